What follows belongs to an exercise in optimizing a design on an open flow for small area, a short achievable clock period and few clock cycles per item; a production flow would make more cautious choices. At most, simulation tests tie the RTL to the original design; equivalence was not proved. Runs are listed by start time; runs that overlapped did not see each other's results, and the first one shown may already differ from the original design. Not every run is shown, and edits may drop behaviour that the tests do not exercise. Only the layout flow was run in run 3; the RTL was not checked for function there.

<file path="design/flow/run.sh">
#!/bin/bash
# synth_recipe.tcl (not shown) runs the flow's synth.tcl, then flattens the netlist and writes it again
# the make line also repeats each setting of config.mk as NAME=value (left out here)
make -C /OpenROAD-flow-scripts/flow DESIGN_CONFIG=/design/flow/config.mk WORK_HOME=/design/flow/orfs CLKGATE_MAP_FILE= SYNTH_SCRIPT=/design/flow/synth_recipe.tcl finish
</file>
<file path="design/flow/config.mk">
export PLATFORM = sky130hd
export DESIGN_NAME = comp_core
export DESIGN_NICKNAME = comp_core
export VERILOG_FILES = /design/flow/design.v
export SDC_FILE = /design/flow/constraint.sdc
export NUM_CORES = 4
export LEC_CHECK = 0
export CAP_MARGIN = 20
export CORE_MARGIN = 2
export CORE_UTILIZATION = 40
export SLEW_MARGIN = 20
</file>
<file path="design/flow/constraint.sdc">
create_clock -name core_clock -period 19.0 [get_ports {clk}]
set_input_delay 3.8000 -clock core_clock [delete_from_list [all_inputs] [get_ports {clk}]]
set_output_delay 3.8000 -clock core_clock [all_outputs]
set_load 0.01 [all_outputs]
</file>
<file path="design/flow/design.v">
module comp_core (
    input  wire        clk,
    input  wire        rst,           
    input  wire        smp_valid,
    input  wire [9:0]  smp_code,
    input  wire        preset,
    input  wire [23:0] preset_duty,
    input  wire        start,
    output wire        ready,
    output reg         done,
    output reg  [23:0] duty,
    output reg  [18:0] cmp,
    input  wire [1:0]  wavg,
    input  wire [19:0] b0,
    input  wire [19:0] b1,
    input  wire [19:0] b2,
    input  wire [19:0] c1,
    input  wire [19:0] c2,
    input  wire [3:0]  gshift,
    input  wire [15:0] dmax,
    input  wire [25:0] d_ff,
    input  wire [11:0] top,
    input  wire [8:0]  trim
);
    localparam [2:0] S_IDLE = 3'd0, S_U = 3'd1, S_V1 = 3'd2, S_V2 = 3'd3, S_OUT = 3'd4;
    localparam signed [26:0] V_MAX = 27'sh3FFFFFF;
    localparam signed [26:0] V_MIN = -27'sh4000000;
    reg [2:0] state;
    reg [9:0] hist [0:7];
    reg        [23:0] u;
    reg signed [26:0] v1, v2;
    reg signed [10:0] e0, e1, e2;
    assign ready = (state == S_IDLE);
    wire [10:0] sum2 = hist[0] + hist[1];
    wire [11:0] sum4 = sum2 + hist[2] + hist[3];
    wire [12:0] sum8 = sum4 + hist[4] + hist[5] + hist[6] + hist[7];
    reg  [9:0]  wmean;
    always @(*) begin
        case (wavg)
            2'd0: wmean = hist[0];
            2'd1: wmean = (sum2 + 11'd1) >> 1;
            2'd2: wmean = (sum4 + 12'd2) >> 2;
            default: wmean = (sum8 + 13'd4) >> 3;
        endcase
    end
    wire signed [10:0] err_now = 11'sd512 - $signed({1'b0, wmean});
    wire signed [19:0] sb0 = b0, sb1 = b1, sb2 = b2, sc1 = c1, sc2 = c2;
    wire signed [30:0] acc = sb0 * e0 + sb1 * e1 + sb2 * e2;
    wire signed [45:0] acc_sh = $signed({{15{acc[30]}}, acc}) <<< gshift;
    wire signed [45:0] acc_rnd = acc_sh + 46'sd131072 - {45'd0, acc_sh[45]};
    wire signed [27:0] du = acc_rnd[45:18];
    wire signed [24:0] lim = {1'b0, dmax, 8'd0};
    wire signed [28:0] u_sum = $signed({5'd0, u}) + du;
    wire        [23:0] u_next = (u_sum < 0) ? 24'd0 :
                                (u_sum > lim) ? lim[23:0] : u_sum[23:0];
    function automatic signed [26:0] pole_step(input signed [26:0] v,
                                               input signed [27:0] x,
                                               input signed [19:0] c);
        reg signed [27:0] diff;
        reg signed [47:0] prod;
        reg signed [47:0] prnd;
        reg signed [30:0] sum;
        begin
            diff = x - v;
            prod = c * diff;
            prnd = prod + 48'sd131072 - {47'd0, prod[47]};
            sum  = v + $signed(prnd[47:18]);
            if (sum > V_MAX)
                pole_step = V_MAX;
            else if (sum < V_MIN)
                pole_step = V_MIN;
            else
                pole_step = sum[26:0];
        end
    endfunction
    wire signed [26:0] v1_next = pole_step(v1, $signed({4'd0, u}), sc1);
    wire signed [26:0] v2_next = pole_step(v2, {v1[26], v1}, sc2);
    wire signed [25:0] sdff = d_ff;
    wire signed [27:0] d_sum = v2 + sdff;
    wire        [23:0] d_now = (d_sum < 0) ? 24'd0 :
                               (d_sum > lim) ? lim[23:0] : d_sum[23:0];
    wire [11:0] top_eff = (top < 12'd100) ? 12'd100 :
                          (top > 12'd4000) ? 12'd4000 : top;
    wire [18:0] t80 = top_eff * 7'd80;
    wire [42:0] dprod = d_now * t80;
    wire [19:0] cmp_raw = (dprod + 43'd8388608) >> 24;
    wire signed [8:0]  strim = trim;
    wire signed [21:0] cmp_trim = (cmp_raw != 20'd0) ? $signed({2'b00, cmp_raw}) + strim
                                                     : 22'sd0;
    wire [18:0] cmp_now = (cmp_trim < 0) ? 19'd0 :
                          (cmp_trim > $signed({3'b000, t80})) ? t80 : cmp_trim[18:0];
    integer i;
    always @(posedge clk) begin
        if (rst) begin
            state <= S_IDLE;
            done  <= 1'b0;
            duty  <= 24'd0;
            cmp   <= 19'd0;
            u     <= 24'd0;
            v1    <= 27'sd0;
            v2    <= 27'sd0;
            e0    <= 11'sd0;
            e1    <= 11'sd0;
            e2    <= 11'sd0;
            for (i = 0; i < 8; i = i + 1)
                hist[i] <= 10'd512;
        end else begin
            done <= 1'b0;
            if (smp_valid) begin
                hist[0] <= smp_code;
                for (i = 1; i < 8; i = i + 1)
                    hist[i] <= hist[i-1];
            end
            case (state)
                S_IDLE: begin
                    if (start) begin
                        e0    <= err_now;
                        state <= S_U;
                    end else if (preset) begin
                        u  <= preset_duty;
                        v1 <= $signed({3'd0, preset_duty});
                        v2 <= $signed({3'd0, preset_duty});
                        e1 <= 11'sd0;
                        e2 <= 11'sd0;
                    end
                end
                S_U: begin
                    u     <= u_next;
                    e1    <= e0;
                    e2    <= e1;
                    state <= S_V1;
                end
                S_V1: begin
                    v1    <= v1_next;
                    state <= S_V2;
                end
                S_V2: begin
                    v2    <= v2_next;
                    state <= S_OUT;
                end
                S_OUT: begin
                    duty  <= d_now;
                    cmp   <= cmp_now;
                    done  <= 1'b1;
                    state <= S_IDLE;
                end
                default: state <= S_IDLE;
            endcase
        end
    end
endmodule
</file>
==> summary.txt, run 1 <==
Worst hold path
  • Worst Hold Launch: cmp[5]$_SDFFE_PP0P_
  • HP Class: flip-flop to flip-flop

Critical path
  • Crit path arrival time: 18.89 ns
  • CP max-delay cell: and3_1
  • R2r startpoint: v2[1]$_SDFFE_PP0P_
  • Critical Path Max Stage Delay: 0.62 ns
  • Crit-path max FO: 9
  • Crit path kind: input port to flip-flop
  • Worst Setup End Kind: flip-flop
  • Crit path from: d_ff[0]
  • CP required: 19.57 ns
  • Critical path launch point type: input port

Floorplanning
  • Chip Height: 513 um
  • Initial core utilization: 40.3%
  • Core footprint: 0.257 mm2
  • I/O pin cnt: 253
  • DIE AREA: 0.263 mm2
  • Chip width: 513 um
  • Row count: 186

Yosys
  • Synth Instances: 12100
  • Main synth FF type: dfxtp_1
  • Post-synth EDFFs: 0
  • Distinct cell type count after synthesis: 105
  • Syn Nets: 15400
  • Asr flop ratio synth: 0%
  • Synthesized area: 0.104 mm2
  • Flops & latches, synth: 238
  • Avg Inst Size Synth: 8.55 um2
  • Top cells by area, synth: fa_1, ha_1, inv_1
  • Synthesis Warnings: 2
  • Post-synth top area share: 41.6%
  • Seq/Total Area, Yosys: 4.59%
  • Synth area leader: fa_1

Placement
  • Routability congestion estimate: 0.983
  • Number of port buffers: 252
  • Pre-CTS setup slack: -0.177 ns
  • Placed cell area: 0.112 mm2
  • DP Wirelength: 259 mm

STA
  • Minimum clock period: 18.33 ns
  • Slew HR: 21.7%
  • Setup Total Neg Slack: 0 ns
  • Slew @ Worst Pin: 1.17 ns
  • Max Fclk: 54.6 MHz
  • # setup viols final: 0
  • Max Transition Viols Final: 0
  • Final worst slack: 0.674 ns
  • Final period util: 96.5%
  • Final clock skew: 0.0521 ns
  • Hold slack: 0.444 ns
  • Final Hold Viols: 0

Clock network
  • Clk buf depth: 3
  • Worst skew pair latency: 0.67 ns
  • Clk slew on worst S/H paths: 0.06 ns
  • Post-CTS Hold Buffers: 0
  • CTS buffer count: 30
  • Clock sinks: 238
  • H-tree depth: 1
  • TritonCTS clock tree: done
  • Root buffer cell: clkbuf_16

Outcome
  • Result of the run: complete, no violations

Routing
  • DR vias: 82100
  • Metal2 WL: 142 mm
  • Via density: 5.24
  • WL met1: 133 mm
  • DR DRC count: 0
  • DRT Pass-1 Iters: 6
  • DR top layer: met5
  • Met3 wire length: 21.3 mm
  • WL/cell: 19.7 um
  • Initial DRC count: 5541
  • Drt total wl: 309 mm
  • Routed Antenna Nets: 0

Global routing
  • Vias in the first global route: 84900
  • Overall routing resource usage: 23.6%
  • Largest net degree at the start of global routing: 73
  • First-pass GRT wire length: 489 mm
  • Antenna violations before repair: 42
  • Grt ovf: 0

Finish
  • Commonest non-fill, non-tap cells in the layout: inv_1, fa_1, nand2_1
  • Layout Cell Area excl Fill: 0.113 mm2
  • Fraction of layout cells with a size suffix above 1: 5.28%
  • Commonest non-fill, non-tap cell in the layout: inv_1
  • Synth-to-Final Area Change: 8.92%
  • Final net count: 15500

Job
  • Max Cap Viol: 0
## per-layer routing
layer	vias to the layer above	global-route usage, %
li1	37800	-
met1	41400	32.0
met2	2450	38.7
met3	468	3.68
met4	12	7.41
met5	-	0
## flip-flops by register name, indices dropped and copies added (netlist names)
signal and count:
done 1, e1 11, v2 27, hist 80, cmp 19, v1 27
e0 11, u 24, e2 11, duty 24, state 3
## cell usage after synthesis (all sizes together) (195+ instances only)
master / number
ha: 897
nand2: 1548
and2: 571
o21ai: 312
inv: 2433
xnor2: 306
fa: 2154
nor2: 706
dfxtp: 238
clkbuf: 513
a21oi: 447
nand2b: 200
a21o: 195
## layout make-up
| class | count | area (um2) |
|---|---|---|
| antenna | 23 | 57.6 |
| clock buffer | 42 | 836 |
| clock inverter | 11 | 119 |
| fill | 25700 | 144000 |
| inverter | 2441 | 9160 |
| multi-input combinational | 8917 | 88400 |
| sequential | 238 | 4760 |
| tap | 3384 | 4230 |
| timing repair buffer | 621 | 5330 |
## worst paths after layout
path	depth (start not counted)	endpoint	slack, ns
worst max-delay path	74	cmp[15]$_SDFFE_PP0P_	0.67
worst min-delay path	2	cmp[5]$_SDFFE_PP0P_	0.44
worst max register to register	61	v2[4]$_SDFFE_PP0P_	1.12
worst min register to register	2	cmp[5]$_SDFFE_PP0P_	0.44
## critical path, delay by kind of cell
kind | cells | cell delay, ns
adders and majority gates | 12 | 4.82
AOI/OAI and AO/OA | 29 | 4.75
and+or+nand+nor | 19 | 2.98
buffers and inverters | 10 | 1.55
xor gates and xnor gates | 3 | 0.79
muxes | 1 | 0.19
## through the flow
step | instances | utilization, %
2_1_floorplan | 12100 | -
3_3_place_gp | 15600 | 43.3
3_5_place_dp | 15600 | 43.3
4_1_cts | 15600 | 43.7
5_1_grt | 15700 | 43.9
6_report | 15700 | 43.9
## kinds of logic after synthesis
group / synth area share, %
xor+xnor: 3.92
mux: 1.79
simple gates: 16.4
buf+inv: 10.8
fa+ha+maj: 52.4
flops: 4.59
compound gates: 10.1
## timing repair
item / CTS / global route
setup buffers: 0 / 6
endpoints found under the setup margin: 0 / 72
gates resized for setup: 0 / 63
Testbench counts, summed over its fixed seeds: cycles 16,000, items 3,200.
Power of run 1 is left out: the tool's default activity adds up to more than one toggle a clock period on the data nets, which glitch-free logic cannot reach.
==> inputs of run 2 (changes only) <==
==> design/flow/design.v (replaced) <==
module comp_core (
    input  wire        clk,
    input  wire        rst,           
    input  wire        smp_valid,
    input  wire [9:0]  smp_code,
    input  wire        preset,
    input  wire [23:0] preset_duty,
    input  wire        start,
    output wire        ready,
    output reg         done,
    output wire [23:0] duty,
    output wire [18:0] cmp,
    input  wire [1:0]  wavg,
    input  wire [19:0] b0,
    input  wire [19:0] b1,
    input  wire [19:0] b2,
    input  wire [19:0] c1,
    input  wire [19:0] c2,
    input  wire [3:0]  gshift,
    input  wire [15:0] dmax,
    input  wire [25:0] d_ff,
    input  wire [11:0] top,
    input  wire [8:0]  trim
);
    localparam [3:0] S_IDLE = 4'd0, S_P1 = 4'd1, S_P2 = 4'd2, S_P3 = 4'd3,
                     S_U1 = 4'd4, S_U2 = 4'd5, S_PC1 = 4'd6, S_V1 = 4'd7,
                     S_PC2 = 4'd8, S_V2 = 4'd9, S_PT = 4'd10, S_C = 4'd11;
    localparam signed [26:0] V_MAX = 27'sh3FFFFFF;
    localparam signed [26:0] V_MIN = -27'sh4000000;
    reg [3:0] state;
    reg [9:0] hist [0:7];
    reg        [23:0] u;
    reg signed [26:0] v1, v2;
    reg signed [10:0] e1, e2;
    reg signed [27:0] opa;
    reg signed [19:0] opb;
    reg        [47:0] acc;
    reg        [3:0]  gsh_r;
    reg        [15:0] dmax_r;
    reg signed [25:0] dff_r;
    reg        [11:0] top_r;
    reg signed [8:0]  trim_r;
    assign ready = (state == S_IDLE);
    assign duty  = opa[23:0];
    assign cmp   = opb[18:0];
    wire [10:0] sum2 = hist[0] + hist[1];
    wire [11:0] sum4 = sum2 + hist[2] + hist[3];
    wire [12:0] sum8 = sum4 + hist[4] + hist[5] + hist[6] + hist[7];
    wire [10:0] sr2 = sum2 + 11'd1;
    wire [11:0] sr4 = sum4 + 12'd2;
    wire [12:0] sr8 = sum8 + 13'd4;
    wire signed [10:0] ew0 = 11'sd512 - $signed({1'b0, hist[0]});
    wire signed [10:0] ew1 = 11'sd512 - $signed({1'b0, sr2[10:1]});
    wire signed [10:0] ew2 = 11'sd512 - $signed({1'b0, sr4[11:2]});
    wire signed [10:0] ew3 = 11'sd512 - $signed({1'b0, sr8[12:3]});
    reg  signed [10:0] err_now;
    always @(*) begin
        case (wavg)
            2'd0: err_now = ew0;
            2'd1: err_now = ew1;
            2'd2: err_now = ew2;
            default: err_now = ew3;
        endcase
    end
    function automatic [27:0] eshift(input [10:0] e, input [3:0] g);
        eshift = $signed({{17{e[10]}}, e}) <<< g;
    endfunction
    wire st_u1  = (state == S_U1);
    wire st_pc  = (state == S_PC1) | (state == S_PC2);
    wire st_pt  = (state == S_PT);
    wire use_acc = (state == S_P2) | (state == S_P3) | st_u1;
    reg [47:0] x_row;
    always @(*) begin
        case (state)
            S_U1:    x_row = {6'd0, u, 18'd0};
            S_PC1:   x_row = {{3{v1[26]}}, v1, 18'd0};
            S_PC2:   x_row = {{3{v2[26]}}, v2, 18'd0};
            S_PT:    x_row = {{19{trim_r[8]}}, trim_r, 20'd0};
            default: x_row = 48'd0;
        endcase
    end
    wire rnd_sgn = st_u1 ? acc[47] : (opa[27] ^ opb[19]);
    wire rnd_on  = st_u1 | st_pc;
    wire [19:0] rnd_bits = {st_pt, 1'b0, rnd_on & ~rnd_sgn, {17{rnd_on & rnd_sgn}}};
    wire [28:0] aext = {opa[27], opa};
    wire [20:0] bext = {opb, 1'b0};
    reg  [47:0] rows [0:12];
    reg  [47:0] row;
    reg  [28:0] m;
    reg         bn, b_one, b_two, lastneg;
    integer k, j;
    always @(*) begin
        lastneg = 1'b0;
        for (k = 0; k < 10; k = k + 1) begin
            bn    = bext[2*k+2];
            b_one = bext[2*k+1] ^ bext[2*k];
            b_two = (bext[2*k+2] & ~bext[2*k+1] & ~bext[2*k]) |
                    (~bext[2*k+2] & bext[2*k+1] & bext[2*k]);
            for (j = 0; j < 29; j = j + 1)
                m[j] = ((b_one & aext[j]) | (b_two & ((j == 0) ? 1'b0 : aext[j-1]))) ^ bn;
            row = 48'd0;
            row[28:0] = {~m[28], m[27:0]};
            row = row << (2*k);
            if (k > 0) row[2*k-2] = lastneg;
            rows[k] = row;
            lastneg = bn;
        end
        rows[10] = 48'hAAAAB0000000 | {28'd0, rnd_bits[19], lastneg, rnd_bits[17:0]};
        rows[11] = use_acc ? acc : 48'd0;
        rows[12] = x_row;
    end
    function automatic [95:0] csa(input [47:0] x, input [47:0] y, input [47:0] z);
        csa = {((x & y) | (x & z) | (y & z)) << 1, x ^ y ^ z};
    endfunction
    wire [95:0] l1a = csa(rows[0], rows[1], rows[2]);
    wire [95:0] l1b = csa(rows[3], rows[4], rows[5]);
    wire [95:0] l1c = csa(rows[6], rows[7], rows[8]);
    wire [95:0] l1d = csa(rows[9], rows[10], rows[11]);
    wire [95:0] l2a = csa(l1a[47:0], l1a[95:48], l1b[47:0]);
    wire [95:0] l2b = csa(l1b[95:48], l1c[47:0], l1c[95:48]);
    wire [95:0] l2c = csa(l1d[47:0], l1d[95:48], rows[12]);
    wire [95:0] l3a = csa(l2a[47:0], l2a[95:48], l2b[47:0]);
    wire [95:0] l3b = csa(l2b[95:48], l2c[47:0], l2c[95:48]);
    wire [95:0] l4a = csa(l3a[47:0], l3a[95:48], l3b[47:0]);
    wire [95:0] l5a = csa(l4a[47:0], l4a[95:48], l3b[95:48]);
    wire [47:0] prod_sum = l5a[47:0] + l5a[95:48];
    wire st_u2 = (state == S_U2);
    wire st_v1 = (state == S_V1);
    wire st_v2 = (state == S_V2);
    wire st_c  = (state == S_C);
    wire signed [29:0] s   = acc[47:18];
    wire        [23:0] lim = {dmax_r, 8'd0};
    wire s_ovf = (s[29:26] != 4'b0000) & (s[29:26] != 4'b1111);
    wire [26:0] s_sat = s_ovf ? (s[29] ? V_MIN : V_MAX) : s[26:0];
    wire signed [20:0] t    = acc[40:20];
    wire        [18:0] tcap = {opb[14:0], 4'd0};
    wire signed [29:0] ca   = st_c ? $signed({{9{t[20]}}, t}) : s;
    wire        [23:0] cb   = st_c ? {5'd0, tcap} : lim;
    wire c_hi = ca > $signed({6'd0, cb});
    wire [23:0] u_new = s[29] ? 24'd0 : c_hi ? lim : s[23:0];
    wire signed [27:0] ax = st_u2 ? $signed({4'd0, u_new}) :
                            st_v1 ? $signed({s_sat[26], s_sat}) : s[27:0];
    wire signed [27:0] ay = st_u2 ? ~$signed({v1[26], v1}) :
                            st_v1 ? ~$signed({v2[26], v2}) : $signed({{2{dff_r[25]}}, dff_r});
    wire        ac = ~st_v2;
    wire signed [27:0] asum = ax + ay + $signed({27'd0, ac});
    wire d_hi = asum > $signed({4'd0, lim});
    wire [23:0] d_now = s_ovf ? (s[29] ? 24'd0 : lim) :
                        asum[27] ? 24'd0 : d_hi ? lim : asum[23:0];
    wire        c_zero = (t == $signed({{12{trim_r[8]}}, trim_r}));
    wire [18:0] cmp_now = (c_zero | t[20]) ? 19'd0 : c_hi ? tcap : t[18:0];
    wire [11:0] top_eff = (top_r < 12'd100) ? 12'd100 :
                          (top_r > 12'd4000) ? 12'd4000 : top_r;
    wire [14:0] top5 = {3'd0, top_eff} + {1'b0, top_eff, 2'd0};
    integer i;
    always @(posedge clk) begin
        gsh_r  <= gshift;
        dmax_r <= dmax;
        dff_r  <= d_ff;
        top_r  <= top;
        trim_r <= trim;
        acc    <= prod_sum;
        if (rst) begin
            state <= S_IDLE;
            done  <= 1'b0;
            u     <= 24'd0;
            v1    <= 27'sd0;
            v2    <= 27'sd0;
            e1    <= 11'sd0;
            e2    <= 11'sd0;
            for (i = 0; i < 8; i = i + 1)
                hist[i] <= 10'd512;
        end else begin
            done <= st_c;
            if (smp_valid) begin
                hist[0] <= smp_code;
                for (i = 1; i < 8; i = i + 1)
                    hist[i] <= hist[i-1];
            end
            case (state)
                S_IDLE: begin
                    if (start) begin
                        opa   <= eshift(e2, gshift);
                        opb   <= b2;
                        e2    <= e1;
                        e1    <= err_now;
                        state <= S_P1;
                    end else if (preset) begin
                        u  <= preset_duty;
                        v1 <= $signed({3'd0, preset_duty});
                        v2 <= $signed({3'd0, preset_duty});
                        e1 <= 11'sd0;
                        e2 <= 11'sd0;
                    end
                end
                S_P1: begin
                    opa   <= eshift(e2, gsh_r);
                    opb   <= b1;
                    state <= S_P2;
                end
                S_P2: begin
                    opa   <= eshift(e1, gsh_r);
                    opb   <= b0;
                    state <= S_P3;
                end
                S_P3: begin
                    opb   <= 20'd0;
                    state <= S_U1;
                end
                S_U1: begin
                    state <= S_U2;
                end
                S_U2: begin
                    u     <= u_new;
                    opa   <= asum;
                    opb   <= c1;
                    state <= S_PC1;
                end
                S_PC1: begin
                    state <= S_V1;
                end
                S_V1: begin
                    v1    <= s_sat;
                    opa   <= asum;
                    opb   <= c2;
                    state <= S_PC2;
                end
                S_PC2: begin
                    state <= S_V2;
                end
                S_V2: begin
                    v2    <= s_sat;
                    opa   <= {4'd0, d_now};
                    opb   <= {5'd0, top5};
                    state <= S_PT;
                end
                S_PT: begin
                    state <= S_C;
                end
                S_C: begin
                    opb   <= {1'b0, cmp_now};
                    state <= S_IDLE;
                end
                default: state <= S_IDLE;
            endcase
        end
    end
endmodule
==> summary.txt, run 2 <==
Floorplanning
  • Chip width: 336 um
  • Row count: 121
  • DIE AREA: 0.113 mm2
  • Initial core utilization: 40.5%
  • Chip Height: 336 um
  • Core footprint: 0.109 mm2
  • I/O pin cnt: 253

Clock network
  • CTS buffer count: 44
  • Post-CTS Resized: 0
  • Clk buf depth: 3
  • Post-CTS Setup Inserts: 0
  • Root buffer cell: clkbuf_16
  • Clk slew on worst S/H paths: 0.06 ns
  • Post-CTS Hold Buffers: 0
  • H-tree depth: 2
  • Clock sinks: 348
  • TritonCTS clock tree: done
  • Worst skew pair latency: 0.67 ns

Global routing
  • Antenna violations before repair: 13
  • First-pass GRT wire length: 249 mm
  • Met1 Use GR: 38.9%
  • Top Usage Layer GRT: met2
  • Grt ovf: 0
  • M3 GR Usage: 4.48%
  • Largest net degree at the start of global routing: 129
  • Overall routing resource usage: 28.3%
  • Vias in the first global route: 39900
  • Met2 global-route usage: 44.6%

STA
  • Max Transition Viols Final: 0
  • Slew @ Worst Pin: 1.16 ns
  • Final Hold Viols: 0
  • # setup viols final: 0
  • Minimum clock period: 10.46 ns
  • RSZ-0062 raised after global routing: false
  • Slew HR: 22.6%
  • Setup Total Neg Slack: 0 ns
  • Final period util: 55.0%
  • Final clock skew: 0.0805 ns
  • Max Fclk: 95.6 MHz

Worst hold path
  • HP Class: flip-flop to flip-flop

Critical path
  • CP max-delay cell: dfxtp_2
  • R2R setup slack: 8.54 ns
  • CP required: 19.47 ns
  • Crit path kind: flip-flop to flip-flop
  • Critical path launch point type: flip-flop
  • Critical Path Max Stage Delay: 0.76 ns
  • Crit path arrival time: 10.93 ns
  • Crit-path max FO: 39
  • Worst Setup End Kind: flip-flop

Finish
  • Final net count: 6392
  • Fraction of layout cells with a size suffix above 1: 4.80%
  • Synth-to-Final Area Change: 10.5%
  • Max reg flops: 80
  • Commonest non-fill, non-tap cell in the layout: nand2_1
  • Most flops, register: hist
  • FILL cells: 10900
  • Layout Cell Area excl Fill: 0.0488 mm2
  • Commonest non-fill, non-tap cells in the layout: nand2_1, inv_1, nor2_1
  • Top Registers: hist x80, acc x48, opa x28

Routing
  • Via density: 5.99
  • WL/cell: 23.0 um
  • DR DRC count: 0
  • DRT Pass-1 Iters: 9
  • Drt total wl: 163 mm
  • Initial DRC count: 4812
  • Routed Antenna Nets: 0
  • DR vias: 42400

Yosys
  • Commonest cells in the netlist: nand2_1, inv_1, nor2_1, a21oi_1, clkbuf_1
  • Synth area leader: fa_1
  • Avg Inst Size Synth: 7.71 um2
  • Count leader, synth: nand2_1
  • Main synth FF type: dfxtp_1
  • Flops & latches, synth: 348
  • Synthesis Warnings: 3
  • Syn Nets: 6553
  • Distinct cell type count after synthesis: 84
  • Top cells by area, synth: fa_1, dfxtp_1, ha_1
  • Seq/Total Area, Yosys: 16.9%
  • Synth Instances: 5728
  • Synthesized area: 0.0442 mm2
  • Post-synth EDFFs: 48
  • Post-synth top area share: 15.4%
  • Asr flop ratio synth: 0%

Placement
  • DP Wirelength: 120 mm
  • Placed cell area: 0.0472 mm2
  • Number of port buffers: 252
  • Routability congestion estimate: 0.947

Job
  • Max Cap Viol: 0

Outcome
  • Result of the run: complete, no violations
==> run 2: cell count changes in the layout (fill, tap and decap cells not counted), moves of 158 or more <==
cell | before | now
and2_1 | 569 | 76
buf_4 | 362 | 109
fa_1 | 2153 | 340
ha_1 | 896 | 277
inv_1 | 2433 | 514
nand2_1 | 1547 | 577
nand2b_1 | 198 | 40
nor2_1 | 700 | 469
o22ai_1 | 23 | 189
xnor2_1 | 272 | 82
==> run 2: path summary, 6_finish.rpt <==
check	start	end	cells past startpoint
worst max-delay path	state[1]$_SDFFE_PP0P_	opa[3]$_DFFE_PP_	36
worst min-delay path	hist[2][9]$_SDFFE_PP1P_	hist[3][9]$_SDFFE_PP1P_	2
worst max register to register	state[1]$_SDFFE_PP0P_	opa[3]$_DFFE_PP_	36
worst min register to register	hist[2][9]$_SDFFE_PP1P_	hist[3][9]$_SDFFE_PP1P_	2
==> run 2: per-layer routing <==
layer / part of all wire [%] / wire length (um)
met2: 45 / 72500
met3: 8.8 / 14300
met4: 4.0 / 6530
met1: 43 / 69500
met5: 0.017 / 27
==> run 2: cell families (layout without fill, tap and decap cells) <==
family | count (synthesis) | count (layout) | synth area share (%)
DFF | 348 | 348 | 16.9
AOI/OAI and AO/OA | 1682 | 1682 | 24.8
muxes | 239 | 239 | 5.55
buffers and inverters | 1086 | 958 | 9.51
adders and majority gates | 710 | 710 | 25.4
xor gates and xnor gates | 133 | 133 | 2.64
and+or+nand+nor | 1530 | 1530 | 15.3
other | 0 | 6 | 0
==> run 2: metrics by stage <==
stage / hold slack, ns / utilization [%] / cells / worst slack, ns
after floorplan: 0.439 / - / 5728 / 10.87
after global placement: 0.461 / 43.2 / 6997 / 8.92
after detailed placement: 0.466 / 43.2 / 6997 / 8.74
after CTS: 0.479 / 44.7 / 7076 / 8.71
after global routing: 0.515 / 44.7 / 7081 / 7.80
final: 0.476 / 44.7 / 7082 / 8.54
==> run 2: layout make-up <==
class	count	area, um2	area share [%]
Multi-Input combinational cell	4294	32600	66.8
Sequential cell	348	7450	15.3
Timing Repair Buffer	360	3330	6.82
Inverter	519	1950	3.99
Tap cell	1476	1850	3.78
Clock buffer	56	1260	2.58
Clock inverter	23	354	0.725
Antenna cell	6	15.0	0.0307
==> run 2: critical path, delay by kind of cell (launching register included) <==
family / cells / cell delay [ns]
AOI/OAI and AO/OA: 20 / 4.79
xor gates and xnor gates: 1 / 0.19
adders and majority gates: 3 / 0.99
buffers and inverters: 2 / 0.46
DFF: 1 / 0.76
and+or+nand+nor: 10 / 3.03
Testbench counts for the RTL of run 2, summed over its fixed seeds: cycles 38,400, items 3,200.
Power of run 2 is left out for the same reason.
==> inputs of run 3 (changes only) <==
==> design/flow/design.v (replaced) <==
module comp_core (
    input  wire        clk,
    input  wire        rst,           
    input  wire        smp_valid,
    input  wire [9:0]  smp_code,
    input  wire        preset,
    input  wire [23:0] preset_duty,
    input  wire        start,
    output wire        ready,
    output reg         done,
    output wire [23:0] duty,
    output wire [18:0] cmp,
    input  wire [1:0]  wavg,
    input  wire [19:0] b0,
    input  wire [19:0] b1,
    input  wire [19:0] b2,
    input  wire [19:0] c1,
    input  wire [19:0] c2,
    input  wire [3:0]  gshift,
    input  wire [15:0] dmax,
    input  wire [25:0] d_ff,
    input  wire [11:0] top,
    input  wire [8:0]  trim
);
    localparam [3:0] S_IDLE = 4'd0, S_P1 = 4'd1, S_P2 = 4'd2, S_P3 = 4'd3,
                     S_U = 4'd4, S_UT1 = 4'd5, S_UT2 = 4'd6, S_UL = 4'd7,
                     S_PC1 = 4'd8, S_V1 = 4'd9, S_PC2 = 4'd10, S_V2 = 4'd11,
                     S_PT = 4'd12, S_C = 4'd13;
    localparam signed [26:0] V_MAX = 27'sh3FFFFFF;
    localparam signed [26:0] V_MIN = -27'sh4000000;
    reg [3:0] state;
    reg       tie_done;
    reg [9:0] hist [0:7];
    reg        [23:0] u;
    reg signed [26:0] v1, v2;
    reg signed [10:0] e1, e2;
    reg signed [27:0] opa;
    reg signed [19:0] opb;
    reg        [47:0] acc;
    reg        [3:0]  gsh_r;
    reg        [15:0] dmax_r;
    reg signed [25:0] dff_r;
    reg        [11:0] top_r;
    reg signed [8:0]  trim_r;
    assign ready = (state == S_IDLE);
    assign duty  = opa[23:0];
    assign cmp   = opb[18:0];
    wire [10:0] p01 = hist[0] + hist[1] + 1'b1;
    wire [10:0] p23 = hist[2] + hist[3] + 1'b1;
    wire [10:0] p45 = hist[4] + hist[5] + 1'b1;
    wire [10:0] p67 = hist[6] + hist[7] + 1'b1;
    wire [11:0] q03 = p01 + p23;
    wire [11:0] q47 = p45 + p67;
    wire [12:0] r07 = q03 + q47;
    reg  [9:0] wmean;
    always @(*) begin
        case (wavg)
            2'd0: wmean = hist[0];
            2'd1: wmean = p01[10:1];
            2'd2: wmean = q03[11:2];
            default: wmean = r07[12:3];
        endcase
    end
    wire [10:0] nerr_now = {~wmean[9], ~wmean[9], wmean[8:0]};
    function automatic [27:0] eshift(input [10:0] e, input [3:0] g);
        eshift = $signed({{17{e[10]}}, e}) <<< g;
    endfunction
    wire st_p3  = (state == S_P3);
    wire st_pc  = (state == S_PC1) | (state == S_PC2);
    wire mneg   = (state == S_P1) | (state == S_P2) | st_p3;
    wire use_acc = (state == S_P2) | st_p3 | (state == S_U) | (state == S_UT1) |
                   (state == S_UT2);
    wire psgn = opa[27] ^ opb[19];
    wire [17:0] rnd_pc = {~psgn, {17{psgn}}};
    reg  [47:0] x_row;
    always @(*) begin
        case (state)
            S_P3:    x_row = {6'd0, u, 18'h20000};
            S_UT2:   x_row = {{30{1'b1}}, 18'd0};
            S_PC1:   x_row = {{3{v1[26]}}, v1, rnd_pc};
            S_PC2:   x_row = {{3{v2[26]}}, v2, rnd_pc};
            S_PT:    x_row = {{19{trim_r[8]}}, trim_r, 1'b1, 19'd0};
            default: x_row = 48'd0;
        endcase
    end
    wire [47:0] acc_g = use_acc ? acc : 48'd0;
    wire bn0 = opb[1] ^ mneg;
    wire bo0 = opb[0] ^ 1'b0;
    wire bt0 = (opb[1] & ~opb[0] & ~1'b0) | (~opb[1] & opb[0] & 1'b0);
    wire bn1 = opb[3] ^ mneg;
    wire bo1 = opb[2] ^ opb[1];
    wire bt1 = (opb[3] & ~opb[2] & ~opb[1]) | (~opb[3] & opb[2] & opb[1]);
    wire bn2 = opb[5] ^ mneg;
    wire bo2 = opb[4] ^ opb[3];
    wire bt2 = (opb[5] & ~opb[4] & ~opb[3]) | (~opb[5] & opb[4] & opb[3]);
    wire bn3 = opb[7] ^ mneg;
    wire bo3 = opb[6] ^ opb[5];
    wire bt3 = (opb[7] & ~opb[6] & ~opb[5]) | (~opb[7] & opb[6] & opb[5]);
    wire bn4 = opb[9] ^ mneg;
    wire bo4 = opb[8] ^ opb[7];
    wire bt4 = (opb[9] & ~opb[8] & ~opb[7]) | (~opb[9] & opb[8] & opb[7]);
    wire bn5 = opb[11] ^ mneg;
    wire bo5 = opb[10] ^ opb[9];
    wire bt5 = (opb[11] & ~opb[10] & ~opb[9]) | (~opb[11] & opb[10] & opb[9]);
    wire bn6 = opb[13] ^ mneg;
    wire bo6 = opb[12] ^ opb[11];
    wire bt6 = (opb[13] & ~opb[12] & ~opb[11]) | (~opb[13] & opb[12] & opb[11]);
    wire bn7 = opb[15] ^ mneg;
    wire bo7 = opb[14] ^ opb[13];
    wire bt7 = (opb[15] & ~opb[14] & ~opb[13]) | (~opb[15] & opb[14] & opb[13]);
    wire bn8 = opb[17] ^ mneg;
    wire bo8 = opb[16] ^ opb[15];
    wire bt8 = (opb[17] & ~opb[16] & ~opb[15]) | (~opb[17] & opb[16] & opb[15]);
    wire bn9 = opb[19] ^ mneg;
    wire bo9 = opb[18] ^ opb[17];
    wire bt9 = (opb[19] & ~opb[18] & ~opb[17]) | (~opb[19] & opb[18] & opb[17]);
    wire pp0_0 = ((bo0 & opa[0])) ^ bn0;
    wire pp0_1 = ((bo0 & opa[1]) | (bt0 & opa[0])) ^ bn0;
    wire pp0_2 = ((bo0 & opa[2]) | (bt0 & opa[1])) ^ bn0;
    wire pp0_3 = ((bo0 & opa[3]) | (bt0 & opa[2])) ^ bn0;
    wire pp0_4 = ((bo0 & opa[4]) | (bt0 & opa[3])) ^ bn0;
    wire pp0_5 = ((bo0 & opa[5]) | (bt0 & opa[4])) ^ bn0;
    wire pp0_6 = ((bo0 & opa[6]) | (bt0 & opa[5])) ^ bn0;
    wire pp0_7 = ((bo0 & opa[7]) | (bt0 & opa[6])) ^ bn0;
    wire pp0_8 = ((bo0 & opa[8]) | (bt0 & opa[7])) ^ bn0;
    wire pp0_9 = ((bo0 & opa[9]) | (bt0 & opa[8])) ^ bn0;
    wire pp0_10 = ((bo0 & opa[10]) | (bt0 & opa[9])) ^ bn0;
    wire pp0_11 = ((bo0 & opa[11]) | (bt0 & opa[10])) ^ bn0;
    wire pp0_12 = ((bo0 & opa[12]) | (bt0 & opa[11])) ^ bn0;
    wire pp0_13 = ((bo0 & opa[13]) | (bt0 & opa[12])) ^ bn0;
    wire pp0_14 = ((bo0 & opa[14]) | (bt0 & opa[13])) ^ bn0;
    wire pp0_15 = ((bo0 & opa[15]) | (bt0 & opa[14])) ^ bn0;
    wire pp0_16 = ((bo0 & opa[16]) | (bt0 & opa[15])) ^ bn0;
    wire pp0_17 = ((bo0 & opa[17]) | (bt0 & opa[16])) ^ bn0;
    wire pp0_18 = ((bo0 & opa[18]) | (bt0 & opa[17])) ^ bn0;
    wire pp0_19 = ((bo0 & opa[19]) | (bt0 & opa[18])) ^ bn0;
    wire pp0_20 = ((bo0 & opa[20]) | (bt0 & opa[19])) ^ bn0;
    wire pp0_21 = ((bo0 & opa[21]) | (bt0 & opa[20])) ^ bn0;
    wire pp0_22 = ((bo0 & opa[22]) | (bt0 & opa[21])) ^ bn0;
    wire pp0_23 = ((bo0 & opa[23]) | (bt0 & opa[22])) ^ bn0;
    wire pp0_24 = ((bo0 & opa[24]) | (bt0 & opa[23])) ^ bn0;
    wire pp0_25 = ((bo0 & opa[25]) | (bt0 & opa[24])) ^ bn0;
    wire pp0_26 = ((bo0 & opa[26]) | (bt0 & opa[25])) ^ bn0;
    wire pp0_27 = ((bo0 & opa[27]) | (bt0 & opa[26])) ^ bn0;
    wire pp0_28 = ~(((bo0 & opa[27]) | (bt0 & opa[27])) ^ bn0);
    wire pp1_0 = ((bo1 & opa[0])) ^ bn1;
    wire pp1_1 = ((bo1 & opa[1]) | (bt1 & opa[0])) ^ bn1;
    wire pp1_2 = ((bo1 & opa[2]) | (bt1 & opa[1])) ^ bn1;
    wire pp1_3 = ((bo1 & opa[3]) | (bt1 & opa[2])) ^ bn1;
    wire pp1_4 = ((bo1 & opa[4]) | (bt1 & opa[3])) ^ bn1;
    wire pp1_5 = ((bo1 & opa[5]) | (bt1 & opa[4])) ^ bn1;
    wire pp1_6 = ((bo1 & opa[6]) | (bt1 & opa[5])) ^ bn1;
    wire pp1_7 = ((bo1 & opa[7]) | (bt1 & opa[6])) ^ bn1;
    wire pp1_8 = ((bo1 & opa[8]) | (bt1 & opa[7])) ^ bn1;
    wire pp1_9 = ((bo1 & opa[9]) | (bt1 & opa[8])) ^ bn1;
    wire pp1_10 = ((bo1 & opa[10]) | (bt1 & opa[9])) ^ bn1;
    wire pp1_11 = ((bo1 & opa[11]) | (bt1 & opa[10])) ^ bn1;
    wire pp1_12 = ((bo1 & opa[12]) | (bt1 & opa[11])) ^ bn1;
    wire pp1_13 = ((bo1 & opa[13]) | (bt1 & opa[12])) ^ bn1;
    wire pp1_14 = ((bo1 & opa[14]) | (bt1 & opa[13])) ^ bn1;
    wire pp1_15 = ((bo1 & opa[15]) | (bt1 & opa[14])) ^ bn1;
    wire pp1_16 = ((bo1 & opa[16]) | (bt1 & opa[15])) ^ bn1;
    wire pp1_17 = ((bo1 & opa[17]) | (bt1 & opa[16])) ^ bn1;
    wire pp1_18 = ((bo1 & opa[18]) | (bt1 & opa[17])) ^ bn1;
    wire pp1_19 = ((bo1 & opa[19]) | (bt1 & opa[18])) ^ bn1;
    wire pp1_20 = ((bo1 & opa[20]) | (bt1 & opa[19])) ^ bn1;
    wire pp1_21 = ((bo1 & opa[21]) | (bt1 & opa[20])) ^ bn1;
    wire pp1_22 = ((bo1 & opa[22]) | (bt1 & opa[21])) ^ bn1;
    wire pp1_23 = ((bo1 & opa[23]) | (bt1 & opa[22])) ^ bn1;
    wire pp1_24 = ((bo1 & opa[24]) | (bt1 & opa[23])) ^ bn1;
    wire pp1_25 = ((bo1 & opa[25]) | (bt1 & opa[24])) ^ bn1;
    wire pp1_26 = ((bo1 & opa[26]) | (bt1 & opa[25])) ^ bn1;
    wire pp1_27 = ((bo1 & opa[27]) | (bt1 & opa[26])) ^ bn1;
    wire pp1_28 = ~(((bo1 & opa[27]) | (bt1 & opa[27])) ^ bn1);
    wire pp2_0 = ((bo2 & opa[0])) ^ bn2;
    wire pp2_1 = ((bo2 & opa[1]) | (bt2 & opa[0])) ^ bn2;
    wire pp2_2 = ((bo2 & opa[2]) | (bt2 & opa[1])) ^ bn2;
    wire pp2_3 = ((bo2 & opa[3]) | (bt2 & opa[2])) ^ bn2;
    wire pp2_4 = ((bo2 & opa[4]) | (bt2 & opa[3])) ^ bn2;
    wire pp2_5 = ((bo2 & opa[5]) | (bt2 & opa[4])) ^ bn2;
    wire pp2_6 = ((bo2 & opa[6]) | (bt2 & opa[5])) ^ bn2;
    wire pp2_7 = ((bo2 & opa[7]) | (bt2 & opa[6])) ^ bn2;
    wire pp2_8 = ((bo2 & opa[8]) | (bt2 & opa[7])) ^ bn2;
    wire pp2_9 = ((bo2 & opa[9]) | (bt2 & opa[8])) ^ bn2;
    wire pp2_10 = ((bo2 & opa[10]) | (bt2 & opa[9])) ^ bn2;
    wire pp2_11 = ((bo2 & opa[11]) | (bt2 & opa[10])) ^ bn2;
    wire pp2_12 = ((bo2 & opa[12]) | (bt2 & opa[11])) ^ bn2;
    wire pp2_13 = ((bo2 & opa[13]) | (bt2 & opa[12])) ^ bn2;
    wire pp2_14 = ((bo2 & opa[14]) | (bt2 & opa[13])) ^ bn2;
    wire pp2_15 = ((bo2 & opa[15]) | (bt2 & opa[14])) ^ bn2;
    wire pp2_16 = ((bo2 & opa[16]) | (bt2 & opa[15])) ^ bn2;
    wire pp2_17 = ((bo2 & opa[17]) | (bt2 & opa[16])) ^ bn2;
    wire pp2_18 = ((bo2 & opa[18]) | (bt2 & opa[17])) ^ bn2;
    wire pp2_19 = ((bo2 & opa[19]) | (bt2 & opa[18])) ^ bn2;
    wire pp2_20 = ((bo2 & opa[20]) | (bt2 & opa[19])) ^ bn2;
    wire pp2_21 = ((bo2 & opa[21]) | (bt2 & opa[20])) ^ bn2;
    wire pp2_22 = ((bo2 & opa[22]) | (bt2 & opa[21])) ^ bn2;
    wire pp2_23 = ((bo2 & opa[23]) | (bt2 & opa[22])) ^ bn2;
    wire pp2_24 = ((bo2 & opa[24]) | (bt2 & opa[23])) ^ bn2;
    wire pp2_25 = ((bo2 & opa[25]) | (bt2 & opa[24])) ^ bn2;
    wire pp2_26 = ((bo2 & opa[26]) | (bt2 & opa[25])) ^ bn2;
    wire pp2_27 = ((bo2 & opa[27]) | (bt2 & opa[26])) ^ bn2;
    wire pp2_28 = ~(((bo2 & opa[27]) | (bt2 & opa[27])) ^ bn2);
    wire pp3_0 = ((bo3 & opa[0])) ^ bn3;
    wire pp3_1 = ((bo3 & opa[1]) | (bt3 & opa[0])) ^ bn3;
    wire pp3_2 = ((bo3 & opa[2]) | (bt3 & opa[1])) ^ bn3;
    wire pp3_3 = ((bo3 & opa[3]) | (bt3 & opa[2])) ^ bn3;
    wire pp3_4 = ((bo3 & opa[4]) | (bt3 & opa[3])) ^ bn3;
    wire pp3_5 = ((bo3 & opa[5]) | (bt3 & opa[4])) ^ bn3;
    wire pp3_6 = ((bo3 & opa[6]) | (bt3 & opa[5])) ^ bn3;
    wire pp3_7 = ((bo3 & opa[7]) | (bt3 & opa[6])) ^ bn3;
    wire pp3_8 = ((bo3 & opa[8]) | (bt3 & opa[7])) ^ bn3;
    wire pp3_9 = ((bo3 & opa[9]) | (bt3 & opa[8])) ^ bn3;
    wire pp3_10 = ((bo3 & opa[10]) | (bt3 & opa[9])) ^ bn3;
    wire pp3_11 = ((bo3 & opa[11]) | (bt3 & opa[10])) ^ bn3;
    wire pp3_12 = ((bo3 & opa[12]) | (bt3 & opa[11])) ^ bn3;
    wire pp3_13 = ((bo3 & opa[13]) | (bt3 & opa[12])) ^ bn3;
    wire pp3_14 = ((bo3 & opa[14]) | (bt3 & opa[13])) ^ bn3;
    wire pp3_15 = ((bo3 & opa[15]) | (bt3 & opa[14])) ^ bn3;
    wire pp3_16 = ((bo3 & opa[16]) | (bt3 & opa[15])) ^ bn3;
    wire pp3_17 = ((bo3 & opa[17]) | (bt3 & opa[16])) ^ bn3;
    wire pp3_18 = ((bo3 & opa[18]) | (bt3 & opa[17])) ^ bn3;
    wire pp3_19 = ((bo3 & opa[19]) | (bt3 & opa[18])) ^ bn3;
    wire pp3_20 = ((bo3 & opa[20]) | (bt3 & opa[19])) ^ bn3;
    wire pp3_21 = ((bo3 & opa[21]) | (bt3 & opa[20])) ^ bn3;
    wire pp3_22 = ((bo3 & opa[22]) | (bt3 & opa[21])) ^ bn3;
    wire pp3_23 = ((bo3 & opa[23]) | (bt3 & opa[22])) ^ bn3;
    wire pp3_24 = ((bo3 & opa[24]) | (bt3 & opa[23])) ^ bn3;
    wire pp3_25 = ((bo3 & opa[25]) | (bt3 & opa[24])) ^ bn3;
    wire pp3_26 = ((bo3 & opa[26]) | (bt3 & opa[25])) ^ bn3;
    wire pp3_27 = ((bo3 & opa[27]) | (bt3 & opa[26])) ^ bn3;
    wire pp3_28 = ~(((bo3 & opa[27]) | (bt3 & opa[27])) ^ bn3);
    wire pp4_0 = ((bo4 & opa[0])) ^ bn4;
    wire pp4_1 = ((bo4 & opa[1]) | (bt4 & opa[0])) ^ bn4;
    wire pp4_2 = ((bo4 & opa[2]) | (bt4 & opa[1])) ^ bn4;
    wire pp4_3 = ((bo4 & opa[3]) | (bt4 & opa[2])) ^ bn4;
    wire pp4_4 = ((bo4 & opa[4]) | (bt4 & opa[3])) ^ bn4;
    wire pp4_5 = ((bo4 & opa[5]) | (bt4 & opa[4])) ^ bn4;
    wire pp4_6 = ((bo4 & opa[6]) | (bt4 & opa[5])) ^ bn4;
    wire pp4_7 = ((bo4 & opa[7]) | (bt4 & opa[6])) ^ bn4;
    wire pp4_8 = ((bo4 & opa[8]) | (bt4 & opa[7])) ^ bn4;
    wire pp4_9 = ((bo4 & opa[9]) | (bt4 & opa[8])) ^ bn4;
    wire pp4_10 = ((bo4 & opa[10]) | (bt4 & opa[9])) ^ bn4;
    wire pp4_11 = ((bo4 & opa[11]) | (bt4 & opa[10])) ^ bn4;
    wire pp4_12 = ((bo4 & opa[12]) | (bt4 & opa[11])) ^ bn4;
    wire pp4_13 = ((bo4 & opa[13]) | (bt4 & opa[12])) ^ bn4;
    wire pp4_14 = ((bo4 & opa[14]) | (bt4 & opa[13])) ^ bn4;
    wire pp4_15 = ((bo4 & opa[15]) | (bt4 & opa[14])) ^ bn4;
    wire pp4_16 = ((bo4 & opa[16]) | (bt4 & opa[15])) ^ bn4;
    wire pp4_17 = ((bo4 & opa[17]) | (bt4 & opa[16])) ^ bn4;
    wire pp4_18 = ((bo4 & opa[18]) | (bt4 & opa[17])) ^ bn4;
    wire pp4_19 = ((bo4 & opa[19]) | (bt4 & opa[18])) ^ bn4;
    wire pp4_20 = ((bo4 & opa[20]) | (bt4 & opa[19])) ^ bn4;
    wire pp4_21 = ((bo4 & opa[21]) | (bt4 & opa[20])) ^ bn4;
    wire pp4_22 = ((bo4 & opa[22]) | (bt4 & opa[21])) ^ bn4;
    wire pp4_23 = ((bo4 & opa[23]) | (bt4 & opa[22])) ^ bn4;
    wire pp4_24 = ((bo4 & opa[24]) | (bt4 & opa[23])) ^ bn4;
    wire pp4_25 = ((bo4 & opa[25]) | (bt4 & opa[24])) ^ bn4;
    wire pp4_26 = ((bo4 & opa[26]) | (bt4 & opa[25])) ^ bn4;
    wire pp4_27 = ((bo4 & opa[27]) | (bt4 & opa[26])) ^ bn4;
    wire pp4_28 = ~(((bo4 & opa[27]) | (bt4 & opa[27])) ^ bn4);
    wire pp5_0 = ((bo5 & opa[0])) ^ bn5;
    wire pp5_1 = ((bo5 & opa[1]) | (bt5 & opa[0])) ^ bn5;
    wire pp5_2 = ((bo5 & opa[2]) | (bt5 & opa[1])) ^ bn5;
    wire pp5_3 = ((bo5 & opa[3]) | (bt5 & opa[2])) ^ bn5;
    wire pp5_4 = ((bo5 & opa[4]) | (bt5 & opa[3])) ^ bn5;
    wire pp5_5 = ((bo5 & opa[5]) | (bt5 & opa[4])) ^ bn5;
    wire pp5_6 = ((bo5 & opa[6]) | (bt5 & opa[5])) ^ bn5;
    wire pp5_7 = ((bo5 & opa[7]) | (bt5 & opa[6])) ^ bn5;
    wire pp5_8 = ((bo5 & opa[8]) | (bt5 & opa[7])) ^ bn5;
    wire pp5_9 = ((bo5 & opa[9]) | (bt5 & opa[8])) ^ bn5;
    wire pp5_10 = ((bo5 & opa[10]) | (bt5 & opa[9])) ^ bn5;
    wire pp5_11 = ((bo5 & opa[11]) | (bt5 & opa[10])) ^ bn5;
    wire pp5_12 = ((bo5 & opa[12]) | (bt5 & opa[11])) ^ bn5;
    wire pp5_13 = ((bo5 & opa[13]) | (bt5 & opa[12])) ^ bn5;
    wire pp5_14 = ((bo5 & opa[14]) | (bt5 & opa[13])) ^ bn5;
    wire pp5_15 = ((bo5 & opa[15]) | (bt5 & opa[14])) ^ bn5;
    wire pp5_16 = ((bo5 & opa[16]) | (bt5 & opa[15])) ^ bn5;
    wire pp5_17 = ((bo5 & opa[17]) | (bt5 & opa[16])) ^ bn5;
    wire pp5_18 = ((bo5 & opa[18]) | (bt5 & opa[17])) ^ bn5;
    wire pp5_19 = ((bo5 & opa[19]) | (bt5 & opa[18])) ^ bn5;
    wire pp5_20 = ((bo5 & opa[20]) | (bt5 & opa[19])) ^ bn5;
    wire pp5_21 = ((bo5 & opa[21]) | (bt5 & opa[20])) ^ bn5;
    wire pp5_22 = ((bo5 & opa[22]) | (bt5 & opa[21])) ^ bn5;
    wire pp5_23 = ((bo5 & opa[23]) | (bt5 & opa[22])) ^ bn5;
    wire pp5_24 = ((bo5 & opa[24]) | (bt5 & opa[23])) ^ bn5;
    wire pp5_25 = ((bo5 & opa[25]) | (bt5 & opa[24])) ^ bn5;
    wire pp5_26 = ((bo5 & opa[26]) | (bt5 & opa[25])) ^ bn5;
    wire pp5_27 = ((bo5 & opa[27]) | (bt5 & opa[26])) ^ bn5;
    wire pp5_28 = ~(((bo5 & opa[27]) | (bt5 & opa[27])) ^ bn5);
    wire pp6_0 = ((bo6 & opa[0])) ^ bn6;
    wire pp6_1 = ((bo6 & opa[1]) | (bt6 & opa[0])) ^ bn6;
    wire pp6_2 = ((bo6 & opa[2]) | (bt6 & opa[1])) ^ bn6;
    wire pp6_3 = ((bo6 & opa[3]) | (bt6 & opa[2])) ^ bn6;
    wire pp6_4 = ((bo6 & opa[4]) | (bt6 & opa[3])) ^ bn6;
    wire pp6_5 = ((bo6 & opa[5]) | (bt6 & opa[4])) ^ bn6;
    wire pp6_6 = ((bo6 & opa[6]) | (bt6 & opa[5])) ^ bn6;
    wire pp6_7 = ((bo6 & opa[7]) | (bt6 & opa[6])) ^ bn6;
    wire pp6_8 = ((bo6 & opa[8]) | (bt6 & opa[7])) ^ bn6;
    wire pp6_9 = ((bo6 & opa[9]) | (bt6 & opa[8])) ^ bn6;
    wire pp6_10 = ((bo6 & opa[10]) | (bt6 & opa[9])) ^ bn6;
    wire pp6_11 = ((bo6 & opa[11]) | (bt6 & opa[10])) ^ bn6;
    wire pp6_12 = ((bo6 & opa[12]) | (bt6 & opa[11])) ^ bn6;
    wire pp6_13 = ((bo6 & opa[13]) | (bt6 & opa[12])) ^ bn6;
    wire pp6_14 = ((bo6 & opa[14]) | (bt6 & opa[13])) ^ bn6;
    wire pp6_15 = ((bo6 & opa[15]) | (bt6 & opa[14])) ^ bn6;
    wire pp6_16 = ((bo6 & opa[16]) | (bt6 & opa[15])) ^ bn6;
    wire pp6_17 = ((bo6 & opa[17]) | (bt6 & opa[16])) ^ bn6;
    wire pp6_18 = ((bo6 & opa[18]) | (bt6 & opa[17])) ^ bn6;
    wire pp6_19 = ((bo6 & opa[19]) | (bt6 & opa[18])) ^ bn6;
    wire pp6_20 = ((bo6 & opa[20]) | (bt6 & opa[19])) ^ bn6;
    wire pp6_21 = ((bo6 & opa[21]) | (bt6 & opa[20])) ^ bn6;
    wire pp6_22 = ((bo6 & opa[22]) | (bt6 & opa[21])) ^ bn6;
    wire pp6_23 = ((bo6 & opa[23]) | (bt6 & opa[22])) ^ bn6;
    wire pp6_24 = ((bo6 & opa[24]) | (bt6 & opa[23])) ^ bn6;
    wire pp6_25 = ((bo6 & opa[25]) | (bt6 & opa[24])) ^ bn6;
    wire pp6_26 = ((bo6 & opa[26]) | (bt6 & opa[25])) ^ bn6;
    wire pp6_27 = ((bo6 & opa[27]) | (bt6 & opa[26])) ^ bn6;
    wire pp6_28 = ~(((bo6 & opa[27]) | (bt6 & opa[27])) ^ bn6);
    wire pp7_0 = ((bo7 & opa[0])) ^ bn7;
    wire pp7_1 = ((bo7 & opa[1]) | (bt7 & opa[0])) ^ bn7;
    wire pp7_2 = ((bo7 & opa[2]) | (bt7 & opa[1])) ^ bn7;
    wire pp7_3 = ((bo7 & opa[3]) | (bt7 & opa[2])) ^ bn7;
    wire pp7_4 = ((bo7 & opa[4]) | (bt7 & opa[3])) ^ bn7;
    wire pp7_5 = ((bo7 & opa[5]) | (bt7 & opa[4])) ^ bn7;
    wire pp7_6 = ((bo7 & opa[6]) | (bt7 & opa[5])) ^ bn7;
    wire pp7_7 = ((bo7 & opa[7]) | (bt7 & opa[6])) ^ bn7;
    wire pp7_8 = ((bo7 & opa[8]) | (bt7 & opa[7])) ^ bn7;
    wire pp7_9 = ((bo7 & opa[9]) | (bt7 & opa[8])) ^ bn7;
    wire pp7_10 = ((bo7 & opa[10]) | (bt7 & opa[9])) ^ bn7;
    wire pp7_11 = ((bo7 & opa[11]) | (bt7 & opa[10])) ^ bn7;
    wire pp7_12 = ((bo7 & opa[12]) | (bt7 & opa[11])) ^ bn7;
    wire pp7_13 = ((bo7 & opa[13]) | (bt7 & opa[12])) ^ bn7;
    wire pp7_14 = ((bo7 & opa[14]) | (bt7 & opa[13])) ^ bn7;
    wire pp7_15 = ((bo7 & opa[15]) | (bt7 & opa[14])) ^ bn7;
    wire pp7_16 = ((bo7 & opa[16]) | (bt7 & opa[15])) ^ bn7;
    wire pp7_17 = ((bo7 & opa[17]) | (bt7 & opa[16])) ^ bn7;
    wire pp7_18 = ((bo7 & opa[18]) | (bt7 & opa[17])) ^ bn7;
    wire pp7_19 = ((bo7 & opa[19]) | (bt7 & opa[18])) ^ bn7;
    wire pp7_20 = ((bo7 & opa[20]) | (bt7 & opa[19])) ^ bn7;
    wire pp7_21 = ((bo7 & opa[21]) | (bt7 & opa[20])) ^ bn7;
    wire pp7_22 = ((bo7 & opa[22]) | (bt7 & opa[21])) ^ bn7;
    wire pp7_23 = ((bo7 & opa[23]) | (bt7 & opa[22])) ^ bn7;
    wire pp7_24 = ((bo7 & opa[24]) | (bt7 & opa[23])) ^ bn7;
    wire pp7_25 = ((bo7 & opa[25]) | (bt7 & opa[24])) ^ bn7;
    wire pp7_26 = ((bo7 & opa[26]) | (bt7 & opa[25])) ^ bn7;
    wire pp7_27 = ((bo7 & opa[27]) | (bt7 & opa[26])) ^ bn7;
    wire pp7_28 = ~(((bo7 & opa[27]) | (bt7 & opa[27])) ^ bn7);
    wire pp8_0 = ((bo8 & opa[0])) ^ bn8;
    wire pp8_1 = ((bo8 & opa[1]) | (bt8 & opa[0])) ^ bn8;
    wire pp8_2 = ((bo8 & opa[2]) | (bt8 & opa[1])) ^ bn8;
    wire pp8_3 = ((bo8 & opa[3]) | (bt8 & opa[2])) ^ bn8;
    wire pp8_4 = ((bo8 & opa[4]) | (bt8 & opa[3])) ^ bn8;
    wire pp8_5 = ((bo8 & opa[5]) | (bt8 & opa[4])) ^ bn8;
    wire pp8_6 = ((bo8 & opa[6]) | (bt8 & opa[5])) ^ bn8;
    wire pp8_7 = ((bo8 & opa[7]) | (bt8 & opa[6])) ^ bn8;
    wire pp8_8 = ((bo8 & opa[8]) | (bt8 & opa[7])) ^ bn8;
    wire pp8_9 = ((bo8 & opa[9]) | (bt8 & opa[8])) ^ bn8;
    wire pp8_10 = ((bo8 & opa[10]) | (bt8 & opa[9])) ^ bn8;
    wire pp8_11 = ((bo8 & opa[11]) | (bt8 & opa[10])) ^ bn8;
    wire pp8_12 = ((bo8 & opa[12]) | (bt8 & opa[11])) ^ bn8;
    wire pp8_13 = ((bo8 & opa[13]) | (bt8 & opa[12])) ^ bn8;
    wire pp8_14 = ((bo8 & opa[14]) | (bt8 & opa[13])) ^ bn8;
    wire pp8_15 = ((bo8 & opa[15]) | (bt8 & opa[14])) ^ bn8;
    wire pp8_16 = ((bo8 & opa[16]) | (bt8 & opa[15])) ^ bn8;
    wire pp8_17 = ((bo8 & opa[17]) | (bt8 & opa[16])) ^ bn8;
    wire pp8_18 = ((bo8 & opa[18]) | (bt8 & opa[17])) ^ bn8;
    wire pp8_19 = ((bo8 & opa[19]) | (bt8 & opa[18])) ^ bn8;
    wire pp8_20 = ((bo8 & opa[20]) | (bt8 & opa[19])) ^ bn8;
    wire pp8_21 = ((bo8 & opa[21]) | (bt8 & opa[20])) ^ bn8;
    wire pp8_22 = ((bo8 & opa[22]) | (bt8 & opa[21])) ^ bn8;
    wire pp8_23 = ((bo8 & opa[23]) | (bt8 & opa[22])) ^ bn8;
    wire pp8_24 = ((bo8 & opa[24]) | (bt8 & opa[23])) ^ bn8;
    wire pp8_25 = ((bo8 & opa[25]) | (bt8 & opa[24])) ^ bn8;
    wire pp8_26 = ((bo8 & opa[26]) | (bt8 & opa[25])) ^ bn8;
    wire pp8_27 = ((bo8 & opa[27]) | (bt8 & opa[26])) ^ bn8;
    wire pp8_28 = ~(((bo8 & opa[27]) | (bt8 & opa[27])) ^ bn8);
    wire pp9_0 = ((bo9 & opa[0])) ^ bn9;
    wire pp9_1 = ((bo9 & opa[1]) | (bt9 & opa[0])) ^ bn9;
    wire pp9_2 = ((bo9 & opa[2]) | (bt9 & opa[1])) ^ bn9;
    wire pp9_3 = ((bo9 & opa[3]) | (bt9 & opa[2])) ^ bn9;
    wire pp9_4 = ((bo9 & opa[4]) | (bt9 & opa[3])) ^ bn9;
    wire pp9_5 = ((bo9 & opa[5]) | (bt9 & opa[4])) ^ bn9;
    wire pp9_6 = ((bo9 & opa[6]) | (bt9 & opa[5])) ^ bn9;
    wire pp9_7 = ((bo9 & opa[7]) | (bt9 & opa[6])) ^ bn9;
    wire pp9_8 = ((bo9 & opa[8]) | (bt9 & opa[7])) ^ bn9;
    wire pp9_9 = ((bo9 & opa[9]) | (bt9 & opa[8])) ^ bn9;
    wire pp9_10 = ((bo9 & opa[10]) | (bt9 & opa[9])) ^ bn9;
    wire pp9_11 = ((bo9 & opa[11]) | (bt9 & opa[10])) ^ bn9;
    wire pp9_12 = ((bo9 & opa[12]) | (bt9 & opa[11])) ^ bn9;
    wire pp9_13 = ((bo9 & opa[13]) | (bt9 & opa[12])) ^ bn9;
    wire pp9_14 = ((bo9 & opa[14]) | (bt9 & opa[13])) ^ bn9;
    wire pp9_15 = ((bo9 & opa[15]) | (bt9 & opa[14])) ^ bn9;
    wire pp9_16 = ((bo9 & opa[16]) | (bt9 & opa[15])) ^ bn9;
    wire pp9_17 = ((bo9 & opa[17]) | (bt9 & opa[16])) ^ bn9;
    wire pp9_18 = ((bo9 & opa[18]) | (bt9 & opa[17])) ^ bn9;
    wire pp9_19 = ((bo9 & opa[19]) | (bt9 & opa[18])) ^ bn9;
    wire pp9_20 = ((bo9 & opa[20]) | (bt9 & opa[19])) ^ bn9;
    wire pp9_21 = ((bo9 & opa[21]) | (bt9 & opa[20])) ^ bn9;
    wire pp9_22 = ((bo9 & opa[22]) | (bt9 & opa[21])) ^ bn9;
    wire pp9_23 = ((bo9 & opa[23]) | (bt9 & opa[22])) ^ bn9;
    wire pp9_24 = ((bo9 & opa[24]) | (bt9 & opa[23])) ^ bn9;
    wire pp9_25 = ((bo9 & opa[25]) | (bt9 & opa[24])) ^ bn9;
    wire pp9_26 = ((bo9 & opa[26]) | (bt9 & opa[25])) ^ bn9;
    wire pp9_27 = ((bo9 & opa[27]) | (bt9 & opa[26])) ^ bn9;
    wire pp9_28 = ~(((bo9 & opa[27]) | (bt9 & opa[27])) ^ bn9);
    wire hs0 = acc_g[12] ^ x_row[12];
    wire hc0 = acc_g[12] & x_row[12];
    wire hs1 = acc_g[13] ^ x_row[13];
    wire hc1 = acc_g[13] & x_row[13];
    wire fs0 = acc_g[14] ^ x_row[14] ^ pp0_14;
    wire fc0 = (acc_g[14] & x_row[14]) | (acc_g[14] & pp0_14) | (x_row[14] & pp0_14);
    wire hs2 = pp1_12 ^ pp2_10;
    wire hc2 = pp1_12 & pp2_10;
    wire fs1 = acc_g[15] ^ x_row[15] ^ pp0_15;
    wire fc1 = (acc_g[15] & x_row[15]) | (acc_g[15] & pp0_15) | (x_row[15] & pp0_15);
    wire hs3 = pp1_13 ^ pp2_11;
    wire hc3 = pp1_13 & pp2_11;
    wire fs2 = acc_g[16] ^ x_row[16] ^ pp0_16;
    wire fc2 = (acc_g[16] & x_row[16]) | (acc_g[16] & pp0_16) | (x_row[16] & pp0_16);
    wire fs3 = pp1_14 ^ pp2_12 ^ pp3_10;
    wire fc3 = (pp1_14 & pp2_12) | (pp1_14 & pp3_10) | (pp2_12 & pp3_10);
    wire hs4 = pp4_8 ^ pp5_6;
    wire hc4 = pp4_8 & pp5_6;
    wire fs4 = acc_g[17] ^ x_row[17] ^ pp0_17;
    wire fc4 = (acc_g[17] & x_row[17]) | (acc_g[17] & pp0_17) | (x_row[17] & pp0_17);
    wire fs5 = pp1_15 ^ pp2_13 ^ pp3_11;
    wire fc5 = (pp1_15 & pp2_13) | (pp1_15 & pp3_11) | (pp2_13 & pp3_11);
    wire hs5 = pp4_9 ^ pp5_7;
    wire hc5 = pp4_9 & pp5_7;
    wire fs6 = acc_g[18] ^ x_row[18] ^ pp0_18;
    wire fc6 = (acc_g[18] & x_row[18]) | (acc_g[18] & pp0_18) | (x_row[18] & pp0_18);
    wire fs7 = pp1_16 ^ pp2_14 ^ pp3_12;
    wire fc7 = (pp1_16 & pp2_14) | (pp1_16 & pp3_12) | (pp2_14 & pp3_12);
    wire fs8 = pp4_10 ^ pp5_8 ^ pp6_6;
    wire fc8 = (pp4_10 & pp5_8) | (pp4_10 & pp6_6) | (pp5_8 & pp6_6);
    wire hs6 = pp7_4 ^ pp8_2;
    wire hc6 = pp7_4 & pp8_2;
    wire fs9 = acc_g[19] ^ x_row[19] ^ pp0_19;
    wire fc9 = (acc_g[19] & x_row[19]) | (acc_g[19] & pp0_19) | (x_row[19] & pp0_19);
    wire fs10 = pp1_17 ^ pp2_15 ^ pp3_13;
    wire fc10 = (pp1_17 & pp2_15) | (pp1_17 & pp3_13) | (pp2_15 & pp3_13);
    wire fs11 = pp4_11 ^ pp5_9 ^ pp6_7;
    wire fc11 = (pp4_11 & pp5_9) | (pp4_11 & pp6_7) | (pp5_9 & pp6_7);
    wire hs7 = pp7_5 ^ pp8_3;
    wire hc7 = pp7_5 & pp8_3;
    wire fs12 = acc_g[20] ^ x_row[20] ^ pp0_20;
    wire fc12 = (acc_g[20] & x_row[20]) | (acc_g[20] & pp0_20) | (x_row[20] & pp0_20);
    wire fs13 = pp1_18 ^ pp2_16 ^ pp3_14;
    wire fc13 = (pp1_18 & pp2_16) | (pp1_18 & pp3_14) | (pp2_16 & pp3_14);
    wire fs14 = pp4_12 ^ pp5_10 ^ pp6_8;
    wire fc14 = (pp4_12 & pp5_10) | (pp4_12 & pp6_8) | (pp5_10 & pp6_8);
    wire hs8 = pp7_6 ^ pp8_4;
    wire hc8 = pp7_6 & pp8_4;
    wire fs15 = acc_g[21] ^ x_row[21] ^ pp0_21;
    wire fc15 = (acc_g[21] & x_row[21]) | (acc_g[21] & pp0_21) | (x_row[21] & pp0_21);
    wire fs16 = pp1_19 ^ pp2_17 ^ pp3_15;
    wire fc16 = (pp1_19 & pp2_17) | (pp1_19 & pp3_15) | (pp2_17 & pp3_15);
    wire fs17 = pp4_13 ^ pp5_11 ^ pp6_9;
    wire fc17 = (pp4_13 & pp5_11) | (pp4_13 & pp6_9) | (pp5_11 & pp6_9);
    wire hs9 = pp7_7 ^ pp8_5;
    wire hc9 = pp7_7 & pp8_5;
    wire fs18 = acc_g[22] ^ x_row[22] ^ pp0_22;
    wire fc18 = (acc_g[22] & x_row[22]) | (acc_g[22] & pp0_22) | (x_row[22] & pp0_22);
    wire fs19 = pp1_20 ^ pp2_18 ^ pp3_16;
    wire fc19 = (pp1_20 & pp2_18) | (pp1_20 & pp3_16) | (pp2_18 & pp3_16);
    wire fs20 = pp4_14 ^ pp5_12 ^ pp6_10;
    wire fc20 = (pp4_14 & pp5_12) | (pp4_14 & pp6_10) | (pp5_12 & pp6_10);
    wire hs10 = pp7_8 ^ pp8_6;
    wire hc10 = pp7_8 & pp8_6;
    wire fs21 = acc_g[23] ^ x_row[23] ^ pp0_23;
    wire fc21 = (acc_g[23] & x_row[23]) | (acc_g[23] & pp0_23) | (x_row[23] & pp0_23);
    wire fs22 = pp1_21 ^ pp2_19 ^ pp3_17;
    wire fc22 = (pp1_21 & pp2_19) | (pp1_21 & pp3_17) | (pp2_19 & pp3_17);
    wire fs23 = pp4_15 ^ pp5_13 ^ pp6_11;
    wire fc23 = (pp4_15 & pp5_13) | (pp4_15 & pp6_11) | (pp5_13 & pp6_11);
    wire hs11 = pp7_9 ^ pp8_7;
    wire hc11 = pp7_9 & pp8_7;
    wire fs24 = acc_g[24] ^ x_row[24] ^ pp0_24;
    wire fc24 = (acc_g[24] & x_row[24]) | (acc_g[24] & pp0_24) | (x_row[24] & pp0_24);
    wire fs25 = pp1_22 ^ pp2_20 ^ pp3_18;
    wire fc25 = (pp1_22 & pp2_20) | (pp1_22 & pp3_18) | (pp2_20 & pp3_18);
    wire fs26 = pp4_16 ^ pp5_14 ^ pp6_12;
    wire fc26 = (pp4_16 & pp5_14) | (pp4_16 & pp6_12) | (pp5_14 & pp6_12);
    wire hs12 = pp7_10 ^ pp8_8;
    wire hc12 = pp7_10 & pp8_8;
    wire fs27 = acc_g[25] ^ x_row[25] ^ pp0_25;
    wire fc27 = (acc_g[25] & x_row[25]) | (acc_g[25] & pp0_25) | (x_row[25] & pp0_25);
    wire fs28 = pp1_23 ^ pp2_21 ^ pp3_19;
    wire fc28 = (pp1_23 & pp2_21) | (pp1_23 & pp3_19) | (pp2_21 & pp3_19);
    wire fs29 = pp4_17 ^ pp5_15 ^ pp6_13;
    wire fc29 = (pp4_17 & pp5_15) | (pp4_17 & pp6_13) | (pp5_15 & pp6_13);
    wire hs13 = pp7_11 ^ pp8_9;
    wire hc13 = pp7_11 & pp8_9;
    wire fs30 = acc_g[26] ^ x_row[26] ^ pp0_26;
    wire fc30 = (acc_g[26] & x_row[26]) | (acc_g[26] & pp0_26) | (x_row[26] & pp0_26);
    wire fs31 = pp1_24 ^ pp2_22 ^ pp3_20;
    wire fc31 = (pp1_24 & pp2_22) | (pp1_24 & pp3_20) | (pp2_22 & pp3_20);
    wire fs32 = pp4_18 ^ pp5_16 ^ pp6_14;
    wire fc32 = (pp4_18 & pp5_16) | (pp4_18 & pp6_14) | (pp5_16 & pp6_14);
    wire hs14 = pp7_12 ^ pp8_10;
    wire hc14 = pp7_12 & pp8_10;
    wire fs33 = acc_g[27] ^ x_row[27] ^ pp0_27;
    wire fc33 = (acc_g[27] & x_row[27]) | (acc_g[27] & pp0_27) | (x_row[27] & pp0_27);
    wire fs34 = pp1_25 ^ pp2_23 ^ pp3_21;
    wire fc34 = (pp1_25 & pp2_23) | (pp1_25 & pp3_21) | (pp2_23 & pp3_21);
    wire fs35 = pp4_19 ^ pp5_17 ^ pp6_15;
    wire fc35 = (pp4_19 & pp5_17) | (pp4_19 & pp6_15) | (pp5_17 & pp6_15);
    wire hs15 = pp7_13 ^ pp8_11;
    wire hc15 = pp7_13 & pp8_11;
    wire fs36 = acc_g[28] ^ x_row[28] ^ 1'b1;
    wire fc36 = (acc_g[28] & x_row[28]) | (acc_g[28] & 1'b1) | (x_row[28] & 1'b1);
    wire fs37 = pp0_28 ^ pp1_26 ^ pp2_24;
    wire fc37 = (pp0_28 & pp1_26) | (pp0_28 & pp2_24) | (pp1_26 & pp2_24);
    wire fs38 = pp3_22 ^ pp4_20 ^ pp5_18;
    wire fc38 = (pp3_22 & pp4_20) | (pp3_22 & pp5_18) | (pp4_20 & pp5_18);
    wire fs39 = pp6_16 ^ pp7_14 ^ pp8_12;
    wire fc39 = (pp6_16 & pp7_14) | (pp6_16 & pp8_12) | (pp7_14 & pp8_12);
    wire fs40 = acc_g[29] ^ x_row[29] ^ 1'b1;
    wire fc40 = (acc_g[29] & x_row[29]) | (acc_g[29] & 1'b1) | (x_row[29] & 1'b1);
    wire fs41 = pp1_27 ^ pp2_25 ^ pp3_23;
    wire fc41 = (pp1_27 & pp2_25) | (pp1_27 & pp3_23) | (pp2_25 & pp3_23);
    wire fs42 = pp4_21 ^ pp5_19 ^ pp6_17;
    wire fc42 = (pp4_21 & pp5_19) | (pp4_21 & pp6_17) | (pp5_19 & pp6_17);
    wire hs16 = pp7_15 ^ pp8_13;
    wire hc16 = pp7_15 & pp8_13;
    wire fs43 = acc_g[30] ^ x_row[30] ^ pp1_28;
    wire fc43 = (acc_g[30] & x_row[30]) | (acc_g[30] & pp1_28) | (x_row[30] & pp1_28);
    wire fs44 = pp2_26 ^ pp3_24 ^ pp4_22;
    wire fc44 = (pp2_26 & pp3_24) | (pp2_26 & pp4_22) | (pp3_24 & pp4_22);
    wire fs45 = pp5_20 ^ pp6_18 ^ pp7_16;
    wire fc45 = (pp5_20 & pp6_18) | (pp5_20 & pp7_16) | (pp6_18 & pp7_16);
    wire fs46 = acc_g[31] ^ x_row[31] ^ 1'b1;
    wire fc46 = (acc_g[31] & x_row[31]) | (acc_g[31] & 1'b1) | (x_row[31] & 1'b1);
    wire fs47 = pp2_27 ^ pp3_25 ^ pp4_23;
    wire fc47 = (pp2_27 & pp3_25) | (pp2_27 & pp4_23) | (pp3_25 & pp4_23);
    wire hs17 = pp5_21 ^ pp6_19;
    wire hc17 = pp5_21 & pp6_19;
    wire fs48 = acc_g[32] ^ x_row[32] ^ pp2_28;
    wire fc48 = (acc_g[32] & x_row[32]) | (acc_g[32] & pp2_28) | (x_row[32] & pp2_28);
    wire fs49 = pp3_26 ^ pp4_24 ^ pp5_22;
    wire fc49 = (pp3_26 & pp4_24) | (pp3_26 & pp5_22) | (pp4_24 & pp5_22);
    wire fs50 = acc_g[33] ^ x_row[33] ^ 1'b1;
    wire fc50 = (acc_g[33] & x_row[33]) | (acc_g[33] & 1'b1) | (x_row[33] & 1'b1);
    wire hs18 = pp3_27 ^ pp4_25;
    wire hc18 = pp3_27 & pp4_25;
    wire fs51 = acc_g[34] ^ x_row[34] ^ pp3_28;
    wire fc51 = (acc_g[34] & x_row[34]) | (acc_g[34] & pp3_28) | (x_row[34] & pp3_28);
    wire hs19 = acc_g[35] ^ x_row[35];
    wire hc19 = acc_g[35] & x_row[35];
    wire hs20 = acc_g[6] ^ x_row[6];
    wire hc20 = acc_g[6] & x_row[6];
    wire hs21 = acc_g[7] ^ x_row[7];
    wire hc21 = acc_g[7] & x_row[7];
    wire fs52 = acc_g[8] ^ x_row[8] ^ pp0_8;
    wire fc52 = (acc_g[8] & x_row[8]) | (acc_g[8] & pp0_8) | (x_row[8] & pp0_8);
    wire hs22 = pp1_6 ^ pp2_4;
    wire hc22 = pp1_6 & pp2_4;
    wire fs53 = acc_g[9] ^ x_row[9] ^ pp0_9;
    wire fc53 = (acc_g[9] & x_row[9]) | (acc_g[9] & pp0_9) | (x_row[9] & pp0_9);
    wire hs23 = pp1_7 ^ pp2_5;
    wire hc23 = pp1_7 & pp2_5;
    wire fs54 = acc_g[10] ^ x_row[10] ^ pp0_10;
    wire fc54 = (acc_g[10] & x_row[10]) | (acc_g[10] & pp0_10) | (x_row[10] & pp0_10);
    wire fs55 = pp1_8 ^ pp2_6 ^ pp3_4;
    wire fc55 = (pp1_8 & pp2_6) | (pp1_8 & pp3_4) | (pp2_6 & pp3_4);
    wire hs24 = pp4_2 ^ pp5_0;
    wire hc24 = pp4_2 & pp5_0;
    wire fs56 = acc_g[11] ^ x_row[11] ^ pp0_11;
    wire fc56 = (acc_g[11] & x_row[11]) | (acc_g[11] & pp0_11) | (x_row[11] & pp0_11);
    wire fs57 = pp1_9 ^ pp2_7 ^ pp3_5;
    wire fc57 = (pp1_9 & pp2_7) | (pp1_9 & pp3_5) | (pp2_7 & pp3_5);
    wire hs25 = pp4_3 ^ pp5_1;
    wire hc25 = pp4_3 & pp5_1;
    wire fs58 = pp0_12 ^ pp1_10 ^ pp2_8;
    wire fc58 = (pp0_12 & pp1_10) | (pp0_12 & pp2_8) | (pp1_10 & pp2_8);
    wire fs59 = pp3_6 ^ pp4_4 ^ pp5_2;
    wire fc59 = (pp3_6 & pp4_4) | (pp3_6 & pp5_2) | (pp4_4 & pp5_2);
    wire fs60 = pp6_0 ^ bn6 ^ hs0;
    wire fc60 = (pp6_0 & bn6) | (pp6_0 & hs0) | (bn6 & hs0);
    wire fs61 = pp0_13 ^ pp1_11 ^ pp2_9;
    wire fc61 = (pp0_13 & pp1_11) | (pp0_13 & pp2_9) | (pp1_11 & pp2_9);
    wire fs62 = pp3_7 ^ pp4_5 ^ pp5_3;
    wire fc62 = (pp3_7 & pp4_5) | (pp3_7 & pp5_3) | (pp4_5 & pp5_3);
    wire fs63 = pp6_1 ^ hs1 ^ hc0;
    wire fc63 = (pp6_1 & hs1) | (pp6_1 & hc0) | (hs1 & hc0);
    wire fs64 = pp3_8 ^ pp4_6 ^ pp5_4;
    wire fc64 = (pp3_8 & pp4_6) | (pp3_8 & pp5_4) | (pp4_6 & pp5_4);
    wire fs65 = pp6_2 ^ pp7_0 ^ bn7;
    wire fc65 = (pp6_2 & pp7_0) | (pp6_2 & bn7) | (pp7_0 & bn7);
    wire fs66 = fs0 ^ hs2 ^ hc1;
    wire fc66 = (fs0 & hs2) | (fs0 & hc1) | (hs2 & hc1);
    wire fs67 = pp3_9 ^ pp4_7 ^ pp5_5;
    wire fc67 = (pp3_9 & pp4_7) | (pp3_9 & pp5_5) | (pp4_7 & pp5_5);
    wire fs68 = pp6_3 ^ pp7_1 ^ fs1;
    wire fc68 = (pp6_3 & pp7_1) | (pp6_3 & fs1) | (pp7_1 & fs1);
    wire fs69 = hs3 ^ fc0 ^ hc2;
    wire fc69 = (hs3 & fc0) | (hs3 & hc2) | (fc0 & hc2);
    wire fs70 = pp6_4 ^ pp7_2 ^ pp8_0;
    wire fc70 = (pp6_4 & pp7_2) | (pp6_4 & pp8_0) | (pp7_2 & pp8_0);
    wire fs71 = bn8 ^ fs2 ^ fs3;
    wire fc71 = (bn8 & fs2) | (bn8 & fs3) | (fs2 & fs3);
    wire fs72 = hs4 ^ fc1 ^ hc3;
    wire fc72 = (hs4 & fc1) | (hs4 & hc3) | (fc1 & hc3);
    wire fs73 = pp6_5 ^ pp7_3 ^ pp8_1;
    wire fc73 = (pp6_5 & pp7_3) | (pp6_5 & pp8_1) | (pp7_3 & pp8_1);
    wire fs74 = fs4 ^ fs5 ^ hs5;
    wire fc74 = (fs4 & fs5) | (fs4 & hs5) | (fs5 & hs5);
    wire fs75 = fc2 ^ fc3 ^ hc4;
    wire fc75 = (fc2 & fc3) | (fc2 & hc4) | (fc3 & hc4);
    wire fs76 = pp9_0 ^ bn9 ^ fs6;
    wire fc76 = (pp9_0 & bn9) | (pp9_0 & fs6) | (bn9 & fs6);
    wire fs77 = fs7 ^ fs8 ^ hs6;
    wire fc77 = (fs7 & fs8) | (fs7 & hs6) | (fs8 & hs6);
    wire fs78 = fc4 ^ fc5 ^ hc5;
    wire fc78 = (fc4 & fc5) | (fc4 & hc5) | (fc5 & hc5);
    wire fs79 = pp9_1 ^ fs9 ^ fs10;
    wire fc79 = (pp9_1 & fs9) | (pp9_1 & fs10) | (fs9 & fs10);
    wire fs80 = fs11 ^ hs7 ^ fc6;
    wire fc80 = (fs11 & hs7) | (fs11 & fc6) | (hs7 & fc6);
    wire fs81 = fc7 ^ fc8 ^ hc6;
    wire fc81 = (fc7 & fc8) | (fc7 & hc6) | (fc8 & hc6);
    wire fs82 = pp9_2 ^ fs12 ^ fs13;
    wire fc82 = (pp9_2 & fs12) | (pp9_2 & fs13) | (fs12 & fs13);
    wire fs83 = fs14 ^ hs8 ^ fc9;
    wire fc83 = (fs14 & hs8) | (fs14 & fc9) | (hs8 & fc9);
    wire fs84 = fc10 ^ fc11 ^ hc7;
    wire fc84 = (fc10 & fc11) | (fc10 & hc7) | (fc11 & hc7);
    wire fs85 = pp9_3 ^ fs15 ^ fs16;
    wire fc85 = (pp9_3 & fs15) | (pp9_3 & fs16) | (fs15 & fs16);
    wire fs86 = fs17 ^ hs9 ^ fc12;
    wire fc86 = (fs17 & hs9) | (fs17 & fc12) | (hs9 & fc12);
    wire fs87 = fc13 ^ fc14 ^ hc8;
    wire fc87 = (fc13 & fc14) | (fc13 & hc8) | (fc14 & hc8);
    wire fs88 = pp9_4 ^ fs18 ^ fs19;
    wire fc88 = (pp9_4 & fs18) | (pp9_4 & fs19) | (fs18 & fs19);
    wire fs89 = fs20 ^ hs10 ^ fc15;
    wire fc89 = (fs20 & hs10) | (fs20 & fc15) | (hs10 & fc15);
    wire fs90 = fc16 ^ fc17 ^ hc9;
    wire fc90 = (fc16 & fc17) | (fc16 & hc9) | (fc17 & hc9);
    wire fs91 = pp9_5 ^ fs21 ^ fs22;
    wire fc91 = (pp9_5 & fs21) | (pp9_5 & fs22) | (fs21 & fs22);
    wire fs92 = fs23 ^ hs11 ^ fc18;
    wire fc92 = (fs23 & hs11) | (fs23 & fc18) | (hs11 & fc18);
    wire fs93 = fc19 ^ fc20 ^ hc10;
    wire fc93 = (fc19 & fc20) | (fc19 & hc10) | (fc20 & hc10);
    wire fs94 = pp9_6 ^ fs24 ^ fs25;
    wire fc94 = (pp9_6 & fs24) | (pp9_6 & fs25) | (fs24 & fs25);
    wire fs95 = fs26 ^ hs12 ^ fc21;
    wire fc95 = (fs26 & hs12) | (fs26 & fc21) | (hs12 & fc21);
    wire fs96 = fc22 ^ fc23 ^ hc11;
    wire fc96 = (fc22 & fc23) | (fc22 & hc11) | (fc23 & hc11);
    wire fs97 = pp9_7 ^ fs27 ^ fs28;
    wire fc97 = (pp9_7 & fs27) | (pp9_7 & fs28) | (fs27 & fs28);
    wire fs98 = fs29 ^ hs13 ^ fc24;
    wire fc98 = (fs29 & hs13) | (fs29 & fc24) | (hs13 & fc24);
    wire fs99 = fc25 ^ fc26 ^ hc12;
    wire fc99 = (fc25 & fc26) | (fc25 & hc12) | (fc26 & hc12);
    wire fs100 = pp9_8 ^ fs30 ^ fs31;
    wire fc100 = (pp9_8 & fs30) | (pp9_8 & fs31) | (fs30 & fs31);
    wire fs101 = fs32 ^ hs14 ^ fc27;
    wire fc101 = (fs32 & hs14) | (fs32 & fc27) | (hs14 & fc27);
    wire fs102 = fc28 ^ fc29 ^ hc13;
    wire fc102 = (fc28 & fc29) | (fc28 & hc13) | (fc29 & hc13);
    wire fs103 = pp9_9 ^ fs33 ^ fs34;
    wire fc103 = (pp9_9 & fs33) | (pp9_9 & fs34) | (fs33 & fs34);
    wire fs104 = fs35 ^ hs15 ^ fc30;
    wire fc104 = (fs35 & hs15) | (fs35 & fc30) | (hs15 & fc30);
    wire fs105 = fc31 ^ fc32 ^ hc14;
    wire fc105 = (fc31 & fc32) | (fc31 & hc14) | (fc32 & hc14);
    wire fs106 = pp9_10 ^ fs36 ^ fs37;
    wire fc106 = (pp9_10 & fs36) | (pp9_10 & fs37) | (fs36 & fs37);
    wire fs107 = fs38 ^ fs39 ^ fc33;
    wire fc107 = (fs38 & fs39) | (fs38 & fc33) | (fs39 & fc33);
    wire fs108 = fc34 ^ fc35 ^ hc15;
    wire fc108 = (fc34 & fc35) | (fc34 & hc15) | (fc35 & hc15);
    wire fs109 = pp9_11 ^ fs40 ^ fs41;
    wire fc109 = (pp9_11 & fs40) | (pp9_11 & fs41) | (fs40 & fs41);
    wire fs110 = fs42 ^ hs16 ^ fc36;
    wire fc110 = (fs42 & hs16) | (fs42 & fc36) | (hs16 & fc36);
    wire fs111 = fc37 ^ fc38 ^ fc39;
    wire fc111 = (fc37 & fc38) | (fc37 & fc39) | (fc38 & fc39);
    wire fs112 = pp8_14 ^ pp9_12 ^ fs43;
    wire fc112 = (pp8_14 & pp9_12) | (pp8_14 & fs43) | (pp9_12 & fs43);
    wire fs113 = fs44 ^ fs45 ^ fc40;
    wire fc113 = (fs44 & fs45) | (fs44 & fc40) | (fs45 & fc40);
    wire fs114 = fc41 ^ fc42 ^ hc16;
    wire fc114 = (fc41 & fc42) | (fc41 & hc16) | (fc42 & hc16);
    wire fs115 = pp7_17 ^ pp8_15 ^ pp9_13;
    wire fc115 = (pp7_17 & pp8_15) | (pp7_17 & pp9_13) | (pp8_15 & pp9_13);
    wire fs116 = fs46 ^ fs47 ^ hs17;
    wire fc116 = (fs46 & fs47) | (fs46 & hs17) | (fs47 & hs17);
    wire fs117 = fc43 ^ fc44 ^ fc45;
    wire fc117 = (fc43 & fc44) | (fc43 & fc45) | (fc44 & fc45);
    wire fs118 = pp6_20 ^ pp7_18 ^ pp8_16;
    wire fc118 = (pp6_20 & pp7_18) | (pp6_20 & pp8_16) | (pp7_18 & pp8_16);
    wire fs119 = pp9_14 ^ fs48 ^ fs49;
    wire fc119 = (pp9_14 & fs48) | (pp9_14 & fs49) | (fs48 & fs49);
    wire fs120 = fc46 ^ fc47 ^ hc17;
    wire fc120 = (fc46 & fc47) | (fc46 & hc17) | (fc47 & hc17);
    wire fs121 = pp5_23 ^ pp6_21 ^ pp7_19;
    wire fc121 = (pp5_23 & pp6_21) | (pp5_23 & pp7_19) | (pp6_21 & pp7_19);
    wire fs122 = pp8_17 ^ pp9_15 ^ fs50;
    wire fc122 = (pp8_17 & pp9_15) | (pp8_17 & fs50) | (pp9_15 & fs50);
    wire fs123 = hs18 ^ fc48 ^ fc49;
    wire fc123 = (hs18 & fc48) | (hs18 & fc49) | (fc48 & fc49);
    wire fs124 = pp4_26 ^ pp5_24 ^ pp6_22;
    wire fc124 = (pp4_26 & pp5_24) | (pp4_26 & pp6_22) | (pp5_24 & pp6_22);
    wire fs125 = pp7_20 ^ pp8_18 ^ pp9_16;
    wire fc125 = (pp7_20 & pp8_18) | (pp7_20 & pp9_16) | (pp8_18 & pp9_16);
    wire fs126 = fs51 ^ fc50 ^ hc18;
    wire fc126 = (fs51 & fc50) | (fs51 & hc18) | (fc50 & hc18);
    wire fs127 = 1'b1 ^ pp4_27 ^ pp5_25;
    wire fc127 = (1'b1 & pp4_27) | (1'b1 & pp5_25) | (pp4_27 & pp5_25);
    wire fs128 = pp6_23 ^ pp7_21 ^ pp8_19;
    wire fc128 = (pp6_23 & pp7_21) | (pp6_23 & pp8_19) | (pp7_21 & pp8_19);
    wire fs129 = pp9_17 ^ hs19 ^ fc51;
    wire fc129 = (pp9_17 & hs19) | (pp9_17 & fc51) | (hs19 & fc51);
    wire fs130 = acc_g[36] ^ x_row[36] ^ pp4_28;
    wire fc130 = (acc_g[36] & x_row[36]) | (acc_g[36] & pp4_28) | (x_row[36] & pp4_28);
    wire fs131 = pp5_26 ^ pp6_24 ^ pp7_22;
    wire fc131 = (pp5_26 & pp6_24) | (pp5_26 & pp7_22) | (pp6_24 & pp7_22);
    wire fs132 = pp8_20 ^ pp9_18 ^ hc19;
    wire fc132 = (pp8_20 & pp9_18) | (pp8_20 & hc19) | (pp9_18 & hc19);
    wire fs133 = acc_g[37] ^ x_row[37] ^ 1'b1;
    wire fc133 = (acc_g[37] & x_row[37]) | (acc_g[37] & 1'b1) | (x_row[37] & 1'b1);
    wire fs134 = pp5_27 ^ pp6_25 ^ pp7_23;
    wire fc134 = (pp5_27 & pp6_25) | (pp5_27 & pp7_23) | (pp6_25 & pp7_23);
    wire hs26 = pp8_21 ^ pp9_19;
    wire hc26 = pp8_21 & pp9_19;
    wire fs135 = acc_g[38] ^ x_row[38] ^ pp5_28;
    wire fc135 = (acc_g[38] & x_row[38]) | (acc_g[38] & pp5_28) | (x_row[38] & pp5_28);
    wire fs136 = pp6_26 ^ pp7_24 ^ pp8_22;
    wire fc136 = (pp6_26 & pp7_24) | (pp6_26 & pp8_22) | (pp7_24 & pp8_22);
    wire fs137 = acc_g[39] ^ x_row[39] ^ 1'b1;
    wire fc137 = (acc_g[39] & x_row[39]) | (acc_g[39] & 1'b1) | (x_row[39] & 1'b1);
    wire hs27 = pp6_27 ^ pp7_25;
    wire hc27 = pp6_27 & pp7_25;
    wire fs138 = acc_g[40] ^ x_row[40] ^ pp6_28;
    wire fc138 = (acc_g[40] & x_row[40]) | (acc_g[40] & pp6_28) | (x_row[40] & pp6_28);
    wire hs28 = acc_g[41] ^ x_row[41];
    wire hc28 = acc_g[41] & x_row[41];
    wire hs29 = acc_g[2] ^ x_row[2];
    wire hc29 = acc_g[2] & x_row[2];
    wire hs30 = acc_g[3] ^ x_row[3];
    wire hc30 = acc_g[3] & x_row[3];
    wire fs139 = acc_g[4] ^ x_row[4] ^ pp0_4;
    wire fc139 = (acc_g[4] & x_row[4]) | (acc_g[4] & pp0_4) | (x_row[4] & pp0_4);
    wire hs31 = pp1_2 ^ pp2_0;
    wire hc31 = pp1_2 & pp2_0;
    wire fs140 = acc_g[5] ^ x_row[5] ^ pp0_5;
    wire fc140 = (acc_g[5] & x_row[5]) | (acc_g[5] & pp0_5) | (x_row[5] & pp0_5);
    wire hs32 = pp1_3 ^ pp2_1;
    wire hc32 = pp1_3 & pp2_1;
    wire fs141 = pp0_6 ^ pp1_4 ^ pp2_2;
    wire fc141 = (pp0_6 & pp1_4) | (pp0_6 & pp2_2) | (pp1_4 & pp2_2);
    wire fs142 = pp3_0 ^ bn3 ^ hs20;
    wire fc142 = (pp3_0 & bn3) | (pp3_0 & hs20) | (bn3 & hs20);
    wire fs143 = pp0_7 ^ pp1_5 ^ pp2_3;
    wire fc143 = (pp0_7 & pp1_5) | (pp0_7 & pp2_3) | (pp1_5 & pp2_3);
    wire fs144 = pp3_1 ^ hs21 ^ hc20;
    wire fc144 = (pp3_1 & hs21) | (pp3_1 & hc20) | (hs21 & hc20);
    wire fs145 = pp3_2 ^ pp4_0 ^ bn4;
    wire fc145 = (pp3_2 & pp4_0) | (pp3_2 & bn4) | (pp4_0 & bn4);
    wire fs146 = fs52 ^ hs22 ^ hc21;
    wire fc146 = (fs52 & hs22) | (fs52 & hc21) | (hs22 & hc21);
    wire fs147 = pp3_3 ^ pp4_1 ^ fs53;
    wire fc147 = (pp3_3 & pp4_1) | (pp3_3 & fs53) | (pp4_1 & fs53);
    wire fs148 = hs23 ^ fc52 ^ hc22;
    wire fc148 = (hs23 & fc52) | (hs23 & hc22) | (fc52 & hc22);
    wire fs149 = bn5 ^ fs54 ^ fs55;
    wire fc149 = (bn5 & fs54) | (bn5 & fs55) | (fs54 & fs55);
    wire fs150 = hs24 ^ fc53 ^ hc23;
    wire fc150 = (hs24 & fc53) | (hs24 & hc23) | (fc53 & hc23);
    wire fs151 = fs56 ^ fs57 ^ hs25;
    wire fc151 = (fs56 & fs57) | (fs56 & hs25) | (fs57 & hs25);
    wire fs152 = fc54 ^ fc55 ^ hc24;
    wire fc152 = (fc54 & fc55) | (fc54 & hc24) | (fc55 & hc24);
    wire fs153 = fs58 ^ fs59 ^ fs60;
    wire fc153 = (fs58 & fs59) | (fs58 & fs60) | (fs59 & fs60);
    wire fs154 = fc56 ^ fc57 ^ hc25;
    wire fc154 = (fc56 & fc57) | (fc56 & hc25) | (fc57 & hc25);
    wire fs155 = fs61 ^ fs62 ^ fs63;
    wire fc155 = (fs61 & fs62) | (fs61 & fs63) | (fs62 & fs63);
    wire fs156 = fc58 ^ fc59 ^ fc60;
    wire fc156 = (fc58 & fc59) | (fc58 & fc60) | (fc59 & fc60);
    wire fs157 = fs64 ^ fs65 ^ fs66;
    wire fc157 = (fs64 & fs65) | (fs64 & fs66) | (fs65 & fs66);
    wire fs158 = fc61 ^ fc62 ^ fc63;
    wire fc158 = (fc61 & fc62) | (fc61 & fc63) | (fc62 & fc63);
    wire fs159 = fs67 ^ fs68 ^ fs69;
    wire fc159 = (fs67 & fs68) | (fs67 & fs69) | (fs68 & fs69);
    wire fs160 = fc64 ^ fc65 ^ fc66;
    wire fc160 = (fc64 & fc65) | (fc64 & fc66) | (fc65 & fc66);
    wire fs161 = fs70 ^ fs71 ^ fs72;
    wire fc161 = (fs70 & fs71) | (fs70 & fs72) | (fs71 & fs72);
    wire fs162 = fc67 ^ fc68 ^ fc69;
    wire fc162 = (fc67 & fc68) | (fc67 & fc69) | (fc68 & fc69);
    wire fs163 = fs73 ^ fs74 ^ fs75;
    wire fc163 = (fs73 & fs74) | (fs73 & fs75) | (fs74 & fs75);
    wire fs164 = fc70 ^ fc71 ^ fc72;
    wire fc164 = (fc70 & fc71) | (fc70 & fc72) | (fc71 & fc72);
    wire fs165 = fs76 ^ fs77 ^ fs78;
    wire fc165 = (fs76 & fs77) | (fs76 & fs78) | (fs77 & fs78);
    wire fs166 = fc73 ^ fc74 ^ fc75;
    wire fc166 = (fc73 & fc74) | (fc73 & fc75) | (fc74 & fc75);
    wire fs167 = fs79 ^ fs80 ^ fs81;
    wire fc167 = (fs79 & fs80) | (fs79 & fs81) | (fs80 & fs81);
    wire fs168 = fc76 ^ fc77 ^ fc78;
    wire fc168 = (fc76 & fc77) | (fc76 & fc78) | (fc77 & fc78);
    wire fs169 = fs82 ^ fs83 ^ fs84;
    wire fc169 = (fs82 & fs83) | (fs82 & fs84) | (fs83 & fs84);
    wire fs170 = fc79 ^ fc80 ^ fc81;
    wire fc170 = (fc79 & fc80) | (fc79 & fc81) | (fc80 & fc81);
    wire fs171 = fs85 ^ fs86 ^ fs87;
    wire fc171 = (fs85 & fs86) | (fs85 & fs87) | (fs86 & fs87);
    wire fs172 = fc82 ^ fc83 ^ fc84;
    wire fc172 = (fc82 & fc83) | (fc82 & fc84) | (fc83 & fc84);
    wire fs173 = fs88 ^ fs89 ^ fs90;
    wire fc173 = (fs88 & fs89) | (fs88 & fs90) | (fs89 & fs90);
    wire fs174 = fc85 ^ fc86 ^ fc87;
    wire fc174 = (fc85 & fc86) | (fc85 & fc87) | (fc86 & fc87);
    wire fs175 = fs91 ^ fs92 ^ fs93;
    wire fc175 = (fs91 & fs92) | (fs91 & fs93) | (fs92 & fs93);
    wire fs176 = fc88 ^ fc89 ^ fc90;
    wire fc176 = (fc88 & fc89) | (fc88 & fc90) | (fc89 & fc90);
    wire fs177 = fs94 ^ fs95 ^ fs96;
    wire fc177 = (fs94 & fs95) | (fs94 & fs96) | (fs95 & fs96);
    wire fs178 = fc91 ^ fc92 ^ fc93;
    wire fc178 = (fc91 & fc92) | (fc91 & fc93) | (fc92 & fc93);
    wire fs179 = fs97 ^ fs98 ^ fs99;
    wire fc179 = (fs97 & fs98) | (fs97 & fs99) | (fs98 & fs99);
    wire fs180 = fc94 ^ fc95 ^ fc96;
    wire fc180 = (fc94 & fc95) | (fc94 & fc96) | (fc95 & fc96);
    wire fs181 = fs100 ^ fs101 ^ fs102;
    wire fc181 = (fs100 & fs101) | (fs100 & fs102) | (fs101 & fs102);
    wire fs182 = fc97 ^ fc98 ^ fc99;
    wire fc182 = (fc97 & fc98) | (fc97 & fc99) | (fc98 & fc99);
    wire fs183 = fs103 ^ fs104 ^ fs105;
    wire fc183 = (fs103 & fs104) | (fs103 & fs105) | (fs104 & fs105);
    wire fs184 = fc100 ^ fc101 ^ fc102;
    wire fc184 = (fc100 & fc101) | (fc100 & fc102) | (fc101 & fc102);
    wire fs185 = fs106 ^ fs107 ^ fs108;
    wire fc185 = (fs106 & fs107) | (fs106 & fs108) | (fs107 & fs108);
    wire fs186 = fc103 ^ fc104 ^ fc105;
    wire fc186 = (fc103 & fc104) | (fc103 & fc105) | (fc104 & fc105);
    wire fs187 = fs109 ^ fs110 ^ fs111;
    wire fc187 = (fs109 & fs110) | (fs109 & fs111) | (fs110 & fs111);
    wire fs188 = fc106 ^ fc107 ^ fc108;
    wire fc188 = (fc106 & fc107) | (fc106 & fc108) | (fc107 & fc108);
    wire fs189 = fs112 ^ fs113 ^ fs114;
    wire fc189 = (fs112 & fs113) | (fs112 & fs114) | (fs113 & fs114);
    wire fs190 = fc109 ^ fc110 ^ fc111;
    wire fc190 = (fc109 & fc110) | (fc109 & fc111) | (fc110 & fc111);
    wire fs191 = fs115 ^ fs116 ^ fs117;
    wire fc191 = (fs115 & fs116) | (fs115 & fs117) | (fs116 & fs117);
    wire fs192 = fc112 ^ fc113 ^ fc114;
    wire fc192 = (fc112 & fc113) | (fc112 & fc114) | (fc113 & fc114);
    wire fs193 = fs118 ^ fs119 ^ fs120;
    wire fc193 = (fs118 & fs119) | (fs118 & fs120) | (fs119 & fs120);
    wire fs194 = fc115 ^ fc116 ^ fc117;
    wire fc194 = (fc115 & fc116) | (fc115 & fc117) | (fc116 & fc117);
    wire fs195 = fs121 ^ fs122 ^ fs123;
    wire fc195 = (fs121 & fs122) | (fs121 & fs123) | (fs122 & fs123);
    wire fs196 = fc118 ^ fc119 ^ fc120;
    wire fc196 = (fc118 & fc119) | (fc118 & fc120) | (fc119 & fc120);
    wire fs197 = fs124 ^ fs125 ^ fs126;
    wire fc197 = (fs124 & fs125) | (fs124 & fs126) | (fs125 & fs126);
    wire fs198 = fc121 ^ fc122 ^ fc123;
    wire fc198 = (fc121 & fc122) | (fc121 & fc123) | (fc122 & fc123);
    wire fs199 = fs127 ^ fs128 ^ fs129;
    wire fc199 = (fs127 & fs128) | (fs127 & fs129) | (fs128 & fs129);
    wire fs200 = fc124 ^ fc125 ^ fc126;
    wire fc200 = (fc124 & fc125) | (fc124 & fc126) | (fc125 & fc126);
    wire fs201 = fs130 ^ fs131 ^ fs132;
    wire fc201 = (fs130 & fs131) | (fs130 & fs132) | (fs131 & fs132);
    wire fs202 = fc127 ^ fc128 ^ fc129;
    wire fc202 = (fc127 & fc128) | (fc127 & fc129) | (fc128 & fc129);
    wire fs203 = fs133 ^ fs134 ^ hs26;
    wire fc203 = (fs133 & fs134) | (fs133 & hs26) | (fs134 & hs26);
    wire fs204 = fc130 ^ fc131 ^ fc132;
    wire fc204 = (fc130 & fc131) | (fc130 & fc132) | (fc131 & fc132);
    wire fs205 = pp9_20 ^ fs135 ^ fs136;
    wire fc205 = (pp9_20 & fs135) | (pp9_20 & fs136) | (fs135 & fs136);
    wire fs206 = fc133 ^ fc134 ^ hc26;
    wire fc206 = (fc133 & fc134) | (fc133 & hc26) | (fc134 & hc26);
    wire fs207 = pp8_23 ^ pp9_21 ^ fs137;
    wire fc207 = (pp8_23 & pp9_21) | (pp8_23 & fs137) | (pp9_21 & fs137);
    wire fs208 = hs27 ^ fc135 ^ fc136;
    wire fc208 = (hs27 & fc135) | (hs27 & fc136) | (fc135 & fc136);
    wire fs209 = pp7_26 ^ pp8_24 ^ pp9_22;
    wire fc209 = (pp7_26 & pp8_24) | (pp7_26 & pp9_22) | (pp8_24 & pp9_22);
    wire fs210 = fs138 ^ fc137 ^ hc27;
    wire fc210 = (fs138 & fc137) | (fs138 & hc27) | (fc137 & hc27);
    wire fs211 = 1'b1 ^ pp7_27 ^ pp8_25;
    wire fc211 = (1'b1 & pp7_27) | (1'b1 & pp8_25) | (pp7_27 & pp8_25);
    wire fs212 = pp9_23 ^ hs28 ^ fc138;
    wire fc212 = (pp9_23 & hs28) | (pp9_23 & fc138) | (hs28 & fc138);
    wire fs213 = acc_g[42] ^ x_row[42] ^ pp7_28;
    wire fc213 = (acc_g[42] & x_row[42]) | (acc_g[42] & pp7_28) | (x_row[42] & pp7_28);
    wire fs214 = pp8_26 ^ pp9_24 ^ hc28;
    wire fc214 = (pp8_26 & pp9_24) | (pp8_26 & hc28) | (pp9_24 & hc28);
    wire fs215 = acc_g[43] ^ x_row[43] ^ 1'b1;
    wire fc215 = (acc_g[43] & x_row[43]) | (acc_g[43] & 1'b1) | (x_row[43] & 1'b1);
    wire hs33 = pp8_27 ^ pp9_25;
    wire hc33 = pp8_27 & pp9_25;
    wire fs216 = acc_g[44] ^ x_row[44] ^ pp8_28;
    wire fc216 = (acc_g[44] & x_row[44]) | (acc_g[44] & pp8_28) | (x_row[44] & pp8_28);
    wire hs34 = acc_g[45] ^ x_row[45];
    wire hc34 = acc_g[45] & x_row[45];
    wire hs35 = acc_g[0] ^ x_row[0];
    wire hc35 = acc_g[0] & x_row[0];
    wire hs36 = acc_g[1] ^ x_row[1];
    wire hc36 = acc_g[1] & x_row[1];
    wire fs217 = pp0_2 ^ pp1_0 ^ bn1;
    wire fc217 = (pp0_2 & pp1_0) | (pp0_2 & bn1) | (pp1_0 & bn1);
    wire fs218 = pp0_3 ^ pp1_1 ^ hs30;
    wire fc218 = (pp0_3 & pp1_1) | (pp0_3 & hs30) | (pp1_1 & hs30);
    wire fs219 = bn2 ^ fs139 ^ hs31;
    wire fc219 = (bn2 & fs139) | (bn2 & hs31) | (fs139 & hs31);
    wire fs220 = fs140 ^ hs32 ^ fc139;
    wire fc220 = (fs140 & hs32) | (fs140 & fc139) | (hs32 & fc139);
    wire fs221 = fs141 ^ fs142 ^ fc140;
    wire fc221 = (fs141 & fs142) | (fs141 & fc140) | (fs142 & fc140);
    wire fs222 = fs143 ^ fs144 ^ fc141;
    wire fc222 = (fs143 & fs144) | (fs143 & fc141) | (fs144 & fc141);
    wire fs223 = fs145 ^ fs146 ^ fc143;
    wire fc223 = (fs145 & fs146) | (fs145 & fc143) | (fs146 & fc143);
    wire fs224 = fs147 ^ fs148 ^ fc145;
    wire fc224 = (fs147 & fs148) | (fs147 & fc145) | (fs148 & fc145);
    wire fs225 = fs149 ^ fs150 ^ fc147;
    wire fc225 = (fs149 & fs150) | (fs149 & fc147) | (fs150 & fc147);
    wire fs226 = fs151 ^ fs152 ^ fc149;
    wire fc226 = (fs151 & fs152) | (fs151 & fc149) | (fs152 & fc149);
    wire fs227 = fs153 ^ fs154 ^ fc151;
    wire fc227 = (fs153 & fs154) | (fs153 & fc151) | (fs154 & fc151);
    wire fs228 = fs155 ^ fs156 ^ fc153;
    wire fc228 = (fs155 & fs156) | (fs155 & fc153) | (fs156 & fc153);
    wire fs229 = fs157 ^ fs158 ^ fc155;
    wire fc229 = (fs157 & fs158) | (fs157 & fc155) | (fs158 & fc155);
    wire fs230 = fs159 ^ fs160 ^ fc157;
    wire fc230 = (fs159 & fs160) | (fs159 & fc157) | (fs160 & fc157);
    wire fs231 = fs161 ^ fs162 ^ fc159;
    wire fc231 = (fs161 & fs162) | (fs161 & fc159) | (fs162 & fc159);
    wire fs232 = fs163 ^ fs164 ^ fc161;
    wire fc232 = (fs163 & fs164) | (fs163 & fc161) | (fs164 & fc161);
    wire fs233 = fs165 ^ fs166 ^ fc163;
    wire fc233 = (fs165 & fs166) | (fs165 & fc163) | (fs166 & fc163);
    wire fs234 = fs167 ^ fs168 ^ fc165;
    wire fc234 = (fs167 & fs168) | (fs167 & fc165) | (fs168 & fc165);
    wire fs235 = fs169 ^ fs170 ^ fc167;
    wire fc235 = (fs169 & fs170) | (fs169 & fc167) | (fs170 & fc167);
    wire fs236 = fs171 ^ fs172 ^ fc169;
    wire fc236 = (fs171 & fs172) | (fs171 & fc169) | (fs172 & fc169);
    wire fs237 = fs173 ^ fs174 ^ fc171;
    wire fc237 = (fs173 & fs174) | (fs173 & fc171) | (fs174 & fc171);
    wire fs238 = fs175 ^ fs176 ^ fc173;
    wire fc238 = (fs175 & fs176) | (fs175 & fc173) | (fs176 & fc173);
    wire fs239 = fs177 ^ fs178 ^ fc175;
    wire fc239 = (fs177 & fs178) | (fs177 & fc175) | (fs178 & fc175);
    wire fs240 = fs179 ^ fs180 ^ fc177;
    wire fc240 = (fs179 & fs180) | (fs179 & fc177) | (fs180 & fc177);
    wire fs241 = fs181 ^ fs182 ^ fc179;
    wire fc241 = (fs181 & fs182) | (fs181 & fc179) | (fs182 & fc179);
    wire fs242 = fs183 ^ fs184 ^ fc181;
    wire fc242 = (fs183 & fs184) | (fs183 & fc181) | (fs184 & fc181);
    wire fs243 = fs185 ^ fs186 ^ fc183;
    wire fc243 = (fs185 & fs186) | (fs185 & fc183) | (fs186 & fc183);
    wire fs244 = fs187 ^ fs188 ^ fc185;
    wire fc244 = (fs187 & fs188) | (fs187 & fc185) | (fs188 & fc185);
    wire fs245 = fs189 ^ fs190 ^ fc187;
    wire fc245 = (fs189 & fs190) | (fs189 & fc187) | (fs190 & fc187);
    wire fs246 = fs191 ^ fs192 ^ fc189;
    wire fc246 = (fs191 & fs192) | (fs191 & fc189) | (fs192 & fc189);
    wire fs247 = fs193 ^ fs194 ^ fc191;
    wire fc247 = (fs193 & fs194) | (fs193 & fc191) | (fs194 & fc191);
    wire fs248 = fs195 ^ fs196 ^ fc193;
    wire fc248 = (fs195 & fs196) | (fs195 & fc193) | (fs196 & fc193);
    wire fs249 = fs197 ^ fs198 ^ fc195;
    wire fc249 = (fs197 & fs198) | (fs197 & fc195) | (fs198 & fc195);
    wire fs250 = fs199 ^ fs200 ^ fc197;
    wire fc250 = (fs199 & fs200) | (fs199 & fc197) | (fs200 & fc197);
    wire fs251 = fs201 ^ fs202 ^ fc199;
    wire fc251 = (fs201 & fs202) | (fs201 & fc199) | (fs202 & fc199);
    wire fs252 = fs203 ^ fs204 ^ fc201;
    wire fc252 = (fs203 & fs204) | (fs203 & fc201) | (fs204 & fc201);
    wire fs253 = fs205 ^ fs206 ^ fc203;
    wire fc253 = (fs205 & fs206) | (fs205 & fc203) | (fs206 & fc203);
    wire fs254 = fs207 ^ fs208 ^ fc205;
    wire fc254 = (fs207 & fs208) | (fs207 & fc205) | (fs208 & fc205);
    wire fs255 = fs209 ^ fs210 ^ fc207;
    wire fc255 = (fs209 & fs210) | (fs209 & fc207) | (fs210 & fc207);
    wire fs256 = fs211 ^ fs212 ^ fc209;
    wire fc256 = (fs211 & fs212) | (fs211 & fc209) | (fs212 & fc209);
    wire fs257 = fs213 ^ fs214 ^ fc211;
    wire fc257 = (fs213 & fs214) | (fs213 & fc211) | (fs214 & fc211);
    wire fs258 = fs215 ^ hs33 ^ fc213;
    wire fc258 = (fs215 & hs33) | (fs215 & fc213) | (hs33 & fc213);
    wire fs259 = pp9_26 ^ fs216 ^ fc215;
    wire fc259 = (pp9_26 & fs216) | (pp9_26 & fc215) | (fs216 & fc215);
    wire fs260 = 1'b1 ^ pp9_27 ^ hs34;
    wire fc260 = (1'b1 & pp9_27) | (1'b1 & hs34) | (pp9_27 & hs34);
    wire fs261 = acc_g[46] ^ x_row[46] ^ pp9_28;
    wire fc261 = (acc_g[46] & x_row[46]) | (acc_g[46] & pp9_28) | (x_row[46] & pp9_28);
    wire hs37 = acc_g[47] ^ x_row[47];
    wire hc37 = acc_g[47] & x_row[47];
    wire hs38 = pp0_0 ^ bn0;
    wire hc38 = pp0_0 & bn0;
    wire fs262 = pp0_1 ^ hs36 ^ hc35;
    wire fc262 = (pp0_1 & hs36) | (pp0_1 & hc35) | (hs36 & hc35);
    wire fs263 = hs29 ^ fs217 ^ hc36;
    wire fc263 = (hs29 & fs217) | (hs29 & hc36) | (fs217 & hc36);
    wire fs264 = hc29 ^ fs218 ^ fc217;
    wire fc264 = (hc29 & fs218) | (hc29 & fc217) | (fs218 & fc217);
    wire fs265 = hc30 ^ fs219 ^ fc218;
    wire fc265 = (hc30 & fs219) | (hc30 & fc218) | (fs219 & fc218);
    wire fs266 = hc31 ^ fs220 ^ fc219;
    wire fc266 = (hc31 & fs220) | (hc31 & fc219) | (fs220 & fc219);
    wire fs267 = hc32 ^ fs221 ^ fc220;
    wire fc267 = (hc32 & fs221) | (hc32 & fc220) | (fs221 & fc220);
    wire fs268 = fc142 ^ fs222 ^ fc221;
    wire fc268 = (fc142 & fs222) | (fc142 & fc221) | (fs222 & fc221);
    wire fs269 = fc144 ^ fs223 ^ fc222;
    wire fc269 = (fc144 & fs223) | (fc144 & fc222) | (fs223 & fc222);
    wire fs270 = fc146 ^ fs224 ^ fc223;
    wire fc270 = (fc146 & fs224) | (fc146 & fc223) | (fs224 & fc223);
    wire fs271 = fc148 ^ fs225 ^ fc224;
    wire fc271 = (fc148 & fs225) | (fc148 & fc224) | (fs225 & fc224);
    wire fs272 = fc150 ^ fs226 ^ fc225;
    wire fc272 = (fc150 & fs226) | (fc150 & fc225) | (fs226 & fc225);
    wire fs273 = fc152 ^ fs227 ^ fc226;
    wire fc273 = (fc152 & fs227) | (fc152 & fc226) | (fs227 & fc226);
    wire fs274 = fc154 ^ fs228 ^ fc227;
    wire fc274 = (fc154 & fs228) | (fc154 & fc227) | (fs228 & fc227);
    wire fs275 = fc156 ^ fs229 ^ fc228;
    wire fc275 = (fc156 & fs229) | (fc156 & fc228) | (fs229 & fc228);
    wire fs276 = fc158 ^ fs230 ^ fc229;
    wire fc276 = (fc158 & fs230) | (fc158 & fc229) | (fs230 & fc229);
    wire fs277 = fc160 ^ fs231 ^ fc230;
    wire fc277 = (fc160 & fs231) | (fc160 & fc230) | (fs231 & fc230);
    wire fs278 = fc162 ^ fs232 ^ fc231;
    wire fc278 = (fc162 & fs232) | (fc162 & fc231) | (fs232 & fc231);
    wire fs279 = fc164 ^ fs233 ^ fc232;
    wire fc279 = (fc164 & fs233) | (fc164 & fc232) | (fs233 & fc232);
    wire fs280 = fc166 ^ fs234 ^ fc233;
    wire fc280 = (fc166 & fs234) | (fc166 & fc233) | (fs234 & fc233);
    wire fs281 = fc168 ^ fs235 ^ fc234;
    wire fc281 = (fc168 & fs235) | (fc168 & fc234) | (fs235 & fc234);
    wire fs282 = fc170 ^ fs236 ^ fc235;
    wire fc282 = (fc170 & fs236) | (fc170 & fc235) | (fs236 & fc235);
    wire fs283 = fc172 ^ fs237 ^ fc236;
    wire fc283 = (fc172 & fs237) | (fc172 & fc236) | (fs237 & fc236);
    wire fs284 = fc174 ^ fs238 ^ fc237;
    wire fc284 = (fc174 & fs238) | (fc174 & fc237) | (fs238 & fc237);
    wire fs285 = fc176 ^ fs239 ^ fc238;
    wire fc285 = (fc176 & fs239) | (fc176 & fc238) | (fs239 & fc238);
    wire fs286 = fc178 ^ fs240 ^ fc239;
    wire fc286 = (fc178 & fs240) | (fc178 & fc239) | (fs240 & fc239);
    wire fs287 = fc180 ^ fs241 ^ fc240;
    wire fc287 = (fc180 & fs241) | (fc180 & fc240) | (fs241 & fc240);
    wire fs288 = fc182 ^ fs242 ^ fc241;
    wire fc288 = (fc182 & fs242) | (fc182 & fc241) | (fs242 & fc241);
    wire fs289 = fc184 ^ fs243 ^ fc242;
    wire fc289 = (fc184 & fs243) | (fc184 & fc242) | (fs243 & fc242);
    wire fs290 = fc186 ^ fs244 ^ fc243;
    wire fc290 = (fc186 & fs244) | (fc186 & fc243) | (fs244 & fc243);
    wire fs291 = fc188 ^ fs245 ^ fc244;
    wire fc291 = (fc188 & fs245) | (fc188 & fc244) | (fs245 & fc244);
    wire fs292 = fc190 ^ fs246 ^ fc245;
    wire fc292 = (fc190 & fs246) | (fc190 & fc245) | (fs246 & fc245);
    wire fs293 = fc192 ^ fs247 ^ fc246;
    wire fc293 = (fc192 & fs247) | (fc192 & fc246) | (fs247 & fc246);
    wire fs294 = fc194 ^ fs248 ^ fc247;
    wire fc294 = (fc194 & fs248) | (fc194 & fc247) | (fs248 & fc247);
    wire fs295 = fc196 ^ fs249 ^ fc248;
    wire fc295 = (fc196 & fs249) | (fc196 & fc248) | (fs249 & fc248);
    wire fs296 = fc198 ^ fs250 ^ fc249;
    wire fc296 = (fc198 & fs250) | (fc198 & fc249) | (fs250 & fc249);
    wire fs297 = fc200 ^ fs251 ^ fc250;
    wire fc297 = (fc200 & fs251) | (fc200 & fc250) | (fs251 & fc250);
    wire fs298 = fc202 ^ fs252 ^ fc251;
    wire fc298 = (fc202 & fs252) | (fc202 & fc251) | (fs252 & fc251);
    wire fs299 = fc204 ^ fs253 ^ fc252;
    wire fc299 = (fc204 & fs253) | (fc204 & fc252) | (fs253 & fc252);
    wire fs300 = fc206 ^ fs254 ^ fc253;
    wire fc300 = (fc206 & fs254) | (fc206 & fc253) | (fs254 & fc253);
    wire fs301 = fc208 ^ fs255 ^ fc254;
    wire fc301 = (fc208 & fs255) | (fc208 & fc254) | (fs255 & fc254);
    wire fs302 = fc210 ^ fs256 ^ fc255;
    wire fc302 = (fc210 & fs256) | (fc210 & fc255) | (fs256 & fc255);
    wire fs303 = fc212 ^ fs257 ^ fc256;
    wire fc303 = (fc212 & fs257) | (fc212 & fc256) | (fs257 & fc256);
    wire fs304 = fc214 ^ fs258 ^ fc257;
    wire fc304 = (fc214 & fs258) | (fc214 & fc257) | (fs258 & fc257);
    wire fs305 = hc33 ^ fs259 ^ fc258;
    wire fc305 = (hc33 & fs259) | (hc33 & fc258) | (fs259 & fc258);
    wire fs306 = fc216 ^ fs260 ^ fc259;
    wire fc306 = (fc216 & fs260) | (fc216 & fc259) | (fs260 & fc259);
    wire fs307 = hc34 ^ fs261 ^ fc260;
    wire fc307 = (hc34 & fs261) | (hc34 & fc260) | (fs261 & fc260);
    wire fs308 = 1'b1 ^ hs37 ^ fc261;
    wire fc308 = (1'b1 & hs37) | (1'b1 & fc261) | (hs37 & fc261);
    wire [47:0] mac_ra = {fs308, fs307, fs306, fs305, fs304, fs303, fs302, fs301, fs300, fs299, fs298, fs297, fs296, fs295, fs294, fs293, fs292, fs291, fs290, fs289, fs288, fs287, fs286, fs285, fs284, fs283, fs282, fs281, fs280, fs279, fs278, fs277, fs276, fs275, fs274, fs273, fs272, fs271, fs270, fs269, fs268, fs267, fs266, fs265, fs264, fs263, fs262, hs35};
    wire [47:0] mac_rb = {fc307, fc306, fc305, fc304, fc303, fc302, fc301, fc300, fc299, fc298, fc297, fc296, fc295, fc294, fc293, fc292, fc291, fc290, fc289, fc288, fc287, fc286, fc285, fc284, fc283, fc282, fc281, fc280, fc279, fc278, fc277, fc276, fc275, fc274, fc273, fc272, fc271, fc270, fc269, fc268, fc267, fc266, fc265, fc264, fc263, fc262, hc38, hs38};
    wire [47:0] mac_sum = mac_ra + mac_rb;
    wire st_u  = (state == S_U);
    wire st_t1 = (state == S_UT1);
    wire st_ul = (state == S_UL);
    wire st_v1 = (state == S_V1);
    wire st_v2 = (state == S_V2);
    wire st_pt = (state == S_PT);
    wire st_c  = (state == S_C);
    wire signed [29:0] s   = acc[47:18];
    wire        [23:0] lim = {dmax_r, 8'd0};
    wire s_ovf = (s[29:26] != 4'b0000) & (s[29:26] != 4'b1111);
    wire [26:0] s_sat = s_ovf ? (s[29] ? V_MIN : V_MAX) : s[26:0];
    wire u_tie = (acc[17:0] == 18'd0) & ~tie_done;
    wire signed [20:0] t    = acc[40:20];
    wire        [18:0] tcap = {opb[14:0], 4'd0};
    wire signed [29:0] ca   = st_c  ? $signed({{9{t[20]}}, t}) :
                              st_pt ? $signed({2'd0, opa}) : s;
    wire        [23:0] cb   = st_c ? {5'd0, tcap} : lim;
    wire c_hi = ca > $signed({6'd0, cb});
    reg  [27:0] ax, ay;
    reg         ac;
    always @(*) begin
        ax = s[27:0];
        ay = {{2{dff_r[25]}}, dff_r};
        ac = 1'b0;
        if (st_u) begin
            ax = s[29] ? 28'd0 : s[27:0];
            ay = ~{v1[26], v1};
            ac = 1'b1;
        end else if (st_ul) begin
            ax = {4'd0, lim};
            ay = ~{v1[26], v1};
            ac = 1'b1;
        end else if (st_t1) begin
            ay = ~{4'd0, u};
        end else if (st_v1) begin
            ax = {s_sat[26], s_sat};
            ay = ~{v2[26], v2};
            ac = 1'b1;
        end
    end
    wire [27:0] asum = ax + ay + {27'd0, ac};
    wire [27:0] d_now = s_ovf ? (s[29] ? 28'd0 : {4'd0, lim}) :
                        asum[27] ? 28'd0 : asum;
    wire        c_zero = (t == $signed({{12{trim_r[8]}}, trim_r}));
    wire [18:0] cmp_now = (c_zero | t[20]) ? 19'd0 : c_hi ? tcap : t[18:0];
    wire [11:0] top_eff = (top_r < 12'd100) ? 12'd100 :
                          (top_r > 12'd4000) ? 12'd4000 : top_r;
    wire [14:0] top5 = {3'd0, top_eff} + {1'b0, top_eff, 2'd0};
    integer i;
    always @(posedge clk) begin
        gsh_r  <= gshift;
        dmax_r <= dmax;
        dff_r  <= d_ff;
        top_r  <= top;
        trim_r <= trim;
        acc    <= mac_sum;
        if (rst) begin
            state <= S_IDLE;
            done  <= 1'b0;
            u     <= 24'd0;
            v1    <= 27'sd0;
            v2    <= 27'sd0;
            e1    <= 11'sd0;
            e2    <= 11'sd0;
            for (i = 0; i < 8; i = i + 1)
                hist[i] <= 10'd512;
        end else begin
            done <= st_c;
            if (smp_valid) begin
                hist[0] <= smp_code;
                for (i = 1; i < 8; i = i + 1)
                    hist[i] <= hist[i-1];
            end
            case (state)
                S_IDLE: begin
                    tie_done <= 1'b0;
                    if (start) begin
                        opa   <= eshift(e2, gshift);
                        opb   <= b2;
                        e2    <= e1;
                        e1    <= nerr_now;
                        state <= S_P1;
                    end else if (preset) begin
                        u  <= preset_duty;
                        v1 <= $signed({3'd0, preset_duty});
                        v2 <= $signed({3'd0, preset_duty});
                        e1 <= 11'sd0;
                        e2 <= 11'sd0;
                    end
                end
                S_P1: begin
                    opa   <= eshift(e2, gsh_r);
                    opb   <= b1;
                    state <= S_P2;
                end
                S_P2: begin
                    opa   <= eshift(e1, gsh_r);
                    opb   <= b0;
                    state <= S_P3;
                end
                S_P3: begin
                    opb   <= 20'd0;
                    state <= S_U;
                end
                S_U: begin
                    if (u_tie) begin
                        state <= S_UT1;
                    end else if (c_hi) begin
                        state <= S_UL;
                    end else begin
                        u     <= s[29] ? 24'd0 : s[23:0];
                        opa   <= asum;
                        opb   <= c1;
                        state <= S_PC1;
                    end
                end
                S_UT1: begin
                    tie_done <= 1'b1;
                    state    <= asum[27] ? S_UT2 : S_U;
                end
                S_UT2: begin
                    state <= S_U;
                end
                S_UL: begin
                    u     <= lim;
                    opa   <= asum;
                    opb   <= c1;
                    state <= S_PC1;
                end
                S_PC1: begin
                    state <= S_V1;
                end
                S_V1: begin
                    v1    <= s_sat;
                    opa   <= asum;
                    opb   <= c2;
                    state <= S_PC2;
                end
                S_PC2: begin
                    state <= S_V2;
                end
                S_V2: begin
                    v2    <= s_sat;
                    opa   <= d_now;
                    opb   <= {5'd0, top5};
                    state <= S_PT;
                end
                S_PT: begin
                    if (c_hi)
                        opa <= {4'd0, lim};
                    else
                        state <= S_C;
                end
                S_C: begin
                    opb   <= {1'b0, cmp_now};
                    state <= S_IDLE;
                end
                default: state <= S_IDLE;
            endcase
        end
    end
endmodule
==> design/flow/flow/run.sh (new file) <==
#!/bin/bash
# Standard synthesis, then the standard flow's own layout with a larger setup repair
# margin, so that timing repair works toward a shorter period than the clock.
set -euo pipefail
bash standard.sh synth > synth.log 2>&1
bash standard.sh SETUP_SLACK_MARGIN=13 finish > layout.log 2>&1
==> design/flow/standard.sh (new file) <==
#!/bin/bash
# synth_recipe.tcl (not shown) runs the flow's synth.tcl, then flattens the netlist and writes it again
# the make line also repeats each setting of config.mk as NAME=value (left out here)
make -C /OpenROAD-flow-scripts/flow DESIGN_CONFIG=/design/flow/config.mk WORK_HOME=/design/flow/orfs CLKGATE_MAP_FILE= SYNTH_SCRIPT=/design/flow/synth_recipe.tcl "${@:-finish}"
removed: design/flow/run.sh
==> summary.txt, run 3 <==
Routing
  • DR DRC count: 0
  • DR vias: 37500
  • WL/cell: 27.5 um
  • Via density: 6.10
  • Initial DRC count: 4248
  • Routed Antenna Nets: 0
  • Drt total wl: 169 mm
  • DRT Pass-1 Iters: 10

Finish
  • Commonest non-fill, non-tap cells in the layout: inv_1, nand2_1, fa_1
  • Top Registers: hist x80, acc x48, opa x28
  • Fin util: 52.0%
  • Synth-to-Final Area Change: 28.5%
  • Commonest non-fill, non-tap cell in the layout: inv_1
  • Most flops, register: hist
  • Final net count: 5566
  • FILL cells: 8710
  • Max reg flops: 80
  • Fraction of layout cells with a size suffix above 1: 18.3%

STA
  • Setup Total Neg Slack: 0 ns
  • # setup viols final: 0
  • Minimum clock period: 6.55 ns
  • RSZ-0062 raised after global routing: true
  • Slew @ Worst Pin: 0.969 ns
  • Max Transition Viols Final: 0
  • Final Hold Viols: 0
  • Final period util: 34.5%
  • Max Fclk: 153 MHz
  • Final clock skew: 0.0492 ns
  • Slew HR: 35.2%
  • Hold slack: 0.476 ns

Yosys
  • Seq/Total Area, Yosys: 19.3%
  • Synthesis Warnings: 2
  • Asr flop ratio synth: 0%
  • Synth area leader: fa_1
  • Syn Nets: 5243
  • Count leader, synth: inv_1
  • Distinct cell type count after synthesis: 90
  • Post-synth top area share: 17.4%
  • Top cells by area, synth: fa_1, dfxtp_1, ha_1
  • Synth Instances: 4513
  • Synthesized area: 0.0385 mm2
  • Flops & latches, synth: 347
  • Avg Inst Size Synth: 8.53 um2
  • Commonest cells in the netlist: inv_1, nand2_1, fa_1, a22oi_1, dfxtp_1
  • Main synth FF type: dfxtp_1
  • Post-synth EDFFs: 49

Floorplanning
  • Chip width: 314 um
  • I/O pin cnt: 253
  • Row count: 113
  • DIE AREA: 0.0988 mm2
  • Initial core utilization: 40.5%
  • Chip Height: 314 um
  • Core footprint: 0.0952 mm2

Critical path
  • Worst Setup End Kind: flip-flop
  • CP max-delay cell: fa_1
  • Crit path kind: flip-flop to flip-flop
  • Most common cell on crit path: fa_1
  • Crit path arrival time: 7.07 ns
  • Critical Path Max Stage Delay: 0.52 ns
  • CP required: 19.52 ns
  • Reg2Reg Depth: 28
  • Critical path launch point type: flip-flop
  • Crit-path max FO: 3

Clock network
  • H-tree depth: 2
  • Post-CTS Hold Buffers: 0
  • Clock sinks: 347
  • Worst skew pair latency: 0.65 ns
  • Clk slew on worst S/H paths: 0.06 ns
  • TritonCTS clock tree: done
  • CTS buffer count: 46
  • Root buffer cell: clkbuf_16
  • Clk buf depth: 3

Outcome
  • Result of the run: complete, no violations

Global routing
  • Vias in the first global route: 37100
  • Largest net degree at the start of global routing: 89
  • First-pass GRT wire length: 245 mm
  • Antenna violations before repair: 10
  • Overall routing resource usage: 33.4%
  • Grt ovf: 0

Placement
  • Number of port buffers: 252
  • DP Wirelength: 109 mm
  • Routability congestion estimate: 1.02

Worst hold path
  • HP Class: flip-flop to flip-flop
  • WHS Path Cells: 2

Job
  • Max Cap Viol: 0
==> run 3: changes by cell type in the layout (fill, tap and decap cells not counted), moves of 115 or more <==
cell and change:
a21oi_1 -277, nand2_1 -231, nor2_1 -190, o22ai_1 -178, buf_4 +177, ha_1 -130
a22oi_1 +129, xor2_1 +128, o21ai_0 -115
==> run 3: path summary, 6_finish.rpt <==
| kind | from | endpoint | slack, ns |
|---|---|---|---|
| hold / removal | hist[2][9]$_SDFFE_PP1P_ | hist[3][9]$_SDFFE_PP1P_ | 0.48 |
| hold reg to reg | hist[2][9]$_SDFFE_PP1P_ | hist[3][9]$_SDFFE_PP1P_ | 0.48 |
| setup / recovery | hist[0][0]$_SDFFE_PP0P_ | e1[7]$_SDFFE_PP0P_ | 12.45 |
| setup reg to reg | hist[0][0]$_SDFFE_PP0P_ | e1[7]$_SDFFE_PP0P_ | 12.45 |
==> run 3: per-stage QoR <==
stage	cells	setup WS, ns	area [um2]
2_1_floorplan	4513	12.75	39200
3_3_place_gp	5740	11.18	42500
3_5_place_dp	5740	11.16	42500
4_1_cts	6068	12.43	48300
5_1_grt	6139	12.21	49500
6_report	6144	12.45	49500
==> run 3: layout make-up <==
| type | count | area [um2] | share of cell area, % |
|---|---|---|---|
| Antenna cell | 7 | 17.5 | 0.0354 |
| Clock buffer | 52 | 1200 | 2.43 |
| Clock inverter | 32 | 494 | 0.999 |
| Inverter | 450 | 1720 | 3.48 |
| Multi-Input combinational cell | 3323 | 29900 | 60.3 |
| Sequential cell | 347 | 7460 | 15.1 |
| Tap cell | 1265 | 1580 | 3.20 |
| Timing Repair Buffer | 665 | 7080 | 14.3 |
| Timing Repair inverter | 3 | 55.1 | 0.111 |
==> run 3: logic make-up (layout without fill, tap and decap cells) <==
group / Yosys count / after routing / share of synthesized area [%]
AO/OA/AOI/OAI: 1233 / 1234 / 22.0
AND/OR/NAND/NOR: 939 / 939 / 10.9
buffers and inverters: 845 / 1202 / 8.81
adder cells (fa/ha/maj): 522 / 522 / 23.5
XOR/XNOR: 415 / 416 / 9.46
flip-flops: 347 / 347 / 19.3
multiplexers: 212 / 212 / 6.12
other: 0 / 7 / 0
==> run 3: worst max-delay path, delay by kind of cell (launching register included) <==
family,cells,cell delay (ns)
and+or+nand+nor,3,0.41
muxes,1,0.47
DFF,1,0.36
AOI/OAI and AO/OA,7,1.52
adders and majority gates,8,2.80
xor gates and xnor gates,3,0.45
buffers and inverters,6,0.42
==> run 3: metal layers <==
metal / wire [um] / global-route usage [%] / share of wire (%)
met4: 11700 / 19.8 / 6.9
met5: 163 / 1.16 / 0.096
met2: 73700 / 51.1 / 44
met3: 20500 / 10.6 / 12
met1: 63100 / 41.1 / 37
==> run 3: repair_timing <==
action,in CTS,in global routing
gates cloned,27,2
endpoints found under the hold margin,0,0
setup buffers,217,67
endpoints found under the setup margin,64,51
pin swaps,192,113
gates resized for setup,306,145
Power of run 3 is left out for the same reason.
## Run 4: large edit since run 3, in outline
design/flow/design.v: 1267 -> 1468 lines; modules unchanged: 0
  comp_core: edited, 1267 -> 1468 lines, shown in part
==> module comp_core, changes in run 4, first 44 of 1830 lines <==
@@ -26,5 +26,5 @@
                      S_U = 4'd4, S_UT1 = 4'd5, S_UT2 = 4'd6, S_UL = 4'd7,
                      S_PC1 = 4'd8, S_V1 = 4'd9, S_PC2 = 4'd10, S_V2 = 4'd11,
-                     S_PT = 4'd12, S_C = 4'd13;
+                     S_PT = 4'd12;
     localparam signed [26:0] V_MAX = 27'sh3FFFFFF;
     localparam signed [26:0] V_MIN = -27'sh4000000;
@@ -36,5 +36,5 @@
     reg signed [10:0] e1, e2;
     reg signed [27:0] opa;
-    reg signed [19:0] opb;
+    reg        [9:0]  bn_r, bo_r, bt_r;    
     reg        [47:0] acc;
     reg        [3:0]  gsh_r;
@@ -43,14 +43,210 @@
     reg        [11:0] top_r;
     reg signed [8:0]  trim_r;
+    reg        [14:0] top5_r;             
     assign ready = (state == S_IDLE);
     assign duty  = opa[23:0];
-    assign cmp   = opb[18:0];
     wire [10:0] p01 = hist[0] + hist[1] + 1'b1;
-    wire [10:0] p23 = hist[2] + hist[3] + 1'b1;
-    wire [10:0] p45 = hist[4] + hist[5] + 1'b1;
-    wire [10:0] p67 = hist[6] + hist[7] + 1'b1;
-    wire [11:0] q03 = p01 + p23;
-    wire [11:0] q47 = p45 + p67;
-    wire [12:0] r07 = q03 + q47;
+    wire mqs0 = hist[0][1] ^ hist[1][1];
+    wire mqc0 = hist[0][1] & hist[1][1];
+    wire mqs1 = hist[0][2] ^ hist[1][2];
+    wire mqc1 = hist[0][2] & hist[1][2];
+    wire mqs2 = hist[0][3] ^ hist[1][3];
+    wire mqc2 = hist[0][3] & hist[1][3];
+    wire mqs3 = hist[0][4] ^ hist[1][4];
+    wire mqc3 = hist[0][4] & hist[1][4];
+    wire mqs4 = hist[0][5] ^ hist[1][5];
+    wire mqc4 = hist[0][5] & hist[1][5];
+    wire mqs5 = hist[0][6] ^ hist[1][6];
+    wire mqc5 = hist[0][6] & hist[1][6];
+    wire mqs6 = hist[0][7] ^ hist[1][7];
+    wire mqc6 = hist[0][7] & hist[1][7];
+    wire mqs7 = hist[0][8] ^ hist[1][8];
+    wire mqc7 = hist[0][8] & hist[1][8];
==> summary.txt, run 4 <==
Outcome
  • Result of the run: complete, no violations

Yosys
  • Avg Inst Size Synth: 8.53 um2
  • Main synth FF type: dfxtp_1
  • Synth Instances: 4657
  • Count leader, synth: inv_1
  • Post-synth top area share: 18.2%
  • Syn Nets: 5439
  • Flops & latches, synth: 372
  • Synthesized area: 0.0397 mm2
  • Synth area leader: fa_1
  • Commonest cells in the netlist: inv_1, nor2_1, fa_1, a22oi_1, dfxtp_1
  • Synthesis Warnings: 2
  • Asr flop ratio synth: 0%
  • Top cells by area, synth: fa_1, dfxtp_1, ha_1
  • Seq/Total Area, Yosys: 20.2%
  • Distinct cell type count after synthesis: 85
  • Post-synth EDFFs: 59

STA
  • Final Hold Viols: 0
  • Minimum clock period: 7.15 ns
  • Max Fclk: 140 MHz
  • Setup Total Neg Slack: 0 ns
  • Slew HR: 27.8%
  • # setup viols final: 0
  • RSZ-0062 raised after global routing: true
  • Slew @ Worst Pin: 1.06 ns
  • Max Transition Viols Final: 0
  • Final clock skew: 0.0345 ns
  • Final period util: 37.6%

Critical path
  • Crit path kind: flip-flop to output pin
  • CP max-delay cell: nor4_1
  • CP required: 15.20 ns
  • R2R setup slack: 12.62 ns
  • Critical Path Max Stage Delay: 0.65 ns
  • Crit path arrival time: 3.35 ns
  • Critical path launch point type: flip-flop
  • Crit-path max FO: 7
  • CP cell instances: nor4_1 > nand4_1 > nor3_1 > a221o_1 > a31o_4 > buf_6 > buf_12 > mux2i_1 > nor2_1 > buf_4
  • Worst Setup End Kind: output pin

Finish
  • Max reg flops: 80
  • Fraction of layout cells with a size suffix above 1: 12.0%
  • Synth-to-Final Area Change: 19.4%
  • Commonest non-fill, non-tap cells in the layout: inv_1, nor2_1, fa_1
  • Commonest non-fill, non-tap cell in the layout: inv_1
  • Final net count: 5594
  • Final Instance Count excl. Fillers: 6140
  • Top Registers: hist x80, acc x48, opa x28
  • Most flops, register: hist

Clock network
  • Clock sinks: 372
  • CTS buffer count: 48
  • TritonCTS clock tree: done
  • Root buffer cell: clkbuf_16
  • H-tree depth: 2
  • Worst skew pair latency: 0.65 ns
  • Clk slew on worst S/H paths: 0.06 ns
  • Clk buf depth: 3
  • Post-CTS Hold Buffers: 0

Floorplanning
  • DIE AREA: 0.102 mm2
  • Core footprint: 0.0984 mm2
  • I/O pin cnt: 253
  • Chip width: 319 um
  • Chip Height: 319 um
  • Row count: 115
  • Initial core utilization: 40.3%

Global routing
  • Overall routing resource usage: 29.5%
  • Largest net degree at the start of global routing: 105
  • Grt ovf: 0
  • First-pass GRT wire length: 229 mm
  • Vias in the first global route: 36800
  • Antenna violations before repair: 10

Routing
  • Routed Antenna Nets: 0
  • Initial DRC count: 4291
  • DR vias: 36400
  • WL/cell: 25.0 um
  • DR DRC count: 0
  • Via density: 5.93
  • Drt total wl: 153 mm
  • DRT Pass-1 Iters: 6

Job
  • Max Cap Viol: 0

Placement
  • Number of port buffers: 252
  • DP Wirelength: 105 mm
  • Cells after DPL: 5934
  • Routability congestion estimate: 0.924

Worst hold path
  • HP Class: flip-flop to flip-flop
-- run 4: kinds of logic after synthesis --
family          count (synthesis)  synth area share [%]
mux                           156                  4.27
other cells                     1               0.00944
buf+inv                       827                  8.08
xor+xnor                      455                  10.1
simple gates                 1017                  11.5
compound gates               1255                  20.9
fa+ha+maj                     574                  24.9
flops                         372                  20.2
-- run 4: critical path, delay by kind of cell, from the launching register on --
kind | cells | cell delay (ns)
flops | 1 | 0.49
mux | 1 | 0.17
simple gates | 4 | 1.10
compound gates | 2 | 0.57
buf+inv | 3 | 0.37
-- run 4: per-layer routing --
metal	up-vias	wire [um]	track usage, %	part of all wire, %
met2	1996	69700	47.9	45
met5	-	57	0	0.037
met3	501	15700	7.32	10
met4	8	8940	14.2	5.8
li1	16300	-	-	-
met1	17600	59000	36.6	38
-- run 4: layout make-up --
type / instances / area (um2)
clock inverters: 21 / 289
fillers: 9420 / 51000
diodes: 2 / 5.00
well taps: 1287 / 1610
clock buffers: 68 / 1360
repair buffers: 464 / 4560
inverters: 464 / 1750
multi-input cells: 3462 / 29800
flip-flops and latches: 372 / 8070
-- run 4: repair_timing --
item / 4_1_cts / 5_1_grt
setup buffers: 78 / 24
pin swaps: 107 / 65
gates resized for setup: 298 / 95
endpoints found under the setup margin: 78 / 91
gates cloned: 11 / 2
-- run 4: final timing paths --
kind | from | to | cells after the start
worst max-delay path | acc[23]$_DFF_P_ | cmp[4] | 10
worst min-delay path | e1[9]$_SDFFE_PP0P_ | e1[9]$_SDFFE_PP0P_ | 2
worst max register to register | state[2]$_SDFFE_PP0P_ | acc[47]$_DFF_P_ | 28
worst min register to register | e1[9]$_SDFFE_PP0P_ | e1[9]$_SDFFE_PP0P_ | 2
-- run 4: through the flow --
stage          utilization [%]  setup WS, ns  instance area, um2  hold WS, ns
6_report                  48.2         11.85               47400        0.475
5_1_grt                   48.2         11.78               47400        0.507
2_1_floorplan                -         12.93               39900        0.446
4_1_cts                   47.6         11.86               46800        0.477
3_3_place_gp              44.1         11.51               43400        0.462
3_5_place_dp              44.1         11.31               43400        0.466
Testbench counts for the RTL of run 4, summed over its fixed seeds: cycles 32,093, items 3,200.
Power of run 4 is left out for the same reason.
==> inputs of run 5 (changes only) <==
--- a/design/flow/flow/run.sh
+++ b/design/flow/flow/run.sh
@@ -4,3 +4,3 @@
 set -euo pipefail
 bash standard.sh synth > synth.log 2>&1
-bash standard.sh SETUP_SLACK_MARGIN=13 finish > layout.log 2>&1
+bash standard.sh SETUP_SLACK_MARGIN=13 TNS_END_PERCENT=0 finish > layout.log 2>&1
==> summary.txt, run 5 <==
Critical path
  • Crit path kind: flip-flop to output pin
  • Worst setup path endpoint: cmp[6]
  • Critical path launch point type: flip-flop
  • Critical Path Max Stage Delay: 0.46 ns
  • Crit path from: top5_r[12]$_DFF_P_
  • R2r startpoint: state[2]$_SDFFE_PP0P_
  • Critical path depth in cells: 10
  • Cell family with most CP delay: compound AO/OA/AOI/OAI gates
  • CP max-delay cell: a221o_2
  • Most common cell on crit path: nor2_1
  • Buf+Inv Stages, Crit Path: 3
  • Worst Setup End Kind: output pin
  • R2r endpoint: opa[4]$_DFFE_PP_
  • Reg2Reg Depth: 19
  • CP cell instances: inv_1 > ha_1 > nand4_1 > nor2_1 > a221o_2 > a31o_4 > buf_6 > a21oi_2 > nor2_1 > clkdlybuf4s15_1
  • R2R setup slack: 12.18 ns
  • Crit-path max FO: 5
  • Crit path arrival time: 3.31 ns
  • CP required: 15.20 ns

Finish
  • Top Registers: hist x80, acc x48, opa x28
  • Most flops, register: hist
  • Max reg flops: 80
  • Final Instance Count excl. Fillers: 6057
  • Commonest non-fill, non-tap cell in the layout: inv_1
  • Commonest non-fill, non-tap cells in the layout: inv_1, nor2_1, fa_1
  • Multi-input gate area: 0.0288 mm2
  • Synth-to-Final Area Change: 14.1%
  • Sequential Area: 0.00807 mm2
  • Final net count: 5506
  • Fraction of layout cells with a size suffix above 1: 7.14%
  • FILL cells: 9620

Global routing
  • Largest net degree at the start of global routing: 107
  • Vias in the first global route: 35900
  • First-pass GRT wire length: 226 mm
  • Grt ovf: 0
  • Overall routing resource usage: 29.1%
  • Antenna violations before repair: 10

Clock network
  • TritonCTS clock tree: done
  • Clk slew on worst S/H paths: 0.06 ns
  • CTS buffer count: 48
  • H-tree depth: 2
  • Root buffer cell: clkbuf_16
  • Clk buf depth: 3
  • Clock sinks: 372
  • Worst skew pair latency: 0.64 ns
  • Post-CTS Hold Buffers: 0

Routing
  • Initial DRC count: 4072
  • DR vias: 36200
  • Drt total wl: 152 mm
  • DRT Pass-1 Iters: 7
  • Via density: 5.97
  • DR DRC count: 0
  • Routed Antenna Nets: 0
  • WL/cell: 25.0 um

STA
  • Setup Total Neg Slack: 0 ns
  • Slew @ Worst Pin: 1.03 ns
  • Final Hold Viols: 0
  • Slew HR: 31.1%
  • Max Transition Viols Final: 0
  • Minimum clock period: 7.11 ns
  • Max Fclk: 141 MHz
  • RSZ-0062 raised after global routing: true
  • # setup viols final: 0
  • Final clock skew: 0.0355 ns
  • Final worst slack: 11.89 ns
  • Final period util: 37.4%

Yosys
  • Synthesized area: 0.0397 mm2
  • Synth Instances: 4657
  • Seq/Total Area, Yosys: 20.2%
  • Synth area leader: fa_1
  • Flops & latches, synth: 372
  • Avg Inst Size Synth: 8.53 um2
  • Synthesis Warnings: 2
  • Asr flop ratio synth: 0%
  • Distinct cell type count after synthesis: 85
  • Commonest cells in the netlist: inv_1, nor2_1, fa_1, a22oi_1, dfxtp_1
  • Syn Nets: 5439
  • Top cells by area, synth: fa_1, dfxtp_1, ha_1
  • Post-synth EDFFs: 59
  • Post-synth top area share: 18.2%
  • Main synth FF type: dfxtp_1
  • Count leader, synth: inv_1

Worst hold path
  • HP Class: flip-flop to flip-flop

Floorplanning
  • DIE AREA: 0.102 mm2
  • Chip width: 319 um
  • Row count: 115
  • Chip Height: 319 um
  • Initial core utilization: 40.3%
  • I/O pin cnt: 253
  • Core footprint: 0.0984 mm2

Placement
  • DP Wirelength: 108 mm
  • Pre-CTS setup slack: 11.09 ns
  • Number of port buffers: 252
  • Cells after DPL: 5941
  • Routability congestion estimate: 0.958

Outcome
  • Result of the run: complete, no violations

Job
  • Max Cap Viol: 0
==> run 5: cell counts after synthesis <==
No cell type changed its count.
==> run 5: layout make-up <==
type,count,share of cell area [%]
Antenna cell,6,0.0332
Clock buffer,62,2.88
Clock inverter,28,0.680
Inverter,464,3.88
Multi-Input combinational cell,3462,63.6
Sequential cell,372,17.8
Tap cell,1287,3.56
Timing Repair Buffer,376,7.59
==> run 5: logic make-up (layout without fill, tap and decap cells) <==
logic type	count (synthesis)	after routing	synth area share [%]
AOI/OAI and AO/OA	1255	1258	20.9
xor gates and xnor gates	455	455	10.1
adders and majority gates	574	574	24.9
buffers and inverters	827	930	8.08
DFF	372	372	20.2
muxes	156	156	4.27
other	1	7	0.00944
and+or+nand+nor	1017	1018	11.5
==> run 5: worst min-delay path by stage <==
stage                                  from                       to  slack [ns]  cells after the start
finish              hist[7][9]$_SDFFE_PP1P_  hist[7][9]$_SDFFE_PP1P_        0.48                      2
detailed placement       e1[9]$_SDFFE_PP0P_       e1[9]$_SDFFE_PP0P_        0.47                      2
CTS                 hist[7][9]$_SDFFE_PP1P_  hist[7][9]$_SDFFE_PP1P_        0.49                      2
floorplan           hist[7][9]$_SDFFE_PP1P_  hist[7][9]$_SDFFE_PP1P_        0.45                      2
global route        hist[7][9]$_SDFFE_PP1P_  hist[7][9]$_SDFFE_PP1P_        0.51                      2
global placement         e1[9]$_SDFFE_PP0P_       e1[9]$_SDFFE_PP0P_        0.47                      2
==> run 5: tightest hold or removal path, stage by stage, from the launching register on <==
cell,delay [ns]
dfxtp_1,0.33
mux2i_1,0.07
nand2_1,0.06
==> run 5: through the flow <==
| step | cell area (um2) | hold slack (ns) | util (%) |
|---|---|---|---|
| 6_report | 45300 | 0.481 | 46.0 |
| 5_1_grt | 45300 | 0.508 | 46.0 |
| 4_1_cts | 45200 | 0.487 | 45.9 |
| 3_5_place_dp | 43300 | 0.471 | 44.0 |
| 3_3_place_gp | 43300 | 0.465 | 44.0 |
| 2_1_floorplan | 39700 | 0.446 | - |
==> run 5: what timing repair did <==
item,in CTS,in global routing
setup buffers,12,4
endpoints found under the setup margin,138,152
pin swaps,9,4
resized for setup,104,22
gates cloned,3,1
==> run 5: layer usage <==
layer,wire length (um),up-vias,share of wire (%),global-route usage (%)
met3,17700,408,12,8.08
met5,53,-,0.035,0.142
li1,-,16100,-,-
met1,60600,17500,40,38.1
met2,66600,2095,44,45.3
met4,6690,8,4.4,11.9
Power of run 5 is left out for the same reason.
==> inputs of run 6 (changes only) <==
--- a/design/flow/design.v
+++ b/design/flow/design.v
@@ -32,4 +32,7 @@
     reg       tie_done;
     reg [9:0] hist [0:7];
+    reg [9:0] smp_p;
+    reg       smp_pv;
+    reg [1:0] wavg_r;
     reg        [23:0] u;
     reg signed [26:0] v1, v2;
@@ -46,214 +49,164 @@
     assign ready = (state == S_IDLE);
     assign duty  = opa[23:0];
-    wire [10:0] p01 = hist[0] + hist[1] + 1'b1;
-    wire mqs0 = hist[0][1] ^ hist[1][1];
-    wire mqc0 = hist[0][1] & hist[1][1];
-    wire mqs1 = hist[0][2] ^ hist[1][2];
-    wire mqc1 = hist[0][2] & hist[1][2];
-    wire mqs2 = hist[0][3] ^ hist[1][3];
-    wire mqc2 = hist[0][3] & hist[1][3];
-    wire mqs3 = hist[0][4] ^ hist[1][4];
-    wire mqc3 = hist[0][4] & hist[1][4];
-    wire mqs4 = hist[0][5] ^ hist[1][5];
-    wire mqc4 = hist[0][5] & hist[1][5];
-    wire mqs5 = hist[0][6] ^ hist[1][6];
-    wire mqc5 = hist[0][6] & hist[1][6];
-    wire mqs6 = hist[0][7] ^ hist[1][7];
-    wire mqc6 = hist[0][7] & hist[1][7];
-    wire mqs7 = hist[0][8] ^ hist[1][8];
-    wire mqc7 = hist[0][8] & hist[1][8];
-    wire mqs8 = hist[0][9] ^ hist[1][9];
-    wire mqc8 = hist[0][9] & hist[1][9];
-    wire mqs9 = hist[0][0] ^ hist[1][0];
-    wire mqc9 = hist[0][0] & hist[1][0];
-    wire mqs10 = hist[2][1] ^ hist[3][1] ^ 1'b1;
-    wire mqc10 = (hist[2][1] & hist[3][1]) | (hist[2][1] & 1'b1) | (hist[3][1] & 1'b1);
-    wire mqs11 = hist[2][2] ^ hist[3][2] ^ mqs1;
-    wire mqc11 = (hist[2][2] & hist[3][2]) | (hist[2][2] & mqs1) | (hist[3][2] & mqs1);
-    wire mqs12 = hist[2][3] ^ hist[3][3] ^ mqs2;
-    wire mqc12 = (hist[2][3] & hist[3][3]) | (hist[2][3] & mqs2) | (hist[3][3] & mqs2);
-    wire mqs13 = hist[2][4] ^ hist[3][4] ^ mqs3;
-    wire mqc13 = (hist[2][4] & hist[3][4]) | (hist[2][4] & mqs3) | (hist[3][4] & mqs3);
-    wire mqs14 = hist[2][5] ^ hist[3][5] ^ mqs4;
-    wire mqc14 = (hist[2][5] & hist[3][5]) | (hist[2][5] & mqs4) | (hist[3][5] & mqs4);
-    wire mqs15 = hist[2][6] ^ hist[3][6] ^ mqs5;
-    wire mqc15 = (hist[2][6] & hist[3][6]) | (hist[2][6] & mqs5) | (hist[3][6] & mqs5);
-    wire mqs16 = hist[2][7] ^ hist[3][7] ^ mqs6;
-    wire mqc16 = (hist[2][7] & hist[3][7]) | (hist[2][7] & mqs6) | (hist[3][7] & mqs6);
-    wire mqs17 = hist[2][8] ^ hist[3][8] ^ mqs7;
-    wire mqc17 = (hist[2][8] & hist[3][8]) | (hist[2][8] & mqs7) | (hist[3][8] & mqs7);
-    wire mqs18 = hist[2][9] ^ hist[3][9] ^ mqs8;
-    wire mqc18 = (hist[2][9] & hist[3][9]) | (hist[2][9] & mqs8) | (hist[3][9] & mqs8);
-    wire mqs19 = hist[2][0] ^ hist[3][0];
-    wire mqc19 = hist[2][0] & hist[3][0];
-    wire mqs20 = mqs0 ^ mqs10 ^ mqc9;
-    wire mqc20 = (mqs0 & mqs10) | (mqs0 & mqc9) | (mqs10 & mqc9);
-    wire mqs21 = mqc0 ^ mqs11 ^ mqc10;
-    wire mqc21 = (mqc0 & mqs11) | (mqc0 & mqc10) | (mqs11 & mqc10);
-    wire mqs22 = mqc1 ^ mqs12 ^ mqc11;
-    wire mqc22 = (mqc1 & mqs12) | (mqc1 & mqc11) | (mqs12 & mqc11);
-    wire mqs23 = mqc2 ^ mqs13 ^ mqc12;
-    wire mqc23 = (mqc2 & mqs13) | (mqc2 & mqc12) | (mqs13 & mqc12);
-    wire mqs24 = mqc3 ^ mqs14 ^ mqc13;
-    wire mqc24 = (mqc3 & mqs14) | (mqc3 & mqc13) | (mqs14 & mqc13);
-    wire mqs25 = mqc4 ^ mqs15 ^ mqc14;
-    wire mqc25 = (mqc4 & mqs15) | (mqc4 & mqc14) | (mqs15 & mqc14);
-    wire mqs26 = mqc5 ^ mqs16 ^ mqc15;
-    wire mqc26 = (mqc5 & mqs16) | (mqc5 & mqc15) | (mqs16 & mqc15);
-    wire mqs27 = mqc6 ^ mqs17 ^ mqc16;
-    wire mqc27 = (mqc6 & mqs17) | (mqc6 & mqc16) | (mqs17 & mqc16);
-    wire mqs28 = mqc7 ^ mqs18 ^ mqc17;
-    wire mqc28 = (mqc7 & mqs18) | (mqc7 & mqc17) | (mqs18 & mqc17);
-    wire mqs29 = mqc8 ^ mqc18;
-    wire mqc29 = mqc8 & mqc18;
-    wire [11:0] q03 = {mqc29, mqs29, mqs28, mqs27, mqs26, mqs25, mqs24, mqs23, mqs22, mqs21, mqs20, mqs9} + {1'b0, mqc28, mqc27, mqc26, mqc25, mqc24, mqc23, mqc22, mqc21, mqc20, mqc19, mqs19};
-    wire mrs0 = hist[0][0] ^ hist[1][0] ^ hist[2][0];
-    wire mrc0 = (hist[0][0] & hist[1][0]) | (hist[0][0] & hist[2][0]) | (hist[1][0] & hist[2][0]);
-    wire mrs1 = hist[0][1] ^ hist[1][1] ^ hist[2][1];
-    wire mrc1 = (hist[0][1] & hist[1][1]) | (hist[0][1] & hist[2][1]) | (hist[1][1] & hist[2][1]);
-    wire mrs2 = hist[3][1] ^ hist[4][1];
-    wire mrc2 = hist[3][1] & hist[4][1];
-    wire mrs3 = hist[0][2] ^ hist[1][2] ^ hist[2][2];
-    wire mrc3 = (hist[0][2] & hist[1][2]) | (hist[0][2] & hist[2][2]) | (hist[1][2] & hist[2][2]);
-    wire mrs4 = hist[3][2] ^ hist[4][2] ^ hist[5][2];
-    wire mrc4 = (hist[3][2] & hist[4][2]) | (hist[3][2] & hist[5][2]) | (hist[4][2] & hist[5][2]);
-    wire mrs5 = hist[6][2] ^ hist[7][2];
-    wire mrc5 = hist[6][2] & hist[7][2];
-    wire mrs6 = hist[0][3] ^ hist[1][3] ^ hist[2][3];
-    wire mrc6 = (hist[0][3] & hist[1][3]) | (hist[0][3] & hist[2][3]) | (hist[1][3] & hist[2][3]);
-    wire mrs7 = hist[3][3] ^ hist[4][3] ^ hist[5][3];
-    wire mrc7 = (hist[3][3] & hist[4][3]) | (hist[3][3] & hist[5][3]) | (hist[4][3] & hist[5][3]);
-    wire mrs8 = hist[6][3] ^ hist[7][3];
-    wire mrc8 = hist[6][3] & hist[7][3];
-    wire mrs9 = hist[0][4] ^ hist[1][4] ^ hist[2][4];
-    wire mrc9 = (hist[0][4] & hist[1][4]) | (hist[0][4] & hist[2][4]) | (hist[1][4] & hist[2][4]);
-    wire mrs10 = hist[3][4] ^ hist[4][4] ^ hist[5][4];
-    wire mrc10 = (hist[3][4] & hist[4][4]) | (hist[3][4] & hist[5][4]) | (hist[4][4] & hist[5][4]);
-    wire mrs11 = hist[6][4] ^ hist[7][4];
-    wire mrc11 = hist[6][4] & hist[7][4];
-    wire mrs12 = hist[0][5] ^ hist[1][5] ^ hist[2][5];
-    wire mrc12 = (hist[0][5] & hist[1][5]) | (hist[0][5] & hist[2][5]) | (hist[1][5] & hist[2][5]);
-    wire mrs13 = hist[3][5] ^ hist[4][5] ^ hist[5][5];
-    wire mrc13 = (hist[3][5] & hist[4][5]) | (hist[3][5] & hist[5][5]) | (hist[4][5] & hist[5][5]);
-    wire mrs14 = hist[6][5] ^ hist[7][5];
-    wire mrc14 = hist[6][5] & hist[7][5];
-    wire mrs15 = hist[0][6] ^ hist[1][6] ^ hist[2][6];
-    wire mrc15 = (hist[0][6] & hist[1][6]) | (hist[0][6] & hist[2][6]) | (hist[1][6] & hist[2][6]);
-    wire mrs16 = hist[3][6] ^ hist[4][6] ^ hist[5][6];
-    wire mrc16 = (hist[3][6] & hist[4][6]) | (hist[3][6] & hist[5][6]) | (hist[4][6] & hist[5][6]);
-    wire mrs17 = hist[6][6] ^ hist[7][6];
-    wire mrc17 = hist[6][6] & hist[7][6];
-    wire mrs18 = hist[0][7] ^ hist[1][7] ^ hist[2][7];
-    wire mrc18 = (hist[0][7] & hist[1][7]) | (hist[0][7] & hist[2][7]) | (hist[1][7] & hist[2][7]);
-    wire mrs19 = hist[3][7] ^ hist[4][7] ^ hist[5][7];
-    wire mrc19 = (hist[3][7] & hist[4][7]) | (hist[3][7] & hist[5][7]) | (hist[4][7] & hist[5][7]);
-    wire mrs20 = hist[6][7] ^ hist[7][7];
-    wire mrc20 = hist[6][7] & hist[7][7];
-    wire mrs21 = hist[0][8] ^ hist[1][8] ^ hist[2][8];
-    wire mrc21 = (hist[0][8] & hist[1][8]) | (hist[0][8] & hist[2][8]) | (hist[1][8] & hist[2][8]);
-    wire mrs22 = hist[3][8] ^ hist[4][8] ^ hist[5][8];
-    wire mrc22 = (hist[3][8] & hist[4][8]) | (hist[3][8] & hist[5][8]) | (hist[4][8] & hist[5][8]);
-    wire mrs23 = hist[6][8] ^ hist[7][8];
-    wire mrc23 = hist[6][8] & hist[7][8];
-    wire mrs24 = hist[0][9] ^ hist[1][9] ^ hist[2][9];
-    wire mrc24 = (hist[0][9] & hist[1][9]) | (hist[0][9] & hist[2][9]) | (hist[1][9] & hist[2][9]);
-    wire mrs25 = hist[3][9] ^ hist[4][9] ^ hist[5][9];
-    wire mrc25 = (hist[3][9] & hist[4][9]) | (hist[3][9] & hist[5][9]) | (hist[4][9] & hist[5][9]);
-    wire mrs26 = hist[6][9] ^ hist[7][9];
-    wire mrc26 = hist[6][9] & hist[7][9];
-    wire mrs27 = hist[3][0] ^ hist[4][0] ^ hist[5][0];
-    wire mrc27 = (hist[3][0] & hist[4][0]) | (hist[3][0] & hist[5][0]) | (hist[4][0] & hist[5][0]);
-    wire mrs28 = hist[5][1] ^ hist[6][1] ^ hist[7][1];
-    wire mrc28 = (hist[5][1] & hist[6][1]) | (hist[5][1] & hist[7][1]) | (hist[6][1] & hist[7][1]);
-    wire mrs29 = mrs1 ^ mrs2;
-    wire mrc29 = mrs1 & mrs2;
-    wire mrs30 = 1'b1 ^ mrs3 ^ mrs4;
-    wire mrc30 = (1'b1 & mrs3) | (1'b1 & mrs4) | (mrs3 & mrs4);
-    wire mrs31 = mrs5 ^ mrc1 ^ mrc2;
-    wire mrc31 = (mrs5 & mrc1) | (mrs5 & mrc2) | (mrc1 & mrc2);
-    wire mrs32 = mrs6 ^ mrs7 ^ mrs8;
-    wire mrc32 = (mrs6 & mrs7) | (mrs6 & mrs8) | (mrs7 & mrs8);
-    wire mrs33 = mrc3 ^ mrc4 ^ mrc5;
-    wire mrc33 = (mrc3 & mrc4) | (mrc3 & mrc5) | (mrc4 & mrc5);
-    wire mrs34 = mrs9 ^ mrs10 ^ mrs11;
-    wire mrc34 = (mrs9 & mrs10) | (mrs9 & mrs11) | (mrs10 & mrs11);
-    wire mrs35 = mrc6 ^ mrc7 ^ mrc8;
-    wire mrc35 = (mrc6 & mrc7) | (mrc6 & mrc8) | (mrc7 & mrc8);
-    wire mrs36 = mrs12 ^ mrs13 ^ mrs14;
-    wire mrc36 = (mrs12 & mrs13) | (mrs12 & mrs14) | (mrs13 & mrs14);
-    wire mrs37 = mrc9 ^ mrc10 ^ mrc11;
-    wire mrc37 = (mrc9 & mrc10) | (mrc9 & mrc11) | (mrc10 & mrc11);
-    wire mrs38 = mrs15 ^ mrs16 ^ mrs17;
-    wire mrc38 = (mrs15 & mrs16) | (mrs15 & mrs17) | (mrs16 & mrs17);
-    wire mrs39 = mrc12 ^ mrc13 ^ mrc14;
-    wire mrc39 = (mrc12 & mrc13) | (mrc12 & mrc14) | (mrc13 & mrc14);
-    wire mrs40 = mrs18 ^ mrs19 ^ mrs20;
-    wire mrc40 = (mrs18 & mrs19) | (mrs18 & mrs20) | (mrs19 & mrs20);
-    wire mrs41 = mrc15 ^ mrc16 ^ mrc17;
-    wire mrc41 = (mrc15 & mrc16) | (mrc15 & mrc17) | (mrc16 & mrc17);
-    wire mrs42 = mrs21 ^ mrs22 ^ mrs23;
-    wire mrc42 = (mrs21 & mrs22) | (mrs21 & mrs23) | (mrs22 & mrs23);
-    wire mrs43 = mrc18 ^ mrc19 ^ mrc20;
-    wire mrc43 = (mrc18 & mrc19) | (mrc18 & mrc20) | (mrc19 & mrc20);
-    wire mrs44 = mrs24 ^ mrs25 ^ mrs26;
-    wire mrc44 = (mrs24 & mrs25) | (mrs24 & mrs26) | (mrs25 & mrs26);
-    wire mrs45 = mrc21 ^ mrc22 ^ mrc23;
-    wire mrc45 = (mrc21 & mrc22) | (mrc21 & mrc23) | (mrc22 & mrc23);
-    wire mrs46 = mrc24 ^ mrc25;
-    wire mrc46 = mrc24 & mrc25;
-    wire mrs47 = hist[6][0] ^ hist[7][0];
-    wire mrc47 = hist[6][0] & hist[7][0];
-    wire mrs48 = mrc0 ^ mrs28 ^ mrs29;
-    wire mrc48 = (mrc0 & mrs28) | (mrc0 & mrs29) | (mrs28 & mrs29);
-    wire mrs49 = mrs30 ^ mrs31 ^ mrc28;
-    wire mrc49 = (mrs30 & mrs31) | (mrs30 & mrc28) | (mrs31 & mrc28);
-    wire mrs50 = mrs32 ^ mrs33 ^ mrc30;
-    wire mrc50 = (mrs32 & mrs33) | (mrs32 & mrc30) | (mrs33 & mrc30);
-    wire mrs51 = mrs34 ^ mrs35 ^ mrc32;
-    wire mrc51 = (mrs34 & mrs35) | (mrs34 & mrc32) | (mrs35 & mrc32);
-    wire mrs52 = mrs36 ^ mrs37 ^ mrc34;
-    wire mrc52 = (mrs36 & mrs37) | (mrs36 & mrc34) | (mrs37 & mrc34);
-    wire mrs53 = mrs38 ^ mrs39 ^ mrc36;
-    wire mrc53 = (mrs38 & mrs39) | (mrs38 & mrc36) | (mrs39 & mrc36);
-    wire mrs54 = mrs40 ^ mrs41 ^ mrc38;
-    wire mrc54 = (mrs40 & mrs41) | (mrs40 & mrc38) | (mrs41 & mrc38);
-    wire mrs55 = mrs42 ^ mrs43 ^ mrc40;
-    wire mrc55 = (mrs42 & mrs43) | (mrs42 & mrc40) | (mrs43 & mrc40);
-    wire mrs56 = mrs44 ^ mrs45 ^ mrc42;
-    wire mrc56 = (mrs44 & mrs45) | (mrs44 & mrc42) | (mrs45 & mrc42);
-    wire mrs57 = mrc26 ^ mrs46 ^ mrc44;
-    wire mrc57 = (mrc26 & mrs46) | (mrc26 & mrc44) | (mrs46 & mrc44);
-    wire mrs58 = mrs0 ^ mrs27;
-    wire mrc58 = mrs0 & mrs27;
-    wire mrs59 = mrc27 ^ mrs48 ^ mrc47;
-    wire mrc59 = (mrc27 & mrs48) | (mrc27 & mrc47) | (mrs48 & mrc47);
-    wire mrs60 = mrc29 ^ mrs49 ^ mrc48;
-    wire mrc60 = (mrc29 & mrs49) | (mrc29 & mrc48) | (mrs49 & mrc48);
-    wire mrs61 = mrc31 ^ mrs50 ^ mrc49;
-    wire mrc61 = (mrc31 & mrs50) | (mrc31 & mrc49) | (mrs50 & mrc49);
-    wire mrs62 = mrc33 ^ mrs51 ^ mrc50;
-    wire mrc62 = (mrc33 & mrs51) | (mrc33 & mrc50) | (mrs51 & mrc50);
-    wire mrs63 = mrc35 ^ mrs52 ^ mrc51;
-    wire mrc63 = (mrc35 & mrs52) | (mrc35 & mrc51) | (mrs52 & mrc51);
-    wire mrs64 = mrc37 ^ mrs53 ^ mrc52;
-    wire mrc64 = (mrc37 & mrs53) | (mrc37 & mrc52) | (mrs53 & mrc52);
-    wire mrs65 = mrc39 ^ mrs54 ^ mrc53;
-    wire mrc65 = (mrc39 & mrs54) | (mrc39 & mrc53) | (mrs54 & mrc53);
-    wire mrs66 = mrc41 ^ mrs55 ^ mrc54;
-    wire mrc66 = (mrc41 & mrs55) | (mrc41 & mrc54) | (mrs55 & mrc54);
-    wire mrs67 = mrc43 ^ mrs56 ^ mrc55;
-    wire mrc67 = (mrc43 & mrs56) | (mrc43 & mrc55) | (mrs56 & mrc55);
-    wire mrs68 = mrc45 ^ mrs57 ^ mrc56;
-    wire mrc68 = (mrc45 & mrs57) | (mrc45 & mrc56) | (mrs57 & mrc56);
-    wire mrs69 = mrc46 ^ mrc57;
-    wire mrc69 = mrc46 & mrc57;
-    wire [12:0] r07 = {mrc69, mrs69, mrs68, mrs67, mrs66, mrs65, mrs64, mrs63, mrs62, mrs61, mrs60, mrs59, mrs47} + {1'b0, mrc68, mrc67, mrc66, mrc65, mrc64, mrc63, mrc62, mrc61, mrc60, mrc59, mrc58, mrs58};
+    wire [9:0] hg1 = (wavg_r != 2'd0) ? hist[1] : 10'd0;
+    wire [9:0] hg2 = wavg_r[1] ? hist[2] : 10'd0;
+    wire [9:0] hg3 = wavg_r[1] ? hist[3] : 10'd0;
+    wire [9:0] hg4 = (wavg_r == 2'd3) ? hist[4] : 10'd0;
+    wire [9:0] hg5 = (wavg_r == 2'd3) ? hist[5] : 10'd0;
+    wire [9:0] hg6 = (wavg_r == 2'd3) ? hist[6] : 10'd0;
+    wire [9:0] hg7 = (wavg_r == 2'd3) ? hist[7] : 10'd0;
+    wire [2:0] hrnd = {wavg_r == 2'd3, wavg_r == 2'd2, wavg_r == 2'd1};
+    wire ms0 = hist[0][0] ^ hg1[0] ^ hg2[0];
+    wire mc0 = (hist[0][0] & hg1[0]) | (hist[0][0] & hg2[0]) | (hg1[0] & hg2[0]);
+    wire ms1 = hg3[0] ^ hg4[0];
+    wire mc1 = hg3[0] & hg4[0];
+    wire ms2 = hist[0][1] ^ hg1[1] ^ hg2[1];
+    wire mc2 = (hist[0][1] & hg1[1]) | (hist[0][1] & hg2[1]) | (hg1[1] & hg2[1]);
+    wire ms3 = hg3[1] ^ hg4[1] ^ hg5[1];
+    wire mc3 = (hg3[1] & hg4[1]) | (hg3[1] & hg5[1]) | (hg4[1] & hg5[1]);
+    wire ms4 = hg6[1] ^ hg7[1];
+    wire mc4 = hg6[1] & hg7[1];
+    wire ms5 = hist[0][2] ^ hg1[2] ^ hg2[2];
+    wire mc5 = (hist[0][2] & hg1[2]) | (hist[0][2] & hg2[2]) | (hg1[2] & hg2[2]);
+    wire ms6 = hg3[2] ^ hg4[2] ^ hg5[2];
+    wire mc6 = (hg3[2] & hg4[2]) | (hg3[2] & hg5[2]) | (hg4[2] & hg5[2]);
+    wire ms7 = hg6[2] ^ hg7[2] ^ hrnd[2];
+    wire mc7 = (hg6[2] & hg7[2]) | (hg6[2] & hrnd[2]) | (hg7[2] & hrnd[2]);
+    wire ms8 = hist[0][3] ^ hg1[3] ^ hg2[3];
+    wire mc8 = (hist[0][3] & hg1[3]) | (hist[0][3] & hg2[3]) | (hg1[3] & hg2[3]);
+    wire ms9 = hg3[3] ^ hg4[3] ^ hg5[3];
+    wire mc9 = (hg3[3] & hg4[3]) | (hg3[3] & hg5[3]) | (hg4[3] & hg5[3]);
+    wire ms10 = hg6[3] ^ hg7[3];
+    wire mc10 = hg6[3] & hg7[3];
+    wire ms11 = hist[0][4] ^ hg1[4] ^ hg2[4];
+    wire mc11 = (hist[0][4] & hg1[4]) | (hist[0][4] & hg2[4]) | (hg1[4] & hg2[4]);
+    wire ms12 = hg3[4] ^ hg4[4] ^ hg5[4];
+    wire mc12 = (hg3[4] & hg4[4]) | (hg3[4] & hg5[4]) | (hg4[4] & hg5[4]);
+    wire ms13 = hg6[4] ^ hg7[4];
+    wire mc13 = hg6[4] & hg7[4];
+    wire ms14 = hist[0][5] ^ hg1[5] ^ hg2[5];
+    wire mc14 = (hist[0][5] & hg1[5]) | (hist[0][5] & hg2[5]) | (hg1[5] & hg2[5]);
+    wire ms15 = hg3[5] ^ hg4[5] ^ hg5[5];
+    wire mc15 = (hg3[5] & hg4[5]) | (hg3[5] & hg5[5]) | (hg4[5] & hg5[5]);
+    wire ms16 = hg6[5] ^ hg7[5];
+    wire mc16 = hg6[5] & hg7[5];
+    wire ms17 = hist[0][6] ^ hg1[6] ^ hg2[6];
+    wire mc17 = (hist[0][6] & hg1[6]) | (hist[0][6] & hg2[6]) | (hg1[6] & hg2[6]);
+    wire ms18 = hg3[6] ^ hg4[6] ^ hg5[6];
+    wire mc18 = (hg3[6] & hg4[6]) | (hg3[6] & hg5[6]) | (hg4[6] & hg5[6]);
+    wire ms19 = hg6[6] ^ hg7[6];
+    wire mc19 = hg6[6] & hg7[6];
+    wire ms20 = hist[0][7] ^ hg1[7] ^ hg2[7];
+    wire mc20 = (hist[0][7] & hg1[7]) | (hist[0][7] & hg2[7]) | (hg1[7] & hg2[7]);
+    wire ms21 = hg3[7] ^ hg4[7] ^ hg5[7];
+    wire mc21 = (hg3[7] & hg4[7]) | (hg3[7] & hg5[7]) | (hg4[7] & hg5[7]);
+    wire ms22 = hg6[7] ^ hg7[7];
+    wire mc22 = hg6[7] & hg7[7];
+    wire ms23 = hist[0][8] ^ hg1[8] ^ hg2[8];
+    wire mc23 = (hist[0][8] & hg1[8]) | (hist[0][8] & hg2[8]) | (hg1[8] & hg2[8]);
+    wire ms24 = hg3[8] ^ hg4[8] ^ hg5[8];
+    wire mc24 = (hg3[8] & hg4[8]) | (hg3[8] & hg5[8]) | (hg4[8] & hg5[8]);
+    wire ms25 = hg6[8] ^ hg7[8];
+    wire mc25 = hg6[8] & hg7[8];
+    wire ms26 = hist[0][9] ^ hg1[9] ^ hg2[9];
+    wire mc26 = (hist[0][9] & hg1[9]) | (hist[0][9] & hg2[9]) | (hg1[9] & hg2[9]);
+    wire ms27 = hg3[9] ^ hg4[9] ^ hg5[9];
+    wire mc27 = (hg3[9] & hg4[9]) | (hg3[9] & hg5[9]) | (hg4[9] & hg5[9]);
+    wire ms28 = hg6[9] ^ hg7[9];
+    wire mc28 = hg6[9] & hg7[9];
+    wire ms29 = hg5[0] ^ hg6[0] ^ hg7[0];
+    wire mc29 = (hg5[0] & hg6[0]) | (hg5[0] & hg7[0]) | (hg6[0] & hg7[0]);
+    wire ms30 = hrnd[1] ^ ms2 ^ ms3;
+    wire mc30 = (hrnd[1] & ms2) | (hrnd[1] & ms3) | (ms2 & ms3);
+    wire ms31 = ms4 ^ mc0;
+    wire mc31 = ms4 & mc0;
+    wire ms32 = ms5 ^ ms6 ^ ms7;
+    wire mc32 = (ms5 & ms6) | (ms5 & ms7) | (ms6 & ms7);
+    wire ms33 = mc2 ^ mc3 ^ mc4;
+    wire mc33 = (mc2 & mc3) | (mc2 & mc4) | (mc3 & mc4);
+    wire ms34 = ms8 ^ ms9 ^ ms10;
+    wire mc34 = (ms8 & ms9) | (ms8 & ms10) | (ms9 & ms10);
+    wire ms35 = mc5 ^ mc6 ^ mc7;
+    wire mc35 = (mc5 & mc6) | (mc5 & mc7) | (mc6 & mc7);
+    wire ms36 = ms11 ^ ms12 ^ ms13;
+    wire mc36 = (ms11 & ms12) | (ms11 & ms13) | (ms12 & ms13);
+    wire ms37 = mc8 ^ mc9 ^ mc10;
+    wire mc37 = (mc8 & mc9) | (mc8 & mc10) | (mc9 & mc10);
+    wire ms38 = ms14 ^ ms15 ^ ms16;
+    wire mc38 = (ms14 & ms15) | (ms14 & ms16) | (ms15 & ms16);
+    wire ms39 = mc11 ^ mc12 ^ mc13;
+    wire mc39 = (mc11 & mc12) | (mc11 & mc13) | (mc12 & mc13);
+    wire ms40 = ms17 ^ ms18 ^ ms19;
+    wire mc40 = (ms17 & ms18) | (ms17 & ms19) | (ms18 & ms19);
+    wire ms41 = mc14 ^ mc15 ^ mc16;
+    wire mc41 = (mc14 & mc15) | (mc14 & mc16) | (mc15 & mc16);
+    wire ms42 = ms20 ^ ms21 ^ ms22;
+    wire mc42 = (ms20 & ms21) | (ms20 & ms22) | (ms21 & ms22);
+    wire ms43 = mc17 ^ mc18 ^ mc19;
+    wire mc43 = (mc17 & mc18) | (mc17 & mc19) | (mc18 & mc19);
+    wire ms44 = ms23 ^ ms24 ^ ms25;
+    wire mc44 = (ms23 & ms24) | (ms23 & ms25) | (ms24 & ms25);
+    wire ms45 = mc20 ^ mc21 ^ mc22;
+    wire mc45 = (mc20 & mc21) | (mc20 & mc22) | (mc21 & mc22);
+    wire ms46 = ms26 ^ ms27 ^ ms28;
+    wire mc46 = (ms26 & ms27) | (ms26 & ms28) | (ms27 & ms28);
+    wire ms47 = mc23 ^ mc24 ^ mc25;
+    wire mc47 = (mc23 & mc24) | (mc23 & mc25) | (mc24 & mc25);
+    wire ms48 = mc26 ^ mc27;
+    wire mc48 = mc26 & mc27;
+    wire ms49 = hrnd[0] ^ ms0;
+    wire mc49 = hrnd[0] & ms0;
+    wire ms50 = mc1 ^ ms30 ^ ms31;
+    wire mc50 = (mc1 & ms30) | (mc1 & ms31) | (ms30 & ms31);
+    wire ms51 = ms32 ^ ms33 ^ mc30;
+    wire mc51 = (ms32 & ms33) | (ms32 & mc30) | (ms33 & mc30);
+    wire ms52 = ms34 ^ ms35 ^ mc32;
+    wire mc52 = (ms34 & ms35) | (ms34 & mc32) | (ms35 & mc32);
+    wire ms53 = ms36 ^ ms37 ^ mc34;
+    wire mc53 = (ms36 & ms37) | (ms36 & mc34) | (ms37 & mc34);
+    wire ms54 = ms38 ^ ms39 ^ mc36;
+    wire mc54 = (ms38 & ms39) | (ms38 & mc36) | (ms39 & mc36);
+    wire ms55 = ms40 ^ ms41 ^ mc38;
+    wire mc55 = (ms40 & ms41) | (ms40 & mc38) | (ms41 & mc38);
+    wire ms56 = ms42 ^ ms43 ^ mc40;
+    wire mc56 = (ms42 & ms43) | (ms42 & mc40) | (ms43 & mc40);
+    wire ms57 = ms44 ^ ms45 ^ mc42;
+    wire mc57 = (ms44 & ms45) | (ms44 & mc42) | (ms45 & mc42);
+    wire ms58 = ms46 ^ ms47 ^ mc44;
+    wire mc58 = (ms46 & ms47) | (ms46 & mc44) | (ms47 & mc44);
+    wire ms59 = mc28 ^ ms48 ^ mc46;
+    wire mc59 = (mc28 & ms48) | (mc28 & mc46) | (ms48 & mc46);
+    wire ms60 = ms1 ^ ms29;
+    wire mc60 = ms1 & ms29;
+    wire ms61 = mc29 ^ ms50 ^ mc49;
+    wire mc61 = (mc29 & ms50) | (mc29 & mc49) | (ms50 & mc49);
+    wire ms62 = mc31 ^ ms51 ^ mc50;
+    wire mc62 = (mc31 & ms51) | (mc31 & mc50) | (ms51 & mc50);
+    wire ms63 = mc33 ^ ms52 ^ mc51;
+    wire mc63 = (mc33 & ms52) | (mc33 & mc51) | (ms52 & mc51);
+    wire ms64 = mc35 ^ ms53 ^ mc52;
+    wire mc64 = (mc35 & ms53) | (mc35 & mc52) | (ms53 & mc52);
+    wire ms65 = mc37 ^ ms54 ^ mc53;
+    wire mc65 = (mc37 & ms54) | (mc37 & mc53) | (ms54 & mc53);
+    wire ms66 = mc39 ^ ms55 ^ mc54;
+    wire mc66 = (mc39 & ms55) | (mc39 & mc54) | (ms55 & mc54);
+    wire ms67 = mc41 ^ ms56 ^ mc55;
+    wire mc67 = (mc41 & ms56) | (mc41 & mc55) | (ms56 & mc55);
+    wire ms68 = mc43 ^ ms57 ^ mc56;
+    wire mc68 = (mc43 & ms57) | (mc43 & mc56) | (ms57 & mc56);
+    wire ms69 = mc45 ^ ms58 ^ mc57;
+    wire mc69 = (mc45 & ms58) | (mc45 & mc57) | (ms58 & mc57);
+    wire ms70 = mc47 ^ ms59 ^ mc58;
+    wire mc70 = (mc47 & ms59) | (mc47 & mc58) | (ms59 & mc58);
+    wire ms71 = mc48 ^ mc59;
+    wire mc71 = mc48 & mc59;
+    wire [12:0] wsum = {mc71, ms71, ms70, ms69, ms68, ms67, ms66, ms65, ms64, ms63, ms62, ms61, ms49} + {1'b0, mc70, mc69, mc68, mc67, mc66, mc65, mc64, mc63, mc62, mc61, mc60, ms60};
     reg  [9:0] wmean;
     always @(*) begin
-        case (wavg)
-            2'd0: wmean = hist[0];
-            2'd1: wmean = p01[10:1];
-            2'd2: wmean = q03[11:2];
-            default: wmean = r07[12:3];
+        case (wavg_r)
+            2'd0: wmean = wsum[9:0];
+            2'd1: wmean = wsum[10:1];
+            2'd2: wmean = wsum[11:2];
+            default: wmean = wsum[12:3];
         endcase
     end
@@ -1309,5 +1262,7 @@
     wire fs347 = 1'b1 ^ fs299 ^ fc298;
     wire fc347 = (1'b1 & fs299) | (1'b1 & fc298) | (fs299 & fc298);
-    wire [47:0] mac_sum = {fs347, fs346, fs345, fs344, fs343, fs342, fs341, fs340, fs339, fs338, fs337, fs336, fs335, fs334, fs333, fs332, fs331, fs330, fs329, fs328, fs327, fs326, fs325, fs324, fs323, fs322, fs321, fs320, fs319, fs318, fs317, fs316, fs315, fs314, fs313, fs312, fs311, fs310, fs309, fs308, fs307, fs306, fs305, fs304, fs303, fs302, fs301, fs252} + {fc346, fc345, fc344, fc343, fc342, fc341, fc340, fc339, fc338, fc337, fc336, fc335, fc334, fc333, fc332, fc331, fc330, fc329, fc328, fc327, fc326, fc325, fc324, fc323, fc322, fc321, fc320, fc319, fc318, fc317, fc316, fc315, fc314, fc313, fc312, fc311, fc310, fc309, fc308, fc307, fc306, fc305, fc304, fc303, fc302, fc301, fc300, fs300};
+    wire [47:0] mac_ra = {fs347, fs346, fs345, fs344, fs343, fs342, fs341, fs340, fs339, fs338, fs337, fs336, fs335, fs334, fs333, fs332, fs331, fs330, fs329, fs328, fs327, fs326, fs325, fs324, fs323, fs322, fs321, fs320, fs319, fs318, fs317, fs316, fs315, fs314, fs313, fs312, fs311, fs310, fs309, fs308, fs307, fs306, fs305, fs304, fs303, fs302, fs301, fs252};
+    wire [47:0] mac_rb = {fc346, fc345, fc344, fc343, fc342, fc341, fc340, fc339, fc338, fc337, fc336, fc335, fc334, fc333, fc332, fc331, fc330, fc329, fc328, fc327, fc326, fc325, fc324, fc323, fc322, fc321, fc320, fc319, fc318, fc317, fc316, fc315, fc314, fc313, fc312, fc311, fc310, fc309, fc308, fc307, fc306, fc305, fc304, fc303, fc302, fc301, fc300, fs300};
+    wire [47:0] mac_sum = mac_ra + mac_rb;
     wire st_u  = (state == S_U);
     wire st_t1 = (state == S_UT1);
@@ -1325,5 +1280,4 @@
     wire signed [29:0] ca   = st_pt ? $signed({2'd0, opa}) : s;
     wire c_hi = ca > $signed({6'd0, lim});
-    wire t_hi = t > $signed({2'd0, tcap});
     reg  [27:0] ax, ay;
     reg         ac;
@@ -1351,9 +1305,43 @@
     wire [27:0] d_now = s_ovf ? (s[29] ? 28'd0 : {4'd0, lim}) :
                         asum[27] ? 28'd0 : asum;
-    wire        c_zero = (t == $signed({{12{trim_r[8]}}, trim_r}));
-    assign cmp = (c_zero | t[20]) ? 19'd0 : t_hi ? tcap : t[18:0];
+    wire [20:0] ra_hi = mac_ra[40:20];
+    wire [20:0] rb_hi = mac_rb[40:20];
+    wire [20:0] lo_s  = {1'b0, mac_ra[19:0]} + {1'b0, mac_rb[19:0]};
+    wire        c20   = lo_s[20];
+    wire [20:0] tk    = {{12{trim_r[8]}}, trim_r};
+    wire [20:0] k_in  = {(ra_hi[19:0] & rb_hi[19:0]) | ((ra_hi[19:0] ^ rb_hi[19:0]) & ~tk[19:0]), c20};
+    wire        cz_pt = &(~(ra_hi ^ rb_hi ^ tk ^ k_in));
+    wire [20:0] th_pt = ra_hi + rb_hi + ~{2'd0, tcap} + {20'd0, c20};
+    reg         cz_r, thi_r;
+    assign cmp = (cz_r | t[20]) ? 19'd0 : thi_r ? tcap : t[18:0];
     wire [11:0] top_eff = (top_r < 12'd100) ? 12'd100 :
                           (top_r > 12'd4000) ? 12'd4000 : top_r;
     wire [14:0] top5 = {3'd0, top_eff} + {1'b0, top_eff, 2'd0};
+    wire        sh_acc = (state == S_IDLE);
+    wire [10:0] sh_e   = sh_acc ? e2 : e1;
+    wire [3:0]  sh_g   = sh_acc ? gshift : gsh_r;
+    reg  [27:0] a_next;
+    always @(*) begin
+        case (state)
+            S_IDLE, S_P1, S_P2, S_P3: a_next = eshift(sh_e, sh_g);
+            S_V2:    a_next = d_now;
+            S_PT:    a_next = c_hi ? {4'd0, lim} : opa;
+            default: a_next = asum;
+        endcase
+    end
+    reg [19:0] b_next;
+    always @(*) begin
+        case (state)
+            S_IDLE:      b_next = b2;
+            S_P1:        b_next = b1;
+            S_P2:        b_next = b0;
+            S_U:         b_next = (u_tie | c_hi) ? 20'd0 : c1;
+            S_UL:        b_next = c1;
+            S_V1:        b_next = c2;
+            S_V2, S_PT:  b_next = {5'd0, top5_r};
+            default:     b_next = 20'd0;
+        endcase
+    end
+    wire b_neg = (state == S_IDLE) | (state == S_P1) | (state == S_P2);
     integer i;
     always @(posedge clk) begin
@@ -1364,5 +1352,10 @@
         trim_r <= trim;
         top5_r <= top5;
+        wavg_r <= wavg;
         acc    <= mac_sum;
+        {bn_r, bo_r, bt_r} <= benc(b_next, b_neg);
+        opa    <= a_next;
+        cz_r   <= cz_pt;
+        thi_r  <= ~th_pt[20];
         if (rst) begin
             state <= S_IDLE;
@@ -1375,8 +1368,11 @@
             for (i = 0; i < 8; i = i + 1)
                 hist[i] <= 10'd512;
+            smp_pv <= 1'b0;
         end else begin
             done <= st_pt & ~c_hi;
-            if (smp_valid) begin
-                hist[0] <= smp_code;
+            smp_p  <= smp_code;
+            smp_pv <= smp_valid;
+            if (smp_pv) begin
+                hist[0] <= smp_p;
                 for (i = 1; i < 8; i = i + 1)
                     hist[i] <= hist[i-1];
@@ -1386,8 +1382,5 @@
                     tie_done <= 1'b0;
                     if (start) begin
-                        opa   <= eshift(e2, gshift);
-                        {bn_r, bo_r, bt_r} <= benc(b2, 1'b1);
                         e2    <= e1;
-                        e1    <= nerr_now;
                         state <= S_P1;
                     end else if (preset) begin
@@ -1400,15 +1393,11 @@
                 end
                 S_P1: begin
-                    opa   <= eshift(e2, gsh_r);
-                    {bn_r, bo_r, bt_r} <= benc(b1, 1'b1);
+                    e1    <= nerr_now;
                     state <= S_P2;
                 end
                 S_P2: begin
-                    opa   <= eshift(e1, gsh_r);
-                    {bn_r, bo_r, bt_r} <= benc(b0, 1'b1);
                     state <= S_P3;
                 end
                 S_P3: begin
-                    {bn_r, bo_r, bt_r} <= 30'd0;
                     state <= S_U;
                 end
@@ -1420,6 +1409,4 @@
                     end else begin
                         u     <= s[29] ? 24'd0 : s[23:0];
-                        opa   <= asum;
-                        {bn_r, bo_r, bt_r} <= benc(c1, 1'b0);
                         state <= S_PC1;
                     end
@@ -1434,6 +1421,4 @@
                 S_UL: begin
                     u     <= lim;
-                    opa   <= asum;
-                    {bn_r, bo_r, bt_r} <= benc(c1, 1'b0);
                     state <= S_PC1;
                 end
@@ -1443,6 +1428,4 @@
                 S_V1: begin
                     v1    <= s_sat;
-                    opa   <= asum;
-                    {bn_r, bo_r, bt_r} <= benc(c2, 1'b0);
                     state <= S_PC2;
                 end
@@ -1452,12 +1435,8 @@
                 S_V2: begin
                     v2    <= s_sat;
-                    opa   <= d_now;
-                    {bn_r, bo_r, bt_r} <= benc({5'd0, top5_r}, 1'b0);
                     state <= S_PT;
                 end
                 S_PT: begin
-                    if (c_hi)
-                        opa <= {4'd0, lim};
-                    else
+                    if (!c_hi)
                         state <= S_IDLE;
                 end
==> summary.txt, run 6 <==
STA
  • Slew @ Worst Pin: 1.29 ns
  • Minimum clock period: 6.27 ns
  • Final clock skew: 0.0340 ns
  • Setup Total Neg Slack: 0 ns
  • Slew HR: 14.0%
  • Max Transition Viols Final: 0
  • Final Hold Viols: 0
  • Max Fclk: 159 MHz
  • RSZ-0062 raised after global routing: true
  • # setup viols final: 0
  • Final period util: 33.0%

Routing
  • DR DRC count: 0
  • WL/cell: 26.5 um
  • DR vias: 35100
  • Drt total wl: 156 mm
  • Via density: 5.94
  • Routed Antenna Nets: 0
  • DRT Pass-1 Iters: 12
  • Initial DRC count: 4097

Yosys
  • Synth area leader: fa_1
  • Asr flop ratio synth: 0%
  • Main synth FF type: dfxtp_1
  • Synthesized area: 0.0391 mm2
  • Flops & latches, synth: 387
  • Synthesis Warnings: 2
  • Synth Instances: 4485
  • Post-synth EDFFs: 39
  • Top cells by area, synth: fa_1, dfxtp_1, ha_1
  • Post-synth top area share: 19.5%
  • Avg Inst Size Synth: 8.71 um2
  • Seq/Total Area, Yosys: 20.8%
  • Syn Nets: 5271
  • Count leader, synth: inv_1
  • Commonest cells in the netlist: inv_1, fa_1, dfxtp_1, nand2_1, a22oi_1
  • Distinct cell type count after synthesis: 86

Global routing
  • Vias in the first global route: 35000
  • Largest net degree at the start of global routing: 93
  • Grt ovf: 0
  • Antenna violations before repair: 6
  • Overall routing resource usage: 31.0%
  • First-pass GRT wire length: 231 mm

Placement
  • DP Wirelength: 109 mm
  • Routability congestion estimate: 0.980
  • Number of port buffers: 252

Critical path
  • CP cell instances: and4bb_4 > bufbuf_16 > a222oi_1 > nand2_2 > fa_1 > fa_1 > fa_1 > inv_1 > fa_1 > inv_1 > fa_2 > ha_2 > a21oi_2 > nor2b_1 > o21ai_2 > nand2b_1 > buf_4 > a21oi_1 > o22a_1 > o21a_1 > or2_2 > xnor2_1
  • CP required: 19.49 ns
  • Critical path launch point type: flip-flop
  • Crit-path max FO: 7
  • R2r startpoint: state[1]$_SDFFE_PP0P_
  • CP max-delay cell: fa_1
  • Worst Setup End Kind: flip-flop
  • Cell family with most CP delay: adder cells
  • R2r endpoint: acc[36]$_DFF_P_
  • Most common cell on crit path: fa_1
  • Crit path kind: flip-flop to flip-flop
  • R2R setup slack: 12.73 ns
  • Critical path depth in cells: 22
  • Crit path arrival time: 6.76 ns
  • Critical Path Max Stage Delay: 0.62 ns
  • Buf+Inv Stages, Crit Path: 4
  • Reg2Reg Depth: 22

Finish
  • Synth-to-Final Area Change: 17.2%
  • Multi-input gate area: 0.0284 mm2
  • Sequential Area: 0.00820 mm2
  • Max reg flops: 80
  • Fraction of layout cells with a size suffix above 1: 9.56%
  • FILL cells: 9379
  • Final net count: 5372
  • Commonest non-fill, non-tap cell in the layout: inv_1
  • Most flops, register: hist
  • Commonest non-fill, non-tap cells in the layout: inv_1, fa_1, nand2_1, a22oi_1, dfxtp_1
  • Top Registers: hist x80, acc x48, opa x28

Clock network
  • Clk slew on worst S/H paths: 0.06 ns
  • Clk buf depth: 3
  • Worst skew pair latency: 0.64 ns
  • Clock sinks: 387
  • H-tree depth: 2
  • TritonCTS clock tree: done
  • Root buffer cell: clkbuf_16
  • CTS buffer count: 47

Worst hold path
  • Worst Hold End: hist[0][9]$_SDFFE_PP1P_
  • WHS Path Cells: 2
  • HP Class: flip-flop to flip-flop
  • Worst Hold Launch: smp_p[9]$_DFFE_PN_

Outcome
  • Result of the run: complete, no violations

Floorplanning
  • Chip Height: 317 um
  • Row count: 114
  • Core footprint: 0.0967 mm2
  • Initial core utilization: 40.4%
  • I/O pin cnt: 253
  • DIE AREA: 0.100 mm2
  • Chip width: 317 um

Job
  • Max Cap Viol: 0
[run 6: cell types whose count changed in the layout (fill, tap and decap cells not counted), moves of 33 or more]
cell     before  now
o22ai_1      67    2
and3_1       36   69
a21oi_1     304  176
xor2_1      172  218
nor2_1      415  308
nand2_1     280  328
xnor2_1     281  208
ha_1        213  178
[run 6: worst reg2reg max path: stages, from the launching register on]
cell	delay, ns
dfxtp_4	0.43
and4bb_4	0.29
bufbuf_16	0.28
a222oi_1	0.26
nand2_2	0.22
fa_1	0.62
fa_1	0.45
fa_1	0.56
inv_1	0.07
fa_1	0.53
inv_1	0.06
fa_2	0.58
ha_2	0.24
a21oi_2	0.07
nor2b_1	0.13
o21ai_2	0.11
nand2b_1	0.17
buf_4	0.14
a21oi_1	0.07
o22a_1	0.24
o21a_1	0.22
or2_2	0.29
xnor2_1	0.13
[run 6: metrics by stage]
step                      cells  utilization, %  instance area (um2)  hold slack [ns]  setup WS (ns)
final                      5903            47.4                45800            0.463          12.73
after global routing       5901            47.3                45800            0.493          12.55
after CTS                  5884            47.0                45500            0.464          12.81
after detailed placement   5742            44.0                42600            0.456          11.43
after global placement     5742            44.0                42600            0.447          11.50
after floorplan            4485               -                39300            0.434          12.98
[run 6: cells by family (layout without fill, tap and decap cells)]
logic type | after synthesis | count (layout) | share of synthesized area [%]
AOI/OAI and AO/OA | 1113 | 1113 | 19.7
xor gates and xnor gates | 426 | 426 | 9.55
adders and majority gates | 578 | 578 | 25.8
buffers and inverters | 828 | 966 | 8.35
DFF | 387 | 387 | 20.8
muxes | 160 | 160 | 4.12
other | 2 | 4 | 0.0192
and+or+nand+nor | 991 | 993 | 11.6
[run 6: layer usage]
metal | GRT usage (%) | vias to the layer above | share of wire [%]
met3 | 7.97 | 491 | 11
li1 | - | 15500 | -
met4 | 19.8 | 2 | 7.6
met2 | 47.0 | 2006 | 43
met1 | 39.4 | 17000 | 39
met5 | 0 | - | 0.0083
[run 6: how the worst max path moves through the flow]
stage                            to  slack (ns)                   from
CTS                   thi_r$_DFF_P_       12.81  state[0]$_SDFFE_PP0P_
global route        acc[36]$_DFF_P_       12.55  state[0]$_SDFFE_PP0P_
global placement    acc[47]$_DFF_P_       11.50  state[3]$_SDFFE_PP0P_
floorplan             thi_r$_DFF_P_       12.98  state[1]$_SDFFE_PP0P_
finish              acc[36]$_DFF_P_       12.73  state[1]$_SDFFE_PP0P_
detailed placement  acc[47]$_DFF_P_       11.43  state[3]$_SDFFE_PP0P_
[run 6: layout make-up]
class | count | share of cell area, %
clock inverter | 25 | 0.716
inverter | 464 | 3.82
timing repair buffer | 414 | 8.94
clock buffer | 63 | 3.01
multi-input combinational | 3272 | 62.1
sequential | 387 | 17.9
antenna | 2 | 0.0109
tap | 1276 | 3.49
[run 6: repair_timing]
item	in CTS	in global routing
endpoints found under the setup margin	99	88
hold buffers	0	0
setup buffers	45	17
gates cloned	9	0
endpoints found under the hold margin	0	0
pin swaps	70	61
resized for setup	142	40
Testbench counts for the RTL of run 6, summed over its fixed seeds: cycles 32,093, items 3,200.
Power of run 6 is left out for the same reason.
==> inputs of run 7 (changes only) <==
--- a/design/flow/design.v
+++ b/design/flow/design.v
@@ -228,22 +228,13 @@
         eshift = $signed({{17{e[10]}}, e}) <<< g;
     endfunction
-    wire st_p3  = (state == S_P3);
-    wire st_pc  = (state == S_PC1) | (state == S_PC2);
-    wire use_acc = (state == S_P2) | st_p3 | (state == S_U) | (state == S_UT1) |
-                   (state == S_UT2);
+    reg  [6:0] ms;
     wire psgn = opa[27] ^ bn_r[9];
     wire [17:0] rnd_pc = {~psgn, {17{psgn}}};
-    reg  [47:0] x_row;
-    always @(*) begin
-        case (state)
-            S_P3:    x_row = {6'd0, u, 18'h20000};
-            S_UT2:   x_row = {{30{1'b1}}, 18'd0};
-            S_PC1:   x_row = {{3{v1[26]}}, v1, rnd_pc};
-            S_PC2:   x_row = {{3{v2[26]}}, v2, rnd_pc};
-            S_PT:    x_row = {{19{trim_r[8]}}, trim_r, 1'b1, 19'd0};
-            default: x_row = 48'd0;
-        endcase
-    end
-    wire [47:0] acc_g = use_acc ? acc : 48'd0;
+    wire [47:0] x_row = ({48{ms[5]}} & {6'd0, u, 18'h20000}) |
+                        ({48{ms[4]}} & {{30{1'b1}}, 18'd0}) |
+                        ({48{ms[3]}} & {{3{v1[26]}}, v1, rnd_pc}) |
+                        ({48{ms[2]}} & {{3{v2[26]}}, v2, rnd_pc}) |
+                        ({48{ms[1]}} & {{19{trim_r[8]}}, trim_r, 1'b1, 19'd0});
+    wire [47:0] acc_g = {48{ms[6]}} & acc;
     wire bn0 = bn_r[0];
     wire bo0 = bo_r[0];
@@ -1344,4 +1335,35 @@
     end
     wire b_neg = (state == S_IDLE) | (state == S_P1) | (state == S_P2);
+    reg [3:0] nstate;
+    always @(*) begin
+        nstate = state;
+        case (state)
+            S_IDLE:  if (start) nstate = S_P1;
+            S_P1:    nstate = S_P2;
+            S_P2:    nstate = S_P3;
+            S_P3:    nstate = S_U;
+            S_U:     nstate = u_tie ? S_UT1 : c_hi ? S_UL : S_PC1;
+            S_UT1:   nstate = asum[27] ? S_UT2 : S_U;    
+            S_UT2:   nstate = S_U;
+            S_UL:    nstate = S_PC1;
+            S_PC1:   nstate = S_V1;
+            S_V1:    nstate = S_PC2;
+            S_PC2:   nstate = S_V2;
+            S_V2:    nstate = S_PT;
+            S_PT:    if (!c_hi) nstate = S_IDLE;
+            default: nstate = S_IDLE;
+        endcase
+        if (rst)
+            nstate = S_IDLE;
+    end
+    wire [6:0] ms_next = {
+        (nstate == S_P2) | (nstate == S_P3) | (nstate == S_U) |
+            (nstate == S_UT1) | (nstate == S_UT2),                
+        nstate == S_P3,                                           
+        nstate == S_UT2,                                          
+        nstate == S_PC1,                                          
+        nstate == S_PC2,                                          
+        nstate == S_PT,                                           
+        1'b0};
     integer i;
     always @(posedge clk) begin
@@ -1358,6 +1380,7 @@
         cz_r   <= cz_pt;
         thi_r  <= ~th_pt[20];
+        state  <= nstate;
+        ms     <= ms_next;
         if (rst) begin
-            state <= S_IDLE;
             done  <= 1'b0;
             u     <= 24'd0;
@@ -1383,5 +1406,4 @@
                     if (start) begin
                         e2    <= e1;
-                        state <= S_P1;
                     end else if (preset) begin
                         u  <= preset_duty;
@@ -1394,52 +1416,22 @@
                 S_P1: begin
                     e1    <= nerr_now;
-                    state <= S_P2;
-                end
-                S_P2: begin
-                    state <= S_P3;
-                end
-                S_P3: begin
-                    state <= S_U;
                 end
                 S_U: begin
-                    if (u_tie) begin
-                        state <= S_UT1;
-                    end else if (c_hi) begin
-                        state <= S_UL;
-                    end else begin
-                        u     <= s[29] ? 24'd0 : s[23:0];
-                        state <= S_PC1;
-                    end
+                    if (!u_tie && !c_hi)
+                        u <= s[29] ? 24'd0 : s[23:0];
                 end
                 S_UT1: begin
                     tie_done <= 1'b1;
-                    state    <= asum[27] ? S_UT2 : S_U;
-                end
-                S_UT2: begin
-                    state <= S_U;
                 end
                 S_UL: begin
                     u     <= lim;
-                    state <= S_PC1;
-                end
-                S_PC1: begin
-                    state <= S_V1;
                 end
                 S_V1: begin
                     v1    <= s_sat;
-                    state <= S_PC2;
-                end
-                S_PC2: begin
-                    state <= S_V2;
                 end
                 S_V2: begin
                     v2    <= s_sat;
-                    state <= S_PT;
-                end
-                S_PT: begin
-                    if (!c_hi)
-                        state <= S_IDLE;
                 end
-                default: state <= S_IDLE;
+                default: ;
             endcase
         end
--- a/design/flow/flow/run.sh
+++ b/design/flow/flow/run.sh
@@ -4,3 +4,3 @@
 set -euo pipefail
 bash standard.sh synth > synth.log 2>&1
-bash standard.sh SETUP_SLACK_MARGIN=13 TNS_END_PERCENT=0 finish > layout.log 2>&1
+bash standard.sh SETUP_SLACK_MARGIN=14 TNS_END_PERCENT=0 finish > layout.log 2>&1
==> summary.txt, run 7 <==
Worst hold path
  • HP Class: flip-flop to flip-flop

STA
  • Slew @ Worst Pin: 1.06 ns
  • Max Transition Viols Final: 0
  • Final Hold Viols: 0
  • Slew HR: 29.5%
  • RSZ-0062 raised after global routing: true
  • Minimum clock period: 6.19 ns
  • Final period util: 32.6%
  • Setup Total Neg Slack: 0 ns
  • # setup viols final: 0
  • Final clock skew: 0.0366 ns
  • Max Fclk: 162 MHz

Floorplanning
  • Chip width: 318 um
  • Initial core utilization: 40.2%
  • Row count: 115
  • Chip Height: 318 um
  • DIE AREA: 0.101 mm2
  • Core footprint: 0.0980 mm2
  • I/O pin cnt: 253

Yosys
  • Synth Instances: 4584
  • Post-synth top area share: 19.3%
  • Synthesized area: 0.0394 mm2
  • Commonest cells in the netlist: inv_1, fa_1, nand2_1, dfxtp_1, nor2_1
  • Count leader, synth: inv_1
  • Syn Nets: 5369
  • Distinct cell type count after synthesis: 88
  • Main synth FF type: dfxtp_1
  • Seq/Total Area, Yosys: 21.0%
  • Avg Inst Size Synth: 8.60 um2
  • Synthesis Warnings: 2
  • Synth area leader: fa_1
  • Asr flop ratio synth: 0%
  • Post-synth EDFFs: 39
  • Top cells by area, synth: fa_1, dfxtp_1, a22oi_1
  • Flops & latches, synth: 393

Finish
  • Fraction of layout cells with a size suffix above 1: 8.39%
  • Final net count: 5451
  • Max reg flops: 80
  • FILL cells: 9513
  • Commonest non-fill, non-tap cells in the layout: inv_1, fa_1, nand2_1
  • Top Registers: hist x80, acc x48, opa x28
  • Synth-to-Final Area Change: 16.7%
  • Most flops, register: hist
  • Commonest non-fill, non-tap cell in the layout: inv_1

Placement
  • Number of port buffers: 252
  • DP Wirelength: 107 mm
  • Routability congestion estimate: 0.935

Global routing
  • Antenna violations before repair: 5
  • Largest net degree at the start of global routing: 80
  • First-pass GRT wire length: 218 mm
  • Overall routing resource usage: 28.4%
  • Grt ovf: 0
  • Vias in the first global route: 34400

Clock network
  • Clk slew on worst S/H paths: 0.07 ns
  • H-tree depth: 2
  • Clock sinks: 393
  • TritonCTS clock tree: done
  • CTS buffer count: 49
  • Worst skew pair latency: 0.67 ns
  • Post-CTS Hold Buffers: 0
  • Root buffer cell: clkbuf_16
  • Clk buf depth: 3

Routing
  • DR vias: 34800
  • Routed Antenna Nets: 0
  • DR top layer: met5
  • DRT Pass-1 Iters: 7
  • Via density: 5.80
  • Drt total wl: 146 mm
  • Met3 wire length: 14.1 mm
  • Initial DRC count: 3752
  • Metal2 WL: 65.3 mm
  • WL met1: 58.6 mm
  • WL/cell: 24.4 um
  • DR DRC count: 0

Critical path
  • Crit path kind: flip-flop to flip-flop
  • Crit-path max FO: 7
  • Critical path launch point type: flip-flop
  • Worst Setup End Kind: flip-flop
  • CP required: 19.54 ns
  • Crit path arrival time: 6.73 ns

Outcome
  • Result of the run: complete, no violations

Job
  • Max Cap Viol: 0
run 7: cell types whose count changed after synthesis, sizes merged, moves of 20 or more:
cell / previous run / this run
a21oi: 188 / 267
xnor2: 208 / 276
a211oi: 94 / 32
xor2: 218 / 156
nand2: 338 / 375
nor2: 320 / 350
nand3: 42 / 69
o21ai: 185 / 159
o22ai: 3 / 23
run 7: final cells by class:
| type | instances | area [um2] | share of cell area (%) |
|---|---|---|---|
| multi-input cells | 3355 | 28600 | 62.2 |
| flip-flops and latches | 393 | 8300 | 18.0 |
| repair buffers | 387 | 3970 | 8.64 |
| inverters | 480 | 1800 | 3.92 |
| well taps | 1287 | 1610 | 3.50 |
| clock buffers | 54 | 1260 | 2.75 |
| clock inverters | 38 | 434 | 0.944 |
| diodes | 4 | 10.0 | 0.0218 |
run 7: final timing paths:
path / slack, ns / start / cells after the start / endpoint
hold / removal: 0.47 / smp_p[9]$_DFFE_PN_ / 2 / hist[0][9]$_SDFFE_PP1P_
setup / recovery: 12.81 / opa[27]$_DFFE_PN_ / 23 / acc[43]$_DFF_P_
hold reg to reg: 0.47 / smp_p[9]$_DFFE_PN_ / 2 / hist[0][9]$_SDFFE_PP1P_
setup reg to reg: 12.81 / opa[27]$_DFFE_PN_ / 23 / acc[43]$_DFF_P_
run 7: cells by family (layout without fill, tap and decap cells):
kind of cell / after synthesis / count (layout) / share of synthesized area [%]
simple gates: 1081 / 1081 / 12.4
mux: 160 / 160 / 4.12
buf+inv: 836 / 959 / 8.30
xor+xnor: 432 / 432 / 9.62
fa+ha+maj: 579 / 579 / 25.6
flops: 393 / 393 / 21.0
other cells: 0 / 4 / 0
compound gates: 1103 / 1103 / 19.0
run 7: worst max-delay path, stage by stage, from the launching register on:
cell       delay [ns]
edfxtp_1         0.42
buf_6            0.16
xor2_4           0.16
o21a_4           0.14
buf_12           0.15
buf_8            0.14
buf_4            0.14
xor2_2           0.18
xor2_1           0.18
fa_1             0.58
fa_1             0.44
fa_1             0.54
ha_2             0.32
a21oi_2          0.20
o211ai_1         0.21
nor4_4           0.45
o31ai_2          0.13
buf_4            0.17
a31o_4           0.23
a221o_1          0.41
a2111oi_4        0.35
buf_4            0.18
o41ai_2          0.07
xnor2_1          0.13
run 7: per-stage QoR:
stage                     instance area (um2)  setup WS [ns]  std cells  util (%)  hold slack [ns]
final                                   46000          12.81       5998      46.9            0.465
after CTS                               45300          12.74       5980      46.3            0.468
after detailed placement                43100          11.94       5871      43.9            0.454
after floorplan                         39800          13.19       4584         -            0.433
after global placement                  43000          11.58       5870      43.9            0.443
after global routing                    46000          12.61       5994      46.9            0.482
run 7: timing repair:
item	CTS	global route
setup endpoints to repair	170	259
resized for setup	95	125
pin swaps	21	44
setup buffers	14	13
gates cloned	3	1
run 7: layer usage:
metal,vias to the layer above,GRT usage [%]
li1,15700,-
met1,17000,36.8
met2,1756,44.8
met3,345,5.87
met4,2,14.3
met5,-,0
Testbench counts for the RTL of run 7, summed over its fixed seeds: cycles 32,093, items 3,200.
Power of run 7 is left out for the same reason.
## Run 8: large edit since run 7, in outline
design/flow/design.v: 1439 -> 1547 lines; modules unchanged: 0
  comp_core: edited, 1439 -> 1547 lines, shown in part
==> module comp_core, changes in run 8, first 48 of 2422 lines <==
@@ -24,18 +24,19 @@
 );
     localparam [3:0] S_IDLE = 4'd0, S_P1 = 4'd1, S_P2 = 4'd2, S_P3 = 4'd3,
-                     S_U = 4'd4, S_UT1 = 4'd5, S_UT2 = 4'd6, S_UL = 4'd7,
-                     S_PC1 = 4'd8, S_V1 = 4'd9, S_PC2 = 4'd10, S_V2 = 4'd11,
-                     S_PT = 4'd12;
+                     S_PC1 = 4'd4, S_PC2 = 4'd5, S_PT = 4'd6,
+                     S_FU1 = 4'd7, S_FU2 = 4'd8, S_FV1 = 4'd9, S_FV2 = 4'd10;
     localparam signed [26:0] V_MAX = 27'sh3FFFFFF;
     localparam signed [26:0] V_MIN = -27'sh4000000;
     reg [3:0] state;
-    reg       tie_done;
+    reg       byp;          
+    reg       corr_r;       
+    reg       d0_r;         
     reg [9:0] hist [0:7];
     reg [9:0] smp_p;
     reg       smp_pv;
     reg [1:0] wavg_r;
-    reg        [23:0] u;
+    reg signed [29:0] u;
     reg signed [26:0] v1, v2;
-    reg signed [10:0] e1, e2;
+    reg signed [9:0]  e1, e2;
     reg signed [27:0] opa;
     reg        [9:0]  bn_r, bo_r, bt_r;    
@@ -44,7 +45,6 @@
     reg        [15:0] dmax_r;
     reg signed [25:0] dff_r;
-    reg        [11:0] top_r;
+    reg        [11:0] te_r;               
     reg signed [8:0]  trim_r;
-    reg        [14:0] top5_r;             
     assign ready = (state == S_IDLE);
     assign duty  = opa[23:0];
@@ -211,5 +211,5 @@
         endcase
     end
-    wire [10:0] nerr_now = {~wmean[9], ~wmean[9], wmean[8:0]};
+    wire [9:0]  nerr_now = {~wmean[9], wmean[8:0]};
     function automatic [29:0] benc(input [19:0] b, input neg);
         integer q;
@@ -225,16 +225,24 @@
         end
     endfunction
-    function automatic [27:0] eshift(input [10:0] e, input [3:0] g);
-        eshift = $signed({{17{e[10]}}, e}) <<< g;
+    function automatic [27:0] eshift(input [9:0] e, input [3:0] g);
==> summary.txt, run 8 <==
Outcome
  • Result of the run: complete, no violations

Yosys
  • Commonest cells in the netlist: inv_1, fa_1, nor2_1, a22oi_1, dfxtp_1
  • Top cells by area, synth: fa_1, dfxtp_1, ha_1
  • Asr flop ratio synth: 0%
  • Syn Nets: 5932
  • Post-synth EDFFs: 40
  • Synthesized area: 0.0429 mm2
  • Main synth FF type: dfxtp_1
  • Synthesis Warnings: 2
  • Distinct cell type count after synthesis: 100
  • Synth area leader: fa_1
  • Avg Inst Size Synth: 8.48 um2
  • Seq/Total Area, Yosys: 18.9%
  • Post-synth top area share: 19.6%
  • Synth Instances: 5062
  • Flops & latches, synth: 385
  • Count leader, synth: inv_1

Routing
  • DRT Pass-1 Iters: 9
  • DR DRC count: 0
  • WL/cell: 28.1 um
  • Initial DRC count: 5104
  • Drt total wl: 186 mm
  • Routed Antenna Nets: 0
  • DR vias: 40600
  • Via density: 6.11

Clock network
  • Clk buf depth: 3
  • Root buffer cell: clkbuf_16
  • H-tree depth: 2
  • Clk slew on worst S/H paths: 0.07 ns
  • Post-CTS Hold Buffers: 0
  • CTS buffer count: 50
  • TritonCTS clock tree: done
  • Worst skew pair latency: 0.71 ns
  • Clock sinks: 385

Finish
  • Sequential Area: 0.00816 mm2
  • Most flops, register: hist
  • Max reg flops: 80
  • Multi-input gate area: 0.0316 mm2
  • Commonest non-fill, non-tap cells in the layout: inv_1, fa_1, nor2_1
  • Commonest non-fill, non-tap cell in the layout: inv_1
  • Synth-to-Final Area Change: 16.7%
  • Fraction of layout cells with a size suffix above 1: 9.13%
  • Top Registers: hist x80, acc x48, u x30
  • Layout Cell Area excl Fill: 0.0501 mm2
  • Final net count: 6057
  • FILL cells: 10400

Critical path
  • CP required: 19.62 ns
  • Critical path launch point type: flip-flop
  • Reg2Reg Depth: 21
  • Crit-path max FO: 37
  • Crit path arrival time: 8.45 ns
  • Critical Path Max Stage Delay: 1.05 ns
  • CP max-delay cell: o221ai_1
  • Worst Setup End Kind: flip-flop
  • Crit path kind: flip-flop to flip-flop
  • Most common cell on crit path: fa_1
  • CP cell instances: buf_4 > clkinv_2 > o221ai_1 > fa_1 > inv_1 > fa_1 > fa_1 > fa_1 > inv_1 > fa_1 > ha_1 > a21o_1 > a21oi_1 > o21bai_1 > a21oi_1 > o2111a_1 > nor2_1 > a2111oi_0 > o31ai_1 > a21oi_1 > xnor2_1

STA
  • Setup Total Neg Slack: 0 ns
  • # setup viols final: 0
  • Final clock skew: 0.0688 ns
  • Max Transition Viols Final: 0
  • Minimum clock period: 7.83 ns
  • Slew HR: 14.4%
  • Final period util: 41.2%
  • Slew @ Worst Pin: 1.28 ns
  • Max Fclk: 128 MHz
  • RSZ-0062 raised after global routing: true
  • Final Hold Viols: 0

Placement
  • DP Wirelength: 133 mm
  • Number of port buffers: 252
  • Routability congestion estimate: 0.990
  • Placed cell area: 0.0468 mm2

Global routing
  • M3 GR Usage: 8.56%
  • Largest net degree at the start of global routing: 151
  • Overall routing resource usage: 33.0%
  • Met2 global-route usage: 48.5%
  • Top Usage Layer GRT: met2
  • Grt ovf: 0
  • Vias in the first global route: 39700
  • First-pass GRT wire length: 270 mm
  • Met1 Use GR: 42.8%
  • Antenna violations before repair: 11

Worst hold path
  • HP Class: flip-flop to flip-flop
  • WHS Path Cells: 2

Floorplanning
  • Core footprint: 0.107 mm2
  • DIE AREA: 0.110 mm2
  • Row count: 120
  • I/O pin cnt: 253
  • Initial core utilization: 40.2%
  • Chip Height: 332 um
  • Chip width: 332 um

Job
  • Max Cap Viol: 0
-- run 8: worst paths after layout --
kind | from | to | slack (ns)
worst max register to register | ms[7]$_DFF_P_ | acc[41]$_DFF_P_ | 11.17
worst min-delay path | u[28]$_SDFFE_PP0P_ | u[28]$_SDFFE_PP0P_ | 0.46
worst max-delay path | ms[7]$_DFF_P_ | acc[41]$_DFF_P_ | 11.17
worst min register to register | u[28]$_SDFFE_PP0P_ | u[28]$_SDFFE_PP0P_ | 0.46
-- run 8: worst max-delay path: cells and delay by family, from the launching register on --
| family | cells | cell delay [ns] |
|---|---|---|
| AO/OA/AOI/OAI | 9 | 3.10 |
| adder cells (fa/ha/maj) | 6 | 3.01 |
| buffers and inverters | 4 | 1.05 |
| flip-flops | 1 | 0.31 |
| AND/OR/NAND/NOR | 1 | 0.14 |
| XOR/XNOR | 1 | 0.13 |
-- run 8: metrics by stage --
| step | instances | util (%) | hold slack, ns | setup WS (ns) |
|---|---|---|---|---|
| 3_3_place_gp | 6456 | 43.9 | 0.440 | 10.0 |
| 3_5_place_dp | 6456 | 43.9 | 0.451 | 9.84 |
| 2_1_floorplan | 5062 | - | 0.432 | 11.68 |
| 4_1_cts | 6615 | 46.7 | 0.458 | 11.43 |
| 5_1_grt | 6630 | 46.9 | 0.487 | 11.02 |
| 6_report | 6636 | 47.0 | 0.462 | 11.17 |
-- run 8: routing by layer --
layer  wire length, um  vias to the layer above  share of wire (%)
li1                  -                    17600                  -
met1             73000                    19800                 39
met2             77500                     2630                 42
met3             21500                      585                 12
met4             14200                       10                7.6
met5                73                        -              0.039
-- run 8: area by class of cell --
type                    instances  share of cell area, %
flip-flops and latches        385                   16.3
inverters                     625                   4.68
clock inverters                27                  0.799
multi-input cells            3662                   63.1
diodes                          6                 0.0299
well taps                    1403                   3.50
repair buffers                463                   8.73
clock buffers                  65                   2.86
-- run 8: cell families (layout without fill, tap and decap cells) --
logic type	count (synthesis)	after routing	share of synthesized area, %
AND/OR/NAND/NOR	1069	1070	11.4
AO/OA/AOI/OAI	1352	1353	21.6
adder cells (fa/ha/maj)	662	662	26.6
multiplexers	155	155	3.65
buffers and inverters	1017	1180	9.17
XOR/XNOR	422	422	8.62
other	0	6	0
flip-flops	385	385	18.9
-- run 8: what timing repair did --
action	in CTS	in global routing
pin swaps	43	18
setup endpoints to repair	257	253
resized for setup	142	28
setup buffers	56	10
gates cloned	11	4
Testbench counts for the RTL of run 8, summed over its fixed seeds: cycles 22,651, items 3,200.
Power of run 8 is left out for the same reason.
==> inputs of run 9 (changes only) <==
==> design/flow/flow/run.sh (replaced) <==
#!/bin/bash
# Standard synthesis, then the standard flow's own layout with a larger setup repair
# margin (aimed at the worst path only), so that timing repair works toward
# a shorter period than the clock, and the smallest buffer on the ports.
set -euo pipefail
bash standard.sh synth > synth.log 2>&1
bash standard.sh SETUP_SLACK_MARGIN=14 TNS_END_PERCENT=0 \
    'BUFFER_PORTS_ARGS=-buffer_cell sky130_fd_sc_hd__buf_1' finish > layout.log 2>&1
==> summary.txt, run 9 <==
Global routing
  • Largest net degree at the start of global routing: 75
  • Grt ovf: 0
  • Antenna violations before repair: 12
  • First-pass GRT wire length: 269 mm
  • Overall routing resource usage: 32.9%
  • Vias in the first global route: 39700

Routing
  • Routed Antenna Nets: 0
  • Metal2 WL: 77.1 mm
  • Drt total wl: 184 mm
  • Met3 wire length: 21.6 mm
  • DR vias: 40500
  • WL met1: 70.8 mm
  • WL/cell: 27.8 um
  • DRT Pass-1 Iters: 12
  • Via density: 6.10
  • Initial DRC count: 5336
  • DR DRC count: 0
  • DR top layer: met5

Clock network
  • CTS buffer count: 50
  • TritonCTS clock tree: done
  • Clock sinks: 385
  • Post-CTS Hold Buffers: 0
  • Worst skew pair latency: 0.71 ns
  • Root buffer cell: clkbuf_16
  • Clk buf depth: 3
  • Clk slew on worst S/H paths: 0.06 ns
  • H-tree depth: 2

Yosys
  • Top cells by area, synth: fa_1, dfxtp_1, ha_1
  • Seq/Total Area, Yosys: 18.9%
  • Asr flop ratio synth: 0%
  • Post-synth top area share: 19.6%
  • Distinct cell type count after synthesis: 100
  • Avg Inst Size Synth: 8.48 um2
  • Syn Nets: 5932
  • Count leader, synth: inv_1
  • Post-synth EDFFs: 40
  • Main synth FF type: dfxtp_1
  • Synth area leader: fa_1
  • Synthesized area: 0.0429 mm2
  • Synth Instances: 5062
  • Synthesis Warnings: 2
  • Flops & latches, synth: 385
  • Commonest cells in the netlist: inv_1, fa_1, nor2_1, a22oi_1, dfxtp_1

Critical path
  • CP max-delay cell: fa_1
  • Critical path launch point type: flip-flop
  • CP required: 19.50 ns
  • Crit-path max FO: 41
  • Crit path arrival time: 8.34 ns
  • Crit path kind: flip-flop to flip-flop
  • Worst Setup End Kind: flip-flop
  • Critical Path Max Stage Delay: 0.49 ns

Floorplanning
  • Initial core utilization: 40.2%
  • I/O pin cnt: 253
  • Row count: 120
  • Chip width: 332 um
  • Core footprint: 0.107 mm2
  • Chip Height: 332 um
  • DIE AREA: 0.110 mm2

Finish
  • Final net count: 6050
  • FILL cells: 10600
  • Commonest non-fill, non-tap cells in the layout: inv_1, fa_1, nor2_1
  • Commonest non-fill, non-tap cell in the layout: inv_1
  • Final Instance Count excl. Fillers: 6634
  • Max reg flops: 80
  • Top Registers: hist x80, acc x48, u x30
  • Most flops, register: hist
  • Synth-to-Final Area Change: 12.3%
  • Fraction of layout cells with a size suffix above 1: 8.79%

Placement
  • Number of port buffers: 252
  • DP Wirelength: 131 mm
  • Cells after DPL: 6456
  • Routability congestion estimate: 0.997

STA
  • Final clock skew: 0.0583 ns
  • Minimum clock period: 7.84 ns
  • RSZ-0062 raised after global routing: true
  • Hold slack: 0.466 ns
  • Slew HR: 12.1%
  • # setup viols final: 0
  • Final period util: 41.3%
  • Max Transition Viols Final: 0
  • Max Fclk: 128 MHz
  • Final Hold Viols: 0
  • Setup Total Neg Slack: 0 ns
  • Slew @ Worst Pin: 1.32 ns

Worst hold path
  • HP Class: flip-flop to flip-flop

Job
  • Max Cap Viol: 0

Outcome
  • Result of the run: complete, no violations
[run 9: cell counts after synthesis]
No cell type changed its count.
[run 9: through the flow]
stage,worst slack [ns],cell area (um2),util [%]
6_report,11.16,48200,45.2
5_1_grt,10.96,48200,45.2
4_1_cts,11.35,48000,44.9
3_5_place_dp,9.47,45200,42.4
3_3_place_gp,9.39,45200,42.4
2_1_floorplan,11.68,43100,-
[run 9: path summary, 6_finish.rpt]
kind                                    startpoint  depth (start not counted)            endpoint  slack [ns]
worst max-delay path              state[0]$_DFF_P_                         28       ms[7]$_DFF_P_       11.16
worst min-delay path            u[27]$_SDFFE_PP0P_                          2  u[27]$_SDFFE_PP0P_        0.47
worst max register to register    state[0]$_DFF_P_                         28       ms[7]$_DFF_P_       11.16
worst min register to register  u[27]$_SDFFE_PP0P_                          2  u[27]$_SDFFE_PP0P_        0.47
[run 9: kinds of logic (layout without fill, tap and decap cells)]
| logic type | count (synthesis) | in the layout | share of synthesized area [%] |
|---|---|---|---|
| buffers and inverters | 1017 | 1171 | 9.17 |
| XOR/XNOR | 422 | 422 | 8.62 |
| adder cells (fa/ha/maj) | 662 | 662 | 26.6 |
| AO/OA/AOI/OAI | 1352 | 1354 | 21.6 |
| AND/OR/NAND/NOR | 1069 | 1070 | 11.4 |
| multiplexers | 155 | 155 | 3.65 |
| other | 0 | 12 | 0 |
| flip-flops | 385 | 385 | 18.9 |
[run 9: per-layer routing]
layer | vias to the layer above | GRT usage [%]
li1 | 17600 | -
met1 | 19600 | 42.1
met2 | 2665 | 48.7
met5 | - | 0
met4 | 6 | 21.8
met3 | 633 | 8.86
[run 9: worst max-delay path: cells and delay by family (launching register included)]
family / cells / cell delay [ns]
buf+inv: 3 / 0.70
simple gates: 11 / 2.25
fa+ha+maj: 3 / 1.33
mux: 1 / 0.18
xor+xnor: 1 / 0.24
flops: 1 / 0.48
compound gates: 9 / 2.40
[run 9: layout make-up]
type | count | area [um2] | area share [%]
Sequential cell | 385 | 8160 | 16.9
Tap cell | 1403 | 1760 | 3.64
Multi-Input combinational cell | 3663 | 31600 | 65.5
Timing Repair Buffer | 455 | 2660 | 5.51
Clock inverter | 24 | 282 | 0.584
Clock buffer | 67 | 1420 | 2.94
Inverter | 625 | 2350 | 4.88
Antenna cell | 12 | 30.0 | 0.0623
[run 9: what timing repair did]
| item | 4_1_cts | 5_1_grt |
|---|---|---|
| gates cloned | 13 | 1 |
| pin swaps | 33 | 10 |
| setup buffers | 50 | 8 |
| hold endpoints to repair | 0 | 0 |
| setup endpoints to repair | 248 | 255 |
| gates resized for setup | 121 | 29 |
Power of run 9 is left out for the same reason.
--- run 10: outline of the changes from run 9 ---
design/flow/design.v: 1547 -> 1452 lines; modules unchanged: 0
  comp_core: edited, 1547 -> 1452 lines, shown in part
==> module comp_core, changes in run 10, first 33 of 1580 lines <==
@@ -25,5 +25,6 @@
     localparam [3:0] S_IDLE = 4'd0, S_P1 = 4'd1, S_P2 = 4'd2, S_P3 = 4'd3,
                      S_PC1 = 4'd4, S_PC2 = 4'd5, S_PT = 4'd6,
-                     S_FU1 = 4'd7, S_FU2 = 4'd8, S_FV1 = 4'd9, S_FV2 = 4'd10;
+                     S_FU1 = 4'd7, S_FU2 = 4'd8, S_FV1 = 4'd9, S_FV2 = 4'd10,
+                     S_CK = 4'd11;
     localparam signed [26:0] V_MAX = 27'sh3FFFFFF;
     localparam signed [26:0] V_MIN = -27'sh4000000;
@@ -240,9 +241,9 @@
                         ({48{ms_xv2}} & {{3{v2[26]}}, v2, rnd_pc}) |
                         ({48{ms_xt}}  & {{19{trim_r[8]}}, trim_r, 1'b1, 19'd0});
-    wire [47:0] xb_row = ({48{ms_nv1}} & {~{{3{v1[26]}}, v1}, 18'd0}) |
-                         ({48{ms_nv2}} & {~{{3{v2[26]}}, v2}, 18'd0}) |
+    wire [47:0] xb_row = ({48{ms_acc}} & acc) |
+                         ({48{ms_nv1}} & {~{{3{v1[26]}}, v1}, 18'h3FFFF}) |
+                         ({48{ms_nv2}} & {~{{3{v2[26]}}, v2}, 18'h3FFFF}) |
                          ({48{ms_dff}} & {{4{dff_r[25]}}, dff_r, 18'd0});
     wire        xb_c   = ms_nv1 | ms_nv2;
-    wire [47:0] acc_g  = {48{ms_acc}} & acc;
     wire bn0 = bn_r[0];
     wire bo0 = bo_r[0];
@@ -565,798 +566,704 @@
     wire pp9_27 = ((bo9 & a_mac[27]) | (bt9 & a_mac[26])) ^ bn9;
     wire pp9_28 = ~(((bo9 & a_mac[27]) | (bt9 & a_mac[27])) ^ bn9);
-    wire fs0 = acc_g[18] ^ x_row[18] ^ xb_row[18];
-    wire fc0 = (acc_g[18] & x_row[18]) | (acc_g[18] & xb_row[18]) | (x_row[18] & xb_row[18]);
-    wire fs1 = acc_g[19] ^ x_row[19];
-    wire fc1 = acc_g[19] & x_row[19];
-    wire fs2 = acc_g[20] ^ x_row[20];
-    wire fc2 = acc_g[20] & x_row[20];
-    wire fs3 = acc_g[21] ^ x_row[21];
-    wire fc3 = acc_g[21] & x_row[21];
-    wire fs4 = acc_g[22] ^ x_row[22];
==> summary.txt, run 10 <==
Critical path
  • Most common cell on crit path: a21oi_1
  • Crit path kind: flip-flop to flip-flop
  • CP required: 19.53 ns
  • R2R setup slack: 11.61 ns
  • Worst Setup End Kind: flip-flop
  • Crit path from: state[2]$_DFF_P_
  • Crit-path max FO: 14
  • CP max-delay cell: o21ai_4
  • Critical path launch point type: flip-flop
  • Critical Path Max Stage Delay: 0.70 ns
  • R2r startpoint: state[2]$_DFF_P_
  • Crit path arrival time: 7.92 ns

Floorplanning
  • Core footprint: 0.102 mm2
  • Row count: 117
  • Chip width: 324 um
  • Chip Height: 324 um
  • Initial core utilization: 40.3%
  • DIE AREA: 0.105 mm2
  • I/O pin cnt: 253

Worst hold path
  • Worst Hold Launch: smp_p[9]$_DFFE_PN_
  • HP Class: flip-flop to flip-flop

Routing
  • DR vias: 40000
  • Drt total wl: 178 mm
  • Via density: 6.19
  • DRT Pass-1 Iters: 10
  • Initial DRC count: 5622
  • Routed Antenna Nets: 0
  • DR DRC count: 0
  • WL/cell: 27.5 um

Global routing
  • Vias in the first global route: 38300
  • Met1 Use GR: 41.6%
  • Antenna violations before repair: 14
  • Top Usage Layer GRT: met2
  • Overall routing resource usage: 33.1%
  • M3 GR Usage: 12.6%
  • First-pass GRT wire length: 256 mm
  • Met2 global-route usage: 49.0%
  • Grt ovf: 0
  • Largest net degree at the start of global routing: 67

Clock network
  • CTS buffer count: 49
  • Clk slew on worst S/H paths: 0.06 ns
  • Worst skew pair latency: 0.69 ns
  • Clk buf depth: 3
  • TritonCTS clock tree: done
  • Clock sinks: 386
  • Post-CTS Hold Buffers: 0
  • Root buffer cell: clkbuf_16
  • H-tree depth: 2

Placement
  • Cells after DPL: 6251
  • Number of port buffers: 252
  • DP Wirelength: 122 mm
  • Routability congestion estimate: 1.04
  • Placed cell area: 0.0431 mm2

STA
  • # setup viols final: 0
  • RSZ-0062 raised after global routing: true
  • Max Transition Viols Final: 0
  • Hold slack: 0.465 ns
  • Setup Total Neg Slack: 0 ns
  • Slew HR: 18.9%
  • Final Hold Viols: 0
  • Final clock skew: 0.0574 ns
  • Max Fclk: 135 MHz
  • Final period util: 38.9%
  • Minimum clock period: 7.39 ns
  • Slew @ Worst Pin: 1.22 ns

Finish
  • Most flops, register: hist
  • Synth-to-Final Area Change: 15.4%
  • Final Instance Count excl. Fillers: 6469
  • Top Registers: hist x80, acc x48, u x30
  • Max reg flops: 80
  • Fraction of layout cells with a size suffix above 1: 10.8%
  • Layout Cell Area excl Fill: 0.0473 mm2
  • Final net count: 5836
  • Commonest non-fill, non-tap cells in the layout: inv_1, nor2_1, nand2_1, fa_1, a22oi_1
  • Commonest non-fill, non-tap cell in the layout: inv_1

Job
  • Max Cap Viol: 0

Yosys
  • Count leader, synth: inv_1
  • Synthesized area: 0.0410 mm2
  • Commonest cells in the netlist: inv_1, nor2_1, nand2_1, fa_1, a21oi_1
  • Synth area leader: fa_1
  • Flops & latches, synth: 386
  • Top cells by area, synth: fa_1, dfxtp_1, ha_1
  • Post-synth EDFFs: 40
  • Asr flop ratio synth: 0%
  • Post-synth top area share: 17.3%
  • Synthesis Warnings: 2
  • Avg Inst Size Synth: 8.33 um2
  • Syn Nets: 5706
  • Synth Instances: 4922
  • Distinct cell type count after synthesis: 92
  • Seq/Total Area, Yosys: 19.8%
  • Main synth FF type: dfxtp_1

Outcome
  • Result of the run: complete, no violations
run 10: cell count changes after synthesis, moves of 36 or more:
cell / change
fa_1: -66
nand2_1: +54
a21o_1: +44
inv_1: -128
o21ai_0: -36
a211oi_1: +37
run 10: worst max-delay path: cells and delay by family, from the launching register on:
| family | cells | cell delay (ns) |
|---|---|---|
| compound gates | 15 | 3.62 |
| xor+xnor | 1 | 0.13 |
| fa+ha+maj | 2 | 0.64 |
| buf+inv | 3 | 0.68 |
| flops | 1 | 0.49 |
| simple gates | 10 | 1.67 |
run 10: repair_timing:
action | 4_1_cts | 5_1_grt
gates resized for setup | 177 | 73
setup buffers | 73 | 26
cloned | 15 | 4
endpoints found under the hold margin | 0 | 0
pin swaps | 54 | 62
setup endpoints to repair | 249 | 244
run 10: worst paths after layout:
check	end	cells past startpoint
max	u[9]$_SDFFE_PP0P_	31
min	hist[0][9]$_SDFFE_PP1P_	2
max reg2reg	u[9]$_SDFFE_PP0P_	31
min reg2reg	hist[0][9]$_SDFFE_PP1P_	2
run 10: final cells by class:
cell class	count	area, um2
antenna	9	22.5
clock buffer	63	1380
clock inverter	28	399
fill	10000	54400
inverter	497	1870
multi-input combinational	3635	30400
sequential	386	8190
tap	1368	1710
timing repair buffer	483	3330
run 10: kinds of logic (layout without fill, tap and decap cells):
family | count (synthesis) | count (layout) | synth area share, %
compound gates | 1400 | 1403 | 23.2
simple gates | 1116 | 1118 | 12.3
buf+inv | 906 | 1071 | 8.58
fa+ha+maj | 576 | 576 | 24.1
xor+xnor | 398 | 398 | 8.50
flops | 386 | 386 | 19.8
mux | 140 | 140 | 3.50
other cells | 0 | 9 | 0
run 10: per-layer routing:
layer  share of wire (%)  vias up
met5               0.083        -
met4                 6.3       12
met3                  14      699
met2                  42     2809
met1                  38    19200
li1                    -    17300
run 10: per-stage QoR:
stage	setup WS, ns	utilization (%)
final	11.61	46.5
after global routing	11.46	46.5
after CTS	11.76	45.8
after detailed placement	9.83	42.4
after global placement	9.99	42.4
after floorplan	12.34	-
Testbench counts for the RTL of run 10, summed over its fixed seeds: cycles 22,651, items 3,200.
Power of run 10 is left out for the same reason.
==> inputs of run 11 (changes only) <==
--- a/design/flow/design.v
+++ b/design/flow/design.v
@@ -25,5 +25,5 @@
     localparam [3:0] S_IDLE = 4'd0, S_P1 = 4'd1, S_P2 = 4'd2, S_P3 = 4'd3,
                      S_PC1 = 4'd4, S_PC2 = 4'd5, S_PT = 4'd6,
-                     S_FU1 = 4'd7, S_FU2 = 4'd8, S_FV1 = 4'd9, S_FV2 = 4'd10,
+                     S_FU1 = 4'd7, S_FU2 = 4'd8, S_FV1 = 4'd9, S_FUC = 4'd10,
                      S_CK = 4'd11;
     localparam signed [26:0] V_MAX = 27'sh3FFFFFF;
@@ -32,5 +32,5 @@
     reg       byp;          
     reg       corr_r;       
-    reg       d0_r;         
+    reg       clo_r;        
     reg [9:0] hist [0:7];
     reg [9:0] smp_p;
@@ -47,4 +47,5 @@
     reg signed [25:0] dff_r;
     reg        [11:0] te_r;               
+    reg        [14:0] top5_r;             
     reg signed [8:0]  trim_r;
     assign ready = (state == S_IDLE);
@@ -1267,45 +1268,32 @@
     wire [47:0] mac_rb = {fc347, fc346, fc345, fc344, fc343, fc342, fc341, fc340, fc339, fc338, fc337, fc336, fc335, fc334, fc333, fc332, fc331, fc330, fc329, fc328, fc327, fc326, fc325, fc324, fc323, fc322, fc321, fc320, fc319, fc318, fc317, fc316, fc315, fc314, fc313, fc312, fc311, fc310, fc309, fc308, fc307, fc306, fc305, fc304, fc303, fc302, fc301, fs301};
     wire [47:0] mac_sum = mac_ra + mac_rb;
-    wire st_pc1 = (state == S_PC1), st_pc2 = (state == S_PC2), st_pt = (state == S_PT);
-    wire st_fu1 = (state == S_FU1), st_fu2 = (state == S_FU2), st_fv1 = (state == S_FV1);
+    reg  [6:0] pu;
+    wire pu_pc1 = pu[6], pu_pc2 = pu[5], pu_pt = pu[4], pu_fu1 = pu[3],
+         pu_fu2 = pu[2], pu_fv1 = pu[1], pu_fuc = pu[0];
     wire        [23:0] lim = {dmax_r, 8'd0};
     wire signed [29:0] v1x = v1;
     wire signed [29:0] v2x = v2;
-    reg  [29:0] ax, ay;
-    reg         ac;
-    always @(*) begin
-        ax = s;
-        ay = v1x;
-        ac = 1'b0;
-        if (st_pc2) begin
-            ay = v2x;
-        end else if (st_pt) begin
-            ay = ~{{4{dff_r[25]}}, dff_r};
-            ac = 1'b1;
-        end else if (st_fu1) begin
-            ax = u;
-            ay = {30{corr_r}};
-        end else if (st_fu2) begin
-            ax = u;
-            ay = ~v1x;
-            ac = 1'b1;
-        end else if (st_fv1) begin
-            ax = v1x;
-            ay = ~v2x;
-            ac = 1'b1;
-        end
-    end
+    wire [29:0] ax = pu_fu1 | pu_fu2 ? u :
+                     pu_fv1          ? v1x :
+                     pu_fuc          ? (clo_r ? 30'd0 : {6'd0, lim}) : s;
+    wire [29:0] ay = pu_pc1          ? v1x :
+                     pu_pc2          ? v2x :
+                     pu_pt           ? ~{{4{dff_r[25]}}, dff_r} :
+                     pu_fu1          ? {30{corr_r}} :
+                     pu_fv1          ? ~v2x : ~v1x;
+    wire        ac = pu_pt | pu_fu2 | pu_fuc | pu_fv1;
     wire signed [29:0] asum = ax + ay + {29'd0, ac};
     wire a_ovf = (asum[29:26] != 4'b0000) & (asum[29:26] != 4'b1111);
     wire [26:0] a_sat = a_ovf ? (asum[29] ? V_MIN : V_MAX) : asum[26:0];
-    wire signed [29:0] ca = st_pt ? s : asum;
+    wire signed [29:0] ca = pu_pt ? s : asum;
     wire c_hi  = ca > $signed({6'd0, lim});
     wire c_le  = asum <= u;
     wire u_tie = (acc[17:0] == 18'd0);
-    wire bad1 = byp & ((u_tie & c_le) | asum[29] | c_hi);
+    wire corr = u_tie & c_le;
+    wire bad1 = byp & (corr | asum[29] | c_hi);
     wire bad2 = byp & a_ovf;
     wire bad3 = byp & (a_ovf | c_hi);
     wire signed [20:0] t    = acc[40:20];
-    wire        [18:0] tcap = {top5, 4'd0};
+    wire        [18:0] tcap = {top5_r, 4'd0};
     wire        d_zero = (a_mac[23:0] == 24'd0);
     wire        d_mid  = ((a_mac[23:11] != 13'd0) & (a_mac[23:20] != 4'hF)) | d_zero;
@@ -1325,12 +1313,12 @@
             S_P2:    nstate = S_P3;
             S_P3:    nstate = S_PC1;
-            S_PC1:   nstate = bad1 ? S_FU1 : S_PC2;
+            S_PC1:   nstate = !bad1 ? S_PC2 : corr ? S_FU1 : S_FUC;
             S_FU1:   nstate = S_FU2;
             S_FU2:   nstate = S_PC1;
+            S_FUC:   nstate = S_PC1;
             S_PC2:   nstate = bad2 ? S_FV1 : S_PT;
             S_FV1:   nstate = S_PC2;
-            S_PT:    nstate = bad3 ? S_FV2 : d_mid ? S_IDLE : S_CK;
+            S_PT:    nstate = bad3 ? S_PT : d_mid ? S_IDLE : S_CK;
             S_CK:    nstate = S_IDLE;
-            S_FV2:   nstate = S_PT;
             default: nstate = S_IDLE;
         endcase
@@ -1338,16 +1326,18 @@
             nstate = S_IDLE;
     end
-    wire byp_next = ((nstate == S_PC1) | (nstate == S_PC2) | (nstate == S_PT)) &
-                    ~(st_fu2 | st_fv1 | (state == S_FV2));
+    wire byp_next = (state == S_P3) | (state == S_PC1) | (state == S_PC2);
     wire [8:0] ms_next = {
-        (nstate == S_P2) | (nstate == S_P3),     
-        nstate == S_P1,                          
-        nstate == S_PC1,                         
-        nstate == S_PC2,                         
-        (nstate == S_PT) | (nstate == S_CK),     
-        nstate == S_P1,                          
-        nstate == S_PC1,                         
-        nstate == S_PC2,                         
-        nstate == S_PT};                         
+        (state == S_P1) | (state == S_P2),                        
+        state == S_IDLE,                                          
+        (state == S_P3) | (state == S_FU2) | (state == S_FUC),    
+        (state == S_PC1) | (state == S_FV1),                      
+        (state == S_PC2) | (state == S_PT),                       
+        state == S_IDLE,                                          
+        (state == S_P3) | (state == S_FU2) | (state == S_FUC),    
+        (state == S_PC1) | (state == S_FV1),                      
+        state == S_PC2};                                          
+    wire [6:0] pu_next = {
+        nstate == S_PC1, nstate == S_PC2, nstate == S_PT, nstate == S_FU1,
+        nstate == S_FU2, nstate == S_FV1, nstate == S_FUC};
     wire        sh_acc = (state == S_IDLE);
     wire [9:0]  sh_e   = sh_acc ? e2 : e1;
@@ -1357,7 +1347,8 @@
         case (state)
             S_IDLE, S_P1, S_P2, S_P3: a_next = eshift(sh_e, sh_g);
-            S_PT:    a_next = byp ? (s[27:0] & {28{~s[29]}}) : opa;
+            S_PT:    a_next = !byp ? opa :
+                              !bad3 ? (s[27:0] & {28{~s[29]}}) :
+                              (a_ovf & asum[29]) ? 28'd0 : {4'd0, lim};
             S_CK:    a_next = opa;
-            S_FV2:   a_next = d0_r ? 28'd0 : {4'd0, lim};
             default: a_next = asum[27:0];
         endcase
@@ -1369,9 +1360,7 @@
             S_P1:    b_next = b1;
             S_P2:    b_next = b0;
-            S_P3, S_FU1, S_FU2: b_next = c1;
-            S_PC1:   b_next = bad1 ? c1 : c2;
-            S_FV1:   b_next = c2;
-            S_PC2:   b_next = bad2 ? c2 : {5'd0, top5};
-            default: b_next = {5'd0, top5};
+            S_P3, S_FU1, S_FU2, S_FUC: b_next = c1;
+            S_PC1, S_FV1: b_next = c2;
+            default: b_next = {5'd0, top5_r};
         endcase
     end
@@ -1383,4 +1372,5 @@
         dff_r  <= d_ff;
         te_r   <= top_eff;
+        top5_r <= top5;
         trim_r <= trim;
         wavg_r <= wavg;
@@ -1392,4 +1382,5 @@
         state  <= nstate;
         ms     <= ms_next;
+        pu     <= pu_next;
         byp    <= byp_next;
         if (rst) begin
@@ -1404,5 +1395,5 @@
             smp_pv <= 1'b0;
         end else begin
-            done   <= (st_pt & ~bad3 & d_mid) | (state == S_CK);
+            done   <= ((state == S_PT) & ~bad3 & d_mid) | (state == S_CK);
             smp_p  <= smp_code;
             smp_pv <= smp_valid;
@@ -1430,7 +1421,11 @@
                     if (byp) begin
                         u      <= asum;
-                        corr_r <= u_tie & c_le;
+                        corr_r <= corr;
+                        clo_r  <= asum[29];
                     end
                 end
+                S_FUC: begin
+                    u <= ax;
+                end
                 S_FU1: begin
                     u <= asum[29] ? 30'sd0 : c_hi ? $signed({6'd0, lim}) : asum;
@@ -1441,8 +1436,6 @@
                 end
                 S_PT: begin
-                    if (byp) begin
-                        v2   <= a_sat;
-                        d0_r <= a_ovf & asum[29];
-                    end
+                    if (byp)
+                        v2 <= a_sat;
                 end
                 default: ;
==> summary.txt, run 11 <==
Global routing
  • Vias in the first global route: 39400
  • Overall routing resource usage: 32.9%
  • Grt ovf: 0
  • Antenna violations before repair: 10
  • Largest net degree at the start of global routing: 78
  • First-pass GRT wire length: 262 mm

STA
  • Max Fclk: 141 MHz
  • Setup Total Neg Slack: 0 ns
  • Minimum clock period: 7.07 ns
  • Max Transition Viols Final: 0
  • # setup viols final: 0
  • Final Hold Viols: 0
  • RSZ-0062 raised after global routing: true
  • Slew HR: 15.1%
  • Final clock skew: 0.0617 ns
  • Slew @ Worst Pin: 1.27 ns
  • Final period util: 37.2%

Yosys
  • Commonest cells in the netlist: inv_1, dfxtp_1, a22oi_1, fa_1, nor2_1
  • Synthesized area: 0.0418 mm2
  • Avg Inst Size Synth: 8.48 um2
  • Synthesis Warnings: 2
  • Post-synth EDFFs: 40
  • Main synth FF type: dfxtp_1
  • Asr flop ratio synth: 0%
  • Count leader, synth: inv_1
  • Top cells by area, synth: dfxtp_1, fa_1, ha_1
  • Synth Instances: 4930
  • Syn Nets: 5713
  • Post-synth top area share: 17.6%
  • Distinct cell type count after synthesis: 87
  • Synth area leader: dfxtp_1
  • Seq/Total Area, Yosys: 20.5%
  • Flops & latches, synth: 408

Job
  • Max Cap Viol: 0

Finish
  • Fraction of layout cells with a size suffix above 1: 11.7%
  • Final Instance Count excl. Fillers: 6524
  • Top Registers: hist x80, acc x48, u x30
  • Most flops, register: hist
  • Max reg flops: 80
  • FILL cells: 10000
  • Synth-to-Final Area Change: 15.6%
  • Commonest non-fill, non-tap cell in the layout: inv_1
  • Final net count: 5881
  • Commonest non-fill, non-tap cells in the layout: inv_1, a22oi_1, fa_1

Routing
  • Drt total wl: 180 mm
  • DRT Pass-1 Iters: 9
  • DR DRC count: 0
  • DR vias: 40500
  • Initial DRC count: 5652
  • WL/cell: 27.6 um
  • Via density: 6.20
  • Routed Antenna Nets: 0

Critical path
  • Crit path arrival time: 7.57 ns
  • Crit-path max FO: 10
  • Cell family with most CP delay: compound AO/OA/AOI/OAI gates
  • Reg2Reg Depth: 29
  • CP required: 19.50 ns
  • Critical path depth in cells: 29
  • Critical path launch point type: flip-flop
  • Critical Path Max Stage Delay: 0.55 ns
  • CP max-delay cell: a21oi_1
  • Worst Setup End Kind: flip-flop
  • Buf+Inv Stages, Crit Path: 4
  • Crit path kind: flip-flop to flip-flop

Worst hold path
  • HP Class: flip-flop to flip-flop
  • WHS Path Cells: 0

Clock network
  • CTS buffer count: 50
  • Clock sinks: 408
  • Clk slew on worst S/H paths: 0.07 ns
  • Worst skew pair latency: 0.68 ns
  • Root buffer cell: clkbuf_16
  • H-tree depth: 2
  • Clk buf depth: 3
  • TritonCTS clock tree: done
  • Post-CTS Hold Buffers: 0

Floorplanning
  • Chip width: 327 um
  • Core footprint: 0.103 mm2
  • I/O pin cnt: 253
  • Chip Height: 327 um
  • Initial core utilization: 40.4%
  • DIE AREA: 0.107 mm2
  • Row count: 118

Placement
  • Number of port buffers: 252
  • Routability congestion estimate: 1.06
  • DP Wirelength: 122 mm
  • Cells after DPL: 6277

Outcome
  • Result of the run: complete, no violations
[run 11: stage by stage]
stage	instance area [um2]	hold WS [ns]	setup WS (ns)	utilization (%)
6_report	48300	0.377	11.93	46.7
5_1_grt	48300	0.383	11.76	46.7
3_3_place_gp	44000	0.360	10.60	42.5
3_5_place_dp	44000	0.360	10.54	42.5
2_1_floorplan	42100	0.337	12.44	-
4_1_cts	48100	0.378	12.13	46.4
[run 11: layout make-up]
cell class | instances | area, um2 | area share, %
clock buffers | 66 | 1420 | 2.95
clock inverters | 27 | 259 | 0.536
diodes | 5 | 12.5 | 0.0259
flip-flops and latches | 408 | 8630 | 17.9
inverters | 547 | 2060 | 4.27
multi-input cells | 3564 | 30400 | 62.9
well taps | 1380 | 1730 | 3.58
repair buffers | 527 | 3780 | 7.84
[run 11: logic make-up (layout without fill, tap and decap cells)]
family | count (synthesis) | count (layout) | synth area share [%]
AO/OA/AOI/OAI | 1360 | 1363 | 22.6
XOR/XNOR | 402 | 402 | 8.43
adder cells (fa/ha/maj) | 575 | 575 | 23.6
buffers and inverters | 962 | 1167 | 8.97
flip-flops | 408 | 408 | 20.5
multiplexers | 173 | 173 | 4.31
other | 0 | 5 | 0
AND/OR/NAND/NOR | 1050 | 1051 | 11.6
[run 11: path summary, 6_finish.rpt]
check / from / endpoint / slack, ns
setup / recovery: pu[1]$_DFF_P_ / done$_SDFF_PP0_ / 11.93
hold / removal: te_r[0]$_SDFF_PP0_ / top5_r[0]$_DFF_P_ / 0.38
setup reg to reg: pu[1]$_DFF_P_ / done$_SDFF_PP0_ / 11.93
hold reg to reg: te_r[0]$_SDFF_PP0_ / top5_r[0]$_DFF_P_ / 0.38
[run 11: worst reg2reg max path: cells and delay by family (launching register included)]
| kind | cells | cell delay [ns] |
|---|---|---|
| compound gates | 14 | 3.44 |
| fa+ha+maj | 2 | 0.62 |
| buf+inv | 4 | 0.64 |
| flops | 1 | 0.38 |
| mux | 1 | 0.31 |
| simple gates | 8 | 1.50 |
[run 11: repair_timing]
action | CTS | global route
gates cloned | 30 | 0
hold endpoints to repair | 0 | 0
gates resized for setup | 198 | 37
pin swaps | 70 | 25
setup buffers | 109 | 10
setup endpoints to repair | 280 | 291
[run 11: metal layers]
metal / global-route usage, % / part of all wire (%) / vias up
li1: - / - / 17400
met1: 41.6 / 38 / 19500
met2: 47.0 / 40 / 2852
met3: 13.8 / 15 / 703
met4: 18.5 / 6.9 / 10
met5: 1.15 / 0.11 / -
Testbench counts for the RTL of run 11, summed over its fixed seeds: cycles 22,640, items 3,200.
Power of run 11 is left out for the same reason.
==> inputs of run 12 (changes only) <==
--- a/design/flow/design.v
+++ b/design/flow/design.v
@@ -36,5 +36,5 @@
     reg [9:0] smp_p;
     reg       smp_pv;
-    reg [1:0] wavg_r;
+    reg [3:0] wsel_r;       
     reg signed [29:0] u;
     reg signed [26:0] v1, v2;
@@ -51,12 +51,15 @@
     assign ready = (state == S_IDLE);
     assign duty  = opa[23:0];
-    wire [9:0] hg1 = (wavg_r != 2'd0) ? hist[1] : 10'd0;
-    wire [9:0] hg2 = wavg_r[1] ? hist[2] : 10'd0;
-    wire [9:0] hg3 = wavg_r[1] ? hist[3] : 10'd0;
-    wire [9:0] hg4 = (wavg_r == 2'd3) ? hist[4] : 10'd0;
-    wire [9:0] hg5 = (wavg_r == 2'd3) ? hist[5] : 10'd0;
-    wire [9:0] hg6 = (wavg_r == 2'd3) ? hist[6] : 10'd0;
-    wire [9:0] hg7 = (wavg_r == 2'd3) ? hist[7] : 10'd0;
-    wire [2:0] hrnd = {wavg_r == 2'd3, wavg_r == 2'd2, wavg_r == 2'd1};
+    wire       wn2 = ~wsel_r[0];
+    wire       wn4 = wsel_r[2] | wsel_r[3];
+    wire       wn8 = wsel_r[3];
+    wire [9:0] hg1 = wn2 ? hist[1] : 10'd0;
+    wire [9:0] hg2 = wn4 ? hist[2] : 10'd0;
+    wire [9:0] hg3 = wn4 ? hist[3] : 10'd0;
+    wire [9:0] hg4 = wn8 ? hist[4] : 10'd0;
+    wire [9:0] hg5 = wn8 ? hist[5] : 10'd0;
+    wire [9:0] hg6 = wn8 ? hist[6] : 10'd0;
+    wire [9:0] hg7 = wn8 ? hist[7] : 10'd0;
+    wire [2:0] hrnd = wsel_r[3:1];
     wire ms0 = hist[0][0] ^ hg1[0] ^ hg2[0];
     wire mc0 = (hist[0][0] & hg1[0]) | (hist[0][0] & hg2[0]) | (hg1[0] & hg2[0]);
@@ -206,10 +209,6 @@
     reg  [9:0] wmean;
     always @(*) begin
-        case (wavg_r)
-            2'd0: wmean = wsum[9:0];
-            2'd1: wmean = wsum[10:1];
-            2'd2: wmean = wsum[11:2];
-            default: wmean = wsum[12:3];
-        endcase
+        wmean = ({10{wsel_r[0]}} & wsum[9:0]) | ({10{wsel_r[1]}} & wsum[10:1]) |
+                ({10{wsel_r[2]}} & wsum[11:2]) | ({10{wsel_r[3]}} & wsum[12:3]);
     end
     wire [9:0]  nerr_now = {~wmean[9], wmean[8:0]};
@@ -230,10 +229,9 @@
         eshift = $signed({{18{e[9]}}, e}) <<< g;
     endfunction
-    reg  [8:0] ms;
-    wire ms_acc = ms[8], ms_xu = ms[7], ms_xv1 = ms[6], ms_xv2 = ms[5],
-         ms_xt = ms[4], ms_nv1 = ms[3], ms_nv2 = ms[2], ms_dff = ms[1],
-         ms_max = ms[0];
+    reg  [7:0] ms;
+    wire ms_acc = ms[7], ms_xu = ms[6], ms_xv1 = ms[5], ms_xv2 = ms[4],
+         ms_xt = ms[3], ms_nv1 = ms[2], ms_nv2 = ms[1], ms_dff = ms[0];
     wire signed [29:0] s = acc[47:18];
-    wire [27:0] a_mac = byp ? (acc[45:18] & {28{~(ms_max & acc[47])}}) : opa;
+    wire [27:0] a_mac = opa;
     wire psgn = a_mac[27] ^ bn_r[9];
     wire [17:0] rnd_pc = {~psgn, {17{psgn}}};
@@ -1327,5 +1325,5 @@
     end
     wire byp_next = (state == S_P3) | (state == S_PC1) | (state == S_PC2);
-    wire [8:0] ms_next = {
+    wire [7:0] ms_next = {
         (state == S_P1) | (state == S_P2),                        
         state == S_IDLE,                                          
@@ -1335,6 +1333,5 @@
         state == S_IDLE,                                          
         (state == S_P3) | (state == S_FU2) | (state == S_FUC),    
-        (state == S_PC1) | (state == S_FV1),                      
-        state == S_PC2};                                          
+        (state == S_PC1) | (state == S_FV1)};                     
     wire [6:0] pu_next = {
         nstate == S_PC1, nstate == S_PC2, nstate == S_PT, nstate == S_FU1,
@@ -1347,7 +1344,5 @@
         case (state)
             S_IDLE, S_P1, S_P2, S_P3: a_next = eshift(sh_e, sh_g);
-            S_PT:    a_next = !byp ? opa :
-                              !bad3 ? (s[27:0] & {28{~s[29]}}) :
-                              (a_ovf & asum[29]) ? 28'd0 : {4'd0, lim};
+            S_PT:    a_next = !bad3 ? opa : (a_ovf & asum[29]) ? 28'd0 : {4'd0, lim};
             S_CK:    a_next = opa;
             default: a_next = asum[27:0];
@@ -1374,8 +1369,9 @@
         top5_r <= top5;
         trim_r <= trim;
-        wavg_r <= wavg;
+        wsel_r <= 4'b0001 << wavg;
         acc    <= mac_sum;
         {bn_r, bo_r, bt_r} <= benc(b_next, b_neg);
-        opa    <= a_next;
+        opa    <= (state == S_P3) | (state == S_PC1) ? mac_sum[45:18] :
+                  (state == S_PC2) ? (mac_sum[45:18] & {28{~mac_sum[47]}}) : a_next;
         cz_r   <= (state == S_CK) ? cz_ck : d_zero;
         thi_r  <= (state == S_CK) & th_ck;
==> summary.txt, run 12 <==
Critical path
  • Crit path kind: flip-flop to flip-flop
  • R2R setup slack: 12.10 ns
  • Crit path arrival time: 7.26 ns
  • Critical path launch point type: flip-flop
  • R2r startpoint: ms[4]$_DFF_P_
  • Worst Setup End Kind: flip-flop
  • CP max-delay cell: a222oi_1
  • CP cell instances: buf_12 > a222oi_1 > inv_1 > fa_1 > inv_1 > fa_1 > fa_2 > fa_1 > inv_1 > fa_1 > ha_4 > a21o_1 > a21o_1 > a21oi_1 > o21ai_1 > a221o_1 > o21a_2 > o22ai_4 > o31a_1 > o2111ai_2 > nand2_4 > o22ai_4 > a221o_1
  • Critical Path Max Stage Delay: 0.68 ns
  • CP required: 19.36 ns
  • Crit-path max FO: 53
  • Reg2Reg Depth: 23
  • Most common cell on crit path: fa_1
  • R2r endpoint: opa[23]$_DFFE_PP_

Routing
  • Routed Antenna Nets: 0
  • DR DRC count: 0
  • DR vias: 38800
  • WL/cell: 26.7 um
  • Via density: 6.09
  • DRT Pass-1 Iters: 10
  • Drt total wl: 170 mm
  • Initial DRC count: 4909

Finish
  • Final net count: 5745
  • Top Registers: hist x80, acc x48, u x30
  • FILL cells: 10000
  • Commonest non-fill, non-tap cells in the layout: inv_1, nand2_1, fa_1
  • Most flops, register: hist
  • Synth-to-Final Area Change: 15.3%
  • Fraction of layout cells with a size suffix above 1: 11.0%
  • Max reg flops: 80
  • Final Instance Count excl. Fillers: 6373
  • Commonest non-fill, non-tap cell in the layout: inv_1

Worst hold path
  • WHS Path Cells: 0
  • HP Class: flip-flop to flip-flop
  • Worst Hold End: top5_r[0]$_DFF_P_
  • Worst Hold Launch: te_r[0]$_SDFF_PP0_

Placement
  • Routability congestion estimate: 1.01
  • DP Wirelength: 116 mm
  • Cells after DPL: 6166
  • Number of port buffers: 252

STA
  • RSZ-0062 raised after global routing: true
  • Slew HR: 21.7%
  • Final period util: 36.3%
  • Minimum clock period: 6.90 ns
  • Final Hold Viols: 0
  • # setup viols final: 0
  • Max Transition Viols Final: 0
  • Final clock skew: 0.0268 ns
  • Max Fclk: 145 MHz
  • Slew @ Worst Pin: 1.16 ns
  • Setup Total Neg Slack: 0 ns

Yosys
  • Flops & latches, synth: 409
  • Top cells by area, synth: dfxtp_1, fa_1, ha_1
  • Avg Inst Size Synth: 8.56 um2
  • Post-synth top area share: 17.9%
  • Commonest cells in the netlist: inv_1, nand2_1, dfxtp_1, fa_1, a22oi_1
  • Post-synth EDFFs: 40
  • Synth Instances: 4832
  • Asr flop ratio synth: 0%
  • Main synth FF type: dfxtp_1
  • Syn Nets: 5615
  • Synthesis Warnings: 2
  • Synth area leader: dfxtp_1
  • Distinct cell type count after synthesis: 92
  • Count leader, synth: inv_1
  • Seq/Total Area, Yosys: 20.8%
  • Synthesized area: 0.0414 mm2

Clock network
  • Worst skew pair latency: 0.63 ns
  • Clock sinks: 409
  • Post-CTS Hold Buffers: 0
  • TritonCTS clock tree: done
  • Clk buf depth: 3
  • Clk slew on worst S/H paths: 0.06 ns
  • H-tree depth: 2
  • CTS buffer count: 48
  • Root buffer cell: clkbuf_16

Floorplanning
  • Row count: 117
  • Chip width: 326 um
  • Core footprint: 0.102 mm2
  • I/O pin cnt: 253
  • DIE AREA: 0.106 mm2
  • Chip Height: 326 um
  • Initial core utilization: 40.5%

Global routing
  • Largest net degree at the start of global routing: 72
  • Antenna violations before repair: 6
  • Vias in the first global route: 37900
  • Overall routing resource usage: 31.0%
  • Grt ovf: 0
  • First-pass GRT wire length: 249 mm

Outcome
  • Result of the run: complete, no violations

Job
  • Max Cap Viol: 0
==> run 12: cell count changes after synthesis, sizes merged, moves of 42 or more <==
| cell | before | now |
|---|---|---|
| nand2 | 326 | 423 |
| o211ai | 18 | 61 |
| nor2 | 337 | 249 |
| and3 | 71 | 22 |
| inv | 545 | 497 |
| o21ai | 239 | 197 |
==> run 12: logic make-up after synthesis <==
kind of cell	share of synthesized area, %
xor gates and xnor gates	8.63
buffers and inverters	8.48
DFF	20.8
and+or+nand+nor	11.6
muxes	4.52
adders and majority gates	23.8
AOI/OAI and AO/OA	22.1
==> run 12: how the worst max path moves through the flow <==
stage	startpoint	end	slack [ns]	depth (start not counted)
floorplan	opa[10]$_DFFE_PP_	opa[16]$_DFFE_PP_	12.67	23
global placement	pu[0]$_DFF_P_	u[23]$_SDFFE_PP0P_	10.78	28
detailed placement	pu[0]$_DFF_P_	u[23]$_SDFFE_PP0P_	10.56	27
CTS	ms[5]$_DFF_P_	opa[23]$_DFFE_PP_	12.17	26
global route	pu[1]$_DFF_P_	u[21]$_SDFFE_PP0P_	11.88	33
finish	ms[4]$_DFF_P_	opa[23]$_DFFE_PP_	12.10	23
==> run 12: critical path, delay by kind of cell, from the launching register on <==
| kind | cells | cell delay [ns] |
|---|---|---|
| flip-flops | 1 | 0.34 |
| buffers and inverters | 4 | 0.47 |
| AO/OA/AOI/OAI | 12 | 3.04 |
| adder cells (fa/ha/maj) | 6 | 2.52 |
| AND/OR/NAND/NOR | 1 | 0.20 |
==> run 12: repair_timing <==
| item | CTS | global route |
|---|---|---|
| resized for setup | 173 | 116 |
| setup endpoints to repair | 256 | 276 |
| pin swaps | 63 | 50 |
| gates cloned | 11 | 6 |
| setup buffers | 55 | 42 |
==> run 12: per-stage QoR <==
stage	hold slack (ns)	setup WS, ns	util, %	cell area, um2
6_report	0.378	12.10	46.7	47700
5_1_grt	0.388	11.88	46.7	47700
4_1_cts	0.381	12.17	45.7	46700
3_5_place_dp	0.366	10.56	42.5	43400
3_3_place_gp	0.368	10.78	42.5	43400
2_1_floorplan	0.337	12.67	-	41700
==> run 12: routing by layer <==
layer | vias up | GRT usage, % | share of wire, %
met5 | - | 0 | 0.024
met2 | 2416 | 46.7 | 43
met3 | 498 | 8.08 | 12
met1 | 18900 | 40.8 | 39
li1 | 17000 | - | -
met4 | 6 | 16.2 | 6.0
==> run 12: final cells by class <==
type	count	area, um2	area share [%]
Antenna cell	3	7.51	0.0157
Timing Repair Buffer	464	3300	6.91
Multi-Input combinational cell	3539	30400	63.7
Clock buffer	53	1290	2.71
Clock inverter	37	467	0.979
Sequential cell	409	8660	18.2
Tap cell	1368	1710	3.59
Inverter	500	1900	3.98
Testbench counts for the RTL of run 12, summed over its fixed seeds: cycles 22,640, items 3,200.
Power of run 12 is left out for the same reason.
==> inputs of run 13 (changes only) <==
--- a/design/flow/design.v
+++ b/design/flow/design.v
@@ -26,5 +26,5 @@
                      S_PC1 = 4'd4, S_PC2 = 4'd5, S_PT = 4'd6,
                      S_FU1 = 4'd7, S_FU2 = 4'd8, S_FV1 = 4'd9, S_FUC = 4'd10,
-                     S_CK = 4'd11;
+                     S_CK = 4'd11, S_FV2 = 4'd12;
     localparam signed [26:0] V_MAX = 27'sh3FFFFFF;
     localparam signed [26:0] V_MIN = -27'sh4000000;
@@ -33,4 +33,5 @@
     reg       corr_r;       
     reg       clo_r;        
+    reg       d0_r;         
     reg [9:0] hist [0:7];
     reg [9:0] smp_p;
@@ -43,8 +44,6 @@
     reg        [9:0]  bn_r, bo_r, bt_r;    
     reg        [47:0] acc;
-    reg        [3:0]  gsh_r;
     reg        [15:0] dmax_r;
     reg signed [25:0] dff_r;
-    reg        [11:0] te_r;               
     reg        [14:0] top5_r;             
     reg signed [8:0]  trim_r;
@@ -1302,5 +1301,5 @@
     wire [11:0] top_eff = (top < 12'd100) ? 12'd100 :
                           (top > 12'd4000) ? 12'd4000 : top;
-    wire [14:0] top5 = {3'd0, te_r} + {1'b0, te_r, 2'd0};
+    wire [14:0] top5 = {3'd0, top_eff} + {1'b0, top_eff, 2'd0};
     reg [3:0] nstate;
     always @(*) begin
@@ -1317,5 +1316,6 @@
             S_PC2:   nstate = bad2 ? S_FV1 : S_PT;
             S_FV1:   nstate = S_PC2;
-            S_PT:    nstate = bad3 ? S_PT : d_mid ? S_IDLE : S_CK;
+            S_PT:    nstate = bad3 ? S_FV2 : d_mid ? S_IDLE : S_CK;
+            S_FV2:   nstate = S_PT;
             S_CK:    nstate = S_IDLE;
             default: nstate = S_IDLE;
@@ -1330,5 +1330,5 @@
         (state == S_P3) | (state == S_FU2) | (state == S_FUC),    
         (state == S_PC1) | (state == S_FV1),                      
-        (state == S_PC2) | (state == S_PT),                       
+        (state == S_PC2) | (state == S_PT) | (state == S_FV2),    
         state == S_IDLE,                                          
         (state == S_P3) | (state == S_FU2) | (state == S_FUC),    
@@ -1339,10 +1339,10 @@
     wire        sh_acc = (state == S_IDLE);
     wire [9:0]  sh_e   = sh_acc ? e2 : e1;
-    wire [3:0]  sh_g   = sh_acc ? gshift : gsh_r;
     reg  [27:0] a_next;
     always @(*) begin
         case (state)
-            S_IDLE, S_P1, S_P2, S_P3: a_next = eshift(sh_e, sh_g);
-            S_PT:    a_next = !bad3 ? opa : (a_ovf & asum[29]) ? 28'd0 : {4'd0, lim};
+            S_IDLE, S_P1, S_P2, S_P3: a_next = eshift(sh_e, gshift);
+            S_PT:    a_next = opa;
+            S_FV2:   a_next = d0_r ? 28'd0 : {4'd0, lim};
             S_CK:    a_next = opa;
             default: a_next = asum[27:0];
@@ -1363,8 +1363,6 @@
     integer i;
     always @(posedge clk) begin
-        gsh_r  <= gshift;
         dmax_r <= dmax;
         dff_r  <= d_ff;
-        te_r   <= top_eff;
         top5_r <= top5;
         trim_r <= trim;
@@ -1432,6 +1430,8 @@
                 end
                 S_PT: begin
-                    if (byp)
-                        v2 <= a_sat;
+                    if (byp) begin
+                        v2   <= a_sat;
+                        d0_r <= a_ovf & asum[29];
+                    end
                 end
                 default: ;
==> summary.txt, run 13 <==
Placement
  • Pre-CTS setup slack: 10.57 ns
  • DP Wirelength: 118 mm
  • Routability congestion estimate: 0.998
  • Placed cell area: 0.0431 mm2
  • Cells after DPL: 6175
  • Number of port buffers: 252

Yosys
  • Top cells by area, synth: fa_1, dfxtp_1, ha_1
  • Post-synth top area share: 17.3%
  • Post-synth EDFFs: 41
  • Synthesized area: 0.0411 mm2
  • Synthesis Warnings: 2
  • Commonest cells in the netlist: inv_1, fa_1, dfxtp_1, a22oi_1, clkbuf_1
  • Flops & latches, synth: 394
  • Count leader, synth: inv_1
  • Avg Inst Size Synth: 8.48 um2
  • Distinct cell type count after synthesis: 88
  • Main synth FF type: dfxtp_1
  • Synth area leader: fa_1
  • Asr flop ratio synth: 0%
  • Syn Nets: 5631
  • Seq/Total Area, Yosys: 20.2%
  • Synth Instances: 4848

Finish
  • Final Instance Count excl. Fillers: 6345
  • Commonest non-fill, non-tap cells in the layout: inv_1, fa_1, a22oi_1, dfxtp_1, nand2_1
  • Max reg flops: 80
  • Commonest non-fill, non-tap cell in the layout: inv_1
  • Multi-input gate area: 0.0299 mm2
  • Most flops, register: hist
  • Top Registers: hist x80, acc x48, u x30
  • Sequential Area: 0.00835 mm2
  • Fraction of layout cells with a size suffix above 1: 9.47%
  • Final net count: 5714
  • FILL cells: 10100
  • Layout Cell Area excl Fill: 0.0465 mm2
  • Synth-to-Final Area Change: 13.2%

Floorplanning
  • Chip width: 325 um
  • I/O pin cnt: 253
  • DIE AREA: 0.105 mm2
  • Core footprint: 0.102 mm2
  • Row count: 117
  • Initial core utilization: 40.3%
  • Chip Height: 325 um

Clock network
  • Clk buf depth: 3
  • TritonCTS clock tree: done
  • H-tree depth: 2
  • Worst skew pair latency: 0.69 ns
  • Post-CTS Hold Buffers: 0
  • CTS buffer count: 49
  • Clock sinks: 394
  • Clk slew on worst S/H paths: 0.06 ns
  • Root buffer cell: clkbuf_16

STA
  • Final period util: 36.4%
  • Final worst slack: 12.09 ns
  • Minimum clock period: 6.91 ns
  • Max Fclk: 145 MHz
  • Max Transition Viols Final: 0
  • Setup Total Neg Slack: 0 ns
  • Final clock skew: 0.0597 ns
  • Slew @ Worst Pin: 1.19 ns
  • Final Hold Viols: 0
  • RSZ-0062 raised after global routing: true
  • Slew HR: 20.2%
  • # setup viols final: 0

Routing
  • DR DRC count: 0
  • Initial DRC count: 5147
  • Drt total wl: 167 mm
  • DRT Pass-1 Iters: 8
  • WL/cell: 26.3 um
  • DR vias: 38800
  • Routed Antenna Nets: 0
  • Via density: 6.11

Job
  • Max Cap Viol: 0

Global routing
  • First-pass GRT wire length: 245 mm
  • Grt ovf: 0
  • Antenna violations before repair: 4
  • Overall routing resource usage: 30.6%
  • Vias in the first global route: 37400
  • Largest net degree at the start of global routing: 93

Critical path
  • Crit-path max FO: 15
  • Critical path launch point type: flip-flop
  • Crit path arrival time: 7.28 ns
  • CP required: 19.37 ns
  • Crit path kind: flip-flop to flip-flop
  • Worst Setup End Kind: flip-flop

Worst hold path
  • HP Class: flip-flop to flip-flop

Outcome
  • Result of the run: complete, no violations
run 13: layout make-up:
type                            instances  area share [%]
Antenna cell                            5          0.0269
Clock buffer                           65            2.99
Clock inverter                         27           0.869
Inverter                              535            4.37
Multi-Input combinational cell       3521            64.4
Sequential cell                       394            17.9
Tap cell                             1368            3.68
Timing Repair Buffer                  430            5.76
run 13: metal layers:
| metal | up-vias | part of all wire, % | global-route usage, % |
|---|---|---|---|
| met5 | - | 0 | 0 |
| met4 | 0 | 5.3 | 13.3 |
| met2 | 2495 | 43 | 46.9 |
| met1 | 18900 | 40 | 40.7 |
| met3 | 412 | 12 | 8.00 |
| li1 | 17000 | - | - |
run 13: cell families after synthesis:
| family | synth area share (%) |
|---|---|
| AND/OR/NAND/NOR | 11.2 |
| XOR/XNOR | 8.59 |
| flip-flops | 20.2 |
| AO/OA/AOI/OAI | 23.1 |
| buffers and inverters | 8.83 |
| adder cells (fa/ha/maj) | 24.0 |
| multiplexers | 4.03 |
run 13: through the flow:
stage | hold slack [ns] | util, %
3_3_place_gp | 0.454 | 42.3
5_1_grt | 0.512 | 45.6
4_1_cts | 0.477 | 45.2
3_5_place_dp | 0.462 | 42.3
6_report | 0.474 | 45.7
2_1_floorplan | 0.433 | -
run 13: repair_timing:
action,in CTS,in global routing
setup buffers,45,18
pin swaps,41,28
gates cloned,8,2
resized for setup,143,49
setup endpoints to repair,239,241
run 13: worst paths after layout:
kind / start / endpoint / slack [ns] / depth (start not counted)
setup / recovery: ms[3]$_DFF_P_ / opa[17]$_DFFE_PP_ / 12.09 / 21
hold / removal: e1[7]$_SDFFE_PP0P_ / e1[7]$_SDFFE_PP0P_ / 0.47 / 2
setup reg to reg: ms[3]$_DFF_P_ / opa[17]$_DFFE_PP_ / 12.09 / 21
hold reg to reg: e1[7]$_SDFFE_PP0P_ / e1[7]$_SDFFE_PP0P_ / 0.47 / 2
run 13: critical path, stage by stage (launching register included):
cell and delay, ns:
dfxtp_1 0.71, nand2_2 0.39, o211ai_1 0.42, fa_1 0.55, fa_1 0.50, inv_1 0.05
fa_1 0.49, fa_1 0.51, inv_1 0.07, fa_1 0.48, ha_1 0.50, a21boi_0 0.44
a31oi_4 0.08, buf_4 0.16, buf_4 0.12, buf_4 0.12, buf_4 0.12, buf_4 0.12
buf_4 0.12, nor3b_1 0.13, xor2_1 0.38, o22ai_2 0.15
Testbench counts for the RTL of run 13, summed over its fixed seeds: cycles 22,650, items 3,200.
Power of run 13 is left out for the same reason.
==> inputs of run 14 (changes only) <==
==> design/flow/flow/run.sh (replaced) <==
#!/bin/bash
# Standard synthesis, then the standard flow's own layout with a larger setup repair
# margin (aimed at the worst path only), so that timing repair works toward
# a shorter period than the clock, the smallest buffer on the ports, and a
# denser placement.
set -euo pipefail
bash standard.sh synth > synth.log 2>&1
bash standard.sh SETUP_SLACK_MARGIN=14 TNS_END_PERCENT=0 \
    'BUFFER_PORTS_ARGS=-buffer_cell sky130_fd_sc_hd__buf_1' \
    CORE_UTILIZATION=60 PLACE_DENSITY=0.8 finish > layout.log 2>&1
==> summary.txt, run 14 <==
STA
  • Final period util: 36.3%
  • Slew @ Worst Pin: 1.19 ns
  • RSZ-0062 raised after global routing: true
  • Max Transition Viols Final: 0
  • Max Fclk: 145 MHz
  • Hold slack: 0.487 ns
  • Minimum clock period: 6.89 ns
  • Setup Total Neg Slack: 0 ns
  • Final Hold Viols: 0
  • Slew HR: 20.2%
  • Final clock skew: 0.0629 ns
  • # setup viols final: 0

Floorplanning
  • Initial core utilization: 60.9%
  • I/O pin cnt: 253
  • Chip Height: 266 um
  • DIE AREA: 0.0706 mm2
  • Chip width: 266 um
  • Row count: 95
  • Core footprint: 0.0675 mm2

Finish
  • Commonest non-fill, non-tap cells in the layout: inv_1, fa_1, dfxtp_1
  • Synth-to-Final Area Change: 11.9%
  • Fraction of layout cells with a size suffix above 1: 9.96%
  • Commonest non-fill, non-tap cell in the layout: inv_1
  • Max reg flops: 80
  • Most flops, register: hist
  • Final net count: 5726
  • Top Registers: hist x80, acc x48, u x30
  • Fin util: 68.1%

Yosys
  • Syn Nets: 5631
  • Commonest cells in the netlist: inv_1, fa_1, dfxtp_1, a22oi_1, clkbuf_1
  • Post-synth EDFFs: 41
  • Post-synth top area share: 17.3%
  • Synthesis Warnings: 2
  • Synth Instances: 4848
  • Asr flop ratio synth: 0%
  • Main synth FF type: dfxtp_1
  • Flops & latches, synth: 394
  • Seq/Total Area, Yosys: 20.2%
  • Synthesized area: 0.0411 mm2
  • Top cells by area, synth: fa_1, dfxtp_1, ha_1
  • Synth area leader: fa_1
  • Count leader, synth: inv_1
  • Avg Inst Size Synth: 8.48 um2
  • Distinct cell type count after synthesis: 88

Global routing
  • First-pass GRT wire length: 243 mm
  • Grt ovf: 0
  • Vias in the first global route: 38800
  • Overall routing resource usage: 45.8%
  • Antenna violations before repair: 7
  • Largest net degree at the start of global routing: 101

Critical path
  • Reg2Reg Depth: 30
  • R2r startpoint: pu[3]$_DFF_P_
  • Crit path kind: flip-flop to flip-flop
  • Critical Path Max Stage Delay: 0.37 ns
  • CP required: 19.50 ns
  • R2r endpoint: u[8]$_SDFFE_PP0P_
  • Buf+Inv Stages, Crit Path: 4
  • Crit-path max FO: 32
  • Worst Setup End Kind: flip-flop
  • R2R setup slack: 12.11 ns
  • CP max-delay cell: nor4_2
  • Crit path arrival time: 7.39 ns
  • Critical path launch point type: flip-flop
  • Most common cell on crit path: a211oi_1
  • Cell family with most CP delay: compound AO/OA/AOI/OAI gates

Clock network
  • Clk slew on worst S/H paths: 0.07 ns
  • Clock sinks: 394
  • Clk buf depth: 3
  • Worst skew pair latency: 0.66 ns
  • CTS buffer count: 46
  • Post-CTS Hold Buffers: 0
  • TritonCTS clock tree: done
  • Root buffer cell: clkbuf_16
  • H-tree depth: 2

Placement
  • DP Wirelength: 117 mm
  • Number of port buffers: 252
  • Routability congestion estimate: 1.05

Job
  • Max Cap Viol: 0

Outcome
  • Result of the run: complete, no violations

Routing
  • WL/cell: 28.2 um
  • DRT Pass-1 Iters: 10
  • DR vias: 40000
  • Routed Antenna Nets: 0
  • Drt total wl: 165 mm
  • Initial DRC count: 5960
  • Via density: 6.83
  • DR DRC count: 0

Worst hold path
  • Worst Hold Launch: hist[7][4]$_SDFFE_PP0P_
  • WHS Path Cells: 2
  • Worst Hold End: hist[7][4]$_SDFFE_PP0P_
  • HP Class: flip-flop to flip-flop
run 14: stage by stage:
| stage | cell area (um2) | instances | setup WS (ns) |
|---|---|---|---|
| 4_1_cts | 45100 | 5812 | 12.22 |
| 5_1_grt | 46000 | 5855 | 12.01 |
| 2_1_floorplan | 41100 | 4848 | 12.21 |
| 6_report | 46000 | 5859 | 12.11 |
| 3_5_place_dp | 42300 | 5662 | 10.59 |
| 3_3_place_gp | 42300 | 5662 | 10.76 |
run 14: cell families (layout without fill, tap and decap cells):
family / count (synthesis) / count (layout) / share of synthesized area [%]
muxes: 164 / 164 / 4.03
adders and majority gates: 577 / 577 / 24.0
and+or+nand+nor: 982 / 983 / 11.2
AOI/OAI and AO/OA: 1393 / 1395 / 23.1
xor gates and xnor gates: 403 / 403 / 8.59
other: 0 / 5 / 0
DFF: 394 / 394 / 20.2
buffers and inverters: 935 / 1065 / 8.83
run 14: area by class of cell:
class                      instances  area, um2
multi-input combinational       3522      30100
tap                              873       1090
sequential                       394       8380
timing repair inverter             1       5.00
timing repair buffer             443       2770
fill                            5570      21500
clock buffer                      56       1250
inverter                         535       2020
antenna                            5       12.5
clock inverter                    30        369
run 14: worst max-delay path by stage:
stage                        startpoint                 end  depth (start not counted)
after floorplan                  top[2]  top5_r[13]$_DFF_P_                         20
after global routing      pu[1]$_DFF_P_   u[8]$_SDFFE_PP0P_                         32
after global placement    ms[4]$_DFF_P_   opa[22]$_DFFE_PP_                         24
after CTS                 ms[5]$_DFF_P_   opa[25]$_DFFE_PP_                         27
after detailed placement  ms[4]$_DFF_P_   opa[13]$_DFFE_PP_                         24
final                     pu[3]$_DFF_P_   u[8]$_SDFFE_PP0P_                         30
run 14: timing repair:
item,CTS,global route
pin swaps,33,43
gates cloned,6,6
gates resized for setup,123,88
setup buffers,58,36
endpoints found under the setup margin,246,247
run 14: worst reg2reg max path: cells and delay by family, from the launching register on:
kind                     cells  cell delay (ns)
XOR/XNOR                     1             0.13
AO/OA/AOI/OAI               13             2.80
AND/OR/NAND/NOR              9             1.68
multiplexers                 1             0.26
flip-flops                   1             0.34
buffers and inverters        4             0.85
adder cells (fa/ha/maj)      2             0.65
run 14: layer usage:
| metal | wire length (um) | global-route usage (%) | up-vias |
|---|---|---|---|
| li1 | - | - | 17000 |
| met1 | 60700 | 58.5 | 19100 |
| met2 | 69000 | 67.0 | 3103 |
| met3 | 22900 | 14.9 | 737 |
| met4 | 12600 | 28.7 | 8 |
| met5 | 49 | 0 | - |
Power of run 14 is left out for the same reason.
==> inputs of run 15 (changes only) <==
--- a/design/flow/design.v
+++ b/design/flow/design.v
@@ -31,4 +31,6 @@
     reg [3:0] state;
     reg       byp;          
+    reg       ld_cpa;       
+    reg       ld_max;       
     reg       corr_r;       
     reg       clo_r;        
@@ -48,5 +50,6 @@
     reg        [14:0] top5_r;             
     reg signed [8:0]  trim_r;
-    assign ready = (state == S_IDLE);
+    reg    ready_r;
+    assign ready = ready_r;
     assign duty  = opa[23:0];
     wire       wn2 = ~wsel_r[0];
@@ -1370,6 +1373,6 @@
         acc    <= mac_sum;
         {bn_r, bo_r, bt_r} <= benc(b_next, b_neg);
-        opa    <= (state == S_P3) | (state == S_PC1) ? mac_sum[45:18] :
-                  (state == S_PC2) ? (mac_sum[45:18] & {28{~mac_sum[47]}}) : a_next;
+        opa    <= ld_cpa ? mac_sum[45:18] :
+                  ld_max ? (mac_sum[45:18] & {28{~mac_sum[47]}}) : a_next;
         cz_r   <= (state == S_CK) ? cz_ck : d_zero;
         thi_r  <= (state == S_CK) & th_ck;
@@ -1378,4 +1381,7 @@
         pu     <= pu_next;
         byp    <= byp_next;
+        ld_cpa <= (nstate == S_P3) | (nstate == S_PC1);
+        ld_max <= (nstate == S_PC2);
+        ready_r <= (nstate == S_IDLE);
         if (rst) begin
             done  <= 1'b0;
==> design/flow/flow/run.sh (replaced) <==
#!/bin/bash
# Standard synthesis, then the standard flow's own layout with a larger setup repair
# margin (aimed at the worst path only), so that timing repair works toward
# a shorter period than the clock, the smallest buffer on the ports, and
# placement without routability-driven cell inflation.
set -euo pipefail
bash standard.sh synth > synth.log 2>&1
bash standard.sh SETUP_SLACK_MARGIN=14 TNS_END_PERCENT=0 \
    'BUFFER_PORTS_ARGS=-buffer_cell sky130_fd_sc_hd__buf_1' \
    GPL_ROUTABILITY_DRIVEN=0 finish > layout.log 2>&1
==> summary.txt, run 15 <==
Outcome
  • Result of the run: complete, no violations

Routing
  • Drt total wl: 162 mm
  • DRT Pass-1 Iters: 12
  • Routed Antenna Nets: 0
  • DR DRC count: 0
  • WL/cell: 25.8 um
  • Via density: 6.10
  • DR vias: 38500
  • Initial DRC count: 4943

Yosys
  • Synth Instances: 4782
  • Largest family of logic cells by synthesized area: adder cells
  • Asr flop ratio synth: 0%
  • Flops & latches, synth: 396
  • Fraction of the mapped netlist area in simple logic gates: 11.0%
  • Top cells by area, synth: dfxtp_1, fa_1, ha_1
  • Commonest cells in the netlist: inv_1, dfxtp_1, fa_1, a22oi_1, nor2_1
  • Post-synth EDFFs: 41
  • Seq/Total Area, Yosys: 20.4%
  • Distinct cell type count after synthesis: 83
  • Avg Inst Size Synth: 8.56 um2
  • Main synth FF type: dfxtp_1
  • Post-synthesis mux area share: 5.04%
  • Post-synth top area share: 17.4%
  • Syn Nets: 5565
  • Xor/xnor share of the synthesized area: 8.45%
  • Synthesis Warnings: 2
  • Compound-Gate Fraction of Synth Area: 22.4%
  • Count leader, synth: inv_1
  • Synth area leader: dfxtp_1
  • Area share of fa/ha/maj cells after synthesis: 24.1%
  • Synthesized area: 0.0409 mm2

Finish
  • Synth-to-Final Area Change: 13.5%
  • Most flops, register: hist
  • Max reg flops: 80
  • Final net count: 5678
  • Commonest non-fill, non-tap cells in the layout: inv_1, fa_1, a22oi_1
  • Top Registers: hist x80, acc x48, u x30
  • Fin util: 45.7%
  • Fraction of layout cells with a size suffix above 1: 10.0%
  • Commonest non-fill, non-tap cell in the layout: inv_1
  • Final Instance Count excl. Fillers: 6305

Global routing
  • Met1 Use GR: 39.5%
  • Antenna violations before repair: 6
  • Met2 global-route usage: 44.8%
  • Largest net degree at the start of global routing: 90
  • Vias in the first global route: 37000
  • First-pass GRT wire length: 239 mm
  • Overall routing resource usage: 30.3%
  • Grt ovf: 0
  • M3 GR Usage: 9.60%
  • Top Usage Layer GRT: met2

Critical path
  • CP required: 19.36 ns
  • CP max-delay cell: fa_1
  • Buf+Inv Stages, Crit Path: 8
  • R2R setup slack: 12.22 ns
  • Most common cell on crit path: fa_1
  • Worst Setup End Kind: flip-flop
  • Critical path launch point type: flip-flop
  • Crit-path max FO: 21
  • CP cell instances: buf_12 > clkinvlp_4 > buf_4 > buf_4 > o221ai_1 > fa_1 > inv_1 > fa_1 > fa_1 > fa_1 > inv_1 > fa_1 > ha_1 > nand2_1 > nor2_2 > nand4_1 > o21ai_4 > a311oi_2 > buf_4 > o21ai_0 > nand3_2 > a21oi_4 > clkinv_4 > a22o_1
  • Critical Path Max Stage Delay: 0.50 ns
  • Cell family with most CP delay: adder cells
  • Crit path arrival time: 7.14 ns
  • Crit path kind: flip-flop to flip-flop

Clock network
  • CTS buffer count: 46
  • Root buffer cell: clkbuf_16
  • Clk buf depth: 3
  • H-tree depth: 2
  • Post-CTS Hold Buffers: 0
  • Clk slew on worst S/H paths: 0.07 ns
  • Worst skew pair latency: 0.64 ns
  • Clock sinks: 396
  • TritonCTS clock tree: done

STA
  • Slew @ Worst Pin: 1.07 ns
  • Final clock skew: 0.0409 ns
  • Final period util: 35.7%
  • Max Fclk: 147 MHz
  • Setup Total Neg Slack: 0 ns
  • # setup viols final: 0
  • RSZ-0062 raised after global routing: true
  • Max Transition Viols Final: 0
  • Final Hold Viols: 0
  • Minimum clock period: 6.78 ns
  • Slew HR: 28.5%

Floorplanning
  • DIE AREA: 0.105 mm2
  • I/O pin cnt: 253
  • Initial core utilization: 40.3%
  • Core footprint: 0.102 mm2
  • Chip width: 324 um
  • Row count: 117
  • Chip Height: 324 um

Placement
  • Cells after DPL: 6120
  • Number of port buffers: 252
  • DP Wirelength: 115 mm

Job
  • Max Cap Viol: 0

Worst hold path
  • HP Class: flip-flop to flip-flop
-- run 15: stage by stage --
step	area, um2	hold slack, ns	worst slack, ns
after floorplan	41000	0.425	12.23
after global placement	43000	0.443	10.41
after detailed placement	43000	0.450	10.32
after CTS	45900	0.464	12.32
after global routing	46500	0.486	11.99
final	46500	0.456	12.22
-- run 15: final cells by class --
class	instances	area, um2
fill	9995	55100
tap	1368	1710
timing repair inverter	3	28.8
clock inverter	21	180
inverter	536	2050
antenna	4	10.0
sequential	396	8410
timing repair buffer	446	2850
clock buffer	65	1340
multi-input combinational	3466	29900
-- run 15: kinds of logic after synthesis --
kind of cell,count (synthesis)
compound gates,1324
buf+inv,921
mux,205
flops,396
fa+ha+maj,576
xor+xnor,395
simple gates,965
-- run 15: repair_timing --
item | CTS | global route
endpoints found under the setup margin | 237 | 237
gates resized for setup | 152 | 91
pin swaps | 51 | 64
cloned | 10 | 1
endpoints found under the hold margin | 0 | 0
setup buffers | 66 | 18
-- run 15: metal layers --
metal	vias up	wire length, um
met5	-	77
met4	6	10300
met3	560	20300
met2	2481	68300
met1	18500	63400
li1	16900	-
-- run 15: worst paths after layout --
kind                                    startpoint                  to  cells after the start
worst max-delay path                 ms[6]$_DFF_P_   opa[10]$_DFFE_PP_                     24
worst min-delay path            u[25]$_SDFFE_PP0P_  u[25]$_SDFFE_PP0P_                      2
worst max register to register       ms[6]$_DFF_P_   opa[10]$_DFFE_PP_                     24
worst min register to register  u[25]$_SDFFE_PP0P_  u[25]$_SDFFE_PP0P_                      2
-- run 15: worst reg2reg max path: stages, from the launching register on --
cell	delay, ns
dfxtp_4	0.42
buf_12	0.20
clkinvlp_4	0.13
buf_4	0.16
buf_4	0.16
o221ai_1	0.35
fa_1	0.49
inv_1	0.09
fa_1	0.43
fa_1	0.48
fa_1	0.50
inv_1	0.05
fa_1	0.46
ha_1	0.39
nand2_1	0.11
nor2_2	0.26
nand4_1	0.19
o21ai_4	0.26
a311oi_2	0.15
buf_4	0.17
o21ai_0	0.20
nand3_2	0.18
a21oi_4	0.30
clkinv_4	0.17
a22o_1	0.25
Testbench counts for the RTL of run 15, summed over its fixed seeds: cycles 22,650, items 3,200.
Power of run 15 is left out for the same reason.
==> inputs of run 16 (changes only) <==
==> design/flow/flow/run.sh (replaced) <==
#!/bin/bash
# Standard synthesis, then the standard flow's own layout with a larger setup repair
# margin (aimed at the worst path only), so that timing repair works toward
# a shorter period than the clock, the smallest buffer on the ports, and a
# denser placement.
set -euo pipefail
bash standard.sh synth > synth.log 2>&1
bash standard.sh SETUP_SLACK_MARGIN=14 TNS_END_PERCENT=0 \
    'BUFFER_PORTS_ARGS=-buffer_cell sky130_fd_sc_hd__buf_1' \
    CORE_UTILIZATION=60 PLACE_DENSITY=0.8 finish > layout.log 2>&1
==> summary.txt, run 16 <==
Outcome
  • Result of the run: complete, no violations

Yosys
  • Avg Inst Size Synth: 8.56 um2
  • Distinct cell type count after synthesis: 83
  • Count leader, synth: inv_1
  • Post-synthesis mux area share: 5.04%
  • Synthesis Warnings: 2
  • Commonest cells in the netlist: inv_1, dfxtp_1, fa_1, a22oi_1, nor2_1
  • Largest family of logic cells by synthesized area: adder cells
  • Synth Instances: 4782
  • Post-synth top area share: 17.4%
  • Area share of fa/ha/maj cells after synthesis: 24.1%
  • Asr flop ratio synth: 0%
  • Fraction of the mapped netlist area in simple logic gates: 11.0%
  • Xor/xnor share of the synthesized area: 8.45%
  • Synth area leader: dfxtp_1
  • Flops & latches, synth: 396
  • Seq/Total Area, Yosys: 20.4%
  • Main synth FF type: dfxtp_1
  • Top cells by area, synth: dfxtp_1, fa_1, ha_1
  • Syn Nets: 5565
  • Compound-Gate Fraction of Synth Area: 22.4%
  • Post-synth EDFFs: 41
  • Synthesized area: 0.0409 mm2

STA
  • Max Fclk: 144 MHz
  • Minimum clock period: 6.92 ns
  • # setup viols final: 0
  • RSZ-0062 raised after global routing: true
  • Slew HR: 15.7%
  • Final clock skew: 0.0531 ns
  • Setup Total Neg Slack: 0 ns
  • Hold slack: 0.462 ns
  • Final period util: 36.4%
  • Slew @ Worst Pin: 1.25 ns
  • Max Transition Viols Final: 0
  • Final Hold Viols: 0

Critical path
  • Crit-path max FO: 7
  • Worst Setup End Kind: flip-flop
  • Crit path kind: flip-flop to flip-flop
  • Critical Path Max Stage Delay: 0.46 ns
  • Crit path arrival time: 7.47 ns
  • CP required: 19.55 ns
  • CP max-delay cell: edfxtp_1
  • Critical path launch point type: flip-flop
  • Most common cell on crit path: a21oi_1

Clock network
  • Clk buf depth: 3
  • Worst skew pair latency: 0.65 ns
  • Clock sinks: 396
  • Clk slew on worst S/H paths: 0.06 ns
  • Post-CTS Hold Buffers: 0
  • TritonCTS clock tree: done
  • H-tree depth: 2
  • Root buffer cell: clkbuf_16
  • CTS buffer count: 46

Global routing
  • Antenna violations before repair: 8
  • Largest net degree at the start of global routing: 68
  • Overall routing resource usage: 42.6%
  • First-pass GRT wire length: 229 mm
  • Grt ovf: 0
  • Vias in the first global route: 37900

Worst hold path
  • HP Class: flip-flop to flip-flop

Floorplanning
  • Initial core utilization: 60.7%
  • Row count: 95
  • Core footprint: 0.0674 mm2
  • Chip width: 265 um
  • DIE AREA: 0.0703 mm2
  • Chip Height: 265 um
  • I/O pin cnt: 253

Placement
  • Cells after DPL: 5615
  • Number of port buffers: 252
  • DP Wirelength: 108 mm
  • Routability congestion estimate: 1.07

Finish
  • Commonest non-fill, non-tap cell in the layout: inv_1
  • Final Instance Count excl. Fillers: 5774
  • Most flops, register: hist
  • Top Registers: hist x80, acc x48, u x30
  • Commonest non-fill, non-tap cells in the layout: inv_1, fa_1, dfxtp_1
  • Final net count: 5645
  • Synth-to-Final Area Change: 11.0%
  • Max reg flops: 80
  • Fraction of layout cells with a size suffix above 1: 8.70%

Routing
  • DRT Pass-1 Iters: 10
  • DR vias: 38800
  • Initial DRC count: 6407
  • Via density: 6.72
  • Drt total wl: 153 mm
  • DR DRC count: 0
  • WL/cell: 26.5 um
  • Routed Antenna Nets: 0

Job
  • Max Cap Viol: 0
-- run 16: cell counts after synthesis --
Identical to the previous run, type by type.
-- run 16: final timing paths --
path	startpoint	endpoint	slack, ns	cells past startpoint
min	u[25]$_SDFFE_PP0P_	u[25]$_SDFFE_PP0P_	0.46	2
max	corr_r$_DFFE_PP_	u[0]$_SDFFE_PP0P_	12.08	28
max reg2reg	corr_r$_DFFE_PP_	u[0]$_SDFFE_PP0P_	12.08	28
min reg2reg	u[25]$_SDFFE_PP0P_	u[25]$_SDFFE_PP0P_	0.46	2
-- run 16: layout make-up --
class	instances	area, um2
flip-flops and latches	396	8400
well taps	873	1090
inverters	536	2040
clock buffers	66	1320
fillers	5412	22000
multi-input cells	3465	29900
repair buffers	416	2510
diodes	4	10.0
repair inverters	1	8.76
clock inverters	17	205
-- run 16: metal layers --
layer	up-vias	global-route usage, %	wire length (um)
met5	-	0	48
met4	6	24.4	10400
met3	689	15.1	22200
met2	2853	62.0	63400
met1	18500	55.0	56800
li1	16800	-	-
-- run 16: cell families (layout without fill, tap and decap cells) --
| kind of cell | after synthesis | in the layout |
|---|---|---|
| flops | 396 | 396 |
| compound gates | 1324 | 1324 |
| other cells | 0 | 4 |
| buf+inv | 921 | 1036 |
| xor+xnor | 395 | 395 |
| fa+ha+maj | 576 | 576 |
| mux | 205 | 205 |
| simple gates | 965 | 965 |
-- run 16: what timing repair did --
action	4_1_cts	5_1_grt
pin swaps	51	34
resized for setup	139	62
gates cloned	7	0
setup buffers	54	11
endpoints found under the setup margin	233	231
-- run 16: stage by stage --
step / setup slack (ns) / util (%) / area, um2
after floorplan: 12.23 / - / 41000
after global placement: 10.07 / 62.7 / 42300
after detailed placement: 9.93 / 62.7 / 42300
after CTS: 12.27 / 66.9 / 45100
after global routing: 12.00 / 67.4 / 45400
final: 12.08 / 67.4 / 45400
-- run 16: critical path: cells and delay by family, from the launching register on --
family / cells / cell delay (ns)
buffers and inverters: 3 / 0.63
XOR/XNOR: 1 / 0.31
adder cells (fa/ha/maj): 2 / 0.72
AND/OR/NAND/NOR: 8 / 1.76
AO/OA/AOI/OAI: 14 / 2.97
flip-flops: 1 / 0.46
Power of run 16 is left out for the same reason.

separate check: timing with driven ports:
The flow's constraints put no driver on any port. The routed layouts listed below were extracted and timed again, unchanged, in two steps. Step 1: set_driving_cell puts a clkbuf_16 on clk and a buf_2 on each other input, an assumption about the parent block. Step 2, shift: input delay + t, output delay - t, t = (earliest + latest rising clock arrival at the registers) / 2. This alone moves slack from input paths to output paths. Three values: no drivers, after step 1, after step 2; two values: the first two.
run	t, ns	setup WS [ns]	hold slack, ns	worst setup path at the end	worst data-port slew with drivers (ns)
run 1	0.730	0.674 / 0.725 / -0.005	0.444 / 0.444 / 0.444	input to register	0.25
run 2	0.708	8.544 / 8.544 / 8.544	0.476 / 0.476 / 0.476	register to register	0.11
run 3	0.692	12.447 / 12.447 / 12.436	0.476 / 0.476 / 0.476	input to register	0.09
run 4	0.707	11.850 / 11.777 / 12.484	0.475 / 0.475 / 0.475	register to output	0.11
run 5	0.694	11.890 / 11.823 / 12.094	0.481 / 0.481 / 0.481	input to register	0.13
run 6	0.686	12.727 / 12.727 / 12.163	0.463 / 0.463 / 0.463	input to register	0.06
run 7	0.720	12.810 / 12.768 / 12.496	0.465 / 0.465 / 0.465	input to register	0.14
run 8	0.748	11.168 / 11.168 / 11.168	0.462 / 0.462 / 0.462	register to register	0.08
run 9	0.762	11.158 / 11.158 / 11.158	0.466 / 0.466 / 0.466	register to register	0.10
run 10	0.738	11.609 / 11.576 / 11.609	0.465 / 0.465 / 0.465	register to register	0.16
run 11	0.725	11.929 / 11.929 / 11.929	0.377 / 0.377 / 0.377	register to register	0.09
run 12	0.693	12.103 / 12.103 / 11.960	0.378 / 0.378 / 0.378	input to register	0.08
run 13	0.734	12.092 / 12.092 / 11.680	0.474 / 0.474 / 0.474	input to register	0.10
run 14	0.699	12.110 / 12.110 / 11.743	0.487 / 0.487 / 0.487	input to register	0.10
run 15	0.690	12.217 / 12.217 / 11.746	0.456 / 0.456 / 0.456	input to register	0.12
run 16	0.702	12.078 / 12.078 / 11.760	0.462 / 0.462 / 0.462	input to register	0.10
Met with ideal ports but missed after step 2: setup timing in run 1. The setup slack of run 1, which loses most, moves by +0.051 ns with the drivers and by -0.679 ns with both steps.
